From an optimization exercise on the open Yosys and OpenROAD flow, aimed at small area, a short achievable clock period and few clock cycles; shortcuts taken in it are not production practice.
RTL that was checked went through simulation tests only; none was proved equivalent to the original.
Runs are listed by start time; runs that overlapped did not see each other's results, and the first one shown may already differ from the original design.
Not every run is shown, and edits may drop behaviour that the tests do not exercise.
For runs 2 to 8, 11, 12, 14, 17, 20, 30, 31, 33 and 34, only the layout was checked, not whether the RTL still works.

--- config.mk ---
export PLATFORM = sky130hd
export DESIGN_NAME = gz_cmac
export DESIGN_NICKNAME = gz_cmac
export VERILOG_FILES = /design/flow/design.v
export SDC_FILE = /design/flow/constraint.sdc
export NUM_CORES = 8
export LEC_CHECK = 0
export CAP_MARGIN = 20
export CORE_MARGIN = 2
export CORE_UTILIZATION = 25
export PLACE_DENSITY = 0.45
export SLEW_MARGIN = 20
--- constraint.sdc ---
create_clock -name core_clock -period 10.0 [get_ports {clk}]
set_input_delay 2.0000 -clock core_clock [delete_from_list [all_inputs] [get_ports {clk}]]
set_output_delay 2.0000 -clock core_clock [all_outputs]
set_load 0.01 [all_outputs]
--- design.v ---
module gz_sbox (
    input  wire [7:0] a,
    output reg  [7:0] y
);
    always @(*) begin
        case (a)
            8'h00: y = 8'h63;
            8'h01: y = 8'h7c;
            8'h02: y = 8'h77;
            8'h03: y = 8'h7b;
            8'h04: y = 8'hf2;
            8'h05: y = 8'h6b;
            8'h06: y = 8'h6f;
            8'h07: y = 8'hc5;
            8'h08: y = 8'h30;
            8'h09: y = 8'h01;
            8'h0a: y = 8'h67;
            8'h0b: y = 8'h2b;
            8'h0c: y = 8'hfe;
            8'h0d: y = 8'hd7;
            8'h0e: y = 8'hab;
            8'h0f: y = 8'h76;
            8'h10: y = 8'hca;
            8'h11: y = 8'h82;
            8'h12: y = 8'hc9;
            8'h13: y = 8'h7d;
            8'h14: y = 8'hfa;
            8'h15: y = 8'h59;
            8'h16: y = 8'h47;
            8'h17: y = 8'hf0;
            8'h18: y = 8'had;
            8'h19: y = 8'hd4;
            8'h1a: y = 8'ha2;
            8'h1b: y = 8'haf;
            8'h1c: y = 8'h9c;
            8'h1d: y = 8'ha4;
            8'h1e: y = 8'h72;
            8'h1f: y = 8'hc0;
            8'h20: y = 8'hb7;
            8'h21: y = 8'hfd;
            8'h22: y = 8'h93;
            8'h23: y = 8'h26;
            8'h24: y = 8'h36;
            8'h25: y = 8'h3f;
            8'h26: y = 8'hf7;
            8'h27: y = 8'hcc;
            8'h28: y = 8'h34;
            8'h29: y = 8'ha5;
            8'h2a: y = 8'he5;
            8'h2b: y = 8'hf1;
            8'h2c: y = 8'h71;
            8'h2d: y = 8'hd8;
            8'h2e: y = 8'h31;
            8'h2f: y = 8'h15;
            8'h30: y = 8'h04;
            8'h31: y = 8'hc7;
            8'h32: y = 8'h23;
            8'h33: y = 8'hc3;
            8'h34: y = 8'h18;
            8'h35: y = 8'h96;
            8'h36: y = 8'h05;
            8'h37: y = 8'h9a;
            8'h38: y = 8'h07;
            8'h39: y = 8'h12;
            8'h3a: y = 8'h80;
            8'h3b: y = 8'he2;
            8'h3c: y = 8'heb;
            8'h3d: y = 8'h27;
            8'h3e: y = 8'hb2;
            8'h3f: y = 8'h75;
            8'h40: y = 8'h09;
            8'h41: y = 8'h83;
            8'h42: y = 8'h2c;
            8'h43: y = 8'h1a;
            8'h44: y = 8'h1b;
            8'h45: y = 8'h6e;
            8'h46: y = 8'h5a;
            8'h47: y = 8'ha0;
            8'h48: y = 8'h52;
            8'h49: y = 8'h3b;
            8'h4a: y = 8'hd6;
            8'h4b: y = 8'hb3;
            8'h4c: y = 8'h29;
            8'h4d: y = 8'he3;
            8'h4e: y = 8'h2f;
            8'h4f: y = 8'h84;
            8'h50: y = 8'h53;
            8'h51: y = 8'hd1;
            8'h52: y = 8'h00;
            8'h53: y = 8'hed;
            8'h54: y = 8'h20;
            8'h55: y = 8'hfc;
            8'h56: y = 8'hb1;
            8'h57: y = 8'h5b;
            8'h58: y = 8'h6a;
            8'h59: y = 8'hcb;
            8'h5a: y = 8'hbe;
            8'h5b: y = 8'h39;
            8'h5c: y = 8'h4a;
            8'h5d: y = 8'h4c;
            8'h5e: y = 8'h58;
            8'h5f: y = 8'hcf;
            8'h60: y = 8'hd0;
            8'h61: y = 8'hef;
            8'h62: y = 8'haa;
            8'h63: y = 8'hfb;
            8'h64: y = 8'h43;
            8'h65: y = 8'h4d;
            8'h66: y = 8'h33;
            8'h67: y = 8'h85;
            8'h68: y = 8'h45;
            8'h69: y = 8'hf9;
            8'h6a: y = 8'h02;
            8'h6b: y = 8'h7f;
            8'h6c: y = 8'h50;
            8'h6d: y = 8'h3c;
            8'h6e: y = 8'h9f;
            8'h6f: y = 8'ha8;
            8'h70: y = 8'h51;
            8'h71: y = 8'ha3;
            8'h72: y = 8'h40;
            8'h73: y = 8'h8f;
            8'h74: y = 8'h92;
            8'h75: y = 8'h9d;
            8'h76: y = 8'h38;
            8'h77: y = 8'hf5;
            8'h78: y = 8'hbc;
            8'h79: y = 8'hb6;
            8'h7a: y = 8'hda;
            8'h7b: y = 8'h21;
            8'h7c: y = 8'h10;
            8'h7d: y = 8'hff;
            8'h7e: y = 8'hf3;
            8'h7f: y = 8'hd2;
            8'h80: y = 8'hcd;
            8'h81: y = 8'h0c;
            8'h82: y = 8'h13;
            8'h83: y = 8'hec;
            8'h84: y = 8'h5f;
            8'h85: y = 8'h97;
            8'h86: y = 8'h44;
            8'h87: y = 8'h17;
            8'h88: y = 8'hc4;
            8'h89: y = 8'ha7;
            8'h8a: y = 8'h7e;
            8'h8b: y = 8'h3d;
            8'h8c: y = 8'h64;
            8'h8d: y = 8'h5d;
            8'h8e: y = 8'h19;
            8'h8f: y = 8'h73;
            8'h90: y = 8'h60;
            8'h91: y = 8'h81;
            8'h92: y = 8'h4f;
            8'h93: y = 8'hdc;
            8'h94: y = 8'h22;
            8'h95: y = 8'h2a;
            8'h96: y = 8'h90;
            8'h97: y = 8'h88;
            8'h98: y = 8'h46;
            8'h99: y = 8'hee;
            8'h9a: y = 8'hb8;
            8'h9b: y = 8'h14;
            8'h9c: y = 8'hde;
            8'h9d: y = 8'h5e;
            8'h9e: y = 8'h0b;
            8'h9f: y = 8'hdb;
            8'ha0: y = 8'he0;
            8'ha1: y = 8'h32;
            8'ha2: y = 8'h3a;
            8'ha3: y = 8'h0a;
            8'ha4: y = 8'h49;
            8'ha5: y = 8'h06;
            8'ha6: y = 8'h24;
            8'ha7: y = 8'h5c;
            8'ha8: y = 8'hc2;
            8'ha9: y = 8'hd3;
            8'haa: y = 8'hac;
            8'hab: y = 8'h62;
            8'hac: y = 8'h91;
            8'had: y = 8'h95;
            8'hae: y = 8'he4;
            8'haf: y = 8'h79;
            8'hb0: y = 8'he7;
            8'hb1: y = 8'hc8;
            8'hb2: y = 8'h37;
            8'hb3: y = 8'h6d;
            8'hb4: y = 8'h8d;
            8'hb5: y = 8'hd5;
            8'hb6: y = 8'h4e;
            8'hb7: y = 8'ha9;
            8'hb8: y = 8'h6c;
            8'hb9: y = 8'h56;
            8'hba: y = 8'hf4;
            8'hbb: y = 8'hea;
            8'hbc: y = 8'h65;
            8'hbd: y = 8'h7a;
            8'hbe: y = 8'hae;
            8'hbf: y = 8'h08;
            8'hc0: y = 8'hba;
            8'hc1: y = 8'h78;
            8'hc2: y = 8'h25;
            8'hc3: y = 8'h2e;
            8'hc4: y = 8'h1c;
            8'hc5: y = 8'ha6;
            8'hc6: y = 8'hb4;
            8'hc7: y = 8'hc6;
            8'hc8: y = 8'he8;
            8'hc9: y = 8'hdd;
            8'hca: y = 8'h74;
            8'hcb: y = 8'h1f;
            8'hcc: y = 8'h4b;
            8'hcd: y = 8'hbd;
            8'hce: y = 8'h8b;
            8'hcf: y = 8'h8a;
            8'hd0: y = 8'h70;
            8'hd1: y = 8'h3e;
            8'hd2: y = 8'hb5;
            8'hd3: y = 8'h66;
            8'hd4: y = 8'h48;
            8'hd5: y = 8'h03;
            8'hd6: y = 8'hf6;
            8'hd7: y = 8'h0e;
            8'hd8: y = 8'h61;
            8'hd9: y = 8'h35;
            8'hda: y = 8'h57;
            8'hdb: y = 8'hb9;
            8'hdc: y = 8'h86;
            8'hdd: y = 8'hc1;
            8'hde: y = 8'h1d;
            8'hdf: y = 8'h9e;
            8'he0: y = 8'he1;
            8'he1: y = 8'hf8;
            8'he2: y = 8'h98;
            8'he3: y = 8'h11;
            8'he4: y = 8'h69;
            8'he5: y = 8'hd9;
            8'he6: y = 8'h8e;
            8'he7: y = 8'h94;
            8'he8: y = 8'h9b;
            8'he9: y = 8'h1e;
            8'hea: y = 8'h87;
            8'heb: y = 8'he9;
            8'hec: y = 8'hce;
            8'hed: y = 8'h55;
            8'hee: y = 8'h28;
            8'hef: y = 8'hdf;
            8'hf0: y = 8'h8c;
            8'hf1: y = 8'ha1;
            8'hf2: y = 8'h89;
            8'hf3: y = 8'h0d;
            8'hf4: y = 8'hbf;
            8'hf5: y = 8'he6;
            8'hf6: y = 8'h42;
            8'hf7: y = 8'h68;
            8'hf8: y = 8'h41;
            8'hf9: y = 8'h99;
            8'hfa: y = 8'h2d;
            8'hfb: y = 8'h0f;
            8'hfc: y = 8'hb0;
            8'hfd: y = 8'h54;
            8'hfe: y = 8'hbb;
            8'hff: y = 8'h16;
            default: y = 8'h00;
        endcase
    end
endmodule
module gz_cmac (
    input  wire         clk,
    input  wire         rst,         
    input  wire         start,       
    input  wire [127:0] key,         
    output wire         idle,
    input  wire         in_valid,
    output wire         in_ready,
    input  wire [127:0] in_data,     
    input  wire         in_last,
    input  wire [4:0]   in_bytes,    
    output reg          tag_valid,
    output reg  [127:0] tag
);
    localparam [2:0] S_IDLE = 3'd0, S_SUBK = 3'd1, S_WAIT = 3'd2, S_ENC = 3'd3;
    reg [2:0]   state;
    reg [127:0] ckey;        
    reg [127:0] subl;        
    reg [127:0] chain;       
    reg [127:0] st;          
    reg [127:0] rk;          
    reg [3:0]   rnd;         
    reg         last_q;
    assign idle     = (state == S_IDLE);
    assign in_ready = (state == S_WAIT);
    wire [127:0] k1 = {subl[126:0], 1'b0} ^ (subl[127] ? 128'h87 : 128'h0);
    wire [127:0] k2 = {k1[126:0], 1'b0} ^ (k1[127] ? 128'h87 : 128'h0);
    reg [127:0] pad_mask;    
    reg [127:0] pad_bit;     
    integer b;
    always @(*) begin
        for (b = 0; b < 16; b = b + 1) begin
            pad_mask[127 - 8*b -: 8] = (b < in_bytes) ? 8'hff : 8'h00;
            pad_bit [127 - 8*b -: 8] = (b == in_bytes) ? 8'h80 : 8'h00;
        end
    end
    wire         full_last = (in_bytes == 5'd16);
    wire [127:0] msg_blk   = !in_last  ? in_data :
                             full_last ? (in_data ^ k1) :
                                         (((in_data & pad_mask) | pad_bit) ^ k2);
    reg [7:0] rcon;
    always @(*) begin
        case (rnd)
            4'd1:  rcon = 8'h01;
            4'd2:  rcon = 8'h02;
            4'd3:  rcon = 8'h04;
            4'd4:  rcon = 8'h08;
            4'd5:  rcon = 8'h10;
            4'd6:  rcon = 8'h20;
            4'd7:  rcon = 8'h40;
            4'd8:  rcon = 8'h80;
            4'd9:  rcon = 8'h1b;
            4'd10: rcon = 8'h36;
            default: rcon = 8'h00;
        endcase
    end
    wire [31:0] w0 = rk[127:96];
    wire [31:0] w1 = rk[95:64];
    wire [31:0] w2 = rk[63:32];
    wire [31:0] w3 = rk[31:0];
    wire [31:0] sw;
    gz_sbox ks0 (.a(w3[23:16]), .y(sw[31:24]));
    gz_sbox ks1 (.a(w3[15:8]),  .y(sw[23:16]));
    gz_sbox ks2 (.a(w3[7:0]),   .y(sw[15:8]));
    gz_sbox ks3 (.a(w3[31:24]), .y(sw[7:0]));
    wire [31:0] n0 = w0 ^ sw ^ {rcon, 24'h0};
    wire [31:0] n1 = w1 ^ n0;
    wire [31:0] n2 = w2 ^ n1;
    wire [31:0] n3 = w3 ^ n2;
    wire [127:0] rk_next = {n0, n1, n2, n3};
    wire [127:0] sb;
    genvar g;
    generate
        for (g = 0; g < 16; g = g + 1) begin : g_sb
            gz_sbox u_sb (.a(st[8*g+7 -: 8]), .y(sb[8*g+7 -: 8]));
        end
    endgenerate
    wire [127:0] sr;
    generate
        for (g = 0; g < 16; g = g + 1) begin : g_sr
            assign sr[127 - 8*g -: 8] = sb[127 - 8*((((g/4) + (g%4)) % 4)*4 + (g%4)) -: 8];
        end
    endgenerate
    function [7:0] xtime;
        input [7:0] v;
        xtime = {v[6:0], 1'b0} ^ (v[7] ? 8'h1b : 8'h00);
    endfunction
    wire [127:0] mc;
    generate
        for (g = 0; g < 4; g = g + 1) begin : g_mc
            wire [7:0] a0 = sr[127 - 32*g      -: 8];
            wire [7:0] a1 = sr[127 - 32*g -  8 -: 8];
            wire [7:0] a2 = sr[127 - 32*g - 16 -: 8];
            wire [7:0] a3 = sr[127 - 32*g - 24 -: 8];
            assign mc[127 - 32*g      -: 8] = xtime(a0) ^ xtime(a1) ^ a1 ^ a2 ^ a3;
            assign mc[127 - 32*g -  8 -: 8] = a0 ^ xtime(a1) ^ xtime(a2) ^ a2 ^ a3;
            assign mc[127 - 32*g - 16 -: 8] = a0 ^ a1 ^ xtime(a2) ^ xtime(a3) ^ a3;
            assign mc[127 - 32*g - 24 -: 8] = xtime(a0) ^ a0 ^ a1 ^ a2 ^ xtime(a3);
        end
    endgenerate
    wire [127:0] round_out = ((rnd == 4'd10) ? sr : mc) ^ rk_next;
    always @(posedge clk) begin
        if (rst) begin
            state     <= S_IDLE;
            ckey      <= 128'h0;
            subl      <= 128'h0;
            chain     <= 128'h0;
            st        <= 128'h0;
            rk        <= 128'h0;
            rnd       <= 4'd0;
            last_q    <= 1'b0;
            tag_valid <= 1'b0;
            tag       <= 128'h0;
        end else begin
            tag_valid <= 1'b0;
            case (state)
                S_IDLE: begin
                    if (start) begin
                        ckey  <= key;
                        st    <= key;            
                        rk    <= key;
                        rnd   <= 4'd1;
                        chain <= 128'h0;
                        state <= S_SUBK;
                    end
                end
                S_SUBK: begin
                    st  <= round_out;
                    rk  <= rk_next;
                    rnd <= rnd + 4'd1;
                    if (rnd == 4'd10) begin
                        subl  <= round_out;
                        state <= S_WAIT;
                    end
                end
                S_WAIT: begin
                    if (in_valid) begin
                        st     <= chain ^ msg_blk ^ ckey;
                        rk     <= ckey;
                        rnd    <= 4'd1;
                        last_q <= in_last;
                        state  <= S_ENC;
                    end
                end
                S_ENC: begin
                    st  <= round_out;
                    rk  <= rk_next;
                    rnd <= rnd + 4'd1;
                    if (rnd == 4'd10) begin
                        chain <= round_out;
                        if (last_q) begin
                            tag       <= round_out;
                            tag_valid <= 1'b1;
                            state     <= S_IDLE;
                        end else begin
                            state <= S_WAIT;
                        end
                    end
                end
                default: state <= S_IDLE;
            endcase
        end
    end
endmodule
--- run.sh ---
#!/bin/bash
# synth_recipe.tcl (not shown) runs the flow's synth.tcl, then flattens the netlist and writes it again
# the make line also repeats each setting of config.mk as NAME=value (left out here)
make -C /OpenROAD-flow-scripts/flow DESIGN_CONFIG=/design/flow/config.mk WORK_HOME=/design/flow/orfs CLKGATE_MAP_FILE= SYNTH_SCRIPT=/design/flow/synth_recipe.tcl finish
==> impl_metrics.tcl, run 1 <==
set metrics [dict create \
    status "complete, no violations" \
    yosys-top-cells-count "2331 x nand2_1, 2141 x nor2_1, 1857 x a21oi_1, 1482 x o21ai_0, 1244 x clkbuf_1" \
    hold_viol 0 \
    final_util_pct 28.36 \
    synth_area_leaders "dfxtp_1 15%, a21oi_1 7.6%, nand2_1 7.2%, nor2_1 6.6%, o21ai_0 6.1%" \
    cts.sinks 944 \
    placementRows 256 \
    drc 0 \
    cts_tree "done" \
    routedWlPerCell_um 36.81 \
    pin_count 397 \
    gp_congestion 1.073 \
    yosysTopAreaCell "dfxtp_1" \
    synthAdderAreaFrac_pct 2.726 \
    synthSimpleGateAreaFrac_pct 23.39 \
    cts_resized 0 \
    dieHeight_um 702.8 \
    synth-xor-area-share_pct 8.245 \
    clock_latency_ns 0.93 \
    synth_edf_count 0 \
    synth_most_common_cell "nand2_1" \
    avgSynthCellArea_um2 6.599 \
    core_area_um2 486200 \
    grt_overflow 0 \
    worst_pin_slew_ns 1.382 \
    drive_above_1_share_pct 8.106 \
    cts-htree-levels 4 \
    cts_buffers 141 \
    dp.cells 24140 \
    vias_per_cell 6.689 \
    holdWs_ns 0.4554 \
    grt_pass1_vias 145400 \
    dr.pass1.iters 9 \
    drv_slew 0 \
    crit_path_max_fanout 50 \
    synth-seq-cells 944 \
    dp_hpwl_mm 658.1 \
    fillers 54030 \
    area_growth_pct 12.97 \
    synth-seq-area-share_pct 15.48 \
    grt_antenna_before_repair 146 \
    max_freq_mhz 126.3 \
    clkTransAtPathRegs_ns 0.07 \
    postSynthNetCount 19030 \
    fin_worst_skew_ns 0.07911 \
    syn_inst 18500 \
    relSlewSlack_pct 7.571 \
    drt_iter0_drc 30280 \
    fin_crit_ns 7.915 \
    placement.io_buffers 396 \
    setup_violations 0 \
    die_w_um 702.8 \
    cap_viol_max_count 0 \
    dieArea_um2 493900 \
    synth_area_um2 122100 \
    cts-root-buf "clkbuf_16" \
    stdcell_count 24490 \
    drt_wl_total_mm 901.2 \
    fin_nets 18370 \
    synth_comb_area_leader "compound AO/OA/AOI/OAI gates" \
    fin_crit_sh_pct 79.15 \
    ys_async_sr_fraction_pct 0 \
    synth_top_area_share_pct 15.48 \
    worst-setup-path-type "primary input to register" \
    yosysUniqueCellTypes 124 \
    grt_pass1_wl_mm 1232 \
    rsz0062_at_grt "false" \
    hp-class "register to register" \
    reg2reg_slack_ns 2.70 \
    ant_nets 0 \
    vias 163800 \
    clk_path_buf_depth 4 \
    crit_required_ns 10.76 \
    cts_setup_buffers 0 \
    start_util_pct 25.11 \
    muxShareOfSynthArea_pct 2.483 \
    ys.flop_type "dfxtp_1" \
    synth-compound-area-share_pct 39.88 \
    cts_hold_buf 0 \
    yosys_warnings 2 \
    cp.arrival_ns 8.67 \
    grt_max_degree 160 \
    cp-end-kind "register" \
    fin_setup_tns_ns 0 \
    track_usage_pct 34.38 \
    worst_setup_path_start_kind "primary input" \
]
## cells by family after synthesis
group,Yosys count
flops,944
fa+ha+maj,266
compound gates,7351
mux,283
xor+xnor,896
buf+inv,2301
simple gates,6459
## worst paths after layout
kind | from | end | cells after the start
setup / recovery | in_bytes[1] | g_mc[3].a2[4] | 17
hold / removal | tag[2] | tag[2] | 2
setup reg to reg | rnd[0] | g_mc[0].a0[0] | 19
hold reg to reg | tag[2] | tag[2] | 2
## cell type report
type,instances,area (µm²),share of cell area [%]
Clock buffer,191,4061,2.945
Sequential cell,944,18910,13.71
Tap cell,6450,8070,5.852
Inverter,321,1230,0.8918
Multi-Input combinational cell,15260,94470,68.50
Timing Repair Buffer,1170,10120,7.342
Clock inverter,56,803.3,0.5825
Antenna cell,98,245.2,0.1778
## layout by cell type (no fill, tap or decap), drive strengths merged, types with 479 or more instances in the layout
cell and n:
xnor2 479, nand3 529, a21oi 1863, nor2 2158, a31oi 495, nand2 2350
a211oi 606, dfxtp 944, buf 781, o21ai 1550
## sequential cells by signal, indices dropped and copies added (netlist names), 128 cells and up
name / flops
st: 128
ckey: 128
subl: 128
rk: 128
tag: 128
chain: 128
## metal layers
layer | up-vias | part of all wire [%] | GRT usage (%)
met4 | 90 | 7.2 | 19.59
met5 | - | 0.064 | 0
met1 | 79380 | 39 | 45.06
li1 | 67810 | - | -
met3 | 2652 | 14 | 11.40
met2 | 13850 | 40 | 48.83
## worst max-delay path, stage by stage
cell,delay [ns]
buf_4,0.60
or4_4,0.72
o21ai_4,0.16
o32ai_1,0.97
xnor2_1,0.23
a21oi_2,0.65
nand2_1,0.40
inv_1,0.51
ha_1,0.88
nor2b_1,0.26
nand2_1,0.16
o21ai_0,0.19
nor2_1,0.10
nor3_1,0.21
a31oi_1,0.07
o31ai_1,0.30
o32ai_1,0.13
## through the flow
| step | instance area, µm² | worst slack [ns] |
|---|---|---|
| 2_1_floorplan | 122100 | 3.522 |
| 3_3_place_gp | 132700 | 1.867 |
| 3_5_place_dp | 132800 | 1.771 |
| 4_1_cts | 137600 | 2.733 |
| 5_1_grt | 137700 | 2.207 |
| 6_report | 137900 | 2.085 |
Testbench counts, summed over its fixed seeds: cycles 33,349.
Power of run 1 is not shown: the default activity estimate is doubtful for this run.
==> inputs of run 2 (changes only) <==
==> design.v (replaced) <==
module gz_sbox (
    input  wire [7:0] a,
    output wire [7:0] y
);
    wire U0 = a[7], U1 = a[6], U2 = a[5], U3 = a[4],
         U4 = a[3], U5 = a[2], U6 = a[1], U7 = a[0];
    wire T1, T2, T3, T4, T5, T6, T7, T8, T9, T10, T11, T12, T13, T14, T15, T16, T17, T18, T19, T20, T21, T22, T23, T24, T25, T26, T27, M1, M2, M3, M4, M5, M6, M7, M8, M9, M10, M11, M12, M13, M14, M15, M16, M17, M18, M19, M20, M21, M22, M23, M24, M25, M26, M27, M28, M29, M30, M31, M32, M33, M34, M35, M36, M37, M38, M39, M40, M41, M42, M43, M44, M45, M46, M47, M48, M49, M50, M51, M52, M53, M54, M55, M56, M57, M58, M59, M60, M61, M62, M63, L0, L1, L2, L3, L4, L5, L6, L7, L8, L9, L10, L11, L12, L13, L14, L15, L16, L17, L18, L19, L20, L21, L22, L23, L24, L25, L26, L27, L28, L29, S0, S1, S2, S3, S4, S5, S6, S7;
    assign T1 = U0 ^ U3;
    assign T2 = U0 ^ U5;
    assign T3 = U0 ^ U6;
    assign T4 = U3 ^ U5;
    assign T5 = U4 ^ U6;
    assign T6 = T1 ^ T5;
    assign T7 = U1 ^ U2;
    assign T8 = U7 ^ T6;
    assign T9 = U7 ^ T7;
    assign T10 = T6 ^ T7;
    assign T11 = U1 ^ U5;
    assign T12 = U2 ^ U5;
    assign T13 = T3 ^ T4;
    assign T14 = T6 ^ T11;
    assign T15 = T5 ^ T11;
    assign T16 = T5 ^ T12;
    assign T17 = T9 ^ T16;
    assign T18 = U3 ^ U7;
    assign T19 = T7 ^ T18;
    assign T20 = T1 ^ T19;
    assign T21 = U6 ^ U7;
    assign T22 = T7 ^ T21;
    assign T23 = T2 ^ T22;
    assign T24 = T2 ^ T10;
    assign T25 = T20 ^ T17;
    assign T26 = T3 ^ T16;
    assign T27 = T1 ^ T12;
    assign M1 = T13 & T6;
    assign M2 = T23 & T8;
    assign M3 = T14 ^ M1;
    assign M4 = T19 & U7;
    assign M5 = M4 ^ M1;
    assign M6 = T3 & T16;
    assign M7 = T22 & T9;
    assign M8 = T26 ^ M6;
    assign M9 = T20 & T17;
    assign M10 = M9 ^ M6;
    assign M11 = T1 & T15;
    assign M12 = T4 & T27;
    assign M13 = M12 ^ M11;
    assign M14 = T2 & T10;
    assign M15 = M14 ^ M11;
    assign M16 = M3 ^ M2;
    assign M17 = M5 ^ T24;
    assign M18 = M8 ^ M7;
    assign M19 = M10 ^ M15;
    assign M20 = M16 ^ M13;
    assign M21 = M17 ^ M15;
    assign M22 = M18 ^ M13;
    assign M23 = M19 ^ T25;
    assign M24 = M22 ^ M23;
    assign M25 = M22 & M20;
    assign M26 = M21 ^ M25;
    assign M27 = M20 ^ M21;
    assign M28 = M23 ^ M25;
    assign M29 = M28 & M27;
    assign M30 = M26 & M24;
    assign M31 = M20 & M23;
    assign M32 = M27 & M31;
    assign M33 = M27 ^ M25;
    assign M34 = M21 & M22;
    assign M35 = M24 & M34;
    assign M36 = M24 ^ M25;
    assign M37 = M21 ^ M29;
    assign M38 = M32 ^ M33;
    assign M39 = M23 ^ M30;
    assign M40 = M35 ^ M36;
    assign M41 = M38 ^ M40;
    assign M42 = M37 ^ M39;
    assign M43 = M37 ^ M38;
    assign M44 = M39 ^ M40;
    assign M45 = M42 ^ M41;
    assign M46 = M44 & T6;
    assign M47 = M40 & T8;
    assign M48 = M39 & U7;
    assign M49 = M43 & T16;
    assign M50 = M38 & T9;
    assign M51 = M37 & T17;
    assign M52 = M42 & T15;
    assign M53 = M45 & T27;
    assign M54 = M41 & T10;
    assign M55 = M44 & T13;
    assign M56 = M40 & T23;
    assign M57 = M39 & T19;
    assign M58 = M43 & T3;
    assign M59 = M38 & T22;
    assign M60 = M37 & T20;
    assign M61 = M42 & T1;
    assign M62 = M45 & T4;
    assign M63 = M41 & T2;
    assign L0 = M61 ^ M62;
    assign L1 = M50 ^ M56;
    assign L2 = M46 ^ M48;
    assign L3 = M47 ^ M55;
    assign L4 = M54 ^ M58;
    assign L5 = M49 ^ M61;
    assign L6 = M62 ^ L5;
    assign L7 = M46 ^ L3;
    assign L8 = M51 ^ M59;
    assign L9 = M52 ^ M53;
    assign L10 = M53 ^ L4;
    assign L11 = M60 ^ L2;
    assign L12 = M48 ^ M51;
    assign L13 = M50 ^ L0;
    assign L14 = M52 ^ M61;
    assign L15 = M55 ^ L1;
    assign L16 = M56 ^ L0;
    assign L17 = M57 ^ L1;
    assign L18 = M58 ^ L8;
    assign L19 = M63 ^ L4;
    assign L20 = L0 ^ L1;
    assign L21 = L1 ^ L7;
    assign L22 = L3 ^ L12;
    assign L23 = L18 ^ L2;
    assign L24 = L15 ^ L9;
    assign L25 = L6 ^ L10;
    assign L26 = L7 ^ L9;
    assign L27 = L8 ^ L10;
    assign L28 = L11 ^ L14;
    assign L29 = L11 ^ L17;
    assign S0 = L6 ^ L24;
    assign S1 = ~(L16 ^ L26);
    assign S2 = ~(L19 ^ L28);
    assign S3 = L6 ^ L21;
    assign S4 = L20 ^ L22;
    assign S5 = L25 ^ L29;
    assign S6 = ~(L13 ^ L27);
    assign S7 = ~(L6 ^ L23);
    assign y = {S0, S1, S2, S3, S4, S5, S6, S7};
endmodule
module gz_cmac (
    input  wire         clk,
    input  wire         rst,         
    input  wire         start,       
    input  wire [127:0] key,         
    output wire         idle,
    input  wire         in_valid,
    output wire         in_ready,
    input  wire [127:0] in_data,     
    input  wire         in_last,
    input  wire [4:0]   in_bytes,    
    output reg          tag_valid,
    output wire [127:0] tag
);
    localparam [2:0] S_IDLE = 3'd0, S_KEY = 3'd1, S_SUBK = 3'd2,
                     S_WAIT = 3'd3, S_ENC = 3'd4;
    reg [2:0]   state;
    reg [127:0] ckey;        
    reg [127:0] subl;        
    reg         lval;
    reg [127:0] st;          
    reg [127:0] rk;          
    reg [3:0]   rnd;         
    reg         first;       
    reg         last_q;
    wire r10 = (rnd == 4'd10);
    assign idle     = (state == S_IDLE);
    assign in_ready = (state == S_WAIT) || (state == S_ENC && r10 && !last_q);
    wire take = in_valid && in_ready;
    wire [127:0] k1 = {subl[126:0], 1'b0} ^ (subl[127] ? 128'h87 : 128'h0);
    wire [127:0] k2 = {k1[126:0], 1'b0} ^ (k1[127] ? 128'h87 : 128'h0);
    reg [127:0] pad_mask;    
    reg [127:0] pad_bit;     
    integer b;
    always @(*) begin
        for (b = 0; b < 16; b = b + 1) begin
            pad_mask[127 - 8*b -: 8] = (b < in_bytes) ? 8'hff : 8'h00;
            pad_bit [127 - 8*b -: 8] = (b == in_bytes) ? 8'h80 : 8'h00;
        end
    end
    wire         full_last = (in_bytes == 5'd16);
    wire [127:0] msg_blk   = !in_last  ? in_data :
                             full_last ? (in_data ^ k1) :
                                         (((in_data & pad_mask) | pad_bit) ^ k2);
    wire [127:0] mk        = msg_blk ^ ckey;
    reg [7:0] rcon;
    always @(*) begin
        case (rnd)
            4'd1:  rcon = 8'h01;
            4'd2:  rcon = 8'h02;
            4'd3:  rcon = 8'h04;
            4'd4:  rcon = 8'h08;
            4'd5:  rcon = 8'h10;
            4'd6:  rcon = 8'h20;
            4'd7:  rcon = 8'h40;
            4'd8:  rcon = 8'h80;
            4'd9:  rcon = 8'h1b;
            4'd10: rcon = 8'h36;
            default: rcon = 8'h00;
        endcase
    end
    wire [31:0] w0 = rk[127:96];
    wire [31:0] w1 = rk[95:64];
    wire [31:0] w2 = rk[63:32];
    wire [31:0] w3 = rk[31:0];
    wire [31:0] sw;
    gz_sbox ks0 (.a(w3[23:16]), .y(sw[31:24]));
    gz_sbox ks1 (.a(w3[15:8]),  .y(sw[23:16]));
    gz_sbox ks2 (.a(w3[7:0]),   .y(sw[15:8]));
    gz_sbox ks3 (.a(w3[31:24]), .y(sw[7:0]));
    wire [31:0] n0 = w0 ^ sw ^ {rcon, 24'h0};
    wire [31:0] n1 = w1 ^ n0;
    wire [31:0] n2 = w2 ^ n1;
    wire [31:0] n3 = w3 ^ n2;
    wire [127:0] rk_next = {n0, n1, n2, n3};
    wire [127:0] sb;
    genvar g;
    generate
        for (g = 0; g < 16; g = g + 1) begin : g_sb
            gz_sbox u_sb (.a(st[8*g+7 -: 8]), .y(sb[8*g+7 -: 8]));
        end
    endgenerate
    wire [127:0] sr;
    generate
        for (g = 0; g < 16; g = g + 1) begin : g_sr
            assign sr[127 - 8*g -: 8] = sb[127 - 8*((((g/4) + (g%4)) % 4)*4 + (g%4)) -: 8];
        end
    endgenerate
    function [7:0] xtime;
        input [7:0] v;
        xtime = {v[6:0], 1'b0} ^ (v[7] ? 8'h1b : 8'h00);
    endfunction
    wire [127:0] mc;
    generate
        for (g = 0; g < 4; g = g + 1) begin : g_mc
            wire [7:0] a0 = sr[127 - 32*g      -: 8];
            wire [7:0] a1 = sr[127 - 32*g -  8 -: 8];
            wire [7:0] a2 = sr[127 - 32*g - 16 -: 8];
            wire [7:0] a3 = sr[127 - 32*g - 24 -: 8];
            assign mc[127 - 32*g      -: 8] = xtime(a0) ^ xtime(a1) ^ a1 ^ a2 ^ a3;
            assign mc[127 - 32*g -  8 -: 8] = a0 ^ xtime(a1) ^ xtime(a2) ^ a2 ^ a3;
            assign mc[127 - 32*g - 16 -: 8] = a0 ^ a1 ^ xtime(a2) ^ xtime(a3) ^ a3;
            assign mc[127 - 32*g - 24 -: 8] = xtime(a0) ^ a0 ^ a1 ^ a2 ^ xtime(a3);
        end
    endgenerate
    wire [127:0] round_out = (r10 ? sr : mc) ^ rk_next;
    wire rounds = (state == S_SUBK) || (state == S_ENC);
    wire [127:0] st_a = rounds ? round_out : (first ? 128'h0 : st);
    wire [127:0] st_b = take ? mk : ((state == S_KEY) ? ckey : 128'h0);
    always @(posedge clk) begin
        st <= st_a ^ st_b;
        rk <= (take || state == S_KEY) ? ckey : rk_next;
        if (idle && start)
            ckey <= key;
        if (state == S_SUBK && r10)
            subl <= round_out;
    end
    assign tag = tag_valid ? st : 128'h0;
    always @(posedge clk) begin
        if (rst) begin
            state     <= S_IDLE;
            lval      <= 1'b0;
            rnd       <= 4'd0;
            first     <= 1'b0;
            last_q    <= 1'b0;
            tag_valid <= 1'b0;
        end else begin
            tag_valid <= 1'b0;
            if (rounds)
                rnd <= rnd + 4'd1;
            if (take) begin
                rnd    <= 4'd1;
                last_q <= in_last;
                first  <= 1'b0;
            end
            case (state)
                S_IDLE: begin
                    if (start) begin
                        first <= 1'b1;
                        lval  <= lval && (key == ckey);
                        state <= (lval && (key == ckey)) ? S_WAIT : S_KEY;
                    end
                end
                S_KEY: begin
                    rnd   <= 4'd1;
                    state <= S_SUBK;
                end
                S_SUBK: begin
                    if (r10) begin
                        lval  <= 1'b1;
                        state <= S_WAIT;
                    end
                end
                S_WAIT: begin
                    if (in_valid)
                        state <= S_ENC;
                end
                S_ENC: begin
                    if (r10 && !take) begin
                        if (last_q) begin
                            tag_valid <= 1'b1;
                            state     <= S_IDLE;
                        end else begin
                            state <= S_WAIT;
                        end
                    end
                end
                default: state <= S_IDLE;
            endcase
        end
    end
endmodule
==> flow/run.sh (new file) <==
#!/bin/bash
# Own flow: the standard layout (standard.sh), except that synthesis maps
# the logic with an area-oriented ABC script (flow/abc_map.script) instead of
# ORFS's delay script, which restructures the XOR networks of the S-boxes
# into much larger logic. Everything else, registers included, is the
# standard synthesis; placement, CTS and routing are standard.sh's.
set -euo pipefail
W=$PWD
ABC_SCRIPT=$W/flow/abc_map.script
cat > $W/own_synth.tcl <<EOS
proc abc {args} {
  set i [lsearch \$args -script]
  if {\$i >= 0} { lset args [expr {\$i + 1}] $ABC_SCRIPT }
  yosys abc {*}\$args
}
source $W/synth_recipe.tcl
EOS
sed "s|$W/synth_recipe.tcl|$W/own_synth.tcl|g" $W/standard.sh > $W/own_standard.sh
grep -q own_synth.tcl $W/own_standard.sh
bash $W/own_standard.sh synth > $W/synth.log 2>&1
bash $W/own_standard.sh > $W/layout.log 2>&1
==> flow/abc_map.script (new file) <==
strash
dch
map -a
topo
buffer -c
upsize -c
dnsize -c
stime -c
==> standard.sh (new file) <==
#!/bin/bash
# synth_recipe.tcl (not shown) runs the flow's synth.tcl, then flattens the netlist and writes it again
# the make line also repeats each setting of config.mk as NAME=value (left out here)
make -C /OpenROAD-flow-scripts/flow DESIGN_CONFIG=/design/flow/config.mk WORK_HOME=/design/flow/orfs CLKGATE_MAP_FILE= SYNTH_SCRIPT=/design/flow/synth_recipe.tcl "${@:-finish}"
removed: run.sh
==> run 2 against run 1 <==
  * Area after synthesis decreased by 54%
  * Worst setup slack improved by 0.36 ns
  * Critical path type is now register to register
  * Core utilization rose by 1.1 points
==> impl_metrics.tcl, run 2 <==
set metrics [dict create \
    hold_viol 0 \
    cts_resized 0 \
    layout_common_cells "1370 x nand2_1, 1250 x xor2_1, 877 x xnor2_1" \
    cts_buffers 70 \
    grt_pass1_vias 49290 \
    area_growth_pct 17.32 \
    worst-setup-path-type "register to register" \
    cts-root-buf "clkbuf_16" \
    grt_overflow 0 \
    start_util_pct 25.09 \
    fin_crit_ns 7.559 \
    placement.io_buffers 396 \
    postSynthNetCount 7872 \
    yosysTopAreaCell "xor2_1" \
    clock_latency_ns 0.69 \
    grt_antenna_before_repair 41 \
    die_w_um 478.7 \
    synth_area_leaders "xor2_1 19%, xnor2_1 14%, edfxtp_1 14%, dfxtp_1 9.5%, nand2_1 9.1%" \
    whs_endpoint "tag_valid" \
    cts_setup_buffers 0 \
    cts_tree "done" \
    fin_crit_sh_pct 75.59 \
    fin_nets 8194 \
    dp.cells 10800 \
    dr.pass1.iters 6 \
    worst_pin_slew_ns 1.124 \
    yosys-top-cells-count "1370 x nand2_1, 1250 x xor2_1, 879 x xnor2_1, 714 x inv_1, 662 x nor2_1" \
    r2r_cells 24 \
    final_common_cell "nand2_1" \
    synth-seq-area-share_pct 23.14 \
    vias_per_cell 4.700 \
    yosysUniqueCellTypes 72 \
    ys_async_sr_fraction_pct 0 \
    fillers 24160 \
    cts_hold_buf 0 \
    relSlewSlack_pct 25.05 \
    dp_hpwl_mm 207.4 \
    drive_above_1_share_pct 7.584 \
    stdcell_count 10940 \
    routedWlPerCell_um 23.07 \
    grt_pass1_wl_mm 356.3 \
    fin_setup_tns_ns 0 \
    setup_violations 0 \
    synth_top_area_share_pct 19.44 \
    cts-htree-levels 3 \
    crit_path_max_fanout 5 \
    pin_count 397 \
    clkTransAtPathRegs_ns 0.06 \
    reg2reg_slack_ns 2.44 \
    dieHeight_um 478.7 \
    hold_start "last_q" \
    multiInputGateArea_um2 39570 \
    track_usage_pct 21.28 \
    ys.flop_type "dfxtp_1" \
    synth_edf_count 256 \
    hp-class "register to register" \
    max_freq_mhz 132.3 \
    drv_slew 0 \
    ant_nets 0 \
    worst_setup_path_start_kind "register" \
    regArea_um2 13030 \
    placementRows 174 \
    synth-seq-cells 523 \
    cp.arrival_ns 8.14 \
    syn_inst 7560 \
    drc 0 \
    status "complete, no violations" \
    fin_worst_skew_ns 0.03840 \
    dieArea_um2 229100 \
    synth_most_common_cell "nand2_1" \
    hold_depth 2 \
    gp_congestion 0.9404 \
    cts.sinks 523 \
    clk_path_buf_depth 3 \
    cp-end-kind "register" \
    yosys_warnings 1 \
    rsz0062_at_grt "false" \
    drt_wl_total_mm 252.3 \
    core_area_um2 224500 \
    synth_area_um2 56320 \
    vias 51410 \
    drt_iter0_drc 4552 \
    r2r_start "rk[29]" \
    grt_max_degree 129 \
    reg2reg_to "st[3]" \
    crit_required_ns 10.58 \
    cap_viol_max_count 0 \
    avgSynthCellArea_um2 7.450 \
]
## run 2: cell count changes after synthesis, moves of 398 or more
cell	before	now
a31oi_1	493	12
o211ai_1	431	33
a211oi_1	602	11
nand2_1	2331	1370
dfxtp_1	944	267
inv_1	247	714
a21oi_1	1857	186
nor2_1	2141	662
o21ai_0	1482	500
buf_2	477	28
nor3_1	457	36
xnor2_1	478	879
xor2_1	260	1250
clkbuf_1	1244	155
## run 2: how the worst max path moves through the flow
stage	start	depth (start not counted)	end	slack, ns
2_1_floorplan	start	3	lval	1.85
3_3_place_gp	in_bytes[4]	15	st[111]	2.39
3_5_place_dp	in_bytes[4]	15	st[111]	2.35
4_1_cts	rk[29]	24	st[3]	2.63
5_1_grt	rk[29]	24	st[3]	2.11
6_report	rk[29]	24	st[3]	2.44
## run 2: layer usage
metal	vias up	global-route usage (%)	part of all wire [%]
met3	276	2.608	6.0
li1	24680	-	-
met2	1838	33.81	44
met5	-	0	0.043
met4	18	6.147	3.1
met1	24590	30.00	46
## run 2: cells by family (layout without fill, tap and decap cells)
group,after synthesis,count (layout),share of synthesized area [%]
xor+xnor,2275,2275,37.59
flops,523,523,23.14
simple gates,2536,2536,18.77
mux,28,28,0.4976
other cells,0,8,0
buf+inv,1002,1380,6.771
compound gates,1150,1150,12.21
fa+ha+maj,46,46,1.022
## run 2: area by class of cell
type                            count  share of cell area [%]
Antenna cell                        8                 0.03029
Clock buffer                      105                   3.064
Clock inverter                     23                  0.3692
Inverter                          806                   4.609
Multi-Input combinational cell   6035                   59.87
Sequential cell                   523                   19.72
Tap cell                         2992                   5.665
Timing Repair Buffer              446                   6.669
## run 2: stage by stage
stage | util (%) | hold WS, ns | area [µm²] | worst slack, ns
after floorplan | - | 0.4298 | 56320 | 1.855
after global placement | 28.40 | 0.4623 | 63750 | 2.391
after detailed placement | 28.42 | 0.4742 | 63790 | 2.349
after CTS | 29.43 | 0.4851 | 66060 | 2.626
after global routing | 29.44 | 0.5072 | 66070 | 2.114
final | 29.44 | 0.4788 | 66080 | 2.441
## run 2: critical path, stage by stage (launching register included)
cell	delay (ns)
dfxtp_1	0.40
xor2_1	0.34
xor2_2	0.32
xor2_1	0.33
xor2_1	0.23
ha_1	0.27
xnor2_1	0.17
xor2_1	0.20
xor2_1	0.32
inv_1	0.12
o21ai_0	0.25
xnor2_1	0.24
inv_1	0.11
nor2_1	0.22
xor2_1	0.42
xor2_1	0.27
xor2_1	0.12
or2_2	0.30
nand2_1	0.44
xor2_1	0.73
xor2_1	0.60
xor2_1	0.27
xor2_1	0.43
a22oi_1	0.14
xor2_1	0.18
Power of run 2 is left out: the tool's default activity adds up to more than one toggle a clock period on the data nets, which glitch-free logic cannot reach.
==> inputs of run 3 (changes only) <==
--- a/design.v
+++ b/design.v
@@ -159,9 +159,11 @@
     reg [127:0] rk;          
     reg [3:0]   rnd;         
-    reg         first;       
     reg         last_q;
-    wire r10 = (rnd == 4'd10);
+    wire r10    = (rnd == 4'd10);
+    wire rounds = (state == S_SUBK) || (state == S_ENC);
+    wire s_key  = (state == S_KEY);
+    wire s_wait = (state == S_WAIT);
     assign idle     = (state == S_IDLE);
-    assign in_ready = (state == S_WAIT) || (state == S_ENC && r10 && !last_q);
+    assign in_ready = s_wait || (state == S_ENC && r10 && !last_q);
     wire take = in_valid && in_ready;
     wire [127:0] k1 = {subl[126:0], 1'b0} ^ (subl[127] ? 128'h87 : 128'h0);
@@ -180,25 +182,26 @@
                              full_last ? (in_data ^ k1) :
                                          (((in_data & pad_mask) | pad_bit) ^ k2);
-    wire [127:0] mk        = msg_blk ^ ckey;
+    wire ks_new = s_key || s_wait || (state == S_ENC && r10);
     reg [7:0] rcon;
     always @(*) begin
-        case (rnd)
-            4'd1:  rcon = 8'h01;
-            4'd2:  rcon = 8'h02;
-            4'd3:  rcon = 8'h04;
-            4'd4:  rcon = 8'h08;
-            4'd5:  rcon = 8'h10;
-            4'd6:  rcon = 8'h20;
-            4'd7:  rcon = 8'h40;
-            4'd8:  rcon = 8'h80;
-            4'd9:  rcon = 8'h1b;
-            4'd10: rcon = 8'h36;
+        case (ks_new ? 4'd0 : rnd)
+            4'd0:  rcon = 8'h01;
+            4'd1:  rcon = 8'h02;
+            4'd2:  rcon = 8'h04;
+            4'd3:  rcon = 8'h08;
+            4'd4:  rcon = 8'h10;
+            4'd5:  rcon = 8'h20;
+            4'd6:  rcon = 8'h40;
+            4'd7:  rcon = 8'h80;
+            4'd8:  rcon = 8'h1b;
+            4'd9:  rcon = 8'h36;
             default: rcon = 8'h00;
         endcase
     end
-    wire [31:0] w0 = rk[127:96];
-    wire [31:0] w1 = rk[95:64];
-    wire [31:0] w2 = rk[63:32];
-    wire [31:0] w3 = rk[31:0];
+    wire [127:0] ks_in = ks_new ? ckey : rk;
+    wire [31:0] w0 = ks_in[127:96];
+    wire [31:0] w1 = ks_in[95:64];
+    wire [31:0] w2 = ks_in[63:32];
+    wire [31:0] w3 = ks_in[31:0];
     wire [31:0] sw;
     gz_sbox ks0 (.a(w3[23:16]), .y(sw[31:24]));
@@ -211,4 +214,9 @@
     wire [31:0] n3 = w3 ^ n2;
     wire [127:0] rk_next = {n0, n1, n2, n3};
+    wire sel_mc = rounds && !r10;
+    wire sel_sr = rounds && r10;
+    wire [127:0] addk = (rounds ? rk : 128'h0) ^
+                        (take ? msg_blk : 128'h0) ^
+                        ((take || s_key) ? ckey : 128'h0);
     wire [127:0] sb;
     genvar g;
@@ -228,5 +236,5 @@
         xtime = {v[6:0], 1'b0} ^ (v[7] ? 8'h1b : 8'h00);
     endfunction
-    wire [127:0] mc;
+    wire [127:0] st_next;
     generate
         for (g = 0; g < 4; g = g + 1) begin : g_mc
@@ -235,21 +243,30 @@
             wire [7:0] a2 = sr[127 - 32*g - 16 -: 8];
             wire [7:0] a3 = sr[127 - 32*g - 24 -: 8];
-            assign mc[127 - 32*g      -: 8] = xtime(a0) ^ xtime(a1) ^ a1 ^ a2 ^ a3;
-            assign mc[127 - 32*g -  8 -: 8] = a0 ^ xtime(a1) ^ xtime(a2) ^ a2 ^ a3;
-            assign mc[127 - 32*g - 16 -: 8] = a0 ^ a1 ^ xtime(a2) ^ xtime(a3) ^ a3;
-            assign mc[127 - 32*g - 24 -: 8] = xtime(a0) ^ a0 ^ a1 ^ a2 ^ xtime(a3);
+            wire [7:0] p01 = a0 ^ a1;
+            wire [7:0] p12 = a1 ^ a2;
+            wire [7:0] p23 = a2 ^ a3;
+            wire [7:0] p30 = a3 ^ a0;
+            wire [7:0] t   = p01 ^ p23;
+            wire [7:0] d0  = t ^ xtime(p01);
+            wire [7:0] d1  = t ^ xtime(p12);
+            wire [7:0] d2  = t ^ xtime(p23);
+            wire [7:0] d3  = t ^ xtime(p30);
+            wire [31:0] a  = {a0, a1, a2, a3} & {32{sel_mc || sel_sr}};
+            wire [31:0] d  = {d0, d1, d2, d3} & {32{sel_mc}};
+            assign st_next[127 - 32*g -: 32] = a ^ d ^ addk[127 - 32*g -: 32];
         end
     endgenerate
-    wire [127:0] round_out = (r10 ? sr : mc) ^ rk_next;
-    wire rounds = (state == S_SUBK) || (state == S_ENC);
-    wire [127:0] st_a = rounds ? round_out : (first ? 128'h0 : st);
-    wire [127:0] st_b = take ? mk : ((state == S_KEY) ? ckey : 128'h0);
+    wire st_en = s_key || (state == S_SUBK) || take ||
+                 (state == S_ENC && !(r10 && !last_q));
+    wire rk_en = s_key || take || sel_mc;
     always @(posedge clk) begin
-        st <= st_a ^ st_b;
-        rk <= (take || state == S_KEY) ? ckey : rk_next;
+        if (st_en)
+            st <= st_next;
+        if (rk_en)
+            rk <= rk_next;
         if (idle && start)
             ckey <= key;
         if (state == S_SUBK && r10)
-            subl <= round_out;
+            subl <= st_next;
     end
     assign tag = tag_valid ? st : 128'h0;
@@ -259,20 +276,17 @@
             lval      <= 1'b0;
             rnd       <= 4'd0;
-            first     <= 1'b0;
             last_q    <= 1'b0;
             tag_valid <= 1'b0;
         end else begin
             tag_valid <= 1'b0;
-            if (rounds)
+            if (sel_mc)
                 rnd <= rnd + 4'd1;
             if (take) begin
                 rnd    <= 4'd1;
                 last_q <= in_last;
-                first  <= 1'b0;
             end
             case (state)
                 S_IDLE: begin
                     if (start) begin
-                        first <= 1'b1;
                         lval  <= lval && (key == ckey);
                         state <= (lval && (key == ckey)) ? S_WAIT : S_KEY;
@@ -294,11 +308,7 @@
                 end
                 S_ENC: begin
-                    if (r10 && !take) begin
-                        if (last_q) begin
-                            tag_valid <= 1'b1;
-                            state     <= S_IDLE;
-                        end else begin
-                            state <= S_WAIT;
-                        end
+                    if (r10 && last_q) begin
+                        tag_valid <= 1'b1;
+                        state     <= S_IDLE;
                     end
                 end
==> run 3 against run 2 <==
  * Sequential cell count down 1
  * Synthesized cell count down 0.74%
  * Sequential share of layout area up 3.6 points
  * Non-clock buffer count up 9
  * Largest cell class unchanged
==> impl_metrics.tcl, run 3 <==
set metrics [dict create \
    final_common_cell "xor2_1" \
    synth_area_leaders "edfxtp_1 27%, xor2_1 23%, xnor2_1 11%, nand2_1 9.5%, nor2_1 5.7%" \
    placement.io_buffers 396 \
    cts_buffers 74 \
    synth-xor-area-share_pct 35.28 \
    drive_above_1_share_pct 4.722 \
    worst-setup-path-type "register to register" \
    synth_top_area_share_pct 27.11 \
    syn_inst 7504 \
    vias 51100 \
    synth-seq-cells 522 \
    cts_resized 0 \
    pin_count 397 \
    dr.pass1.iters 8 \
    hold_viol 0 \
    cts-htree-levels 3 \
    crit_path_top_delay_cell "inv_4" \
    layout_common_cells "1492 x xor2_1, 1431 x nand2_1, 851 x nor2_1" \
    drt_iter0_drc 4859 \
    start_util_pct 25.19 \
    die_w_um 480.3 \
    reg2reg_slack_ns 1.96 \
    ys_async_sr_fraction_pct 0 \
    drv_slew 0 \
    drt_wl_total_mm 260.4 \
    cts_hold_buf 0 \
    synth-seq-area-share_pct 27.47 \
    core_area_um2 225100 \
    dieHeight_um 480.3 \
    fillers 24320 \
    postSynthNetCount 7812 \
    reg2reg_to "rk[2]" \
    yosysUniqueCellTypes 62 \
    clk_path_buf_depth 3 \
    status "complete, no violations" \
    clock_latency_ns 0.72 \
    vias_per_cell 4.676 \
    cp.arrival_ns 8.45 \
    synthAdderAreaFrac_pct 0.9268 \
    rsz0062_at_grt "false" \
    max_freq_mhz 124.4 \
    worst_pin_slew_ns 1.232 \
    worst_setup_path_start_kind "register" \
    fin_setup_tns_ns 0 \
    fin_crit_ns 8.038 \
    slowest_delay_ns 0.79 \
    grt_pass1_wl_mm 359.2 \
    relSlewSlack_pct 17.58 \
    whs_endpoint "state[2]" \
    hp-class "register to register" \
    dieArea_um2 230600 \
    synth_area_um2 56700 \
    grt_overflow 0 \
    cap_viol_max_count 0 \
    grt_antenna_before_repair 26 \
    synth_edf_count 512 \
    synth_most_common_cell "xor2_1" \
    setup_violations 0 \
    muxShareOfSynthArea_pct 0.1412 \
    area_growth_pct 17.72 \
    drc 0 \
    crit_required_ns 10.41 \
    r2r_cells 32 \
    synth-compound-area-share_pct 10.45 \
    multiInputGateArea_um2 37420 \
    synthSimpleGateAreaFrac_pct 18.98 \
    ys.flop_type "edfxtp_1" \
    crit_path_max_fanout 69 \
    fin_nets 8171 \
    cts-root-buf "clkbuf_16" \
    clkTransAtPathRegs_ns 0.06 \
    routedWlPerCell_um 23.83 \
    post_dp_cell_area_um2 64290 \
    grt_max_degree 123 \
    fin_crit_sh_pct 80.38 \
    track_usage_pct 21.74 \
    hold_start "state[2]" \
    yosys-top-cells-count "1493 x xor2_1, 1432 x nand2_1, 859 x nor2_1, 787 x inv_1, 729 x xnor2_1" \
    dp_hpwl_mm 217.9 \
    ant_nets 0 \
    cts.sinks 522 \
    cts_tree "done" \
    cp-end-kind "register" \
    crit_top_cell "xor2_1" \
    regArea_um2 15570 \
    fin_area_um2 66750 \
    r2r_start "rnd[0]" \
    fin_worst_skew_ns 0.05921 \
    grt_pass1_vias 48460 \
    synth_comb_area_leader "XOR/XNOR gates" \
    hold_depth 2 \
    yosysTopAreaCell "edfxtp_1" \
    cts_setup_buffers 0 \
    yosys_warnings 1 \
    placementRows 174 \
    gp_congestion 0.9804 \
    avgSynthCellArea_um2 7.556 \
]
-- run 3: cell types whose count changed after synthesis, moves of 62 or more --
cell / delta
dfxtp_1: -257
a22oi_1: -115
xor2_2: -73
nor2_1: +197
nand2_1: +62
xor2_1: +243
a21oi_1: +127
xnor2_1: -150
edfxtp_1: +256
inv_1: +73
o21ai_0: -155
-- run 3: cell type report --
cell class                      instances  share of cell area (%)
Timing Repair Buffer                  455                   6.651
Clock inverter                         45                  0.7029
Clock buffer                           89                   2.922
Inverter                              826                   4.666
Antenna cell                           14                 0.05249
Sequential cell                       522                   23.33
Tap cell                             2992                   5.608
Multi-Input combinational cell       5984                   56.06
-- run 3: metrics by stage --
step                      cells  hold slack (ns)  utilization [%]  setup slack, ns
after detailed placement  10780           0.5042            28.56            1.962
final                     10930           0.5163            29.65            1.962
after CTS                 10910           0.5112            29.64            1.951
after global routing      10930           0.5534            29.65            1.355
after floorplan            7504           0.4650                -            1.872
after global placement    10780           0.4975            28.56            2.034
-- run 3: how the worst max path moves through the flow --
stage | startpoint | end | slack (ns) | cells past startpoint
floorplan | start | lval | 1.87 | 3
global placement | rnd[0] | rk[2] | 2.03 | 32
detailed placement | rnd[0] | rk[2] | 1.96 | 32
CTS | rnd[0] | rk[2] | 1.95 | 32
global route | rnd[0] | rk[2] | 1.35 | 32
finish | rnd[0] | rk[2] | 1.96 | 32
-- run 3: routing by layer --
metal  vias up  global-route usage [%]  part of all wire [%]
met5         -                       0                0.0038
met4         2                   8.861                   4.1
met3       301                   2.615                   5.5
met2      1769                   35.44                    46
met1     24410                   29.01                    44
li1      24620                       -                     -
-- run 3: logic make-up after synthesis --
logic type               Yosys count
AND/OR/NAND/NOR                 2673
buffers and inverters            998
flip-flops                       522
XOR/XNOR                        2253
multiplexers                       8
adder cells (fa/ha/maj)           42
AO/OA/AOI/OAI                   1008
-- run 3: worst max-delay path, delay by kind of cell, from the launching register on --
| kind | cells | cell delay [ns] |
|---|---|---|
| XOR/XNOR | 15 | 3.80 |
| AND/OR/NAND/NOR | 10 | 1.41 |
| buffers and inverters | 4 | 1.26 |
| adder cells (fa/ha/maj) | 2 | 0.51 |
| flip-flops | 1 | 0.40 |
| AO/OA/AOI/OAI | 1 | 0.31 |
Power of run 3 is left out for the same reason.
==> inputs of run 4 (changes only) <==
--- a/config.mk
+++ b/config.mk
@@ -10,3 +10,4 @@
 export CORE_UTILIZATION = 25
 export PLACE_DENSITY = 0.45
+export SETUP_SLACK_MARGIN = 3
 export SLEW_MARGIN = 20
==> run 4 against run 3 <==
  * Still clean
  * Cell count rose by 1.0%
  * Sequential cell count unchanged
  * Area after synthesis stayed put
  * Worst hold slack better by 0.022 ns
  * Wire length is 1.4% higher
  * Die area stayed put
  * Worst setup slack better by 1.2 ns
  * Register-to-register slack better by 1.3 ns
  * Sequential share of layout area is 0.99 points lower
  * Core utilization is 1.3 points higher
  * First-iteration DRC count is 0.64% lower
  * Non-clock buffer count up 114
  * Highest routed layer unchanged
==> impl_metrics.tcl, run 4 <==
set metrics [dict create \
    cp-end-kind "register" \
    cp_num_buf_inv 5 \
    max_freq_mhz 146.7 \
    ys_async_sr_fraction_pct 0 \
    relSlewSlack_pct 22.29 \
    core_area_um2 225100 \
    yosys_warnings 1 \
    dp_hpwl_mm 217.0 \
    syn_inst 7504 \
    layout_common_cells "1421 x nand2_1, 1341 x xor2_1, 845 x nor2_1" \
    grt_pass1_wl_mm 364.5 \
    worst-setup-path-type "primary input to register" \
    ys.flop_type "edfxtp_1" \
    synth_most_common_cell "xor2_1" \
    crit_path_max_fanout 90 \
    vias 51770 \
    drt_iter0_drc 4828 \
    final_common_cell "nand2_1" \
    hold_viol 0 \
    crit_top_cell "xor2_1" \
    holdWs_ns 0.5381 \
    synth_top_area_share_pct 27.11 \
    track_usage_pct 21.96 \
    cp.arrival_ns 7.26 \
    cts_hold_buf 0 \
    worst_setup_path_start_kind "primary input" \
    start_util_pct 25.19 \
    fin_crit_sh_pct 68.17 \
    yosysTopAreaCell "edfxtp_1" \
    dieArea_um2 230600 \
    synth_edf_count 512 \
    crit_required_ns 10.44 \
    hp-class "register to register" \
    rsz0062_at_grt "true" \
    die_w_um 480.3 \
    fillers 24160 \
    synth-seq-area-share_pct 27.47 \
    fin_crit_ns 6.817 \
    gp_congestion 0.9691 \
    clk_path_buf_depth 3 \
    pin_count 397 \
    status "complete, no violations" \
    routedWlPerCell_um 23.91 \
    drc 0 \
    cap_viol_max_count 0 \
    fin_worst_skew_ns 0.02606 \
    critical_path.top_delay_family "buffers and inverters" \
    ant_nets 0 \
    grt_pass1_vias 49660 \
    synth_area_um2 56700 \
    synth-seq-cells 522 \
    yosysUniqueCellTypes 62 \
    slowest_delay_ns 0.81 \
    drive_above_1_share_pct 9.223 \
    placement.io_buffers 396 \
    cts_buffers 73 \
    dieHeight_um 480.3 \
    avgSynthCellArea_um2 7.556 \
    cts_tree "done" \
    worst_pin_slew_ns 1.162 \
    area_growth_pct 22.94 \
    yosys-top-cells-count "1493 x xor2_1, 1432 x nand2_1, 859 x nor2_1, 787 x inv_1, 729 x xnor2_1" \
    drv_slew 0 \
    setup_violations 0 \
    path_cells "clkdlybuf4s50_1 > nor2_1 > inv_1 > nor2_1 > inv_1 > nor2_4 > buf_4 > buf_4 > o21ai_0 > a32oi_1 > xor2_1 > xor2_1 > xor2_1" \
    cts-htree-levels 3 \
    dr.pass1.iters 6 \
    postSynthNetCount 7812 \
    vias_per_cell 4.691 \
    synth_area_leaders "edfxtp_1 27%, xor2_1 23%, xnor2_1 11%, nand2_1 9.5%, nor2_1 5.7%" \
    grt_antenna_before_repair 21 \
    placementRows 174 \
    grt_overflow 0 \
    cts-root-buf "clkbuf_16" \
    fin_setup_tns_ns 0 \
    crit_path_top_delay_cell "nor2_1" \
    fin_nets 8288 \
    clkTransAtPathRegs_ns 0.07 \
    clock_latency_ns 0.70 \
    grt_max_degree 129 \
    cts.sinks 522 \
    drt_wl_total_mm 263.9 \
]
run 4: cell count changes in the layout (fill, tap and decap cells not counted), sizes merged, moves of 3 or more:
cell | before | now
inv | 821 | 825
buf | 60 | 173
diode | 14 | 10
bufinv | 7 | 10
clkbuf | 89 | 83
run 4: per-stage QoR:
| stage | worst slack [ns] | std cells | cell area (µm²) | util, % |
|---|---|---|---|---|
| 4_1_cts | 2.969 | 10920 | 67260 | 29.88 |
| 3_3_place_gp | 2.262 | 10780 | 64280 | 28.56 |
| 6_report | 3.183 | 11040 | 69710 | 30.97 |
| 3_5_place_dp | 2.161 | 10780 | 64280 | 28.56 |
| 2_1_floorplan | 3.238 | 7504 | 56710 | - |
| 5_1_grt | 2.903 | 11030 | 69700 | 30.96 |
run 4: kinds of logic after synthesis:
kind of cell | synth area share (%)
buffers and inverters | 6.746
adder cells (fa/ha/maj) | 0.9268
AND/OR/NAND/NOR | 18.98
XOR/XNOR | 35.28
flip-flops | 27.47
multiplexers | 0.1412
AO/OA/AOI/OAI | 10.45
run 4: path summary, 6_finish.rpt:
check / start / endpoint / slack [ns] / cells past startpoint
max reg2reg: rnd[0] / rk[17] / 3.25 / 36
min: state[2] / state[2] / 0.54 / 2
max: in_bytes[3] / st[39] / 3.18 / 13
min reg2reg: state[2] / state[2] / 0.54 / 2
run 4: area by class of cell:
type	instances	area [µm²]	area share, %
repair buffers	569	5370	7.703
repair inverters	2	20.02	0.02872
inverters	826	3137	4.500
flip-flops and latches	522	15580	22.35
clock inverters	47	523.0	0.7502
well taps	2992	3744	5.370
diodes	10	25.02	0.03590
clock buffers	82	1903	2.730
multi-input cells	5986	39410	56.54
run 4: worst min-delay path: cells and delay by family, from the launching register on:
family	cells	cell delay (ns)
simple gates	1	0.11
compound gates	1	0.05
flops	1	0.33
run 4: per-layer routing:
metal / part of all wire [%] / global-route usage, %
met2: 45 / 35.69
met3: 5.6 / 2.615
met5: 0.020 / 0
met4: 5.2 / 9.661
met1: 44 / 29.15
run 4: timing repair:
item | 4_1_cts | 5_1_grt
setup buffers | 8 | 103
setup endpoints to repair | 177 | 316
pin swaps | 4 | 48
gates resized for setup | 73 | 230
gates cloned | 2 | 3
Power of run 4 is left out for the same reason.
==> inputs of run 5 (changes only) <==
--- a/design.v
+++ b/design.v
@@ -182,5 +182,5 @@
                              full_last ? (in_data ^ k1) :
                                          (((in_data & pad_mask) | pad_bit) ^ k2);
-    wire ks_new = s_key || s_wait || (state == S_ENC && r10);
+    reg ks_new;
     reg [7:0] rcon;
     always @(*) begin
@@ -216,7 +216,7 @@
     wire sel_mc = rounds && !r10;
     wire sel_sr = rounds && r10;
-    wire [127:0] addk = (rounds ? rk : 128'h0) ^
-                        (take ? msg_blk : 128'h0) ^
-                        ((take || s_key) ? ckey : 128'h0);
+    wire [127:0] addk_k = (rounds ? rk : 128'h0) ^
+                          ((in_ready || s_key) ? ckey : 128'h0);
+    wire [127:0] addk   = addk_k ^ (in_ready ? msg_blk : 128'h0);
     wire [127:0] sb;
     genvar g;
@@ -254,5 +254,5 @@
             wire [31:0] a  = {a0, a1, a2, a3} & {32{sel_mc || sel_sr}};
             wire [31:0] d  = {d0, d1, d2, d3} & {32{sel_mc}};
-            assign st_next[127 - 32*g -: 32] = a ^ d ^ addk[127 - 32*g -: 32];
+            assign st_next[127 - 32*g -: 32] = (a ^ d) ^ addk[127 - 32*g -: 32];
         end
     endgenerate
@@ -271,4 +271,43 @@
     end
     assign tag = tag_valid ? st : 128'h0;
+    reg [2:0] state_d;
+    reg [3:0] rnd_d;
+    reg       lval_d;
+    always @(*) begin
+        state_d = state;
+        rnd_d   = rnd;
+        lval_d  = lval;
+        if (sel_mc)
+            rnd_d = rnd + 4'd1;
+        if (take)
+            rnd_d = 4'd1;
+        case (state)
+            S_IDLE: begin
+                if (start) begin
+                    lval_d  = lval && (key == ckey);
+                    state_d = (lval && (key == ckey)) ? S_WAIT : S_KEY;
+                end
+            end
+            S_KEY: begin
+                rnd_d   = 4'd1;
+                state_d = S_SUBK;
+            end
+            S_SUBK: begin
+                if (r10) begin
+                    lval_d  = 1'b1;
+                    state_d = S_WAIT;
+                end
+            end
+            S_WAIT: begin
+                if (in_valid)
+                    state_d = S_ENC;
+            end
+            S_ENC: begin
+                if (r10 && last_q)
+                    state_d = S_IDLE;
+            end
+            default: state_d = S_IDLE;
+        endcase
+    end
     always @(posedge clk) begin
         if (rst) begin
@@ -278,41 +317,14 @@
             last_q    <= 1'b0;
             tag_valid <= 1'b0;
+            ks_new    <= 1'b0;
         end else begin
-            tag_valid <= 1'b0;
-            if (sel_mc)
-                rnd <= rnd + 4'd1;
-            if (take) begin
-                rnd    <= 4'd1;
+            state     <= state_d;
+            lval      <= lval_d;
+            rnd       <= rnd_d;
+            tag_valid <= (state == S_ENC) && r10 && last_q;
+            ks_new    <= (state_d == S_KEY) || (state_d == S_WAIT) ||
+                         (state_d == S_ENC && rnd_d == 4'd10);
+            if (take)
                 last_q <= in_last;
-            end
-            case (state)
-                S_IDLE: begin
-                    if (start) begin
-                        lval  <= lval && (key == ckey);
-                        state <= (lval && (key == ckey)) ? S_WAIT : S_KEY;
-                    end
-                end
-                S_KEY: begin
-                    rnd   <= 4'd1;
-                    state <= S_SUBK;
-                end
-                S_SUBK: begin
-                    if (r10) begin
-                        lval  <= 1'b1;
-                        state <= S_WAIT;
-                    end
-                end
-                S_WAIT: begin
-                    if (in_valid)
-                        state <= S_ENC;
-                end
-                S_ENC: begin
-                    if (r10 && last_q) begin
-                        tag_valid <= 1'b1;
-                        state     <= S_IDLE;
-                    end
-                end
-                default: state <= S_IDLE;
-            endcase
         end
     end
--- a/config.mk
+++ b/config.mk
@@ -10,4 +10,4 @@
 export CORE_UTILIZATION = 25
 export PLACE_DENSITY = 0.45
-export SETUP_SLACK_MARGIN = 3
+export SETUP_SLACK_MARGIN = 4
 export SLEW_MARGIN = 20
==> run 5 against run 4 <==
  * Die area is 0.60% higher
  * Area after synthesis is 0.61% higher
  * Critical path type unchanged
  * Register-to-register slack better by 0.85 ns
==> impl_metrics.tcl, run 5 <==
set metrics [dict create \
    worst_setup_path_start_kind "primary input" \
    final_common_cell "nand2_1" \
    status "complete, no violations" \
    fin_area_um2 77880 \
    routedWlPerCell_um 22.66 \
    vias 52290 \
    synth_area_leaders "edfxtp_1 27%, xor2_1 24%, xnor2_1 12%, nand2_1 9.4%, nor2_1 4.8%" \
    pin_count 397 \
    r2r_cells 30 \
    yosysUniqueCellTypes 57 \
    cp_num_buf_inv 2 \
    cts-htree-levels 3 \
    ant_nets 0 \
    core_area_um2 227100 \
    fin_crit_ns 5.915 \
    relSlewSlack_pct 12.95 \
    placementRows 175 \
    cts_hold_buf 0 \
    cp.arrival_ns 6.37 \
    r2r_start "st[126]" \
    placement.io_buffers 396 \
    drt_wl_total_mm 257.5 \
    fin_worst_skew_ns 0.07431 \
    path_cells "clkdlybuf4s50_1 > nor2_1 > nand2_1 > nor2_4 > buf_4 > a21oi_1 > o21ai_0 > o211ai_1 > xor2_1 > xor2_1 > xor2_4" \
    whs_endpoint "last_q" \
    grt_antenna_before_repair 19 \
    grt_pass1_wl_mm 352.6 \
    vias_per_cell 4.601 \
    clk_path_buf_depth 3 \
    fin_nets 8596 \
    setup_violations 0 \
    cts_tree "done" \
    slowest_delay_ns 0.82 \
    setup_ws_ns 4.085 \
    grt_max_degree 90 \
    crit_top_cell "xor2_1" \
    cts.sinks 523 \
    postSynthNetCount 7741 \
    ys.flop_type "edfxtp_1" \
    cp-end-kind "register" \
    dr.pass1.iters 5 \
    post_dp_cell_area_um2 64400 \
    track_usage_pct 21.05 \
    synth_edf_count 512 \
    gp_congestion 0.9547 \
    crit_path_top_delay_cell "buf_4" \
    layout_common_cells "1282 x nand2_1, 1205 x xor2_1, 685 x nor2_1" \
    clkTransAtPathRegs_ns 0.06 \
    yosys_warnings 1 \
    yosys-top-cells-count "1591 x xor2_1, 1426 x nand2_1, 812 x xnor2_1, 735 x nor2_1, 721 x inv_1" \
    fin_setup_tns_ns 0 \
    cts_buffers 71 \
    clock_latency_ns 0.74 \
    synth-seq-cells 523 \
    yosysTopAreaCell "edfxtp_1" \
    cap_viol_max_count 0 \
    avgSynthCellArea_um2 7.675 \
    cts-root-buf "clkbuf_16" \
    grt_busiest_layer "met2" \
    hp-class "register to register" \
    grtUsageMet3_pct 2.212 \
    drv_slew 0 \
    fin_crit_sh_pct 59.15 \
    grtUsageMet2_pct 34.51 \
    die_w_um 481.7 \
    dp_hpwl_mm 203.7 \
    max_freq_mhz 169.1 \
    synth_top_area_share_pct 26.95 \
    synth_most_common_cell "xor2_1" \
    syn_inst 7433 \
    start_util_pct 25.12 \
    met1_usage_pct 28.35 \
    ys_async_sr_fraction_pct 0 \
    dieHeight_um 481.7 \
    drt_iter0_drc 4482 \
    dieArea_um2 232000 \
    hold_depth 2 \
    rsz0062_at_grt "true" \
    pre_cts_ws_ns 2.319 \
    drive_above_1_share_pct 22.39 \
    reg2reg_to "st[99]" \
    crit_required_ns 10.46 \
    grt_pass1_vias 49160 \
    hold_start "last_q" \
    grt_overflow 0 \
    crit_path_max_fanout 89 \
    synth_area_um2 57050 \
    synth-seq-area-share_pct 27.34 \
    area_growth_pct 36.52 \
    reg2reg_slack_ns 4.10 \
    worst_pin_slew_ns 1.296 \
    hold_viol 0 \
    worst-setup-path-type "primary input to register" \
    drc 0 \
    critical_path.top_delay_family "buffers and inverters" \
]
## run 5: changes by cell type after synthesis, sizes merged, moves of 19 or more
cell / previous run / this run
nor2: 867 / 742
xor2: 1512 / 1623
o21ai: 405 / 504
xnor2: 740 / 826
nand3: 181 / 115
inv: 820 / 756
a22oi: 55 / 9
or2: 110 / 148
o22ai: 53 / 22
o221ai: 22 / 0
a21oi: 317 / 297
o311ai: 19 / 0
## run 5: cells by family (layout without fill, tap and decap cells)
family	count (synthesis)	in the layout	synth area share (%)
AND/OR/NAND/NOR	2529	2529	17.98
XOR/XNOR	2449	2449	38.24
buffers and inverters	946	1857	6.391
AO/OA/AOI/OAI	930	930	8.854
flip-flops	523	523	27.34
adder cells (fa/ha/maj)	42	42	0.9211
multiplexers	14	14	0.2742
other	0	11	0
## run 5: worst max path at each step
stage | cells after the start | slack (ns) | to | startpoint
final | 11 | 4.08 | st[87] | in_bytes[2]
after global routing | 29 | 3.81 | subl[66] | st[93]
after CTS | 28 | 3.86 | rk[27] | ks_new
after detailed placement | 24 | 2.32 | st[77] | st[102]
after global placement | 23 | 2.27 | st[81] | st[13]
after floorplan | 31 | 4.30 | st[82] | st[93]
## run 5: worst min-delay path: stages, from the launching register on
cell and delay, ns:
dfxtp_1 0.32, o21ai_0 0.07, a21oi_1 0.06
## run 5: layout make-up
type / instances / area (µm²)
Clock buffer: 90 / 1901
Tap cell: 3009 / 3765
Clock inverter: 39 / 524.3
Antenna cell: 11 / 27.53
Timing Repair Buffer: 969 / 8576
Inverter: 759 / 2922
Multi-Input combinational cell: 5964 / 44570
Sequential cell: 523 / 15600
Fill cell: 23530 / 149200
## run 5: through the flow
step	cells	utilization, %	hold WS (ns)
global route	11360	34.30	0.5250
CTS	11030	31.25	0.4987
detailed placement	10690	28.36	0.4843
global placement	10690	28.36	0.4871
floorplan	7433	-	0.4545
finish	11360	34.30	0.5033
## run 5: per-layer routing
metal | vias to the layer above | routed length (µm) | share of wire, %
met5 | - | 21 | 0.0082
met4 | 4 | 12090 | 4.7
met3 | 330 | 13680 | 5.3
met2 | 1729 | 119100 | 46
met1 | 25400 | 112700 | 44
li1 | 24820 | - | -
## run 5: what timing repair did
item / CTS / global route
gates resized for setup: 391 / 834
endpoints found under the setup margin: 341 / 321
gates cloned: 0 / 0
setup buffers: 207 / 324
pin swaps: 94 / 323
Power of run 5 is left out for the same reason.
==> inputs of run 6 (changes only) <==
--- a/config.mk
+++ b/config.mk
@@ -10,4 +10,4 @@
 export CORE_UTILIZATION = 25
 export PLACE_DENSITY = 0.45
-export SETUP_SLACK_MARGIN = 4
+export SETUP_SLACK_MARGIN = 5
 export SLEW_MARGIN = 20
==> run 6 against run 5 <==
  * Still clean on timing, DRC and antenna
  * Via count grew 8.6%
  * Register-to-register slack gained 0.15 ns
  * Sequential share of layout area shrank 3.2 points
  * Sequential cell count is the same
  * Area after synthesis is the same
  * Non-clock buffer count grew 751
  * Die area is the same
  * Synthesized cell count is the same
  * Global-route usage grew 1.7 points
  * Core utilization grew 6.4 points
  * Clock-buffer cell count shrank 5
  * Critical path type is now register to register
==> impl_metrics.tcl, run 6 <==
set metrics [dict create \
    cts_buffers 73 \
    ys.flop_type "edfxtp_1" \
    synth_area_leaders "edfxtp_1 27%, xor2_1 24%, xnor2_1 12%, nand2_1 9.4%, nor2_1 4.8%" \
    synth_area_um2 57050 \
    grt_antenna_before_repair 23 \
    crit_path_top_delay_cell "dfxtp_4" \
    grt_pass1_vias 55720 \
    hold_start "last_q" \
    placementRows 175 \
    cts_tree "done" \
    crit_required_ns 10.43 \
    area_growth_pct 62.04 \
    layout_common_cells "1076 x nand2_1, 1045 x buf_4, 985 x xor2_1" \
    drive_above_1_share_pct 39.13 \
    fin_crit_sh_pct 57.47 \
    synth_top_area_share_pct 26.95 \
    drt_wl_total_mm 277.3 \
    track_usage_pct 22.71 \
    drc 0 \
    worst_setup_path_start_kind "register" \
    rsz0062_at_grt "true" \
    yosysUniqueCellTypes 57 \
    routedWlPerCell_um 22.88 \
    fillers 22010 \
    fin_setup_tns_ns 0 \
    synth_most_common_cell "xor2_1" \
    grt_busiest_layer "met2" \
    yosys_warnings 1 \
    fin_nets 9356 \
    yosys-top-cells-count "1591 x xor2_1, 1426 x nand2_1, 812 x xnor2_1, 735 x nor2_1, 721 x inv_1" \
    hold_depth 2 \
    start_util_pct 25.12 \
    setup_violations 0 \
    grt_pass1_wl_mm 383.0 \
    met1_usage_pct 29.36 \
    clkTransAtPathRegs_ns 0.06 \
    synth_edf_count 512 \
    cp_num_buf_inv 38 \
    relSlewSlack_pct 15.09 \
    synth-seq-area-share_pct 27.34 \
    r2r_start "ks_new" \
    fin_crit_ns 5.747 \
    dieHeight_um 481.7 \
    status "complete, no violations" \
    hold_viol 0 \
    core_area_um2 227100 \
    die_w_um 481.7 \
    max_freq_mhz 174.0 \
    dr.pass1.iters 5 \
    crit_top_cell "buf_4" \
    pin_count 397 \
    clock_latency_ns 0.71 \
    syn_inst 7433 \
    vias_per_cell 4.686 \
    cp-end-kind "register" \
    cts-htree-levels 3 \
    grtUsageMet2_pct 36.87 \
    r2r_cells 41 \
    dp_hpwl_mm 203.8 \
    ant_nets 0 \
    grtUsageMet3_pct 2.827 \
    synth-seq-cells 523 \
    final_util_pct 40.71 \
    reg2reg_to "rk[18]" \
    drv_slew 0 \
    cap_viol_max_count 0 \
    cp.arrival_ns 6.18 \
    slowest_delay_ns 0.36 \
    ys_async_sr_fraction_pct 0 \
    worst-setup-path-type "register to register" \
    grt_max_degree 120 \
    crit_path_max_fanout 8 \
    grt_overflow 0 \
    fin_worst_skew_ns 0.03901 \
    cts.sinks 523 \
    placement.io_buffers 396 \
    hp-class "register to register" \
    clk_path_buf_depth 3 \
    whs_endpoint "last_q" \
    dieArea_um2 232000 \
    drt_iter0_drc 4909 \
    postSynthNetCount 7741 \
    avgSynthCellArea_um2 7.675 \
    critical_path.top_delay_family "buffers and inverters" \
    cts-root-buf "clkbuf_16" \
    vias 56800 \
    reg2reg_slack_ns 4.25 \
    gp_congestion 0.9268 \
    final_common_cell "nand2_1" \
    yosysTopAreaCell "edfxtp_1" \
    worst_pin_slew_ns 1.269 \
]
## run 6: cell count changes in the layout (fill, tap and decap cells not counted), moves of 110 or more
| cell | previous run | this run |
|---|---|---|
| nand2_1 | 1282 | 1076 |
| buf_4 | 538 | 1045 |
| xnor2_1 | 622 | 504 |
| xor2_2 | 351 | 465 |
| buf_6 | 16 | 227 |
| inv_1 | 641 | 510 |
| xor2_1 | 1205 | 985 |
| nand2_2 | 122 | 232 |
## run 6: per-stage QoR
step                      area, µm²  hold slack [ns]  std cells  setup WS, ns
after global routing          92430           0.5462      12120         3.954
after detailed placement      65490           0.4967      10690         2.848
after global placement        65490           0.5005      10690         2.942
after CTS                     85150           0.5201      11830         4.183
final                         92440           0.5229      12120         4.253
after floorplan               58160           0.4545       7433         4.626
## run 6: worst reg2reg max path, delay by kind of cell, from the launching register on
family | cells | cell delay [ns]
buffers and inverters | 38 | 4.66
DFF | 1 | 0.36
and+or+nand+nor | 1 | 0.24
xor gates and xnor gates | 1 | 0.14
AOI/OAI and AO/OA | 1 | 0.09
## run 6: timing repair
action                                   CTS  global route
cloned                                    13             0
pin swaps                                718           596
endpoints found under the setup margin   448           410
hold buffers                               0             0
setup buffers                            993           285
resized for setup                       1750           895
## run 6: layout make-up
cell class,instances,area (µm²),area share [%]
clock inverters,45,495.5,0.5360
well taps,3009,3765,4.073
repair buffers,1720,15490,16.76
multi-input cells,5966,52080,56.34
repair inverters,5,72.57,0.07850
flip-flops and latches,523,15600,16.88
diodes,9,22.52,0.02436
clock buffers,85,1902,2.057
inverters,759,3009,3.255
## run 6: how the worst max path moves through the flow
stage / from / end / slack (ns) / cells after the start
global route: st[94] / st[82] / 3.95 / 32
detailed placement: in_bytes[4] / st[14] / 2.85 / 14
global placement: in_bytes[4] / st[14] / 2.94 / 14
CTS: st[53] / st[81] / 4.18 / 30
finish: ks_new / rk[18] / 4.25 / 41
floorplan: st[94] / st[82] / 4.63 / 28
## run 6: layer usage
metal / up-vias / wire [µm]
li1: 26170 / -
met1: 28100 / 115200
met2: 2007 / 128400
met3: 519 / 15700
met4: 8 / 17890
met5: - / 44
## run 6: cells by family after synthesis
family,Yosys count,synth area share (%)
AO/OA/AOI/OAI,930,8.854
XOR/XNOR,2449,38.24
adder cells (fa/ha/maj),42,0.9211
buffers and inverters,946,6.391
flip-flops,523,27.34
multiplexers,14,0.2742
AND/OR/NAND/NOR,2529,17.98
Power of run 6 is left out for the same reason.
==> inputs of run 7 (changes only) <==
--- a/config.mk
+++ b/config.mk
@@ -8,6 +8,6 @@
 export CAP_MARGIN = 20
 export CORE_MARGIN = 2
-export CORE_UTILIZATION = 25
-export PLACE_DENSITY = 0.45
-export SETUP_SLACK_MARGIN = 5
+export CORE_UTILIZATION = 50
+export PLACE_DENSITY = 0.65
+export SETUP_SLACK_MARGIN = 4
 export SLEW_MARGIN = 20
==> run 7 against run 6 <==
  * Area after synthesis did not move
  * Synthesized cell count did not move
  * Highest routed layer unchanged
  * Fmax fell by 4.2%
  * Die area fell by 50%
==> impl_metrics.tcl, run 7 <==
set metrics [dict create \
    grt_overflow 0 \
    pin_count 397 \
    clock_latency_ns 0.67 \
    rsz0062_at_grt "true" \
    cts-root-buf "clkbuf_16" \
    yosys_warnings 1 \
    cts_buffers 67 \
    pre_cts_ws_ns 3.093 \
    dr.pass1.iters 6 \
    critical_path.top_delay_family "XOR/XNOR gates" \
    crit_path_max_fanout 5 \
    clk_path_buf_depth 3 \
    vias_per_cell 5.444 \
    setup_violations 0 \
    placement.io_buffers 396 \
    setup_ws_ns 4.001 \
    crit_top_cell "xor2_2" \
    synth_top_area_share_pct 26.95 \
    clkTransAtPathRegs_ns 0.06 \
    fin_worst_skew_ns 0.03213 \
    drt_wl_total_mm 218.5 \
    crit_required_ns 10.40 \
    yosysTopAreaCell "edfxtp_1" \
    fin_nets 8470 \
    cts-htree-levels 3 \
    cts.sinks 523 \
    grt_max_degree 94 \
    dieArea_um2 116800 \
    final_common_cell "nand2_1" \
    cts_hold_buf 0 \
    grt_pass1_wl_mm 304.0 \
    cp_num_buf_inv 8 \
    ys.flop_type "edfxtp_1" \
    synth_area_leaders "edfxtp_1 27%, xor2_1 24%, xnor2_1 12%, nand2_1 9.4%, nor2_1 4.8%" \
    slowest_delay_ns 0.47 \
    fin_setup_tns_ns 0 \
    avgSynthCellArea_um2 7.675 \
    synth-seq-cells 523 \
    fin_area_um2 73410 \
    hold_viol 0 \
    yosysUniqueCellTypes 57 \
    drive_above_1_share_pct 18.64 \
    fin_crit_ns 5.999 \
    area_growth_pct 28.68 \
    cap_viol_max_count 0 \
    worst_setup_path_start_kind "register" \
    cp.arrival_ns 6.40 \
    worst-setup-path-type "register to register" \
    yosys-top-cells-count "1591 x xor2_1, 1426 x nand2_1, 812 x xnor2_1, 735 x nor2_1, 721 x inv_1" \
    cts_tree "done" \
    syn_inst 7433 \
    dp_hpwl_mm 166.3 \
    dieHeight_um 341.8 \
    synth_most_common_cell "xor2_1" \
    post_dp_cell_area_um2 62400 \
    die_w_um 341.8 \
    max_freq_mhz 166.7 \
    fin_crit_sh_pct 59.99 \
    worst_pin_slew_ns 1.231 \
    final_util_pct 65.08 \
    fillers 9345 \
    ys_async_sr_fraction_pct 0 \
    layout_common_cells "1326 x nand2_1, 1262 x xor2_1, 694 x nor2_1" \
    drv_slew 0 \
    synth_area_um2 57050 \
    ant_nets 0 \
    grt_antenna_before_repair 8 \
    status "complete, no violations" \
    drc 0 \
    synth_edf_count 512 \
    gp_congestion 1.011 \
    routedWlPerCell_um 22.48 \
    crit_path_top_delay_cell "edfxtp_1" \
    postSynthNetCount 7741 \
    track_usage_pct 35.03 \
    placementRows 123 \
    relSlewSlack_pct 17.34 \
    cp-end-kind "register" \
    start_util_pct 50.57 \
    drt_iter0_drc 5811 \
    synth-seq-area-share_pct 27.34 \
    core_area_um2 112800 \
    grt_pass1_vias 47950 \
    hp-class "register to register" \
    vias 52920 \
]
run 7: cell counts after synthesis:
No cell type changed its count.
run 7: metal layers:
metal	part of all wire, %	global-route usage [%]	vias to the layer above
met3	9.7	6.411	504
met5	0.0037	0	-
met4	6.2	16.82	2
met1	40	46.93	25210
li1	-	-	24570
met2	44	54.54	2626
run 7: logic make-up (layout without fill, tap and decap cells):
kind of cell / after synthesis / in the layout / share of synthesized area [%]
compound gates: 930 / 930 / 8.854
xor+xnor: 2449 / 2449 / 38.24
fa+ha+maj: 42 / 42 / 0.9211
buf+inv: 946 / 1726 / 6.391
flops: 523 / 523 / 27.34
mux: 14 / 14 / 0.2742
other cells: 0 / 7 / 0
simple gates: 2529 / 2529 / 17.98
run 7: worst min-delay path, cell delays in order (launching register included):
cell and delay, ns:
dfxtp_1 0.33, o21ai_0 0.08, a21oi_1 0.07
run 7: path summary, 6_finish.rpt:
check | start | to | slack [ns] | cells past startpoint
hold / removal | last_q | last_q | 0.53 | 2
hold reg to reg | last_q | last_q | 0.53 | 2
setup / recovery | st[53] | subl[84] | 4.00 | 31
setup reg to reg | st[53] | subl[84] | 4.00 | 31
run 7: what timing repair did:
action | CTS | global route
cloned | 3 | 1
setup buffers | 128 | 291
setup endpoints to repair | 323 | 321
gates resized for setup | 248 | 675
hold endpoints to repair | 0 | 0
pin swaps | 56 | 273
run 7: per-stage QoR:
stage / hold slack (ns) / cells
after floorplan: 0.4545 / 7433
after global placement: 0.4955 / 9170
after detailed placement: 0.5051 / 9170
after CTS: 0.5164 / 9421
after global routing: 0.5260 / 9718
final: 0.5312 / 9720
run 7: area by class of cell:
type                            count  area, µm²  share of cell area, %
Inverter                          759       2888                  3.934
Timing Repair Buffer              847       7631                  10.39
Antenna cell                        7      17.52                0.02386
Clock buffer                       79       1743                  2.374
Tap cell                         1500       1877                  2.557
Sequential cell                   523      15600                  21.25
Clock inverter                     41      508.0                 0.6920
Multi-Input combinational cell   5964      43150                  58.78
Power of run 7 is left out for the same reason.
==> inputs of run 8 (changes only) <==
--- a/flow/run.sh
+++ b/flow/run.sh
@@ -12,4 +12,7 @@
   set i [lsearch \$args -script]
   if {\$i >= 0} { lset args [expr {\$i + 1}] $ABC_SCRIPT }
+  foreach c {xor3_1 xor3_2 xor3_4 xnor3_1 xnor3_2 xnor3_4} {
+    lappend args -dont_use sky130_fd_sc_hd__\$c
+  }
   yosys abc {*}\$args
 }
==> flow/abc_map.script (replaced) <==
&get -n
&st
&dch
&nf
&put
--- a/config.mk
+++ b/config.mk
@@ -8,6 +8,6 @@
 export CAP_MARGIN = 20
 export CORE_MARGIN = 2
-export CORE_UTILIZATION = 50
-export PLACE_DENSITY = 0.65
+export CORE_UTILIZATION = 25
+export PLACE_DENSITY = 0.45
 export SETUP_SLACK_MARGIN = 4
 export SLEW_MARGIN = 20
==> run 8 against run 7 <==
  * Still clean on timing, DRC and antenna
  * Sequential share of layout area is 0.99 points lower
  * Fmax up 1.6%
  * Global-route usage decreased by 14 points
  * Die area up 91%
  * Synthesized cell count is 18% lower
  * Critical path depth decreased by 7
  * Wire length up 11%
  * Highest routed layer unchanged
==> impl_metrics.tcl, run 8 <==
set metrics [dict create \
    status "complete, no violations" \
    synth-seq-cells 523 \
    ant_nets 0 \
    cts.sinks 523 \
    max_freq_mhz 169.3 \
    pre_cts_ws_ns 1.967 \
    avgSynthCellArea_um2 8.960 \
    placement.io_buffers 396 \
    area_growth_pct 40.62 \
    synth_most_common_cell "xnor2_1" \
    slowest_delay_ns 0.47 \
    post_dp_cell_area_um2 63280 \
    vias 48320 \
    reg2reg_slack_ns 4.09 \
    stdcell_count 10010 \
    clk_path_buf_depth 3 \
    fin_area_um2 77010 \
    worst_setup_path_start_kind "register" \
    fin_nets 7402 \
    grt_pass1_vias 45380 \
    cts-root-buf "clkbuf_16" \
    grt_pass1_wl_mm 334.1 \
    cts_tree "done" \
    synth_edf_count 512 \
    dr.pass1.iters 8 \
    ys_async_sr_fraction_pct 0 \
    postSynthNetCount 6420 \
    crit_top_cell "xor2_4" \
    layout_common_cells "1470 x xnor2_1, 695 x nand2_1, 603 x xor2_1" \
    gp_congestion 0.9101 \
    path_cells "xor2_4 > xor2_4 > nor2_2 > nor2_1 > ha_1 > or3_1 > and3b_2 > or3_4 > a311oi_2 > o22a_2 > xor2_2 > nand2_2 > xnor2_4 > buf_4 > xor2_4 > buf_12 > xor2_4 > buf_12 > xnor2_4 > buf_4 > xor2_1 > o21ai_0 > a21oi_1 > xnor2_1" \
    rsz0062_at_grt "true" \
    relSlewSlack_pct 5.505 \
    ys.flop_type "edfxtp_1" \
    crit_path_max_fanout 6 \
    dieArea_um2 222800 \
    worst-setup-path-type "register to register" \
    crit_path_top_delay_cell "edfxtp_1" \
    cp-end-kind "register" \
    hold_viol 0 \
    fin_crit_ns 5.905 \
    drv_slew 0 \
    dp.cells 9423 \
    grt_max_degree 130 \
    track_usage_pct 20.72 \
    setup_violations 0 \
    synth_top_area_share_pct 31.41 \
    core_area_um2 217400 \
    synth-seq-area-share_pct 28.48 \
    clock_latency_ns 0.72 \
    drt_iter0_drc 4128 \
    drive_above_1_share_pct 20.57 \
    synth_area_leaders "xnor2_1 31%, edfxtp_1 28%, xor2_1 13%, nand2_1 4.9%, o21ai_0 3.8%" \
    placementRows 171 \
    drc 0 \
    crit_required_ns 10.43 \
    start_util_pct 25.19 \
    dp_hpwl_mm 188.5 \
    final_common_cell "xnor2_1" \
    vias_per_cell 4.826 \
    dieHeight_um 472.0 \
    drt_wl_total_mm 243.6 \
    worst_pin_slew_ns 1.413 \
    setup_ws_ns 4.095 \
    fin_setup_tns_ns 0 \
    yosysUniqueCellTypes 54 \
    die_w_um 472.0 \
    hp-class "register to register" \
    cp.arrival_ns 6.33 \
    fin_crit_sh_pct 59.05 \
    cts-htree-levels 3 \
    clkTransAtPathRegs_ns 0.05 \
    cap_viol_max_count 0 \
    syn_inst 6112 \
    cts_buffers 74 \
    routedWlPerCell_um 24.33 \
    yosysTopAreaCell "xnor2_1" \
    synth_area_um2 54760 \
    grt_antenna_before_repair 37 \
    yosys_warnings 1 \
    grt_overflow 0 \
    fin_worst_skew_ns 0.04627 \
    yosys-top-cells-count "1964 x xnor2_1, 787 x xor2_1, 710 x nand2_1, 512 x edfxtp_1, 445 x nor2_1" \
    pin_count 397 \
]
==> run 8: cell types whose count changed in the layout (fill, tap and decap cells not counted), moves of 94 or more <==
cell,before,now
and2_0,0,159
inv_1,673,0
mux2i_1,12,106
nand2_1,1326,695
nor2_1,694,430
xnor2_1,648,1470
xnor2_2,155,386
xor2_1,1262,603
xor2_2,318,130
==> run 8: what timing repair did <==
action | CTS | global route
pin swaps | 84 | 218
gates resized for setup | 525 | 525
hold buffers | 0 | 0
setup buffers | 153 | 296
endpoints found under the setup margin | 382 | 320
==> run 8: stage by stage <==
step	hold WS (ns)	util, %
3_3_place_gp	0.4949	29.10
3_5_place_dp	0.4991	29.11
5_1_grt	0.5305	35.42
2_1_floorplan	0.4687	-
4_1_cts	0.5081	32.60
6_report	0.5101	35.43
==> run 8: path summary, 6_finish.rpt <==
check        cells after the start      to  startpoint
min                              2    lval        lval
min reg2reg                      2    lval        lval
max                             24  st[89]      st[95]
max reg2reg                     24  st[89]      st[95]
==> run 8: area by class of cell <==
class                      instances  area, µm²
timing repair buffer             906       8234
antenna                            6      15.01
fill                           21910     140400
clock inverter                    44      344.1
inverter                          34      127.6
tap                             2854       3571
multi-input combinational       5555      47140
clock buffer                      89       1972
sequential                       523      15600
==> run 8: worst max-delay path, delay by kind of cell, from the launching register on <==
kind	cells	cell delay, ns
adder cells (fa/ha/maj)	1	0.25
buffers and inverters	4	0.67
XOR/XNOR	9	1.93
flip-flops	1	0.47
AND/OR/NAND/NOR	6	1.34
AO/OA/AOI/OAI	4	0.97
==> run 8: routing by layer <==
metal  wire length (µm)  part of all wire (%)  vias to the layer above  global-route usage, %
met2             110900                    46                     1587                  32.81
met1             107800                    44                    23710                  28.35
met3              14200                   5.8                      343                  3.052
li1                   -                     -                    22650                      -
met5                190                 0.078                        -                      0
met4              10530                   4.3                       30                  7.865
==> run 8: kinds of logic (layout without fill, tap and decap cells) <==
group	Yosys count	after routing	share of synthesized area, %
compound gates	971	971	10.33
xor+xnor	2751	2751	44.00
fa+ha+maj	42	42	0.9596
buf+inv	34	1073	0.2330
flops	523	523	28.48
mux	135	135	2.474
other cells	0	6	0
simple gates	1656	1656	13.52
Power of run 8 is left out for the same reason.
==> inputs of run 9 (changes only) <==
--- a/design.v
+++ b/design.v
@@ -5,5 +5,5 @@
     wire U0 = a[7], U1 = a[6], U2 = a[5], U3 = a[4],
          U4 = a[3], U5 = a[2], U6 = a[1], U7 = a[0];
-    wire T1, T2, T3, T4, T5, T6, T7, T8, T9, T10, T11, T12, T13, T14, T15, T16, T17, T18, T19, T20, T21, T22, T23, T24, T25, T26, T27, M1, M2, M3, M4, M5, M6, M7, M8, M9, M10, M11, M12, M13, M14, M15, M16, M17, M18, M19, M20, M21, M22, M23, M24, M25, M26, M27, M28, M29, M30, M31, M32, M33, M34, M35, M36, M37, M38, M39, M40, M41, M42, M43, M44, M45, M46, M47, M48, M49, M50, M51, M52, M53, M54, M55, M56, M57, M58, M59, M60, M61, M62, M63, L0, L1, L2, L3, L4, L5, L6, L7, L8, L9, L10, L11, L12, L13, L14, L15, L16, L17, L18, L19, L20, L21, L22, L23, L24, L25, L26, L27, L28, L29, S0, S1, S2, S3, S4, S5, S6, S7;
+    wire T1, T2, T3, T4, T5, T6, T7, T8, T9, T10, T11, T12, T13, T14, T15, T16, T17, T18, T19, T20, T21, T22, T23, T24, T25, T26, T27, M1, M2, M3, M4, M5, M6, M7, M8, M9, M10, M11, M12, M13, M14, M15, M16, M17, M18, M19, M20, M21, M22, M23, M46, M47, M48, M49, M50, M51, M52, M53, M54, M55, M56, M57, M58, M59, M60, M61, M62, M63, L0, L1, L2, L3, L4, L5, L6, L7, L8, L9, L10, L11, L12, L13, L14, L15, L16, L17, L18, L19, L20, L21, L22, L23, L24, L25, L26, L27, L28, L29, S0, S1, S2, S3, S4, S5, S6, S7, M37, M38, M39, M40, M41, M42, M43, M44, M45;
     assign T1 = U0 ^ U3;
     assign T2 = U0 ^ U5;
@@ -56,26 +56,4 @@
     assign M22 = M18 ^ M13;
     assign M23 = M19 ^ T25;
-    assign M24 = M22 ^ M23;
-    assign M25 = M22 & M20;
-    assign M26 = M21 ^ M25;
-    assign M27 = M20 ^ M21;
-    assign M28 = M23 ^ M25;
-    assign M29 = M28 & M27;
-    assign M30 = M26 & M24;
-    assign M31 = M20 & M23;
-    assign M32 = M27 & M31;
-    assign M33 = M27 ^ M25;
-    assign M34 = M21 & M22;
-    assign M35 = M24 & M34;
-    assign M36 = M24 ^ M25;
-    assign M37 = M21 ^ M29;
-    assign M38 = M32 ^ M33;
-    assign M39 = M23 ^ M30;
-    assign M40 = M35 ^ M36;
-    assign M41 = M38 ^ M40;
-    assign M42 = M37 ^ M39;
-    assign M43 = M37 ^ M38;
-    assign M44 = M39 ^ M40;
-    assign M45 = M42 ^ M41;
     assign M46 = M44 & T6;
     assign M47 = M40 & T8;
@@ -134,4 +112,26 @@
     assign S6 = ~(L13 ^ L27);
     assign S7 = ~(L6 ^ L23);
+    reg [8:0] inv;
+    always @(*) begin
+        case ({M20, M21, M22, M23})
+            4'd0: inv = 9'b000000000;
+            4'd1: inv = 9'b001111000;
+            4'd2: inv = 9'b000110011;
+            4'd3: inv = 9'b001001011;
+            4'd4: inv = 9'b110011000;
+            4'd5: inv = 9'b010100110;
+            4'd6: inv = 9'b111010011;
+            4'd7: inv = 9'b011011110;
+            4'd8: inv = 9'b010010101;
+            4'd9: inv = 9'b101110101;
+            4'd10: inv = 9'b101000110;
+            4'd11: inv = 9'b011101101;
+            4'd12: inv = 9'b100001101;
+            4'd13: inv = 9'b100111110;
+            4'd14: inv = 9'b110101011;
+            4'd15: inv = 9'b111100000;
+        endcase
+    end
+    assign {M37, M38, M39, M40, M41, M42, M43, M44, M45} = inv;
     assign y = {S0, S1, S2, S3, S4, S5, S6, S7};
 endmodule
@@ -178,8 +178,9 @@
         end
     end
-    wire         full_last = (in_bytes == 5'd16);
-    wire [127:0] msg_blk   = !in_last  ? in_data :
-                             full_last ? (in_data ^ k1) :
-                                         (((in_data & pad_mask) | pad_bit) ^ k2);
+    wire         lf   = in_ready && in_last && (in_bytes == 5'd16);
+    wire         lp   = in_ready && in_last && (in_bytes != 5'd16);
+    wire [127:0] keep = {128{in_ready}} & (in_last ? pad_mask : {128{1'b1}});
+    wire [127:0] pbit = {128{in_ready && in_last}} & pad_bit;
+    wire [127:0] kx   = ({128{lf}} & k1) | ({128{lp}} & k2);
     reg ks_new;
     reg [7:0] rcon;
@@ -218,5 +219,5 @@
     wire [127:0] addk_k = (rounds ? rk : 128'h0) ^
                           ((in_ready || s_key) ? ckey : 128'h0);
-    wire [127:0] addk   = addk_k ^ (in_ready ? msg_blk : 128'h0);
+    wire [127:0] addk   = (addk_k ^ kx) ^ ((in_data & keep) ^ pbit);
     wire [127:0] sb;
     genvar g;
@@ -236,11 +237,14 @@
         xtime = {v[6:0], 1'b0} ^ (v[7] ? 8'h1b : 8'h00);
     endfunction
+    wire         en_a = sel_mc || sel_sr;
+    wire [127:0] ag   = sr & {128{en_a}};
+    wire [127:0] mg   = sr & {128{sel_mc}};
     wire [127:0] st_next;
     generate
         for (g = 0; g < 4; g = g + 1) begin : g_mc
-            wire [7:0] a0 = sr[127 - 32*g      -: 8];
-            wire [7:0] a1 = sr[127 - 32*g -  8 -: 8];
-            wire [7:0] a2 = sr[127 - 32*g - 16 -: 8];
-            wire [7:0] a3 = sr[127 - 32*g - 24 -: 8];
+            wire [7:0] a0 = mg[127 - 32*g      -: 8];
+            wire [7:0] a1 = mg[127 - 32*g -  8 -: 8];
+            wire [7:0] a2 = mg[127 - 32*g - 16 -: 8];
+            wire [7:0] a3 = mg[127 - 32*g - 24 -: 8];
             wire [7:0] p01 = a0 ^ a1;
             wire [7:0] p12 = a1 ^ a2;
@@ -248,11 +252,8 @@
             wire [7:0] p30 = a3 ^ a0;
             wire [7:0] t   = p01 ^ p23;
-            wire [7:0] d0  = t ^ xtime(p01);
-            wire [7:0] d1  = t ^ xtime(p12);
-            wire [7:0] d2  = t ^ xtime(p23);
-            wire [7:0] d3  = t ^ xtime(p30);
-            wire [31:0] a  = {a0, a1, a2, a3} & {32{sel_mc || sel_sr}};
-            wire [31:0] d  = {d0, d1, d2, d3} & {32{sel_mc}};
-            assign st_next[127 - 32*g -: 32] = (a ^ d) ^ addk[127 - 32*g -: 32];
+            wire [31:0] d  = {t ^ xtime(p01), t ^ xtime(p12),
+                              t ^ xtime(p23), t ^ xtime(p30)};
+            assign st_next[127 - 32*g -: 32] =
+                (ag[127 - 32*g -: 32] ^ addk[127 - 32*g -: 32]) ^ d;
         end
     endgenerate
--- a/config.mk
+++ b/config.mk
@@ -8,6 +8,6 @@
 export CAP_MARGIN = 20
 export CORE_MARGIN = 2
-export CORE_UTILIZATION = 25
-export PLACE_DENSITY = 0.45
+export CORE_UTILIZATION = 50
+export PLACE_DENSITY = 0.65
 export SETUP_SLACK_MARGIN = 4
 export SLEW_MARGIN = 20
==> run 9 against run 8 <==
  * Global-route usage up 17 points
  * Synthesized cell count down 2.2%
  * Die area down 49%
  * Sequential share of layout area up 0.86 points
  * Cell count down 17%
  * Critical path type unchanged
==> impl_metrics.tcl, run 9 <==
set metrics [dict create \
    status "complete, no violations" \
    grtUsageMet2_pct 59.30 \
    synth-seq-cells 523 \
    grt_busiest_layer "met2" \
    worst_pin_slew_ns 1.240 \
    ys.flop_type "edfxtp_1" \
    drv_slew 0 \
    dieArea_um2 114500 \
    setup_violations 0 \
    drt_iter0_drc 5952 \
    drive_above_1_share_pct 18.54 \
    worst-setup-path-type "register to register" \
    start_util_pct 50.45 \
    final_common_cell "xnor2_1" \
    avgSynthCellArea_um2 9.358 \
    syn_inst 5975 \
    worst_setup_path_start_kind "register" \
    ys_async_sr_fraction_pct 0 \
    dieHeight_um 338.4 \
    fin_worst_skew_ns 0.03473 \
    core_area_um2 110800 \
    dp_hpwl_mm 177.5 \
    gp_congestion 1.034 \
    max_freq_mhz 167.6 \
    yosys-top-cells-count "1914 x xnor2_1, 693 x nand2_1, 665 x xor2_1, 512 x edfxtp_1, 301 x nor2_1" \
    cts_tree "done" \
    yosysUniqueCellTypes 62 \
    cts-htree-levels 3 \
    dr.pass1.iters 8 \
    routedWlPerCell_um 27.27 \
    cap_viol_max_count 0 \
    yosysTopAreaCell "xnor2_1" \
    cts_buffers 66 \
    ant_nets 0 \
    vias 49380 \
    area_growth_pct 32.12 \
    grt_pass1_wl_mm 317.5 \
    synth-seq-area-share_pct 27.89 \
    grtUsageMet3_pct 7.362 \
    placement.io_buffers 396 \
    drt_wl_total_mm 227.7 \
    grt_antenna_before_repair 10 \
    synth_top_area_share_pct 29.98 \
    layout_common_cells "1535 x xnor2_1, 671 x nand2_1, 512 x edfxtp_1" \
    fin_setup_tns_ns 0 \
    placementRows 122 \
    grt_overflow 0 \
    fin_nets 7238 \
    vias_per_cell 5.913 \
    pin_count 397 \
    hold_viol 0 \
    fillers 8872 \
    cp-end-kind "register" \
    crit_path_max_fanout 11 \
    fin_crit_ns 5.966 \
    cp.arrival_ns 6.36 \
    clkTransAtPathRegs_ns 0.06 \
    cts.sinks 523 \
    grt_max_degree 136 \
    synth_area_um2 55910 \
    postSynthNetCount 6407 \
    cts-root-buf "clkbuf_16" \
    crit_required_ns 10.39 \
    synth_most_common_cell "xnor2_1" \
    fin_crit_sh_pct 59.66 \
    clk_path_buf_depth 3 \
    clock_latency_ns 0.66 \
    hp-class "register to register" \
    die_w_um 338.4 \
    synth_area_leaders "xnor2_1 30%, edfxtp_1 27%, xor2_1 10%, nand2_1 4.7%, ha_1 3.7%" \
    grt_pass1_vias 46370 \
    met1_usage_pct 50.14 \
    relSlewSlack_pct 16.77 \
    track_usage_pct 37.56 \
    drc 0 \
    rsz0062_at_grt "true" \
    yosys_warnings 2 \
    synth_edf_count 512 \
]
==> run 9: path summary, 6_finish.rpt <==
check / startpoint / end / slack (ns) / cells past startpoint
setup reg to reg: ks_new / rk[2] / 4.03 / 23
hold reg to reg: last_q / last_q / 0.50 / 2
setup / recovery: ks_new / rk[2] / 4.03 / 23
hold / removal: last_q / last_q / 0.50 / 2
==> run 9: stage by stage <==
step	cells	instance area [µm²]	util (%)	setup WS [ns]	hold slack [ns]
2_1_floorplan	5975	56710	-	3.279	0.4569
3_5_place_dp	7904	62980	56.83	2.495	0.4889
4_1_cts	8124	69060	62.32	3.926	0.4977
6_report	8350	73870	66.66	4.034	0.5002
3_3_place_gp	7904	62980	56.83	2.476	0.4972
5_1_grt	8345	73860	66.65	3.883	0.5190
==> run 9: layer usage <==
layer | vias up | routed length [µm]
li1 | 22070 | -
met4 | 10 | 12830
met1 | 23940 | 88180
met3 | 530 | 24490
met2 | 2827 | 102100
met5 | - | 59
==> run 9: logic make-up (layout without fill, tap and decap cells) <==
logic type	Yosys count	in the layout	synth area share, %
mux	206	206	4.802
compound gates	810	810	9.828
xor+xnor	2579	2579	40.40
buf+inv	205	1085	1.376
simple gates	1486	1487	11.99
other cells	0	6	0
flops	523	523	27.89
fa+ha+maj	166	166	3.715
==> run 9: repair_timing <==
item,CTS,global route
gates resized for setup,414,432
hold buffers,0,0
setup endpoints to repair,381,312
setup buffers,100,216
cloned,2,2
pin swaps,42,142
==> run 9: critical path, cell delays in order, from the launching register on <==
cell and delay [ns]:
dfxtp_4 0.40, buf_16 0.20, mux2i_4 0.22, xnor2_2 0.49
xor2_4 0.15, xnor2_2 0.23, ha_2 0.22, clkinv_2 0.06
or3_4 0.37, a22o_1 0.20, and3_1 0.16, or2_4 0.28
buf_4 0.17, ha_1 0.20, mux4_2 0.52, nand2_2 0.11
xor2_2 0.22, xnor2_2 0.18, xnor2_2 0.12, xnor2_2 0.34
xnor2_2 0.19, xnor2_2 0.32, xnor2_2 0.20, xnor2_1 0.12
==> run 9: area by class of cell <==
cell class                 count  area [µm²]  share of cell area [%]
multi-input combinational   5248       46370                   62.77
sequential                   523       15600                   21.12
timing repair buffer         762        7046                   9.537
tap                         1488        1862                   2.520
clock buffer                  77        1714                   2.320
inverter                     205       794.5                   1.075
clock inverter                41       469.2                  0.6351
antenna                        6       15.01                 0.02032
Testbench counts for the RTL of run 9, summed over its fixed seeds: cycles 27,193.
Power of run 9 is left out for the same reason.
==> inputs of run 10 (changes only) <==
--- a/config.mk
+++ b/config.mk
@@ -8,6 +8,6 @@
 export CAP_MARGIN = 20
 export CORE_MARGIN = 2
-export CORE_UTILIZATION = 50
-export PLACE_DENSITY = 0.65
+export CORE_UTILIZATION = 40
+export PLACE_DENSITY = 0.55
 export SETUP_SLACK_MARGIN = 4
 export SLEW_MARGIN = 20
==> run 10 against run 9 <==
  * Critical path type is now register to output port
  * Critical path depth fell by 13
  * Register-to-register slack gained 0.09 ns
  * Worst hold slack improved by 0.0079 ns
  * Via count is 1.7% lower
  * Cell count grew 4.7%
  * Still clean on timing, DRC and antenna
  * Die area increased by 25%
==> impl_metrics.tcl, run 10 <==
set metrics [dict create \
    worst_pin_slew_ns 1.394 \
    drt_wl_total_mm 229.8 \
    placement.io_buffers 396 \
    ant_nets 0 \
    status "complete, no violations" \
    grt_antenna_before_repair 9 \
    cp.arrival_ns 3.94 \
    yosys_warnings 2 \
    reg2reg_slack_ns 4.12 \
    crit_path_top_delay_cell "clkdlybuf4s50_1" \
    postSynthNetCount 6407 \
    r2r_start "st[44]" \
    drv_slew 0 \
    synth_edf_count 512 \
    gp_congestion 0.9883 \
    cp-startpoint "rnd[0]" \
    grt_pass1_wl_mm 320.1 \
    synth-seq-cells 523 \
    synth_most_common_cell "xnor2_1" \
    grt_overflow 0 \
    crit_top_cell "nand2_1" \
    drt_iter0_drc 5033 \
    fin_worst_skew_ns 0.02745 \
    synth_area_leaders "xnor2_1 30%, edfxtp_1 27%, xor2_1 10%, nand2_1 4.7%, ha_1 3.7%" \
    max_freq_mhz 168.2 \
    rsz0062_at_grt "true" \
    dieHeight_um 377.9 \
    regArea_um2 15600 \
    dieArea_um2 142800 \
    cts_buffers 69 \
    area_growth_pct 32.45 \
    crit_required_ns 8.00 \
    clock_latency_ns 0.66 \
    cts.sinks 523 \
    cap_viol_max_count 0 \
    synth_area_um2 55910 \
    worst-setup-path-type "register to output port" \
    dp_hpwl_mm 181.4 \
    hold_depth 2 \
    start_util_pct 40.17 \
    setup_violations 0 \
    final_common_cell "xnor2_1" \
    cts-htree-levels 3 \
    grt_max_degree 129 \
    vias_per_cell 5.550 \
    pin_count 397 \
    cp-end-kind "output port" \
    die_w_um 377.9 \
    dr.pass1.iters 5 \
    yosys-top-cells-count "1914 x xnor2_1, 693 x nand2_1, 665 x xor2_1, 512 x edfxtp_1, 301 x nor2_1" \
    fin_crit_ns 5.944 \
    worst_setup_path_start_kind "register" \
    vias 48540 \
    path_cells "clkinv_1 > ha_1 > nand2_1 > nor2_4 > buf_6 > nand2_1 > o21a_1 > buf_4 > clkinvlp_4 > clkdlybuf4s50_1" \
    layout_common_cells "1540 x xnor2_1, 678 x nand2_1, 512 x edfxtp_1" \
    cts_tree "done" \
    whs_endpoint "last_q" \
    cts-root-buf "clkbuf_16" \
    grt_pass1_vias 45860 \
    crit_path_max_fanout 41 \
    placementRows 137 \
    slowest_delay_ns 0.80 \
    clk_path_buf_depth 3 \
    syn_inst 5975 \
    hold_start "last_q" \
    r2r_cells 17 \
    drive_above_1_share_pct 18.35 \
    drc 0 \
    ys_async_sr_fraction_pct 0 \
    reg2reg_to "st[126]" \
    fillers 12610 \
    fin_nets 7247 \
    hold_viol 0 \
    synth-seq-area-share_pct 27.89 \
    routedWlPerCell_um 26.28 \
    track_usage_pct 30.86 \
    avgSynthCellArea_um2 9.358 \
    ys.flop_type "edfxtp_1" \
    clkTransAtPathRegs_ns 0.06 \
    yosysUniqueCellTypes 62 \
    hp-class "register to register" \
    cts_hold_buf 0 \
    multiInputGateArea_um2 46020 \
    synth_top_area_share_pct 29.98 \
    fin_crit_sh_pct 59.44 \
    core_area_um2 139200 \
    yosysTopAreaCell "xnor2_1" \
    relSlewSlack_pct 6.392 \
    fin_setup_tns_ns 0 \
]
run 10: cell counts after synthesis:
Identical to the previous run, type by type.
run 10: cell type report:
type / count / share of cell area, %
clock inverter: 36 / 0.4714
inverter: 205 / 1.076
tap: 1876 / 3.169
timing repair buffer: 767 / 9.527
multi-input combinational: 5249 / 62.14
clock buffer: 87 / 2.534
sequential: 523 / 21.07
antenna: 3 / 0.01014
run 10: repair_timing:
item	CTS	global route
pin swaps	59	126
setup buffers	107	205
resized for setup	424	388
setup endpoints to repair	379	313
gates cloned	1	2
run 10: kinds of logic after synthesis:
family | count (synthesis) | synth area share (%)
xor+xnor | 2579 | 40.40
mux | 206 | 4.802
fa+ha+maj | 166 | 3.715
compound gates | 810 | 9.828
simple gates | 1486 | 11.99
buf+inv | 205 | 1.376
flops | 523 | 27.89
run 10: worst max-delay path by stage:
stage,to
4_1_cts,in_ready
5_1_grt,st[68]
3_3_place_gp,st[15]
3_5_place_dp,st[15]
6_report,in_ready
2_1_floorplan,rk[2]
run 10: stage by stage:
step	area [µm²]	cells	utilization (%)	hold WS [ns]	setup WS (ns)
2_1_floorplan	56710	5975	-	0.4569	3.279
3_3_place_gp	63540	8303	45.65	0.4952	2.619
3_5_place_dp	63560	8304	45.67	0.4975	2.539
4_1_cts	69680	8535	50.06	0.5038	3.931
5_1_grt	74050	8744	53.20	0.5312	3.882
6_report	74060	8746	53.21	0.5081	4.056
run 10: critical path, delay by kind of cell, from the launching register on:
family | cells | cell delay (ns)
compound gates | 1 | 0.12
fa+ha+maj | 1 | 0.24
buf+inv | 5 | 1.99
flops | 1 | 0.54
simple gates | 3 | 0.34
run 10: routing by layer:
layer	part of all wire, %	global-route usage (%)	up-vias
li1	-	-	22080
met1	41	41.39	23900
met2	46	49.77	2191
met3	8.9	5.281	364
met4	4.4	11.31	4
met5	0.010	0	-
Power of run 10 is left out for the same reason.
==> inputs of run 11 (changes only) <==
--- a/design.v
+++ b/design.v
@@ -165,5 +165,6 @@
     wire s_wait = (state == S_WAIT);
     assign idle     = (state == S_IDLE);
-    assign in_ready = s_wait || (state == S_ENC && r10 && !last_q);
+    reg rdy;                 
+    assign in_ready = rdy;
     wire take = in_valid && in_ready;
     wire [127:0] k1 = {subl[126:0], 1'b0} ^ (subl[127] ? 128'h87 : 128'h0);
@@ -275,8 +276,10 @@
     reg [3:0] rnd_d;
     reg       lval_d;
+    reg       last_d;
     always @(*) begin
         state_d = state;
         rnd_d   = rnd;
         lval_d  = lval;
+        last_d  = take ? in_last : last_q;
         if (sel_mc)
             rnd_d = rnd + 4'd1;
@@ -319,4 +322,5 @@
             tag_valid <= 1'b0;
             ks_new    <= 1'b0;
+            rdy       <= 1'b0;
         end else begin
             state     <= state_d;
@@ -326,6 +330,7 @@
             ks_new    <= (state_d == S_KEY) || (state_d == S_WAIT) ||
                          (state_d == S_ENC && rnd_d == 4'd10);
-            if (take)
-                last_q <= in_last;
+            rdy       <= (state_d == S_WAIT) ||
+                         (state_d == S_ENC && rnd_d == 4'd10 && !last_d);
+            last_q    <= last_d;
         end
     end
--- a/flow/run.sh
+++ b/flow/run.sh
@@ -4,5 +4,6 @@
 # ORFS's delay script, which restructures the XOR networks of the S-boxes
 # into much larger logic. Everything else, registers included, is the
-# standard synthesis; placement, CTS and routing are standard.sh's.
+# standard synthesis; placement, CTS and routing are standard.sh's, with
+# plain buffers on the ports.
 set -euo pipefail
 W=$PWD
@@ -22,3 +23,5 @@
 grep -q own_synth.tcl $W/own_standard.sh
 bash $W/own_standard.sh synth > $W/synth.log 2>&1
-bash $W/own_standard.sh > $W/layout.log 2>&1
+# The ports' buffers are the platform's plain buf_1 instead of the buffer
+# buffer_ports picks on its own (clkdlybuf4s50_1, a slow delay cell).
+bash $W/own_standard.sh "BUFFER_PORTS_ARGS=-buffer_cell sky130_fd_sc_hd__buf_1" finish > $W/layout.log 2>&1
==> run 11 against run 10 <==
  * Cell count is 0.79% higher
  * Register-to-register slack got worse by 0.03 ns
  * Synthesized cell count up 0.60%
  * Fmax is 0.57% higher
  * Global-route usage rose by 0.062 points
  * Wire length is 0.85% higher
  * Cell area decreased by 1.9%
  * Core utilization down 1.1 points
  * Worst setup slack improved by 0.034 ns
  * Via count up 1.3%
==> impl_metrics.tcl, run 11 <==
set metrics [dict create \
    cp-end-kind "register" \
    fin_nets 7298 \
    cts-root-buf "clkbuf_16" \
    setup_violations 0 \
    cts.sinks 524 \
    final_util_pct 52.15 \
    clkTransAtPathRegs_ns 0.06 \
    fin_crit_sh_pct 59.11 \
    grt_antenna_before_repair 29 \
    ys.flop_type "edfxtp_1" \
    drive_above_1_share_pct 19.10 \
    crit_path_max_fanout 5 \
    relSlewSlack_pct 23.19 \
    cp-startpoint "st[17]" \
    cts_tree "done" \
    synth_area_leaders "xnor2_1 29%, edfxtp_1 27%, xor2_1 11%, nand2_1 4.6%, ha_1 3.7%" \
    max_freq_mhz 169.2 \
    hold_viol 0 \
    syn_inst 6011 \
    core_area_um2 139400 \
    cp-endpoint "st[51]" \
    pin_count 397 \
    synth_most_common_cell "xnor2_1" \
    synth_edf_count 512 \
    drt_iter0_drc 5194 \
    worst_setup_path_start_kind "register" \
    vias_per_cell 5.577 \
    dr.pass1.iters 7 \
    synth_top_area_share_pct 29.40 \
    routedWlPerCell_um 26.29 \
    grt_max_degree 129 \
    yosys_warnings 2 \
    r2r_cells 20 \
    grt_pass1_vias 46380 \
    grt_pass1_wl_mm 321.1 \
    post_dp_cell_area_um2 61110 \
    ys_async_sr_fraction_pct 0 \
    fin_worst_skew_ns 0.05376 \
    avgSynthCellArea_um2 9.331 \
    placement.io_buffers 396 \
    synth-seq-cells 524 \
    r2r_start "st[17]" \
    hold_depth 2 \
    yosysUniqueCellTypes 66 \
    clock_latency_ns 0.70 \
    rsz0062_at_grt "true" \
    synth-seq-area-share_pct 27.84 \
    status "complete, no violations" \
    cts-htree-levels 3 \
    crit_required_ns 10.45 \
    drt_wl_total_mm 231.8 \
    cts_buffers 67 \
    synth_area_um2 56090 \
    dieHeight_um 378.5 \
    start_util_pct 40.25 \
    fin_crit_ns 5.911 \
    worst_pin_slew_ns 1.144 \
    dp_hpwl_mm 182.0 \
    dieArea_um2 143200 \
    die_w_um 378.5 \
    layout_common_cells "1524 x xnor2_1, 662 x nand2_1, 512 x edfxtp_1" \
    drv_slew 0 \
    yosysTopAreaCell "xnor2_1" \
    cap_viol_max_count 0 \
    cp.arrival_ns 6.36 \
    drc 0 \
    final_common_cell "xnor2_1" \
    vias 49160 \
    yosys-top-cells-count "1883 x xnor2_1, 684 x xor2_1, 682 x nand2_1, 512 x edfxtp_1, 340 x nor2_1" \
    fin_setup_tns_ns 0 \
    grt_overflow 0 \
    clk_path_buf_depth 3 \
    fin_area_um2 72680 \
    placementRows 137 \
    area_growth_pct 29.57 \
    gp_congestion 0.9938 \
    track_usage_pct 30.93 \
    postSynthNetCount 6443 \
    reg2reg_slack_ns 4.09 \
    ant_nets 0 \
    reg2reg_to "st[51]" \
    worst-setup-path-type "register to register" \
    hp-class "register to register" \
]
-- run 11: changes by cell type after synthesis, moves of 12 or more --
| cell | change |
|---|---|
| nor3_1 | +15 |
| xor2_1 | +19 |
| xnor2_1 | -31 |
| o211ai_1 | -21 |
| nand3_1 | +12 |
| nor4_1 | -15 |
| nor2_1 | +39 |
-- run 11: through the flow --
step                      hold WS, ns  setup slack (ns)  cells
final                          0.4782             4.089   8815
after global routing           0.5373             3.903   8807
after CTS                      0.4775             3.924   8552
after detailed placement       0.4680             2.058   8328
after global placement         0.4722             2.077   8328
after floorplan                0.4471             3.282   6011
-- run 11: timing repair --
action,4_1_cts,5_1_grt
setup buffers,104,238
setup endpoints to repair,380,317
cloned,2,1
pin swaps,51,145
hold buffers,0,0
gates resized for setup,468,446
-- run 11: worst min-delay path by stage --
stage	from	to	slack, ns
2_1_floorplan	last_q	tag_valid	0.45
3_3_place_gp	last_q	tag_valid	0.47
3_5_place_dp	last_q	tag_valid	0.47
4_1_cts	last_q	tag_valid	0.48
5_1_grt	last_q	tag_valid	0.54
6_report	last_q	tag_valid	0.48
-- run 11: layout make-up --
| class | instances | area, µm² |
|---|---|---|
| Inverter | 194 | 747.0 |
| Multi-Input combinational cell | 5293 | 46870 |
| Clock inverter | 39 | 500.5 |
| Clock buffer | 79 | 1722 |
| Fill cell | 12760 | 66680 |
| Sequential cell | 524 | 15620 |
| Timing Repair Buffer | 786 | 4808 |
| Antenna cell | 24 | 60.06 |
| Tap cell | 1876 | 2347 |
-- run 11: cells by family after synthesis --
logic type	synth area share (%)
XOR/XNOR	40.08
AND/OR/NAND/NOR	12.25
AO/OA/AOI/OAI	10.21
flip-flops	27.84
multiplexers	4.611
buffers and inverters	1.298
adder cells (fa/ha/maj)	3.703
-- run 11: worst max-delay path, cell delays in order, from the launching register on --
cell and delay [ns]:
edfxtp_1 0.55, xnor2_4 0.34, xnor2_2 0.20, xnor2_1 0.19, ha_1 0.27, xor2_1 0.17
xnor2_1 0.30, xnor2_2 0.17, ha_1 0.40, clkinv_1 0.08, a311o_1 0.30, a21oi_1 0.31
nor2_1 0.17, xnor2_2 0.31, xnor2_1 0.15, o21ai_0 0.48, nor2_2 0.17, xor2_2 0.27
xnor2_2 0.35, xnor2_1 0.15, xnor2_1 0.35
-- run 11: routing by layer --
metal / vias up / part of all wire, % / global-route usage (%)
met1: 24170 / 42 / 42.51
met4: 2 / 5.2 / 13.90
met3: 441 / 7.8 / 4.287
li1: 22310 / - / -
met5: - / 0.0022 / 0
met2: 2229 / 45 / 48.15
Power of run 11 is left out for the same reason.
==> inputs of run 12 (changes only) <==
==> flow/abc_map.script (replaced) <==
&get -n
&st
&dch -f
&nf -R 1000
&put
==> run 12 against run 11 <==
  * Clock skew shrank 0.020 ns
  * Cell area shrank 5.2%
  * Via count shrank 6.5%
  * Worst setup slack lost 0.0036 ns
  * Critical path type unchanged
  * Clock-buffer cell count is the same
  * Core utilization shrank 0.65 points
  * Non-clock buffer count shrank 84
  * Highest routed layer unchanged
  * Area after synthesis shrank 3.7%
  * Still clean on timing, DRC and antenna
  * Critical path depth grew 3
  * Cell count shrank 3.0%
  * Register-to-register slack is essentially flat
==> impl_metrics.tcl, run 12 <==
set metrics [dict create \
    routedWlPerCell_um 24.67 \
    area_growth_pct 27.54 \
    yosysUniqueCellTypes 55 \
    fin_nets 7164 \
    hold_viol 0 \
    yosys-top-cells-count "1882 x xnor2_1, 924 x nand2_1, 698 x xor2_1, 512 x edfxtp_1, 463 x nor2_1" \
    placement.io_buffers 396 \
    grt_max_degree 129 \
    clock_latency_ns 0.65 \
    dp_hpwl_mm 166.9 \
    worst_pin_slew_ns 1.206 \
    dieHeight_um 371.5 \
    avgSynthCellArea_um2 9.066 \
    multiInputGateArea_um2 44310 \
    fin_crit_ns 5.914 \
    crit_path_top_delay_cell "mux4_2" \
    layout_common_cells "1502 x xnor2_1, 914 x nand2_1, 512 x edfxtp_1" \
    cts.sinks 524 \
    max_freq_mhz 169.1 \
    yosysTopAreaCell "xnor2_1" \
    ys_async_sr_fraction_pct 0 \
    relSlewSlack_pct 19.44 \
    cp.arrival_ns 6.30 \
    cp_num_buf_inv 4 \
    track_usage_pct 29.38 \
    final_common_cell "xnor2_1" \
    drt_iter0_drc 4510 \
    cp-end-kind "register" \
    drive_above_1_share_pct 16.99 \
    synth_area_leaders "xnor2_1 31%, edfxtp_1 28%, xor2_1 11%, nand2_1 6.4%, ha_1 3.8%" \
    placementRows 134 \
    fin_worst_skew_ns 0.03419 \
    worst_setup_path_start_kind "register" \
    cap_viol_max_count 0 \
    start_util_pct 40.38 \
    core_area_um2 133800 \
    cts_tree "done" \
    synth-seq-cells 524 \
    clk_path_buf_depth 3 \
    hp-class "register to register" \
    synth_edf_count 512 \
    rsz0062_at_grt "true" \
    yosys_warnings 2 \
    fin_crit_sh_pct 59.14 \
    cts_buffers 66 \
    grt_pass1_vias 43990 \
    syn_inst 5959 \
    setup_violations 0 \
    ant_nets 0 \
    crit_top_cell "xor2_4" \
    postSynthNetCount 6391 \
    cts-root-buf "clkbuf_16" \
    worst-setup-path-type "register to register" \
    synth_top_area_share_pct 30.51 \
    cts-htree-levels 3 \
    pin_count 397 \
    fillers 12460 \
    drt_wl_total_mm 211.0 \
    clkTransAtPathRegs_ns 0.06 \
    synth_area_um2 54030 \
    status "complete, no violations" \
    gp_congestion 0.9772 \
    synth-seq-area-share_pct 28.90 \
    drc 0 \
    dr.pass1.iters 5 \
    ys.flop_type "edfxtp_1" \
    die_w_um 371.5 \
    drv_slew 0 \
    synth_most_common_cell "xnor2_1" \
    grt_antenna_before_repair 6 \
    fin_setup_tns_ns 0 \
    crit_path_max_fanout 25 \
    critical_path.top_delay_family "XOR/XNOR gates" \
    vias_per_cell 5.373 \
    grt_overflow 0 \
    dieArea_um2 138000 \
    crit_required_ns 10.39 \
    grt_pass1_wl_mm 296.3 \
    regArea_um2 15620 \
    slowest_delay_ns 0.49 \
    vias 45960 \
    path_cells "buf_12 > buf_16 > mux2i_4 > xor2_4 > xor2_4 > xor2_1 > ha_2 > xor2_4 > xnor2_2 > xor2_4 > clkinv_2 > ha_4 > mux4_2 > nand2_2 > xnor2_4 > xor2_4 > xor2_1 > xnor2_1 > xnor2_2 > xnor2_2 > buf_4 > xnor2_2 > xnor2_1" \
]
## run 12: changes by cell type after synthesis, sizes merged, moves of 36 or more
cell    previous run  this run
nor3              95        22
mux4              47        11
nand3             81        31
clkinv           194       143
nor2             340       463
nand2            682       924
## run 12: final timing paths
| check | start | endpoint | slack (ns) | cells past startpoint |
|---|---|---|---|---|
| min reg2reg | lval | lval | 0.51 | 2 |
| min | lval | lval | 0.51 | 2 |
| max | ks_new | rk[2] | 4.09 | 23 |
| max reg2reg | ks_new | rk[2] | 4.09 | 23 |
## run 12: cell families after synthesis
logic type | synth area share, %
muxes | 3.057
buffers and inverters | 0.9935
and+or+nand+nor | 13.46
adders and majority gates | 3.844
AOI/OAI and AO/OA | 7.920
DFF | 28.90
xor gates and xnor gates | 41.82
## run 12: cell type report
cell class	instances	share of cell area (%)
inverter	143	0.7971
clock buffer	79	2.560
antenna	4	0.01453
sequential	524	22.67
tap	1768	3.210
timing repair buffer	702	5.694
clock inverter	39	0.7536
multi-input combinational	5295	64.30
## run 12: through the flow
stage	setup WS (ns)	hold slack, ns	utilization, %	instances	cell area (µm²)
2_1_floorplan	3.569	0.4471	-	5959	54630
5_1_grt	3.859	0.5222	51.49	8550	68900
6_report	4.086	0.5135	51.50	8554	68910
3_3_place_gp	2.354	0.4991	43.94	8172	58790
4_1_cts	3.970	0.5191	48.44	8387	64810
3_5_place_dp	2.398	0.5059	43.94	8172	58790
## run 12: routing by layer
layer  GRT usage (%)  up-vias  part of all wire (%)
li1                -    21290                     -
met1           40.21    22470                    42
met2           47.03     1863                    45
met3           4.587      336                   8.2
met4           10.24        6                   4.0
met5               0        -                 0.016
## run 12: worst min-delay path: cells and delay by family (launching register included)
family,cells,cell delay [ns]
compound gates,1,0.06
flops,1,0.31
simple gates,1,0.10
## run 12: what timing repair did
action,in CTS,in global routing
hold buffers,0,0
setup buffers,97,160
pin swaps,55,106
setup endpoints to repair,380,332
gates cloned,0,3
gates resized for setup,430,393
Power of run 12 is left out for the same reason.
==> inputs of run 13 (changes only) <==
--- a/design.v
+++ b/design.v
@@ -165,6 +165,5 @@
     wire s_wait = (state == S_WAIT);
     assign idle     = (state == S_IDLE);
-    reg rdy;                 
-    assign in_ready = rdy;
+    assign in_ready = s_wait || (state == S_ENC && r10 && !last_q);
     wire take = in_valid && in_ready;
     wire [127:0] k1 = {subl[126:0], 1'b0} ^ (subl[127] ? 128'h87 : 128'h0);
@@ -276,10 +275,8 @@
     reg [3:0] rnd_d;
     reg       lval_d;
-    reg       last_d;
     always @(*) begin
         state_d = state;
         rnd_d   = rnd;
         lval_d  = lval;
-        last_d  = take ? in_last : last_q;
         if (sel_mc)
             rnd_d = rnd + 4'd1;
@@ -322,5 +319,4 @@
             tag_valid <= 1'b0;
             ks_new    <= 1'b0;
-            rdy       <= 1'b0;
         end else begin
             state     <= state_d;
@@ -330,7 +326,6 @@
             ks_new    <= (state_d == S_KEY) || (state_d == S_WAIT) ||
                          (state_d == S_ENC && rnd_d == 4'd10);
-            rdy       <= (state_d == S_WAIT) ||
-                         (state_d == S_ENC && rnd_d == 4'd10 && !last_d);
-            last_q    <= last_d;
+            if (take)
+                last_q <= in_last;
         end
     end
==> flow/abc_map.script (replaced) <==
&get -n
&st
&dch
&nf
&put
==> run 13 against run 12 <==
  * Sequential share of layout area decreased by 0.76 points
  * Via count rose by 5.5%
  * Non-clock buffer count rose by 35
  * Clock-buffer cell count increased by 3
  * Synthesized cell count grew 0.27%
  * Die area rose by 3.5%
  * Worst setup slack got worse by 0.034 ns
  * Cell count grew 1.9%
  * Largest cell class unchanged
  * Sequential cell count fell by 1
  * Wire length increased by 8.6%
  * Critical path depth down 2
  * Register-to-register slack lost 0.03 ns
==> impl_metrics.tcl, run 13 <==
set metrics [dict create \
    status "complete, no violations" \
    dieHeight_um 377.9 \
    dp_hpwl_mm 182.0 \
    grt_antenna_before_repair 19 \
    synth_area_leaders "xnor2_1 30%, edfxtp_1 27%, xor2_1 10%, nand2_1 4.7%, ha_1 3.7%" \
    hold_viol 0 \
    dp.cells 8299 \
    synth_most_common_cell "xnor2_1" \
    cp-end-kind "register" \
    die_w_um 377.9 \
    vias_per_cell 5.560 \
    drt_iter0_drc 5057 \
    fin_nets 7215 \
    drv_slew 0 \
    worst-setup-path-type "register to register" \
    synth_comb_area_leader "XOR/XNOR gates" \
    synth_edf_count 512 \
    start_util_pct 40.17 \
    grt_pass1_wl_mm 318.6 \
    clkTransAtPathRegs_ns 0.06 \
    vias 48460 \
    crit_required_ns 10.43 \
    layout_common_cells "1551 x xnor2_1, 677 x nand2_1, 512 x edfxtp_1" \
    drive_above_1_share_pct 17.91 \
    synth-xor-area-share_pct 40.40 \
    yosysUniqueCellTypes 62 \
    dr.pass1.iters 6 \
    relSlewSlack_pct 10.76 \
    cts_hold_buf 0 \
    ant_nets 0 \
    synth-compound-area-share_pct 9.828 \
    avgSynthCellArea_um2 9.358 \
    placementRows 137 \
    ys.flop_type "edfxtp_1" \
    drt_wl_total_mm 229.2 \
    pin_count 397 \
    clock_latency_ns 0.70 \
    synth_top_area_share_pct 29.98 \
    grt_pass1_vias 45850 \
    hp-class "register to register" \
    track_usage_pct 30.68 \
    cts-root-buf "clkbuf_16" \
    fin_setup_tns_ns 0 \
    holdWs_ns 0.5107 \
    cts_buffers 68 \
    stdcell_count 8717 \
    cp.arrival_ns 6.38 \
    final_common_cell "xnor2_1" \
    synth-seq-area-share_pct 27.89 \
    syn_inst 5975 \
    crit_path_max_fanout 7 \
    area_growth_pct 27.33 \
    clk_path_buf_depth 3 \
    placement.io_buffers 396 \
    worst_setup_path_start_kind "register" \
    max_freq_mhz 168.1 \
    synthAdderAreaFrac_pct 3.715 \
    fin_crit_sh_pct 59.48 \
    yosys-top-cells-count "1914 x xnor2_1, 693 x nand2_1, 665 x xor2_1, 512 x edfxtp_1, 301 x nor2_1" \
    drc 0 \
    grt_max_degree 100 \
    fin_crit_ns 5.948 \
    rsz0062_at_grt "true" \
    synthSimpleGateAreaFrac_pct 11.99 \
    cap_viol_max_count 0 \
    worst_pin_slew_ns 1.329 \
    ys_async_sr_fraction_pct 0 \
    routedWlPerCell_um 26.29 \
    grt_overflow 0 \
    cts-htree-levels 3 \
    fin_worst_skew_ns 0.04857 \
    gp_congestion 0.9687 \
    postSynthNetCount 6407 \
    core_area_um2 139200 \
    cts_tree "done" \
    yosys_warnings 2 \
    synth-seq-cells 523 \
    dieArea_um2 142800 \
    synth_area_um2 55910 \
    yosysTopAreaCell "xnor2_1" \
    muxShareOfSynthArea_pct 4.802 \
    setup_violations 0 \
    cts.sinks 523 \
]
run 13: layout make-up:
| cell class | instances | area, µm² |
|---|---|---|
| antenna | 7 | 17.52 |
| clock buffer | 82 | 1807 |
| clock inverter | 39 | 357.8 |
| fill | 12910 | 67990 |
| inverter | 205 | 792.0 |
| multi-input combinational | 5248 | 45990 |
| sequential | 523 | 15600 |
| tap | 1876 | 2347 |
| timing repair buffer | 737 | 4283 |
run 13: repair_timing:
item	CTS	global route
setup endpoints to repair	376	318
gates cloned	0	2
pin swaps	43	111
setup buffers	78	210
resized for setup	387	395
run 13: worst max-delay path, stage by stage, from the launching register on:
cell and delay (ns):
edfxtp_1 0.54, xnor2_2 0.31, xor2_2 0.26, xor2_1 0.25, ha_1 0.28, xnor2_1 0.19, xnor2_1 0.14, xnor2_2 0.32
ha_1 0.35, and3_1 0.18, o21ai_0 0.24, o211ai_1 0.24, xnor2_2 0.20, buf_4 0.18, xnor2_4 0.28, xnor2_1 0.16
xnor2_2 0.34, nand2_1 0.22, xnor2_2 0.31, xnor2_2 0.10, buf_4 0.18, xnor2_1 0.40
run 13: cell families after synthesis:
kind of cell	Yosys count
flops	523
xor+xnor	2579
simple gates	1486
fa+ha+maj	166
mux	206
buf+inv	205
compound gates	810
run 13: final timing paths:
path                             start      to  slack, ns  cells past startpoint
worst min register to register  last_q  last_q       0.51                      2
worst max-delay path            st[66]  st[50]       4.05                     21
worst min-delay path            last_q  last_q       0.51                      2
worst max register to register  st[66]  st[50]       4.05                     21
run 13: layer usage:
layer,routed length (µm),GRT usage (%),vias to the layer above
li1,-,-,22010
met1,93280,40.88,23860
met2,104400,48.73,2161
met3,20490,6.114,412
met4,10870,12.07,24
met5,168,0,-
run 13: per-stage QoR:
stage | setup WS [ns] | util (%) | area, µm²
2_1_floorplan | 3.279 | - | 56710
3_3_place_gp | 1.939 | 43.86 | 61040
3_5_place_dp | 1.947 | 43.87 | 61060
4_1_cts | 3.889 | 47.87 | 66630
5_1_grt | 3.907 | 51.15 | 71190
6_report | 4.052 | 51.15 | 71200
Testbench counts for the RTL of run 13, summed over its fixed seeds: cycles 27,193.
Power of run 13 is left out for the same reason.
==> inputs of run 14 (changes only) <==
--- a/design.v
+++ b/design.v
@@ -165,5 +165,6 @@
     wire s_wait = (state == S_WAIT);
     assign idle     = (state == S_IDLE);
-    assign in_ready = s_wait || (state == S_ENC && r10 && !last_q);
+    reg rdy;                 
+    assign in_ready = rdy;
     wire take = in_valid && in_ready;
     wire [127:0] k1 = {subl[126:0], 1'b0} ^ (subl[127] ? 128'h87 : 128'h0);
@@ -275,8 +276,10 @@
     reg [3:0] rnd_d;
     reg       lval_d;
+    reg       last_d;
     always @(*) begin
         state_d = state;
         rnd_d   = rnd;
         lval_d  = lval;
+        last_d  = take ? in_last : last_q;
         if (sel_mc)
             rnd_d = rnd + 4'd1;
@@ -319,4 +322,5 @@
             tag_valid <= 1'b0;
             ks_new    <= 1'b0;
+            rdy       <= 1'b0;
         end else begin
             state     <= state_d;
@@ -326,6 +330,7 @@
             ks_new    <= (state_d == S_KEY) || (state_d == S_WAIT) ||
                          (state_d == S_ENC && rnd_d == 4'd10);
-            if (take)
-                last_q <= in_last;
+            rdy       <= (state_d == S_WAIT) ||
+                         (state_d == S_ENC && rnd_d == 4'd10 && !last_d);
+            last_q    <= last_d;
         end
     end
==> flow/abc_map.script (replaced) <==
&get -n
&st
&dch -f
&nf -R 1000
&put
--- a/config.mk
+++ b/config.mk
@@ -9,4 +9,6 @@
 export CORE_MARGIN = 2
 export CORE_UTILIZATION = 40
+export CTS_BUF_LIST = sky130_fd_sc_hd__clkbuf_4 sky130_fd_sc_hd__clkbuf_8
+export CTS_CLUSTER_SIZE = 20
 export PLACE_DENSITY = 0.55
 export SETUP_SLACK_MARGIN = 4
==> run 14 against run 13 <==
  * Still clean on timing, DRC and antenna
  * Critical path depth is 1 lower
  * Largest cell class unchanged
  * Fmax grew 0.92%
  * Global-route usage fell by 1.2 points
==> impl_metrics.tcl, run 14 <==
set metrics [dict create \
    status "complete, no violations" \
    crit_required_ns 10.61 \
    synth_top_area_share_pct 30.51 \
    path_cells "xor2_4 > xor2_4 > xnor2_1 > ha_2 > xor2_4 > xnor2_1 > xnor2_2 > ha_1 > clkinv_1 > mux4_2 > or2_0 > xor2_2 > xnor2_1 > xnor2_1 > nand2_1 > nor2_4 > xor2_2 > xor2_2 > xnor2_2 > xnor2_2" \
    grt_overflow 0 \
    yosysTopAreaCell "xnor2_1" \
    start_util_pct 40.38 \
    cts-htree-levels 3 \
    worst_pin_slew_ns 1.181 \
    reg2reg_slack_ns 4.11 \
    synth-xor-area-share_pct 41.82 \
    grt_antenna_before_repair 7 \
    drc 0 \
    yosys-top-cells-count "1882 x xnor2_1, 924 x nand2_1, 698 x xor2_1, 512 x edfxtp_1, 463 x nor2_1" \
    fin_crit_ns 5.894 \
    core_area_um2 133800 \
    crit_top_cell "xnor2_1" \
    synth-compound-area-share_pct 7.920 \
    cp.arrival_ns 6.50 \
    fin_worst_skew_ns 0.06274 \
    rsz0062_at_grt "true" \
    cts.sinks 524 \
    fin_setup_tns_ns 0 \
    drt_wl_total_mm 212.1 \
    placementRows 134 \
    synth_most_common_cell "xnor2_1" \
    synth_edf_count 512 \
    r2r_start "st[73]" \
    clock_latency_ns 0.85 \
    cap_viol_max_count 0 \
    gp_congestion 0.9772 \
    ys_async_sr_fraction_pct 0 \
    dp.cells 8172 \
    area_growth_pct 27.59 \
    dp_hpwl_mm 166.9 \
    cts-root-buf "clkbuf_8" \
    vias_per_cell 5.371 \
    cp-startpoint "st[73]" \
    grt_pass1_wl_mm 296.6 \
    cp-endpoint "subl[7]" \
    fillers 12540 \
    cts_buffers 95 \
    crit_path_max_fanout 5 \
    synth_comb_area_leader "XOR/XNOR gates" \
    cts_tree "done" \
    postSynthNetCount 6391 \
    routedWlPerCell_um 24.58 \
    hp-class "register to register" \
    reg2reg_to "subl[7]" \
    setup_violations 0 \
    die_w_um 371.5 \
    dieArea_um2 138000 \
    pin_count 397 \
    yosysUniqueCellTypes 55 \
    max_freq_mhz 169.7 \
    multiInputGateArea_um2 44470 \
    grt_max_degree 129 \
    dieHeight_um 371.5 \
    track_usage_pct 29.47 \
    final_common_cell "xnor2_1" \
    fin_crit_sh_pct 58.94 \
    muxShareOfSynthArea_pct 3.057 \
    hold_viol 0 \
    dr.pass1.iters 6 \
    r2r_cells 20 \
    layout_common_cells "1499 x xnor2_1, 914 x nand2_1, 512 x edfxtp_1" \
    cp-end-kind "register" \
    worst_setup_path_start_kind "register" \
    synthAdderAreaFrac_pct 3.844 \
    yosys_warnings 2 \
    syn_inst 5959 \
    ys.flop_type "edfxtp_1" \
    synth_area_um2 54030 \
    placement.io_buffers 396 \
    slowest_delay_ns 0.49 \
    cts_hold_buf 0 \
    relSlewSlack_pct 20.97 \
    drive_above_1_share_pct 17.97 \
    ant_nets 0 \
    clk_path_buf_depth 3 \
    worst-setup-path-type "register to register" \
    synth-seq-area-share_pct 28.90 \
    fin_nets 7210 \
    synth_area_leaders "xnor2_1 31%, edfxtp_1 28%, xor2_1 11%, nand2_1 6.4%, ha_1 3.8%" \
    stdcell_count 8630 \
    clkTransAtPathRegs_ns 0.06 \
    drt_iter0_drc 4896 \
    avgSynthCellArea_um2 9.066 \
    drv_slew 0 \
    regArea_um2 15620 \
    vias 46350 \
    crit_path_top_delay_cell "edfxtp_1" \
    synthSimpleGateAreaFrac_pct 13.46 \
    synth-seq-cells 524 \
    grt_pass1_vias 44110 \
]
==> run 14: repair_timing <==
action                     CTS  global route
setup buffers               97           176
resized for setup          425           412
setup endpoints to repair  381           330
pin swaps                   50           114
cloned                       0             4
==> run 14: layout make-up <==
type	instances	area share, %
Multi-Input combinational cell	5295	64.51
Sequential cell	524	22.66
Timing Repair Buffer	719	5.950
Tap cell	1768	3.209
Clock buffer	121	2.207
Inverter	143	0.7968
Clock inverter	53	0.6389
Antenna cell	7	0.02541
==> run 14: cells by family (layout without fill, tap and decap cells) <==
group | after synthesis | after routing
xor+xnor | 2580 | 2583
simple gates | 1726 | 1726
compound gates | 669 | 669
flops | 524 | 524
fa+ha+maj | 166 | 166
mux | 151 | 151
buf+inv | 143 | 1036
other cells | 0 | 7
==> run 14: worst max-delay path: cells and delay by family (launching register included) <==
kind	cells	cell delay, ns
flip-flops	1	0.49
adder cells (fa/ha/maj)	2	0.60
XOR/XNOR	13	3.19
multiplexers	1	0.49
AND/OR/NAND/NOR	3	0.79
buffers and inverters	1	0.12
==> run 14: worst min path at each step <==
stage | startpoint | endpoint | cells past startpoint
after floorplan | last_q | tag_valid | 2
after global placement | lval | lval | 2
after detailed placement | lval | lval | 2
after CTS | lval | lval | 2
after global routing | lval | lval | 2
final | lval | lval | 2
==> run 14: routing by layer <==
| layer | vias up | global-route usage, % | share of wire [%] |
|---|---|---|---|
| met3 | 359 | 4.512 | 7.9 |
| met5 | - | 0 | 0 |
| li1 | 21400 | - | - |
| met2 | 1888 | 46.94 | 45 |
| met4 | 0 | 10.93 | 4.4 |
| met1 | 22710 | 40.33 | 42 |
==> run 14: metrics by stage <==
step | setup WS, ns | util, % | instance area [µm²] | hold WS [ns]
after global routing | 3.850 | 51.51 | 68920 | 0.5217
after CTS | 3.920 | 48.17 | 64450 | 0.5185
after floorplan | 3.569 | - | 54630 | 0.4471
after detailed placement | 2.398 | 43.94 | 58790 | 0.5059
final | 4.106 | 51.52 | 68930 | 0.5156
after global placement | 2.354 | 43.94 | 58790 | 0.4991
Power of run 14 is left out for the same reason.
==> inputs of run 15 (changes only) <==
--- a/design.v
+++ b/design.v
@@ -150,6 +150,11 @@
     output wire [127:0] tag
 );
-    localparam [2:0] S_IDLE = 3'd0, S_KEY = 3'd1, S_SUBK = 3'd2,
-                     S_WAIT = 3'd3, S_ENC = 3'd4;
+    localparam [2:0] S_IDLE  = 3'd0,     
+                     S_KEY   = 3'd1,     
+                     S_SUBK  = 3'd2,     
+                     S_LOAD  = 3'd3,     
+                     S_WAITF = 3'd4,     
+                     S_WAITC = 3'd5,     
+                     S_ENC   = 3'd6;     
     reg [2:0]   state;
     reg [127:0] ckey;        
@@ -159,13 +164,14 @@
     reg [127:0] rk;          
     reg [3:0]   rnd;         
-    reg         last_q;
-    wire r10    = (rnd == 4'd10);
-    wire rounds = (state == S_SUBK) || (state == S_ENC);
-    wire s_key  = (state == S_KEY);
-    wire s_wait = (state == S_WAIT);
+    reg         last_q;      
+    reg         rdy;         
+    reg         ks_new;      
+    wire r10     = (rnd == 4'd10);
+    wire rounds  = (state == S_SUBK) || (state == S_ENC);
+    wire s_key   = (state == S_KEY);
+    wire s_waitc = (state == S_WAITC);
     assign idle     = (state == S_IDLE);
-    reg rdy;                 
     assign in_ready = rdy;
-    wire take = in_valid && in_ready;
+    wire take = in_valid && rdy;
     wire [127:0] k1 = {subl[126:0], 1'b0} ^ (subl[127] ? 128'h87 : 128'h0);
     wire [127:0] k2 = {k1[126:0], 1'b0} ^ (k1[127] ? 128'h87 : 128'h0);
@@ -179,10 +185,9 @@
         end
     end
-    wire         lf   = in_ready && in_last && (in_bytes == 5'd16);
-    wire         lp   = in_ready && in_last && (in_bytes != 5'd16);
-    wire [127:0] keep = {128{in_ready}} & (in_last ? pad_mask : {128{1'b1}});
-    wire [127:0] pbit = {128{in_ready && in_last}} & pad_bit;
+    wire         lf   = take && in_last && (in_bytes == 5'd16);
+    wire         lp   = take && in_last && (in_bytes != 5'd16);
+    wire [127:0] keep = {128{take}} & (in_last ? pad_mask : {128{1'b1}});
+    wire [127:0] pbit = {128{take && in_last}} & pad_bit;
     wire [127:0] kx   = ({128{lf}} & k1) | ({128{lp}} & k2);
-    reg ks_new;
     reg [7:0] rcon;
     always @(*) begin
@@ -216,9 +221,9 @@
     wire [31:0] n3 = w3 ^ n2;
     wire [127:0] rk_next = {n0, n1, n2, n3};
-    wire sel_mc = rounds && !r10;
-    wire sel_sr = rounds && r10;
     wire [127:0] addk_k = (rounds ? rk : 128'h0) ^
-                          ((in_ready || s_key) ? ckey : 128'h0);
+                          ((take || s_key) ? ckey : 128'h0) ^
+                          (s_waitc ? st : 128'h0);
     wire [127:0] addk   = (addk_k ^ kx) ^ ((in_data & keep) ^ pbit);
+    wire sel_mc = rounds && !r10;
     wire [127:0] sb;
     genvar g;
@@ -238,7 +243,6 @@
         xtime = {v[6:0], 1'b0} ^ (v[7] ? 8'h1b : 8'h00);
     endfunction
-    wire         en_a = sel_mc || sel_sr;
-    wire [127:0] ag   = sr & {128{en_a}};
-    wire [127:0] mg   = sr & {128{sel_mc}};
+    wire [127:0] ag = sr & {128{rounds}};
+    wire [127:0] mg = sr & {128{sel_mc}};
     wire [127:0] st_next;
     generate
@@ -259,16 +263,11 @@
         end
     endgenerate
-    wire st_en = s_key || (state == S_SUBK) || take ||
-                 (state == S_ENC && !(r10 && !last_q));
-    wire rk_en = s_key || take || sel_mc;
     always @(posedge clk) begin
-        if (st_en)
-            st <= st_next;
-        if (rk_en)
-            rk <= rk_next;
+        st <= st_next;
+        rk <= rk_next;
         if (idle && start)
             ckey <= key;
-        if (state == S_SUBK && r10)
-            subl <= st_next;
+        if (state == S_LOAD)
+            subl <= st;
     end
     assign tag = tag_valid ? st : 128'h0;
@@ -290,5 +289,5 @@
                 if (start) begin
                     lval_d  = lval && (key == ckey);
-                    state_d = (lval && (key == ckey)) ? S_WAIT : S_KEY;
+                    state_d = (lval && (key == ckey)) ? S_WAITF : S_KEY;
                 end
             end
@@ -298,16 +297,18 @@
             end
             S_SUBK: begin
-                if (r10) begin
-                    lval_d  = 1'b1;
-                    state_d = S_WAIT;
-                end
+                if (r10)
+                    state_d = S_LOAD;
             end
-            S_WAIT: begin
+            S_LOAD: begin
+                lval_d  = 1'b1;
+                state_d = S_WAITF;
+            end
+            S_WAITF, S_WAITC: begin
                 if (in_valid)
                     state_d = S_ENC;
             end
             S_ENC: begin
-                if (r10 && last_q)
-                    state_d = S_IDLE;
+                if (r10 && !take)
+                    state_d = last_q ? S_IDLE : S_WAITC;
             end
             default: state_d = S_IDLE;
@@ -327,10 +328,10 @@
             lval      <= lval_d;
             rnd       <= rnd_d;
+            last_q    <= last_d;
             tag_valid <= (state == S_ENC) && r10 && last_q;
-            ks_new    <= (state_d == S_KEY) || (state_d == S_WAIT) ||
-                         (state_d == S_ENC && rnd_d == 4'd10);
-            rdy       <= (state_d == S_WAIT) ||
+            ks_new    <= (state_d != S_SUBK && state_d != S_ENC) ||
+                         (rnd_d == 4'd10);
+            rdy       <= (state_d == S_WAITF) || (state_d == S_WAITC) ||
                          (state_d == S_ENC && rnd_d == 4'd10 && !last_d);
-            last_q    <= last_d;
         end
     end
--- a/config.mk
+++ b/config.mk
@@ -9,7 +9,5 @@
 export CORE_MARGIN = 2
 export CORE_UTILIZATION = 40
-export CTS_BUF_LIST = sky130_fd_sc_hd__clkbuf_4 sky130_fd_sc_hd__clkbuf_8
-export CTS_CLUSTER_SIZE = 20
 export PLACE_DENSITY = 0.55
-export SETUP_SLACK_MARGIN = 4
+export SETUP_SLACK_MARGIN = 4.5
 export SLEW_MARGIN = 20
==> run 15 against run 14 <==
  * Register-to-register slack gained 0.49 ns
  * Core utilization grew 2.1 points
  * Critical path type unchanged
  * Clock skew shrank 0.044 ns
  * Non-clock buffer count grew 89
  * Worst setup slack gained 0.49 ns
  * Area after synthesis shrank 4.1%
  * Critical path depth grew 2
  * Wire length grew 1.4%
  * Cell count shrank 1.0%
  * Via count shrank 0.59%
  * Cell area grew 0.36%
  * Global-route usage grew 1.6 points
  * Still clean
  * Largest cell class unchanged
==> impl_metrics.tcl, run 15 <==
set metrics [dict create \
    cp.arrival_ns 5.92 \
    clkTransAtPathRegs_ns 0.06 \
    dieHeight_um 363.9 \
    cp-startpoint "st[91]" \
    synth-seq-cells 524 \
    vias_per_cell 5.394 \
    hold_depth 2 \
    yosys_warnings 2 \
    drt_wl_total_mm 215.1 \
    path_depth 22 \
    path_cells "xor2_4 > xnor2_4 > xnor2_1 > ha_1 > xnor2_1 > xnor2_2 > xor2_2 > nand2_1 > o22a_1 > o21ai_1 > nor2_1 > xnor2_2 > buf_4 > xor2_1 > a21oi_1 > o21ai_1 > nor2_2 > nor2_1 > a21oi_2 > xnor2_2 > xnor2_1 > xnor2_2" \
    fin_crit_ns 5.403 \
    track_usage_pct 31.03 \
    clk_path_buf_depth 3 \
    crit_path_max_fanout 8 \
    cp_num_buf_inv 1 \
    r2r_start "st[91]" \
    cts_hold_buf 0 \
    fin_crit_sh_pct 54.03 \
    dp_hpwl_mm 166.5 \
    ant_nets 0 \
    worst_pin_slew_ns 1.231 \
    cts-root-buf "clkbuf_16" \
    synth_area_leaders "xnor2_1 32%, edfxtp_1 15%, xor2_1 13%, dfxtp_1 10%, nand2_1 5.4%" \
    ys.flop_type "dfxtp_1" \
    relSlewSlack_pct 17.17 \
    die_w_um 363.9 \
    hp-class "register to register" \
    grt_antenna_before_repair 14 \
    placement.io_buffers 396 \
    drive_above_1_share_pct 22.33 \
    worst_setup_path_start_kind "register" \
    r2r_cells 22 \
    gp_congestion 1.003 \
    cp-end-kind "register" \
    final_common_cell "xnor2_1" \
    holdWs_ns 0.4490 \
    setup_violations 0 \
    synth_most_common_cell "xnor2_1" \
    synth_edf_count 256 \
    synth_area_um2 51820 \
    layout_common_cells "1490 x xnor2_1, 721 x nand2_1, 536 x xor2_1" \
    ys_async_sr_fraction_pct 0 \
    grt_max_degree 133 \
    cts_tree "done" \
    max_freq_mhz 185.1 \
    grt_pass1_wl_mm 300.9 \
    postSynthNetCount 6287 \
    yosysTopAreaCell "xnor2_1" \
    yosysUniqueCellTypes 45 \
    clock_latency_ns 0.67 \
    drt_iter0_drc 4358 \
    critical_path.top_delay_family "XOR/XNOR gates" \
    vias 46080 \
    start_util_pct 40.17 \
    synth-seq-area-share_pct 25.19 \
    dr.pass1.iters 6 \
    grt_pass1_vias 43840 \
    reg2reg_to "st[67]" \
    drv_slew 0 \
    rsz0062_at_grt "true" \
    placementRows 132 \
    worst-setup-path-type "register to register" \
    status "complete, no violations" \
    cts.sinks 524 \
    synth_top_area_share_pct 31.91 \
    yosys-top-cells-count "1888 x xnor2_1, 763 x xor2_1, 741 x nand2_1, 449 x nor2_1, 277 x a22oi_1" \
    fin_setup_tns_ns 0 \
    fin_worst_skew_ns 0.01921 \
    cap_viol_max_count 0 \
    crit_top_cell "xnor2_2" \
    cts_buffers 69 \
    dieArea_um2 132400 \
    syn_inst 5855 \
    area_growth_pct 33.51 \
    fin_nets 7168 \
    final_util_pct 53.63 \
    pin_count 397 \
    avgSynthCellArea_um2 8.850 \
    core_area_um2 129000 \
    crit_required_ns 10.51 \
    drc 0 \
    routedWlPerCell_um 25.18 \
    slowest_delay_ns 0.44 \
    cts-htree-levels 3 \
    reg2reg_slack_ns 4.60 \
    grt_overflow 0 \
    hold_viol 0 \
    crit_path_top_delay_cell "dfxtp_2" \
    cp-endpoint "st[67]" \
]
## run 15: cell types whose count changed after synthesis, sizes merged, moves of 16 or more
cell,before,now
xor2,698,763
a22oi,141,277
nand2,924,741
edfxtp,512,256
clkinv,143,78
dfxtp,12,268
a221oi,16,0
a21oi,159,191
nor4,13,39
o22ai,37,9
## run 15: worst min path at each step
stage | start | endpoint | slack [ns]
2_1_floorplan | last_q | tag_valid | 0.43
3_3_place_gp | last_q | tag_valid | 0.43
3_5_place_dp | last_q | tag_valid | 0.43
4_1_cts | last_q | tag_valid | 0.45
5_1_grt | last_q | tag_valid | 0.48
6_report | last_q | tag_valid | 0.45
## run 15: worst reg2reg max path: cells and delay by family, from the launching register on
family                   cells  cell delay, ns
adder cells (fa/ha/maj)      1            0.28
flip-flops                   1            0.44
buffers and inverters        1            0.17
AO/OA/AOI/OAI                5            1.07
AND/OR/NAND/NOR              4            0.63
XOR/XNOR                    11            2.67
## run 15: area by class of cell
class	instances	area, µm²
sequential	524	13290
inverter	78	309.0
tap	1742	2180
antenna	7	17.52
clock inverter	30	267.8
multi-input combinational	5255	46240
fill	11760	59810
clock buffer	98	1991
timing repair buffer	808	4895
## run 15: repair_timing
action | CTS | global route
gates resized for setup | 613 | 585
setup buffers | 134 | 201
endpoints found under the hold margin | 0 | 0
pin swaps | 96 | 219
gates cloned | 3 | 2
endpoints found under the setup margin | 256 | 202
## run 15: metal layers
metal / part of all wire [%] / up-vias / global-route usage, %
li1: - / 21180 / -
met1: 42 / 22540 / 41.36
met2: 45 / 1919 / 49.58
met3: 7.6 / 430 / 4.476
met4: 5.7 / 12 / 14.28
met5: 0.041 / - / 0
## run 15: metrics by stage
stage	std cells	instance area (µm²)	setup WS [ns]
final	8542	69180	4.597
after global routing	8536	69170	4.400
after detailed placement	8067	56840	2.571
after global placement	8066	56800	2.516
after floorplan	5855	52530	3.778
after CTS	8332	63900	4.358
## run 15: cell families after synthesis
group | synth area share [%]
buffers and inverters | 0.5650
xor gates and xnor gates | 44.81
muxes | 3.694
DFF | 25.19
adders and majority gates | 4.008
and+or+nand+nor | 12.65
AOI/OAI and AO/OA | 9.086
Testbench counts for the RTL of run 15, summed over its fixed seeds: cycles 27,258.
Power of run 15 is left out for the same reason.
==> inputs of run 16 (changes only) <==
--- a/config.mk
+++ b/config.mk
@@ -10,4 +10,4 @@
 export CORE_UTILIZATION = 40
 export PLACE_DENSITY = 0.55
-export SETUP_SLACK_MARGIN = 4.5
+export SETUP_SLACK_MARGIN = 4
 export SLEW_MARGIN = 20
==> run 16 against run 15 <==
  * Critical path depth decreased by 3
  * Sequential cell count unchanged
  * Worst hold slack about the same
  * Cell count decreased by 2.8%
  * Highest routed layer unchanged
  * Still clean
  * Fmax fell by 8.0%
  * Worst setup slack worse by 0.47 ns
  * Wire length down 2.6%
  * Sequential share of layout area rose by 1.7 points
==> impl_metrics.tcl, run 16 <==
set metrics [dict create \
    yosysTopAreaCell "xnor2_1" \
    synth_edf_count 256 \
    status "complete, no violations" \
    cp-startpoint "st[105]" \
    synth_area_um2 51820 \
    vias 44620 \
    routedWlPerCell_um 25.23 \
    placementRows 132 \
    grt_pass1_wl_mm 295.5 \
    multiInputGateArea_um2 42400 \
    fin_crit_sh_pct 58.71 \
    cap_viol_max_count 0 \
    yosysUniqueCellTypes 45 \
    cts-root-buf "clkbuf_16" \
    dieArea_um2 132400 \
    regArea_um2 13190 \
    pin_count 397 \
    cts_hold_buf 0 \
    ys_async_sr_fraction_pct 0 \
    reg2reg_to "st[59]" \
    drv_slew 0 \
    cts_tree "done" \
    dieHeight_um 363.9 \
    hp-class "register to register" \
    worst_pin_slew_ns 1.224 \
    dr.pass1.iters 5 \
    synth_most_common_cell "xnor2_1" \
    crit_path_max_fanout 7 \
    cts-htree-levels 3 \
    cp.arrival_ns 6.44 \
    layout_common_cells "1652 x xnor2_1, 738 x nand2_1, 608 x xor2_1" \
    area_growth_pct 22.02 \
    whs_endpoint "tag_valid" \
    fin_nets 6931 \
    crit_required_ns 10.57 \
    dp_hpwl_mm 165.9 \
    setup_violations 0 \
    start_util_pct 40.17 \
    worst-setup-path-type "register to register" \
    clock_latency_ns 0.66 \
    clk_path_buf_depth 3 \
    drt_wl_total_mm 209.5 \
    vias_per_cell 5.374 \
    ys.flop_type "dfxtp_1" \
    grt_antenna_before_repair 18 \
    r2r_start "st[105]" \
    cts_buffers 67 \
    yosys-top-cells-count "1888 x xnor2_1, 763 x xor2_1, 741 x nand2_1, 449 x nor2_1, 277 x a22oi_1" \
    post_dp_cell_area_um2 56700 \
    relSlewSlack_pct 17.67 \
    ant_nets 0 \
    avgSynthCellArea_um2 8.850 \
    hold_start "last_q" \
    die_w_um 363.9 \
    wl_met3_mm 16.35 \
    holdWs_ns 0.4486 \
    worst_setup_path_start_kind "register" \
    synth-seq-cells 524 \
    hold_depth 2 \
    dr.max_layer_used "met5" \
    clkTransAtPathRegs_ns 0.06 \
    wl_met2_mm 91.52 \
    grt_overflow 0 \
    postSynthNetCount 6287 \
    drc 0 \
    yosys_warnings 2 \
    core_area_um2 129000 \
    synth-seq-area-share_pct 25.19 \
    rsz0062_at_grt "true" \
    reg2reg_slack_ns 4.13 \
    grt_max_degree 83 \
    drt_iter0_drc 4284 \
    syn_inst 5855 \
    max_freq_mhz 170.3 \
    grt_pass1_vias 42820 \
    cts.sinks 524 \
    gp_congestion 1.010 \
    synth_area_leaders "xnor2_1 32%, edfxtp_1 15%, xor2_1 13%, dfxtp_1 10%, nand2_1 5.4%" \
    placement.io_buffers 396 \
    r2r_cells 19 \
    fin_setup_tns_ns 0 \
    hold_viol 0 \
    wl_met1_mm 90.31 \
    fin_area_um2 63230 \
    cp-end-kind "register" \
    synth_top_area_share_pct 31.91 \
    drive_above_1_share_pct 13.27 \
    fin_crit_ns 5.871 \
    track_usage_pct 30.52 \
    final_common_cell "xnor2_1" \
    fin_worst_skew_ns 0.02994 \
    fillers 12410 \
]
[run 16: cell counts after synthesis]
No cell type changed its count.
[run 16: through the flow]
stage	util [%]	std cells	setup WS, ns
4_1_cts	47.05	8229	3.971
5_1_grt	49.00	8296	3.905
3_3_place_gp	43.92	8076	2.186
6_report	49.02	8303	4.129
2_1_floorplan	-	5855	3.812
3_5_place_dp	43.95	8078	2.564
[run 16: how the worst max path moves through the flow]
stage / to / slack, ns / cells past startpoint
2_1_floorplan: rk[10] / 3.81 / 20
3_3_place_gp: rk[18] / 2.19 / 22
3_5_place_dp: rk[18] / 2.56 / 22
4_1_cts: rk[18] / 3.97 / 25
5_1_grt: rk[25] / 3.91 / 24
6_report: st[59] / 4.13 / 19
[run 16: layout make-up]
| type | instances | area share [%] |
|---|---|---|
| multi-input cells | 5256 | 67.06 |
| diodes | 7 | 0.02770 |
| inverters | 78 | 0.4809 |
| clock buffers | 94 | 3.107 |
| clock inverters | 30 | 0.4551 |
| well taps | 1742 | 3.447 |
| flip-flops and latches | 524 | 20.87 |
| repair buffers | 572 | 4.559 |
[run 16: layer usage]
metal,vias up,global-route usage [%]
met3,362,4.202
met5,-,0.8715
met1,21540,41.94
li1,20720,-
met4,12,14.03
met2,1985,47.27
[run 16: repair_timing]
item | 4_1_cts | 5_1_grt
setup endpoints to repair | 236 | 198
hold endpoints to repair | 0 | 0
gates cloned | 1 | 3
resized for setup | 262 | 313
pin swaps | 12 | 52
setup buffers | 26 | 64
[run 16: critical path, cell delays in order (launching register included)]
cell      delay (ns)
dfxtp_2         0.45
xnor2_2         0.40
xor2_2          0.29
xnor2_1         0.22
ha_1            0.29
xor2_1          0.17
xnor2_1         0.28
xnor2_2         0.21
clkinv_1        0.20
ha_1            0.21
mux4_2          0.47
nor2_1          0.20
xor2_2          0.38
xor2_1          0.19
o21ai_0         0.53
nor2_1          0.22
xnor2_1         0.40
xnor2_2         0.22
xnor2_1         0.28
xnor2_1         0.17
[run 16: cell families (layout without fill, tap and decap cells)]
kind of cell               count (synthesis)  count (layout)  share of synthesized area (%)
AOI/OAI and AO/OA                        742             742                          9.086
xor gates and xnor gates                2651            2654                          44.81
adders and majority gates                166             166                          4.008
buffers and inverters                     78             774                         0.5650
DFF                                      524             524                          25.19
muxes                                    165             165                          3.694
other                                      0               7                              0
and+or+nand+nor                         1529            1529                          12.65
Power of run 16 is left out for the same reason.
==> inputs of run 17 (changes only) <==
--- a/design.v
+++ b/design.v
@@ -216,8 +216,12 @@
     gz_sbox ks2 (.a(w3[7:0]),   .y(sw[15:8]));
     gz_sbox ks3 (.a(w3[31:24]), .y(sw[7:0]));
-    wire [31:0] n0 = w0 ^ sw ^ {rcon, 24'h0};
-    wire [31:0] n1 = w1 ^ n0;
-    wire [31:0] n2 = w2 ^ n1;
-    wire [31:0] n3 = w3 ^ n2;
+    wire [31:0] q0 = w0 ^ {rcon, 24'h0};
+    wire [31:0] q1 = q0 ^ w1;
+    wire [31:0] q2 = q1 ^ w2;
+    wire [31:0] q3 = q2 ^ w3;
+    wire [31:0] n0 = sw ^ q0;
+    wire [31:0] n1 = sw ^ q1;
+    wire [31:0] n2 = sw ^ q2;
+    wire [31:0] n3 = sw ^ q3;
     wire [127:0] rk_next = {n0, n1, n2, n3};
     wire [127:0] addk_k = (rounds ? rk : 128'h0) ^
==> run 17 against run 16 <==
  * Still clean
  * First-iteration DRC count is 10% higher
  * Die area is 1.1% higher
  * Fmax is 0.42% lower
  * Register-to-register slack worse by 0.02 ns
  * Clock skew is 0.0023 ns lower
  * Via count is 2.5% higher
  * Sequential cell count stayed put
  * Area after synthesis is 1.1% higher
  * Worst hold slack better by 0.048 ns
  * Synthesized cell count is 1.2% higher
==> impl_metrics.tcl, run 17 <==
set metrics [dict create \
    status "complete, no violations" \
    layout_common_cells "1592 x xnor2_1, 705 x nand2_1, 677 x xor2_1" \
    grt_pass1_wl_mm 303.4 \
    fin_setup_tns_ns 0 \
    cts_buffers 69 \
    drv_slew 0 \
    grt_pass1_vias 43640 \
    synth_most_common_cell "xnor2_1" \
    cts-htree-levels 3 \
    vias_per_cell 5.410 \
    pin_count 397 \
    placement.io_buffers 396 \
    yosysUniqueCellTypes 48 \
    crit_required_ns 10.52 \
    setup_violations 0 \
    relSlewSlack_pct 20.51 \
    start_util_pct 40.39 \
    dr.pass1.iters 6 \
    hp-class "register to register" \
    synth_area_um2 52370 \
    area_growth_pct 24.65 \
    max_freq_mhz 169.6 \
    synth_area_leaders "xnor2_1 32%, edfxtp_1 15%, xor2_1 14%, dfxtp_1 10%, nand2_1 5.1%" \
    vias 45720 \
    crit_path_max_fanout 6 \
    track_usage_pct 30.65 \
    cp-end-kind "register" \
    dieArea_um2 133800 \
    slowest_delay_ns 0.52 \
    ys_async_sr_fraction_pct 0 \
    dp_hpwl_mm 169.3 \
    worst_pin_slew_ns 1.192 \
    hold_start "last_q" \
    clkTransAtPathRegs_ns 0.06 \
    clock_latency_ns 0.68 \
    gp_congestion 0.9939 \
    synth_edf_count 256 \
    ant_nets 0 \
    cts_tree "done" \
    grt_overflow 0 \
    yosys-top-cells-count "1894 x xnor2_1, 828 x xor2_1, 712 x nand2_1, 488 x nor2_1, 268 x dfxtp_1" \
    cts_hold_buf 0 \
    fin_nets 7097 \
    worst_setup_path_start_kind "register" \
    fin_crit_sh_pct 58.95 \
    synth_top_area_share_pct 31.67 \
    r2r_cells 20 \
    die_w_um 365.8 \
    clk_path_buf_depth 3 \
    cp.arrival_ns 6.42 \
    grt_antenna_before_repair 21 \
    crit_path_top_delay_cell "o21ai_1" \
    fin_worst_skew_ns 0.02766 \
    placementRows 132 \
    synth-seq-cells 524 \
    hold_viol 0 \
    rsz0062_at_grt "true" \
    routedWlPerCell_um 25.43 \
    drt_wl_total_mm 214.9 \
    cts.sinks 524 \
    cts-root-buf "clkbuf_16" \
    yosys_warnings 2 \
    core_area_um2 129600 \
    fin_crit_ns 5.895 \
    drt_iter0_drc 4725 \
    reg2reg_to "st[13]" \
    synth-seq-area-share_pct 24.92 \
    whs_endpoint "tag_valid" \
    hold_depth 2 \
    yosysTopAreaCell "xnor2_1" \
    crit_top_cell "xor2_1" \
    reg2reg_slack_ns 4.10 \
    ys.flop_type "dfxtp_1" \
    drive_above_1_share_pct 14.75 \
    r2r_start "st[117]" \
    drc 0 \
    worst-setup-path-type "register to register" \
    final_common_cell "xnor2_1" \
    grt_max_degree 140 \
    cap_viol_max_count 0 \
    holdWs_ns 0.4961 \
    postSynthNetCount 6374 \
    avgSynthCellArea_um2 8.838 \
    syn_inst 5926 \
    dieHeight_um 365.8 \
    path_cells "xor2_2 > xor2_2 > xor2_1 > ha_1 > xor2_1 > xnor2_1 > xnor2_2 > clkinv_1 > ha_1 > nand2_1 > a31oi_1 > nand2_1 > xor2_1 > xor2_1 > a21oi_1 > o21ai_1 > nor2_1 > a21oi_1 > xor2_2 > xnor2_1" \
]
==> run 17: cell count changes in the layout (fill, tap and decap cells not counted), sizes merged, moves of 16 or more <==
cell    delta
buf       +78
xor2      +65
nor2      +39
a21oi     -34
nor2b     +32
nand2     -29
o221ai    +20
ha        +16
mux4      -16
==> run 17: kinds of logic after synthesis <==
group / Yosys count / share of synthesized area, %
fa+ha+maj: 182 / 4.348
mux: 137 / 2.740
simple gates: 1560 / 12.85
compound gates: 728 / 9.095
flops: 524 / 24.92
xor+xnor: 2722 / 45.52
buf+inv: 73 / 0.5232
==> run 17: metal layers <==
layer | part of all wire, % | GRT usage (%)
met4 | 4.2 | 11.25
met3 | 7.9 | 4.177
met5 | 0.040 | 0
met2 | 45 | 48.74
met1 | 43 | 42.21
==> run 17: final cells by class <==
cell class                      instances  area, µm²
Fill cell                           12370      64370
Multi-Input combinational cell       5329      43570
Sequential cell                       524      13140
Timing Repair Buffer                  652       3679
Tap cell                             1742       2180
Clock buffer                           98       2042
Clock inverter                         28      361.6
Inverter                               73      289.0
Antenna cell                            4      10.01
==> run 17: critical path, delay by kind of cell (launching register included) <==
family / cells / cell delay [ns]
AO/OA/AOI/OAI: 4 / 1.29
XOR/XNOR: 10 / 2.72
adder cells (fa/ha/maj): 2 / 0.65
buffers and inverters: 1 / 0.23
flip-flops: 1 / 0.45
AND/OR/NAND/NOR: 3 / 0.41
==> run 17: how the worst max path moves through the flow <==
stage              to  slack, ns  cells after the start  startpoint
3_5_place_dp   rk[27]       2.72                     22      ks_new
3_3_place_gp   rk[10]       2.69                     21      ks_new
4_1_cts        st[64]       3.93                     19     st[102]
2_1_floorplan  rk[11]       3.81                     19      ks_new
5_1_grt        rk[26]       3.88                     25      ks_new
6_report       st[13]       4.10                     20     st[117]
==> run 17: through the flow <==
stage	worst slack, ns	util, %	area [µm²]	instances
4_1_cts	3.928	47.90	62110	8295
2_1_floorplan	3.812	-	52900	5926
5_1_grt	3.876	50.34	65270	8447
3_3_place_gp	2.693	44.19	57290	8148
3_5_place_dp	2.716	44.19	57290	8148
6_report	4.105	50.35	65280	8450
==> run 17: what timing repair did <==
action | CTS | global route
pin swaps | 20 | 81
setup buffers | 20 | 149
gates cloned | 1 | 1
hold endpoints to repair | 0 | 0
setup endpoints to repair | 252 | 204
gates resized for setup | 333 | 281
Power of run 17 is left out for the same reason.
==> inputs of run 18 (changes only) <==
--- a/design.v
+++ b/design.v
@@ -216,12 +216,8 @@
     gz_sbox ks2 (.a(w3[7:0]),   .y(sw[15:8]));
     gz_sbox ks3 (.a(w3[31:24]), .y(sw[7:0]));
-    wire [31:0] q0 = w0 ^ {rcon, 24'h0};
-    wire [31:0] q1 = q0 ^ w1;
-    wire [31:0] q2 = q1 ^ w2;
-    wire [31:0] q3 = q2 ^ w3;
-    wire [31:0] n0 = sw ^ q0;
-    wire [31:0] n1 = sw ^ q1;
-    wire [31:0] n2 = sw ^ q2;
-    wire [31:0] n3 = sw ^ q3;
+    wire [31:0] n0 = w0 ^ sw ^ {rcon, 24'h0};
+    wire [31:0] n1 = w1 ^ n0;
+    wire [31:0] n2 = w2 ^ n1;
+    wire [31:0] n3 = w3 ^ n2;
     wire [127:0] rk_next = {n0, n1, n2, n3};
     wire [127:0] addk_k = (rounds ? rk : 128'h0) ^
--- a/config.mk
+++ b/config.mk
@@ -10,4 +10,4 @@
 export CORE_UTILIZATION = 40
 export PLACE_DENSITY = 0.55
-export SETUP_SLACK_MARGIN = 4
+export SETUP_SLACK_MARGIN = 3.7
 export SLEW_MARGIN = 20
==> run 18 against run 17 <==
  * Still clean
  * Worst setup slack got worse by 0.19 ns
  * Clock skew rose by 0.016 ns
  * Sequential share of layout area rose by 1.3 points
  * Area after synthesis fell by 1.1%
  * Synthesized cell count fell by 1.2%
  * Critical path type unchanged
  * Critical endpoint is now st[11]
==> impl_metrics.tcl, run 18 <==
set metrics [dict create \
    status "complete, no violations" \
    yosys_warnings 2 \
    ys.flop_type "dfxtp_1" \
    vias_per_cell 5.417 \
    drt_iter0_drc 5017 \
    worst-setup-path-type "register to register" \
    r2r_cells 22 \
    fin_setup_tns_ns 0 \
    dieHeight_um 363.9 \
    ant_nets 0 \
    synth_top_area_share_pct 31.91 \
    max_freq_mhz 164.4 \
    grt_pass1_wl_mm 295.0 \
    yosysTopAreaCell "xnor2_1" \
    routedWlPerCell_um 25.46 \
    drc 0 \
    worst_setup_path_start_kind "register" \
    relSlewSlack_pct 24.66 \
    gp_congestion 0.9649 \
    cts-root-buf "clkbuf_16" \
    fin_area_um2 61300 \
    cts-htree-levels 3 \
    cts_buffers 70 \
    post_dp_cell_area_um2 56130 \
    cp-end-kind "register" \
    drive_above_1_share_pct 9.602 \
    placementRows 132 \
    start_util_pct 40.17 \
    cts.sinks 524 \
    worst_pin_slew_ns 1.120 \
    dr.pass1.iters 8 \
    path_cells "xnor2_2 > xnor2_2 > xor2_1 > ha_1 > xor2_1 > xnor2_1 > xnor2_2 > clkinv_1 > ha_1 > nand2b_1 > o21ai_0 > o21ai_0 > nand2b_1 > xnor2_1 > xor2_1 > xnor2_1 > nand2_1 > nor2_1 > xnor2_1 > xor2_2 > xor2_1 > xnor2_1" \
    core_area_um2 129000 \
    clock_latency_ns 0.69 \
    synth_edf_count 256 \
    area_growth_pct 18.31 \
    cp.arrival_ns 6.69 \
    grt_pass1_vias 42630 \
    multiInputGateArea_um2 41030 \
    synth-seq-area-share_pct 25.19 \
    hold_viol 0 \
    crit_top_cell "xnor2_1" \
    cap_viol_max_count 0 \
    ys_async_sr_fraction_pct 0 \
    track_usage_pct 30.60 \
    cts_tree "done" \
    synth_most_common_cell "xnor2_1" \
    rsz0062_at_grt "true" \
    synth_area_leaders "xnor2_1 32%, edfxtp_1 15%, xor2_1 13%, dfxtp_1 10%, nand2_1 5.4%" \
    synth_area_um2 51820 \
    setup_violations 0 \
    crit_path_top_delay_cell "dfxtp_1" \
    syn_inst 5855 \
    drt_wl_total_mm 209.4 \
    layout_common_cells "1713 x xnor2_1, 741 x nand2_1, 654 x xor2_1" \
    clkTransAtPathRegs_ns 0.06 \
    yosysUniqueCellTypes 45 \
    clk_path_buf_depth 3 \
    crit_path_max_fanout 8 \
    regArea_um2 13120 \
    dieArea_um2 132400 \
    fin_worst_skew_ns 0.04380 \
    vias 44570 \
    yosys-top-cells-count "1888 x xnor2_1, 763 x xor2_1, 741 x nand2_1, 449 x nor2_1, 277 x a22oi_1" \
    die_w_um 363.9 \
    hp-class "register to register" \
    postSynthNetCount 6287 \
    grt_max_degree 99 \
    final_util_pct 47.53 \
    final_common_cell "xnor2_1" \
    dp_hpwl_mm 167.3 \
    avgSynthCellArea_um2 8.850 \
    crit_required_ns 10.60 \
    grt_overflow 0 \
    fillers 12600 \
    holdWs_ns 0.4810 \
    synth-seq-cells 524 \
    placement.io_buffers 396 \
    drv_slew 0 \
    slowest_delay_ns 0.59 \
    grt_antenna_before_repair 20 \
    fin_crit_ns 6.082 \
    fin_crit_sh_pct 60.82 \
    pin_count 397 \
    hold_depth 2 \
    fin_nets 6853 \
]
==> run 18: cell types whose count changed after synthesis, moves of 13 or more <==
cell	before	now
nor2b_1	62	30
nand2_1	712	741
nor2_1	488	449
o221ai_1	20	0
mux4_2	5	21
xor2_1	828	763
mux2i_1	131	144
a21oi_1	157	191
ha_1	182	166
==> run 18: cell type report <==
class,count,share of cell area (%)
clock buffers,93,3.198
flip-flops and latches,524,21.40
clock inverters,36,0.6266
well taps,1742,3.555
repair buffers,494,3.772
multi-input cells,5253,66.93
inverters,78,0.4878
diodes,7,0.02857
==> run 18: layer usage <==
| metal | track usage, % | part of all wire (%) | vias to the layer above |
|---|---|---|---|
| met2 | 47.83 | 44 | 2040 |
| met5 | 0 | 0.039 | - |
| li1 | - | - | 20570 |
| met3 | 4.662 | 8.3 | 383 |
| met4 | 13.22 | 5.0 | 12 |
| met1 | 41.77 | 43 | 21560 |
==> run 18: critical path: cells and delay by family, from the launching register on <==
kind | cells | cell delay, ns
DFF | 1 | 0.59
AOI/OAI and AO/OA | 2 | 0.34
xor gates and xnor gates | 13 | 3.46
adders and majority gates | 2 | 0.64
and+or+nand+nor | 4 | 0.74
buffers and inverters | 1 | 0.21
==> run 18: final timing paths <==
kind | slack (ns) | start | to
min reg2reg | 0.48 | last_q | tag_valid
max reg2reg | 3.92 | st[35] | st[11]
max | 3.92 | st[35] | st[11]
min | 0.48 | last_q | tag_valid
==> run 18: repair_timing <==
| item | in CTS | in global routing |
|---|---|---|
| pin swaps | 5 | 15 |
| hold buffers | 0 | 0 |
| setup endpoints to repair | 222 | 187 |
| setup buffers | 7 | 26 |
| hold endpoints to repair | 0 | 0 |
| resized for setup | 182 | 231 |
==> run 18: stage by stage <==
step,setup WS [ns],instances
after detailed placement,2.608,8056
after global routing,3.612,8223
after floorplan,3.587,5855
after global placement,2.654,8056
after CTS,3.659,8192
final,3.918,8227
==> run 18: logic make-up after synthesis <==
logic type,after synthesis,share of synthesized area [%]
compound gates,742,9.086
buf+inv,78,0.5650
fa+ha+maj,166,4.008
simple gates,1529,12.65
xor+xnor,2651,44.81
mux,165,3.694
flops,524,25.19
Testbench counts for the RTL of run 18, summed over its fixed seeds: cycles 27,258.
Power of run 18 is left out for the same reason.
==> inputs of run 19 (changes only) <==
--- a/config.mk
+++ b/config.mk
@@ -10,4 +10,5 @@
 export CORE_UTILIZATION = 40
 export PLACE_DENSITY = 0.55
-export SETUP_SLACK_MARGIN = 3.7
+export SETUP_SLACK_MARGIN = 4.3
 export SLEW_MARGIN = 20
+export TNS_END_PERCENT = 20
==> run 19 against run 18 <==
  * Still clean
  * Wire length rose by 1.9%
  * Via count rose by 2.0%
  * Critical path depth fell by 4
  * Sequential share of layout area fell by 1.2 points
  * Fmax rose by 7.1%
  * Highest routed layer unchanged
==> impl_metrics.tcl, run 19 <==
set metrics [dict create \
    status "complete, no violations" \
    syn_inst 5855 \
    core_area_um2 129000 \
    grt_pass1_vias 43500 \
    setup_violations 0 \
    drv_slew 0 \
    synth_area_um2 51820 \
    track_usage_pct 31.05 \
    fin_nets 7028 \
    cts.sinks 524 \
    yosysTopAreaCell "xnor2_1" \
    synth-seq-area-share_pct 25.19 \
    synth-seq-cells 524 \
    hp-class "register to register" \
    worst-setup-path-type "register to register" \
    vias_per_cell 5.410 \
    placementRows 132 \
    vias 45460 \
    clkTransAtPathRegs_ns 0.06 \
    synth_top_area_share_pct 31.91 \
    drc 0 \
    drt_iter0_drc 4727 \
    crit_required_ns 10.54 \
    cts-root-buf "clkbuf_16" \
    clk_path_buf_depth 3 \
    fin_crit_sh_pct 56.80 \
    cts-htree-levels 3 \
    cap_viol_max_count 0 \
    fin_crit_ns 5.680 \
    start_util_pct 40.17 \
    rsz0062_at_grt "true" \
    dr.pass1.iters 6 \
    synth_edf_count 256 \
    yosys_warnings 2 \
    worst_pin_slew_ns 1.184 \
    routedWlPerCell_um 25.39 \
    drive_above_1_share_pct 17.24 \
    max_freq_mhz 176.1 \
    cts_tree "done" \
    dieArea_um2 132400 \
    cp_num_buf_inv 1 \
    gp_congestion 0.9995 \
    pin_count 397 \
    final_common_cell "xnor2_1" \
    crit_path_top_delay_cell "xor2_1" \
    worst_setup_path_start_kind "register" \
    critical_path.top_delay_family "XOR/XNOR gates" \
    ant_nets 0 \
    hold_viol 0 \
    drt_wl_total_mm 213.4 \
    cts_buffers 70 \
    layout_common_cells "1580 x xnor2_1, 732 x nand2_1, 589 x xor2_1" \
    grt_max_degree 113 \
    slowest_delay_ns 0.50 \
    fin_worst_skew_ns 0.04151 \
    cp-end-kind "register" \
    cp.arrival_ns 6.22 \
    path_cells "xnor2_2 > xnor2_1 > nor2_1 > xor2_2 > xnor2_2 > clkinv_1 > ha_1 > nor2_1 > o22ai_1 > or2_0 > xor2_1 > xnor2_1 > o21ai_1 > nor2_1 > xor2_1 > xnor2_2 > xor2_1 > xnor2_1" \
    synth_area_leaders "xnor2_1 32%, edfxtp_1 15%, xor2_1 13%, dfxtp_1 10%, nand2_1 5.4%" \
    die_w_um 363.9 \
    placement.io_buffers 396 \
    ys.flop_type "dfxtp_1" \
    yosysUniqueCellTypes 45 \
    grt_pass1_wl_mm 300.4 \
    grt_overflow 0 \
    clock_latency_ns 0.68 \
    relSlewSlack_pct 20.37 \
    dp_hpwl_mm 168.4 \
    yosys-top-cells-count "1888 x xnor2_1, 763 x xor2_1, 741 x nand2_1, 449 x nor2_1, 277 x a22oi_1" \
    avgSynthCellArea_um2 8.850 \
    cts_hold_buf 0 \
    grt_antenna_before_repair 15 \
    postSynthNetCount 6287 \
    ys_async_sr_fraction_pct 0 \
    crit_path_max_fanout 8 \
    dieHeight_um 363.9 \
    fin_setup_tns_ns 0 \
    synth_most_common_cell "xnor2_1" \
    area_growth_pct 26.72 \
]
[run 19: area by class of cell]
cell class,instances,area (µm²)
fillers,12140,63330
diodes,9,22.52
clock inverters,32,232.7
multi-input cells,5256,43930
inverters,78,305.3
well taps,1742,2180
flip-flops and latches,524,13270
repair buffers,666,3676
clock buffers,97,2049
[run 19: worst register-to-register path, delay by kind of cell (launching register included)]
family	cells	cell delay, ns
AND/OR/NAND/NOR	4	1.03
adder cells (fa/ha/maj)	1	0.37
AO/OA/AOI/OAI	2	0.61
XOR/XNOR	10	2.89
flip-flops	1	0.41
buffers and inverters	1	0.24
[run 19: what timing repair did]
| action | CTS | global route |
|---|---|---|
| endpoints found under the setup margin | 249 | 208 |
| resized for setup | 437 | 395 |
| pin swaps | 37 | 106 |
| setup buffers | 69 | 133 |
| cloned | 2 | 3 |
[run 19: through the flow]
step	cells	util (%)	setup slack, ns	hold WS (ns)	cell area, µm²
final	8404	50.91	4.320	0.4550	65660
after global routing	8399	50.90	4.048	0.4672	65650
after CTS	8258	48.15	4.215	0.4403	62110
after detailed placement	8058	43.95	2.283	0.4481	56690
after global placement	8058	43.95	2.094	0.4522	56690
after floorplan	5855	-	3.778	0.4277	52490
[run 19: cells by family (layout without fill, tap and decap cells)]
family	Yosys count	after routing	synth area share, %
multiplexers	165	165	3.694
AO/OA/AOI/OAI	742	742	9.086
AND/OR/NAND/NOR	1529	1529	12.65
flip-flops	524	524	25.19
other	0	9	0
adder cells (fa/ha/maj)	166	166	4.008
XOR/XNOR	2651	2654	44.81
buffers and inverters	78	873	0.5650
[run 19: worst paths after layout]
check                           startpoint   endpoint  slack, ns  cells after the start
worst min register to register      last_q  tag_valid       0.45                      2
worst max-delay path                st[19]     st[43]       4.32                     18
worst min-delay path                last_q  tag_valid       0.45                      2
worst max register to register      st[19]     st[43]       4.32                     18
[run 19: per-layer routing]
layer / part of all wire, % / vias to the layer above / track usage [%]
li1: - / 20890 / -
met1: 43 / 22150 / 43.06
met3: 8.2 / 369 / 4.108
met5: 0.014 / - / 0
met4: 4.8 / 4 / 13.18
met2: 44 / 2047 / 48.35
Power of run 19 is left out for the same reason.
==> inputs of run 20 (changes only) <==
--- a/design.v
+++ b/design.v
@@ -5,5 +5,5 @@
     wire U0 = a[7], U1 = a[6], U2 = a[5], U3 = a[4],
          U4 = a[3], U5 = a[2], U6 = a[1], U7 = a[0];
-    wire T1, T2, T3, T4, T5, T6, T7, T8, T9, T10, T11, T12, T13, T14, T15, T16, T17, T18, T19, T20, T21, T22, T23, T24, T25, T26, T27, M1, M2, M3, M4, M5, M6, M7, M8, M9, M10, M11, M12, M13, M14, M15, M16, M17, M18, M19, M20, M21, M22, M23, M46, M47, M48, M49, M50, M51, M52, M53, M54, M55, M56, M57, M58, M59, M60, M61, M62, M63, L0, L1, L2, L3, L4, L5, L6, L7, L8, L9, L10, L11, L12, L13, L14, L15, L16, L17, L18, L19, L20, L21, L22, L23, L24, L25, L26, L27, L28, L29, S0, S1, S2, S3, S4, S5, S6, S7, M37, M38, M39, M40, M41, M42, M43, M44, M45;
+    wire T1, T2, T3, T4, T5, T6, T7, T8, T9, T10, T11, T12, T13, T14, T15, T16, T17, T18, T19, T20, T21, T22, T23, T24, T25, T26, T27, M1, M2, M3, M4, M5, M6, M7, M8, M9, M10, M11, M12, M13, M14, M15, M16, M17, M18, M19, M20, M21, M22, M23, M46, M47, M48, M49, M50, M51, M52, M53, M54, M55, M56, M57, M58, M59, M60, M61, M62, M63, N0, N1, N2, N3, N4, N5, N6, N7, N8, N9, N10, N11, N12, N13, N14, N15, N16, N17, N18, N19, N20, N21, N22, N23, N24, N25, N26, N27, N28, N29, N30, N31, N32, S0, S1, S2, S3, S4, S5, S6, S7, M37, M38, M39, M40, M41, M42, M43, M44, M45;
     assign T1 = U0 ^ U3;
     assign T2 = U0 ^ U5;
@@ -74,42 +74,45 @@
     assign M62 = M45 & T4;
     assign M63 = M41 & T2;
-    assign L0 = M61 ^ M62;
-    assign L1 = M50 ^ M56;
-    assign L2 = M46 ^ M48;
-    assign L3 = M47 ^ M55;
-    assign L4 = M54 ^ M58;
-    assign L5 = M49 ^ M61;
-    assign L6 = M62 ^ L5;
-    assign L7 = M46 ^ L3;
-    assign L8 = M51 ^ M59;
-    assign L9 = M52 ^ M53;
-    assign L10 = M53 ^ L4;
-    assign L11 = M60 ^ L2;
-    assign L12 = M48 ^ M51;
-    assign L13 = M50 ^ L0;
-    assign L14 = M52 ^ M61;
-    assign L15 = M55 ^ L1;
-    assign L16 = M56 ^ L0;
-    assign L17 = M57 ^ L1;
-    assign L18 = M58 ^ L8;
-    assign L19 = M63 ^ L4;
-    assign L20 = L0 ^ L1;
-    assign L21 = L1 ^ L7;
-    assign L22 = L3 ^ L12;
-    assign L23 = L18 ^ L2;
-    assign L24 = L15 ^ L9;
-    assign L25 = L6 ^ L10;
-    assign L26 = L7 ^ L9;
-    assign L27 = L8 ^ L10;
-    assign L28 = L11 ^ L14;
-    assign L29 = L11 ^ L17;
-    assign S0 = L6 ^ L24;
-    assign S1 = ~(L16 ^ L26);
-    assign S2 = ~(L19 ^ L28);
-    assign S3 = L6 ^ L21;
-    assign S4 = L20 ^ L22;
-    assign S5 = L25 ^ L29;
-    assign S6 = ~(L13 ^ L27);
-    assign S7 = ~(L6 ^ L23);
+    assign N0 = M61 ^ M62;
+    assign N1 = M56 ^ N0;
+    assign N2 = M55 ^ N1;
+    assign N3 = M49 ^ M50;
+    assign N4 = M54 ^ M58;
+    assign N5 = M46 ^ M48;
+    assign N6 = M52 ^ M53;
+    assign N7 = M46 ^ M47;
+    assign N8 = M50 ^ M51;
+    assign N9 = N5 ^ N8;
+    assign N10 = M59 ^ N0;
+    assign N11 = M53 ^ N4;
+    assign N12 = M60 ^ N5;
+    assign N13 = N11 ^ N12;
+    assign N14 = N6 ^ N7;
+    assign N15 = N14 ^ N2;
+    assign N16 = N3 ^ N6;
+    assign N17 = N16 ^ N2;
+    assign N18 = N3 ^ N7;
+    assign N19 = N2 ^ N18;
+    assign N20 = N8 ^ N11;
+    assign N21 = N20 ^ N10;
+    assign N22 = N7 ^ N9;
+    assign N23 = N22 ^ N2;
+    assign N24 = M61 ^ M63;
+    assign N25 = N6 ^ N24;
+    assign N26 = N13 ^ N25;
+    assign N27 = M58 ^ N3;
+    assign N28 = N9 ^ N27;
+    assign N29 = N28 ^ N10;
+    assign N30 = M57 ^ N3;
+    assign N31 = N1 ^ N30;
+    assign N32 = N13 ^ N31;
+    assign S0 = N17;
+    assign S1 = ~N15;
+    assign S2 = ~N26;
+    assign S3 = N19;
+    assign S4 = N23;
+    assign S5 = N32;
+    assign S6 = ~N21;
+    assign S7 = ~N29;
     reg [8:0] inv;
     always @(*) begin
--- a/config.mk
+++ b/config.mk
@@ -10,5 +10,4 @@
 export CORE_UTILIZATION = 40
 export PLACE_DENSITY = 0.55
-export SETUP_SLACK_MARGIN = 4.3
+export SETUP_SLACK_MARGIN = 4
 export SLEW_MARGIN = 20
-export TNS_END_PERCENT = 20
==> run 20 against run 19 <==
  * Still clean on timing, DRC and antenna
  * Worst setup slack worse by 0.23 ns
  * Via count is 2.4% lower
  * Synthesized cell count is 2.2% lower
  * Area after synthesis is 1.6% lower
  * Core utilization is 0.65 points lower
  * Highest routed layer unchanged
==> impl_metrics.tcl, run 20 <==
set metrics [dict create \
    crit_path_top_delay_cell "xnor2_1" \
    cts.sinks 524 \
    fillers 11990 \
    worst_setup_path_start_kind "register" \
    ant_nets 0 \
    fin_setup_tns_ns 0 \
    ys.flop_type "dfxtp_1" \
    grt_pass1_wl_mm 296.9 \
    yosys_warnings 2 \
    track_usage_pct 31.05 \
    cap_viol_max_count 0 \
    yosys-top-cells-count "1733 x xnor2_1, 847 x xor2_1, 802 x nand2_1, 350 x nor2_1, 273 x a22oi_1" \
    final_common_cell "xnor2_1" \
    cts_tree "done" \
    dr.pass1.iters 6 \
    fin_crit_ns 5.913 \
    dp.cells 7848 \
    slowest_delay_ns 0.65 \
    gp_congestion 0.9664 \
    fin_crit_sh_pct 59.13 \
    rsz0062_at_grt "true" \
    core_area_um2 127000 \
    clock_latency_ns 0.68 \
    max_freq_mhz 169.1 \
    path_cells "xor2_2 > xor2_1 > xnor2_1 > ha_1 > xor2_1 > xnor2_2 > xor2_2 > buf_4 > mux4_2 > nand2_1 > xor2_1 > xor2_1 > xnor2_2 > xnor2_1 > nor2_1 > nand2_1 > xnor2_2 > xor2_2 > buf_4 > xnor2_1" \
    stdcell_count 8142 \
    critical_path.top_delay_family "XOR/XNOR gates" \
    postSynthNetCount 6158 \
    fin_nets 6852 \
    cp_num_buf_inv 2 \
    dieArea_um2 130400 \
    yosysTopAreaCell "xnor2_1" \
    synth-seq-area-share_pct 25.59 \
    crit_required_ns 10.57 \
    drt_wl_total_mm 210.4 \
    grt_max_degree 70 \
    synth_area_leaders "xnor2_1 30%, edfxtp_1 15%, xor2_1 15%, dfxtp_1 11%, nand2_1 5.9%" \
    pin_count 397 \
    drv_slew 0 \
    dieHeight_um 361.1 \
    start_util_pct 40.15 \
    synth-seq-cells 524 \
    cp-end-kind "register" \
    synth_edf_count 256 \
    syn_inst 5729 \
    fin_worst_skew_ns 0.04572 \
    vias 44380 \
    worst_pin_slew_ns 1.143 \
    clk_path_buf_depth 3 \
    synth_area_um2 51010 \
    drc 0 \
    cp.arrival_ns 6.49 \
    grt_antenna_before_repair 12 \
    placement.io_buffers 396 \
    cts-root-buf "clkbuf_16" \
    synth_top_area_share_pct 29.76 \
    crit_top_cell "xor2_1" \
    hold_viol 0 \
    crit_path_max_fanout 4 \
    avgSynthCellArea_um2 8.903 \
    setup_violations 0 \
    routedWlPerCell_um 25.84 \
    grt_pass1_vias 43020 \
    yosysUniqueCellTypes 50 \
    cts-htree-levels 3 \
    ys_async_sr_fraction_pct 0 \
    dp_hpwl_mm 165.8 \
    worst-setup-path-type "register to register" \
    status "complete, no violations" \
    vias_per_cell 5.451 \
    die_w_um 361.1 \
    synth_most_common_cell "xnor2_1" \
    placementRows 131 \
    hp-class "register to register" \
    cts_buffers 68 \
    area_growth_pct 25.16 \
    drive_above_1_share_pct 15.85 \
    layout_common_cells "1471 x xnor2_1, 801 x nand2_1, 650 x xor2_1" \
    relSlewSlack_pct 23.07 \
    clkTransAtPathRegs_ns 0.06 \
    grt_overflow 0 \
    drt_iter0_drc 4656 \
]
-- run 20: cell count changes after synthesis, sizes merged, moves of 9 or more --
cell and change:
nand2 +61, o22ai +13, xnor2 -155, o21ai -15
xor2 +84, nand2b +9, and2 -14, nor2 -99
nor3 +14, o41ai +11, nor2b -13, or2 -12
-- run 20: path summary, 6_finish.rpt --
kind                            cells past startpoint        end  slack (ns)    from
worst max-delay path                               20     st[85]        4.09  st[11]
worst min-delay path                                2  tag_valid        0.47  last_q
worst max register to register                     20     st[85]        4.09  st[11]
worst min register to register                      2  tag_valid        0.47  last_q
-- run 20: routing by layer --
layer | GRT usage (%) | vias to the layer above | share of wire, %
met4 | 14.68 | 8 | 5.5
met5 | 0 | - | 0.022
li1 | - | 20430 | -
met1 | 42.11 | 21570 | 42
met3 | 4.767 | 385 | 8.2
met2 | 48.33 | 1989 | 44
-- run 20: area by class of cell --
class / count / area [µm²] / area share (%)
clock inverters: 32 / 429.2 / 0.6722
inverters: 76 / 289.0 / 0.4527
clock buffers: 94 / 2028 / 3.177
multi-input cells: 5129 / 42470 / 66.52
flip-flops and latches: 524 / 13190 / 20.66
well taps: 1662 / 2079 / 3.257
repair buffers: 624 / 3356 / 5.256
diodes: 1 / 2.502 / 0.003920
-- run 20: repair_timing --
item / CTS / global route
hold buffers: 0 / 0
resized for setup: 385 / 342
endpoints found under the hold margin: 0 / 0
setup buffers: 54 / 112
gates cloned: 0 / 1
endpoints found under the setup margin: 246 / 197
pin swaps: 30 / 67
-- run 20: per-stage QoR --
stage | area (µm²) | utilization (%) | setup WS [ns] | hold WS, ns
floorplan | 51440 | - | 3.912 | 0.4403
global placement | 55510 | 43.70 | 2.508 | 0.4420
detailed placement | 55520 | 43.70 | 2.541 | 0.4486
CTS | 60740 | 47.82 | 3.883 | 0.4577
global route | 63840 | 50.25 | 3.912 | 0.4826
finish | 63840 | 50.26 | 4.087 | 0.4659
-- run 20: kinds of logic (layout without fill, tap and decap cells) --
logic type	count (synthesis)	after routing	synth area share [%]
other cells	0	1	0
buf+inv	76	826	0.5593
xor+xnor	2580	2580	44.30
mux	163	163	3.817
simple gates	1491	1491	12.55
fa+ha+maj	163	163	3.998
flops	524	524	25.59
compound gates	732	732	9.189
-- run 20: worst reg2reg max path, delay by kind of cell, from the launching register on --
kind                     cells  cell delay, ns
XOR/XNOR                    13            3.55
adder cells (fa/ha/maj)      1            0.27
buffers and inverters        2            0.38
flip-flops                   1            0.54
multiplexers                 1            0.51
AND/OR/NAND/NOR              3            0.58
Power of run 20 is left out for the same reason.
==> inputs of run 21 (changes only) <==
--- a/design.v
+++ b/design.v
@@ -5,5 +5,5 @@
     wire U0 = a[7], U1 = a[6], U2 = a[5], U3 = a[4],
          U4 = a[3], U5 = a[2], U6 = a[1], U7 = a[0];
-    wire T1, T2, T3, T4, T5, T6, T7, T8, T9, T10, T11, T12, T13, T14, T15, T16, T17, T18, T19, T20, T21, T22, T23, T24, T25, T26, T27, M1, M2, M3, M4, M5, M6, M7, M8, M9, M10, M11, M12, M13, M14, M15, M16, M17, M18, M19, M20, M21, M22, M23, M46, M47, M48, M49, M50, M51, M52, M53, M54, M55, M56, M57, M58, M59, M60, M61, M62, M63, N0, N1, N2, N3, N4, N5, N6, N7, N8, N9, N10, N11, N12, N13, N14, N15, N16, N17, N18, N19, N20, N21, N22, N23, N24, N25, N26, N27, N28, N29, N30, N31, N32, S0, S1, S2, S3, S4, S5, S6, S7, M37, M38, M39, M40, M41, M42, M43, M44, M45;
+    wire T1, T2, T3, T4, T5, T6, T7, T8, T9, T10, T11, T12, T13, T14, T15, T16, T17, T18, T19, T20, T21, T22, T23, T24, T25, T26, T27, M1, M2, M3, M4, M5, M6, M7, M8, M9, M10, M11, M12, M13, M14, M15, M16, M17, M18, M19, M20, M21, M22, M23, M24, M25, M26, M27, M28, M29, M30, M31, M32, M33, M34, M35, M36, M37, M38, M39, M40, M41, M42, M43, M44, M45, M46, M47, M48, M49, M50, M51, M52, M53, M54, M55, M56, M57, M58, M59, M60, M61, M62, M63, N0, N1, N2, N3, N4, N5, N6, N7, N8, N9, N10, N11, N12, N13, N14, N15, N16, N17, N18, N19, N20, N21, N22, N23, N24, N25, N26, N27, N28, N29, N30, N31, N32, S0, S1, S2, S3, S4, S5, S6, S7;
     assign T1 = U0 ^ U3;
     assign T2 = U0 ^ U5;
@@ -56,4 +56,26 @@
     assign M22 = M18 ^ M13;
     assign M23 = M19 ^ T25;
+    assign M24 = M22 ^ M23;
+    assign M25 = M22 & M20;
+    assign M26 = M21 ^ M25;
+    assign M27 = M20 ^ M21;
+    assign M28 = M23 ^ M25;
+    assign M29 = M28 & M27;
+    assign M30 = M26 & M24;
+    assign M31 = M20 & M23;
+    assign M32 = M27 & M31;
+    assign M33 = M27 ^ M25;
+    assign M34 = M21 & M22;
+    assign M35 = M24 & M34;
+    assign M36 = M24 ^ M25;
+    assign M37 = M21 ^ M29;
+    assign M38 = M32 ^ M33;
+    assign M39 = M23 ^ M30;
+    assign M40 = M35 ^ M36;
+    assign M41 = M38 ^ M40;
+    assign M42 = M37 ^ M39;
+    assign M43 = M37 ^ M38;
+    assign M44 = M39 ^ M40;
+    assign M45 = M42 ^ M41;
     assign M46 = M44 & T6;
     assign M47 = M40 & T8;
@@ -115,26 +137,4 @@
     assign S6 = ~N21;
     assign S7 = ~N29;
-    reg [8:0] inv;
-    always @(*) begin
-        case ({M20, M21, M22, M23})
-            4'd0: inv = 9'b000000000;
-            4'd1: inv = 9'b001111000;
-            4'd2: inv = 9'b000110011;
-            4'd3: inv = 9'b001001011;
-            4'd4: inv = 9'b110011000;
-            4'd5: inv = 9'b010100110;
-            4'd6: inv = 9'b111010011;
-            4'd7: inv = 9'b011011110;
-            4'd8: inv = 9'b010010101;
-            4'd9: inv = 9'b101110101;
-            4'd10: inv = 9'b101000110;
-            4'd11: inv = 9'b011101101;
-            4'd12: inv = 9'b100001101;
-            4'd13: inv = 9'b100111110;
-            4'd14: inv = 9'b110101011;
-            4'd15: inv = 9'b111100000;
-        endcase
-    end
-    assign {M37, M38, M39, M40, M41, M42, M43, M44, M45} = inv;
     assign y = {S0, S1, S2, S3, S4, S5, S6, S7};
 endmodule
==> run 21 against run 20 <==
  * Sequential cell count did not move
  * Clock-buffer cell count did not move
  * Cell count fell by 4.7%
  * Register-to-register slack improved by 0.02 ns
  * Non-clock buffer count rose by 14
  * Wire length fell by 5.1%
  * Critical endpoint is now st[44]
  * Largest cell class unchanged
==> impl_metrics.tcl, run 21 <==
set metrics [dict create \
    routedWlPerCell_um 25.74 \
    vias 41590 \
    placementRows 127 \
    dieArea_um2 123100 \
    yosysTopAreaCell "xnor2_1" \
    grt_max_degree 82 \
    reg2reg_slack_ns 4.11 \
    final_common_cell "xnor2_1" \
    slowest_delay_ns 0.50 \
    synth_area_leaders "xnor2_1 34%, edfxtp_1 16%, xor2_1 15%, dfxtp_1 11%, nand2_1 5.6%" \
    synth_edf_count 256 \
    layout_common_cells "1554 x xnor2_1, 717 x nand2_1, 624 x xor2_1" \
    ys_async_sr_fraction_pct 0 \
    yosysUniqueCellTypes 43 \
    pin_count 397 \
    drive_above_1_share_pct 17.30 \
    drt_wl_total_mm 199.7 \
    dp_hpwl_mm 155.8 \
    cp-end-kind "register" \
    dieHeight_um 350.8 \
    max_freq_mhz 169.8 \
    grt_pass1_vias 39930 \
    critical_path.top_delay_family "XOR/XNOR gates" \
    avgSynthCellArea_um2 8.945 \
    cts.sinks 524 \
    status "complete, no violations" \
    clkTransAtPathRegs_ns 0.06 \
    grt_antenna_before_repair 10 \
    core_area_um2 119700 \
    cts_buffers 69 \
    worst_pin_slew_ns 1.187 \
    yosys_warnings 1 \
    r2r_start "st[105]" \
    cts_hold_buf 0 \
    placement.io_buffers 396 \
    postSynthNetCount 5687 \
    ant_nets 0 \
    fin_crit_sh_pct 58.91 \
    grt_overflow 0 \
    area_growth_pct 28.08 \
    track_usage_pct 31.10 \
    drv_slew 0 \
    crit_path_max_fanout 7 \
    worst_setup_path_start_kind "register" \
    cp-startpoint "st[105]" \
    crit_top_cell "xor2_2" \
    crit_required_ns 10.57 \
    gp_congestion 0.9933 \
    grt_pass1_wl_mm 278.1 \
    syn_inst 5379 \
    cp.arrival_ns 6.46 \
    setup_violations 0 \
    hp-class "register to register" \
    hold_viol 0 \
    dr.pass1.iters 8 \
    vias_per_cell 5.361 \
    cp_num_buf_inv 2 \
    worst-setup-path-type "register to register" \
    die_w_um 350.8 \
    fin_crit_ns 5.891 \
    start_util_pct 40.21 \
    relSlewSlack_pct 20.85 \
    drc 0 \
    ys.flop_type "dfxtp_1" \
    synth-seq-area-share_pct 27.13 \
    fin_worst_skew_ns 0.02972 \
    cts-htree-levels 3 \
    drt_iter0_drc 4122 \
    hold_start "last_q" \
    cts_tree "done" \
    crit_path_top_delay_cell "xnor2_2" \
    cap_viol_max_count 0 \
    clock_latency_ns 0.66 \
    fin_setup_tns_ns 0 \
    rsz0062_at_grt "true" \
    clk_path_buf_depth 3 \
    synth-seq-cells 524 \
    path_cells "xor2_4 > xor2_4 > xor2_1 > clkinv_1 > ha_1 > xnor2_2 > xnor2_2 > xor2_2 > nand3_1 > a21oi_1 > a21oi_2 > xor2_2 > xnor2_2 > nand2_1 > xor2_2 > xor2_2 > xnor2_4 > xnor2_2 > nor2_2 > xor2_2 > xor2_2 > buf_4 > xor2_1 > xnor2_1" \
    synth_area_um2 48110 \
    synth_most_common_cell "xnor2_1" \
    synth_top_area_share_pct 33.51 \
    fin_nets 6396 \
    cts-root-buf "clkbuf_16" \
    yosys-top-cells-count "1841 x xnor2_1, 816 x xor2_1, 719 x nand2_1, 359 x nor2_1, 270 x a22oi_1" \
]
-- run 21: cell count changes after synthesis, sizes merged, moves of 12 or more --
cell / previous run / this run
a21oi: 189 / 110
clkinv: 76 / 64
ha: 163 / 42
mux4: 25 / 0
nand2: 802 / 719
nand2b: 64 / 42
nor2b: 17 / 55
o21ai: 135 / 95
o22ai: 22 / 4
xnor2: 1733 / 1841
xor2: 847 / 816
-- run 21: tightest hold or removal path, stage by stage (launching register included) --
cell	delay [ns]
dfxtp_1	0.33
nand2_1	0.06
nor3_1	0.04
-- run 21: stage by stage --
step / area [µm²] / hold WS (ns) / utilization, % / std cells / setup WS, ns
after floorplan: 48490 / 0.4403 / - / 5379 / 3.616
after global placement: 52520 / 0.4493 / 43.89 / 7450 / 2.447
after detailed placement: 52530 / 0.4567 / 43.90 / 7451 / 2.479
after CTS: 57500 / 0.4629 / 48.06 / 7631 / 3.898
after global routing: 61620 / 0.5026 / 51.50 / 7756 / 3.869
final: 61630 / 0.4656 / 51.51 / 7759 / 4.109
-- run 21: cells by family (layout without fill, tap and decap cells) --
logic type / count (synthesis) / count (layout) / share of synthesized area [%]
xor+xnor: 2657 / 2657 / 48.37
simple gates: 1421 / 1421 / 12.81
compound gates: 543 / 543 / 7.437
flops: 524 / 524 / 27.13
mux: 128 / 128 / 2.663
buf+inv: 64 / 829 / 0.4993
fa+ha+maj: 42 / 42 / 1.092
other cells: 0 / 3 / 0
-- run 21: cell type report --
cell class,count,area [µm²]
antenna,3,7.507
clock buffer,94,2007
clock inverter,33,359.1
fill,11240,58030
inverter,64,240.2
multi-input combinational,4791,40220
sequential,524,13250
tap,1612,2017
timing repair buffer,638,3527
-- run 21: worst paths after layout --
check / end / depth (start not counted)
min: tag_valid / 2
max reg2reg: st[44] / 24
min reg2reg: tag_valid / 2
max: st[44] / 24
-- run 21: metal layers --
metal | up-vias | track usage, % | share of wire (%)
li1 | 19000 | - | -
met3 | 358 | 3.680 | 7.9
met2 | 1935 | 49.50 | 45
met5 | - | 0 | 0.014
met4 | 4 | 13.71 | 5.0
met1 | 20290 | 42.31 | 42
-- run 21: repair_timing --
action	4_1_cts	5_1_grt
gates resized for setup	385	465
pin swaps	32	122
cloned	0	2
setup endpoints to repair	244	205
setup buffers	53	122
Testbench counts for the RTL of run 21, summed over its fixed seeds: cycles 27,258.
Power of run 21 is left out for the same reason.
==> inputs of run 22 (changes only) <==
--- a/config.mk
+++ b/config.mk
@@ -8,6 +8,6 @@
 export CAP_MARGIN = 20
 export CORE_MARGIN = 2
-export CORE_UTILIZATION = 40
-export PLACE_DENSITY = 0.55
+export CORE_UTILIZATION = 45
+export PLACE_DENSITY = 0.65
 export SETUP_SLACK_MARGIN = 4
 export SLEW_MARGIN = 20
==> run 22 against run 21 <==
  * Still clean
  * Sequential share of layout area is 0.36 points higher
  * Register-to-register slack better by 0.06 ns
  * Die area is 11% lower
  * Worst setup slack better by 0.060 ns
  * Largest cell class unchanged
==> impl_metrics.tcl, run 22 <==
set metrics [dict create \
    post_dp_cell_area_um2 52170 \
    reg2reg_slack_ns 4.17 \
    fin_setup_tns_ns 0 \
    track_usage_pct 32.96 \
    drt_wl_total_mm 188.4 \
    dieHeight_um 331.0 \
    start_util_pct 45.51 \
    fillers 9278 \
    max_freq_mhz 171.5 \
    drt_iter0_drc 4270 \
    grt_overflow 0 \
    drive_above_1_share_pct 16.23 \
    postSynthNetCount 5687 \
    cts-htree-levels 3 \
    clock_latency_ns 0.66 \
    multiInputGateArea_um2 40120 \
    yosysUniqueCellTypes 43 \
    synth-seq-area-share_pct 27.13 \
    status "complete, no violations" \
    dp_hpwl_mm 145.1 \
    synth_edf_count 256 \
    clkTransAtPathRegs_ns 0.06 \
    grt_max_degree 129 \
    placement.io_buffers 396 \
    pre_cts_ws_ns 2.637 \
    worst_pin_slew_ns 1.204 \
    rsz0062_at_grt "true" \
    drc 0 \
    grt_pass1_vias 39820 \
    dr.pass1.iters 6 \
    placementRows 119 \
    cts-root-buf "clkbuf_16" \
    grt_antenna_before_repair 5 \
    r2r_start "st[123]" \
    synth_area_um2 48110 \
    cts_tree "done" \
    cp.arrival_ns 6.39 \
    routedWlPerCell_um 25.21 \
    core_area_um2 105700 \
    syn_inst 5379 \
    relSlewSlack_pct 19.03 \
    whs_endpoint "tag_valid" \
    clk_path_buf_depth 3 \
    synth_most_common_cell "xnor2_1" \
    synth_top_area_share_pct 33.51 \
    cap_viol_max_count 0 \
    worst-setup-path-type "register to register" \
    final_common_cell "xnor2_1" \
    gp_congestion 1.033 \
    fin_crit_sh_pct 58.31 \
    synth_area_leaders "xnor2_1 34%, edfxtp_1 16%, xor2_1 15%, dfxtp_1 11%, nand2_1 5.6%" \
    avgSynthCellArea_um2 8.945 \
    crit_path_max_fanout 6 \
    drv_slew 0 \
    die_w_um 331.0 \
    area_growth_pct 26.01 \
    vias 41560 \
    yosys-top-cells-count "1841 x xnor2_1, 816 x xor2_1, 719 x nand2_1, 359 x nor2_1, 270 x a22oi_1" \
    ys_async_sr_fraction_pct 0 \
    vias_per_cell 5.560 \
    grt_pass1_wl_mm 264.9 \
    ys.flop_type "dfxtp_1" \
    fin_worst_skew_ns 0.03423 \
    yosysTopAreaCell "xnor2_1" \
    fin_area_um2 60630 \
    hold_viol 0 \
    fin_crit_ns 5.831 \
    fin_nets 6336 \
    setup_ws_ns 4.169 \
    setup_violations 0 \
    regArea_um2 13250 \
    hold_start "last_q" \
    pin_count 397 \
    cp-end-kind "register" \
    r2r_cells 24 \
    crit_required_ns 10.56 \
    cts_buffers 66 \
    hold_depth 2 \
    ant_nets 0 \
    cts.sinks 524 \
    dieArea_um2 109600 \
    hp-class "register to register" \
    reg2reg_to "st[97]" \
    worst_setup_path_start_kind "register" \
    yosys_warnings 1 \
    synth-seq-cells 524 \
    layout_common_cells "1554 x xnor2_1, 718 x nand2_1, 633 x xor2_1" \
    holdWs_ns 0.4794 \
    cts_hold_buf 0 \
]
## run 22: critical path, stage by stage (launching register included)
cell and delay [ns]:
dfxtp_1 0.49, xor2_2 0.32, xnor2_1 0.19, and2_0 0.29
xor2_1 0.30, xnor2_1 0.16, xnor2_2 0.35, clkinv_1 0.15
a21oi_1 0.26, xnor2_2 0.18, xnor2_1 0.15, clkinv_1 0.15
xnor2_1 0.17, or2_0 0.31, xnor2_1 0.31, xnor2_1 0.13
xnor2_1 0.39, nand2_1 0.15, nor2_1 0.26, nand2_1 0.11
o21ai_2 0.11, xnor2_2 0.10, buf_4 0.17, xnor2_1 0.35
xnor2_1 0.16
## run 22: metrics by stage
stage,std cells,utilization (%)
after global placement,7218,49.35
final,7474,57.35
after CTS,7377,53.70
after global routing,7473,57.35
after detailed placement,7218,49.35
after floorplan,5379,-
## run 22: cell type report
type / count / area share [%]
multi-input combinational: 4791 / 66.16
sequential: 524 / 21.86
timing repair buffer: 581 / 4.961
clock buffer: 92 / 3.192
tap: 1391 / 2.870
clock inverter: 30 / 0.5572
inverter: 64 / 0.3962
antenna: 1 / 0.004127
## run 22: cells by family (layout without fill, tap and decap cells)
group / after synthesis / in the layout / share of synthesized area (%)
xor gates and xnor gates: 2657 / 2657 / 48.37
other: 0 / 1 / 0
adders and majority gates: 42 / 42 / 1.092
DFF: 524 / 524 / 27.13
muxes: 128 / 128 / 2.663
buffers and inverters: 64 / 767 / 0.4993
and+or+nand+nor: 1421 / 1421 / 12.81
AOI/OAI and AO/OA: 543 / 543 / 7.437
## run 22: worst max-delay path by stage
stage / to / startpoint / slack [ns] / cells after the start
3_3_place_gp: rk[12] / ks_new / 2.78 / 21
6_report: st[97] / st[123] / 4.17 / 24
4_1_cts: st[35] / st[105] / 3.86 / 23
5_1_grt: st[97] / st[126] / 3.83 / 23
3_5_place_dp: rk[12] / ks_new / 2.64 / 21
2_1_floorplan: rk[11] / ks_new / 3.62 / 22
## run 22: per-layer routing
metal | global-route usage, % | share of wire (%) | vias to the layer above
li1 | - | - | 18910
met1 | 44.31 | 40 | 20040
met5 | 0 | 0.018 | -
met2 | 51.26 | 44 | 2165
met4 | 17.42 | 6.4 | 6
met3 | 4.820 | 9.0 | 443
## run 22: timing repair
action	in CTS	in global routing
setup buffers	37	95
cloned	0	1
pin swaps	22	95
gates resized for setup	343	484
setup endpoints to repair	239	209
Power of run 22 is left out for the same reason.
==> inputs of run 23 (changes only) <==
--- a/config.mk
+++ b/config.mk
@@ -9,5 +9,5 @@
 export CORE_MARGIN = 2
 export CORE_UTILIZATION = 45
-export PLACE_DENSITY = 0.65
+export PLACE_DENSITY = 0.75
 export SETUP_SLACK_MARGIN = 4
 export SLEW_MARGIN = 20
==> run 23 against run 22 <==
  * Register-to-register slack got worse by 0.24 ns
  * Wire length grew 2.2%
  * Worst setup slack worse by 0.24 ns
  * Sequential share of layout area is 0.11 points lower
  * Cell area grew 0.38%
==> impl_metrics.tcl, run 23 <==
set metrics [dict create \
    status "complete, no violations" \
    routedWlPerCell_um 25.62 \
    synth-seq-cells 524 \
    hp-class "register to register" \
    reg2reg_slack_ns 3.93 \
    drv_slew 0 \
    yosys-top-cells-count "1841 x xnor2_1, 816 x xor2_1, 719 x nand2_1, 359 x nor2_1, 270 x a22oi_1" \
    cp_num_buf_inv 3 \
    synth_most_common_cell "xnor2_1" \
    worst-setup-path-type "register to register" \
    cp-startpoint "st[89]" \
    crit_path_max_fanout 7 \
    cts.sinks 524 \
    ant_nets 0 \
    setup_violations 0 \
    cp-end-kind "register" \
    grt_antenna_before_repair 12 \
    fin_crit_ns 6.066 \
    vias 42830 \
    synth-seq-area-share_pct 27.13 \
    grt_pass1_wl_mm 267.6 \
    dr.pass1.iters 10 \
    hold_start "last_q" \
    crit_required_ns 10.60 \
    synth_edf_count 256 \
    yosysTopAreaCell "xnor2_1" \
    yosys_warnings 1 \
    drive_above_1_share_pct 16.81 \
    postSynthNetCount 5687 \
    track_usage_pct 33.15 \
    grt_overflow 0 \
    fillers 9129 \
    cts_tree "done" \
    worst_pin_slew_ns 1.128 \
    cts-htree-levels 2 \
    dieHeight_um 331.0 \
    yosysUniqueCellTypes 43 \
    placement.io_buffers 396 \
    dieArea_um2 109600 \
    clock_latency_ns 0.70 \
    drt_wl_total_mm 192.6 \
    drc 0 \
    final_common_cell "xnor2_1" \
    pin_count 397 \
    ys_async_sr_fraction_pct 0 \
    grt_pass1_vias 40810 \
    vias_per_cell 5.700 \
    dp_hpwl_mm 145.9 \
    synth_area_leaders "xnor2_1 34%, edfxtp_1 16%, xor2_1 15%, dfxtp_1 11%, nand2_1 5.6%" \
    r2r_cells 26 \
    fin_nets 6371 \
    cts_hold_buf 0 \
    r2r_start "st[89]" \
    worst_setup_path_start_kind "register" \
    crit_top_cell "xnor2_1" \
    die_w_um 331.0 \
    avgSynthCellArea_um2 8.945 \
    gp_congestion 1.039 \
    synth_top_area_share_pct 33.51 \
    cts_buffers 60 \
    fin_setup_tns_ns 0 \
    cap_viol_max_count 0 \
    grt_max_degree 141 \
    slowest_delay_ns 0.45 \
    reg2reg_to "st[89]" \
    start_util_pct 45.51 \
    clkTransAtPathRegs_ns 0.06 \
    hold_viol 0 \
    synth_area_um2 48110 \
    placementRows 119 \
    core_area_um2 105700 \
    fin_crit_sh_pct 60.66 \
    crit_path_top_delay_cell "dfxtp_4" \
    hold_depth 2 \
    cts-root-buf "clkbuf_16" \
    fin_worst_skew_ns 0.03747 \
    drt_iter0_drc 4990 \
    relSlewSlack_pct 24.44 \
    whs_endpoint "tag_valid" \
    area_growth_pct 26.49 \
    cp.arrival_ns 6.67 \
    ys.flop_type "dfxtp_1" \
    max_freq_mhz 164.9 \
    layout_common_cells "1552 x xnor2_1, 714 x nand2_1, 625 x xor2_1" \
    rsz0062_at_grt "true" \
    syn_inst 5379 \
    clk_path_buf_depth 3 \
    critical_path.top_delay_family "XOR/XNOR gates" \
]
[run 23: worst reg2reg max path, delay by kind of cell, from the launching register on]
family	cells	cell delay [ns]
adders and majority gates	1	0.31
AOI/OAI and AO/OA	2	0.43
xor gates and xnor gates	16	3.56
and+or+nand+nor	4	0.80
buffers and inverters	3	0.42
DFF	1	0.45
[run 23: timing repair]
| item | 4_1_cts | 5_1_grt |
|---|---|---|
| setup buffers | 42 | 126 |
| pin swaps | 25 | 128 |
| endpoints found under the hold margin | 0 | 0 |
| gates cloned | 0 | 2 |
| setup endpoints to repair | 219 | 207 |
| resized for setup | 324 | 503 |
[run 23: logic make-up after synthesis]
logic type | Yosys count | share of synthesized area (%)
mux | 128 | 2.663
simple gates | 1421 | 12.81
flops | 524 | 27.13
compound gates | 543 | 7.437
buf+inv | 64 | 0.4993
xor+xnor | 2657 | 48.37
fa+ha+maj | 42 | 1.092
[run 23: area by class of cell]
type / count / area (µm²) / share of cell area (%)
sequential: 524 / 13240 / 21.75
multi-input combinational: 4791 / 40180 / 66.02
inverter: 64 / 240.2 / 0.3947
tap: 1391 / 1740 / 2.860
clock buffer: 89 / 1784 / 2.932
timing repair buffer: 622 / 3428 / 5.633
clock inverter: 25 / 230.2 / 0.3783
antenna: 9 / 22.52 / 0.03701
[run 23: per-stage QoR]
stage               area (µm²)  utilization (%)  hold WS (ns)  instances  setup slack (ns)
floorplan                48490                -        0.4403       5379             3.616
global placement         52180            49.36        0.4507       7221             2.397
detailed placement       52190            49.37        0.4634       7221             2.321
CTS                      56480            53.43        0.4721       7377             3.965
global route             60840            57.56        0.4801       7509             3.726
finish                   60860            57.57        0.4740       7515             3.934
[run 23: how the worst max path moves through the flow]
stage	endpoint	cells past startpoint
after floorplan	rk[11]	22
after CTS	st[67]	26
after global routing	st[89]	25
final	st[89]	26
after detailed placement	st[15]	22
after global placement	st[15]	22
[run 23: per-layer routing]
layer	global-route usage (%)	vias up	share of wire, %
met1	43.52	20600	38
met3	7.035	574	11
met5	0	-	0.020
met4	19.00	6	7.0
met2	50.51	2693	44
li1	-	18960	-
Power of run 23 is left out for the same reason.
==> inputs of run 24 (changes only) <==
--- a/config.mk
+++ b/config.mk
@@ -9,5 +9,5 @@
 export CORE_MARGIN = 2
 export CORE_UTILIZATION = 45
-export PLACE_DENSITY = 0.75
+export PLACE_DENSITY = 0.6
 export SETUP_SLACK_MARGIN = 4
 export SLEW_MARGIN = 20
==> run 24 against run 23 <==
  * Global-route usage is 0.23 points higher
  * Sequential share of layout area hardly changed
  * Non-clock buffer count is 23 lower
  * Cell count is 0.33% lower
  * Fmax is 3.3% higher
  * Core utilization is 0.19 points lower
  * Clock skew is 0.020 ns lower
  * Clock-buffer cell count is 11 lower
  * Still clean
  * Wire length is 1.0% lower
  * Sequential cell count stayed put
==> impl_metrics.tcl, run 24 <==
set metrics [dict create \
    routedWlPerCell_um 25.45 \
    ys_async_sr_fraction_pct 0 \
    fillers 9473 \
    whs_endpoint "tag_valid" \
    placement.io_buffers 396 \
    crit_top_cell "xnor2_1" \
    crit_required_ns 10.61 \
    hold_start "last_q" \
    stdcell_count 7490 \
    fin_setup_tns_ns 0 \
    start_util_pct 45.51 \
    drv_slew 0 \
    vias 41490 \
    clk_path_buf_depth 3 \
    clock_latency_ns 0.69 \
    drt_iter0_drc 4040 \
    pin_count 397 \
    met1_usage_pct 45.10 \
    dieArea_um2 109600 \
    holdWs_ns 0.4759 \
    drt_wl_total_mm 190.6 \
    r2r_cells 25 \
    cts_hold_buf 0 \
    drive_above_1_share_pct 16.44 \
    ant_nets 0 \
    reg2reg_slack_ns 4.13 \
    grt_antenna_before_repair 5 \
    fin_nets 6349 \
    worst_pin_slew_ns 1.199 \
    clkTransAtPathRegs_ns 0.06 \
    grt_pass1_vias 39670 \
    r2r_start "ks_new" \
    multiInputGateArea_um2 40020 \
    placementRows 119 \
    setup_ws_ns 4.131 \
    worst_setup_path_start_kind "register" \
    area_growth_pct 26.07 \
    hold_viol 0 \
    max_freq_mhz 170.4 \
    hp-class "register to register" \
    grt_max_degree 118 \
    fin_crit_ns 5.869 \
    crit_path_max_fanout 5 \
    fin_crit_sh_pct 58.69 \
    synth_most_common_cell "xnor2_1" \
    final_common_cell "xnor2_1" \
    dp_hpwl_mm 147.8 \
    vias_per_cell 5.540 \
    track_usage_pct 33.38 \
    status "complete, no violations" \
    postSynthNetCount 5687 \
    avgSynthCellArea_um2 8.945 \
    setup_violations 0 \
    critical_path.top_delay_family "XOR/XNOR gates" \
    cp-end-kind "register" \
    cts-root-buf "clkbuf_16" \
    syn_inst 5379 \
    synth-seq-cells 524 \
    relSlewSlack_pct 19.93 \
    ys.flop_type "dfxtp_1" \
    grtUsageMet2_pct 52.21 \
    yosysUniqueCellTypes 43 \
    cts-htree-levels 2 \
    die_w_um 331.0 \
    synth_area_um2 48110 \
    gp_congestion 1.023 \
    core_area_um2 105700 \
    dr.pass1.iters 6 \
    grt_pass1_wl_mm 267.7 \
    layout_common_cells "1561 x xnor2_1, 716 x nand2_1, 633 x xor2_1" \
    drc 0 \
    dp.cells 7223 \
    synth_top_area_share_pct 33.51 \
    grt_overflow 0 \
    cap_viol_max_count 0 \
    grtUsageMet3_pct 4.963 \
    cp_num_buf_inv 4 \
    slowest_delay_ns 0.55 \
    synth-seq-area-share_pct 27.13 \
    yosys-top-cells-count "1841 x xnor2_1, 816 x xor2_1, 719 x nand2_1, 359 x nor2_1, 270 x a22oi_1" \
    cp.arrival_ns 6.48 \
    synth_area_leaders "xnor2_1 34%, edfxtp_1 16%, xor2_1 15%, dfxtp_1 11%, nand2_1 5.6%" \
    yosys_warnings 1 \
    cts_buffers 61 \
    cts_tree "done" \
    fin_worst_skew_ns 0.01709 \
    grt_busiest_layer "met2" \
    crit_path_top_delay_cell "mux2i_2" \
    synth_edf_count 256 \
    pre_cts_ws_ns 2.745 \
    cts.sinks 524 \
    regArea_um2 13220 \
    reg2reg_to "rk[2]" \
    rsz0062_at_grt "true" \
    hold_depth 2 \
    yosysTopAreaCell "xnor2_1" \
    worst-setup-path-type "register to register" \
    dieHeight_um 331.0 \
]
## run 24: cell counts after synthesis
Identical to the previous run, type by type.
## run 24: cell families (layout without fill, tap and decap cells)
| family | after synthesis | after routing | synth area share (%) |
|---|---|---|---|
| xor+xnor | 2657 | 2657 | 48.37 |
| simple gates | 1421 | 1421 | 12.81 |
| compound gates | 543 | 543 | 7.437 |
| flops | 524 | 524 | 27.13 |
| mux | 128 | 128 | 2.663 |
| buf+inv | 64 | 779 | 0.4993 |
| fa+ha+maj | 42 | 42 | 1.092 |
| other cells | 0 | 5 | 0 |
## run 24: routing by layer
metal  up-vias  wire length (µm)
li1      18920                 -
met1     20080             78610
met2      2044             84430
met3       445             16320
met4         4             11230
met5         -                21
## run 24: worst max-delay path by stage
stage / startpoint / to / slack [ns] / cells past startpoint
after floorplan: ks_new / rk[11] / 3.62 / 22
after global placement: ks_new / rk[9] / 2.74 / 22
after detailed placement: ks_new / rk[9] / 2.75 / 22
final: ks_new / rk[2] / 4.13 / 25
after CTS: ks_new / rk[31] / 3.95 / 24
after global routing: ks_new / rk[11] / 3.84 / 25
## run 24: through the flow
stage                     cell area (µm²)  util, %
after floorplan                     48490        -
after global placement              52210    49.39
after detailed placement            52210    49.39
after CTS                           56660    53.60
after global routing                60640    57.37
final                               60660    57.38
## run 24: worst register-to-register path: stages (launching register included)
cell	delay (ns)
dfxtp_4	0.38
buf_12	0.17
mux2i_2	0.57
xor2_4	0.30
xor2_2	0.15
buf_4	0.15
xor2_2	0.19
ha_1	0.26
xnor2_1	0.14
xnor2_1	0.28
xnor2_2	0.15
buf_4	0.17
o21ai_2	0.17
xor2_2	0.26
xnor2_1	0.22
nand2_1	0.16
xor2_1	0.19
xnor2_1	0.23
xnor2_1	0.21
xor2_1	0.16
xnor2_2	0.43
xnor2_2	0.18
xnor2_2	0.15
buf_4	0.18
xnor2_4	0.21
xnor2_1	0.13
## run 24: area by class of cell
type                    count  share of cell area, %
clock inverters            38                 0.8210
clock buffers              78                  2.896
inverters                  64                 0.3960
well taps                1391                  2.869
multi-input cells        4791                  65.98
diodes                      5                0.02063
repair buffers            599                  5.231
flip-flops and latches    524                  21.79
## run 24: timing repair
item / 4_1_cts / 5_1_grt
setup endpoints to repair: 233 / 208
endpoints found under the hold margin: 0 / 0
pin swaps: 24 / 115
setup buffers: 33 / 112
resized for setup: 333 / 478
cloned: 0 / 1
Power of run 24 is left out for the same reason.
==> inputs of run 25 (changes only) <==
==> flow/abc_map.script (replaced) <==
&get -n
&st
&dch -f
&nf -R 0
&put
--- a/config.mk
+++ b/config.mk
@@ -9,5 +9,5 @@
 export CORE_MARGIN = 2
 export CORE_UTILIZATION = 45
-export PLACE_DENSITY = 0.6
+export PLACE_DENSITY = 0.65
 export SETUP_SLACK_MARGIN = 4
 export SLEW_MARGIN = 20
==> run 25 against run 24 <==
  * Fmax is 0.73% lower
  * Worst hold slack got worse by 0.0092 ns
  * Synthesized cell count grew 4.0%
  * Global-route usage grew 0.46 points
  * Clock skew increased by 0.017 ns
  * Die area grew 4.1%
  * Cell area is 4.1% higher
  * Clock-buffer cell count grew 10
  * Sequential share of layout area down 0.87 points
  * Area after synthesis is 4.1% higher
  * Critical path type unchanged
  * Highest routed layer unchanged
==> impl_metrics.tcl, run 25 <==
set metrics [dict create \
    status "complete, no violations" \
    synth_area_leaders "xnor2_1 32%, edfxtp_1 15%, xor2_1 14%, dfxtp_1 11%, nand2_1 5.0%" \
    gp_congestion 1.011 \
    post_dp_cell_area_um2 54350 \
    postSynthNetCount 5901 \
    cts_buffers 66 \
    worst-setup-path-type "register to register" \
    placement.io_buffers 396 \
    fin_crit_sh_pct 59.12 \
    max_freq_mhz 169.1 \
    fin_setup_tns_ns 0 \
    routedWlPerCell_um 25.99 \
    dp_hpwl_mm 155.9 \
    dr.pass1.iters 8 \
    crit_path_max_fanout 7 \
    placementRows 122 \
    rsz0062_at_grt "true" \
    start_util_pct 45.34 \
    area_growth_pct 26.05 \
    ys_async_sr_fraction_pct 0 \
    cap_viol_max_count 0 \
    drt_wl_total_mm 203.2 \
    cts-htree-levels 3 \
    drv_slew 0 \
    ant_nets 0 \
    cts-root-buf "clkbuf_16" \
    setup_violations 0 \
    worst_pin_slew_ns 1.139 \
    clkTransAtPathRegs_ns 0.06 \
    yosys-top-cells-count "1808 x xnor2_1, 810 x xor2_1, 671 x nand2_1, 313 x nor2_1, 284 x a22oi_1" \
    grt_pass1_wl_mm 283.2 \
    grt_max_degree 127 \
    hp-class "register to register" \
    grt_antenna_before_repair 2 \
    track_usage_pct 33.84 \
    synth_top_area_share_pct 31.60 \
    grt_overflow 0 \
    crit_required_ns 10.57 \
    syn_inst 5593 \
    fin_area_um2 63160 \
    synth-seq-cells 524 \
    vias_per_cell 5.749 \
    layout_common_cells "1536 x xnor2_1, 667 x nand2_1, 641 x xor2_1" \
    clk_path_buf_depth 3 \
    grt_pass1_vias 42680 \
    drc 0 \
    yosysTopAreaCell "xnor2_1" \
    hold_viol 0 \
    cts.sinks 524 \
    fin_crit_ns 5.912 \
    clock_latency_ns 0.64 \
    drt_iter0_drc 4790 \
    relSlewSlack_pct 23.88 \
    dieArea_um2 114000 \
    die_w_um 337.7 \
    synth_edf_count 256 \
    synth-seq-area-share_pct 26.05 \
    yosys_warnings 1 \
    fin_nets 6586 \
    yosysUniqueCellTypes 62 \
    fin_worst_skew_ns 0.03449 \
    cp.arrival_ns 6.48 \
    core_area_um2 110500 \
    pin_count 397 \
    ys.flop_type "dfxtp_1" \
    final_common_cell "xnor2_1" \
    worst_setup_path_start_kind "register" \
    cp-end-kind "register" \
    synth_most_common_cell "xnor2_1" \
    synth_area_um2 50110 \
    avgSynthCellArea_um2 8.960 \
    vias 44960 \
    drive_above_1_share_pct 15.58 \
    cts_tree "done" \
    dieHeight_um 337.7 \
]
==> run 25: final timing paths <==
| path | slack [ns] | cells after the start | to | from |
|---|---|---|---|---|
| worst max-delay path | 4.09 | 24 | st[27] | st[73] |
| worst min-delay path | 0.47 | 2 | tag_valid | last_q |
| worst max register to register | 4.09 | 24 | st[27] | st[73] |
| worst min register to register | 0.47 | 2 | tag_valid | last_q |
==> run 25: layout make-up <==
cell class	instances	area, µm²
inverters	28	105.1
clock inverters	32	372.9
well taps	1488	1862
repair buffers	617	3428
clock buffers	88	1954
flip-flops and latches	524	13210
multi-input cells	5041	42230
diodes	2	5.005
fillers	9858	47350
==> run 25: cells by family (layout without fill, tap and decap cells) <==
family / count (synthesis) / after routing / synth area share, %
xor+xnor: 2618 / 2618 / 45.76
simple gates: 1519 / 1519 / 14.02
compound gates: 717 / 717 / 10.00
flops: 524 / 524 / 26.05
mux: 145 / 145 / 2.911
fa+ha+maj: 42 / 42 / 1.049
buf+inv: 28 / 765 / 0.2097
other cells: 0 / 2 / 0
==> run 25: per-layer routing <==
metal  wire [µm]  global-route usage [%]  vias up
met5          16                       0        -
met4       14240                   19.11        2
met3       19760                   7.319      559
met2       88240                   51.97     2404
met1       80950                   43.98    21700
li1            -                       -    20290
==> run 25: metrics by stage <==
| step | cells | utilization, % | hold WS [ns] | setup slack (ns) |
|---|---|---|---|---|
| 4_1_cts | 7689 | 53.75 | 0.4679 | 3.935 |
| 3_3_place_gp | 7526 | 49.18 | 0.4635 | 2.712 |
| 2_1_floorplan | 5593 | - | 0.4403 | 3.591 |
| 5_1_grt | 7818 | 57.15 | 0.5138 | 3.831 |
| 3_5_place_dp | 7526 | 49.18 | 0.4631 | 2.724 |
| 6_report | 7820 | 57.15 | 0.4667 | 4.088 |
==> run 25: timing repair <==
action                     in CTS  in global routing
hold endpoints to repair        0                  0
resized for setup             368                402
hold buffers                    0                  0
pin swaps                      33                 95
cloned                          1                  3
setup endpoints to repair     238                208
setup buffers                  42                126
==> run 25: critical path, cell delays in order, from the launching register on <==
cell and delay [ns]:
dfxtp_4 0.45, xor2_4 0.28, xor2_4 0.19, xor2_1 0.24, clkinv_1 0.10, ha_1 0.30
or3_1 0.39, and3_1 0.23, or3b_1 0.43, a311oi_2 0.31, o22ai_2 0.20, xnor2_2 0.20
buf_4 0.14, nand2b_1 0.17, xor2_4 0.26, xor2_2 0.22, xor2_2 0.18, buf_4 0.18
xnor2_2 0.25, nor2_2 0.10, xnor2_2 0.16, buf_4 0.18, xnor2_4 0.27, xnor2_1 0.22
xnor2_1 0.16
Power of run 25 is left out for the same reason.
==> inputs of run 26 (changes only) <==
--- a/flow/run.sh
+++ b/flow/run.sh
@@ -3,5 +3,6 @@
 # the logic with an area-oriented ABC script (flow/abc_map.script) instead of
 # ORFS's delay script, which restructures the XOR networks of the S-boxes
-# into much larger logic. Everything else, registers included, is the
+# into much larger logic; 3-input XOR cells are left out of the mapping
+# (two 2-input ones are smaller). Everything else, registers included, is the
 # standard synthesis; placement, CTS and routing are standard.sh's, with
 # plain buffers on the ports.
==> flow/abc_map.script (replaced) <==
&get -n
&st
&dch -f
&nf -R 1000
&put
--- a/config.mk
+++ b/config.mk
@@ -9,5 +9,5 @@
 export CORE_MARGIN = 2
 export CORE_UTILIZATION = 45
-export PLACE_DENSITY = 0.65
+export PLACE_DENSITY = 0.6
 export SETUP_SLACK_MARGIN = 4
 export SLEW_MARGIN = 20
==> run 26 against run 25 <==
  * Core utilization is 0.22 points higher
  * Fmax increased by 0.73%
  * Die area fell by 3.9%
  * Worst hold slack improved by 0.0092 ns
  * Cell count down 4.2%
  * Cell area is 4.0% lower
  * Sequential cell count unchanged
  * Critical endpoint is now rk[2]
  * Highest routed layer unchanged
==> impl_metrics.tcl, run 26 <==
set metrics [dict create \
    cts.sinks 524 \
    hp-class "register to register" \
    avgSynthCellArea_um2 8.945 \
    critical_path.top_delay_family "XOR/XNOR gates" \
    clk_path_buf_depth 3 \
    cts-root-buf "clkbuf_16" \
    crit_path_max_fanout 5 \
    cts_buffers 61 \
    final_common_cell "xnor2_1" \
    cp-end-kind "register" \
    gp_congestion 1.023 \
    max_freq_mhz 170.4 \
    synthSimpleGateAreaFrac_pct 12.81 \
    status "complete, no violations" \
    synthAdderAreaFrac_pct 1.092 \
    cts_hold_buf 0 \
    grt_pass1_vias 39670 \
    placement.io_buffers 396 \
    vias 41490 \
    cts-htree-levels 2 \
    cp_num_buf_inv 4 \
    synth-compound-area-share_pct 7.437 \
    placementRows 119 \
    rsz0062_at_grt "true" \
    yosys_warnings 1 \
    worst-setup-path-type "register to register" \
    fin_worst_skew_ns 0.01709 \
    synth_top_area_share_pct 33.51 \
    fin_nets 6349 \
    track_usage_pct 33.38 \
    grt_max_degree 118 \
    crit_path_top_delay_cell "mux2i_2" \
    drive_above_1_share_pct 16.44 \
    core_area_um2 105700 \
    ys.flop_type "dfxtp_1" \
    synth-seq-area-share_pct 27.13 \
    start_util_pct 45.51 \
    grt_antenna_before_repair 5 \
    crit_required_ns 10.61 \
    muxShareOfSynthArea_pct 2.663 \
    ant_nets 0 \
    fin_crit_ns 5.869 \
    syn_inst 5379 \
    clkTransAtPathRegs_ns 0.06 \
    yosysUniqueCellTypes 43 \
    hold_viol 0 \
    synth_area_leaders "xnor2_1 34%, edfxtp_1 16%, xor2_1 15%, dfxtp_1 11%, nand2_1 5.6%" \
    area_growth_pct 26.07 \
    worst_pin_slew_ns 1.199 \
    yosysTopAreaCell "xnor2_1" \
    cts_tree "done" \
    dieArea_um2 109600 \
    dieHeight_um 331.0 \
    synth-xor-area-share_pct 48.37 \
    cap_viol_max_count 0 \
    grt_pass1_wl_mm 267.7 \
    slowest_delay_ns 0.55 \
    routedWlPerCell_um 25.45 \
    fin_crit_sh_pct 58.69 \
    drt_wl_total_mm 190.6 \
    setup_violations 0 \
    synth-seq-cells 524 \
    holdWs_ns 0.4759 \
    cp.arrival_ns 6.48 \
    pin_count 397 \
    crit_top_cell "xnor2_1" \
    drv_slew 0 \
    drc 0 \
    synth_comb_area_leader "XOR/XNOR gates" \
    yosys-top-cells-count "1841 x xnor2_1, 816 x xor2_1, 719 x nand2_1, 359 x nor2_1, 270 x a22oi_1" \
    ys_async_sr_fraction_pct 0 \
    grt_overflow 0 \
    dr.pass1.iters 6 \
    synth_edf_count 256 \
    fin_setup_tns_ns 0 \
    worst_setup_path_start_kind "register" \
    layout_common_cells "1561 x xnor2_1, 716 x nand2_1, 633 x xor2_1" \
    relSlewSlack_pct 19.93 \
    drt_iter0_drc 4040 \
    postSynthNetCount 5687 \
    vias_per_cell 5.540 \
    die_w_um 331.0 \
    fillers 9473 \
    synth_most_common_cell "xnor2_1" \
    clock_latency_ns 0.69 \
    final_util_pct 57.38 \
    synth_area_um2 48110 \
    dp_hpwl_mm 147.8 \
]
[run 26: cells by family after synthesis]
kind of cell | Yosys count
adder cells (fa/ha/maj) | 42
multiplexers | 128
buffers and inverters | 64
AND/OR/NAND/NOR | 1421
AO/OA/AOI/OAI | 543
flip-flops | 524
XOR/XNOR | 2657
[run 26: what timing repair did]
item,CTS,global route
cloned,0,1
resized for setup,333,478
pin swaps,24,115
setup buffers,33,112
setup endpoints to repair,233,208
[run 26: per-layer routing]
layer | up-vias | GRT usage, % | routed length, µm
li1 | 18920 | - | -
met1 | 20080 | 45.10 | 78610
met2 | 2044 | 52.21 | 84430
met3 | 445 | 4.963 | 16320
met4 | 4 | 16.30 | 11230
met5 | - | 0 | 21
[run 26: worst paths after layout]
kind | start | end | slack [ns] | depth (start not counted)
max reg2reg | ks_new | rk[2] | 4.13 | 25
min | last_q | tag_valid | 0.48 | 2
max | ks_new | rk[2] | 4.13 | 25
min reg2reg | last_q | tag_valid | 0.48 | 2
[run 26: worst min-delay path, delay by kind of cell (launching register included)]
family           cells  cell delay [ns]
and+or+nand+nor      2             0.10
DFF                  1             0.34
[run 26: metrics by stage]
stage,area (µm²),cells,worst slack [ns]
after global placement,52210,7223,2.741
after global routing,60640,7485,3.843
after CTS,56660,7372,3.953
after floorplan,48490,5379,3.616
final,60660,7490,4.131
after detailed placement,52210,7223,2.745
[run 26: cell type report]
class	count	area, µm²	share of cell area, %
multi-input cells	4791	40020	65.98
flip-flops and latches	524	13220	21.79
repair buffers	599	3173	5.231
clock buffers	78	1757	2.896
well taps	1391	1740	2.869
clock inverters	38	498.0	0.8210
inverters	64	240.2	0.3960
diodes	5	12.51	0.02063
Power of run 26 is left out for the same reason.
==> inputs of run 27 (changes only) <==
--- a/config.mk
+++ b/config.mk
@@ -6,8 +6,8 @@
 export NUM_CORES = 8
 export LEC_CHECK = 0
-export CAP_MARGIN = 20
+export CAP_MARGIN = 5
 export CORE_MARGIN = 2
 export CORE_UTILIZATION = 45
 export PLACE_DENSITY = 0.6
 export SETUP_SLACK_MARGIN = 4
-export SLEW_MARGIN = 20
+export SLEW_MARGIN = 5
==> run 27 against run 26 <==
  * Die area stayed put
  * Cell area stayed put
  * Still clean on timing, DRC and antenna
  * Non-clock buffer count stayed put
  * Largest cell class unchanged
  * Highest routed layer unchanged
==> impl_metrics.tcl, run 27 <==
set metrics [dict create \
    status "complete, no violations" \
    crit_top_cell "xnor2_1" \
    core_area_um2 105700 \
    drive_above_1_share_pct 16.44 \
    crit_path_top_delay_cell "mux2i_2" \
    hold_viol 0 \
    synth_area_leaders "xnor2_1 34%, edfxtp_1 16%, xor2_1 15%, dfxtp_1 11%, nand2_1 5.6%" \
    fin_worst_skew_ns 0.01709 \
    vias 41490 \
    crit_required_ns 10.61 \
    slowest_delay_ns 0.55 \
    ys.flop_type "dfxtp_1" \
    avgSynthCellArea_um2 8.945 \
    fin_setup_tns_ns 0 \
    whs_endpoint "tag_valid" \
    fin_crit_ns 5.869 \
    critical_path.top_delay_family "XOR/XNOR gates" \
    synth-seq-area-share_pct 27.13 \
    synth_top_area_share_pct 33.51 \
    start_util_pct 45.51 \
    worst-setup-path-type "register to register" \
    synth_comb_area_leader "XOR/XNOR gates" \
    muxShareOfSynthArea_pct 2.663 \
    clock_latency_ns 0.69 \
    post_dp_cell_area_um2 52210 \
    hp-class "register to register" \
    ys_async_sr_fraction_pct 0 \
    synth-compound-area-share_pct 7.437 \
    stdcell_count 7490 \
    cp.arrival_ns 6.48 \
    syn_inst 5379 \
    dr.pass1.iters 6 \
    vias_per_cell 5.540 \
    drc 0 \
    drt_wl_total_mm 190.6 \
    dieArea_um2 109600 \
    rsz0062_at_grt "true" \
    reg2reg_slack_ns 4.13 \
    cp_num_buf_inv 4 \
    dp.cells 7223 \
    hold_depth 2 \
    cts.sinks 524 \
    hold_start "last_q" \
    final_common_cell "xnor2_1" \
    dp_hpwl_mm 147.8 \
    synth-xor-area-share_pct 48.37 \
    grt_antenna_before_repair 5 \
    cts_buffers 61 \
    pin_count 397 \
    reg2reg_to "rk[2]" \
    fin_area_um2 60660 \
    cts-root-buf "clkbuf_16" \
    clk_path_buf_depth 3 \
    synth-seq-cells 524 \
    track_usage_pct 33.38 \
    drt_iter0_drc 4040 \
    fin_crit_sh_pct 58.69 \
    postSynthNetCount 5687 \
    max_freq_mhz 170.4 \
    clkTransAtPathRegs_ns 0.06 \
    r2r_start "ks_new" \
    synthAdderAreaFrac_pct 1.092 \
    synth_edf_count 256 \
    grt_max_degree 118 \
    dieHeight_um 331.0 \
    area_growth_pct 26.07 \
    drv_slew 0 \
    cp-end-kind "register" \
    grt_pass1_wl_mm 267.7 \
    yosys-top-cells-count "1841 x xnor2_1, 816 x xor2_1, 719 x nand2_1, 359 x nor2_1, 270 x a22oi_1" \
    layout_common_cells "1561 x xnor2_1, 716 x nand2_1, 633 x xor2_1" \
    synthSimpleGateAreaFrac_pct 12.81 \
    ant_nets 0 \
    synth_most_common_cell "xnor2_1" \
    yosysUniqueCellTypes 43 \
    worst_pin_slew_ns 1.199 \
    synth_area_um2 48110 \
    grt_pass1_vias 39670 \
    gp_congestion 1.023 \
    yosysTopAreaCell "xnor2_1" \
    relSlewSlack_pct 19.93 \
    cts-htree-levels 2 \
    placementRows 119 \
    grt_overflow 0 \
    cts_hold_buf 0 \
    cts_tree "done" \
    yosys_warnings 1 \
    placement.io_buffers 396 \
    fin_nets 6349 \
    worst_setup_path_start_kind "register" \
    r2r_cells 25 \
    setup_violations 0 \
    crit_path_max_fanout 5 \
    die_w_um 331.0 \
    cap_viol_max_count 0 \
    routedWlPerCell_um 25.45 \
]
## run 27: cell counts after synthesis
No cell type changed its count.
## run 27: worst max-delay path by stage
stage	cells past startpoint	startpoint	slack (ns)	endpoint
floorplan	22	ks_new	3.62	rk[11]
global placement	22	ks_new	2.74	rk[9]
detailed placement	22	ks_new	2.75	rk[9]
CTS	24	ks_new	3.95	rk[31]
global route	25	ks_new	3.84	rk[11]
finish	25	ks_new	4.13	rk[2]
## run 27: through the flow
stage	util, %	hold WS (ns)	setup slack, ns
floorplan	-	0.4403	3.616
global placement	49.39	0.4567	2.741
CTS	53.60	0.4697	3.953
finish	57.38	0.4759	4.131
detailed placement	49.39	0.4550	2.745
global route	57.37	0.4952	3.843
## run 27: worst min-delay path, stage by stage, from the launching register on
cell and delay [ns]:
dfxtp_1 0.34, nand2_1 0.06, nor3_1 0.04
## run 27: area by class of cell
| cell class | count | area (µm²) |
|---|---|---|
| antenna | 5 | 12.51 |
| clock buffer | 78 | 1757 |
| clock inverter | 38 | 498.0 |
| fill | 9473 | 45060 |
| inverter | 64 | 240.2 |
| multi-input combinational | 4791 | 40020 |
| sequential | 524 | 13220 |
| tap | 1391 | 1740 |
| timing repair buffer | 599 | 3173 |
## run 27: routing by layer
metal / up-vias / global-route usage [%] / part of all wire, %
met2: 2044 / 52.21 / 44
met5: - / 0 / 0.011
met4: 4 / 16.30 / 5.9
met3: 445 / 4.963 / 8.6
met1: 20080 / 45.10 / 41
li1: 18920 / - / -
## run 27: what timing repair did
| action | CTS | global route |
|---|---|---|
| gates cloned | 0 | 1 |
| pin swaps | 24 | 115 |
| setup buffers | 33 | 112 |
| resized for setup | 333 | 478 |
| endpoints found under the setup margin | 233 | 208 |
| hold endpoints to repair | 0 | 0 |
## run 27: cell families (layout without fill, tap and decap cells)
kind of cell	count (synthesis)	count (layout)
xor gates and xnor gates	2657	2657
and+or+nand+nor	1421	1421
AOI/OAI and AO/OA	543	543
DFF	524	524
muxes	128	128
buffers and inverters	64	779
adders and majority gates	42	42
other	0	5
Power of run 27 is left out for the same reason.
==> inputs of run 28 (changes only) <==
--- a/config.mk
+++ b/config.mk
@@ -6,8 +6,8 @@
 export NUM_CORES = 8
 export LEC_CHECK = 0
-export CAP_MARGIN = 5
+export CAP_MARGIN = 20
 export CORE_MARGIN = 2
-export CORE_UTILIZATION = 45
+export CORE_UTILIZATION = 50
 export PLACE_DENSITY = 0.6
 export SETUP_SLACK_MARGIN = 4
-export SLEW_MARGIN = 5
+export SLEW_MARGIN = 20
==> run 28 against run 27 <==
  * Sequential cell count unchanged
  * Register-to-register slack got worse by 0.06 ns
  * Cell area increased by 0.72%
  * Area after synthesis unchanged
  * Cell count shrank 1.5%
==> impl_metrics.tcl, run 28 <==
set metrics [dict create \
    worst_pin_slew_ns 1.266 \
    crit_path_max_fanout 11 \
    cap_viol_max_count 0 \
    clk_path_buf_depth 3 \
    dr.pass1.iters 6 \
    gp_congestion 1.042 \
    r2r_cells 26 \
    track_usage_pct 37.01 \
    hp-class "register to register" \
    synth-xor-area-share_pct 48.37 \
    clock_latency_ns 0.66 \
    reg2reg_to "rk[28]" \
    max_freq_mhz 168.5 \
    drv_slew 0 \
    grt_antenna_before_repair 7 \
    fin_worst_skew_ns 0.03560 \
    worst-setup-path-type "register to register" \
    fin_nets 6364 \
    dp_hpwl_mm 146.2 \
    grt_max_degree 130 \
    placementRows 113 \
    synth_edf_count 256 \
    avgSynthCellArea_um2 8.945 \
    cts-root-buf "clkbuf_16" \
    fin_area_um2 61100 \
    muxShareOfSynthArea_pct 2.663 \
    synthAdderAreaFrac_pct 1.092 \
    synth_area_leaders "xnor2_1 34%, edfxtp_1 16%, xor2_1 15%, dfxtp_1 11%, nand2_1 5.6%" \
    reg2reg_slack_ns 4.07 \
    cts.sinks 524 \
    yosysUniqueCellTypes 43 \
    synth_top_area_share_pct 33.51 \
    yosysTopAreaCell "xnor2_1" \
    cts-htree-levels 3 \
    relSlewSlack_pct 15.63 \
    synthSimpleGateAreaFrac_pct 12.81 \
    grt_pass1_vias 39470 \
    drc 0 \
    ys.flop_type "dfxtp_1" \
    slowest_delay_ns 0.42 \
    area_growth_pct 26.98 \
    pin_count 397 \
    placement.io_buffers 396 \
    crit_required_ns 10.51 \
    post_dp_cell_area_um2 52010 \
    final_util_pct 64.21 \
    die_w_um 314.2 \
    vias 41360 \
    cts_buffers 67 \
    postSynthNetCount 5687 \
    cts_tree "done" \
    cp-end-kind "register" \
    crit_path_top_delay_cell "mux2i_4" \
    grt_pass1_wl_mm 268.2 \
    synth_comb_area_leader "XOR/XNOR gates" \
    hold_start "last_q" \
    fin_crit_ns 5.933 \
    dieHeight_um 314.2 \
    rsz0062_at_grt "true" \
    crit_top_cell "xor2_2" \
    synth-compound-area-share_pct 7.437 \
    setup_violations 0 \
    yosys-top-cells-count "1841 x xnor2_1, 816 x xor2_1, 719 x nand2_1, 359 x nor2_1, 270 x a22oi_1" \
    drt_iter0_drc 4389 \
    yosys_warnings 1 \
    whs_endpoint "tag_valid" \
    final_common_cell "xnor2_1" \
    vias_per_cell 5.608 \
    synth-seq-area-share_pct 27.13 \
    ant_nets 0 \
    synth_area_um2 48110 \
    hold_depth 2 \
    dp.cells 7092 \
    syn_inst 5379 \
    layout_common_cells "1538 x xnor2_1, 717 x nand2_1, 635 x xor2_1" \
    ys_async_sr_fraction_pct 0 \
    clkTransAtPathRegs_ns 0.06 \
    hold_viol 0 \
    drive_above_1_share_pct 16.94 \
    start_util_pct 50.57 \
    synth-seq-cells 524 \
    dieArea_um2 98730 \
    r2r_start "ks_new" \
    status "complete, no violations" \
    routedWlPerCell_um 25.76 \
    core_area_um2 95150 \
    cts_hold_buf 0 \
    synth_most_common_cell "xnor2_1" \
    stdcell_count 7375 \
    worst_setup_path_start_kind "register" \
    fin_setup_tns_ns 0 \
    fin_crit_sh_pct 59.33 \
    grt_overflow 0 \
    drt_wl_total_mm 190.0 \
    cp.arrival_ns 6.45 \
]
[run 28: cell counts after synthesis]
Identical to the previous run, type by type.
[run 28: worst max path at each step]
stage	from	end	slack [ns]	cells past startpoint
finish	ks_new	rk[28]	4.07	26
global route	ks_new	rk[28]	3.83	25
global placement	ks_new	rk[22]	2.78	22
floorplan	ks_new	rk[11]	3.62	22
CTS	st[3]	st[98]	3.91	22
detailed placement	ks_new	rk[22]	2.76	22
[run 28: area by class of cell]
cell class / count / area (µm²)
antenna: 2 / 5.005
clock buffer: 93 / 2003
clock inverter: 28 / 279.0
fill: 8059 / 34060
inverter: 64 / 240.2
multi-input combinational: 4791 / 40490
sequential: 524 / 13230
tap: 1265 / 1583
timing repair buffer: 608 / 3263
[run 28: logic make-up (layout without fill, tap and decap cells)]
kind of cell	Yosys count	in the layout
xor+xnor	2657	2657
fa+ha+maj	42	42
flops	524	524
buf+inv	64	793
mux	128	128
other cells	0	2
simple gates	1421	1421
compound gates	543	543
[run 28: critical path, delay by kind of cell, from the launching register on]
family                   cells  cell delay (ns)
buffers and inverters        6             1.04
AND/OR/NAND/NOR              1             0.11
XOR/XNOR                    16             3.29
flip-flops                   1             0.38
AO/OA/AOI/OAI                1             0.23
adder cells (fa/ha/maj)      1             0.28
multiplexers                 1             0.42
[run 28: timing repair]
item | in CTS | in global routing
setup buffers | 40 | 120
resized for setup | 377 | 486
pin swaps | 29 | 120
setup endpoints to repair | 245 | 204
[run 28: per-stage QoR]
step | worst slack [ns] | hold WS, ns
3_5_place_dp | 2.764 | 0.4551
6_report | 4.067 | 0.4708
4_1_cts | 3.912 | 0.4651
3_3_place_gp | 2.782 | 0.4541
2_1_floorplan | 3.616 | 0.4403
5_1_grt | 3.829 | 0.4943
[run 28: routing by layer]
layer,vias to the layer above,routed length (µm),track usage (%)
met1,19980,78330,50.25
li1,18980,-,-
met5,-,10,0
met3,392,15590,5.059
met4,2,10360,18.42
met2,2005,85690,57.79
Power of run 28 is left out for the same reason.
==> inputs of run 29 (changes only) <==
--- a/config.mk
+++ b/config.mk
@@ -8,5 +8,6 @@
 export CAP_MARGIN = 20
 export CORE_MARGIN = 2
-export CORE_UTILIZATION = 50
+export CORE_UTILIZATION = 45
+export GPL_ROUTABILITY_DRIVEN = 0
 export PLACE_DENSITY = 0.6
 export SETUP_SLACK_MARGIN = 4
==> run 29 against run 28 <==
  * Largest cell class unchanged
  * Area after synthesis unchanged
  * Cell count increased by 1.9%
  * Via count increased by 1.3%
  * Critical path type unchanged
  * Worst setup slack got worse by 0.0068 ns
  * Synthesized cell count unchanged
  * Die area increased by 11%
  * Sequential share of layout area about the same
  * Sequential cell count unchanged
==> impl_metrics.tcl, run 29 <==
set metrics [dict create \
    regArea_um2 13230 \
    synth_area_leaders "xnor2_1 34%, edfxtp_1 16%, xor2_1 15%, dfxtp_1 11%, nand2_1 5.6%" \
    ys.flop_type "dfxtp_1" \
    drc 0 \
    synth_top_area_share_pct 33.51 \
    grt_pass1_wl_mm 264.4 \
    drv_slew 0 \
    grt_overflow 0 \
    hold_viol 0 \
    yosysTopAreaCell "xnor2_1" \
    cap_viol_max_count 0 \
    area_growth_pct 26.81 \
    drt_wl_total_mm 191.1 \
    synth_area_um2 48110 \
    dieHeight_um 331.0 \
    multiInputGateArea_um2 40240 \
    drt_iter0_drc 4435 \
    grt_antenna_before_repair 7 \
    crit_required_ns 10.51 \
    routedWlPerCell_um 25.43 \
    syn_inst 5379 \
    clock_latency_ns 0.65 \
    setup_violations 0 \
    final_common_cell "xnor2_1" \
    pin_count 397 \
    synth-seq-area-share_pct 27.13 \
    reg2reg_slack_ns 4.06 \
    clkTransAtPathRegs_ns 0.06 \
    status "complete, no violations" \
    fin_crit_sh_pct 59.40 \
    avgSynthCellArea_um2 8.945 \
    die_w_um 331.0 \
    fin_nets 6375 \
    placementRows 119 \
    dr.pass1.iters 8 \
    path_cells "xor2_1 > xnor2_2 > xnor2_1 > ha_1 > xnor2_1 > xnor2_1 > xnor2_1 > o21ai_0 > xnor2_2 > xnor2_1 > xnor2_1 > nand2_1 > xor2_2 > xor2_2 > xnor2_2 > xnor2_1 > nor2_2 > nand2_1 > nand2_1 > o21ai_4 > xor2_2 > xnor2_1 > xnor2_1" \
    layout_common_cells "1550 x xnor2_1, 718 x nand2_1, 622 x xor2_1" \
    crit_top_cell "xnor2_1" \
    cts_hold_buf 0 \
    grt_max_degree 86 \
    yosys_warnings 1 \
    yosysUniqueCellTypes 43 \
    slowest_delay_ns 0.49 \
    cts.sinks 524 \
    synth_edf_count 256 \
    cp.arrival_ns 6.45 \
    max_freq_mhz 168.4 \
    placement.io_buffers 396 \
    postSynthNetCount 5687 \
    cts_buffers 66 \
    crit_path_top_delay_cell "dfxtp_2" \
    core_area_um2 105700 \
    vias 41910 \
    ant_nets 0 \
    grt_pass1_vias 39730 \
    cp-end-kind "register" \
    yosys-top-cells-count "1841 x xnor2_1, 816 x xor2_1, 719 x nand2_1, 359 x nor2_1, 270 x a22oi_1" \
    fin_setup_tns_ns 0 \
    clk_path_buf_depth 3 \
    crit_path_max_fanout 6 \
    rsz0062_at_grt "true" \
    cts-htree-levels 3 \
    worst_pin_slew_ns 1.182 \
    dieArea_um2 109600 \
    r2r_start "st[46]" \
    fillers 9178 \
    drive_above_1_share_pct 16.54 \
    cts-root-buf "clkbuf_16" \
    start_util_pct 45.51 \
    hp-class "register to register" \
    track_usage_pct 32.98 \
    relSlewSlack_pct 21.20 \
    synth_most_common_cell "xnor2_1" \
    synth-seq-cells 524 \
    dp_hpwl_mm 146.2 \
    fin_area_um2 61010 \
    hold_start "lval" \
    cts_tree "done" \
    fin_crit_ns 5.940 \
    post_dp_cell_area_um2 52170 \
    fin_worst_skew_ns 0.02646 \
    ys_async_sr_fraction_pct 0 \
    cp-startpoint "st[46]" \
    vias_per_cell 5.577 \
    worst-setup-path-type "register to register" \
    worst_setup_path_start_kind "register" \
]
[run 29: cell counts after synthesis]
No cell type changed its count.
[run 29: final cells by class]
cell class              instances  area share (%)
diodes                          3         0.01230
clock buffers                 101           3.265
flip-flops and latches        524           21.69
repair buffers                620           5.580
clock inverters                20          0.2645
well taps                    1391           2.853
inverters                      64          0.3937
multi-input cells            4791           65.95
[run 29: worst max-delay path, delay by kind of cell, from the launching register on]
kind / cells / cell delay [ns]
compound gates: 2 / 0.35
xor+xnor: 16 / 3.88
fa+ha+maj: 1 / 0.29
flops: 1 / 0.49
simple gates: 4 / 0.78
[run 29: cell families after synthesis]
group,count (synthesis),synth area share (%)
XOR/XNOR,2657,48.37
AND/OR/NAND/NOR,1421,12.81
AO/OA/AOI/OAI,543,7.437
flip-flops,524,27.13
multiplexers,128,2.663
buffers and inverters,64,0.4993
adder cells (fa/ha/maj),42,1.092
[run 29: worst paths after layout]
check | end | cells past startpoint
worst max-delay path | st[115] | 23
worst min-delay path | lval | 2
worst max register to register | st[115] | 23
worst min register to register | lval | 2
[run 29: per-layer routing]
metal | part of all wire [%] | vias up | routed length [µm] | global-route usage, %
li1 | - | 18960 | - | -
met1 | 39 | 20100 | 75330 | 44.11
met2 | 44 | 2344 | 84000 | 50.93
met3 | 9.9 | 509 | 18970 | 5.435
met4 | 6.7 | 2 | 12750 | 17.87
met5 | 0.0058 | - | 11 | 0
[run 29: timing repair]
| item | in CTS | in global routing |
|---|---|---|
| cloned | 0 | 3 |
| setup endpoints to repair | 236 | 220 |
| resized for setup | 336 | 499 |
| pin swaps | 24 | 123 |
| setup buffers | 35 | 131 |
[run 29: through the flow]
stage	instances	hold slack [ns]	setup slack, ns	util (%)
4_1_cts	7377	0.4752	3.901	53.44
6_report	7514	0.4775	4.060	57.72
5_1_grt	7511	0.5103	3.842	57.71
3_5_place_dp	7221	0.4639	2.773	49.35
2_1_floorplan	5379	0.4403	3.616	-
3_3_place_gp	7221	0.4585	2.831	49.35
Power of run 29 is left out for the same reason.
==> inputs of run 30 (changes only) <==
--- a/design.v
+++ b/design.v
@@ -169,5 +169,4 @@
     reg         last_q;      
     reg         rdy;         
-    reg         ks_new;      
     wire r10     = (rnd == 4'd10);
     wire rounds  = (state == S_SUBK) || (state == S_ENC);
@@ -195,23 +194,22 @@
     reg [7:0] rcon;
     always @(*) begin
-        case (ks_new ? 4'd0 : rnd)
-            4'd0:  rcon = 8'h01;
-            4'd1:  rcon = 8'h02;
-            4'd2:  rcon = 8'h04;
-            4'd3:  rcon = 8'h08;
-            4'd4:  rcon = 8'h10;
-            4'd5:  rcon = 8'h20;
-            4'd6:  rcon = 8'h40;
-            4'd7:  rcon = 8'h80;
-            4'd8:  rcon = 8'h1b;
-            4'd9:  rcon = 8'h36;
+        case (rnd)
+            4'd1:  rcon = 8'h01;
+            4'd2:  rcon = 8'h02;
+            4'd3:  rcon = 8'h04;
+            4'd4:  rcon = 8'h08;
+            4'd5:  rcon = 8'h10;
+            4'd6:  rcon = 8'h20;
+            4'd7:  rcon = 8'h40;
+            4'd8:  rcon = 8'h80;
+            4'd9:  rcon = 8'h1b;
+            4'd10: rcon = 8'h36;
             default: rcon = 8'h00;
         endcase
     end
-    wire [127:0] ks_in = ks_new ? ckey : rk;
-    wire [31:0] w0 = ks_in[127:96];
-    wire [31:0] w1 = ks_in[95:64];
-    wire [31:0] w2 = ks_in[63:32];
-    wire [31:0] w3 = ks_in[31:0];
+    wire [31:0] w0 = rk[127:96];
+    wire [31:0] w1 = rk[95:64];
+    wire [31:0] w2 = rk[63:32];
+    wire [31:0] w3 = rk[31:0];
     wire [31:0] sw;
     gz_sbox ks0 (.a(w3[23:16]), .y(sw[31:24]));
@@ -219,10 +217,10 @@
     gz_sbox ks2 (.a(w3[7:0]),   .y(sw[15:8]));
     gz_sbox ks3 (.a(w3[31:24]), .y(sw[7:0]));
-    wire [31:0] n0 = w0 ^ sw ^ {rcon, 24'h0};
-    wire [31:0] n1 = w1 ^ n0;
-    wire [31:0] n2 = w2 ^ n1;
-    wire [31:0] n3 = w3 ^ n2;
-    wire [127:0] rk_next = {n0, n1, n2, n3};
-    wire [127:0] addk_k = (rounds ? rk : 128'h0) ^
+    wire [31:0] q0 = w0 ^ {rcon, 24'h0};
+    wire [31:0] q1 = q0 ^ w1;
+    wire [31:0] q2 = q1 ^ w2;
+    wire [31:0] q3 = q2 ^ w3;
+    wire [127:0] rk_next = {sw ^ q0, sw ^ q1, sw ^ q2, sw ^ q3};
+    wire [127:0] addk_k = (rounds ? rk_next : 128'h0) ^
                           ((take || s_key) ? ckey : 128'h0) ^
                           (s_waitc ? st : 128'h0);
@@ -268,5 +266,5 @@
     always @(posedge clk) begin
         st <= st_next;
-        rk <= rk_next;
+        rk <= sel_mc ? rk_next : ckey;
         if (idle && start)
             ckey <= key;
@@ -325,5 +323,4 @@
             last_q    <= 1'b0;
             tag_valid <= 1'b0;
-            ks_new    <= 1'b0;
             rdy       <= 1'b0;
         end else begin
@@ -333,6 +330,4 @@
             last_q    <= last_d;
             tag_valid <= (state == S_ENC) && r10 && last_q;
-            ks_new    <= (state_d != S_SUBK && state_d != S_ENC) ||
-                         (rnd_d == 4'd10);
             rdy       <= (state_d == S_WAITF) || (state_d == S_WAITC) ||
                          (state_d == S_ENC && rnd_d == 4'd10 && !last_d);
--- a/config.mk
+++ b/config.mk
@@ -9,5 +9,4 @@
 export CORE_MARGIN = 2
 export CORE_UTILIZATION = 45
-export GPL_ROUTABILITY_DRIVEN = 0
 export PLACE_DENSITY = 0.6
 export SETUP_SLACK_MARGIN = 4
==> run 30 against run 29 <==
  * Non-clock buffer count shrank 21
  * Sequential share of layout area fell by 0.40 points
  * Critical path depth did not move
  * Highest routed layer unchanged
  * Register-to-register slack is essentially flat
  * Cell count grew 6.8%
  * Sequential cell count increased by 7
==> impl_metrics.tcl, run 30 <==
set metrics [dict create \
    cap_viol_max_count 0 \
    vias 43310 \
    drt_iter0_drc 4024 \
    fin_setup_tns_ns 0 \
    fin_crit_ns 5.928 \
    grt_pass1_wl_mm 280.1 \
    yosysUniqueCellTypes 42 \
    max_freq_mhz 168.7 \
    hp-class "register to register" \
    drv_slew 0 \
    setup_ws_ns 4.072 \
    crit_path_max_fanout 7 \
    worst_setup_path_start_kind "register" \
    ys.flop_type "dfxtp_1" \
    drt_wl_total_mm 198.5 \
    synth_edf_count 256 \
    pin_count 397 \
    clkTransAtPathRegs_ns 0.06 \
    placement.io_buffers 396 \
    clk_path_buf_depth 3 \
    status "complete, no violations" \
    ant_nets 0 \
    dr.pass1.iters 6 \
    dieArea_um2 113400 \
    cts-root-buf "clkbuf_16" \
    clock_latency_ns 0.66 \
    placementRows 122 \
    setup_violations 0 \
    synth-seq-area-share_pct 26.49 \
    synth_most_common_cell "xnor2_1" \
    drc 0 \
    grt_overflow 0 \
    dp_hpwl_mm 154.0 \
    cp.arrival_ns 6.49 \
    yosysTopAreaCell "xnor2_1" \
    area_growth_pct 26.16 \
    synth_area_um2 49800 \
    hold_viol 0 \
    yosys-top-cells-count "2047 x xnor2_1, 900 x nand2_1, 793 x xor2_1, 499 x nor2_1, 275 x dfxtp_1" \
    hold_depth 2 \
    postSynthNetCount 6122 \
    die_w_um 336.7 \
    ys_async_sr_fraction_pct 0 \
    synth_area_leaders "xnor2_1 36%, edfxtp_1 15%, xor2_1 14%, dfxtp_1 11%, nand2_1 6.8%" \
    fin_worst_skew_ns 0.03558 \
    fillers 9997 \
    drive_above_1_share_pct 15.93 \
    cts.sinks 531 \
    avgSynthCellArea_um2 8.572 \
    dp.cells 7750 \
    synth-seq-cells 531 \
    start_util_pct 45.19 \
    r2r_cells 23 \
    synth_top_area_share_pct 36.00 \
    cts_tree "done" \
    cts_buffers 69 \
    vias_per_cell 5.397 \
    fin_crit_sh_pct 59.28 \
    grt_max_degree 105 \
    worst-setup-path-type "register to register" \
    routedWlPerCell_um 24.74 \
    grt_pass1_vias 41860 \
    cts-htree-levels 3 \
    relSlewSlack_pct 23.45 \
    track_usage_pct 33.70 \
    grt_antenna_before_repair 4 \
    stdcell_count 8024 \
    pre_cts_ws_ns 2.554 \
    cp-end-kind "register" \
    final_common_cell "xnor2_1" \
    worst_pin_slew_ns 1.138 \
    dieHeight_um 336.7 \
    syn_inst 5810 \
    rsz0062_at_grt "true" \
    core_area_um2 110200 \
    yosys_warnings 1 \
    fin_nets 6792 \
    layout_common_cells "1703 x xnor2_1, 897 x nand2_1, 626 x xor2_1" \
    crit_required_ns 10.57 \
    gp_congestion 1.041 \
]
## run 30: path summary, 6_finish.rpt
check	endpoint	slack (ns)	from
setup reg to reg	st[18]	4.07	st[119]
setup / recovery	st[18]	4.07	st[119]
hold reg to reg	tag_valid	0.46	last_q
hold / removal	tag_valid	0.46	last_q
## run 30: stage by stage
| stage | hold WS, ns | util [%] | instance area (µm²) |
|---|---|---|---|
| floorplan | 0.4277 | - | 49930 |
| global placement | 0.4567 | 48.79 | 53780 |
| detailed placement | 0.4517 | 48.79 | 53780 |
| CTS | 0.4506 | 53.55 | 59020 |
| global route | 0.4846 | 57.01 | 62830 |
| finish | 0.4561 | 57.01 | 62830 |
## run 30: final cells by class
cell class	count	area [µm²]	area share, %
diodes	1	2.502	0.003983
clock buffers	100	2061	3.280
clock inverters	26	364.1	0.5795
inverters	71	270.3	0.4301
multi-input cells	5208	41810	66.54
flip-flops and latches	531	13380	21.29
well taps	1488	1862	2.963
repair buffers	599	3085	4.911
## run 30: cell families (layout without fill, tap and decap cells)
logic type               count (synthesis)  after routing  synth area share [%]
other                                    0              1                     0
AND/OR/NAND/NOR                       1812           1812                 15.69
multiplexers                            12             12                0.2588
adder cells (fa/ha/maj)                 46             46                 1.156
AO/OA/AOI/OAI                          498            498                 5.929
flip-flops                             531            531                 26.49
buffers and inverters                   71            796                0.5351
XOR/XNOR                              2840           2840                 49.94
## run 30: timing repair
| action | 4_1_cts | 5_1_grt |
|---|---|---|
| pin swaps | 47 | 110 |
| hold buffers | 0 | 0 |
| setup buffers | 58 | 89 |
| resized for setup | 387 | 492 |
| endpoints found under the setup margin | 168 | 153 |
## run 30: critical path, cell delays in order, from the launching register on
cell and delay [ns]:
dfxtp_4 0.48, xor2_4 0.26, xor2_2 0.30, xor2_1 0.23, ha_1 0.27, xnor2_1 0.20, xnor2_1 0.13, xnor2_2 0.30
o21ai_0 0.15, xor2_1 0.21, xnor2_1 0.31, xnor2_1 0.18, nor2b_1 0.25, xnor2_2 0.18, xor2_2 0.32, xnor2_1 0.18
xnor2_2 0.45, nand2_1 0.21, nor2_2 0.25, xor2_2 0.10, buf_4 0.17, xnor2_4 0.29, xnor2_1 0.23, xnor2_1 0.16
## run 30: layer usage
| layer | GRT usage (%) | vias up | part of all wire [%] |
|---|---|---|---|
| met5 | 0 | - | 0.013 |
| met4 | 16.72 | 4 | 5.6 |
| met3 | 4.877 | 460 | 8.1 |
| met2 | 53.89 | 1947 | 46 |
| met1 | 44.46 | 20990 | 40 |
| li1 | - | 19910 | - |
Power of run 30 is left out for the same reason.
==> inputs of run 31 (changes only) <==
--- a/design.v
+++ b/design.v
@@ -5,32 +5,31 @@
     wire U0 = a[7], U1 = a[6], U2 = a[5], U3 = a[4],
          U4 = a[3], U5 = a[2], U6 = a[1], U7 = a[0];
-    wire T1, T2, T3, T4, T5, T6, T7, T8, T9, T10, T11, T12, T13, T14, T15, T16, T17, T18, T19, T20, T21, T22, T23, T24, T25, T26, T27, M1, M2, M3, M4, M5, M6, M7, M8, M9, M10, M11, M12, M13, M14, M15, M16, M17, M18, M19, M20, M21, M22, M23, M24, M25, M26, M27, M28, M29, M30, M31, M32, M33, M34, M35, M36, M37, M38, M39, M40, M41, M42, M43, M44, M45, M46, M47, M48, M49, M50, M51, M52, M53, M54, M55, M56, M57, M58, M59, M60, M61, M62, M63, N0, N1, N2, N3, N4, N5, N6, N7, N8, N9, N10, N11, N12, N13, N14, N15, N16, N17, N18, N19, N20, N21, N22, N23, N24, N25, N26, N27, N28, N29, N30, N31, N32, S0, S1, S2, S3, S4, S5, S6, S7;
-    assign T1 = U0 ^ U3;
-    assign T2 = U0 ^ U5;
-    assign T3 = U0 ^ U6;
+    wire T4, T1, T2, T3, T13, X5, T6, T8, X8, T10, T9, T20, T22, T19, X14, T27, T16, T25, T17, T15, T26, X21, T24, T14, X24, T23, M1, M2, M3, M4, M5, M6, M7, M8, M9, M10, M11, M12, M13, M14, M15, M16, M17, M18, M19, M20, M21, M22, M23, M24, M25, M26, M27, M28, M29, M30, M31, M32, M33, M34, M35, M36, M37, M38, M39, M40, M41, M42, M43, M44, M45, M46, M47, M48, M49, M50, M51, M52, M53, M54, M55, M56, M57, M58, M59, M60, M61, M62, M63, N0, N1, N2, N3, N4, N5, N6, N7, N8, N9, N10, N11, N12, N13, N14, N15, N16, N17, N18, N19, N20, N21, N22, N23, N24, N25, N26, N27, N28, N29, N30, N31, N32, S0, S1, S2, S3, S4, S5, S6, S7;
     assign T4 = U3 ^ U5;
-    assign T5 = U4 ^ U6;
-    assign T6 = T1 ^ T5;
-    assign T7 = U1 ^ U2;
+    assign T1 = U3 ^ U0;
+    assign T2 = T4 ^ T1;
+    assign T3 = U6 ^ U0;
+    assign T13 = T4 ^ T3;
+    assign X5 = U6 ^ U4;
+    assign T6 = T1 ^ X5;
     assign T8 = U7 ^ T6;
-    assign T9 = U7 ^ T7;
-    assign T10 = T6 ^ T7;
-    assign T11 = U1 ^ U5;
-    assign T12 = U2 ^ U5;
-    assign T13 = T3 ^ T4;
-    assign T14 = T6 ^ T11;
-    assign T15 = T5 ^ T11;
-    assign T16 = T5 ^ T12;
+    assign X8 = U2 ^ U1;
+    assign T10 = T6 ^ X8;
+    assign T9 = X8 ^ U7;
+    assign T20 = U0 ^ T9;
+    assign T22 = T9 ^ U6;
+    assign T19 = U3 ^ T9;
+    assign X14 = U5 ^ U2;
+    assign T27 = X14 ^ T1;
+    assign T16 = X5 ^ X14;
+    assign T25 = U0 ^ T16;
     assign T17 = T9 ^ T16;
-    assign T18 = U3 ^ U7;
-    assign T19 = T7 ^ T18;
-    assign T20 = T1 ^ T19;
-    assign T21 = U6 ^ U7;
-    assign T22 = T7 ^ T21;
-    assign T23 = T2 ^ T22;
-    assign T24 = T2 ^ T10;
-    assign T25 = T20 ^ T17;
+    assign T15 = X8 ^ T16;
     assign T26 = T3 ^ T16;
-    assign T27 = T1 ^ T12;
+    assign X21 = X5 ^ X8;
+    assign T24 = T4 ^ X21;
+    assign T14 = T27 ^ X21;
+    assign X24 = U5 ^ T3;
+    assign T23 = X24 ^ T9;
     assign M1 = T13 & T6;
     assign M2 = T23 & T8;
@@ -169,4 +168,5 @@
     reg         last_q;      
     reg         rdy;         
+    reg         ks_new;      
     wire r10     = (rnd == 4'd10);
     wire rounds  = (state == S_SUBK) || (state == S_ENC);
@@ -194,22 +194,23 @@
     reg [7:0] rcon;
     always @(*) begin
-        case (rnd)
-            4'd1:  rcon = 8'h01;
-            4'd2:  rcon = 8'h02;
-            4'd3:  rcon = 8'h04;
-            4'd4:  rcon = 8'h08;
-            4'd5:  rcon = 8'h10;
-            4'd6:  rcon = 8'h20;
-            4'd7:  rcon = 8'h40;
-            4'd8:  rcon = 8'h80;
-            4'd9:  rcon = 8'h1b;
-            4'd10: rcon = 8'h36;
+        case (ks_new ? 4'd0 : rnd)
+            4'd0:  rcon = 8'h01;
+            4'd1:  rcon = 8'h02;
+            4'd2:  rcon = 8'h04;
+            4'd3:  rcon = 8'h08;
+            4'd4:  rcon = 8'h10;
+            4'd5:  rcon = 8'h20;
+            4'd6:  rcon = 8'h40;
+            4'd7:  rcon = 8'h80;
+            4'd8:  rcon = 8'h1b;
+            4'd9:  rcon = 8'h36;
             default: rcon = 8'h00;
         endcase
     end
-    wire [31:0] w0 = rk[127:96];
-    wire [31:0] w1 = rk[95:64];
-    wire [31:0] w2 = rk[63:32];
-    wire [31:0] w3 = rk[31:0];
+    wire [127:0] ks_in = ks_new ? ckey : rk;
+    wire [31:0] w0 = ks_in[127:96];
+    wire [31:0] w1 = ks_in[95:64];
+    wire [31:0] w2 = ks_in[63:32];
+    wire [31:0] w3 = ks_in[31:0];
     wire [31:0] sw;
     gz_sbox ks0 (.a(w3[23:16]), .y(sw[31:24]));
@@ -217,10 +218,10 @@
     gz_sbox ks2 (.a(w3[7:0]),   .y(sw[15:8]));
     gz_sbox ks3 (.a(w3[31:24]), .y(sw[7:0]));
-    wire [31:0] q0 = w0 ^ {rcon, 24'h0};
-    wire [31:0] q1 = q0 ^ w1;
-    wire [31:0] q2 = q1 ^ w2;
-    wire [31:0] q3 = q2 ^ w3;
-    wire [127:0] rk_next = {sw ^ q0, sw ^ q1, sw ^ q2, sw ^ q3};
-    wire [127:0] addk_k = (rounds ? rk_next : 128'h0) ^
+    wire [31:0] n0 = w0 ^ sw ^ {rcon, 24'h0};
+    wire [31:0] n1 = w1 ^ n0;
+    wire [31:0] n2 = w2 ^ n1;
+    wire [31:0] n3 = w3 ^ n2;
+    wire [127:0] rk_next = {n0, n1, n2, n3};
+    wire [127:0] addk_k = (rounds ? rk : 128'h0) ^
                           ((take || s_key) ? ckey : 128'h0) ^
                           (s_waitc ? st : 128'h0);
@@ -266,5 +267,5 @@
     always @(posedge clk) begin
         st <= st_next;
-        rk <= sel_mc ? rk_next : ckey;
+        rk <= rk_next;
         if (idle && start)
             ckey <= key;
@@ -323,4 +324,5 @@
             last_q    <= 1'b0;
             tag_valid <= 1'b0;
+            ks_new    <= 1'b0;
             rdy       <= 1'b0;
         end else begin
@@ -330,4 +332,6 @@
             last_q    <= last_d;
             tag_valid <= (state == S_ENC) && r10 && last_q;
+            ks_new    <= (state_d != S_SUBK && state_d != S_ENC) ||
+                         (rnd_d == 4'd10);
             rdy       <= (state_d == S_WAITF) || (state_d == S_WAITC) ||
                          (state_d == S_ENC && rnd_d == 4'd10 && !last_d);
==> run 31 against run 30 <==
  * Via count shrank 4.2%
  * Synthesized cell count decreased by 7.1%
  * Worst setup slack better by 0.053 ns
  * Global-route usage down 0.80 points
  * Critical path depth unchanged
  * Cell count is 6.2% lower
  * First-iteration DRC count up 4.0%
  * Fmax increased by 0.90%
  * Sequential share of layout area rose by 0.33 points
  * Clock-buffer cell count down 2
  * Die area fell by 3.1%
  * Highest routed layer unchanged
==> impl_metrics.tcl, run 31 <==
set metrics [dict create \
    drive_above_1_share_pct 16.54 \
    vias 41500 \
    cap_viol_max_count 0 \
    synth-seq-area-share_pct 27.06 \
    fin_worst_skew_ns 0.03234 \
    clkTransAtPathRegs_ns 0.06 \
    pin_count 397 \
    drt_iter0_drc 4184 \
    hold_viol 0 \
    yosys_warnings 1 \
    grt_max_degree 99 \
    cts-htree-levels 3 \
    layout_common_cells "1620 x xnor2_1, 694 x nand2_1, 605 x xor2_1" \
    drc 0 \
    multiInputGateArea_um2 40370 \
    gp_congestion 1.000 \
    synth_most_common_cell "xnor2_1" \
    worst-setup-path-type "register to register" \
    status "complete, no violations" \
    grt_pass1_wl_mm 267.8 \
    dp_hpwl_mm 145.9 \
    start_util_pct 45.18 \
    clock_latency_ns 0.66 \
    dieArea_um2 109800 \
    max_freq_mhz 170.2 \
    cts.sinks 524 \
    cp.arrival_ns 6.40 \
    synth_top_area_share_pct 34.43 \
    grt_overflow 0 \
    synth_edf_count 256 \
    dieHeight_um 331.4 \
    postSynthNetCount 5687 \
    fillers 9493 \
    synth_area_um2 48230 \
    grt_pass1_vias 39800 \
    clk_path_buf_depth 3 \
    rsz0062_at_grt "true" \
    syn_inst 5399 \
    die_w_um 331.4 \
    synth-seq-cells 524 \
    drt_wl_total_mm 190.0 \
    grt_antenna_before_repair 10 \
    yosys-top-cells-count "1896 x xnor2_1, 788 x xor2_1, 696 x nand2_1, 404 x nor2_1, 271 x a22oi_1" \
    routedWlPerCell_um 25.26 \
    worst_pin_slew_ns 1.177 \
    cp-end-kind "register" \
    cts-root-buf "clkbuf_16" \
    final_common_cell "xnor2_1" \
    fin_crit_ns 5.875 \
    setup_violations 0 \
    yosysTopAreaCell "xnor2_1" \
    synth_area_leaders "xnor2_1 34%, edfxtp_1 16%, xor2_1 14%, dfxtp_1 11%, nand2_1 5.4%" \
    relSlewSlack_pct 20.73 \
    ant_nets 0 \
    track_usage_pct 32.90 \
    dp.cells 7242 \
    dr.pass1.iters 5 \
    hp-class "register to register" \
    fin_setup_tns_ns 0 \
    fin_crit_sh_pct 58.75 \
    placement.io_buffers 396 \
    cts_tree "done" \
    r2r_cells 23 \
    regArea_um2 13220 \
    worst_setup_path_start_kind "register" \
    cts_buffers 70 \
    ys_async_sr_fraction_pct 0 \
    placementRows 120 \
    crit_path_max_fanout 6 \
    area_growth_pct 26.72 \
    core_area_um2 106800 \
    hold_depth 2 \
    vias_per_cell 5.515 \
    yosysUniqueCellTypes 46 \
    ys.flop_type "dfxtp_1" \
    crit_required_ns 10.52 \
    fin_nets 6350 \
    stdcell_count 7524 \
    drv_slew 0 \
    avgSynthCellArea_um2 8.933 \
]
[run 31: cell count changes after synthesis, sizes merged, moves of 12 or more]
cell / delta
clkinv: -12
nor2b: -32
nand2b: -37
xnor2: -151
a22oi: +138
a21oi: -46
o21ai: -89
nor3: +19
ha: -24
nand2: -204
nor2: -95
mux2i: +136
[run 31: stage by stage]
| stage | instance area [µm²] | setup WS, ns | hold slack (ns) | util [%] |
|---|---|---|---|---|
| floorplan | 48650 | 3.685 | 0.4403 | - |
| global placement | 52330 | 2.572 | 0.4509 | 49.02 |
| detailed placement | 52330 | 2.672 | 0.4560 | 49.02 |
| CTS | 57170 | 3.895 | 0.4632 | 53.55 |
| global route | 61110 | 3.763 | 0.4861 | 57.25 |
| finish | 61110 | 4.125 | 0.4660 | 57.25 |
[run 31: logic make-up (layout without fill, tap and decap cells)]
| group | after synthesis | after routing | share of synthesized area, % |
|---|---|---|---|
| multiplexers | 143 | 143 | 2.973 |
| XOR/XNOR | 2684 | 2684 | 48.74 |
| other | 0 | 1 | 0 |
| flip-flops | 524 | 524 | 27.06 |
| adder cells (fa/ha/maj) | 22 | 22 | 0.5708 |
| AO/OA/AOI/OAI | 526 | 526 | 7.269 |
| buffers and inverters | 59 | 780 | 0.4592 |
| AND/OR/NAND/NOR | 1441 | 1441 | 12.92 |
[run 31: cell type report]
class | instances | area share (%)
multi-input cells | 4816 | 66.05
flip-flops and latches | 524 | 21.62
repair buffers | 591 | 5.165
clock buffers | 98 | 3.362
well taps | 1403 | 2.872
clock inverters | 32 | 0.5569
inverters | 59 | 0.3624
diodes | 1 | 0.004095
[run 31: critical path, stage by stage (launching register included)]
cell     delay (ns)
dfxtp_2        0.58
xor2_4         0.29
xor2_1         0.32
nand2_1        0.15
xor2_1         0.19
xnor2_1        0.33
xnor2_2        0.22
nand2_1        0.18
or2_0          0.28
o21ai_0        0.12
a31oi_2        0.11
xnor2_1        0.33
xor2_1         0.21
nand2_1        0.11
xor2_2         0.22
xnor2_2        0.26
xor2_2         0.31
xnor2_1        0.12
nand2_1        0.13
nor2_2         0.08
xnor2_1        0.49
xor2_2         0.27
xnor2_1        0.14
xnor2_2        0.30
[run 31: timing repair]
action | 4_1_cts | 5_1_grt
endpoints found under the hold margin | 0 | 0
pin swaps | 23 | 87
endpoints found under the setup margin | 242 | 218
hold buffers | 0 | 0
setup buffers | 41 | 109
cloned | 0 | 1
gates resized for setup | 363 | 455
[run 31: final timing paths]
path / to / start / slack (ns)
min: tag_valid / last_q / 0.47
min reg2reg: tag_valid / last_q / 0.47
max: st[115] / st[4] / 4.13
max reg2reg: st[115] / st[4] / 4.13
[run 31: routing by layer]
metal / GRT usage [%] / wire, µm
met5: 0 / 24
met4: 17.24 / 11800
met1: 43.60 / 77750
met3: 6.057 / 16180
met2: 51.07 / 84290
Power of run 31 is left out for the same reason.
==> inputs of run 32 (changes only) <==
==> design.v: back to that of run 21 <==
--- a/config.mk
+++ b/config.mk
@@ -9,4 +9,5 @@
 export CORE_MARGIN = 2
 export CORE_UTILIZATION = 45
+export GPL_TIMING_DRIVEN = 0
 export PLACE_DENSITY = 0.6
 export SETUP_SLACK_MARGIN = 4
==> run 32 against run 31 <==
  * Still clean
  * Synthesized cell count fell by 0.37%
  * First-iteration DRC count fell by 1.7%
  * Area after synthesis fell by 0.23%
  * Cell area rose by 2.3%
  * Wire length fell by 1.3%
  * Cell count barely moved
  * Worst setup slack got worse by 0.071 ns
  * Critical path type unchanged
  * Critical endpoint is now rk[27]
==> impl_metrics.tcl, run 32 <==
set metrics [dict create \
    status "complete, no violations" \
    final_util_pct 59.13 \
    core_area_um2 105700 \
    die_w_um 331.0 \
    dr.pass1.iters 6 \
    cp-end-kind "register" \
    multiInputGateArea_um2 40690 \
    fin_worst_skew_ns 0.02817 \
    syn_inst 5379 \
    track_usage_pct 32.64 \
    grt_overflow 0 \
    crit_path_max_fanout 19 \
    clk_path_buf_depth 3 \
    yosys_warnings 1 \
    synth_most_common_cell "xnor2_1" \
    placementRows 119 \
    fin_nets 6383 \
    start_util_pct 45.51 \
    gp_congestion 0.9926 \
    cts_tree "done" \
    ys_async_sr_fraction_pct 0 \
    grt_pass1_vias 39290 \
    max_freq_mhz 168.2 \
    fillers 9211 \
    vias 41440 \
    drv_slew 0 \
    cts.sinks 524 \
    drc 0 \
    cap_viol_max_count 0 \
    worst_pin_slew_ns 1.235 \
    fin_crit_sh_pct 59.46 \
    worst_setup_path_start_kind "register" \
    relSlewSlack_pct 17.53 \
    ys.flop_type "dfxtp_1" \
    dieHeight_um 331.0 \
    synth_top_area_share_pct 33.51 \
    drive_above_1_share_pct 17.46 \
    drt_iter0_drc 4113 \
    clock_latency_ns 0.65 \
    synth-seq-area-share_pct 27.13 \
    rsz0062_at_grt "true" \
    layout_common_cells "1536 x xnor2_1, 717 x nand2_1, 620 x xor2_1" \
    yosysUniqueCellTypes 43 \
    clkTransAtPathRegs_ns 0.06 \
    area_growth_pct 29.92 \
    fin_crit_ns 5.946 \
    setup_violations 0 \
    grt_pass1_wl_mm 261.7 \
    vias_per_cell 5.506 \
    cts-htree-levels 3 \
    grt_antenna_before_repair 12 \
    grt_max_degree 69 \
    avgSynthCellArea_um2 8.945 \
    cp.arrival_ns 6.52 \
    drt_wl_total_mm 187.5 \
    cts-root-buf "clkbuf_16" \
    hp-class "register to register" \
    yosysTopAreaCell "xnor2_1" \
    yosys-top-cells-count "1841 x xnor2_1, 816 x xor2_1, 719 x nand2_1, 359 x nor2_1, 270 x a22oi_1" \
    routedWlPerCell_um 24.92 \
    crit_required_ns 10.57 \
    synth_edf_count 256 \
    placement.io_buffers 396 \
    synth-seq-cells 524 \
    worst-setup-path-type "register to register" \
    final_common_cell "xnor2_1" \
    pin_count 397 \
    regArea_um2 13250 \
    ant_nets 0 \
    synth_area_leaders "xnor2_1 34%, edfxtp_1 16%, xor2_1 15%, dfxtp_1 11%, nand2_1 5.6%" \
    hold_viol 0 \
    cts_buffers 68 \
    synth_area_um2 48110 \
    dp_hpwl_mm 144.9 \
    dieArea_um2 109600 \
    postSynthNetCount 5687 \
]
[run 32: kinds of logic (layout without fill, tap and decap cells)]
family | after synthesis | in the layout | synth area share (%)
mux | 128 | 128 | 2.663
compound gates | 543 | 543 | 7.437
other cells | 0 | 5 | 0
fa+ha+maj | 42 | 42 | 1.092
xor+xnor | 2657 | 2657 | 48.37
flops | 524 | 524 | 27.13
simple gates | 1421 | 1421 | 12.81
buf+inv | 64 | 815 | 0.4993
[run 32: final cells by class]
cell class / instances / area share, %
Inverter: 64 / 0.3843
Clock inverter: 35 / 0.6585
Tap cell: 1391 / 2.784
Sequential cell: 524 / 21.19
Multi-Input combinational cell: 4791 / 65.09
Timing Repair Buffer: 626 / 6.709
Antenna cell: 5 / 0.02002
Clock buffer: 90 / 3.168
[run 32: worst paths after layout]
check	startpoint	end	slack, ns	depth (start not counted)
hold reg to reg	last_q	tag_valid	0.48	2
setup reg to reg	ks_new	rk[27]	4.05	24
hold / removal	last_q	tag_valid	0.48	2
setup / recovery	ks_new	rk[27]	4.05	24
[run 32: timing repair]
action / 4_1_cts / 5_1_grt
gates cloned: 0 / 3
hold buffers: 0 / 0
endpoints found under the setup margin: 244 / 207
gates resized for setup: 435 / 438
endpoints found under the hold margin: 0 / 0
setup buffers: 67 / 118
pin swaps: 35 / 108
[run 32: routing by layer]
layer  track usage [%]  routed length (µm)  up-vias
met5                 0                  25        -
met4             15.51               11180        4
met3             5.029               16020      380
met2             50.88               83160     1923
met1             44.30               77130    20120
li1                  -                   -    19010
[run 32: metrics by stage]
step / instance area [µm²] / cells / TNS (ns) / worst slack, ns / hold slack, ns
after floorplan: 48490 / 5379 / 0 / 3.616 / 0.4403
after global placement: 51720 / 7166 / -68.40 / -1.397 / 0.4620
after detailed placement: 52810 / 7207 / 0 / 2.450 / 0.4486
after CTS: 58490 / 7399 / 0 / 3.775 / 0.4642
after global routing: 62500 / 7522 / 0 / 3.868 / 0.4964
final: 62510 / 7526 / 0 / 4.054 / 0.4756
[run 32: critical path: stages (launching register included)]
cell      delay, ns
dfxtp_4        0.41
buf_16         0.22
mux2i_4        0.46
xor2_4         0.27
xnor2_2        0.16
xnor2_1        0.28
ha_1           0.29
xor2_1         0.17
xnor2_1        0.26
xnor2_2        0.20
clkinv_1       0.14
a21oi_1        0.24
xnor2_2        0.13
xnor2_1        0.27
xor2_1         0.21
nand2_1        0.11
xor2_2         0.24
xor2_2         0.30
xor2_4         0.30
buf_12         0.18
xnor2_4        0.13
xnor2_4        0.17
buf_12         0.17
xnor2_1        0.28
xnor2_1        0.16
Testbench counts for the RTL of run 32, summed over its fixed seeds: cycles 27,258.
Power of run 32 is left out for the same reason.
==> inputs of run 33 (changes only) <==
==> design.v: back to that of run 20 <==
--- a/config.mk
+++ b/config.mk
@@ -9,5 +9,4 @@
 export CORE_MARGIN = 2
 export CORE_UTILIZATION = 45
-export GPL_TIMING_DRIVEN = 0
 export PLACE_DENSITY = 0.6
 export SETUP_SLACK_MARGIN = 4
==> run 33 against run 32 <==
  * Critical path depth is 4 lower
  * Fmax rose by 1.3%
  * Via count is 6.9% higher
  * First-iteration DRC count rose by 5.0%
  * Non-clock buffer count shrank 46
  * Wire length is 7.7% higher
  * Synthesized cell count increased by 6.5%
  * Still clean
  * Worst setup slack gained 0.079 ns
  * Global-route usage increased by 0.75 points
  * Clock skew up 0.0093 ns
  * Register-to-register slack gained 0.08 ns
  * Core utilization shrank 3.7 points
==> impl_metrics.tcl, run 33 <==
set metrics [dict create \
    dr.pass1.iters 8 \
    grt_antenna_before_repair 10 \
    grt_pass1_wl_mm 286.2 \
    fin_worst_skew_ns 0.03746 \
    hold_viol 0 \
    core_area_um2 112500 \
    worst-setup-path-type "register to register" \
    dieHeight_um 340.7 \
    grt_pass1_vias 42590 \
    cp-end-kind "register" \
    ys_async_sr_fraction_pct 0 \
    fillers 10270 \
    pre_cts_ws_ns 2.850 \
    cts-root-buf "clkbuf_16" \
    drv_slew 0 \
    yosys-top-cells-count "1733 x xnor2_1, 847 x xor2_1, 802 x nand2_1, 350 x nor2_1, 273 x a22oi_1" \
    avgSynthCellArea_um2 8.903 \
    cap_viol_max_count 0 \
    setup_ws_ns 4.132 \
    synth_edf_count 256 \
    synth_area_um2 51010 \
    cts_hold_buf 0 \
    post_dp_cell_area_um2 55440 \
    start_util_pct 45.34 \
    multiInputGateArea_um2 41800 \
    pin_count 397 \
    dieArea_um2 116100 \
    setup_violations 0 \
    worst_pin_slew_ns 1.144 \
    placement.io_buffers 396 \
    yosys_warnings 2 \
    synth-seq-cells 524 \
    synth_top_area_share_pct 29.76 \
    status "complete, no violations" \
    synth_area_leaders "xnor2_1 30%, edfxtp_1 15%, xor2_1 15%, dfxtp_1 11%, nand2_1 5.9%" \
    routedWlPerCell_um 25.46 \
    yosysTopAreaCell "xnor2_1" \
    grt_overflow 0 \
    placementRows 123 \
    synth_most_common_cell "xnor2_1" \
    area_growth_pct 22.18 \
    clk_path_buf_depth 3 \
    fin_setup_tns_ns 0 \
    die_w_um 340.7 \
    final_common_cell "xnor2_1" \
    worst_setup_path_start_kind "register" \
    crit_required_ns 10.50 \
    hp-class "register to register" \
    ant_nets 0 \
    vias_per_cell 5.581 \
    fin_crit_ns 5.868 \
    gp_congestion 0.9946 \
    postSynthNetCount 6158 \
    fin_nets 6808 \
    drt_iter0_drc 4317 \
    hold_depth 2 \
    cp.arrival_ns 6.37 \
    synth-seq-area-share_pct 25.59 \
    clock_latency_ns 0.67 \
    r2r_cells 20 \
    fin_crit_sh_pct 58.68 \
    ys.flop_type "dfxtp_1" \
    clkTransAtPathRegs_ns 0.06 \
    cts_buffers 68 \
    track_usage_pct 33.38 \
    drt_wl_total_mm 202.0 \
    cts-htree-levels 3 \
    max_freq_mhz 170.4 \
    fin_area_um2 62320 \
    drive_above_1_share_pct 13.74 \
    vias 44290 \
    yosysUniqueCellTypes 50 \
    regArea_um2 13180 \
    cts_tree "done" \
    crit_path_max_fanout 8 \
    dp_hpwl_mm 158.6 \
    grt_max_degree 86 \
    rsz0062_at_grt "true" \
    drc 0 \
    relSlewSlack_pct 23.04 \
    syn_inst 5729 \
    cts.sinks 524 \
    layout_common_cells "1514 x xnor2_1, 801 x nand2_1, 667 x xor2_1" \
]
## run 33: what timing repair did
item                                    4_1_cts  5_1_grt
pin swaps                                    17       46
endpoints found under the setup margin      226      190
gates resized for setup                     282      316
setup buffers                                35       75
## run 33: path summary, 6_finish.rpt
check	end	from	slack [ns]
setup / recovery	st[43]	st[65]	4.13
hold / removal	lval	lval	0.47
setup reg to reg	st[43]	st[65]	4.13
hold reg to reg	lval	lval	0.47
## run 33: metrics by stage
| step | util, % | std cells | hold WS (ns) |
|---|---|---|---|
| after floorplan | - | 5729 | 0.4403 |
| after global placement | 49.24 | 7696 | 0.4559 |
| after detailed placement | 49.28 | 7698 | 0.4570 |
| after CTS | 53.08 | 7858 | 0.4683 |
| after global routing | 55.40 | 7935 | 0.5068 |
| final | 55.40 | 7936 | 0.4721 |
## run 33: routing by layer
metal / wire length [µm] / track usage [%] / share of wire [%]
met1: 83150 / 44.63 / 41
met2: 91280 / 52.91 / 45
met3: 17320 / 5.465 / 8.6
met4: 10160 / 15.12 / 5.0
met5: 103 / 0 / 0.051
## run 33: worst max-delay path, stage by stage (launching register included)
cell and delay, ns:
dfxtp_2 0.57, xor2_4 0.17, xnor2_1 0.38, and2_0 0.26, xnor2_1 0.11, xnor2_1 0.60
clkinv_1 0.32, ha_1 0.38, nand2_1 0.10, a21oi_1 0.08, a21oi_1 0.21, nand2_1 0.15
xor2_2 0.26, xor2_2 0.26, xor2_2 0.31, o21ai_0 0.31, nor2_2 0.28, xor2_2 0.33
xnor2_1 0.18, xnor2_1 0.10, xnor2_1 0.34
## run 33: kinds of logic (layout without fill, tap and decap cells)
family | after synthesis | in the layout | share of synthesized area (%)
simple gates | 1491 | 1491 | 12.55
xor+xnor | 2580 | 2580 | 44.30
buf+inv | 76 | 781 | 0.5593
compound gates | 732 | 732 | 9.189
fa+ha+maj | 163 | 163 | 3.998
mux | 163 | 163 | 3.817
other cells | 0 | 2 | 0
flops | 524 | 524 | 25.59
## run 33: area by class of cell
class | count | share of cell area [%]
well taps | 1500 | 3.011
repair buffers | 580 | 4.762
clock inverters | 29 | 0.4176
clock buffers | 96 | 3.116
multi-input cells | 5129 | 67.07
inverters | 76 | 0.4638
flip-flops and latches | 524 | 21.15
diodes | 2 | 0.008031
Power of run 33 is left out for the same reason.
==> inputs of run 34 (changes only) <==
--- a/config.mk
+++ b/config.mk
@@ -9,5 +9,5 @@
 export CORE_MARGIN = 2
 export CORE_UTILIZATION = 45
-export PLACE_DENSITY = 0.6
+export PLACE_DENSITY = 0.65
 export SETUP_SLACK_MARGIN = 4
 export SLEW_MARGIN = 20
==> run 34 against run 33 <==
  * Sequential cell count stayed put
  * Critical endpoint is now st[99]
  * Wire length fell by 0.13%
  * Fmax down 2.7%
==> impl_metrics.tcl, run 34 <==
set metrics [dict create \
    synth-seq-area-share_pct 25.59 \
    drv_slew 0 \
    worst-setup-path-type "primary input to register" \
    synth_area_leaders "xnor2_1 30%, edfxtp_1 15%, xor2_1 15%, dfxtp_1 11%, nand2_1 5.9%" \
    fin_setup_tns_ns 0 \
    hp-class "register to register" \
    track_usage_pct 33.14 \
    drive_above_1_share_pct 14.48 \
    dieArea_um2 116100 \
    worst_setup_path_start_kind "primary input" \
    fin_area_um2 62590 \
    drt_iter0_drc 4580 \
    relSlewSlack_pct 21.79 \
    crit_required_ns 10.55 \
    post_dp_cell_area_um2 55400 \
    placementRows 123 \
    path_cells "buf_1 > buf_4 > and3_1 > nand2_1 > nor2_4 > buf_4 > a22oi_1 > xor2_1 > xnor2_1 > xnor2_1 > xnor2_1 > xnor2_1 > xnor2_1" \
    slowest_delay_ns 0.88 \
    core_area_um2 112500 \
    layout_common_cells "1508 x xnor2_1, 802 x nand2_1, 659 x xor2_1" \
    fin_crit_sh_pct 60.29 \
    grt_pass1_wl_mm 286.7 \
    cp.arrival_ns 6.58 \
    cp_num_buf_inv 3 \
    yosys_warnings 2 \
    cts-root-buf "clkbuf_16" \
    cp-end-kind "register" \
    clk_path_buf_depth 3 \
    crit_path_top_delay_cell "nor2_4" \
    vias 44920 \
    fin_worst_skew_ns 0.04109 \
    cts_hold_buf 0 \
    fin_crit_ns 6.029 \
    status "complete, no violations" \
    yosysUniqueCellTypes 50 \
    final_common_cell "xnor2_1" \
    cap_viol_max_count 0 \
    yosysTopAreaCell "xnor2_1" \
    fin_nets 6822 \
    grt_pass1_vias 43300 \
    die_w_um 340.7 \
    ys.flop_type "dfxtp_1" \
    vias_per_cell 5.649 \
    hold_viol 0 \
    cts.sinks 524 \
    grt_overflow 0 \
    cts_buffers 59 \
    synth-seq-cells 524 \
    yosys-top-cells-count "1733 x xnor2_1, 847 x xor2_1, 802 x nand2_1, 350 x nor2_1, 273 x a22oi_1" \
    dp_hpwl_mm 157.4 \
    drc 0 \
    critical_path.top_delay_family "simple AND/OR/NAND/NOR gates" \
    postSynthNetCount 6158 \
    dieHeight_um 340.7 \
    gp_congestion 0.9960 \
    dr.pass1.iters 6 \
    cts-htree-levels 2 \
    avgSynthCellArea_um2 8.903 \
    clock_latency_ns 0.68 \
    rsz0062_at_grt "true" \
    placement.io_buffers 396 \
    crit_top_cell "xnor2_1" \
    clkTransAtPathRegs_ns 0.07 \
    max_freq_mhz 165.9 \
    syn_inst 5729 \
    crit_path_max_fanout 48 \
    routedWlPerCell_um 25.37 \
    drt_wl_total_mm 201.7 \
    ys_async_sr_fraction_pct 0 \
    synth_top_area_share_pct 29.76 \
    cts_tree "done" \
    grt_max_degree 136 \
    path_depth 13 \
    worst_pin_slew_ns 1.162 \
    synth_edf_count 256 \
    r2r_cells 22 \
    setup_violations 0 \
    holdWs_ns 0.4687 \
    area_growth_pct 22.70 \
    start_util_pct 45.34 \
    synth_area_um2 51010 \
    pin_count 397 \
    synth_most_common_cell "xnor2_1" \
    ant_nets 0 \
    hold_depth 2 \
    grt_antenna_before_repair 12 \
]
[run 34: changes by cell type in the layout (fill, tap and decap cells not counted), moves of 7 or more]
cell,change
buf_4,+24
xor2_2,+11
dfxtp_1,-10
o21ai_0,-9
xnor2_4,+9
clkbuf_1,-8
dfxtp_2,+8
xor2_1,-8
mux2i_4,-7
[run 34: worst paths after layout]
| check | startpoint | end | slack [ns] |
|---|---|---|---|
| min | last_q | tag_valid | 0.47 |
| min reg2reg | last_q | tag_valid | 0.47 |
| max reg2reg | st[5] | st[119] | 4.15 |
| max | in_last | st[99] | 3.97 |
[run 34: timing repair]
item                                    in CTS  in global routing
setup buffers                               47                 91
gates cloned                                 1                  1
pin swaps                                   21                 67
endpoints found under the setup margin     214                193
gates resized for setup                    288                356
[run 34: cells by family (layout without fill, tap and decap cells)]
logic type	after synthesis	after routing	share of synthesized area, %
other	0	7	0
buffers and inverters	76	790	0.5593
adder cells (fa/ha/maj)	163	163	3.998
flip-flops	524	524	25.59
AO/OA/AOI/OAI	732	732	9.189
multiplexers	163	163	3.817
AND/OR/NAND/NOR	1491	1491	12.55
XOR/XNOR	2580	2581	44.30
[run 34: final cells by class]
| class | instances | area [µm²] |
|---|---|---|
| multi-input combinational | 5130 | 41950 |
| fill | 10240 | 49910 |
| sequential | 524 | 13200 |
| inverter | 76 | 289.0 |
| timing repair buffer | 602 | 3177 |
| clock inverter | 23 | 225.2 |
| clock buffer | 89 | 1852 |
| tap | 1500 | 1877 |
| antenna | 7 | 17.52 |
[run 34: layer usage]
layer	track usage, %	part of all wire (%)
met1	43.94	40
met2	51.77	44
met3	5.916	9.3
met4	16.75	6.0
met5	0	0.029
[run 34: worst min-delay path, delay by kind of cell (launching register included)]
family	cells	cell delay [ns]
flip-flops	1	0.33
AND/OR/NAND/NOR	2	0.09
[run 34: metrics by stage]
step	utilization [%]	setup slack, ns	cells
final	55.63	3.971	7951
after CTS	52.94	3.962	7851
after global routing	55.62	3.848	7944
after floorplan	-	3.912	5729
after detailed placement	49.24	2.219	7691
after global placement	49.22	1.862	7690
Power of run 34 is left out for the same reason.

static timing again, ports no longer ideal:
The results above use ideal ports. As a check the final layouts listed here were re-extracted and re-timed, cells and wires unchanged. Step 1 (the two cells are an assumption about what drives the block):
set clk [get_ports {clk}]
set_driving_cell -lib_cell sky130_fd_sc_hd__clkbuf_16 $clk
set_driving_cell -lib_cell sky130_fd_sc_hd__buf_2 [delete_from_list [all_inputs] $clk]
Step 2 moves the port delays by t, midway between the first and last clock arrival at a register: inputs arrive t later, outputs are due t later. That takes back most of the time a late clock gives input paths. a / b / c = ideal / step 1 / step 2; a / b = the first two.
| run | t (ns) | setup slack, ns | worst setup path after step 2 | worst register clock-pin slew, ns | worst data-port slew with drivers (ns) |
|---|---|---|---|---|---|
| run 1 | 1.022 | 2.085 / 2.006 / 0.984 | input to register | 0.08 / 0.08 | 0.46 |
| run 2 | 0.754 | 2.441 / 2.441 / 2.117 | input to register | 0.06 / 0.06 | 0.20 |
| run 3 | 0.772 | 1.962 / 1.962 / 1.962 | register to register | 0.06 / 0.06 | 0.27 |
| run 4 | 0.768 | 3.183 / 3.244 / 2.477 | input to register | 0.07 / 0.07 | 0.27 |
| run 5 | 0.782 | 4.085 / 4.105 / 3.366 | input to register | 0.07 / 0.07 | 0.26 |
| run 6 | 0.774 | 4.253 / 4.253 / 3.948 | input to register | 0.07 / 0.07 | 0.24 |
| run 7 | 0.730 | 4.001 / 4.001 / 3.540 | input to register | 0.07 / 0.07 | 0.21 |
| run 8 | 0.784 | 4.095 / 4.095 / 3.534 | input to register | 0.07 / 0.07 | 0.21 |
| run 9 | 0.715 | 4.034 / 4.034 / 3.598 | input to register | 0.07 / 0.07 | 0.11 |
| run 10 | 0.732 | 4.056 / 3.973 / 3.551 | input to register | 0.07 / 0.07 | 0.21 |
| run 11 | 0.749 | 4.089 / 4.089 / 3.770 | input to register | 0.07 / 0.07 | 0.22 |
| run 12 | 0.713 | 4.086 / 4.086 / 3.799 | input to register | 0.07 / 0.07 | 0.12 |
| run 13 | 0.760 | 4.052 / 4.052 / 3.548 | input to register | 0.07 / 0.07 | 0.22 |
| run 14 | 0.898 | 4.106 / 4.106 / 3.830 | input to register | 0.07 / 0.07 | 0.12 |
| run 15 | 0.739 | 4.597 / 4.597 / 3.906 | input to register | 0.07 / 0.07 | 0.14 |
| run 16 | 0.720 | 4.129 / 4.129 / 3.833 | input to register | 0.07 / 0.07 | 0.15 |
| run 17 | 0.742 | 4.105 / 4.105 / 3.751 | input to register | 0.07 / 0.07 | 0.15 |
| run 18 | 0.745 | 3.918 / 3.918 / 3.827 | input to register | 0.07 / 0.07 | 0.14 |
| run 19 | 0.736 | 4.320 / 4.320 / 3.733 | input to register | 0.07 / 0.07 | 0.19 |
| run 20 | 0.720 | 4.087 / 4.087 / 3.568 | input to register | 0.07 / 0.07 | 0.18 |
| run 21 | 0.712 | 4.109 / 4.109 / 3.588 | input to register | 0.07 / 0.07 | 0.20 |
| run 22 | 0.718 | 4.169 / 4.169 / 3.944 | input to register | 0.07 / 0.07 | 0.07 |
| run 23 | 0.752 | 3.934 / 3.934 / 3.325 | input to register | 0.07 / 0.07 | 0.21 |
| run 24 | 0.756 | 4.131 / 4.131 / 3.569 | input to register | 0.07 / 0.07 | 0.20 |
| run 25 | 0.698 | 4.088 / 4.088 / 3.726 | input to register | 0.07 / 0.07 | 0.14 |
| run 26 | 0.756 | 4.131 / 4.131 / 3.569 | input to register | 0.07 / 0.07 | 0.20 |
| run 27 | 0.756 | 4.131 / 4.131 / 3.569 | input to register | 0.07 / 0.07 | 0.20 |
| run 28 | 0.718 | 4.067 / 4.067 / 3.578 | input to register | 0.07 / 0.07 | 0.15 |
| run 29 | 0.714 | 4.060 / 4.060 / 3.951 | input to register | 0.07 / 0.07 | 0.20 |
| run 30 | 0.718 | 4.072 / 4.072 / 3.585 | input to register | 0.07 / 0.07 | 0.17 |
| run 31 | 0.719 | 4.125 / 4.125 / 3.635 | input to register | 0.07 / 0.07 | 0.09 |
| run 32 | 0.715 | 4.054 / 4.054 / 3.718 | input to register | 0.07 / 0.07 | 0.21 |
| run 33 | 0.726 | 4.132 / 4.132 / 4.082 | input to register | 0.07 / 0.07 | 0.16 |
| run 34 | 0.722 | 3.971 / 4.009 / 3.287 | input to register | 0.07 / 0.07 | 0.17 |
After both steps every run listed still meets setup and hold. For run 1, which loses most, drivers alone change the setup slack by -0.079 ns; drivers and shift together by -1.101 ns.
